This is an optimization exercise on Yosys and OpenROAD, whose aim is small area, a short achievable clock period and few clock cycles per item, not a production implementation.
Where RTL was checked, it was by simulation tests only, not by an equivalence proof against the original.
The runs stand in the order in which they began. Some may have run side by side, so a run need not build on the results above it, and the first need not be the original design.
The series may have gaps, and a smaller design here may also do less where the tests do not look.
Only the layout flow was run in runs 2 to 7, 12, 14 to 16, 20 to 24, 26, 27, 29 and 33; the RTL was not checked for function there.

<file path="design/flow/run.sh">
#!/bin/bash
# synth_recipe.tcl (not shown) runs the flow's synth.tcl, then flattens the netlist and writes it again
# the make line also repeats each setting of config.mk as NAME=value (left out here)
make -C /OpenROAD-flow-scripts/flow DESIGN_CONFIG=/design/flow/config.mk WORK_HOME=/design/flow/orfs CLKGATE_MAP_FILE= SYNTH_SCRIPT=/design/flow/synth_recipe.tcl finish
</file>
<file path="design/flow/config.mk">
export PLATFORM = sky130hd
export DESIGN_NAME = dx_ecc
export DESIGN_NICKNAME = dx_ecc
export VERILOG_FILES = /design/flow/design.v
export SDC_FILE = /design/flow/constraint.sdc
export NUM_CORES = 4
export LEC_CHECK = 0
export CAP_MARGIN = 20
export CORE_MARGIN = 2
export CORE_UTILIZATION = 40
export SLEW_MARGIN = 20
</file>
<file path="design/flow/constraint.sdc">
create_clock -name core_clock -period 14.0 [get_ports {clk}]
set_input_delay 2.8000 -clock core_clock [delete_from_list [all_inputs] [get_ports {clk}]]
set_output_delay 2.8000 -clock core_clock [all_outputs]
set_load 0.01 [all_outputs]
</file>
<file path="design/flow/design.v">
module dx_ecc (
    input  wire        clk,
    input  wire        rst,
    input  wire        in_valid,
    output wire        in_ready,
    input  wire        in_op,
    input  wire [63:0] in_data,
    input  wire [15:0] in_check,
    output reg         out_valid,
    output reg  [63:0] out_data,
    output reg  [15:0] out_check,
    output reg  [2:0]  out_status
);
    localparam [2:0] ST_CLEAN   = 3'd0;
    localparam [2:0] ST_CORR1   = 3'd1;
    localparam [2:0] ST_CORR2   = 3'd2;
    localparam [2:0] ST_POISON  = 3'd3;
    localparam [2:0] ST_UNCORR  = 3'd4;
    localparam [14:0] G_POLY  = 15'h4377;   
    localparam [7:0]  M1_POLY = 8'h89;      
    localparam [15:0] POISON  = 16'hE9A6;
    function automatic [78*14-1:0] make_xj_table(input integer unused);
        reg [14:0] r;
        integer j;
        begin
            r = 15'd1;
            for (j = 0; j < 78; j = j + 1) begin
                make_xj_table[j*14 +: 14] = r[13:0];
                r = r << 1;
                if (r[14]) r = r ^ G_POLY;
            end
        end
    endfunction
    function automatic [127*7-1:0] make_alpha_table(input integer unused);
        reg [7:0] r;
        integer e;
        begin
            r = 8'd1;
            for (e = 0; e < 127; e = e + 1) begin
                make_alpha_table[e*7 +: 7] = r[6:0];
                r = r << 1;
                if (r[7]) r = r ^ M1_POLY;
            end
        end
    endfunction
    localparam [78*14-1:0] XJ_TABLE    = make_xj_table(0);
    localparam [127*7-1:0] ALPHA_TABLE = make_alpha_table(0);
    function automatic [13:0] xj_mod_g(input integer j);
        xj_mod_g = XJ_TABLE[j*14 +: 14];
    endfunction
    function automatic [6:0] gf_pow(input integer e);
        gf_pow = ALPHA_TABLE[(e % 127)*7 +: 7];
    endfunction
    function automatic [6:0] gf_mul(input [6:0] a, input [6:0] b);
        reg [6:0] aa, r;
        integer i;
        begin
            aa = a;
            r  = 7'd0;
            for (i = 0; i < 7; i = i + 1) begin
                if (b[i]) r = r ^ aa;
                aa = aa[6] ? ({aa[5:0], 1'b0} ^ M1_POLY[6:0]) : {aa[5:0], 1'b0};
            end
            gf_mul = r;
        end
    endfunction
    function automatic [15:0] pos_syn(input integer j);
        begin
            if (j < 78)
                pos_syn = {2'b01, xj_mod_g(j)};
            else if (j == 78)
                pos_syn = 16'h4000;
            else
                pos_syn = 16'h8000;
        end
    endfunction
    function automatic [13:0] data_rem(input [63:0] d);
        integer i;
        begin
            data_rem = 14'd0;
            for (i = 0; i < 64; i = i + 1)
                if (d[i]) data_rem = data_rem ^ xj_mod_g(14 + i);
        end
    endfunction
    function automatic [15:0] encode(input [63:0] d);
        reg [13:0] r;
        begin
            r = data_rem(d);
            encode = {1'b0, ^d ^ ^r, r};
        end
    endfunction
    reg        v0;
    reg        op0;
    reg [63:0] d0;
    reg [15:0] c0;
    assign in_ready = 1'b1;
    always @(posedge clk) begin
        if (rst)
            v0 <= 1'b0;
        else
            v0 <= in_valid;
        op0 <= in_op;
        d0  <= in_data;
        c0  <= in_check;
    end
    reg [13:0] rem0;
    reg [15:0] syn0;
    reg [6:0]  s1_0, s3_0, e0;
    integer k;
    always @* begin
        rem0 = data_rem(d0) ^ c0[13:0];
        syn0 = {c0[15], ^d0 ^ ^c0[14:0], rem0};
        s1_0 = 7'd0;
        s3_0 = 7'd0;
        for (k = 0; k < 14; k = k + 1) begin
            if (rem0[k]) begin
                s1_0 = s1_0 ^ gf_pow(k);
                s3_0 = s3_0 ^ gf_pow((3 * k) % 127);
            end
        end
        e0 = gf_mul(gf_mul(s1_0, s1_0), s1_0) ^ s3_0;
    end
    reg        v1;
    reg        op1;
    reg [63:0] d1;
    reg [15:0] syn1;
    reg [6:0]  s1_1, e1;
    always @(posedge clk) begin
        if (rst)
            v1 <= 1'b0;
        else
            v1 <= v0;
        op1  <= op0;
        d1   <= d0;
        syn1 <= syn0;
        s1_1 <= s1_0;
        e1   <= e0;
    end
    reg [77:0] root;        
    reg [6:0]  nroots;
    reg [6:0]  s1sq;
    reg [6:0]  loc;
    reg        s_zero, e_zero, s1_zero, p1, s15;
    reg        is_one, is_two, is_poison;
    reg [63:0] fixed;
    reg [63:0] dout;
    reg [2:0]  status;
    integer j;
    always @* begin
        s1sq   = gf_mul(s1_1, s1_1);
        nroots = 7'd0;
        for (j = 0; j < 78; j = j + 1) begin
            loc = gf_mul(s1_1, gf_pow((2 * j) % 127)) ^ gf_mul(s1sq, gf_pow(j)) ^ e1;
            root[j] = (loc == 7'd0);
            nroots  = nroots + {6'd0, root[j]};
        end
        s_zero  = (syn1[13:0] == 14'd0);
        s1_zero = (s1_1 == 7'd0);
        e_zero  = (e1 == 7'd0);
        p1      = syn1[14];
        s15     = syn1[15];
        is_one = (!s1_zero && e_zero && nroots == 7'd1 && p1 && !s15)    
              || (s_zero && p1 && !s15)                                  
              || (s_zero && !p1 && s15);                                 
        is_two = (!s1_zero && !e_zero && nroots == 7'd2 && !p1 && !s15)  
              || (!s1_zero && e_zero && nroots == 7'd1 && !p1 && !s15)   
              || (!s1_zero && e_zero && nroots == 7'd1 && p1 && s15)     
              || (s_zero && p1 && s15);                                  
        is_poison = (syn1 == {POISON[15], ^POISON[14:0], POISON[13:0]});
        for (j = 0; j < 80; j = j + 1)
            if (syn1 == ({POISON[15], ^POISON[14:0], POISON[13:0]} ^ pos_syn(j)))
                is_poison = 1'b1;
        fixed = d1;
        for (j = 14; j < 78; j = j + 1)
            if (root[j] && !s1_zero) fixed[j - 14] = ~d1[j - 14];
        if (!op1) begin
            status = ST_CLEAN;
            dout   = d1;
        end else if (syn1 == 16'd0) begin
            status = ST_CLEAN;
            dout   = d1;
        end else if (is_one) begin
            status = ST_CORR1;
            dout   = fixed;
        end else if (is_two) begin
            status = ST_CORR2;
            dout   = fixed;
        end else if (is_poison) begin
            status = ST_POISON;
            dout   = 64'd0;
        end else begin
            status = ST_UNCORR;
            dout   = 64'd0;
        end
    end
    always @(posedge clk) begin
        if (rst)
            out_valid <= 1'b0;
        else
            out_valid <= v1;
        out_data   <= dout;
        out_check  <= encode(dout);
        out_status <= status;
    end
endmodule
</file>
==> results of run 1 <==
[worst register-to-register path, delay by kind of cell, from the launching register on]
kind | cells | cell delay (ns)
compound gates | 2 | 0.83
buf+inv | 8 | 1.35
flops | 1 | 0.36
xor+xnor | 11 | 4.27
fa+ha+maj | 11 | 5.28
mux | 1 | 0.10
simple gates | 6 | 1.24
[flip-flops by register name, summed over array words and instances (netlist names)]
| register | cells |
|---|---|
| syn1 | 16 |
| d1 | 64 |
| d0 | 64 |
| out_status | 3 |
| out_check | 15 |
| out_data | 64 |
| s1_1 | 7 |
| v1 | 1 |
| op1 | 1 |
| c0 | 16 |
| e1 | 7 |
| v0 | 1 |
| out_valid | 1 |
| op0 | 1 |
[final cells by class]
class | count | share of cell area (%)
Clock buffer | 37 | 1.88
Tap cell | 1176 | 3.48
Clock inverter | 16 | 0.423
Antenna cell | 4 | 0.0237
Multi-Input combinational cell | 3232 | 72.0
Sequential cell | 261 | 12.4
Timing Repair Buffer | 434 | 8.90
Inverter | 101 | 0.897
[metrics by stage]
stage	worst slack [ns]	instances	hold slack, ns	utilization (%)	instance area, µm²
5_1_grt	0.0590	5257	0.336	46.8	42300
4_1_cts	0.639	5256	0.332	46.8	42200
3_3_place_gp	0.681	5200	0.313	45.6	41200
3_5_place_dp	0.772	5203	0.315	45.7	41300
2_1_floorplan	1.99	3785	0.310	-	36600
6_report	0.439	5261	0.331	46.8	42300
[cells in the mapped netlist (23+ instances only)]
cell type and number:
buf_2 49, nand2b_1 28, nor2_1 225, a21oi_1 68, xor2_1 320, nand4_1 37
clkbuf_1 85, o21ai_0 42, xnor2_2 30, inv_1 89, buf_1 34, xnor3_1 265
nor4_1 32, fa_1 67, and2_1 23, and3_1 29, xnor2_1 1317, mux2i_1 34
dfxtp_1 261, or3_1 34, nand2_1 153, nand3_1 88, nor3_1 89, ha_1 27
nor2b_1 23
[layer usage]
layer,share of wire [%],track usage (%),up-vias
met4,7.9,27.2,8
met3,15,17.1,665
met2,39,59.1,2615
met5,0.019,0,-
met1,38,54.4,15648
li1,-,-,13054
[worst min path at each step]
| stage | depth (start not counted) | slack, ns | to |
|---|---|---|---|
| final | 0 | 0.33 | syn1[15] |
| after global routing | 0 | 0.34 | syn1[15] |
| after CTS | 0 | 0.33 | syn1[15] |
| after detailed placement | 0 | 0.31 | syn1[15] |
| after global placement | 0 | 0.31 | op1 |
| after floorplan | 0 | 0.31 | op1 |
[kinds of logic after synthesis]
group	after synthesis	share of synthesized area, %
simple gates	840	11.7
mux	46	1.34
flops	261	14.3
fa+ha+maj	95	4.62
compound gates	278	5.23
xor+xnor	1971	59.3
other cells	2	0.0205
buf+inv	292	3.46
==> results.py, run 1 <==
metrics = {
    "setup_path": {
        "r2r_end": "out_check[14]",
        "endpoint_kind": "flop",
        "cp-start-kind": "flop",
        "r2r_start": "s1_1[0]",
        "rr_worst_depth": 39,
        "crit_fanout": 25,
        "crit_start": "s1_1[0]",
        "critPathRequiredTime_ns": 14.51,
        "critical_path_depth": 39,
        "cpMaxStageDelayCell": "xnor3_2",
        "crit_arrival_ns": 14.07,
        "path_class": "flop to flop",
        "endpoint": "out_check[14]",
        "reg2reg_slack_ns": 0.44,
        "max_stage_delay_ns": 0.69,
        "crit_path_frequent_cell": "fa_1",
        "critPathTopFamily": "adder cells",
        "path_buf_inv": 8,
    },
    "floorplan": {
        "start_util_pct": 40.5,
        "die_y_um": 306,
        "coreArea_um2": 90300,
        "dieArea_um2": 93900,
        "fp-row-count": 110,
        "io_pins": 169,
        "dieWidth_um": 306,
    },
    "finish": {
        "multi_input_area_um2": 30400,
        "mostFrequentLayoutCells": "1287 x xnor2_1, 316 x xor2_1, 264 x xnor3_1",
        "area_delta_synth_final_pct": 15.6,
        "seq_area_um2": 5240,
        "nets": 4237,
        "fillCellCount": 8699,
        "layout-drive-gt1-share_pct": 11.6,
        "mostFrequentLayoutCell": "xnor2_1",
    },
    "clock_tree": {
        "tritoncts": "built",
        "post_cts_buffers": 0,
        "cts_sinks": 261,
        "cts_buffer_depth": 3,
        "cts_resized": 0,
        "cts_made_buffers": 29,
        "holdBufCountCts": 0,
        "clkTransAtPathRegs_ns": 0.07,
        "htreeDepth": 1,
        "clk_latency_ns": 0.65,
        "root_buffer": "clkbuf_16",
    },
    "timing": {
        "fin_crit_ns": 13.56,
        "max-slew-margin-rel_pct": 7.96,
        "finalMaxSlewViolations": 0,
        "setup_viol_count_final": 0,
        "tightest_slew_ns": 1.37,
        "finalHoldViolCount": 0,
        "fin_skew_ns": 0.0529,
        "fin_crit_sh_pct": 96.9,
        "fmax_mhz": 73.7,
        "rsz0062_at_grt": "no",
        "tns_ns": 0,
    },
    "worst_hold_path": {
        "hp-start": "c0[15]",
        "hold_path.class": "flop to flop",
    },
    "placed_design": {
        "io_buffers": 166,
        "dp_hpwl_um": 164000,
        "gp_congestion": 1.14,
    },
    "yosys": {
        "ys.flop_type": "dfxtp_1",
        "synth_edf_count": 0,
        "ys_seq_area_share_pct": 14.3,
        "synth_nets": 3963,
        "synth_area_leaders": "xnor2_1 32%, xnor3_1 16%, dfxtp_1 14%",
        "yosysTopAreaCell": "xnor2_1",
        "yosys_warnings": 1,
        "synth_top_cell_area_share_pct": 31.5,
        "postSynth.asyncResetShare_pct": 0,
        "syn-cell-area_um2": 36600,
        "synthDistinctLibCells": 104,
        "synth.avg_cell_area_um2": 9.66,
        "syn_inst": 3785,
        "ys_seq_elements": 261,
    },
    "grt": {
        "grt_antenna_before_repair": 12,
        "grt_max_degree": 42,
        "grt_use_total_pct": 42.6,
        "grt_pass1_vias": 30302,
        "grt_pass1_wl_um": 270000,
        "grt_overflow_total": 0,
    },
    "flow_run": {
        "maxCapViolCount": 0,
    },
    "drt": {
        "route.detailed.drc": 0,
        "dr.pass1.iters": 6,
        "via_per_inst": 6.08,
        "antenna_left": 0,
        "drt_wl_total_um": 204000,
        "vias": 31990,
        "wl_per_cell_um": 38.8,
        "drt-initial-drc-count": 5286,
    },
    "outcome": {
        "outcome": "complete, no violations",
    },
}
Testbench counts, summed over its fixed seeds: cycles 12,024, items 12,000.
Power of run 1 is not shown: default switching activity piles up to over one toggle a cycle in this logic, so the estimate is an artifact.
==> run 2: changes to the inputs <==
==> design/flow/design.v (replaced) <==
module dx_ecc (
    input  wire        clk,
    input  wire        rst,
    input  wire        in_valid,
    output wire        in_ready,
    input  wire        in_op,
    input  wire [63:0] in_data,
    input  wire [15:0] in_check,
    output reg         out_valid,
    output reg  [63:0] out_data,
    output reg  [15:0] out_check,
    output reg  [2:0]  out_status
);
    assign in_ready = 1'b1;
    function automatic [6:0] gf_mul(input [6:0] a, input [6:0] b);
        reg [6:0] aa, r;
        integer i;
        begin
            aa = a;
            r  = 7'd0;
            for (i = 0; i < 7; i = i + 1) begin
                if (b[i]) r = r ^ aa;
                aa = aa[6] ? ({aa[5:0], 1'b0} ^ 7'h09) : {aa[5:0], 1'b0};
            end
            gf_mul = r;
        end
    endfunction
    function automatic [6:0] gf_inv3(input [6:0] x);
        case (x)
            7'd0: gf_inv3 = 7'h0;
            7'd1: gf_inv3 = 7'h1;
            7'd2: gf_inv3 = 7'h11;
            7'd3: gf_inv3 = 7'h18;
            7'd4: gf_inv3 = 7'h13;
            7'd5: gf_inv3 = 7'h52;
            7'd6: gf_inv3 = 7'h3;
            7'd7: gf_inv3 = 7'h7a;
            7'd8: gf_inv3 = 7'h31;
            7'd9: gf_inv3 = 7'h38;
            7'd10: gf_inv3 = 7'h28;
            7'd11: gf_inv3 = 7'h21;
            7'd12: gf_inv3 = 7'h33;
            7'd13: gf_inv3 = 7'h4;
            7'd14: gf_inv3 = 7'h2d;
            7'd15: gf_inv3 = 7'h47;
            7'd16: gf_inv3 = 7'h17;
            7'd17: gf_inv3 = 7'h24;
            7'd18: gf_inv3 = 7'h7;
            7'd19: gf_inv3 = 7'h58;
            7'd20: gf_inv3 = 7'h5;
            7'd21: gf_inv3 = 7'h2c;
            7'd22: gf_inv3 = 7'h15;
            7'd23: gf_inv3 = 7'h60;
            7'd24: gf_inv3 = 7'h35;
            7'd25: gf_inv3 = 7'h1e;
            7'd26: gf_inv3 = 7'h44;
            7'd27: gf_inv3 = 7'h64;
            7'd28: gf_inv3 = 7'h50;
            7'd29: gf_inv3 = 7'h2e;
            7'd30: gf_inv3 = 7'h7f;
            7'd31: gf_inv3 = 7'h67;
            7'd32: gf_inv3 = 7'h75;
            7'd33: gf_inv3 = 7'h12;
            7'd34: gf_inv3 = 7'h40;
            7'd35: gf_inv3 = 7'h73;
            7'd36: gf_inv3 = 7'h77;
            7'd37: gf_inv3 = 7'h26;
            7'd38: gf_inv3 = 7'hb;
            7'd39: gf_inv3 = 7'h2f;
            7'd40: gf_inv3 = 7'h55;
            7'd41: gf_inv3 = 7'h7c;
            7'd42: gf_inv3 = 7'h41;
            7'd43: gf_inv3 = 7'h2;
            7'd44: gf_inv3 = 7'h57;
            7'd45: gf_inv3 = 7'h3a;
            7'd46: gf_inv3 = 7'hc;
            7'd47: gf_inv3 = 7'h6e;
            7'd48: gf_inv3 = 7'h53;
            7'd49: gf_inv3 = 7'h5d;
            7'd50: gf_inv3 = 7'h65;
            7'd51: gf_inv3 = 7'h56;
            7'd52: gf_inv3 = 7'h4c;
            7'd53: gf_inv3 = 7'h3e;
            7'd54: gf_inv3 = 7'h48;
            7'd55: gf_inv3 = 7'h42;
            7'd56: gf_inv3 = 7'ha;
            7'd57: gf_inv3 = 7'h5a;
            7'd58: gf_inv3 = 7'h63;
            7'd59: gf_inv3 = 7'h4f;
            7'd60: gf_inv3 = 7'h78;
            7'd61: gf_inv3 = 7'h51;
            7'd62: gf_inv3 = 7'h7b;
            7'd63: gf_inv3 = 7'h1f;
            7'd64: gf_inv3 = 7'h5b;
            7'd65: gf_inv3 = 7'h1a;
            7'd66: gf_inv3 = 7'h20;
            7'd67: gf_inv3 = 7'h1c;
            7'd68: gf_inv3 = 7'h8;
            7'd69: gf_inv3 = 7'h49;
            7'd70: gf_inv3 = 7'h3d;
            7'd71: gf_inv3 = 7'h6f;
            7'd72: gf_inv3 = 7'h79;
            7'd73: gf_inv3 = 7'h16;
            7'd74: gf_inv3 = 7'h62;
            7'd75: gf_inv3 = 7'he;
            7'd76: gf_inv3 = 7'h32;
            7'd77: gf_inv3 = 7'h6d;
            7'd78: gf_inv3 = 7'h72;
            7'd79: gf_inv3 = 7'h36;
            7'd80: gf_inv3 = 7'h5f;
            7'd81: gf_inv3 = 7'h10;
            7'd82: gf_inv3 = 7'h4b;
            7'd83: gf_inv3 = 7'h46;
            7'd84: gf_inv3 = 7'h19;
            7'd85: gf_inv3 = 7'h27;
            7'd86: gf_inv3 = 7'h22;
            7'd87: gf_inv3 = 7'h6a;
            7'd88: gf_inv3 = 7'h7d;
            7'd89: gf_inv3 = 7'h5c;
            7'd90: gf_inv3 = 7'h25;
            7'd91: gf_inv3 = 7'h71;
            7'd92: gf_inv3 = 7'h45;
            7'd93: gf_inv3 = 7'h1d;
            7'd94: gf_inv3 = 7'h6b;
            7'd95: gf_inv3 = 7'h34;
            7'd96: gf_inv3 = 7'h39;
            7'd97: gf_inv3 = 7'h70;
            7'd98: gf_inv3 = 7'h5e;
            7'd99: gf_inv3 = 7'h2b;
            7'd100: gf_inv3 = 7'h59;
            7'd101: gf_inv3 = 7'h69;
            7'd102: gf_inv3 = 7'h6c;
            7'd103: gf_inv3 = 7'h4e;
            7'd104: gf_inv3 = 7'h4d;
            7'd105: gf_inv3 = 7'h37;
            7'd106: gf_inv3 = 7'h61;
            7'd107: gf_inv3 = 7'h3b;
            7'd108: gf_inv3 = 7'h9;
            7'd109: gf_inv3 = 7'h14;
            7'd110: gf_inv3 = 7'h2a;
            7'd111: gf_inv3 = 7'h66;
            7'd112: gf_inv3 = 7'h23;
            7'd113: gf_inv3 = 7'h43;
            7'd114: gf_inv3 = 7'h29;
            7'd115: gf_inv3 = 7'h6;
            7'd116: gf_inv3 = 7'h3f;
            7'd117: gf_inv3 = 7'h4a;
            7'd118: gf_inv3 = 7'h7e;
            7'd119: gf_inv3 = 7'h54;
            7'd120: gf_inv3 = 7'hf;
            7'd121: gf_inv3 = 7'h76;
            7'd122: gf_inv3 = 7'h1b;
            7'd123: gf_inv3 = 7'h68;
            7'd124: gf_inv3 = 7'h3c;
            7'd125: gf_inv3 = 7'h30;
            7'd126: gf_inv3 = 7'h74;
            7'd127: gf_inv3 = 7'hd;
            default: gf_inv3 = 7'h0;
        endcase
    endfunction
    function automatic [6:0] gf_cube(input [6:0] x);
        case (x)
            7'd0: gf_cube = 7'h0;
            7'd1: gf_cube = 7'h1;
            7'd2: gf_cube = 7'h8;
            7'd3: gf_cube = 7'hf;
            7'd4: gf_cube = 7'h40;
            7'd5: gf_cube = 7'h55;
            7'd6: gf_cube = 7'h78;
            7'd7: gf_cube = 7'h6b;
            7'd8: gf_cube = 7'h24;
            7'd9: gf_cube = 7'h6d;
            7'd10: gf_cube = 7'h5;
            7'd11: gf_cube = 7'h4a;
            7'd12: gf_cube = 7'h7f;
            7'd13: gf_cube = 7'h22;
            7'd14: gf_cube = 7'h6e;
            7'd15: gf_cube = 7'h35;
            7'd16: gf_cube = 7'h32;
            7'd17: gf_cube = 7'h31;
            7'd18: gf_cube = 7'h5e;
            7'd19: gf_cube = 7'h5b;
            7'd20: gf_cube = 7'h28;
            7'd21: gf_cube = 7'h3f;
            7'd22: gf_cube = 7'h74;
            7'd23: gf_cube = 7'h65;
            7'd24: gf_cube = 7'h47;
            7'd25: gf_cube = 7'hc;
            7'd26: gf_cube = 7'h2;
            7'd27: gf_cube = 7'h4f;
            7'd28: gf_cube = 7'h46;
            7'd29: gf_cube = 7'h19;
            7'd30: gf_cube = 7'h33;
            7'd31: gf_cube = 7'h6a;
            7'd32: gf_cube = 7'hb;
            7'd33: gf_cube = 7'h62;
            7'd34: gf_cube = 7'h13;
            7'd35: gf_cube = 7'h7c;
            7'd36: gf_cube = 7'h5d;
            7'd37: gf_cube = 7'h20;
            7'd38: gf_cube = 7'h75;
            7'd39: gf_cube = 7'he;
            7'd40: gf_cube = 7'h52;
            7'd41: gf_cube = 7'h73;
            7'd42: gf_cube = 7'h63;
            7'd43: gf_cube = 7'h44;
            7'd44: gf_cube = 7'h1f;
            7'd45: gf_cube = 7'h2a;
            7'd46: gf_cube = 7'h1e;
            7'd47: gf_cube = 7'h2d;
            7'd48: gf_cube = 7'h1c;
            7'd49: gf_cube = 7'h77;
            7'd50: gf_cube = 7'h60;
            7'd51: gf_cube = 7'hd;
            7'd52: gf_cube = 7'h10;
            7'd53: gf_cube = 7'h6f;
            7'd54: gf_cube = 7'h5c;
            7'd55: gf_cube = 7'h25;
            7'd56: gf_cube = 7'h14;
            7'd57: gf_cube = 7'h37;
            7'd58: gf_cube = 7'h41;
            7'd59: gf_cube = 7'h64;
            7'd60: gf_cube = 7'h3;
            7'd61: gf_cube = 7'h34;
            7'd62: gf_cube = 7'h66;
            7'd63: gf_cube = 7'h57;
            7'd64: gf_cube = 7'h58;
            7'd65: gf_cube = 7'h2b;
            7'd66: gf_cube = 7'h26;
            7'd67: gf_cube = 7'h53;
            7'd68: gf_cube = 7'h11;
            7'd69: gf_cube = 7'h76;
            7'd70: gf_cube = 7'h5f;
            7'd71: gf_cube = 7'h3e;
            7'd72: gf_cube = 7'h45;
            7'd73: gf_cube = 7'h7e;
            7'd74: gf_cube = 7'h12;
            7'd75: gf_cube = 7'h2f;
            7'd76: gf_cube = 7'h17;
            7'd77: gf_cube = 7'h38;
            7'd78: gf_cube = 7'h70;
            7'd79: gf_cube = 7'h59;
            7'd80: gf_cube = 7'h3d;
            7'd81: gf_cube = 7'h4c;
            7'd82: gf_cube = 7'h27;
            7'd83: gf_cube = 7'h50;
            7'd84: gf_cube = 7'h2e;
            7'd85: gf_cube = 7'h4b;
            7'd86: gf_cube = 7'h4;
            7'd87: gf_cube = 7'h67;
            7'd88: gf_cube = 7'h71;
            7'd89: gf_cube = 7'h48;
            7'd90: gf_cube = 7'h42;
            7'd91: gf_cube = 7'h7d;
            7'd92: gf_cube = 7'h79;
            7'd93: gf_cube = 7'h54;
            7'd94: gf_cube = 7'h7a;
            7'd95: gf_cube = 7'h51;
            7'd96: gf_cube = 7'h69;
            7'd97: gf_cube = 7'h72;
            7'd98: gf_cube = 7'h7;
            7'd99: gf_cube = 7'h1a;
            7'd100: gf_cube = 7'h36;
            7'd101: gf_cube = 7'h39;
            7'd102: gf_cube = 7'h68;
            7'd103: gf_cube = 7'h61;
            7'd104: gf_cube = 7'h9;
            7'd105: gf_cube = 7'h5a;
            7'd106: gf_cube = 7'h4e;
            7'd107: gf_cube = 7'h1b;
            7'd108: gf_cube = 7'h4d;
            7'd109: gf_cube = 7'ha;
            7'd110: gf_cube = 7'h3a;
            7'd111: gf_cube = 7'h7b;
            7'd112: gf_cube = 7'h29;
            7'd113: gf_cube = 7'h30;
            7'd114: gf_cube = 7'h23;
            7'd115: gf_cube = 7'h3c;
            7'd116: gf_cube = 7'h2c;
            7'd117: gf_cube = 7'h21;
            7'd118: gf_cube = 7'h16;
            7'd119: gf_cube = 7'h1d;
            7'd120: gf_cube = 7'h18;
            7'd121: gf_cube = 7'h49;
            7'd122: gf_cube = 7'h3b;
            7'd123: gf_cube = 7'h6c;
            7'd124: gf_cube = 7'h6;
            7'd125: gf_cube = 7'h43;
            7'd126: gf_cube = 7'h15;
            7'd127: gf_cube = 7'h56;
            default: gf_cube = 7'h0;
        endcase
    endfunction
    function automatic [0:0] in_set(input [6:0] x);
        case (x)
            7'd0: in_set = 1'h0;
            7'd1: in_set = 1'h1;
            7'd2: in_set = 1'h1;
            7'd3: in_set = 1'h1;
            7'd4: in_set = 1'h1;
            7'd5: in_set = 1'h1;
            7'd6: in_set = 1'h1;
            7'd7: in_set = 1'h0;
            7'd8: in_set = 1'h1;
            7'd9: in_set = 1'h1;
            7'd10: in_set = 1'h1;
            7'd11: in_set = 1'h1;
            7'd12: in_set = 1'h1;
            7'd13: in_set = 1'h0;
            7'd14: in_set = 1'h0;
            7'd15: in_set = 1'h0;
            7'd16: in_set = 1'h1;
            7'd17: in_set = 1'h0;
            7'd18: in_set = 1'h1;
            7'd19: in_set = 1'h0;
            7'd20: in_set = 1'h1;
            7'd21: in_set = 1'h0;
            7'd22: in_set = 1'h1;
            7'd23: in_set = 1'h0;
            7'd24: in_set = 1'h1;
            7'd25: in_set = 1'h1;
            7'd26: in_set = 1'h0;
            7'd27: in_set = 1'h1;
            7'd28: in_set = 1'h0;
            7'd29: in_set = 1'h1;
            7'd30: in_set = 1'h0;
            7'd31: in_set = 1'h1;
            7'd32: in_set = 1'h1;
            7'd33: in_set = 1'h0;
            7'd34: in_set = 1'h0;
            7'd35: in_set = 1'h1;
            7'd36: in_set = 1'h1;
            7'd37: in_set = 1'h1;
            7'd38: in_set = 1'h0;
            7'd39: in_set = 1'h1;
            7'd40: in_set = 1'h1;
            7'd41: in_set = 1'h1;
            7'd42: in_set = 1'h0;
            7'd43: in_set = 1'h1;
            7'd44: in_set = 1'h1;
            7'd45: in_set = 1'h1;
            7'd46: in_set = 1'h0;
            7'd47: in_set = 1'h1;
            7'd48: in_set = 1'h1;
            7'd49: in_set = 1'h0;
            7'd50: in_set = 1'h1;
            7'd51: in_set = 1'h1;
            7'd52: in_set = 1'h0;
            7'd53: in_set = 1'h1;
            7'd54: in_set = 1'h1;
            7'd55: in_set = 1'h1;
            7'd56: in_set = 1'h0;
            7'd57: in_set = 1'h1;
            7'd58: in_set = 1'h1;
            7'd59: in_set = 1'h0;
            7'd60: in_set = 1'h0;
            7'd61: in_set = 1'h1;
            7'd62: in_set = 1'h1;
            7'd63: in_set = 1'h0;
            7'd64: in_set = 1'h1;
            7'd65: in_set = 1'h1;
            7'd66: in_set = 1'h0;
            7'd67: in_set = 1'h0;
            7'd68: in_set = 1'h0;
            7'd69: in_set = 1'h1;
            7'd70: in_set = 1'h1;
            7'd71: in_set = 1'h0;
            7'd72: in_set = 1'h1;
            7'd73: in_set = 1'h1;
            7'd74: in_set = 1'h1;
            7'd75: in_set = 1'h1;
            7'd76: in_set = 1'h0;
            7'd77: in_set = 1'h0;
            7'd78: in_set = 1'h0;
            7'd79: in_set = 1'h0;
            7'd80: in_set = 1'h1;
            7'd81: in_set = 1'h1;
            7'd82: in_set = 1'h1;
            7'd83: in_set = 1'h1;
            7'd84: in_set = 1'h0;
            7'd85: in_set = 1'h1;
            7'd86: in_set = 1'h1;
            7'd87: in_set = 1'h1;
            7'd88: in_set = 1'h1;
            7'd89: in_set = 1'h0;
            7'd90: in_set = 1'h1;
            7'd91: in_set = 1'h0;
            7'd92: in_set = 1'h0;
            7'd93: in_set = 1'h1;
            7'd94: in_set = 1'h1;
            7'd95: in_set = 1'h1;
            7'd96: in_set = 1'h1;
            7'd97: in_set = 1'h1;
            7'd98: in_set = 1'h0;
            7'd99: in_set = 1'h0;
            7'd100: in_set = 1'h1;
            7'd101: in_set = 1'h0;
            7'd102: in_set = 1'h1;
            7'd103: in_set = 1'h0;
            7'd104: in_set = 1'h0;
            7'd105: in_set = 1'h0;
            7'd106: in_set = 1'h1;
            7'd107: in_set = 1'h1;
            7'd108: in_set = 1'h1;
            7'd109: in_set = 1'h1;
            7'd110: in_set = 1'h1;
            7'd111: in_set = 1'h1;
            7'd112: in_set = 1'h0;
            7'd113: in_set = 1'h1;
            7'd114: in_set = 1'h1;
            7'd115: in_set = 1'h1;
            7'd116: in_set = 1'h1;
            7'd117: in_set = 1'h0;
            7'd118: in_set = 1'h0;
            7'd119: in_set = 1'h0;
            7'd120: in_set = 1'h0;
            7'd121: in_set = 1'h0;
            7'd122: in_set = 1'h1;
            7'd123: in_set = 1'h0;
            7'd124: in_set = 1'h1;
            7'd125: in_set = 1'h1;
            7'd126: in_set = 1'h0;
            7'd127: in_set = 1'h0;
            default: in_set = 1'h0;
        endcase
    endfunction
    wire [0:0] v1;
    wire [0:0] op1;
    wire [63:0] d1;
    wire [6:0] s11;
    wire [6:0] s31;
    wire [0:0] p11;
    wire [0:0] s151;
    wire [14:0] cb1;
    wire [0:0] v2;
    wire [0:0] op2;
    wire [63:0] d2;
    wire [6:0] s12;
    wire [6:0] i32;
    wire [6:0] s32;
    wire [0:0] szero2;
    wire [0:0] pz2;
    wire [0:0] p12;
    wire [0:0] s152;
    wire [14:0] cb2;
    reg  [0:0] v3;
    reg  [0:0] op3;
    reg  [63:0] d3;
    reg  [6:0] s13;
    reg  [6:0] z03;
    reg  [0:0] t03;
    reg  [0:0] ez3;
    reg  [0:0] szero3;
    reg  [0:0] pz3;
    reg  [0:0] p13;
    reg  [0:0] s153;
    reg  [14:0] cb3;
    wire [0:0] v4;
    wire [0:0] op4;
    wire [63:0] d4;
    wire [6:0] x14;
    wire [6:0] x24;
    wire [0:0] corr4;
    wire [0:0] keep4;
    wire [0:0] e784;
    wire [2:0] st4;
    wire [14:0] cb4;
    reg  [0:0] v5;
    reg  [63:0] od5;
    reg  [14:0] oc5;
    reg  [2:0] st5;
    reg v0, op0; reg [63:0] d0; reg [15:0] c0;
    always @(posedge clk) begin
        if (rst) v0 <= 1'b0; else v0 <= in_valid;
        op0 <= in_op; d0 <= in_data; c0 <= in_check;
    end
    wire [6:0] a0, b0, sa0, sb0; wire [13:0] rem0; wire q0;
    assign a0[0] = ^(d0 & 64'hfaa16f3959836ba3);
    assign a0[1] = ^(d0 & 64'hf542de72b306d746);
    assign a0[2] = ^(d0 & 64'hea85bce5660dae8c);
    assign a0[3] = ^(d0 & 64'h2faa16f3959836ba);
    assign a0[4] = ^(d0 & 64'h5f542de72b306d74);
    assign a0[5] = ^(d0 & 64'hbea85bce5660dae8);
    assign a0[6] = ^(d0 & 64'h7d50b79cacc1b5d1);
    assign b0[0] = ^(d0 & 64'h6c73ae13055a4a79);
    assign b0[1] = ^(d0 & 64'hede8b2f8819b1ceb);
    assign b0[2] = ^(d0 & 64'hd253c8d43fbb7a2c);
    assign b0[3] = ^(d0 & 64'hb494f2350feede8b);
    assign b0[4] = ^(d0 & 64'h3639d70982ad253c);
    assign b0[5] = ^(d0 & 64'h76f4597c40cd8e75);
    assign b0[6] = ^(d0 & 64'h6929e46a1fddbd16);
    assign sa0[0] = a0[0] ^ ^(c0[13:0] & 14'h881);
    assign sa0[1] = a0[1] ^ ^(c0[13:0] & 14'h1102);
    assign sa0[2] = a0[2] ^ ^(c0[13:0] & 14'h2204);
    assign sa0[3] = a0[3] ^ ^(c0[13:0] & 14'hc88);
    assign sa0[4] = a0[4] ^ ^(c0[13:0] & 14'h1910);
    assign sa0[5] = a0[5] ^ ^(c0[13:0] & 14'h3220);
    assign sa0[6] = a0[6] ^ ^(c0[13:0] & 14'h2440);
    assign sb0[0] = b0[0] ^ ^(c0[13:0] & 14'h6a1);
    assign sb0[1] = b0[1] ^ ^(c0[13:0] & 14'h2130);
    assign sb0[2] = b0[2] ^ ^(c0[13:0] & 14'h2f88);
    assign sb0[3] = b0[3] ^ ^(c0[13:0] & 14'hbe2);
    assign sb0[4] = b0[4] ^ ^(c0[13:0] & 14'h2350);
    assign sb0[5] = b0[5] ^ ^(c0[13:0] & 14'h3098);
    assign sb0[6] = b0[6] ^ ^(c0[13:0] & 14'h17c4);
    assign rem0[0] = ^({b0, a0} & 14'h30fc);
    assign rem0[1] = ^({b0, a0} & 14'h3704);
    assign rem0[2] = ^({b0, a0} & 14'h8f5);
    assign rem0[3] = ^({b0, a0} & 14'h46a);
    assign rem0[4] = ^({b0, a0} & 14'h10a9);
    assign rem0[5] = ^({b0, a0} & 14'h352e);
    assign rem0[6] = ^({b0, a0} & 14'h1aa1);
    assign rem0[7] = ^({b0, a0} & 14'h1742);
    assign rem0[8] = ^({b0, a0} & 14'haf9);
    assign rem0[9] = ^({b0, a0} & 14'h268f);
    assign rem0[10] = ^({b0, a0} & 14'h349f);
    assign rem0[11] = ^({b0, a0} & 14'h27bf);
    assign rem0[12] = ^({b0, a0} & 14'h3dff);
    assign rem0[13] = ^({b0, a0} & 14'h2e7e);
    assign q0 = ^(d0 & 64'he61b2862283a5edf);
    wire p0 = q0 ^ ^({b0, a0} & 14'hfd4) ^ ^c0[14:0];
    assign v1 = v0;
    assign op1 = op0;
    assign d1 = d0;
    assign s11 = sa0;
    assign s31 = sb0;
    assign p11 = p0;
    assign s151 = c0[15];
    assign cb1 = op0 ? c0[14:0] : {q0, rem0};
    wire [6:0] ts1 = s11 ^ 7'h40, ts3 = s31 ^ 7'h4a;
    wire tz = (ts1 == 7'd0) && (ts3 == 7'd0);
    wire pz1 = (tz && ({s151, p11} != 2'b01)) || (({s151, p11} == 2'b11) && in_set(ts1) && (gf_cube(ts1) == ts3));
    assign v2 = v1;
    assign op2 = op1;
    assign d2 = d1;
    assign s12 = s11;
    assign i32 = gf_inv3(s11);
    assign s32 = s31;
    assign szero2 = (s11 == 7'd0) && (s31 == 7'd0);
    assign pz2 = pz1;
    assign p12 = p11;
    assign s152 = s151;
    assign cb2 = cb1;
    wire [6:0] pp2 = gf_mul(s32, i32);
    wire [6:0] z2;
    assign z2[0] = ^(pp2 & 7'h0);
    assign z2[1] = ^(pp2 & 7'h5c);
    assign z2[2] = ^(pp2 & 7'h58);
    assign z2[3] = ^(pp2 & 7'h60);
    assign z2[4] = ^(pp2 & 7'h16);
    assign z2[5] = ^(pp2 & 7'h68);
    assign z2[6] = ^(pp2 & 7'h48);
    always @(posedge clk) begin
        if (rst) v3 <= 1'b0; else v3 <= v2;
        op3 <= op2;
        d3 <= d2;
        s13 <= s12;
        z03 <= z2;
        t03 <= ^(pp2 & 7'h1);
        ez3 <= pp2 == 7'd1;
        szero3 <= szero2;
        pz3 <= pz2;
        p13 <= p12;
        s153 <= s152;
        cb3 <= cb2;
    end
    wire [6:0] x13 = gf_mul(s13, z03);
    wire [6:0] x23 = x13 ^ s13;
    wire s1z3 = (s13 == 7'd0);
    wire ok1 = !s1z3 && ez3 && in_set(x23);
    wire ok2 = !s1z3 && !ez3 && t03 && in_set(x13) && in_set(x23);
    wire one3 = (ok1 && p13 && !s153) || (szero3 && (p13 ^ s153));
    wire two3 = (ok2 && !p13 && !s153) || (ok1 && (p13 == s153)) || (szero3 && p13 && s153);
    wire clean3 = szero3 && !p13 && !s153;
    wire [2:0] st3 = !op3 || clean3 ? 3'd0 : one3 ? 3'd1 : two3 ? 3'd2 : pz3 ? 3'd3 : 3'd4;
    assign v4 = v3;
    assign op4 = op3;
    assign d4 = d3;
    assign x14 = x13;
    assign x24 = x23;
    assign corr4 = op3 && (one3 || two3);
    assign keep4 = !op3 || clean3 || one3 || two3;
    assign e784 = p13 ^ (ez3 && !szero3);
    assign st4 = st3;
    assign cb4 = cb3;
    reg [77:0] hit4;
    integer j;
    always @* begin
        hit4[0] = (x14 == 7'h1) || (x24 == 7'h1);
        hit4[1] = (x14 == 7'h2) || (x24 == 7'h2);
        hit4[2] = (x14 == 7'h4) || (x24 == 7'h4);
        hit4[3] = (x14 == 7'h8) || (x24 == 7'h8);
        hit4[4] = (x14 == 7'h10) || (x24 == 7'h10);
        hit4[5] = (x14 == 7'h20) || (x24 == 7'h20);
        hit4[6] = (x14 == 7'h40) || (x24 == 7'h40);
        hit4[7] = (x14 == 7'h9) || (x24 == 7'h9);
        hit4[8] = (x14 == 7'h12) || (x24 == 7'h12);
        hit4[9] = (x14 == 7'h24) || (x24 == 7'h24);
        hit4[10] = (x14 == 7'h48) || (x24 == 7'h48);
        hit4[11] = (x14 == 7'h19) || (x24 == 7'h19);
        hit4[12] = (x14 == 7'h32) || (x24 == 7'h32);
        hit4[13] = (x14 == 7'h64) || (x24 == 7'h64);
        hit4[14] = (x14 == 7'h41) || (x24 == 7'h41);
        hit4[15] = (x14 == 7'hb) || (x24 == 7'hb);
        hit4[16] = (x14 == 7'h16) || (x24 == 7'h16);
        hit4[17] = (x14 == 7'h2c) || (x24 == 7'h2c);
        hit4[18] = (x14 == 7'h58) || (x24 == 7'h58);
        hit4[19] = (x14 == 7'h39) || (x24 == 7'h39);
        hit4[20] = (x14 == 7'h72) || (x24 == 7'h72);
        hit4[21] = (x14 == 7'h6d) || (x24 == 7'h6d);
        hit4[22] = (x14 == 7'h53) || (x24 == 7'h53);
        hit4[23] = (x14 == 7'h2f) || (x24 == 7'h2f);
        hit4[24] = (x14 == 7'h5e) || (x24 == 7'h5e);
        hit4[25] = (x14 == 7'h35) || (x24 == 7'h35);
        hit4[26] = (x14 == 7'h6a) || (x24 == 7'h6a);
        hit4[27] = (x14 == 7'h5d) || (x24 == 7'h5d);
        hit4[28] = (x14 == 7'h33) || (x24 == 7'h33);
        hit4[29] = (x14 == 7'h66) || (x24 == 7'h66);
        hit4[30] = (x14 == 7'h45) || (x24 == 7'h45);
        hit4[31] = (x14 == 7'h3) || (x24 == 7'h3);
        hit4[32] = (x14 == 7'h6) || (x24 == 7'h6);
        hit4[33] = (x14 == 7'hc) || (x24 == 7'hc);
        hit4[34] = (x14 == 7'h18) || (x24 == 7'h18);
        hit4[35] = (x14 == 7'h30) || (x24 == 7'h30);
        hit4[36] = (x14 == 7'h60) || (x24 == 7'h60);
        hit4[37] = (x14 == 7'h49) || (x24 == 7'h49);
        hit4[38] = (x14 == 7'h1b) || (x24 == 7'h1b);
        hit4[39] = (x14 == 7'h36) || (x24 == 7'h36);
        hit4[40] = (x14 == 7'h6c) || (x24 == 7'h6c);
        hit4[41] = (x14 == 7'h51) || (x24 == 7'h51);
        hit4[42] = (x14 == 7'h2b) || (x24 == 7'h2b);
        hit4[43] = (x14 == 7'h56) || (x24 == 7'h56);
        hit4[44] = (x14 == 7'h25) || (x24 == 7'h25);
        hit4[45] = (x14 == 7'h4a) || (x24 == 7'h4a);
        hit4[46] = (x14 == 7'h1d) || (x24 == 7'h1d);
        hit4[47] = (x14 == 7'h3a) || (x24 == 7'h3a);
        hit4[48] = (x14 == 7'h74) || (x24 == 7'h74);
        hit4[49] = (x14 == 7'h61) || (x24 == 7'h61);
        hit4[50] = (x14 == 7'h4b) || (x24 == 7'h4b);
        hit4[51] = (x14 == 7'h1f) || (x24 == 7'h1f);
        hit4[52] = (x14 == 7'h3e) || (x24 == 7'h3e);
        hit4[53] = (x14 == 7'h7c) || (x24 == 7'h7c);
        hit4[54] = (x14 == 7'h71) || (x24 == 7'h71);
        hit4[55] = (x14 == 7'h6b) || (x24 == 7'h6b);
        hit4[56] = (x14 == 7'h5f) || (x24 == 7'h5f);
        hit4[57] = (x14 == 7'h37) || (x24 == 7'h37);
        hit4[58] = (x14 == 7'h6e) || (x24 == 7'h6e);
        hit4[59] = (x14 == 7'h55) || (x24 == 7'h55);
        hit4[60] = (x14 == 7'h23) || (x24 == 7'h23);
        hit4[61] = (x14 == 7'h46) || (x24 == 7'h46);
        hit4[62] = (x14 == 7'h5) || (x24 == 7'h5);
        hit4[63] = (x14 == 7'ha) || (x24 == 7'ha);
        hit4[64] = (x14 == 7'h14) || (x24 == 7'h14);
        hit4[65] = (x14 == 7'h28) || (x24 == 7'h28);
        hit4[66] = (x14 == 7'h50) || (x24 == 7'h50);
        hit4[67] = (x14 == 7'h29) || (x24 == 7'h29);
        hit4[68] = (x14 == 7'h52) || (x24 == 7'h52);
        hit4[69] = (x14 == 7'h2d) || (x24 == 7'h2d);
        hit4[70] = (x14 == 7'h5a) || (x24 == 7'h5a);
        hit4[71] = (x14 == 7'h3d) || (x24 == 7'h3d);
        hit4[72] = (x14 == 7'h7a) || (x24 == 7'h7a);
        hit4[73] = (x14 == 7'h7d) || (x24 == 7'h7d);
        hit4[74] = (x14 == 7'h73) || (x24 == 7'h73);
        hit4[75] = (x14 == 7'h6f) || (x24 == 7'h6f);
        hit4[76] = (x14 == 7'h57) || (x24 == 7'h57);
        hit4[77] = (x14 == 7'h27) || (x24 == 7'h27);
    end
    wire [63:0] od4 = {64{keep4}} & (d4 ^ ({64{corr4}} & hit4[77:14]));
    wire [14:0] oc4 = {15{keep4}} & (cb4 ^ ({15{corr4}} & {e784, hit4[13:0]}));
    always @(posedge clk) begin
        if (rst) v5 <= 1'b0; else v5 <= v4;
        od5 <= od4;
        oc5 <= oc4;
        st5 <= st4;
    end
    always @* begin
        out_valid  = v5;
        out_data   = od5;
        out_check  = {1'b0, oc5};
        out_status = st5;
    end
endmodule
==> results.py, run 2 <==
metrics = {
    "outcome": {
        "outcome": "complete, no violations",
    },
    "yosys": {
        "ys_top_cells_by_count": "304 x xnor2_1, 265 x dfxtp_1, 244 x nand2_1",
        "ys_seq_elements": 265,
        "syn-cell-area_um2": 17100,
        "synth_top_cell_area_share_pct": 31.1,
        "syn_inst": 1972,
        "synth_nets": 2083,
        "yosysMostFrequentCell": "xnor2_1",
        "yosysTopAreaCell": "dfxtp_1",
        "ys_seq_area_share_pct": 31.1,
        "ys.flop_type": "dfxtp_1",
        "synth_area_leaders": "dfxtp_1 31%, xnor2_1 16%, xnor3_1 6.3%",
        "postSynth.asyncResetShare_pct": 0,
        "synth_edf_count": 0,
        "synthDistinctLibCells": 81,
        "synth.avg_cell_area_um2": 8.65,
        "yosys_warnings": 1,
    },
    "finish": {
        "reg_top3": "d0: 64 flops, d3: 64 flops, od5: 64 flops",
        "mostFrequentLayoutCells": "304 x xnor2_1, 264 x dfxtp_1, 244 x nand2_1",
        "mostFrequentLayoutCell": "xnor2_1",
        "final_util_pct": 47.5,
        "layout-drive-gt1-share_pct": 5.34,
        "fillCellCount": 4075,
        "area_delta_synth_final_pct": 16.9,
        "nets": 2170,
    },
    "floorplan": {
        "die_y_um": 211,
        "fp-row-count": 75,
        "io_pins": 169,
        "dieWidth_um": 211,
        "start_util_pct": 40.6,
        "dieArea_um2": 44300,
        "coreArea_um2": 42000,
    },
    "clock_tree": {
        "htreeDepth": 1,
        "post_cts_buffers": 0,
        "holdBufCountCts": 0,
        "cts_sinks": 265,
        "root_buffer": "clkbuf_16",
        "tritoncts": "built",
        "cts_made_buffers": 29,
        "cts_buffer_depth": 3,
        "clk_latency_ns": 0.58,
        "cts_resized": 0,
        "clkTransAtPathRegs_ns": 0.06,
    },
    "drt": {
        "wl_per_cell_um": 23.8,
        "vias": 15383,
        "route.detailed.drc": 0,
        "dr.pass1.iters": 6,
        "via_per_inst": 5.87,
        "drt_wl_total_um": 62300,
        "antenna_left": 0,
        "drt-initial-drc-count": 2216,
    },
    "placed_design": {
        "gp_congestion": 0.994,
        "io_buffers": 166,
        "dp_hpwl_um": 46800,
    },
    "timing": {
        "fin_crit_sh_pct": 53.7,
        "finalMaxSlewViolations": 0,
        "fmax_mhz": 133,
        "setup_viol_count_final": 0,
        "rsz0062_at_grt": "no",
        "fin_crit_ns": 7.52,
        "max-slew-margin-rel_pct": 36.0,
        "fin_skew_ns": 0.0182,
        "tightest_slew_ns": 0.953,
        "tns_ns": 0,
        "finalHoldViolCount": 0,
    },
    "setup_path": {
        "path_class": "flop to flop",
        "endpoint_kind": "flop",
        "crit_arrival_ns": 8.02,
        "crit_fanout": 27,
        "critPathRequiredTime_ns": 14.50,
        "cp-start-kind": "flop",
    },
    "grt": {
        "grt_overflow_total": 0,
        "grt_use_total_pct": 27.5,
        "grt_max_degree": 143,
        "grt_pass1_wl_um": 92600,
        "grt_antenna_before_repair": 1,
        "grt_pass1_vias": 14511,
    },
    "worst_hold_path": {
        "hold_path.class": "flop to flop",
    },
    "flow_run": {
        "maxCapViolCount": 0,
    },
}
-- run 2: worst paths after layout --
path | cells after the start | endpoint | from | slack (ns)
setup / recovery | 19 | z03[1] | d0[61] | 6.48
hold reg to reg | 0 | d3[47] | d0[47] | 0.39
setup reg to reg | 19 | z03[1] | d0[61] | 6.48
hold / removal | 0 | d3[47] | d0[47] | 0.39
-- run 2: through the flow --
step                      area (µm²)  hold WS [ns]  setup slack, ns  std cells
after detailed placement       19000         0.385             6.71       2566
after global routing           20000         0.407             6.18       2619
after CTS                      19900         0.394             6.67       2618
after global placement         19000         0.376             6.61       2566
final                          20000         0.394             6.48       2620
after floorplan                17100         0.326             7.81       1972
-- run 2: kinds of logic after synthesis --
kind of cell	Yosys count	synth area share, %
XOR/XNOR	451	28.6
flip-flops	265	31.1
adder cells (fa/ha/maj)	27	1.98
other	2	0.0440
buffers and inverters	159	4.16
AO/OA/AOI/OAI	483	17.6
multiplexers	28	1.88
AND/OR/NAND/NOR	557	14.6
-- run 2: critical path: stages (launching register included) --
cell and delay, ns:
dfxtp_1 0.45, xor2_1 0.41, xnor3_1 0.58, xnor2_1 0.20, xnor3_2 0.57, xor2_2 0.16, buf_4 0.33, clkinv_1 0.84
nor2_1 0.78, o311ai_1 0.19, o211ai_1 0.15, o32a_1 0.51, a211oi_1 0.10, a41o_1 0.24, a221o_1 0.34, a222oi_1 0.77
xnor2_1 0.16, ha_1 0.33, xnor2_1 0.19, xnor2_1 0.13
-- run 2: routing by layer --
metal / up-vias / part of all wire, % / GRT usage (%)
met2: 904 / 42 / 40.3
met3: 134 / 11 / 5.26
li1: 7039 / - / -
met4: 0 / 3.0 / 7.50
met1: 7306 / 45 / 41.0
met5: - / 0 / 0
-- run 2: final cells by class --
type                            count  area [µm²]  area share, %
Multi-Input combinational cell   1548       11100           55.5
Sequential cell                   265        5310           26.6
Timing Repair Buffer              188        1850           9.25
Clock buffer                       38         810           4.06
Tap cell                          539         674           3.38
Clock inverter                     14         135          0.677
Inverter                           27         104          0.520
Antenna cell                        1        2.50         0.0125
Power of run 2 is left out for the same reason.
==> run 3: changes to the inputs <==
--- a/design/flow/design.v
+++ b/design/flow/design.v
@@ -432,29 +432,29 @@
     wire [0:0] p11;
     wire [0:0] s151;
     wire [14:0] cb1;
-    wire [0:0] v2;
-    wire [0:0] op2;
-    wire [63:0] d2;
-    wire [6:0] s12;
-    wire [6:0] i32;
-    wire [6:0] s32;
-    wire [0:0] szero2;
-    wire [0:0] pz2;
-    wire [0:0] p12;
-    wire [0:0] s152;
-    wire [14:0] cb2;
-    reg  [0:0] v3;
-    reg  [0:0] op3;
-    reg  [63:0] d3;
-    reg  [6:0] s13;
-    reg  [6:0] z03;
-    reg  [0:0] t03;
-    reg  [0:0] ez3;
-    reg  [0:0] szero3;
-    reg  [0:0] pz3;
-    reg  [0:0] p13;
-    reg  [0:0] s153;
-    reg  [14:0] cb3;
+    reg  [0:0] v2;
+    reg  [0:0] op2;
+    reg  [63:0] d2;
+    reg  [6:0] s12;
+    reg  [6:0] i32;
+    reg  [6:0] s32;
+    reg  [0:0] szero2;
+    reg  [0:0] pz2;
+    reg  [0:0] p12;
+    reg  [0:0] s152;
+    reg  [14:0] cb2;
+    wire [0:0] v3;
+    wire [0:0] op3;
+    wire [63:0] d3;
+    wire [6:0] s13;
+    wire [6:0] z03;
+    wire [0:0] t03;
+    wire [0:0] ez3;
+    wire [0:0] szero3;
+    wire [0:0] pz3;
+    wire [0:0] p13;
+    wire [0:0] s153;
+    wire [14:0] cb3;
     wire [0:0] v4;
     wire [0:0] op4;
     wire [63:0] d4;
@@ -530,17 +530,19 @@
     wire [6:0] ts1 = s11 ^ 7'h40, ts3 = s31 ^ 7'h4a;
     wire tz = (ts1 == 7'd0) && (ts3 == 7'd0);
     wire pz1 = (tz && ({s151, p11} != 2'b01)) || (({s151, p11} == 2'b11) && in_set(ts1) && (gf_cube(ts1) == ts3));
-    assign v2 = v1;
-    assign op2 = op1;
-    assign d2 = d1;
-    assign s12 = s11;
-    assign i32 = gf_inv3(s11);
-    assign s32 = s31;
-    assign szero2 = (s11 == 7'd0) && (s31 == 7'd0);
-    assign pz2 = pz1;
-    assign p12 = p11;
-    assign s152 = s151;
-    assign cb2 = cb1;
+    always @(posedge clk) begin
+        if (rst) v2 <= 1'b0; else v2 <= v1;
+        op2 <= op1;
+        d2 <= d1;
+        s12 <= s11;
+        i32 <= gf_inv3(s11);
+        s32 <= s31;
+        szero2 <= (s11 == 7'd0) && (s31 == 7'd0);
+        pz2 <= pz1;
+        p12 <= p11;
+        s152 <= s151;
+        cb2 <= cb1;
+    end
     wire [6:0] pp2 = gf_mul(s32, i32);
     wire [6:0] z2;
     assign z2[0] = ^(pp2 & 7'h0);
@@ -550,20 +552,18 @@
     assign z2[4] = ^(pp2 & 7'h16);
     assign z2[5] = ^(pp2 & 7'h68);
     assign z2[6] = ^(pp2 & 7'h48);
-    always @(posedge clk) begin
-        if (rst) v3 <= 1'b0; else v3 <= v2;
-        op3 <= op2;
-        d3 <= d2;
-        s13 <= s12;
-        z03 <= z2;
-        t03 <= ^(pp2 & 7'h1);
-        ez3 <= pp2 == 7'd1;
-        szero3 <= szero2;
-        pz3 <= pz2;
-        p13 <= p12;
-        s153 <= s152;
-        cb3 <= cb2;
-    end
+    assign v3 = v2;
+    assign op3 = op2;
+    assign d3 = d2;
+    assign s13 = s12;
+    assign z03 = z2;
+    assign t03 = ^(pp2 & 7'h1);
+    assign ez3 = pp2 == 7'd1;
+    assign szero3 = szero2;
+    assign pz3 = pz2;
+    assign p13 = p12;
+    assign s153 = s152;
+    assign cb3 = cb2;
     wire [6:0] x13 = gf_mul(s13, z03);
     wire [6:0] x23 = x13 ^ s13;
     wire s1z3 = (s13 == 7'd0);
==> results.py, run 3 <==
metrics = {
    "placed_design": {
        "dp_cells": 2735,
        "placed_cell_area_um2": 19800,
        "gp_congestion": 0.954,
        "dp_hpwl_um": 47000,
        "io_buffers": 166,
    },
    "finish": {
        "antenna_cells": 0,
        "design_area_um2": 20700,
        "nets": 2293,
        "final_util_pct": 47.1,
        "mostFrequentLayoutCells": "317 x xnor2_1, 270 x dfxtp_1, 180 x nand2_1",
        "mostFrequentLayoutCell": "xnor2_1",
        "layout-drive-gt1-share_pct": 5.24,
        "reg_top3": "d0: 64 flops, d2: 64 flops, od5: 64 flops",
        "fin_cells": 2785,
        "area_delta_synth_final_pct": 16.6,
    },
    "timing": {
        "setup_viol_count_final": 0,
        "tns_ns": 0,
        "fin_crit_ns": 7.59,
        "finalMaxSlewViolations": 0,
        "fmax_mhz": 132,
        "tightest_slew_ns": 1.05,
        "rsz0062_at_grt": "no",
        "max-slew-margin-rel_pct": 29.7,
        "finalHoldViolCount": 0,
        "fin_crit_sh_pct": 54.2,
        "fin_skew_ns": 0.0213,
    },
    "setup_path": {
        "path_class": "flop to flop",
        "crit_arrival_ns": 8.01,
        "critPathRequiredTime_ns": 14.41,
        "cpMaxStageDelayCell": "buf_4",
        "endpoint_kind": "flop",
        "cp-start-kind": "flop",
        "path_cells": "xor2_2 -> nand2_1 -> xnor2_1 -> xnor3_1 -> xnor2_1 -> inv_1 -> ha_1 -> xnor3_1 -> xor3_1 -> mux2i_1 -> nor2_1 -> a31oi_2 -> xor2_2 -> inv_2 -> xnor2_2 -> ha_1 -> nor2_1 -> a32o_1 -> a2111oi_0 -> a22oi_2 -> a32oi_4 -> buf_4 -> nor2_1 -> nor4b_1",
        "max_stage_delay_ns": 0.73,
        "crit_path_frequent_cell": "nor2_1",
        "crit_fanout": 80,
    },
    "yosys": {
        "yosysMostFrequentCell": "xnor2_1",
        "postSynth.asyncResetShare_pct": 0,
        "synthDistinctLibCells": 85,
        "synth_area_leaders": "dfxtp_1 31%, xnor2_1 16%, xor2_1 4.8%",
        "syn_inst": 2107,
        "yosys_warnings": 1,
        "syn-cell-area_um2": 17800,
        "ys.flop_type": "dfxtp_1",
        "ys_seq_area_share_pct": 30.5,
        "synth_top_cell_area_share_pct": 30.5,
        "synth.avg_cell_area_um2": 8.44,
        "yosysTopAreaCell": "dfxtp_1",
        "ys_top_cells_by_count": "321 x xnor2_1, 271 x dfxtp_1, 180 x nand2_1",
        "ys_seq_elements": 271,
        "synth_nets": 2227,
        "synth_edf_count": 0,
    },
    "clock_tree": {
        "cts_buffer_depth": 3,
        "root_buffer": "clkbuf_16",
        "htreeDepth": 1,
        "clk_latency_ns": 0.58,
        "cts_sinks": 271,
        "cts_resized": 0,
        "holdBufCountCts": 0,
        "cts_made_buffers": 28,
        "tritoncts": "built",
        "post_cts_buffers": 0,
        "clkTransAtPathRegs_ns": 0.07,
    },
    "floorplan": {
        "coreArea_um2": 44000,
        "start_util_pct": 40.4,
        "dieWidth_um": 215,
        "fp-row-count": 77,
        "dieArea_um2": 46200,
        "die_y_um": 215,
        "io_pins": 169,
    },
    "drt": {
        "wl_per_cell_um": 22.7,
        "vias": 16245,
        "dr.pass1.iters": 8,
        "via_per_inst": 5.83,
        "antenna_left": 0,
        "drt_wl_total_um": 63300,
        "route.detailed.drc": 0,
        "drt-initial-drc-count": 2211,
    },
    "flow_run": {
        "maxCapViolCount": 0,
    },
    "grt": {
        "grt_overflow_total": 0,
        "grt_use_total_pct": 26.3,
        "grt_max_degree": 141,
        "grt_antenna_before_repair": 0,
        "grt_pass1_vias": 15005,
        "grt_pass1_wl_um": 94500,
    },
    "worst_hold_path": {
        "hold_path.class": "flop to flop",
    },
    "outcome": {
        "outcome": "complete, no violations",
    },
}
## run 3: logic make-up after synthesis
group	synth area share, %
AOI/OAI and AO/OA	21.3
adders and majority gates	2.53
other	0.0422
DFF	30.5
and+or+nand+nor	12.7
buffers and inverters	5.66
xor gates and xnor gates	25.1
muxes	2.20
## run 3: per-stage QoR
step	hold WS, ns	worst slack (ns)
after detailed placement	0.384	6.64
after CTS	0.393	6.63
after floorplan	0.329	7.82
final	0.390	6.41
after global placement	0.385	6.91
after global routing	0.395	6.09
## run 3: area by class of cell
type / instances / area (µm²)
Clock buffer: 39 / 812
Sequential cell: 271 / 5430
Inverter: 109 / 409
Clock inverter: 11 / 159
Multi-Input combinational cell: 1583 / 11400
Timing Repair Buffer: 180 / 1770
Tap cell: 592 / 741
Fill cell: 4266 / 23300
## run 3: worst paths after layout
kind / from / to / slack, ns / depth (start not counted)
setup / recovery: s32[6] / st5[2] / 6.41 / 24
hold / removal: d0[13] / d2[13] / 0.39 / 0
hold reg to reg: d0[13] / d2[13] / 0.39 / 0
setup reg to reg: s32[6] / st5[2] / 6.41 / 24
## run 3: layer usage
metal,up-vias,wire (µm),GRT usage (%)
li1,7538,-,-
met1,7720,28600,38.6
met2,869,27700,40.5
met3,118,5450,4.01
met4,0,1530,5.60
met5,-,0,0
## run 3: critical path: cells and delay by family (launching register included)
family | cells | cell delay (ns)
fa+ha+maj | 2 | 0.71
flops | 1 | 0.62
buf+inv | 3 | 1.04
xor+xnor | 8 | 2.59
simple gates | 5 | 0.56
mux | 1 | 0.19
compound gates | 5 | 1.61
Power of run 3 is left out for the same reason.
--- run 4: outline of the changes from run 3 ---
design/flow/design.v: 682 -> 1001 lines; modules unchanged: 0
  dx_ecc: edited, 682 -> 1001 lines, shown in part
==> module dx_ecc, changes in run 4, first 76 of 565 lines <==
@@ -424,25 +424,25 @@
             default: in_set = 1'h0;
         endcase
     endfunction
-    wire [0:0] v1;
-    wire [0:0] op1;
-    wire [63:0] d1;
-    wire [6:0] s11;
-    wire [6:0] s31;
-    wire [0:0] p11;
-    wire [0:0] s151;
-    wire [14:0] cb1;
-    reg  [0:0] v2;
-    reg  [0:0] op2;
-    reg  [63:0] d2;
-    reg  [6:0] s12;
-    reg  [6:0] i32;
-    reg  [6:0] s32;
-    reg  [0:0] szero2;
-    reg  [0:0] pz2;
-    reg  [0:0] p12;
-    reg  [0:0] s152;
-    reg  [14:0] cb2;
+    reg  [0:0] v1;
+    reg  [0:0] op1;
+    reg  [63:0] d1;
+    reg  [6:0] s11;
+    reg  [6:0] s31;
+    reg  [0:0] p11;
+    reg  [0:0] s151;
+    reg  [14:0] cb1;
+    wire [0:0] v2;
+    wire [0:0] op2;
+    wire [63:0] d2;
+    wire [6:0] s12;
+    wire [6:0] i32;
+    wire [6:0] s32;
+    wire [0:0] szero2;
+    wire [0:0] pz2;
+    wire [0:0] p12;
+    wire [0:0] s152;
+    wire [14:0] cb2;
     wire [0:0] v3;
     wire [0:0] op3;
     wire [63:0] d3;
@@ -455,94 +455,411 @@
     wire [0:0] p13;
     wire [0:0] s153;
     wire [14:0] cb3;
-    wire [0:0] v4;
-    wire [0:0] op4;
-    wire [63:0] d4;
-    wire [6:0] x14;
-    wire [6:0] x24;
-    wire [0:0] corr4;
-    wire [0:0] keep4;
-    wire [0:0] e784;
-    wire [2:0] st4;
-    wire [14:0] cb4;
+    reg  [0:0] v4;
+    reg  [0:0] op4;
+    reg  [63:0] d4;
+    reg  [6:0] x14;
+    reg  [6:0] x24;
+    reg  [0:0] corr4;
+    reg  [0:0] keep4;
+    reg  [0:0] e784;
+    reg  [2:0] st4;
+    reg  [14:0] cb4;
     reg  [0:0] v5;
     reg  [63:0] od5;
     reg  [14:0] oc5;
     reg  [2:0] st5;
-    reg v0, op0; reg [63:0] d0; reg [15:0] c0;
+    wire v0 = in_valid, op0 = in_op; wire [63:0] d0 = in_data; wire [15:0] c0 = in_check;
+    wire [6:0] a0, b0, sc10, sc30, sa0, sb0; wire [13:0] rem0; wire q0, pd0;
--- a/design/flow/config.mk
+++ b/design/flow/config.mk
@@ -5,6 +5,7 @@
 export SDC_FILE = /design/flow/constraint.sdc
 export NUM_CORES = 4
 export LEC_CHECK = 0
+export ABC_AREA = 1
 export CAP_MARGIN = 20
 export CORE_MARGIN = 2
 export CORE_UTILIZATION = 40
==> results.py, run 4 <==
metrics = {
    "outcome": {
        "outcome": "complete, no violations",
    },
    "clock_tree": {
        "holdBufCountCts": 0,
        "clk_latency_ns": 0.59,
        "htreeDepth": 1,
        "tritoncts": "built",
        "cts_sinks": 287,
        "cts_resized": 0,
        "post_cts_buffers": 0,
        "clkTransAtPathRegs_ns": 0.06,
        "cts_buffer_depth": 3,
        "root_buffer": "clkbuf_16",
        "cts_made_buffers": 31,
    },
    "timing": {
        "hold_ws_ns": 0.321,
        "fmax_mhz": 141,
        "tightest_slew_ns": 0.971,
        "finalHoldViolCount": 0,
        "setup_viol_count_final": 0,
        "fin_crit_sh_pct": 50.6,
        "max-slew-margin-rel_pct": 35.2,
        "final.setup.worst_slack_ns": 6.92,
        "finalMaxSlewViolations": 0,
        "rsz0062_at_grt": "no",
        "fin_skew_ns": 0.0123,
        "fin_crit_ns": 7.08,
        "tns_ns": 0,
    },
    "drt": {
        "dr.pass1.iters": 6,
        "drt_wl_total_um": 60400,
        "wl_per_cell_um": 20.3,
        "via_per_inst": 5.45,
        "route.detailed.drc": 0,
        "drt-initial-drc-count": 1672,
        "vias": 16222,
        "antenna_left": 0,
    },
    "floorplan": {
        "io_pins": 169,
        "dieWidth_um": 211,
        "dieArea_um2": 44500,
        "fp-row-count": 75,
        "start_util_pct": 40.7,
        "coreArea_um2": 42100,
        "die_y_um": 211,
    },
    "yosys": {
        "synth.avg_cell_area_um2": 7.47,
        "syn_inst": 2293,
        "synth_area_leaders": "dfxtp_1 34%, nand2_1 9.8%, xor2_1 9.2%",
        "yosysTopAreaCell": "dfxtp_1",
        "yosys_warnings": 1,
        "ys.flop_type": "dfxtp_1",
        "postSynth.asyncResetShare_pct": 0,
        "synth_nets": 2409,
        "syn-cell-area_um2": 17100,
        "synth_top_cell_area_share_pct": 33.5,
        "ys_seq_area_share_pct": 33.5,
        "synthDistinctLibCells": 59,
        "yosysMostFrequentCell": "nand2_1",
        "synth_edf_count": 0,
        "ys_top_cells_by_count": "445 x nand2_1, 287 x dfxtp_1, 180 x xor2_1",
        "ys_seq_elements": 287,
    },
    "setup_path": {
        "crit_arrival_ns": 7.54,
        "cp-start-kind": "input pin",
        "path_class": "input pin to flop",
        "critPathRequiredTime_ns": 14.46,
        "endpoint_kind": "flop",
        "reg2reg_slack_ns": 8.69,
        "crit_fanout": 11,
    },
    "finish": {
        "layout-drive-gt1-share_pct": 5.63,
        "mostFrequentLayoutCell": "nand2_1",
        "mostFrequentLayoutCells": "445 x nand2_1, 286 x dfxtp_1, 178 x xor2_1",
        "antenna_cells": 0,
        "nets": 2526,
        "fillCellCount": 4215,
        "reg_top3": "d1: 64 flops, d4: 64 flops, od5: 64 flops",
        "area_delta_synth_final_pct": 17.8,
    },
    "grt": {
        "grt_pass1_vias": 15140,
        "grt_overflow_total": 0,
        "grt_use_total_pct": 26.7,
        "grt_antenna_before_repair": 3,
        "grt_max_degree": 88,
        "grt_pass1_wl_um": 91100,
    },
    "flow_run": {
        "maxCapViolCount": 0,
    },
    "placed_design": {
        "place_ws_ns": 6.40,
        "gp_congestion": 0.974,
        "io_buffers": 166,
        "dp_hpwl_um": 47100,
    },
    "worst_hold_path": {
        "hold_path.class": "flop to flop",
    },
}
==> run 4: cell types whose count changed after synthesis, sizes merged, moves of 47 or more <==
| cell | previous run | this run |
|---|---|---|
| nand2 | 180 | 463 |
| clkbuf | 110 | 63 |
| o32ai | 82 | 1 |
| nand3 | 32 | 158 |
| xnor2 | 324 | 173 |
| nor3 | 16 | 89 |
| inv | 107 | 180 |
| o21ai | 154 | 94 |
| xor2 | 101 | 196 |
==> run 4: cells by family after synthesis <==
group	after synthesis	synth area share [%]
simple gates	960	25.0
xor+xnor	369	20.0
compound gates	368	12.8
flops	287	33.5
buf+inv	275	6.40
fa+ha+maj	32	2.34
other cells	2	0.0438
==> run 4: path summary, 6_finish.rpt <==
check	startpoint	to	cells past startpoint
setup / recovery	in_data[43]	flop	22
hold / removal	st4[1]	st5[1]	0
setup reg to reg	s31[5]	st4[1]	31
hold reg to reg	st4[1]	st5[1]	0
==> run 4: layer usage <==
layer	vias to the layer above	GRT usage, %	part of all wire, %
met4	0	9.03	3.3
li1	7830	-	-
met3	121	3.58	7.5
met2	706	40.9	43
met5	-	0	0
met1	7565	38.5	46
==> run 4: layout make-up <==
type                            instances  area, µm²  area share [%]
Multi-Input combinational cell       1731      10300            51.1
Inverter                              182        686            3.40
Clock inverter                         18        175           0.868
Sequential cell                       287       5750            28.5
Timing Repair Buffer                  177       1740            8.65
Clock buffer                           40        840            4.16
Tap cell                              539        674            3.34
==> run 4: metrics by stage <==
stage | cell area [µm²] | utilization (%) | cells
2_1_floorplan | 17100 | - | 2293
3_3_place_gp | 19200 | 45.5 | 2916
3_5_place_dp | 19200 | 45.5 | 2916
4_1_cts | 20200 | 47.9 | 2974
5_1_grt | 20200 | 47.9 | 2974
6_report | 20200 | 47.9 | 2974
==> run 4: worst max-delay path, stage by stage <==
cell	delay, ns
clkdlybuf4s50_1	0.51
xnor2_1	0.37
xor2_1	0.27
xor2_1	0.38
or2_2	0.18
nand2_1	0.09
xor2_2	0.24
xor2_1	0.21
inv_1	0.06
nand2_1	0.05
nand2_1	0.13
xor2_2	0.46
inv_1	0.35
ha_1	0.38
nor2_1	0.38
o21ai_0	0.16
nand2_1	0.07
o21ai_0	0.08
a21oi_1	0.16
o21ai_1	0.07
nor2_1	0.09
a31oi_1	0.05
Power of run 4 is left out for the same reason.
==> run 5: changes to the inputs <==
--- a/design/flow/design.v
+++ b/design/flow/design.v
@@ -443,28 +443,28 @@
     wire [0:0] p12;
     wire [0:0] s152;
     wire [14:0] cb2;
-    wire [0:0] v3;
-    wire [0:0] op3;
-    wire [63:0] d3;
-    wire [6:0] s13;
-    wire [6:0] z03;
-    wire [0:0] t03;
-    wire [0:0] ez3;
-    wire [0:0] szero3;
-    wire [0:0] pz3;
-    wire [0:0] p13;
-    wire [0:0] s153;
-    wire [14:0] cb3;
-    reg  [0:0] v4;
-    reg  [0:0] op4;
-    reg  [63:0] d4;
-    reg  [6:0] x14;
-    reg  [6:0] x24;
-    reg  [0:0] corr4;
-    reg  [0:0] keep4;
-    reg  [0:0] e784;
-    reg  [2:0] st4;
-    reg  [14:0] cb4;
+    reg  [0:0] v3;
+    reg  [0:0] op3;
+    reg  [63:0] d3;
+    reg  [6:0] s13;
+    reg  [6:0] z03;
+    reg  [0:0] t03;
+    reg  [0:0] ez3;
+    reg  [0:0] szero3;
+    reg  [0:0] pz3;
+    reg  [0:0] p13;
+    reg  [0:0] s153;
+    reg  [14:0] cb3;
+    wire [0:0] v4;
+    wire [0:0] op4;
+    wire [63:0] d4;
+    wire [6:0] x14;
+    wire [6:0] x24;
+    wire [0:0] corr4;
+    wire [0:0] keep4;
+    wire [0:0] e784;
+    wire [2:0] st4;
+    wire [14:0] cb4;
     reg  [0:0] v5;
     reg  [63:0] od5;
     reg  [14:0] oc5;
@@ -869,18 +869,20 @@
     assign z2[4] = ^(pp2 & 7'h16);
     assign z2[5] = ^(pp2 & 7'h68);
     assign z2[6] = ^(pp2 & 7'h48);
-    assign v3 = v2;
-    assign op3 = op2;
-    assign d3 = d2;
-    assign s13 = s12;
-    assign z03 = z2;
-    assign t03 = ^(pp2 & 7'h1);
-    assign ez3 = pp2 == 7'd1;
-    assign szero3 = szero2;
-    assign pz3 = pz2;
-    assign p13 = p12;
-    assign s153 = s152;
-    assign cb3 = cb2;
+    always @(posedge clk) begin
+        if (rst) v3 <= 1'b0; else v3 <= v2;
+        op3 <= op2;
+        d3 <= d2;
+        s13 <= s12;
+        z03 <= z2;
+        t03 <= ^(pp2 & 7'h1);
+        ez3 <= pp2 == 7'd1;
+        szero3 <= szero2;
+        pz3 <= pz2;
+        p13 <= p12;
+        s153 <= s152;
+        cb3 <= cb2;
+    end
     wire [6:0] x13 = gf_mul(s13, z03);
     wire [6:0] x23 = x13 ^ s13;
     wire s1z3 = (s13 == 7'd0);
@@ -890,18 +892,16 @@
     wire two3 = (ok2 && !p13 && !s153) || (ok1 && (p13 == s153)) || (szero3 && p13 && s153);
     wire clean3 = szero3 && !p13 && !s153;
     wire [2:0] st3 = !op3 || clean3 ? 3'd0 : one3 ? 3'd1 : two3 ? 3'd2 : pz3 ? 3'd3 : 3'd4;
-    always @(posedge clk) begin
-        if (rst) v4 <= 1'b0; else v4 <= v3;
-        op4 <= op3;
-        d4 <= d3;
-        x14 <= x13;
-        x24 <= x23;
-        corr4 <= op3 && (one3 || two3);
-        keep4 <= !op3 || clean3 || one3 || two3;
-        e784 <= p13 ^ (ez3 && !szero3);
-        st4 <= st3;
-        cb4 <= cb3;
-    end
+    assign v4 = v3;
+    assign op4 = op3;
+    assign d4 = d3;
+    assign x14 = x13;
+    assign x24 = x23;
+    assign corr4 = op3 && (one3 || two3);
+    assign keep4 = !op3 || clean3 || one3 || two3;
+    assign e784 = p13 ^ (ez3 && !szero3);
+    assign st4 = st3;
+    assign cb4 = cb3;
     reg [77:0] hit4;
     integer j;
     always @* begin
==> results.py, run 5 <==
metrics = {
    "yosys": {
        "yosysMostFrequentCell": "nand2_1",
        "ys.flop_type": "dfxtp_1",
        "synthDistinctLibCells": 46,
        "yosysTopAreaCell": "dfxtp_1",
        "postSynth.asyncResetShare_pct": 0,
        "synth.avg_cell_area_um2": 6.67,
        "ys_seq_area_share_pct": 30.5,
        "synth_edf_count": 0,
        "syn-cell-area_um2": 18800,
        "ys_top_cells_by_count": "829 x nand2_1, 338 x inv_1, 289 x nand3_1",
        "synth_top_cell_area_share_pct": 30.5,
        "ys_seq_elements": 287,
        "synth_nets": 2937,
        "syn_inst": 2820,
        "yosys_warnings": 1,
        "synth_area_leaders": "dfxtp_1 31%, nand2_1 17%, xor2_1 8.5%",
    },
    "drt": {
        "drt_wl_total_um": 67100,
        "via_per_inst": 5.22,
        "vias": 18558,
        "drt-initial-drc-count": 1644,
        "route.detailed.drc": 0,
        "dr.pass1.iters": 6,
        "antenna_left": 0,
        "wl_per_cell_um": 18.9,
    },
    "setup_path": {
        "critPathRequiredTime_ns": 14.44,
        "crit_fanout": 12,
        "path_class": "input pin to flop",
        "endpoint_kind": "flop",
        "cpMaxStageDelayCell": "xor2_1",
        "path_cells": "clkdlybuf4s50_1 -> xnor2_1 -> xor2_1 -> inv_1 -> nand2_1 -> nand2_1 -> xor2_1 -> nand2_1 -> nand2_1 -> nand3_1 -> nand2_1 -> nand2_1 -> nand2_1 -> inv_2 -> ha_1 -> inv_1 -> nor2_1 -> inv_1 -> nand3_1 -> nand2_1 -> nand2_1 -> nand3_1 -> nand3_1 -> nand2_1",
        "max_stage_delay_ns": 0.53,
        "path_buf_inv": 5,
        "crit_arrival_ns": 7.30,
        "cp-start-kind": "input pin",
        "critPathTopFamily": "simple AND/OR/NAND/NOR gates",
        "crit_path_frequent_cell": "nand2_1",
    },
    "timing": {
        "fin_crit_ns": 6.86,
        "fin_crit_sh_pct": 49.0,
        "fin_skew_ns": 0.0249,
        "finalMaxSlewViolations": 0,
        "rsz0062_at_grt": "no",
        "hold_ws_ns": 0.322,
        "fmax_mhz": 146,
        "tns_ns": 0,
        "tightest_slew_ns": 1.03,
        "setup_viol_count_final": 0,
        "max-slew-margin-rel_pct": 31.4,
        "finalHoldViolCount": 0,
    },
    "grt": {
        "met2_usage_pct": 44.2,
        "grt_overflow_total": 0,
        "met1_usage_pct": 35.3,
        "grt_pass1_wl_um": 103000,
        "gr-usage-met3_pct": 4.05,
        "grt_max_degree": 106,
        "grt_use_total_pct": 26.9,
        "grt_antenna_before_repair": 4,
        "grt_pass1_vias": 17478,
        "top_usage_layer": "met2",
    },
    "placed_design": {
        "io_buffers": 166,
        "dp_hpwl_um": 52600,
        "gp_congestion": 0.984,
    },
    "finish": {
        "nets": 3040,
        "mostFrequentLayoutCell": "nand2_1",
        "fillCellCount": 4784,
        "area_delta_synth_final_pct": 16.6,
        "layout-drive-gt1-share_pct": 4.21,
        "mostFrequentLayoutCells": "828 x nand2_1, 338 x inv_1, 289 x nand3_1",
        "final_util_pct": 47.2,
        "reg_top3": "d1: 64 flops, d3: 64 flops, od5: 64 flops",
    },
    "floorplan": {
        "fp-row-count": 79,
        "dieWidth_um": 221,
        "coreArea_um2": 46500,
        "io_pins": 169,
        "start_util_pct": 40.5,
        "dieArea_um2": 48800,
        "die_y_um": 221,
    },
    "clock_tree": {
        "cts_resized": 0,
        "tritoncts": "built",
        "clkTransAtPathRegs_ns": 0.06,
        "htreeDepth": 2,
        "post_cts_buffers": 0,
        "cts_sinks": 287,
        "root_buffer": "clkbuf_16",
        "holdBufCountCts": 0,
        "cts_buffer_depth": 3,
        "clk_latency_ns": 0.57,
        "cts_made_buffers": 35,
    },
    "flow_run": {
        "maxCapViolCount": 0,
    },
    "worst_hold_path": {
        "hold_path.class": "flop to flop",
    },
    "outcome": {
        "outcome": "complete, no violations",
    },
}
run 5: logic make-up after synthesis:
group,synth area share [%]
simple gates,33.1
buf+inv,10.2
xor+xnor,16.9
flops,30.5
compound gates,6.95
fa+ha+maj,2.19
other cells,0.0399
run 5: final timing paths:
kind                                   from  endpoint  slack [ns]  depth (start not counted)
worst min register to register       d1[14]    d3[14]        0.32                          0
worst min-delay path                 d1[14]    d3[14]        0.32                          0
worst max-delay path            in_data[16]      flop        7.14                         24
worst max register to register       s13[5]   od5[62]        8.72                         28
run 5: final cells by class:
cell class	count	area (µm²)	area share, %
well taps	607	759	3.46
clock buffers	49	988	4.51
diodes	1	2.50	0.0114
clock inverters	13	189	0.861
inverters	358	1340	6.13
flip-flops and latches	287	5750	26.2
multi-input cells	2064	11200	50.9
repair buffers	177	1740	7.95
run 5: per-layer routing:
| metal | share of wire, % | vias to the layer above |
|---|---|---|
| met4 | 3.7 | 4 |
| met2 | 46 | 732 |
| met5 | 0.042 | - |
| met1 | 44 | 8550 |
| met3 | 6.5 | 130 |
| li1 | - | 9142 |
run 5: per-stage QoR:
stage | area, µm² | setup slack, ns | instances
after floorplan | 18800 | 8.26 | 2820
after global placement | 20800 | 6.77 | 3493
after detailed placement | 20800 | 6.73 | 3493
after CTS | 21900 | 7.28 | 3555
after global routing | 21900 | 6.82 | 3555
final | 21900 | 7.14 | 3556
Power of run 5 is left out for the same reason.
## Run 6: large edit since run 5, in outline
design/flow/design.v: 1001 -> 653 lines; modules unchanged: 0
  dx_ecc: edited, 1001 -> 653 lines, shown in part
==> module dx_ecc, changes in run 6, first 44 of 843 lines <==
@@ -13,416 +13,73 @@
 );
     assign in_ready = 1'b1;
     function automatic [6:0] gf_mul(input [6:0] a, input [6:0] b);
-        reg [6:0] aa, r;
+        reg [12:0] p;
         integer i;
         begin
-            aa = a;
-            r  = 7'd0;
-            for (i = 0; i < 7; i = i + 1) begin
-                if (b[i]) r = r ^ aa;
-                aa = aa[6] ? ({aa[5:0], 1'b0} ^ 7'h09) : {aa[5:0], 1'b0};
-            end
-            gf_mul = r;
+            p = 13'd0;
+            for (i = 0; i < 7; i = i + 1)
+                if (b[i]) p = p ^ ({6'd0, a} << i);
+            for (i = 12; i >= 7; i = i - 1)
+                if (p[i]) p = p ^ (13'h89 << (i - 7));
+            gf_mul = p[6:0];
         end
     endfunction
+    localparam [127:0] GF_INV3_T0 = 128'h85171f397d3521e1ec0715d9c155d956;
+    localparam [127:0] GF_INV3_T1 = 128'h077bca8c40edde83cfa9b8fae20590f0;
+    localparam [127:0] GF_INV3_T2 = 128'hd3d8a3c4b729aac8883ed3b1ef77e000;
+    localparam [127:0] GF_INV3_T3 = 128'h9d7459fd639529fbdb72e2c062284688;
+    localparam [127:0] GF_INV3_T4 = 128'h76d02a17ab13d34bf22b331b534913bc;
+    localparam [127:0] GF_INV3_T5 = 128'h7a55ce6bcde0f5c45424a2b9e9a25f80;
+    localparam [127:0] GF_INV3_T6 = 128'h4ae285f65b8d65a17edf971ddc8880a0;
     function automatic [6:0] gf_inv3(input [6:0] x);
-        case (x)
-            7'd0: gf_inv3 = 7'h0;
-            7'd1: gf_inv3 = 7'h1;
-            7'd2: gf_inv3 = 7'h11;
-            7'd3: gf_inv3 = 7'h18;
-            7'd4: gf_inv3 = 7'h13;
-            7'd5: gf_inv3 = 7'h52;
-            7'd6: gf_inv3 = 7'h3;
-            7'd7: gf_inv3 = 7'h7a;
-            7'd8: gf_inv3 = 7'h31;
-            7'd9: gf_inv3 = 7'h38;
-            7'd10: gf_inv3 = 7'h28;
-            7'd11: gf_inv3 = 7'h21;
--- a/design/flow/config.mk
+++ b/design/flow/config.mk
@@ -5,7 +5,6 @@
 export SDC_FILE = /design/flow/constraint.sdc
 export NUM_CORES = 4
 export LEC_CHECK = 0
-export ABC_AREA = 1
 export CAP_MARGIN = 20
 export CORE_MARGIN = 2
 export CORE_UTILIZATION = 40
==> results.py, run 6 <==
metrics = {
    "finish": {
        "multi_input_area_um2": 10500,
        "nets": 2190,
        "mostFrequentLayoutCell": "xnor2_1",
        "fillCellCount": 4299,
        "layout-drive-gt1-share_pct": 5.84,
        "antenna_cells": 0,
        "final_util_pct": 47.8,
        "mostFrequentLayoutCells": "427 x xnor2_1, 381 x dfxtp_1, 247 x nand2_1",
        "seq_area_um2": 7690,
        "area_delta_synth_final_pct": 18.3,
    },
    "setup_path": {
        "crit_arrival_ns": 6.78,
        "crit_path_frequent_cell": "xnor2_1",
        "r2r_start": "e2[4]",
        "cpMaxStageDelayCell": "xnor2_1",
        "cp-start-kind": "input pin",
        "max_stage_delay_ns": 0.77,
        "path_class": "input pin to flop",
        "endpoint_kind": "flop",
        "crit_start": "in_data[15]",
        "crit_fanout": 4,
        "reg2reg_slack_ns": 8.20,
        "path_cells": "clkdlybuf4s50_1 -> xnor2_1 -> xnor2_1 -> xnor2_1 -> xnor2_1 -> xnor2_1 -> xnor2_1 -> xnor2_1 -> xnor2_1 -> xnor2_1 -> xnor2_1 -> xnor2_1 -> xnor2_1 -> o21ai_0",
        "critPathRequiredTime_ns": 14.39,
    },
    "flow_run": {
        "maxCapViolCount": 0,
    },
    "outcome": {
        "outcome": "complete, no violations",
    },
    "yosys": {
        "postSynth.asyncResetShare_pct": 0,
        "ys.flop_type": "dfxtp_1",
        "syn-cell-area_um2": 18700,
        "ys_top_cells_by_count": "427 x xnor2_1, 384 x dfxtp_1, 247 x nand2_1",
        "synth_top_cell_area_share_pct": 41.1,
        "syn_inst": 1967,
        "synth.avg_cell_area_um2": 9.52,
        "yosysTopAreaCell": "dfxtp_1",
        "synthDistinctLibCells": 73,
        "synth_edf_count": 0,
        "synth_area_leaders": "dfxtp_1 41%, xnor2_1 20%, nand2_1 5.0%",
        "ys_seq_elements": 384,
        "yosys_warnings": 1,
        "yosysMostFrequentCell": "xnor2_1",
        "synth_nets": 2082,
        "ys_seq_area_share_pct": 41.1,
    },
    "timing": {
        "setup_viol_count_final": 0,
        "fin_crit_ns": 6.40,
        "tightest_slew_ns": 1.09,
        "finalHoldViolCount": 0,
        "max-slew-margin-rel_pct": 27.5,
        "fin_crit_sh_pct": 45.7,
        "tns_ns": 0,
        "final.setup.worst_slack_ns": 7.60,
        "fmax_mhz": 156,
        "rsz0062_at_grt": "no",
        "finalMaxSlewViolations": 0,
        "fin_skew_ns": 0.0193,
    },
    "drt": {
        "drt-initial-drc-count": 1399,
        "via_per_inst": 5.13,
        "antenna_left": 0,
        "wl_per_cell_um": 20.1,
        "vias": 13913,
        "drt_wl_total_um": 54600,
        "route.detailed.drc": 0,
        "dr.pass1.iters": 5,
    },
    "grt": {
        "grt_max_degree": 89,
        "grt_pass1_vias": 13199,
        "top_usage_layer": "met2",
        "grt_antenna_before_repair": 3,
        "grt_use_total_pct": 22.2,
        "met2_usage_pct": 33.7,
        "gr-usage-met3_pct": 3.46,
        "grt_overflow_total": 0,
        "met1_usage_pct": 32.8,
        "grt_pass1_wl_um": 81100,
    },
    "worst_hold_path": {
        "hold_path.class": "flop to flop",
        "hp-start": "d2[33]",
    },
    "placed_design": {
        "gp_congestion": 0.961,
        "place_ws_ns": 7.10,
        "dp_hpwl_um": 41200,
        "io_buffers": 166,
    },
    "floorplan": {
        "dieWidth_um": 220,
        "dieArea_um2": 48600,
        "die_y_um": 220,
        "coreArea_um2": 46400,
        "io_pins": 169,
        "fp-row-count": 79,
        "start_util_pct": 40.4,
    },
    "clock_tree": {
        "root_buffer": "clkbuf_16",
        "cts_buffer_depth": 3,
        "cts_resized": 0,
        "clk_latency_ns": 0.55,
        "cts_sinks": 384,
        "tritoncts": "built",
        "htreeDepth": 2,
        "holdBufCountCts": 0,
        "cts_made_buffers": 40,
        "clkTransAtPathRegs_ns": 0.06,
        "post_cts_buffers": 0,
    },
}
==> run 6: layout make-up <==
cell class | instances | share of cell area, %
multi-input combinational | 1443 | 47.2
sequential | 384 | 34.7
timing repair buffer | 173 | 7.74
clock buffer | 52 | 5.04
tap | 607 | 3.43
clock inverter | 20 | 1.30
inverter | 33 | 0.559
==> run 6: final timing paths <==
check / end / cells past startpoint
hold reg to reg: d4[33] / 0
setup reg to reg: st4[0] / 17
hold / removal: d4[33] / 0
setup / recovery: cb1[12] / 14
==> run 6: per-stage QoR <==
stage / instances / hold slack (ns) / area, µm²
CTS: 2712 / 0.324 / 22200
detailed placement: 2640 / 0.312 / 20700
global placement: 2640 / 0.310 / 20700
global route: 2712 / 0.328 / 22200
floorplan: 1967 / 0.310 / 18700
finish: 2712 / 0.324 / 22200
==> run 6: logic make-up after synthesis <==
logic type,after synthesis,synth area share (%)
XOR/XNOR,556,28.7
AND/OR/NAND/NOR,507,12.5
flip-flops,384,41.1
AO/OA/AOI/OAI,326,11.0
buffers and inverters,140,3.09
adder cells (fa/ha/maj),31,2.07
multiplexers,21,1.56
other,2,0.0401
==> run 6: worst max-delay path: cells and delay by family <==
family	cells	cell delay (ns)
XOR/XNOR	12	3.37
AO/OA/AOI/OAI	1	0.08
buffers and inverters	1	0.53
==> run 6: metal layers <==
metal  up-vias  part of all wire [%]
met4         4                   2.0
met2       519                    44
met5         -                 0.049
li1       6763                     -
met3        77                   6.5
met1      6550                    47
Power of run 6 is left out for the same reason.
==> run 7: changes to the inputs <==
--- a/design/flow/design.v
+++ b/design/flow/design.v
@@ -89,37 +89,37 @@
     reg  [0:0] p11;
     reg  [0:0] s151;
     reg  [14:0] cb1;
-    reg  [0:0] v2;
-    reg  [0:0] op2;
-    reg  [63:0] d2;
-    reg  [6:0] s12;
-    reg  [6:0] e2;
-    reg  [6:0] i32;
-    reg  [0:0] p12;
-    reg  [0:0] s152;
-    reg  [14:0] cb2;
-    wire [0:0] v3;
-    wire [0:0] op3;
-    wire [63:0] d3;
-    wire [6:0] s13;
-    wire [6:0] z3;
-    wire [0:0] t03;
-    wire [0:0] ez3;
-    wire [0:0] szero3;
-    wire [0:0] pz3;
-    wire [0:0] p13;
-    wire [0:0] s153;
-    wire [14:0] cb3;
-    reg  [0:0] v4;
-    reg  [0:0] op4;
-    reg  [63:0] d4;
-    reg  [6:0] x14;
-    reg  [6:0] x24;
-    reg  [0:0] corr4;
-    reg  [0:0] keep4;
-    reg  [0:0] e784;
-    reg  [2:0] st4;
-    reg  [14:0] cb4;
+    wire [0:0] v2;
+    wire [0:0] op2;
+    wire [63:0] d2;
+    wire [6:0] s12;
+    wire [6:0] e2;
+    wire [6:0] i32;
+    wire [0:0] p12;
+    wire [0:0] s152;
+    wire [14:0] cb2;
+    reg  [0:0] v3;
+    reg  [0:0] op3;
+    reg  [63:0] d3;
+    reg  [6:0] s13;
+    reg  [6:0] z3;
+    reg  [0:0] t03;
+    reg  [0:0] ez3;
+    reg  [0:0] szero3;
+    reg  [0:0] pz3;
+    reg  [0:0] p13;
+    reg  [0:0] s153;
+    reg  [14:0] cb3;
+    wire [0:0] v4;
+    wire [0:0] op4;
+    wire [63:0] d4;
+    wire [6:0] x14;
+    wire [6:0] x24;
+    wire [0:0] corr4;
+    wire [0:0] keep4;
+    wire [0:0] e784;
+    wire [2:0] st4;
+    wire [14:0] cb4;
     reg  [0:0] v5;
     reg  [63:0] od5;
     reg  [14:0] oc5;
@@ -504,17 +504,15 @@
     end
     wire [6:0] e1 = gf_mul(s11, gf_sq(s11)) ^ s31;
     wire [6:0] i31 = gf_inv3(s11);
-    always @(posedge clk) begin
-        if (rst) v2 <= 1'b0; else v2 <= v1;
-        op2 <= op1;
-        d2 <= d1;
-        s12 <= s11;
-        e2 <= e1;
-        i32 <= i31;
-        p12 <= p11;
-        s152 <= s151;
-        cb2 <= cb1;
-    end
+    assign v2 = v1;
+    assign op2 = op1;
+    assign d2 = d1;
+    assign s12 = s11;
+    assign e2 = e1;
+    assign i32 = i31;
+    assign p12 = p11;
+    assign s152 = s151;
+    assign cb2 = cb1;
     wire [6:0] k2 = gf_mul(e2, i32);
     wire [6:0] z2 = gf_ht(k2);
     wire t02 = ~^(k2 & 7'h01);
@@ -524,18 +522,20 @@
     wire ts2 = in_set(ts12) && (e2 == (pois_lin(s12) ^ 7'h12));
     wire [1:0] tp2 = {s152, p12} ^ 2'd2;
     wire pz2 = (tz2 && (tp2 != 2'd3)) || (ts2 && (tp2 == 2'd1));
-    assign v3 = v2;
-    assign op3 = op2;
-    assign d3 = d2;
-    assign s13 = s12;
-    assign z3 = z2;
-    assign t03 = t02;
-    assign ez3 = ez2;
-    assign szero3 = (s12 == 7'd0) && ez2;
-    assign pz3 = pz2;
-    assign p13 = p12;
-    assign s153 = s152;
-    assign cb3 = cb2;
+    always @(posedge clk) begin
+        if (rst) v3 <= 1'b0; else v3 <= v2;
+        op3 <= op2;
+        d3 <= d2;
+        s13 <= s12;
+        z3 <= z2;
+        t03 <= t02;
+        ez3 <= ez2;
+        szero3 <= (s12 == 7'd0) && ez2;
+        pz3 <= pz2;
+        p13 <= p12;
+        s153 <= s152;
+        cb3 <= cb2;
+    end
     wire [6:0] x13 = gf_mul(s13, z3);
     wire [6:0] x23 = x13 ^ s13;
     wire s1z3 = (s13 == 7'd0);
@@ -545,18 +545,16 @@
     wire two3 = (ok23 && !p13 && !s153) || (ok13 && (p13 == s153)) || (szero3 && p13 && s153);
     wire clean3 = szero3 && !p13 && !s153;
     wire [2:0] st3 = !op3 || clean3 ? 3'd0 : one3 ? 3'd1 : two3 ? 3'd2 : pz3 ? 3'd3 : 3'd4;
-    always @(posedge clk) begin
-        if (rst) v4 <= 1'b0; else v4 <= v3;
-        op4 <= op3;
-        d4 <= d3;
-        x14 <= x13;
-        x24 <= x23;
-        corr4 <= op3 && (one3 || two3);
-        keep4 <= !op3 || clean3 || one3 || two3;
-        e784 <= p13 ^ (ez3 && !szero3);
-        st4 <= st3;
-        cb4 <= cb3;
-    end
+    assign v4 = v3;
+    assign op4 = op3;
+    assign d4 = d3;
+    assign x14 = x13;
+    assign x24 = x23;
+    assign corr4 = op3 && (one3 || two3);
+    assign keep4 = !op3 || clean3 || one3 || two3;
+    assign e784 = p13 ^ (ez3 && !szero3);
+    assign st4 = st3;
+    assign cb4 = cb3;
     wire [77:0] hit4;
     assign hit4[0] = (x14 == 7'h01) || (x24 == 7'h01);
     assign hit4[1] = (x14 == 7'h02) || (x24 == 7'h02);
==> results.py, run 7 <==
metrics = {
    "outcome": {
        "outcome": "complete, no violations",
    },
    "yosys": {
        "synth_top_cell_area_share_pct": 31.1,
        "ys_seq_area_share_pct": 31.1,
        "syn-cell-area_um2": 18000,
        "ys.flop_type": "dfxtp_1",
        "yosysTopAreaCell": "dfxtp_1",
        "synth-xor-area-share_pct": 25.9,
        "synthDistinctLibCells": 87,
        "yosysMostFrequentCell": "xnor2_1",
        "synth_edf_count": 0,
        "postSynth.asyncResetShare_pct": 0,
        "synth_nets": 2114,
        "synth_compound_area_share_pct": 14.9,
        "syn_inst": 2002,
        "synth_comb_area_leader": "XOR/XNOR gates",
        "ys_top_cells_by_count": "366 x xnor2_1, 280 x dfxtp_1, 221 x nand2_1",
        "synthAdderAreaFrac_pct": 1.94,
        "yosys_warnings": 1,
        "synth.avg_cell_area_um2": 9.00,
        "synth_area_leaders": "dfxtp_1 31%, xnor2_1 18%, nor2b_1 6.3%",
        "ys_seq_elements": 280,
        "synth-simple-area-share_pct": 20.0,
        "muxShareOfSynthArea_pct": 2.12,
    },
    "timing": {
        "fin_crit_ns": 6.57,
        "fin_skew_ns": 0.0135,
        "rsz0062_at_grt": "no",
        "fmax_mhz": 152,
        "tns_ns": 0,
        "finalMaxSlewViolations": 0,
        "max-slew-margin-rel_pct": 25.4,
        "fin_crit_sh_pct": 46.9,
        "setup_viol_count_final": 0,
        "tightest_slew_ns": 1.12,
        "hold_ws_ns": 0.324,
        "finalHoldViolCount": 0,
    },
    "worst_hold_path": {
        "hp-start": "d1[51]",
        "hold_path.class": "flop to flop",
    },
    "clock_tree": {
        "clk_latency_ns": 0.57,
        "post_cts_buffers": 0,
        "cts_sinks": 280,
        "tritoncts": "built",
        "cts_resized": 0,
        "cts_buffer_depth": 3,
        "holdBufCountCts": 0,
        "clkTransAtPathRegs_ns": 0.06,
        "root_buffer": "clkbuf_16",
        "htreeDepth": 1,
        "cts_made_buffers": 30,
    },
    "grt": {
        "grt_max_degree": 121,
        "grt_use_total_pct": 24.6,
        "grt_pass1_wl_um": 88800,
        "grt_antenna_before_repair": 5,
        "grt_overflow_total": 0,
        "grt_pass1_vias": 14245,
    },
    "setup_path": {
        "crit_start": "s13[4]",
        "critPathRequiredTime_ns": 14.41,
        "endpoint_kind": "flop",
        "r2r_start": "s13[4]",
        "path_class": "flop to flop",
        "crit_arrival_ns": 6.98,
        "cp-start-kind": "flop",
        "crit_fanout": 120,
    },
    "floorplan": {
        "dieArea_um2": 46800,
        "coreArea_um2": 44300,
        "die_y_um": 216,
        "fp-row-count": 77,
        "dieWidth_um": 216,
        "start_util_pct": 40.7,
        "io_pins": 169,
    },
    "finish": {
        "layout-drive-gt1-share_pct": 5.54,
        "mostFrequentLayoutCell": "xnor2_1",
        "nets": 2200,
        "reg_top3": "d1: 64 flops, d3: 64 flops, od5: 64 flops",
        "mostFrequentLayoutCells": "366 x xnor2_1, 277 x dfxtp_1, 221 x nand2_1",
        "area_delta_synth_final_pct": 16.4,
    },
    "drt": {
        "route.detailed.drc": 0,
        "drt-initial-drc-count": 1635,
        "drt_wl_total_um": 59400,
        "wl_per_cell_um": 22.0,
        "dr.pass1.iters": 6,
        "vias": 15294,
        "via_per_inst": 5.65,
        "antenna_left": 0,
    },
    "placed_design": {
        "io_buffers": 166,
        "gp_congestion": 0.982,
        "dp_hpwl_um": 44600,
    },
    "flow_run": {
        "maxCapViolCount": 0,
    },
}
## run 7: cell count changes in the layout (fill, tap and decap cells not counted), sizes merged, moves of 11 or more
cell	change
and4	+77
nand2	-26
o21ai	-26
nand3	-19
and2	-70
a311o	+84
inv	-12
o211ai	-23
nand2b	+15
nor2b	+163
buf	+11
a21oi	-23
dfxtp	-104
xnor2	-67
## run 7: worst paths after layout
path / endpoint / slack [ns] / cells after the start
setup / recovery: oc5[14] / 7.43 / 18
hold reg to reg: d3[51] / 0.32 / 0
setup reg to reg: oc5[14] / 7.43 / 18
hold / removal: d3[51] / 0.32 / 0
## run 7: cell families (layout without fill, tap and decap cells)
logic type,count (synthesis),in the layout
flops,280,280
mux,27,27
other cells,2,3
buf+inv,152,262
compound gates,354,354
simple gates,666,666
xor+xnor,493,493
fa+ha+maj,28,28
## run 7: final cells by class
class,instances,area [µm²]
timing repair buffer,184,1800
clock inverter,12,148
fill,4327,23300
clock buffer,44,905
inverter,22,82.6
tap,592,741
sequential,280,5610
antenna,1,2.50
multi-input combinational,1570,11700
## run 7: per-layer routing
layer	vias to the layer above	GRT usage [%]	part of all wire (%)
met1	7388	37.4	48
met4	0	4.98	2.0
met3	73	2.72	6.9
met2	680	37.2	43
met5	-	0	0
li1	7153	-	-
## run 7: worst max-delay path: stages, from the launching register on
cell and delay [ns]:
dfxtp_1 0.65, nand2_1 0.10, xnor3_1 0.42, xnor2_1 0.20
xor2_1 0.47, inv_1 0.26, xnor2_1 0.48, inv_1 0.20
ha_1 0.30, nand2_1 0.11, nand2_1 0.07, o32a_1 0.29
a32o_1 0.24, a2bb2oi_4 0.22, a21boi_4 0.27, a311o_2 0.57
buf_4 0.91, nand2_1 0.12, o311ai_1 0.50
## run 7: through the flow
step	area, µm²	util (%)	worst slack [ns]	std cells
final	21000	47.3	7.43	2705
after global routing	21000	47.3	6.79	2704
after CTS	21000	47.3	7.45	2704
after detailed placement	19900	44.9	7.00	2648
after global placement	19900	44.9	6.92	2648
after floorplan	18000	-	8.49	2002
Power of run 7 is left out for the same reason.
## Run 8: large edit since run 7, in outline
design/flow/design.v: 651 -> 621 lines; modules unchanged: 0
  dx_ecc: edited, 651 -> 621 lines, shown in part
==> module dx_ecc as of run 8, first 45 of 621 lines <==
module dx_ecc (
    input  wire        clk,
    input  wire        rst,
    input  wire        in_valid,
    output wire        in_ready,
    input  wire        in_op,
    input  wire [63:0] in_data,
    input  wire [15:0] in_check,
    output reg         out_valid,
    output reg  [63:0] out_data,
    output reg  [15:0] out_check,
    output reg  [2:0]  out_status
);
    assign in_ready = 1'b1;
    function automatic [6:0] gf_mul(input [6:0] a, input [6:0] b);
        reg [12:0] p;
        integer i;
        begin
            p = 13'd0;
            for (i = 0; i < 7; i = i + 1)
                if (b[i]) p = p ^ ({6'd0, a} << i);
            for (i = 12; i >= 7; i = i - 1)
                if (p[i]) p = p ^ (13'h89 << (i - 7));
            gf_mul = p[6:0];
        end
    endfunction
    localparam [127:0] GF_INV3_T0 = 128'h85171f397d3521e1ec0715d9c155d956;
    localparam [127:0] GF_INV3_T1 = 128'h077bca8c40edde83cfa9b8fae20590f0;
    localparam [127:0] GF_INV3_T2 = 128'hd3d8a3c4b729aac8883ed3b1ef77e000;
    localparam [127:0] GF_INV3_T3 = 128'h9d7459fd639529fbdb72e2c062284688;
    localparam [127:0] GF_INV3_T4 = 128'h76d02a17ab13d34bf22b331b534913bc;
    localparam [127:0] GF_INV3_T5 = 128'h7a55ce6bcde0f5c45424a2b9e9a25f80;
    localparam [127:0] GF_INV3_T6 = 128'h4ae285f65b8d65a17edf971ddc8880a0;
    function automatic [6:0] gf_inv3(input [6:0] x);
        begin
            gf_inv3[0] = GF_INV3_T0[x];
            gf_inv3[1] = GF_INV3_T1[x];
            gf_inv3[2] = GF_INV3_T2[x];
            gf_inv3[3] = GF_INV3_T3[x];
            gf_inv3[4] = GF_INV3_T4[x];
            gf_inv3[5] = GF_INV3_T5[x];
            gf_inv3[6] = GF_INV3_T6[x];
        end
    endfunction
    localparam [127:0] IN_SET_T0 = 128'h341efc53e5ef0f6366edbbb9ab551f7e;
==> results.py, run 8 <==
metrics = {
    "grt": {
        "grt_pass1_wl_um": 81500,
        "grt_max_degree": 82,
        "grt_overflow_total": 0,
        "grt_pass1_vias": 13069,
        "grt_use_total_pct": 25.7,
        "grt_antenna_before_repair": 1,
    },
    "yosys": {
        "ys_top_cells_by_count": "398 x xnor2_1, 281 x dfxtp_1, 250 x nor2_1",
        "synth_compound_area_share_pct": 11.7,
        "synth_comb_area_leader": "XOR/XNOR gates",
        "synth_edf_count": 0,
        "syn_inst": 1841,
        "ys.flop_type": "dfxtp_1",
        "synth_nets": 1954,
        "synthAdderAreaFrac_pct": 2.25,
        "muxShareOfSynthArea_pct": 2.33,
        "synth-simple-area-share_pct": 14.5,
        "postSynth.asyncResetShare_pct": 0,
        "synth.avg_cell_area_um2": 8.76,
        "synth-xor-area-share_pct": 31.1,
        "ys_seq_elements": 281,
        "synth_top_cell_area_share_pct": 34.9,
        "ys_seq_area_share_pct": 34.9,
        "syn-cell-area_um2": 16100,
        "yosys_warnings": 1,
        "synth_area_leaders": "dfxtp_1 35%, xnor2_1 22%, nor2_1 5.8%",
        "yosysTopAreaCell": "dfxtp_1",
        "yosysMostFrequentCell": "xnor2_1",
        "synthDistinctLibCells": 78,
    },
    "drt": {
        "antenna_left": 0,
        "dr.pass1.iters": 5,
        "vias": 13505,
        "route.detailed.drc": 0,
        "drt-initial-drc-count": 1454,
        "via_per_inst": 5.41,
        "wl_per_cell_um": 21.9,
        "drt_wl_total_um": 54500,
    },
    "setup_path": {
        "crit_fanout": 53,
        "cp-start-kind": "flop",
        "endpoint_kind": "flop",
        "critPathRequiredTime_ns": 14.45,
        "crit_arrival_ns": 6.67,
        "path_class": "flop to flop",
    },
    "floorplan": {
        "start_util_pct": 40.6,
        "fp-row-count": 73,
        "dieWidth_um": 205,
        "coreArea_um2": 39700,
        "die_y_um": 205,
        "dieArea_um2": 41900,
        "io_pins": 169,
    },
    "timing": {
        "tns_ns": 0,
        "fin_crit_sh_pct": 44.4,
        "max-slew-margin-rel_pct": 37.1,
        "fin_crit_ns": 6.22,
        "finalHoldViolCount": 0,
        "rsz0062_at_grt": "no",
        "fin_skew_ns": 0.0118,
        "tightest_slew_ns": 0.937,
        "finalMaxSlewViolations": 0,
        "setup_viol_count_final": 0,
        "fmax_mhz": 161,
    },
    "worst_hold_path": {
        "hold_path.class": "flop to flop",
    },
    "finish": {
        "area_delta_synth_final_pct": 18.8,
        "nets": 2063,
        "layout-drive-gt1-share_pct": 5.89,
        "reg_top3": "d_1: 64 flops, d_2: 64 flops, od_3: 64 flops",
        "mostFrequentLayoutCell": "xnor2_1",
        "mostFrequentLayoutCells": "396 x xnor2_1, 280 x dfxtp_1, 250 x nor2_1",
        "fillCellCount": 3797,
        "antenna_cells": 0,
    },
    "clock_tree": {
        "cts_resized": 0,
        "post_cts_buffers": 0,
        "holdBufCountCts": 0,
        "cts_buffer_depth": 3,
        "root_buffer": "clkbuf_16",
        "tritoncts": "built",
        "clk_latency_ns": 0.57,
        "cts_sinks": 281,
        "cts_made_buffers": 29,
        "htreeDepth": 1,
        "clkTransAtPathRegs_ns": 0.07,
    },
    "placed_design": {
        "dp_hpwl_um": 41200,
        "io_buffers": 166,
        "gp_congestion": 0.980,
    },
    "outcome": {
        "outcome": "complete, no violations",
    },
    "flow_run": {
        "maxCapViolCount": 0,
    },
}
run 8: cell count changes in the layout (fill, tap and decap cells not counted), sizes merged, moves of 17 or more:
cell	previous run	this run
a311o	85	1
nor2	83	252
nor2b	180	11
xnor2	370	411
nand2	221	240
and4	78	0
xor2	102	85
run 8: cell families (layout without fill, tap and decap cells):
| family | after synthesis | count (layout) |
|---|---|---|
| simple gates | 573 | 573 |
| xor+xnor | 518 | 518 |
| compound gates | 283 | 283 |
| flops | 281 | 281 |
| buf+inv | 121 | 249 |
| mux | 34 | 34 |
| fa+ha+maj | 29 | 29 |
| other cells | 2 | 2 |
run 8: routing by layer:
metal  vias to the layer above  global-route usage, %  share of wire, %
met5                         -                      0             0.024
met4                         2                   8.20               3.4
met3                       116                   4.33               7.9
met2                       675                   39.4                44
met1                      6378                   36.6                45
li1                       6334                      -                 -
run 8: final cells by class:
class | instances | area, µm² | area share, %
Multi-Input combinational cell | 1439 | 10000 | 52.3
Inverter | 22 | 83.8 | 0.438
Clock inverter | 16 | 238 | 1.24
Clock buffer | 34 | 785 | 4.10
Sequential cell | 281 | 5630 | 29.4
Timing Repair Buffer | 177 | 1740 | 9.11
Tap cell | 525 | 657 | 3.43
run 8: stage by stage:
| step | hold WS (ns) | utilization [%] | instances | worst slack (ns) | instance area, µm² |
|---|---|---|---|---|---|
| final | 0.323 | 48.2 | 2494 | 7.78 | 19100 |
| after global routing | 0.322 | 48.2 | 2494 | 7.46 | 19100 |
| after CTS | 0.324 | 48.2 | 2494 | 7.67 | 19100 |
| after detailed placement | 0.312 | 45.6 | 2444 | 7.69 | 18100 |
| after global placement | 0.310 | 45.6 | 2444 | 7.78 | 18100 |
| after floorplan | 0.310 | - | 1841 | 8.71 | 16100 |
run 8: path summary, 6_finish.rpt:
kind,endpoint,depth (start not counted),slack (ns),start
setup reg to reg,z_2[1],16,7.78,c_1[10]
setup / recovery,z_2[1],16,7.78,c_1[10]
hold reg to reg,d_2[29],0,0.32,d_1[29]
hold / removal,d_2[29],0,0.32,d_1[29]
run 8: worst max-delay path, stage by stage (launching register included):
cell and delay (ns):
dfxtp_1 0.35, xnor2_1 0.47, xnor3_1 0.38, xor2_4 0.15
buf_4 0.49, clkinv_2 0.79, nand2_1 0.53, a21boi_0 0.22
o211ai_1 0.13, a31oi_2 0.64, inv_1 0.15, nand2_2 0.11
xor2_1 0.14, xnor3_1 0.45, xor2_2 0.18, xnor3_2 0.50
xnor3_1 0.37
Testbench counts for the RTL of run 8, summed over its fixed seeds: cycles 12,024, items 12,000.
Power of run 8 is left out for the same reason.
==> run 9: changes to the inputs <==
==> design/flow/flow/run.sh (new file) <==
#!/bin/bash
# Own flow: the standard layout (standard synthesis unchanged), with
#  - port buffers of sky130_fd_sc_hd__buf_2 instead of the automatically chosen cell;
set -euo pipefail
bash standard.sh \
  "SETUP_SLACK_MARGIN=${FLOW_SETUP_MARGIN:-9.5}" \
  "BUFFER_PORTS_ARGS=-buffer_cell sky130_fd_sc_hd__buf_2" \
  finish > standard_make.log 2>&1
==> design/flow/standard.sh (new file) <==
#!/bin/bash
# synth_recipe.tcl (not shown) runs the flow's synth.tcl, then flattens the netlist and writes it again
# the make line also repeats each setting of config.mk as NAME=value (left out here)
make -C /OpenROAD-flow-scripts/flow DESIGN_CONFIG=/design/flow/config.mk WORK_HOME=/design/flow/orfs CLKGATE_MAP_FILE= SYNTH_SCRIPT=/design/flow/synth_recipe.tcl "${@:-finish}"
removed: design/flow/run.sh
==> results.py, run 9 <==
metrics = {
    "outcome": {
        "outcome": "complete, no violations",
    },
    "yosys": {
        "synth_comb_area_leader": "XOR/XNOR gates",
        "ys_seq_area_share_pct": 34.9,
        "ys_top_cells_by_count": "398 x xnor2_1, 281 x dfxtp_1, 250 x nor2_1",
        "syn_inst": 1841,
        "ys.flop_type": "dfxtp_1",
        "yosysTopAreaCell": "dfxtp_1",
        "synthDistinctLibCells": 78,
        "synth_compound_area_share_pct": 11.7,
        "yosysMostFrequentCell": "xnor2_1",
        "synth_nets": 1954,
        "ys_seq_elements": 281,
        "syn-cell-area_um2": 16100,
        "synth-xor-area-share_pct": 31.1,
        "muxShareOfSynthArea_pct": 2.33,
        "postSynth.asyncResetShare_pct": 0,
        "synth_area_leaders": "dfxtp_1 35%, xnor2_1 22%, nor2_1 5.8%",
        "synthAdderAreaFrac_pct": 2.25,
        "synth_edf_count": 0,
        "synth_top_cell_area_share_pct": 34.9,
        "synth.avg_cell_area_um2": 8.76,
        "synth-simple-area-share_pct": 14.5,
        "yosys_warnings": 1,
    },
    "setup_path": {
        "endpoint_kind": "flop",
        "reg2reg_slack_ns": 9.49,
        "crit_fanout": 6,
        "r2r_end": "z_2[5]",
        "max_stage_delay_ns": 0.44,
        "crit_arrival_ns": 4.97,
        "r2r_start": "c_1[13]",
        "crit_start": "c_1[13]",
        "cp-start-kind": "flop",
        "cpMaxStageDelayCell": "xnor3_2",
        "critPathRequiredTime_ns": 14.45,
        "path_cells": "xnor2_4 -> buf_6 -> xnor3_2 -> buf_12 -> ha_4 -> buf_2 -> xnor2_1 -> a21oi_1 -> xnor2_2 -> xnor2_2 -> xor3_2 -> buf_4 -> nor2b_2 -> xnor2_2 -> xnor2_2 -> xnor2_2 -> xnor3_2 -> buf_6 -> xnor2_1",
        "rr_worst_depth": 19,
        "path_class": "flop to flop",
        "crit_path_frequent_cell": "xnor2_2",
    },
    "timing": {
        "finalHoldViolCount": 0,
        "tightest_slew_ns": 0.822,
        "fin_crit_ns": 4.51,
        "fmax_mhz": 222,
        "max-slew-margin-rel_pct": 45.2,
        "setup_viol_count_final": 0,
        "tns_ns": 0,
        "fin_skew_ns": 0.0255,
        "finalMaxSlewViolations": 0,
        "fin_crit_sh_pct": 32.2,
        "rsz0062_at_grt": "yes",
    },
    "placed_design": {
        "dp_hpwl_um": 40000,
        "io_buffers": 166,
        "gp_congestion": 0.978,
    },
    "floorplan": {
        "fp-row-count": 73,
        "die_y_um": 205,
        "start_util_pct": 40.6,
        "dieArea_um2": 41900,
        "dieWidth_um": 205,
        "io_pins": 169,
        "coreArea_um2": 39700,
    },
    "clock_tree": {
        "htreeDepth": 1,
        "clk_latency_ns": 0.59,
        "tritoncts": "built",
        "clkTransAtPathRegs_ns": 0.06,
        "cts_made_buffers": 30,
        "cts_sinks": 281,
        "holdBufCountCts": 0,
        "cts_buffer_depth": 3,
        "root_buffer": "clkbuf_16",
    },
    "grt": {
        "grt_antenna_before_repair": 2,
        "grt_overflow_total": 0,
        "grt_use_total_pct": 26.2,
        "grt_pass1_vias": 13361,
        "grt_pass1_wl_um": 83400,
        "grt_max_degree": 82,
    },
    "finish": {
        "reg_top3": "d_1: 64 flops, d_2: 64 flops, od_3: 64 flops",
        "antenna_cells": 0,
        "layout-drive-gt1-share_pct": 25.7,
        "nets": 2178,
        "mostFrequentLayoutCell": "xnor2_1",
        "area_delta_synth_final_pct": 28.0,
        "mostFrequentLayoutCells": "346 x xnor2_1, 255 x dfxtp_1, 241 x nor2_1",
    },
    "drt": {
        "wl_per_cell_um": 22.4,
        "via_per_inst": 5.45,
        "route.detailed.drc": 0,
        "dr.pass1.iters": 6,
        "drt_wl_total_um": 58600,
        "antenna_left": 0,
        "vias": 14234,
        "drt-initial-drc-count": 1566,
    },
    "worst_hold_path": {
        "hold_path.class": "flop to flop",
        "holdPathStages": 0,
        "hp-start": "d_1[53]",
        "hold_path_end": "d_2[53]",
    },
    "flow_run": {
        "maxCapViolCount": 0,
    },
}
## run 9: cell type report
| class | count | area, µm² |
|---|---|---|
| Multi-Input combinational cell | 1439 | 11000 |
| Inverter | 22 | 130 |
| Fill cell | 3678 | 19100 |
| Clock buffer | 41 | 842 |
| Clock inverter | 14 | 138 |
| Timing Repair Buffer | 291 | 2230 |
| Sequential cell | 281 | 5680 |
| Tap cell | 525 | 657 |
## run 9: layer usage
metal	track usage, %	part of all wire [%]
met5	0	0
met4	6.44	3.0
met2	42.0	46
met3	3.12	7.6
met1	37.2	44
## run 9: kinds of logic after synthesis
family | count (synthesis)
muxes | 34
other | 2
and+or+nand+nor | 573
AOI/OAI and AO/OA | 283
adders and majority gates | 29
DFF | 281
xor gates and xnor gates | 518
buffers and inverters | 121
## run 9: repair_timing
item,4_1_cts,5_1_grt
setup buffers,61,42
gates resized for setup,130,90
setup endpoints to repair,92,85
pin swaps,32,57
cloned,5,7
## run 9: worst max-delay path by stage
stage	slack [ns]	endpoint	depth (start not counted)
5_1_grt	9.31	z_2[5]	20
3_5_place_dp	7.94	z_2[1]	16
6_report	9.49	z_2[5]	19
2_1_floorplan	9.48	z_2[1]	18
3_3_place_gp	7.97	z_2[1]	16
4_1_cts	9.48	z_2[1]	19
## run 9: worst max-delay path, delay by kind of cell (launching register included)
family                     cells  cell delay (ns)
buffers and inverters          5             0.77
adders and majority gates      1             0.32
xor gates and xnor gates      11             2.52
and+or+nand+nor                1             0.15
AOI/OAI and AO/OA              1             0.24
DFF                            1             0.37
## run 9: per-stage QoR
step                hold WS [ns]  instance area (µm²)  setup WS (ns)  util, %  instances
global route               0.320                20600           9.31     51.9       2613
detailed placement         0.312                17400           7.94     43.8       2443
CTS                        0.317                19700           9.48     49.6       2564
finish                     0.318                20600           9.49     51.9       2613
global placement           0.310                17400           7.97     43.8       2443
floorplan                  0.310                16300           9.48        -       1841
Power of run 9 is left out for the same reason.
==> run 10: changes to the inputs <==
==> design/flow/flow/run.sh (replaced) <==
#!/bin/bash
# Own flow: the standard layout (standard synthesis unchanged), with
#  - port buffers of sky130_fd_sc_hd__buf_2 instead of the automatically chosen cell;
set -euo pipefail
bash standard.sh \
  "SETUP_SLACK_MARGIN=${FLOW_SETUP_MARGIN:-10.0}" \
  "BUFFER_PORTS_ARGS=-buffer_cell sky130_fd_sc_hd__buf_2" \
  finish > standard_make.log 2>&1
==> results.py, run 10 <==
metrics = {
    "outcome": {
        "outcome": "complete, no violations",
    },
    "finish": {
        "antenna_cells": 0,
        "mostFrequentLayoutCells": "302 x xnor2_1, 252 x dfxtp_1, 231 x nand2_1",
        "seq_area_um2": 5690,
        "mostFrequentLayoutCell": "xnor2_1",
        "area_delta_synth_final_pct": 42.5,
        "multi_input_area_um2": 12100,
        "layout-drive-gt1-share_pct": 34.8,
        "fillCellCount": 3417,
        "nets": 2254,
        "reg_top3": "d_1: 64 flops, d_2: 64 flops, od_3: 64 flops",
    },
    "grt": {
        "grt_antenna_before_repair": 1,
        "grt_pass1_vias": 14117,
        "grt_overflow_total": 0,
        "grt_pass1_wl_um": 90400,
        "grt_max_degree": 81,
        "grt_use_total_pct": 28.9,
    },
    "setup_path": {
        "path_class": "flop to flop",
        "critPathRequiredTime_ns": 14.48,
        "r2r_start": "r_1[10]",
        "crit_arrival_ns": 4.84,
        "rr_worst_depth": 17,
        "r2r_end": "z_2[1]",
        "cp-start-kind": "flop",
        "crit_fanout": 14,
        "reg2reg_slack_ns": 9.63,
        "endpoint_kind": "flop",
    },
    "clock_tree": {
        "cts_buffer_depth": 3,
        "cts_sinks": 281,
        "tritoncts": "built",
        "cts_made_buffers": 30,
        "holdBufCountCts": 0,
        "clk_latency_ns": 0.60,
        "root_buffer": "clkbuf_16",
        "clkTransAtPathRegs_ns": 0.07,
        "htreeDepth": 1,
    },
    "placed_design": {
        "gp_congestion": 0.971,
        "dp_hpwl_um": 41000,
        "io_buffers": 166,
    },
    "yosys": {
        "yosys_warnings": 1,
        "synth_edf_count": 0,
        "synth_nets": 1954,
        "ys_seq_area_share_pct": 34.9,
        "synthDistinctLibCells": 78,
        "ys.flop_type": "dfxtp_1",
        "yosysMostFrequentCell": "xnor2_1",
        "synth.avg_cell_area_um2": 8.76,
        "ys_top_cells_by_count": "398 x xnor2_1, 281 x dfxtp_1, 250 x nor2_1",
        "synth_top_cell_area_share_pct": 34.9,
        "ys_seq_elements": 281,
        "yosysTopAreaCell": "dfxtp_1",
        "synth_area_leaders": "dfxtp_1 35%, xnor2_1 22%, nor2_1 5.8%",
        "postSynth.asyncResetShare_pct": 0,
        "syn_inst": 1841,
        "syn-cell-area_um2": 16100,
    },
    "timing": {
        "tns_ns": 0,
        "rsz0062_at_grt": "yes",
        "fin_crit_sh_pct": 31.2,
        "finalMaxSlewViolations": 0,
        "max-slew-margin-rel_pct": 46.2,
        "fin_crit_ns": 4.37,
        "tightest_slew_ns": 0.806,
        "setup_viol_count_final": 0,
        "finalHoldViolCount": 0,
        "fin_skew_ns": 0.0239,
        "fmax_mhz": 229,
    },
    "floorplan": {
        "fp-row-count": 73,
        "coreArea_um2": 39700,
        "io_pins": 169,
        "die_y_um": 205,
        "dieArea_um2": 41900,
        "start_util_pct": 40.6,
        "dieWidth_um": 205,
    },
    "flow_run": {
        "maxCapViolCount": 0,
    },
    "drt": {
        "dr.pass1.iters": 7,
        "via_per_inst": 5.60,
        "wl_per_cell_um": 24.3,
        "route.detailed.drc": 0,
        "antenna_left": 0,
        "drt-initial-drc-count": 1728,
        "vias": 15070,
        "drt_wl_total_um": 65300,
    },
    "worst_hold_path": {
        "hold_path.class": "flop to flop",
        "hold_path_end": "d_2[9]",
        "hp-start": "d_1[9]",
        "holdPathStages": 0,
    },
}
==> run 10: area by class of cell <==
cell class,instances,area share [%]
clock buffer,33,3.36
clock inverter,22,1.16
inverter,22,0.599
multi-input combinational,1440,52.8
sequential,281,24.8
tap,525,2.86
timing repair buffer,364,14.3
timing repair inverter,2,0.120
==> run 10: how the worst max path moves through the flow <==
stage	from	endpoint	slack [ns]	cells past startpoint
global route	r_1[7]	z_2[1]	9.37	17
CTS	c_1[10]	z_2[1]	9.74	17
detailed placement	c_1[11]	z_2[1]	8.20	16
global placement	c_1[11]	z_2[1]	8.26	16
finish	r_1[10]	z_2[1]	9.63	17
floorplan	in_data[27]	pd_1	9.58	8
==> run 10: through the flow <==
step                worst slack, ns  instances  util, %  hold slack [ns]  area [µm²]
floorplan                      9.58       1841        -            0.310       16700
global placement               8.26       2443     44.7            0.311       17800
detailed placement             8.20       2443     44.7            0.312       17800
CTS                            9.74       2623     53.2            0.327       21100
global route                   9.37       2689     57.8            0.329       23000
finish                         9.63       2689     57.8            0.327       23000
==> run 10: cell families (layout without fill, tap and decap cells) <==
group                      count (synthesis)  in the layout  synth area share (%)
adders and majority gates                 29             29                  2.25
and+or+nand+nor                          573            573                  14.5
AOI/OAI and AO/OA                        283            283                  11.7
buffers and inverters                    121            443                  3.25
DFF                                      281            281                  34.9
xor gates and xnor gates                 518            519                  31.1
other                                      2              2                0.0466
muxes                                     34             34                  2.33
==> run 10: repair_timing <==
action,4_1_cts,5_1_grt
setup buffers,107,50
pin swaps,69,165
cloned,18,16
resized for setup,197,213
endpoints found under the setup margin,98,100
==> run 10: layer usage <==
| metal | vias up | track usage, % | share of wire, % |
|---|---|---|---|
| met2 | 912 | 44.7 | 44 |
| li1 | 6737 | - | - |
| met1 | 7207 | 40.0 | 41 |
| met4 | 0 | 11.2 | 5.3 |
| met5 | - | 0 | 0 |
| met3 | 214 | 5.04 | 9.7 |
==> run 10: critical path: stages (launching register included) <==
cell       delay [ns]
dfxtp_2          0.34
xnor2_2          0.18
buf_6            0.13
xnor3_2          0.48
xor2_4           0.23
buf_12           0.20
clkinv_16        0.10
xnor2_1          0.30
nor2_1           0.12
xnor2_2          0.17
xnor2_2          0.24
xor3_2           0.46
buf_4            0.19
nor2_1           0.13
xor2_1           0.24
xnor2_2          0.20
xnor2_2          0.18
xnor3_1          0.35
Power of run 10 is left out for the same reason.
==> run 11: changes to the inputs <==
==> design/flow/flow/run.sh (replaced) <==
#!/bin/bash
# Own flow: the standard layout (standard synthesis unchanged), with
#  - port buffers of sky130_fd_sc_hd__buf_2 instead of the automatically chosen cell;
set -euo pipefail
bash standard.sh \
  "SETUP_SLACK_MARGIN=${FLOW_SETUP_MARGIN:-10.5}" \
  "BUFFER_PORTS_ARGS=-buffer_cell sky130_fd_sc_hd__buf_2" \
  finish > standard_make.log 2>&1
==> results.py, run 11 <==
metrics = {
    "finish": {
        "mostFrequentLayoutCells": "249 x xnor2_1, 231 x nand2_1, 216 x nor2_1",
        "reg_top3": "d_1: 64 flops, d_2: 64 flops, od_3: 64 flops",
        "final_util_pct": 61.2,
        "layout-drive-gt1-share_pct": 39.9,
        "area_delta_synth_final_pct": 50.8,
        "fillCellCount": 3162,
        "nets": 2293,
        "mostFrequentLayoutCell": "xnor2_1",
    },
    "yosys": {
        "ys.flop_type": "dfxtp_1",
        "syn-cell-area_um2": 16100,
        "synth_area_leaders": "dfxtp_1 35%, xnor2_1 22%, nor2_1 5.8%",
        "ys_seq_area_share_pct": 34.9,
        "synth_nets": 1954,
        "synth_edf_count": 0,
        "syn_inst": 1841,
        "synth.avg_cell_area_um2": 8.76,
        "ys_top_cells_by_count": "398 x xnor2_1, 281 x dfxtp_1, 250 x nor2_1",
        "synth_top_cell_area_share_pct": 34.9,
        "yosysMostFrequentCell": "xnor2_1",
        "postSynth.asyncResetShare_pct": 0,
        "yosys_warnings": 1,
        "ys_seq_elements": 281,
        "yosysTopAreaCell": "dfxtp_1",
        "synthDistinctLibCells": 78,
    },
    "grt": {
        "grt_antenna_before_repair": 3,
        "grt_pass1_wl_um": 92900,
        "grt_pass1_vias": 14738,
        "grt_overflow_total": 0,
        "grt_use_total_pct": 29.6,
        "grt_max_degree": 82,
    },
    "timing": {
        "rsz0062_at_grt": "yes",
        "max-slew-margin-rel_pct": 45.9,
        "fmax_mhz": 226,
        "fin_crit_ns": 4.43,
        "finalHoldViolCount": 0,
        "finalMaxSlewViolations": 0,
        "fin_skew_ns": 0.0369,
        "tightest_slew_ns": 0.812,
        "fin_crit_sh_pct": 31.7,
        "tns_ns": 0,
        "setup_viol_count_final": 0,
    },
    "placed_design": {
        "io_buffers": 166,
        "dp_hpwl_um": 41100,
        "gp_congestion": 0.978,
    },
    "clock_tree": {
        "cts_sinks": 281,
        "clk_latency_ns": 0.60,
        "clkTransAtPathRegs_ns": 0.06,
        "htreeDepth": 1,
        "cts_buffer_depth": 3,
        "tritoncts": "built",
        "root_buffer": "clkbuf_16",
        "cts_made_buffers": 30,
    },
    "drt": {
        "drt_wl_total_um": 64600,
        "route.detailed.drc": 0,
        "dr.pass1.iters": 8,
        "via_per_inst": 5.57,
        "wl_per_cell_um": 23.7,
        "antenna_left": 0,
        "vias": 15184,
        "drt-initial-drc-count": 1681,
    },
    "setup_path": {
        "crit_arrival_ns": 4.90,
        "endpoint_kind": "flop",
        "crit_fanout": 6,
        "critPathRequiredTime_ns": 14.47,
        "path_class": "flop to flop",
        "cp-start-kind": "flop",
    },
    "floorplan": {
        "fp-row-count": 73,
        "dieWidth_um": 205,
        "dieArea_um2": 41900,
        "die_y_um": 205,
        "io_pins": 169,
        "coreArea_um2": 39700,
        "start_util_pct": 40.6,
    },
    "outcome": {
        "outcome": "complete, no violations",
    },
    "worst_hold_path": {
        "hold_path.class": "flop to flop",
    },
    "flow_run": {
        "maxCapViolCount": 0,
    },
}
-- run 11: layout make-up --
type / count / area, µm² / area share [%]
repair buffers: 402 / 3880 / 16.0
diodes: 1 / 2.50 / 0.0103
clock inverters: 15 / 158 / 0.649
repair inverters: 2 / 32.5 / 0.134
well taps: 525 / 657 / 2.70
clock buffers: 38 / 811 / 3.34
multi-input cells: 1441 / 12800 / 52.9
inverters: 22 / 146 / 0.602
flip-flops and latches: 281 / 5770 / 23.7
-- run 11: worst paths after layout --
path | from | to | slack, ns | cells past startpoint
max | c_1[6] | z_2[1] | 9.57 | 17
min | d_1[55] | d_2[55] | 0.33 | 0
max reg2reg | c_1[6] | z_2[1] | 9.57 | 17
min reg2reg | d_1[55] | d_2[55] | 0.33 | 0
-- run 11: what timing repair did --
| item | 4_1_cts | 5_1_grt |
|---|---|---|
| setup buffers | 170 | 43 |
| gates resized for setup | 450 | 164 |
| setup endpoints to repair | 191 | 191 |
| pin swaps | 166 | 122 |
| gates cloned | 18 | 0 |
| hold buffers | 0 | 0 |
-- run 11: worst max-delay path: stages (launching register included) --
cell	delay [ns]
dfxtp_4	0.37
xnor2_4	0.19
xnor3_2	0.49
buf_12	0.16
ha_4	0.35
xnor2_4	0.18
o22ai_1	0.13
a32oi_1	0.22
o211ai_1	0.16
xnor2_2	0.19
buf_6	0.16
buf_6	0.12
xor3_2	0.42
nor2_1	0.14
xnor2_1	0.18
xor2_2	0.23
xnor3_2	0.42
xnor3_1	0.20
-- run 11: metal layers --
metal  wire (µm)  vias to the layer above  GRT usage [%]  part of all wire (%)
li1            -                     6792              -                     -
met1       26100                     7303           40.1                    40
met2       29900                      892           47.2                    46
met3        5570                      197           4.88                   8.6
met4        3020                        0           10.9                   4.7
met5           0                        -              0                     0
-- run 11: cells by family after synthesis --
kind of cell | share of synthesized area [%]
flops | 34.9
compound gates | 11.7
buf+inv | 3.25
simple gates | 14.5
fa+ha+maj | 2.25
other cells | 0.0466
xor+xnor | 31.1
mux | 2.33
-- run 11: stage by stage --
stage | worst slack [ns] | std cells | area, µm² | hold WS, ns
floorplan | 9.58 | 1841 | 17000 | 0.310
global placement | 8.15 | 2442 | 18000 | 0.311
detailed placement | 8.15 | 2442 | 18000 | 0.312
CTS | 9.71 | 2683 | 23000 | 0.318
global route | 9.47 | 2726 | 24300 | 0.324
finish | 9.57 | 2727 | 24300 | 0.325
Power of run 11 is left out for the same reason.
==> run 12: too many edits to list; what changed since run 11 <==
design/flow/design.v: 621 -> 645 lines; modules unchanged: 0
  dx_ecc: edited, 621 -> 645 lines, shown in part
==> module dx_ecc, changes in run 12, first 80 of 367 lines <==
@@ -84,12 +84,15 @@
     wire [0:0] v_0;
     reg  [0:0] v_1;
     reg  [0:0] v_2;
+    reg  [0:0] v_3;
     wire [0:0] op_0;
     reg  [0:0] op_1;
     reg  [0:0] op_2;
+    reg  [0:0] op_3;
     wire [63:0] d_0;
     reg  [63:0] d_1;
     reg  [63:0] d_2;
+    reg  [63:0] d_3;
     wire [15:0] c_0;
     reg  [15:0] c_1;
     wire [13:0] r_0;
@@ -101,43 +104,52 @@
     wire [13:0] syn_1;
     wire [0:0] p1_1;
     reg  [0:0] p1_2;
+    reg  [0:0] p1_3;
     wire [0:0] s15_1;
     reg  [0:0] s15_2;
+    reg  [0:0] s15_3;
     wire [14:0] cb_1;
     reg  [14:0] cb_2;
+    reg  [14:0] cb_3;
     wire [6:0] s1_1;
     reg  [6:0] s1_2;
     wire [6:0] s3_1;
     wire [6:0] e_1;
+    reg  [6:0] e_2;
     wire [6:0] i3_1;
-    wire [6:0] z_1;
-    reg  [6:0] z_2;
-    wire [0:0] t0_1;
-    reg  [0:0] t0_2;
-    wire [0:0] ez_1;
-    reg  [0:0] ez_2;
-    wire [0:0] szero_1;
-    reg  [0:0] szero_2;
-    wire [0:0] pz_1;
-    reg  [0:0] pz_2;
+    reg  [6:0] i3_2;
+    wire [6:0] z_2;
+    wire [0:0] t0_2;
+    reg  [0:0] t0_3;
+    wire [0:0] ez_2;
+    reg  [0:0] ez_3;
+    wire [0:0] szero_2;
+    reg  [0:0] szero_3;
+    wire [0:0] pz_2;
+    reg  [0:0] pz_3;
     wire [6:0] x1_2;
+    reg  [6:0] x1_3;
     wire [6:0] x2_2;
+    reg  [6:0] x2_3;
     wire [0:0] in1_2;
+    reg  [0:0] in1_3;
     wire [0:0] in2_2;
+    reg  [0:0] in2_3;
     wire [0:0] s1z_2;
-    wire [0:0] corr_2;
-    wire [0:0] keep_2;
-    wire [0:0] e78_2;
-    wire [2:0] st_2;
-    wire [77:0] hit_2;
-    wire [63:0] od_2;
-    reg  [63:0] od_3;
-    wire [14:0] oc_2;
-    reg  [14:0] oc_3;
-    wire [2:0] ost_2;
-    reg  [2:0] ost_3;
-    wire [0:0] ov_2;
-    reg  [0:0] ov_3;
+    reg  [0:0] s1z_3;
+    wire [0:0] corr_3;
+    wire [0:0] keep_3;
+    wire [0:0] e78_3;
+    wire [2:0] st_3;
==> design/flow/flow/run.sh (replaced) <==
#!/bin/bash
# Own flow: the standard layout (standard synthesis unchanged), with
#  - port buffers of sky130_fd_sc_hd__buf_2 instead of the automatically chosen cell;
set -euo pipefail
bash standard.sh \
  "SETUP_SLACK_MARGIN=${FLOW_SETUP_MARGIN:-9.8}" \
  "BUFFER_PORTS_ARGS=-buffer_cell sky130_fd_sc_hd__buf_2" \
  finish > standard_make.log 2>&1
==> results.py, run 12 <==
metrics = {
    "outcome": {
        "outcome": "complete, no violations",
    },
    "clock_tree": {
        "htreeDepth": 2,
        "root_buffer": "clkbuf_16",
        "clkTransAtPathRegs_ns": 0.06,
        "cts_made_buffers": 39,
        "holdBufCountCts": 0,
        "cts_buffer_depth": 3,
        "tritoncts": "built",
        "cts_sinks": 389,
        "clk_latency_ns": 0.56,
    },
    "timing": {
        "setup_viol_count_final": 0,
        "finalMaxSlewViolations": 0,
        "finalHoldViolCount": 0,
        "fin_crit_ns": 4.39,
        "tns_ns": 0,
        "fmax_mhz": 228,
        "tightest_slew_ns": 0.844,
        "fin_skew_ns": 0.0275,
        "max-slew-margin-rel_pct": 43.7,
        "rsz0062_at_grt": "yes",
        "fin_crit_sh_pct": 31.3,
    },
    "yosys": {
        "synth_edf_count": 0,
        "ys_seq_area_share_pct": 43.5,
        "postSynth.asyncResetShare_pct": 0,
        "ys.flop_type": "dfxtp_1",
        "syn-cell-area_um2": 17900,
        "synth_top_cell_area_share_pct": 43.5,
        "ys_seq_elements": 389,
        "ys_top_cells_by_count": "389 x dfxtp_1, 326 x xnor2_1, 214 x nand2_1",
        "synthDistinctLibCells": 62,
        "synth_nets": 2020,
        "syn_inst": 1906,
        "synth_area_leaders": "dfxtp_1 43%, xnor2_1 16%, xor2_1 7.3%",
        "yosysTopAreaCell": "dfxtp_1",
        "yosys_warnings": 1,
        "yosysMostFrequentCell": "dfxtp_1",
        "synth.avg_cell_area_um2": 9.40,
    },
    "grt": {
        "grt_use_total_pct": 22.9,
        "grt_overflow_total": 0,
        "grt_antenna_before_repair": 5,
        "grt_pass1_vias": 13417,
        "grt_pass1_wl_um": 81800,
        "grt_max_degree": 80,
    },
    "floorplan": {
        "dieArea_um2": 46500,
        "die_y_um": 216,
        "fp-row-count": 77,
        "io_pins": 169,
        "start_util_pct": 40.5,
        "coreArea_um2": 44200,
        "dieWidth_um": 216,
    },
    "worst_hold_path": {
        "hold_path.class": "flop to flop",
        "holdPathStages": 0,
    },
    "drt": {
        "antenna_left": 0,
        "via_per_inst": 5.25,
        "route.detailed.drc": 0,
        "dr.pass1.iters": 6,
        "wl_per_cell_um": 20.4,
        "drt_wl_total_um": 55200,
        "drt-initial-drc-count": 1524,
        "vias": 14170,
    },
    "setup_path": {
        "path_class": "flop to flop",
        "cp-start-kind": "flop",
        "cpMaxStageDelayCell": "xnor3_1",
        "critPathRequiredTime_ns": 14.46,
        "path_cells": "buf_4 -> nand2_1 -> xor2_1 -> xnor2_2 -> xnor3_2 -> buf_12 -> xnor2_4 -> buf_4 -> nor2_1 -> mux2_2 -> a22oi_1 -> xor2_1 -> xnor3_1 -> inv_1 -> o311a_1 -> o311a_1 -> a211oi_2",
        "endpoint_kind": "flop",
        "crit_arrival_ns": 4.85,
        "crit_fanout": 12,
        "rr_worst_depth": 17,
        "max_stage_delay_ns": 0.53,
    },
    "finish": {
        "mostFrequentLayoutCells": "375 x dfxtp_1, 286 x xnor2_1, 211 x nand2_1",
        "layout-drive-gt1-share_pct": 20.0,
        "design_area_um2": 21600,
        "final_util_pct": 48.9,
        "area_delta_synth_final_pct": 20.7,
        "mostFrequentLayoutCell": "dfxtp_1",
        "nets": 2191,
        "fillCellCount": 4158,
    },
    "placed_design": {
        "dp_hpwl_um": 40300,
        "io_buffers": 166,
        "gp_congestion": 0.961,
        "placed_cell_area_um2": 19400,
    },
    "flow_run": {
        "maxCapViolCount": 0,
    },
}
==> run 12: path summary, 6_finish.rpt <==
| check | startpoint | endpoint | slack [ns] |
|---|---|---|---|
| setup / recovery | e_2[0] | in2_3 | 9.61 |
| hold / removal | d_2[20] | d_3[20] | 0.31 |
| setup reg to reg | e_2[0] | in2_3 | 9.61 |
| hold reg to reg | d_2[20] | d_3[20] | 0.31 |
==> run 12: per-layer routing <==
layer | up-vias | track usage [%] | routed length (µm)
li1 | 6739 | - | -
met1 | 6712 | 34.4 | 26000
met2 | 640 | 34.6 | 24200
met3 | 77 | 3.21 | 3990
met4 | 2 | 5.33 | 992
met5 | - | 0 | 9
==> run 12: layout make-up <==
class                      count  area (µm²)  area share, %
inverter                      31         130          0.602
clock inverter                22         272           1.26
clock buffer                  49        1080           5.02
timing repair inverter         2        10.0         0.0463
sequential                   389        7840           36.2
tap                          592         741           3.43
antenna                        1        2.50         0.0116
multi-input combinational   1388       10200           47.2
timing repair buffer         226        1330           6.17
==> run 12: cells by family after synthesis <==
kind of cell / after synthesis / share of synthesized area (%)
muxes: 40 / 2.38
DFF: 389 / 43.5
AOI/OAI and AO/OA: 312 / 11.2
and+or+nand+nor: 505 / 11.9
other: 2 / 0.0419
buffers and inverters: 131 / 2.92
adders and majority gates: 30 / 2.09
xor gates and xnor gates: 497 / 25.9
==> run 12: timing repair <==
action                                  in CTS  in global routing
setup buffers                               27                 20
gates resized for setup                     55                 36
cloned                                       1                  3
endpoints found under the setup margin      19                 17
pin swaps                                   11                 11
==> run 12: critical path: cells and delay by family (launching register included) <==
family / cells / cell delay, ns
xor gates and xnor gates: 6 / 2.02
AOI/OAI and AO/OA: 4 / 0.82
and+or+nand+nor: 2 / 0.12
muxes: 1 / 0.28
buffers and inverters: 4 / 0.70
DFF: 1 / 0.35
==> run 12: stage by stage <==
stage	hold WS [ns]	worst slack [ns]	instances
floorplan	0.310	9.74	1906
global placement	0.310	8.65	2577
detailed placement	0.312	8.58	2577
CTS	0.306	9.54	2676
global route	0.314	9.40	2699
finish	0.309	9.61	2700
Power of run 12 is left out for the same reason.
==> run 13: changes to the inputs <==
==> design/flow/design.v: back to that of run 8 <==
==> design/flow/flow/run.sh (replaced) <==
#!/bin/bash
# Own flow: the standard layout (standard synthesis unchanged), with
#  - port buffers of sky130_fd_sc_hd__buf_2 instead of the automatically chosen cell;
set -euo pipefail
bash standard.sh \
  "SETUP_SLACK_MARGIN=${FLOW_SETUP_MARGIN:-9.0}" \
  "BUFFER_PORTS_ARGS=-buffer_cell sky130_fd_sc_hd__buf_2" \
  finish > standard_make.log 2>&1
==> results.py, run 13 <==
metrics = {
    "yosys": {
        "syn_inst": 1841,
        "yosysMostFrequentCell": "xnor2_1",
        "ys_seq_elements": 281,
        "synth_area_leaders": "dfxtp_1 35%, xnor2_1 22%, nor2_1 5.8%",
        "postSynth.asyncResetShare_pct": 0,
        "synth.avg_cell_area_um2": 8.76,
        "ys.flop_type": "dfxtp_1",
        "synth_edf_count": 0,
        "synth_nets": 1954,
        "yosys_warnings": 1,
        "yosysTopAreaCell": "dfxtp_1",
        "synthDistinctLibCells": 78,
        "ys_top_cells_by_count": "398 x xnor2_1, 281 x dfxtp_1, 250 x nor2_1",
        "ys_seq_area_share_pct": 34.9,
        "synth_top_cell_area_share_pct": 34.9,
        "syn-cell-area_um2": 16100,
    },
    "clock_tree": {
        "root_buffer": "clkbuf_16",
        "cts_buffer_depth": 3,
        "cts_sinks": 281,
        "tritoncts": "built",
        "htreeDepth": 1,
        "cts_made_buffers": 30,
        "clk_latency_ns": 0.59,
        "clkTransAtPathRegs_ns": 0.07,
    },
    "floorplan": {
        "io_pins": 169,
        "start_util_pct": 40.6,
        "coreArea_um2": 39700,
        "fp-row-count": 73,
        "die_y_um": 205,
        "dieWidth_um": 205,
        "dieArea_um2": 41900,
    },
    "setup_path": {
        "critPathRequiredTime_ns": 14.46,
        "endpoint_kind": "flop",
        "path_class": "flop to flop",
        "crit_arrival_ns": 5.27,
        "crit_fanout": 24,
        "cp-start-kind": "flop",
    },
    "drt": {
        "route.detailed.drc": 0,
        "wl_per_cell_um": 21.9,
        "drt_wl_total_um": 55300,
        "vias": 13801,
        "via_per_inst": 5.46,
        "antenna_left": 0,
        "drt-initial-drc-count": 1454,
        "dr.pass1.iters": 6,
    },
    "timing": {
        "final.setup.worst_slack_ns": 9.19,
        "setup_viol_count_final": 0,
        "fin_skew_ns": 0.0323,
        "rsz0062_at_grt": "yes",
        "finalHoldViolCount": 0,
        "finalMaxSlewViolations": 0,
        "tns_ns": 0,
        "fin_crit_sh_pct": 34.3,
        "tightest_slew_ns": 0.814,
        "max-slew-margin-rel_pct": 45.7,
        "fin_crit_ns": 4.81,
        "fmax_mhz": 208,
    },
    "finish": {
        "antenna_cells": 0,
        "mostFrequentLayoutCell": "xnor2_1",
        "nets": 2095,
        "mostFrequentLayoutCells": "376 x xnor2_1, 264 x dfxtp_1, 247 x nor2_1",
        "fillCellCount": 3762,
        "reg_top3": "d_1: 64 flops, d_2: 64 flops, od_3: 64 flops",
        "layout-drive-gt1-share_pct": 18.8,
        "design_area_um2": 19300,
        "area_delta_synth_final_pct": 19.7,
    },
    "worst_hold_path": {
        "hold_path.class": "flop to flop",
    },
    "placed_design": {
        "dp_hpwl_um": 40400,
        "io_buffers": 166,
        "place_ws_ns": 7.75,
        "gp_congestion": 0.960,
        "placed_cell_area_um2": 17300,
    },
    "grt": {
        "grt_use_total_pct": 25.7,
        "grt_pass1_vias": 12972,
        "grt_overflow_total": 0,
        "grt_antenna_before_repair": 0,
        "grt_pass1_wl_um": 81800,
        "grt_max_degree": 81,
    },
    "outcome": {
        "outcome": "complete, no violations",
    },
    "flow_run": {
        "maxCapViolCount": 0,
    },
}
[run 13: cell count changes after synthesis, sizes merged, moves of 12 or more]
cell / change
dfxtp: -108
nor3: -22
nand2: +26
nand3: -12
buf: +13
xnor2: +85
xor2: -65
nor2: +84
clkbuf: -14
[run 13: kinds of logic (layout without fill, tap and decap cells)]
logic type / after synthesis / count (layout) / synth area share, %
and+or+nand+nor: 573 / 573 / 14.5
buffers and inverters: 121 / 284 / 3.25
other: 2 / 2 / 0.0466
DFF: 281 / 281 / 34.9
muxes: 34 / 34 / 2.33
adders and majority gates: 29 / 29 / 2.25
AOI/OAI and AO/OA: 283 / 283 / 11.7
xor gates and xnor gates: 518 / 518 / 31.1
[run 13: final cells by class]
cell class / instances / area, µm² / area share (%)
Inverter: 22 / 134 / 0.694
Timing Repair Buffer: 208 / 1310 / 6.77
Clock inverter: 11 / 150 / 0.778
Clock buffer: 43 / 910 / 4.71
Tap cell: 525 / 657 / 3.40
Multi-Input combinational cell: 1439 / 10500 / 54.4
Sequential cell: 281 / 5650 / 29.3
[run 13: path summary, 6_finish.rpt]
kind / startpoint / endpoint / slack (ns) / depth (start not counted)
worst max-delay path: r_1[13] / z_2[1] / 9.19 / 15
worst min-delay path: d_1[6] / d_2[6] / 0.32 / 0
worst max register to register: r_1[13] / z_2[1] / 9.19 / 15
worst min register to register: d_1[6] / d_2[6] / 0.32 / 0
[run 13: layer usage]
metal	GRT usage (%)	wire (µm)
met5	0	0
met4	6.96	1530
met3	3.39	4310
met2	39.7	24700
met1	37.5	24800
[run 13: timing repair]
action,CTS,global route
hold endpoints to repair,0,0
setup buffers,9,21
cloned,2,1
pin swaps,5,11
hold buffers,0,0
gates resized for setup,49,64
endpoints found under the setup margin,88,84
[run 13: through the flow]
step | instances | hold slack [ns] | util (%)
4_1_cts | 2507 | 0.324 | 47.2
5_1_grt | 2529 | 0.328 | 48.6
3_3_place_gp | 2442 | 0.310 | 43.5
2_1_floorplan | 1841 | 0.310 | -
6_report | 2529 | 0.322 | 48.6
3_5_place_dp | 2442 | 0.312 | 43.5
[run 13: worst max-delay path, cell delays in order, from the launching register on]
cell and delay (ns):
dfxtp_1 0.46, xnor2_4 0.15, xnor2_2 0.30, xor2_2 0.19, buf_6 0.28, inv_2 0.29
mux2i_1 0.21, xnor2_1 0.49, xnor2_4 0.21, xnor2_1 0.59, or3_1 0.19, nand2_1 0.06
a22oi_1 0.25, xnor2_2 0.20, xnor3_2 0.43, xnor3_1 0.39
Testbench counts for the RTL of run 13, summed over its fixed seeds: cycles 12,024, items 12,000.
Power of run 13 is left out for the same reason.
## Run 14: large edit since run 13, in outline
design/flow/design.v: 621 -> 676 lines; modules unchanged: 0
  dx_ecc: edited, 621 -> 676 lines, shown in part
==> module dx_ecc, changes in run 14, first 64 of 781 lines <==
@@ -12,6 +12,15 @@
     output reg  [2:0]  out_status
 );
     assign in_ready = 1'b1;
+    function automatic [12:0] gf_pmul(input [6:0] a, input [6:0] b);
+        integer i, j;
+        begin
+            gf_pmul = 13'd0;
+            for (i = 0; i < 7; i = i + 1)
+                for (j = 0; j < 7; j = j + 1)
+                    gf_pmul[i + j] = gf_pmul[i + j] ^ (a[i] & b[j]);
+        end
+    endfunction
     function automatic [6:0] gf_mul(input [6:0] a, input [6:0] b);
         reg [12:0] p;
         integer i;
@@ -70,6 +79,17 @@
             gf_ht[6] = ^(x & 7'h48);
         end
     endfunction
+    function automatic [6:0] gf_ht13(input [12:0] x);
+        begin
+            gf_ht13[0] = ^(x & 13'h0000);
+            gf_ht13[1] = ^(x & 13'h13dc);
+            gf_ht13[2] = ^(x & 13'h11d8);
+            gf_ht13[3] = ^(x & 13'h1660);
+            gf_ht13[4] = ^(x & 13'h0a16);
+            gf_ht13[5] = ^(x & 13'h1ae8);
+            gf_ht13[6] = ^(x & 13'h08c8);
+        end
+    endfunction
     function automatic [6:0] pois_lin(input [6:0] x);
         begin
             pois_lin[0] = ^(x & 7'h1c);
@@ -92,22 +112,21 @@
     reg  [63:0] d_2;
     wire [15:0] c_0;
     reg  [15:0] c_1;
-    wire [13:0] r_0;
-    reg  [13:0] r_1;
+    wire [6:0] s1_0;
+    reg  [6:0] s1_1;
+    reg  [6:0] s1_2;
+    wire [6:0] s3_0;
+    reg  [6:0] s3_1;
     wire [0:0] q_0;
     reg  [0:0] q_1;
-    wire [0:0] pd_0;
-    reg  [0:0] pd_1;
-    wire [13:0] syn_1;
-    wire [0:0] p1_1;
+    wire [0:0] p1_0;
+    reg  [0:0] p1_1;
     reg  [0:0] p1_2;
-    wire [0:0] s15_1;
+    wire [0:0] s15_0;
+    reg  [0:0] s15_1;
     reg  [0:0] s15_2;
     wire [14:0] cb_1;
     reg  [14:0] cb_2;
-    wire [6:0] s1_1;
-    reg  [6:0] s1_2;
-    wire [6:0] s3_1;
     wire [6:0] e_1;
==> design/flow/flow/run.sh (replaced) <==
#!/bin/bash
# Own flow: the standard layout (standard synthesis unchanged), with
#  - port buffers of sky130_fd_sc_hd__buf_2 instead of the automatically chosen cell;
set -euo pipefail
bash standard.sh \
  "SETUP_SLACK_MARGIN=${FLOW_SETUP_MARGIN:-9.3}" \
  "BUFFER_PORTS_ARGS=-buffer_cell sky130_fd_sc_hd__buf_2" \
  finish > standard_make.log 2>&1
==> results.py, run 14 <==
metrics = {
    "clock_tree": {
        "cts_buffer_depth": 3,
        "tritoncts": "built",
        "cts_made_buffers": 26,
        "root_buffer": "clkbuf_16",
        "cts_sinks": 281,
        "clkTransAtPathRegs_ns": 0.07,
        "clk_latency_ns": 0.56,
        "htreeDepth": 1,
    },
    "drt": {
        "drt_wl_total_um": 54700,
        "antenna_left": 0,
        "via_per_inst": 5.48,
        "route.detailed.drc": 0,
        "dr.pass1.iters": 6,
        "drt-initial-drc-count": 1675,
        "wl_per_cell_um": 22.0,
        "vias": 13651,
    },
    "yosys": {
        "syn_inst": 1835,
        "yosysMostFrequentCell": "xnor2_1",
        "ys.flop_type": "dfxtp_1",
        "yosys_warnings": 1,
        "synthDistinctLibCells": 85,
        "synth_comb_area_leader": "XOR/XNOR gates",
        "muxShareOfSynthArea_pct": 6.76,
        "synth-xor-area-share_pct": 26.7,
        "ys_top_cells_by_count": "352 x xnor2_1, 281 x dfxtp_1, 264 x nand2_1",
        "yosysTopAreaCell": "dfxtp_1",
        "synth_area_leaders": "dfxtp_1 34%, xnor2_1 19%, nand2_1 6.0%",
        "synthAdderAreaFrac_pct": 2.03,
        "synth-simple-area-share_pct": 14.6,
        "synth_top_cell_area_share_pct": 33.9,
        "syn-cell-area_um2": 16600,
        "ys_seq_area_share_pct": 33.9,
        "synth_compound_area_share_pct": 11.8,
        "ys_seq_elements": 281,
        "synth_edf_count": 0,
        "synth.avg_cell_area_um2": 9.05,
        "postSynth.asyncResetShare_pct": 0,
        "synth_nets": 1946,
    },
    "placed_design": {
        "io_buffers": 166,
        "dp_hpwl_um": 41300,
        "dp_cells": 2432,
        "gp_congestion": 0.981,
    },
    "setup_path": {
        "critPathRequiredTime_ns": 14.41,
        "reg2reg_slack_ns": 9.52,
        "crit_arrival_ns": 5.00,
        "r2r_start": "s1_1[4]",
        "cp-start-kind": "input pin",
        "crit_start": "in_data[62]",
        "r2r_end": "z_2[5]",
        "rr_worst_depth": 13,
        "crit_fanout": 4,
        "endpoint": "s3_1[2]",
        "endpoint_kind": "flop",
        "path_class": "input pin to flop",
    },
    "timing": {
        "finalHoldViolCount": 0,
        "fmax_mhz": 218,
        "finalMaxSlewViolations": 0,
        "rsz0062_at_grt": "no",
        "tightest_slew_ns": 0.904,
        "fin_crit_ns": 4.59,
        "tns_ns": 0,
        "fin_crit_sh_pct": 32.8,
        "setup_viol_count_final": 0,
        "max-slew-margin-rel_pct": 39.3,
        "fin_skew_ns": 0.0226,
    },
    "floorplan": {
        "coreArea_um2": 40900,
        "io_pins": 169,
        "start_util_pct": 40.6,
        "fp-row-count": 74,
        "die_y_um": 208,
        "dieArea_um2": 43200,
        "dieWidth_um": 208,
    },
    "finish": {
        "seq_area_um2": 5630,
        "mostFrequentLayoutCells": "345 x xnor2_1, 276 x dfxtp_1, 264 x nand2_1",
        "fin_cells": 2489,
        "multi_input_area_um2": 10500,
        "reg_top3": "d_1: 64 flops, d_2: 64 flops, od_3: 64 flops",
        "area_delta_synth_final_pct": 13.0,
        "nets": 2047,
        "final_util_pct": 45.9,
        "layout-drive-gt1-share_pct": 15.3,
        "fillCellCount": 3975,
        "mostFrequentLayoutCell": "xnor2_1",
    },
    "worst_hold_path": {
        "hp-start": "d_1[25]",
        "hold_path.class": "flop to flop",
    },
    "grt": {
        "grt_antenna_before_repair": 3,
        "grt_pass1_vias": 12640,
        "grt_use_total_pct": 24.1,
        "grt_overflow_total": 0,
        "grt_max_degree": 85,
        "grt_pass1_wl_um": 80500,
    },
    "outcome": {
        "outcome": "complete, no violations",
    },
    "flow_run": {
        "maxCapViolCount": 0,
    },
}
-- run 14: repair_timing --
| action | in CTS | in global routing |
|---|---|---|
| setup buffers | 2 | 2 |
| pin swaps | 2 | 1 |
| hold buffers | 0 | 0 |
| cloned | 4 | 0 |
| endpoints found under the setup margin | 71 | 88 |
| endpoints found under the hold margin | 0 | 0 |
| resized for setup | 11 | 26 |
-- run 14: worst min path at each step --
stage | endpoint | slack (ns) | cells past startpoint
floorplan | d_2[0] | 0.31 | 0
global placement | d_2[44] | 0.31 | 0
detailed placement | d_2[15] | 0.31 | 0
CTS | d_2[25] | 0.32 | 0
global route | d_2[41] | 0.33 | 0
finish | d_2[25] | 0.31 | 0
-- run 14: kinds of logic after synthesis --
kind of cell,count (synthesis)
flops,281
compound gates,290
mux,104
buf+inv,135
simple gates,533
other cells,2
fa+ha+maj,27
xor+xnor,463
-- run 14: cell type report --
cell class,instances,share of cell area (%)
Multi-Input combinational cell,1421,55.7
Sequential cell,281,30.0
Timing Repair Buffer,182,5.34
Clock buffer,31,3.67
Tap cell,532,3.54
Clock inverter,17,1.23
Inverter,22,0.480
Timing Repair inverter,2,0.0533
Antenna cell,1,0.0133
-- run 14: metrics by stage --
step | setup WS [ns] | area [µm²] | hold slack (ns)
floorplan | 9.51 | 16600 | 0.310
global placement | 8.66 | 17600 | 0.310
finish | 9.41 | 18800 | 0.314
detailed placement | 8.74 | 17600 | 0.312
global route | 9.31 | 18800 | 0.329
CTS | 9.26 | 18600 | 0.320
-- run 14: routing by layer --
metal / up-vias / global-route usage [%] / routed length [µm]
met5: - / 0 / 0
met4: 0 / 4.82 / 1200
met3: 84 / 3.86 / 4460
met2: 684 / 36.2 / 23400
met1: 6423 / 36.2 / 25700
li1: 6460 / - / -
-- run 14: worst max-delay path, cell delays in order --
cell,delay [ns]
buf_2,0.18
xor2_1,0.42
xnor2_1,0.30
xnor2_1,0.17
xnor2_1,0.40
xnor2_1,0.23
xnor3_1,0.49
Power of run 14 is left out for the same reason.
==> run 15: changes to the inputs <==
==> design/flow/flow/run.sh (replaced) <==
#!/bin/bash
# Own flow: the standard layout (standard synthesis unchanged), with
#  - port buffers of sky130_fd_sc_hd__buf_2 instead of the automatically chosen cell;
set -euo pipefail
bash standard.sh \
  "SETUP_SLACK_MARGIN=${FLOW_SETUP_MARGIN:-9.5}" \
  "BUFFER_PORTS_ARGS=-buffer_cell sky130_fd_sc_hd__buf_2" \
  finish > standard_make.log 2>&1
--- a/design/flow/config.mk
+++ b/design/flow/config.mk
@@ -7,5 +7,5 @@
 export LEC_CHECK = 0
 export CAP_MARGIN = 20
 export CORE_MARGIN = 2
-export CORE_UTILIZATION = 40
+export CORE_UTILIZATION = 60
 export SLEW_MARGIN = 20
==> results.py, run 15 <==
metrics = {
    "timing": {
        "hold_ws_ns": 0.307,
        "finalHoldViolCount": 0,
        "setup_viol_count_final": 0,
        "fin_crit_sh_pct": 31.6,
        "rsz0062_at_grt": "no",
        "finalMaxSlewViolations": 0,
        "fmax_mhz": 226,
        "tns_ns": 0,
        "fin_skew_ns": 0.0246,
        "max-slew-margin-rel_pct": 41.5,
        "tightest_slew_ns": 0.877,
        "final.setup.worst_slack_ns": 9.58,
        "fin_crit_ns": 4.42,
    },
    "clock_tree": {
        "cts_sinks": 281,
        "clk_latency_ns": 0.55,
        "cts_made_buffers": 28,
        "holdBufCountCts": 0,
        "cts_buffer_depth": 3,
        "tritoncts": "built",
        "root_buffer": "clkbuf_16",
        "htreeDepth": 1,
        "clkTransAtPathRegs_ns": 0.06,
    },
    "finish": {
        "fin_cells": 2332,
        "mostFrequentLayoutCell": "xnor2_1",
        "antenna_cells": 0,
        "mostFrequentLayoutCells": "341 x xnor2_1, 272 x dfxtp_1, 264 x nand2_1",
        "area_delta_synth_final_pct": 12.9,
        "nets": 2052,
        "reg_top3": "d_1: 64 flops, d_2: 64 flops, od_3: 64 flops",
        "layout-drive-gt1-share_pct": 15.9,
    },
    "grt": {
        "met2_usage_pct": 54.1,
        "gr-usage-met3_pct": 6.07,
        "top_usage_layer": "met2",
        "grt_antenna_before_repair": 0,
        "grt_use_total_pct": 34.8,
        "grt_pass1_wl_um": 76500,
        "met1_usage_pct": 49.7,
        "grt_max_degree": 102,
        "grt_overflow_total": 0,
        "grt_pass1_vias": 12656,
    },
    "setup_path": {
        "critPathTopFamily": "XOR/XNOR gates",
        "rr_worst_depth": 14,
        "critPathRequiredTime_ns": 14.42,
        "path_class": "input pin to flop",
        "crit_arrival_ns": 4.84,
        "endpoint_kind": "flop",
        "crit_path_frequent_cell": "xnor2_1",
        "r2r_start": "s1_1[3]",
        "cp-start-kind": "input pin",
        "cpMaxStageDelayCell": "xnor2_1",
        "max_stage_delay_ns": 0.47,
        "crit_fanout": 3,
        "r2r_end": "z_2[5]",
        "path_cells": "buf_2 -> xor2_1 -> xnor2_1 -> xnor2_1 -> xnor2_1 -> xor2_1 -> xnor2_1 -> xnor2_1",
        "reg2reg_slack_ns": 9.65,
        "path_buf_inv": 1,
    },
    "yosys": {
        "synth_nets": 1946,
        "syn-cell-area_um2": 16600,
        "synthDistinctLibCells": 85,
        "ys_top_cells_by_count": "352 x xnor2_1, 281 x dfxtp_1, 264 x nand2_1",
        "synth_area_leaders": "dfxtp_1 34%, xnor2_1 19%, nand2_1 6.0%",
        "yosys_warnings": 1,
        "synth_top_cell_area_share_pct": 33.9,
        "ys.flop_type": "dfxtp_1",
        "yosysMostFrequentCell": "xnor2_1",
        "postSynth.asyncResetShare_pct": 0,
        "synth_edf_count": 0,
        "yosysTopAreaCell": "dfxtp_1",
        "synth.avg_cell_area_um2": 9.05,
        "syn_inst": 1835,
        "ys_seq_elements": 281,
        "ys_seq_area_share_pct": 33.9,
    },
    "drt": {
        "route.detailed.drc": 0,
        "antenna_left": 0,
        "via_per_inst": 5.97,
        "vias": 13924,
        "dr.pass1.iters": 6,
        "drt-initial-drc-count": 1808,
        "wl_per_cell_um": 22.6,
        "drt_wl_total_um": 52800,
    },
    "floorplan": {
        "die_y_um": 170,
        "start_util_pct": 61.3,
        "fp-row-count": 60,
        "io_pins": 169,
        "coreArea_um2": 27100,
        "dieWidth_um": 170,
        "dieArea_um2": 29000,
    },
    "placed_design": {
        "dp_cells": 2275,
        "gp_congestion": 0.995,
        "io_buffers": 166,
        "dp_hpwl_um": 38400,
        "place_ws_ns": 8.87,
    },
    "outcome": {
        "outcome": "complete, no violations",
    },
    "worst_hold_path": {
        "hold_path_end": "d_2[55]",
        "hp-start": "d_1[55]",
        "hold_path.class": "flop to flop",
        "holdPathStages": 0,
    },
    "flow_run": {
        "maxCapViolCount": 0,
    },
}
run 15: per-layer routing:
metal | share of wire (%) | up-vias
li1 | - | 6446
met3 | 9.2 | 116
met2 | 45 | 802
met4 | 3.0 | 0
met1 | 43 | 6560
met5 | 0 | -
run 15: final cells by class:
cell class / instances / area [µm²]
Tap cell: 372 / 465
Clock buffer: 31 / 712
Fill cell: 2194 / 8340
Sequential cell: 281 / 5640
Multi-Input combinational cell: 1419 / 10500
Inverter: 22 / 86.3
Timing Repair inverter: 1 / 5.00
Clock inverter: 18 / 253
Timing Repair Buffer: 188 / 1090
run 15: repair_timing:
item                                    in CTS  in global routing
endpoints found under the setup margin      87                 90
cloned                                       1                  3
resized for setup                           16                 36
setup buffers                                3                  1
pin swaps                                    1                  2
run 15: worst max-delay path by stage:
stage | start | to | cells after the start
final | in_data[42] | s1_1[6] | 8
after global routing | s1_1[1] | z_2[5] | 14
after CTS | s1_2[6] | od_3[4] | 17
after detailed placement | s1_1[4] | z_2[5] | 15
after global placement | s1_1[4] | z_2[5] | 15
after floorplan | in_data[62] | s3_1[2] | 6
run 15: per-stage QoR:
step                area (µm²)  utilization [%]
floorplan                16600                -
global placement         17400             64.3
detailed placement       17400             64.3
CTS                      18500             68.3
global route             18800             69.2
finish                   18800             69.2
run 15: cell families after synthesis:
kind of cell / share of synthesized area, %
simple gates: 14.6
xor+xnor: 26.7
compound gates: 11.8
flops: 33.9
buf+inv: 4.20
mux: 6.76
fa+ha+maj: 2.03
other cells: 0.0452
run 15: worst register-to-register path, delay by kind of cell, from the launching register on:
kind                   cells  cell delay, ns
AO/OA/AOI/OAI              4            1.31
flip-flops                 1            0.31
AND/OR/NAND/NOR            1            0.06
XOR/XNOR                   6            1.30
buffers and inverters      3            1.25
Power of run 15 is left out for the same reason.
==> run 16: changes to the inputs <==
--- a/design/flow/design.v
+++ b/design/flow/design.v
@@ -104,12 +104,14 @@
     wire [0:0] v_0;
     reg  [0:0] v_1;
     reg  [0:0] v_2;
+    reg  [0:0] v_3;
     wire [0:0] op_0;
     reg  [0:0] op_1;
     reg  [0:0] op_2;
     wire [63:0] d_0;
     reg  [63:0] d_1;
     reg  [63:0] d_2;
+    reg  [63:0] d_3;
     wire [15:0] c_0;
     reg  [15:0] c_1;
     wire [6:0] s1_0;
@@ -127,6 +129,7 @@
     reg  [0:0] s15_2;
     wire [14:0] cb_1;
     reg  [14:0] cb_2;
+    reg  [14:0] cb_3;
     wire [6:0] e_1;
     wire [6:0] i3_1;
     wire [6:0] z_1;
@@ -140,23 +143,29 @@
     wire [0:0] pz_1;
     reg  [0:0] pz_2;
     wire [6:0] x1_2;
+    reg  [6:0] x1_3;
     wire [6:0] x2_2;
+    reg  [6:0] x2_3;
     wire [0:0] in1_2;
     wire [0:0] in2_2;
     wire [0:0] s1z_2;
     wire [0:0] corr_2;
+    reg  [0:0] corr_3;
     wire [0:0] keep_2;
+    reg  [0:0] keep_3;
     wire [0:0] e78_2;
+    reg  [0:0] e78_3;
     wire [2:0] st_2;
-    wire [77:0] hit_2;
-    wire [63:0] od_2;
-    reg  [63:0] od_3;
-    wire [14:0] oc_2;
-    reg  [14:0] oc_3;
-    wire [2:0] ost_2;
-    reg  [2:0] ost_3;
-    wire [0:0] ov_2;
-    reg  [0:0] ov_3;
+    reg  [2:0] st_3;
+    wire [77:0] hit_3;
+    wire [63:0] od_3;
+    reg  [63:0] od_4;
+    wire [14:0] oc_3;
+    reg  [14:0] oc_4;
+    wire [2:0] ost_3;
+    reg  [2:0] ost_4;
+    wire [0:0] ov_3;
+    reg  [0:0] ov_4;
     generate if (1) begin : g_in
         assign v_0 = in_valid;
         assign op_0 = in_op;
@@ -555,98 +564,100 @@
         assign e78_2 = p1_2 ^ (ez_2 && !szero_2);
     end endgenerate
     generate if (1) begin : g_hit
-        assign hit_2[0] = (x1_2 == 7'h01) || (x2_2 == 7'h01);
-        assign hit_2[1] = (x1_2 == 7'h02) || (x2_2 == 7'h02);
-        assign hit_2[2] = (x1_2 == 7'h04) || (x2_2 == 7'h04);
-        assign hit_2[3] = (x1_2 == 7'h08) || (x2_2 == 7'h08);
-        assign hit_2[4] = (x1_2 == 7'h10) || (x2_2 == 7'h10);
-        assign hit_2[5] = (x1_2 == 7'h20) || (x2_2 == 7'h20);
-        assign hit_2[6] = (x1_2 == 7'h40) || (x2_2 == 7'h40);
-        assign hit_2[7] = (x1_2 == 7'h09) || (x2_2 == 7'h09);
-        assign hit_2[8] = (x1_2 == 7'h12) || (x2_2 == 7'h12);
-        assign hit_2[9] = (x1_2 == 7'h24) || (x2_2 == 7'h24);
-        assign hit_2[10] = (x1_2 == 7'h48) || (x2_2 == 7'h48);
-        assign hit_2[11] = (x1_2 == 7'h19) || (x2_2 == 7'h19);
-        assign hit_2[12] = (x1_2 == 7'h32) || (x2_2 == 7'h32);
-        assign hit_2[13] = (x1_2 == 7'h64) || (x2_2 == 7'h64);
-        assign hit_2[14] = (x1_2 == 7'h41) || (x2_2 == 7'h41);
-        assign hit_2[15] = (x1_2 == 7'h0b) || (x2_2 == 7'h0b);
-        assign hit_2[16] = (x1_2 == 7'h16) || (x2_2 == 7'h16);
-        assign hit_2[17] = (x1_2 == 7'h2c) || (x2_2 == 7'h2c);
-        assign hit_2[18] = (x1_2 == 7'h58) || (x2_2 == 7'h58);
-        assign hit_2[19] = (x1_2 == 7'h39) || (x2_2 == 7'h39);
-        assign hit_2[20] = (x1_2 == 7'h72) || (x2_2 == 7'h72);
-        assign hit_2[21] = (x1_2 == 7'h6d) || (x2_2 == 7'h6d);
-        assign hit_2[22] = (x1_2 == 7'h53) || (x2_2 == 7'h53);
-        assign hit_2[23] = (x1_2 == 7'h2f) || (x2_2 == 7'h2f);
-        assign hit_2[24] = (x1_2 == 7'h5e) || (x2_2 == 7'h5e);
-        assign hit_2[25] = (x1_2 == 7'h35) || (x2_2 == 7'h35);
-        assign hit_2[26] = (x1_2 == 7'h6a) || (x2_2 == 7'h6a);
-        assign hit_2[27] = (x1_2 == 7'h5d) || (x2_2 == 7'h5d);
-        assign hit_2[28] = (x1_2 == 7'h33) || (x2_2 == 7'h33);
-        assign hit_2[29] = (x1_2 == 7'h66) || (x2_2 == 7'h66);
-        assign hit_2[30] = (x1_2 == 7'h45) || (x2_2 == 7'h45);
-        assign hit_2[31] = (x1_2 == 7'h03) || (x2_2 == 7'h03);
-        assign hit_2[32] = (x1_2 == 7'h06) || (x2_2 == 7'h06);
-        assign hit_2[33] = (x1_2 == 7'h0c) || (x2_2 == 7'h0c);
-        assign hit_2[34] = (x1_2 == 7'h18) || (x2_2 == 7'h18);
-        assign hit_2[35] = (x1_2 == 7'h30) || (x2_2 == 7'h30);
-        assign hit_2[36] = (x1_2 == 7'h60) || (x2_2 == 7'h60);
-        assign hit_2[37] = (x1_2 == 7'h49) || (x2_2 == 7'h49);
-        assign hit_2[38] = (x1_2 == 7'h1b) || (x2_2 == 7'h1b);
-        assign hit_2[39] = (x1_2 == 7'h36) || (x2_2 == 7'h36);
-        assign hit_2[40] = (x1_2 == 7'h6c) || (x2_2 == 7'h6c);
-        assign hit_2[41] = (x1_2 == 7'h51) || (x2_2 == 7'h51);
-        assign hit_2[42] = (x1_2 == 7'h2b) || (x2_2 == 7'h2b);
-        assign hit_2[43] = (x1_2 == 7'h56) || (x2_2 == 7'h56);
-        assign hit_2[44] = (x1_2 == 7'h25) || (x2_2 == 7'h25);
-        assign hit_2[45] = (x1_2 == 7'h4a) || (x2_2 == 7'h4a);
-        assign hit_2[46] = (x1_2 == 7'h1d) || (x2_2 == 7'h1d);
-        assign hit_2[47] = (x1_2 == 7'h3a) || (x2_2 == 7'h3a);
-        assign hit_2[48] = (x1_2 == 7'h74) || (x2_2 == 7'h74);
-        assign hit_2[49] = (x1_2 == 7'h61) || (x2_2 == 7'h61);
-        assign hit_2[50] = (x1_2 == 7'h4b) || (x2_2 == 7'h4b);
-        assign hit_2[51] = (x1_2 == 7'h1f) || (x2_2 == 7'h1f);
-        assign hit_2[52] = (x1_2 == 7'h3e) || (x2_2 == 7'h3e);
-        assign hit_2[53] = (x1_2 == 7'h7c) || (x2_2 == 7'h7c);
-        assign hit_2[54] = (x1_2 == 7'h71) || (x2_2 == 7'h71);
-        assign hit_2[55] = (x1_2 == 7'h6b) || (x2_2 == 7'h6b);
-        assign hit_2[56] = (x1_2 == 7'h5f) || (x2_2 == 7'h5f);
-        assign hit_2[57] = (x1_2 == 7'h37) || (x2_2 == 7'h37);
-        assign hit_2[58] = (x1_2 == 7'h6e) || (x2_2 == 7'h6e);
-        assign hit_2[59] = (x1_2 == 7'h55) || (x2_2 == 7'h55);
-        assign hit_2[60] = (x1_2 == 7'h23) || (x2_2 == 7'h23);
-        assign hit_2[61] = (x1_2 == 7'h46) || (x2_2 == 7'h46);
-        assign hit_2[62] = (x1_2 == 7'h05) || (x2_2 == 7'h05);
-        assign hit_2[63] = (x1_2 == 7'h0a) || (x2_2 == 7'h0a);
-        assign hit_2[64] = (x1_2 == 7'h14) || (x2_2 == 7'h14);
-        assign hit_2[65] = (x1_2 == 7'h28) || (x2_2 == 7'h28);
-        assign hit_2[66] = (x1_2 == 7'h50) || (x2_2 == 7'h50);
-        assign hit_2[67] = (x1_2 == 7'h29) || (x2_2 == 7'h29);
-        assign hit_2[68] = (x1_2 == 7'h52) || (x2_2 == 7'h52);
-        assign hit_2[69] = (x1_2 == 7'h2d) || (x2_2 == 7'h2d);
-        assign hit_2[70] = (x1_2 == 7'h5a) || (x2_2 == 7'h5a);
-        assign hit_2[71] = (x1_2 == 7'h3d) || (x2_2 == 7'h3d);
-        assign hit_2[72] = (x1_2 == 7'h7a) || (x2_2 == 7'h7a);
-        assign hit_2[73] = (x1_2 == 7'h7d) || (x2_2 == 7'h7d);
-        assign hit_2[74] = (x1_2 == 7'h73) || (x2_2 == 7'h73);
-        assign hit_2[75] = (x1_2 == 7'h6f) || (x2_2 == 7'h6f);
-        assign hit_2[76] = (x1_2 == 7'h57) || (x2_2 == 7'h57);
-        assign hit_2[77] = (x1_2 == 7'h27) || (x2_2 == 7'h27);
+        assign hit_3[0] = (x1_3 == 7'h01) || (x2_3 == 7'h01);
+        assign hit_3[1] = (x1_3 == 7'h02) || (x2_3 == 7'h02);
+        assign hit_3[2] = (x1_3 == 7'h04) || (x2_3 == 7'h04);
+        assign hit_3[3] = (x1_3 == 7'h08) || (x2_3 == 7'h08);
+        assign hit_3[4] = (x1_3 == 7'h10) || (x2_3 == 7'h10);
+        assign hit_3[5] = (x1_3 == 7'h20) || (x2_3 == 7'h20);
+        assign hit_3[6] = (x1_3 == 7'h40) || (x2_3 == 7'h40);
+        assign hit_3[7] = (x1_3 == 7'h09) || (x2_3 == 7'h09);
+        assign hit_3[8] = (x1_3 == 7'h12) || (x2_3 == 7'h12);
+        assign hit_3[9] = (x1_3 == 7'h24) || (x2_3 == 7'h24);
+        assign hit_3[10] = (x1_3 == 7'h48) || (x2_3 == 7'h48);
+        assign hit_3[11] = (x1_3 == 7'h19) || (x2_3 == 7'h19);
+        assign hit_3[12] = (x1_3 == 7'h32) || (x2_3 == 7'h32);
+        assign hit_3[13] = (x1_3 == 7'h64) || (x2_3 == 7'h64);
+        assign hit_3[14] = (x1_3 == 7'h41) || (x2_3 == 7'h41);
+        assign hit_3[15] = (x1_3 == 7'h0b) || (x2_3 == 7'h0b);
+        assign hit_3[16] = (x1_3 == 7'h16) || (x2_3 == 7'h16);
+        assign hit_3[17] = (x1_3 == 7'h2c) || (x2_3 == 7'h2c);
+        assign hit_3[18] = (x1_3 == 7'h58) || (x2_3 == 7'h58);
+        assign hit_3[19] = (x1_3 == 7'h39) || (x2_3 == 7'h39);
+        assign hit_3[20] = (x1_3 == 7'h72) || (x2_3 == 7'h72);
+        assign hit_3[21] = (x1_3 == 7'h6d) || (x2_3 == 7'h6d);
+        assign hit_3[22] = (x1_3 == 7'h53) || (x2_3 == 7'h53);
+        assign hit_3[23] = (x1_3 == 7'h2f) || (x2_3 == 7'h2f);
+        assign hit_3[24] = (x1_3 == 7'h5e) || (x2_3 == 7'h5e);
+        assign hit_3[25] = (x1_3 == 7'h35) || (x2_3 == 7'h35);
+        assign hit_3[26] = (x1_3 == 7'h6a) || (x2_3 == 7'h6a);
+        assign hit_3[27] = (x1_3 == 7'h5d) || (x2_3 == 7'h5d);
+        assign hit_3[28] = (x1_3 == 7'h33) || (x2_3 == 7'h33);
+        assign hit_3[29] = (x1_3 == 7'h66) || (x2_3 == 7'h66);
+        assign hit_3[30] = (x1_3 == 7'h45) || (x2_3 == 7'h45);
+        assign hit_3[31] = (x1_3 == 7'h03) || (x2_3 == 7'h03);
+        assign hit_3[32] = (x1_3 == 7'h06) || (x2_3 == 7'h06);
+        assign hit_3[33] = (x1_3 == 7'h0c) || (x2_3 == 7'h0c);
+        assign hit_3[34] = (x1_3 == 7'h18) || (x2_3 == 7'h18);
+        assign hit_3[35] = (x1_3 == 7'h30) || (x2_3 == 7'h30);
+        assign hit_3[36] = (x1_3 == 7'h60) || (x2_3 == 7'h60);
+        assign hit_3[37] = (x1_3 == 7'h49) || (x2_3 == 7'h49);
+        assign hit_3[38] = (x1_3 == 7'h1b) || (x2_3 == 7'h1b);
+        assign hit_3[39] = (x1_3 == 7'h36) || (x2_3 == 7'h36);
+        assign hit_3[40] = (x1_3 == 7'h6c) || (x2_3 == 7'h6c);
+        assign hit_3[41] = (x1_3 == 7'h51) || (x2_3 == 7'h51);
+        assign hit_3[42] = (x1_3 == 7'h2b) || (x2_3 == 7'h2b);
+        assign hit_3[43] = (x1_3 == 7'h56) || (x2_3 == 7'h56);
+        assign hit_3[44] = (x1_3 == 7'h25) || (x2_3 == 7'h25);
+        assign hit_3[45] = (x1_3 == 7'h4a) || (x2_3 == 7'h4a);
+        assign hit_3[46] = (x1_3 == 7'h1d) || (x2_3 == 7'h1d);
+        assign hit_3[47] = (x1_3 == 7'h3a) || (x2_3 == 7'h3a);
+        assign hit_3[48] = (x1_3 == 7'h74) || (x2_3 == 7'h74);
+        assign hit_3[49] = (x1_3 == 7'h61) || (x2_3 == 7'h61);
+        assign hit_3[50] = (x1_3 == 7'h4b) || (x2_3 == 7'h4b);
+        assign hit_3[51] = (x1_3 == 7'h1f) || (x2_3 == 7'h1f);
+        assign hit_3[52] = (x1_3 == 7'h3e) || (x2_3 == 7'h3e);
+        assign hit_3[53] = (x1_3 == 7'h7c) || (x2_3 == 7'h7c);
+        assign hit_3[54] = (x1_3 == 7'h71) || (x2_3 == 7'h71);
+        assign hit_3[55] = (x1_3 == 7'h6b) || (x2_3 == 7'h6b);
+        assign hit_3[56] = (x1_3 == 7'h5f) || (x2_3 == 7'h5f);
+        assign hit_3[57] = (x1_3 == 7'h37) || (x2_3 == 7'h37);
+        assign hit_3[58] = (x1_3 == 7'h6e) || (x2_3 == 7'h6e);
+        assign hit_3[59] = (x1_3 == 7'h55) || (x2_3 == 7'h55);
+        assign hit_3[60] = (x1_3 == 7'h23) || (x2_3 == 7'h23);
+        assign hit_3[61] = (x1_3 == 7'h46) || (x2_3 == 7'h46);
+        assign hit_3[62] = (x1_3 == 7'h05) || (x2_3 == 7'h05);
+        assign hit_3[63] = (x1_3 == 7'h0a) || (x2_3 == 7'h0a);
+        assign hit_3[64] = (x1_3 == 7'h14) || (x2_3 == 7'h14);
+        assign hit_3[65] = (x1_3 == 7'h28) || (x2_3 == 7'h28);
+        assign hit_3[66] = (x1_3 == 7'h50) || (x2_3 == 7'h50);
+        assign hit_3[67] = (x1_3 == 7'h29) || (x2_3 == 7'h29);
+        assign hit_3[68] = (x1_3 == 7'h52) || (x2_3 == 7'h52);
+        assign hit_3[69] = (x1_3 == 7'h2d) || (x2_3 == 7'h2d);
+        assign hit_3[70] = (x1_3 == 7'h5a) || (x2_3 == 7'h5a);
+        assign hit_3[71] = (x1_3 == 7'h3d) || (x2_3 == 7'h3d);
+        assign hit_3[72] = (x1_3 == 7'h7a) || (x2_3 == 7'h7a);
+        assign hit_3[73] = (x1_3 == 7'h7d) || (x2_3 == 7'h7d);
+        assign hit_3[74] = (x1_3 == 7'h73) || (x2_3 == 7'h73);
+        assign hit_3[75] = (x1_3 == 7'h6f) || (x2_3 == 7'h6f);
+        assign hit_3[76] = (x1_3 == 7'h57) || (x2_3 == 7'h57);
+        assign hit_3[77] = (x1_3 == 7'h27) || (x2_3 == 7'h27);
     end endgenerate
     generate if (1) begin : g_out
-        assign od_2 = {64{keep_2}} & (d_2 ^ ({64{corr_2}} & hit_2[77:14]));
-        assign oc_2 = {15{keep_2}} & (cb_2 ^ ({15{corr_2}} & {e78_2, hit_2[13:0]}));
-        assign ost_2 = st_2;
-        assign ov_2 = v_2;
+        assign od_3 = {64{keep_3}} & (d_3 ^ ({64{corr_3}} & hit_3[77:14]));
+        assign oc_3 = {15{keep_3}} & (cb_3 ^ ({15{corr_3}} & {e78_3, hit_3[13:0]}));
+        assign ost_3 = st_3;
+        assign ov_3 = v_3;
     end endgenerate
     always @(posedge clk) begin
         v_1 <= rst ? 1'b0 : v_0;
         v_2 <= rst ? 1'b0 : v_1;
+        v_3 <= rst ? 1'b0 : v_2;
         op_1 <= op_0;
         op_2 <= op_1;
         d_1 <= d_0;
         d_2 <= d_1;
+        d_3 <= d_2;
         c_1 <= c_0;
         s1_1 <= s1_0;
         s1_2 <= s1_1;
@@ -657,20 +668,27 @@
         s15_1 <= s15_0;
         s15_2 <= s15_1;
         cb_2 <= cb_1;
+        cb_3 <= cb_2;
         z_2 <= z_1;
         t0_2 <= t0_1;
         ez_2 <= ez_1;
         szero_2 <= szero_1;
         pz_2 <= pz_1;
-        od_3 <= od_2;
-        oc_3 <= oc_2;
-        ost_3 <= ost_2;
-        ov_3 <= rst ? 1'b0 : ov_2;
+        x1_3 <= x1_2;
+        x2_3 <= x2_2;
+        corr_3 <= corr_2;
+        keep_3 <= keep_2;
+        e78_3 <= e78_2;
+        st_3 <= st_2;
+        od_4 <= od_3;
+        oc_4 <= oc_3;
+        ost_4 <= ost_3;
+        ov_4 <= rst ? 1'b0 : ov_3;
     end
     always @* begin
-        out_valid  = ov_3;
-        out_data   = od_3;
-        out_check  = {1'b0, oc_3};
-        out_status = ost_3;
+        out_valid  = ov_4;
+        out_data   = od_4;
+        out_check  = {1'b0, oc_4};
+        out_status = ost_4;
     end
 endmodule
==> design/flow/flow/run.sh (replaced) <==
#!/bin/bash
# Own flow: the standard layout (standard synthesis unchanged), with
#  - port buffers of sky130_fd_sc_hd__buf_2 instead of the automatically chosen cell;
set -euo pipefail
bash standard.sh \
  "SETUP_SLACK_MARGIN=${FLOW_SETUP_MARGIN:-9.9}" \
  "BUFFER_PORTS_ARGS=-buffer_cell sky130_fd_sc_hd__buf_2" \
  finish > standard_make.log 2>&1
--- a/design/flow/config.mk
+++ b/design/flow/config.mk
@@ -7,5 +7,5 @@
 export LEC_CHECK = 0
 export CAP_MARGIN = 20
 export CORE_MARGIN = 2
-export CORE_UTILIZATION = 60
+export CORE_UTILIZATION = 40
 export SLEW_MARGIN = 20
==> results.py, run 16 <==
metrics = {
    "grt": {
        "grt_antenna_before_repair": 0,
        "grt_max_degree": 80,
        "grt_use_total_pct": 23.3,
        "grt_pass1_vias": 13569,
        "grt_overflow_total": 0,
        "grt_pass1_wl_um": 83800,
    },
    "finish": {
        "layout-drive-gt1-share_pct": 22.3,
        "mostFrequentLayoutCell": "dfxtp_1",
        "nets": 2210,
        "antenna_cells": 0,
        "area_delta_synth_final_pct": 22.1,
        "final_util_pct": 49.7,
        "fillCellCount": 4206,
        "fin_cells": 2734,
        "mostFrequentLayoutCells": "369 x dfxtp_1, 363 x xnor2_1, 222 x nand2_1",
    },
    "timing": {
        "fmax_mhz": 247,
        "max-slew-margin-rel_pct": 31.6,
        "setup_viol_count_final": 0,
        "finalHoldViolCount": 0,
        "rsz0062_at_grt": "yes",
        "finalMaxSlewViolations": 0,
        "tns_ns": 0,
        "fin_skew_ns": 0.0232,
        "fin_crit_sh_pct": 28.9,
        "tightest_slew_ns": 1.02,
        "fin_crit_ns": 4.04,
    },
    "floorplan": {
        "fp-row-count": 78,
        "io_pins": 169,
        "coreArea_um2": 45600,
        "dieArea_um2": 48100,
        "start_util_pct": 40.7,
        "die_y_um": 219,
        "dieWidth_um": 219,
    },
    "yosys": {
        "synthDistinctLibCells": 89,
        "synth_edf_count": 0,
        "ys_top_cells_by_count": "404 x xnor2_1, 381 x dfxtp_1, 224 x nand2_1",
        "syn_inst": 1913,
        "synth_area_leaders": "dfxtp_1 41%, xnor2_1 19%, nand2_1 4.5%",
        "yosysMostFrequentCell": "xnor2_1",
        "ys_seq_area_share_pct": 41.1,
        "ys_seq_elements": 381,
        "yosys_warnings": 1,
        "syn-cell-area_um2": 18500,
        "synth_nets": 2020,
        "synth_top_cell_area_share_pct": 41.1,
        "ys.flop_type": "dfxtp_1",
        "synth.avg_cell_area_um2": 9.69,
        "yosysTopAreaCell": "dfxtp_1",
        "postSynth.asyncResetShare_pct": 0,
    },
    "setup_path": {
        "rr_worst_depth": 16,
        "path_class": "input pin to flop",
        "cp-start-kind": "input pin",
        "critPathRequiredTime_ns": 14.47,
        "crit_arrival_ns": 4.52,
        "crit_fanout": 3,
        "endpoint_kind": "flop",
    },
    "placed_design": {
        "dp_cells": 2585,
        "gp_congestion": 0.960,
        "dp_hpwl_um": 41700,
        "io_buffers": 166,
    },
    "clock_tree": {
        "cts_sinks": 381,
        "cts_buffer_depth": 3,
        "cts_made_buffers": 39,
        "htreeDepth": 2,
        "holdBufCountCts": 0,
        "clkTransAtPathRegs_ns": 0.06,
        "clk_latency_ns": 0.56,
        "root_buffer": "clkbuf_16",
        "tritoncts": "built",
    },
    "drt": {
        "route.detailed.drc": 0,
        "vias": 14264,
        "wl_per_cell_um": 21.4,
        "drt-initial-drc-count": 1447,
        "drt_wl_total_um": 58600,
        "antenna_left": 0,
        "dr.pass1.iters": 8,
        "via_per_inst": 5.22,
    },
    "worst_hold_path": {
        "holdPathStages": 0,
        "hold_path.class": "flop to flop",
    },
    "outcome": {
        "outcome": "complete, no violations",
    },
    "flow_run": {
        "maxCapViolCount": 0,
    },
}
## run 16: cell types whose count changed after synthesis, sizes merged, moves of 17 or more
cell / delta
nand2: -40
nor2: +20
buf: -17
dfxtp: +100
mux2i: -82
xnor2: +56
and2: +74
nand2b: -18
nand3: -63
## run 16: area by class of cell
cell class | instances | area, µm² | area share [%]
clock buffers | 52 | 1110 | 4.92
clock inverters | 20 | 220 | 0.973
inverters | 22 | 105 | 0.464
multi-input cells | 1408 | 11100 | 49.1
flip-flops and latches | 381 | 7650 | 33.8
well taps | 600 | 751 | 3.32
repair buffers | 251 | 1690 | 7.47
## run 16: layer usage
layer,vias to the layer above,global-route usage (%),wire length [µm]
met5,-,0,0
met4,0,5.81,1330
met3,87,5.49,5190
met2,640,36.9,26400
met1,6798,32.0,25700
li1,6739,-,-
## run 16: worst max-delay path, stage by stage
cell     delay, ns
buf_2         0.15
xor2_1        0.29
xor2_1        0.26
xnor2_2       0.16
xnor2_2       0.27
xnor2_1       0.13
xnor2_1       0.27
xnor2_1       0.18
## run 16: cells by family after synthesis
group / share of synthesized area (%)
buf+inv: 3.48
flops: 41.1
fa+ha+maj: 1.61
other cells: 0.0405
simple gates: 13.9
xor+xnor: 27.4
mux: 2.09
compound gates: 10.3
## run 16: timing repair
| item | CTS | global route |
|---|---|---|
| pin swaps | 17 | 24 |
| gates cloned | 2 | 4 |
| setup buffers | 35 | 36 |
| resized for setup | 72 | 49 |
| setup endpoints to repair | 21 | 16 |
## run 16: final timing paths
kind,from,end,slack (ns)
min,d_2[4],d_3[4],0.31
min reg2reg,d_2[4],d_3[4],0.31
max,in_data[15],s3_1[3],9.96
max reg2reg,s1_1[0],z_2[5],9.96
## run 16: through the flow
step                      cell area, µm²  setup WS, ns  hold WS [ns]
after CTS                          22000          9.88         0.319
after detailed placement           19900          8.50         0.312
after floorplan                    18800          9.68         0.310
after global placement             19900          8.63         0.311
after global routing               22600          9.86         0.321
final                              22600          9.96         0.314
Power of run 16 is left out for the same reason.
==> run 17: changes to the inputs <==
--- a/design/flow/design.v
+++ b/design/flow/design.v
@@ -104,14 +104,12 @@
     wire [0:0] v_0;
     reg  [0:0] v_1;
     reg  [0:0] v_2;
-    reg  [0:0] v_3;
     wire [0:0] op_0;
     reg  [0:0] op_1;
     reg  [0:0] op_2;
     wire [63:0] d_0;
     reg  [63:0] d_1;
     reg  [63:0] d_2;
-    reg  [63:0] d_3;
     wire [15:0] c_0;
     reg  [15:0] c_1;
     wire [6:0] s1_0;
@@ -129,7 +127,6 @@
     reg  [0:0] s15_2;
     wire [14:0] cb_1;
     reg  [14:0] cb_2;
-    reg  [14:0] cb_3;
     wire [6:0] e_1;
     wire [6:0] i3_1;
     wire [6:0] z_1;
@@ -143,29 +140,23 @@
     wire [0:0] pz_1;
     reg  [0:0] pz_2;
     wire [6:0] x1_2;
-    reg  [6:0] x1_3;
     wire [6:0] x2_2;
-    reg  [6:0] x2_3;
     wire [0:0] in1_2;
     wire [0:0] in2_2;
     wire [0:0] s1z_2;
     wire [0:0] corr_2;
-    reg  [0:0] corr_3;
     wire [0:0] keep_2;
-    reg  [0:0] keep_3;
     wire [0:0] e78_2;
-    reg  [0:0] e78_3;
     wire [2:0] st_2;
-    reg  [2:0] st_3;
-    wire [77:0] hit_3;
-    wire [63:0] od_3;
-    reg  [63:0] od_4;
-    wire [14:0] oc_3;
-    reg  [14:0] oc_4;
-    wire [2:0] ost_3;
-    reg  [2:0] ost_4;
-    wire [0:0] ov_3;
-    reg  [0:0] ov_4;
+    wire [77:0] hit_2;
+    wire [63:0] od_2;
+    reg  [63:0] od_3;
+    wire [14:0] oc_2;
+    reg  [14:0] oc_3;
+    wire [2:0] ost_2;
+    reg  [2:0] ost_3;
+    wire [0:0] ov_2;
+    reg  [0:0] ov_3;
     generate if (1) begin : g_in
         assign v_0 = in_valid;
         assign op_0 = in_op;
@@ -534,9 +525,9 @@
         assign i3_1 = gf_inv3(s1_1);
     end endgenerate
     generate if (1) begin : g_K
-        wire [12:0] kp = gf_pmul(e_1, i3_1);
+        wire [12:0] kp = gf_pmul(s3_1, i3_1);
         assign z_1 = gf_ht13(kp);
-        assign t0_1 = ~^(kp & 13'h0881);
+        assign t0_1 = ^(kp & 13'h0881);
         assign ez_1 = (e_1 == 7'd0);
         assign szero_1 = (s1_1 == 7'd0) && (e_1 == 7'd0);
         wire [6:0] ts1 = s1_1 ^ 7'h40;
@@ -564,100 +555,98 @@
         assign e78_2 = p1_2 ^ (ez_2 && !szero_2);
     end endgenerate
     generate if (1) begin : g_hit
-        assign hit_3[0] = (x1_3 == 7'h01) || (x2_3 == 7'h01);
-        assign hit_3[1] = (x1_3 == 7'h02) || (x2_3 == 7'h02);
-        assign hit_3[2] = (x1_3 == 7'h04) || (x2_3 == 7'h04);
-        assign hit_3[3] = (x1_3 == 7'h08) || (x2_3 == 7'h08);
-        assign hit_3[4] = (x1_3 == 7'h10) || (x2_3 == 7'h10);
-        assign hit_3[5] = (x1_3 == 7'h20) || (x2_3 == 7'h20);
-        assign hit_3[6] = (x1_3 == 7'h40) || (x2_3 == 7'h40);
-        assign hit_3[7] = (x1_3 == 7'h09) || (x2_3 == 7'h09);
-        assign hit_3[8] = (x1_3 == 7'h12) || (x2_3 == 7'h12);
-        assign hit_3[9] = (x1_3 == 7'h24) || (x2_3 == 7'h24);
-        assign hit_3[10] = (x1_3 == 7'h48) || (x2_3 == 7'h48);
-        assign hit_3[11] = (x1_3 == 7'h19) || (x2_3 == 7'h19);
-        assign hit_3[12] = (x1_3 == 7'h32) || (x2_3 == 7'h32);
-        assign hit_3[13] = (x1_3 == 7'h64) || (x2_3 == 7'h64);
-        assign hit_3[14] = (x1_3 == 7'h41) || (x2_3 == 7'h41);
-        assign hit_3[15] = (x1_3 == 7'h0b) || (x2_3 == 7'h0b);
-        assign hit_3[16] = (x1_3 == 7'h16) || (x2_3 == 7'h16);
-        assign hit_3[17] = (x1_3 == 7'h2c) || (x2_3 == 7'h2c);
-        assign hit_3[18] = (x1_3 == 7'h58) || (x2_3 == 7'h58);
-        assign hit_3[19] = (x1_3 == 7'h39) || (x2_3 == 7'h39);
-        assign hit_3[20] = (x1_3 == 7'h72) || (x2_3 == 7'h72);
-        assign hit_3[21] = (x1_3 == 7'h6d) || (x2_3 == 7'h6d);
-        assign hit_3[22] = (x1_3 == 7'h53) || (x2_3 == 7'h53);
-        assign hit_3[23] = (x1_3 == 7'h2f) || (x2_3 == 7'h2f);
-        assign hit_3[24] = (x1_3 == 7'h5e) || (x2_3 == 7'h5e);
-        assign hit_3[25] = (x1_3 == 7'h35) || (x2_3 == 7'h35);
-        assign hit_3[26] = (x1_3 == 7'h6a) || (x2_3 == 7'h6a);
-        assign hit_3[27] = (x1_3 == 7'h5d) || (x2_3 == 7'h5d);
-        assign hit_3[28] = (x1_3 == 7'h33) || (x2_3 == 7'h33);
-        assign hit_3[29] = (x1_3 == 7'h66) || (x2_3 == 7'h66);
-        assign hit_3[30] = (x1_3 == 7'h45) || (x2_3 == 7'h45);
-        assign hit_3[31] = (x1_3 == 7'h03) || (x2_3 == 7'h03);
-        assign hit_3[32] = (x1_3 == 7'h06) || (x2_3 == 7'h06);
-        assign hit_3[33] = (x1_3 == 7'h0c) || (x2_3 == 7'h0c);
-        assign hit_3[34] = (x1_3 == 7'h18) || (x2_3 == 7'h18);
-        assign hit_3[35] = (x1_3 == 7'h30) || (x2_3 == 7'h30);
-        assign hit_3[36] = (x1_3 == 7'h60) || (x2_3 == 7'h60);
-        assign hit_3[37] = (x1_3 == 7'h49) || (x2_3 == 7'h49);
-        assign hit_3[38] = (x1_3 == 7'h1b) || (x2_3 == 7'h1b);
-        assign hit_3[39] = (x1_3 == 7'h36) || (x2_3 == 7'h36);
-        assign hit_3[40] = (x1_3 == 7'h6c) || (x2_3 == 7'h6c);
-        assign hit_3[41] = (x1_3 == 7'h51) || (x2_3 == 7'h51);
-        assign hit_3[42] = (x1_3 == 7'h2b) || (x2_3 == 7'h2b);
-        assign hit_3[43] = (x1_3 == 7'h56) || (x2_3 == 7'h56);
-        assign hit_3[44] = (x1_3 == 7'h25) || (x2_3 == 7'h25);
-        assign hit_3[45] = (x1_3 == 7'h4a) || (x2_3 == 7'h4a);
-        assign hit_3[46] = (x1_3 == 7'h1d) || (x2_3 == 7'h1d);
-        assign hit_3[47] = (x1_3 == 7'h3a) || (x2_3 == 7'h3a);
-        assign hit_3[48] = (x1_3 == 7'h74) || (x2_3 == 7'h74);
-        assign hit_3[49] = (x1_3 == 7'h61) || (x2_3 == 7'h61);
-        assign hit_3[50] = (x1_3 == 7'h4b) || (x2_3 == 7'h4b);
-        assign hit_3[51] = (x1_3 == 7'h1f) || (x2_3 == 7'h1f);
-        assign hit_3[52] = (x1_3 == 7'h3e) || (x2_3 == 7'h3e);
-        assign hit_3[53] = (x1_3 == 7'h7c) || (x2_3 == 7'h7c);
-        assign hit_3[54] = (x1_3 == 7'h71) || (x2_3 == 7'h71);
-        assign hit_3[55] = (x1_3 == 7'h6b) || (x2_3 == 7'h6b);
-        assign hit_3[56] = (x1_3 == 7'h5f) || (x2_3 == 7'h5f);
-        assign hit_3[57] = (x1_3 == 7'h37) || (x2_3 == 7'h37);
-        assign hit_3[58] = (x1_3 == 7'h6e) || (x2_3 == 7'h6e);
-        assign hit_3[59] = (x1_3 == 7'h55) || (x2_3 == 7'h55);
-        assign hit_3[60] = (x1_3 == 7'h23) || (x2_3 == 7'h23);
-        assign hit_3[61] = (x1_3 == 7'h46) || (x2_3 == 7'h46);
-        assign hit_3[62] = (x1_3 == 7'h05) || (x2_3 == 7'h05);
-        assign hit_3[63] = (x1_3 == 7'h0a) || (x2_3 == 7'h0a);
-        assign hit_3[64] = (x1_3 == 7'h14) || (x2_3 == 7'h14);
-        assign hit_3[65] = (x1_3 == 7'h28) || (x2_3 == 7'h28);
-        assign hit_3[66] = (x1_3 == 7'h50) || (x2_3 == 7'h50);
-        assign hit_3[67] = (x1_3 == 7'h29) || (x2_3 == 7'h29);
-        assign hit_3[68] = (x1_3 == 7'h52) || (x2_3 == 7'h52);
-        assign hit_3[69] = (x1_3 == 7'h2d) || (x2_3 == 7'h2d);
-        assign hit_3[70] = (x1_3 == 7'h5a) || (x2_3 == 7'h5a);
-        assign hit_3[71] = (x1_3 == 7'h3d) || (x2_3 == 7'h3d);
-        assign hit_3[72] = (x1_3 == 7'h7a) || (x2_3 == 7'h7a);
-        assign hit_3[73] = (x1_3 == 7'h7d) || (x2_3 == 7'h7d);
-        assign hit_3[74] = (x1_3 == 7'h73) || (x2_3 == 7'h73);
-        assign hit_3[75] = (x1_3 == 7'h6f) || (x2_3 == 7'h6f);
-        assign hit_3[76] = (x1_3 == 7'h57) || (x2_3 == 7'h57);
-        assign hit_3[77] = (x1_3 == 7'h27) || (x2_3 == 7'h27);
+        assign hit_2[0] = (x1_2 == 7'h01) || (x2_2 == 7'h01);
+        assign hit_2[1] = (x1_2 == 7'h02) || (x2_2 == 7'h02);
+        assign hit_2[2] = (x1_2 == 7'h04) || (x2_2 == 7'h04);
+        assign hit_2[3] = (x1_2 == 7'h08) || (x2_2 == 7'h08);
+        assign hit_2[4] = (x1_2 == 7'h10) || (x2_2 == 7'h10);
+        assign hit_2[5] = (x1_2 == 7'h20) || (x2_2 == 7'h20);
+        assign hit_2[6] = (x1_2 == 7'h40) || (x2_2 == 7'h40);
+        assign hit_2[7] = (x1_2 == 7'h09) || (x2_2 == 7'h09);
+        assign hit_2[8] = (x1_2 == 7'h12) || (x2_2 == 7'h12);
+        assign hit_2[9] = (x1_2 == 7'h24) || (x2_2 == 7'h24);
+        assign hit_2[10] = (x1_2 == 7'h48) || (x2_2 == 7'h48);
+        assign hit_2[11] = (x1_2 == 7'h19) || (x2_2 == 7'h19);
+        assign hit_2[12] = (x1_2 == 7'h32) || (x2_2 == 7'h32);
+        assign hit_2[13] = (x1_2 == 7'h64) || (x2_2 == 7'h64);
+        assign hit_2[14] = (x1_2 == 7'h41) || (x2_2 == 7'h41);
+        assign hit_2[15] = (x1_2 == 7'h0b) || (x2_2 == 7'h0b);
+        assign hit_2[16] = (x1_2 == 7'h16) || (x2_2 == 7'h16);
+        assign hit_2[17] = (x1_2 == 7'h2c) || (x2_2 == 7'h2c);
+        assign hit_2[18] = (x1_2 == 7'h58) || (x2_2 == 7'h58);
+        assign hit_2[19] = (x1_2 == 7'h39) || (x2_2 == 7'h39);
+        assign hit_2[20] = (x1_2 == 7'h72) || (x2_2 == 7'h72);
+        assign hit_2[21] = (x1_2 == 7'h6d) || (x2_2 == 7'h6d);
+        assign hit_2[22] = (x1_2 == 7'h53) || (x2_2 == 7'h53);
+        assign hit_2[23] = (x1_2 == 7'h2f) || (x2_2 == 7'h2f);
+        assign hit_2[24] = (x1_2 == 7'h5e) || (x2_2 == 7'h5e);
+        assign hit_2[25] = (x1_2 == 7'h35) || (x2_2 == 7'h35);
+        assign hit_2[26] = (x1_2 == 7'h6a) || (x2_2 == 7'h6a);
+        assign hit_2[27] = (x1_2 == 7'h5d) || (x2_2 == 7'h5d);
+        assign hit_2[28] = (x1_2 == 7'h33) || (x2_2 == 7'h33);
+        assign hit_2[29] = (x1_2 == 7'h66) || (x2_2 == 7'h66);
+        assign hit_2[30] = (x1_2 == 7'h45) || (x2_2 == 7'h45);
+        assign hit_2[31] = (x1_2 == 7'h03) || (x2_2 == 7'h03);
+        assign hit_2[32] = (x1_2 == 7'h06) || (x2_2 == 7'h06);
+        assign hit_2[33] = (x1_2 == 7'h0c) || (x2_2 == 7'h0c);
+        assign hit_2[34] = (x1_2 == 7'h18) || (x2_2 == 7'h18);
+        assign hit_2[35] = (x1_2 == 7'h30) || (x2_2 == 7'h30);
+        assign hit_2[36] = (x1_2 == 7'h60) || (x2_2 == 7'h60);
+        assign hit_2[37] = (x1_2 == 7'h49) || (x2_2 == 7'h49);
+        assign hit_2[38] = (x1_2 == 7'h1b) || (x2_2 == 7'h1b);
+        assign hit_2[39] = (x1_2 == 7'h36) || (x2_2 == 7'h36);
+        assign hit_2[40] = (x1_2 == 7'h6c) || (x2_2 == 7'h6c);
+        assign hit_2[41] = (x1_2 == 7'h51) || (x2_2 == 7'h51);
+        assign hit_2[42] = (x1_2 == 7'h2b) || (x2_2 == 7'h2b);
+        assign hit_2[43] = (x1_2 == 7'h56) || (x2_2 == 7'h56);
+        assign hit_2[44] = (x1_2 == 7'h25) || (x2_2 == 7'h25);
+        assign hit_2[45] = (x1_2 == 7'h4a) || (x2_2 == 7'h4a);
+        assign hit_2[46] = (x1_2 == 7'h1d) || (x2_2 == 7'h1d);
+        assign hit_2[47] = (x1_2 == 7'h3a) || (x2_2 == 7'h3a);
+        assign hit_2[48] = (x1_2 == 7'h74) || (x2_2 == 7'h74);
+        assign hit_2[49] = (x1_2 == 7'h61) || (x2_2 == 7'h61);
+        assign hit_2[50] = (x1_2 == 7'h4b) || (x2_2 == 7'h4b);
+        assign hit_2[51] = (x1_2 == 7'h1f) || (x2_2 == 7'h1f);
+        assign hit_2[52] = (x1_2 == 7'h3e) || (x2_2 == 7'h3e);
+        assign hit_2[53] = (x1_2 == 7'h7c) || (x2_2 == 7'h7c);
+        assign hit_2[54] = (x1_2 == 7'h71) || (x2_2 == 7'h71);
+        assign hit_2[55] = (x1_2 == 7'h6b) || (x2_2 == 7'h6b);
+        assign hit_2[56] = (x1_2 == 7'h5f) || (x2_2 == 7'h5f);
+        assign hit_2[57] = (x1_2 == 7'h37) || (x2_2 == 7'h37);
+        assign hit_2[58] = (x1_2 == 7'h6e) || (x2_2 == 7'h6e);
+        assign hit_2[59] = (x1_2 == 7'h55) || (x2_2 == 7'h55);
+        assign hit_2[60] = (x1_2 == 7'h23) || (x2_2 == 7'h23);
+        assign hit_2[61] = (x1_2 == 7'h46) || (x2_2 == 7'h46);
+        assign hit_2[62] = (x1_2 == 7'h05) || (x2_2 == 7'h05);
+        assign hit_2[63] = (x1_2 == 7'h0a) || (x2_2 == 7'h0a);
+        assign hit_2[64] = (x1_2 == 7'h14) || (x2_2 == 7'h14);
+        assign hit_2[65] = (x1_2 == 7'h28) || (x2_2 == 7'h28);
+        assign hit_2[66] = (x1_2 == 7'h50) || (x2_2 == 7'h50);
+        assign hit_2[67] = (x1_2 == 7'h29) || (x2_2 == 7'h29);
+        assign hit_2[68] = (x1_2 == 7'h52) || (x2_2 == 7'h52);
+        assign hit_2[69] = (x1_2 == 7'h2d) || (x2_2 == 7'h2d);
+        assign hit_2[70] = (x1_2 == 7'h5a) || (x2_2 == 7'h5a);
+        assign hit_2[71] = (x1_2 == 7'h3d) || (x2_2 == 7'h3d);
+        assign hit_2[72] = (x1_2 == 7'h7a) || (x2_2 == 7'h7a);
+        assign hit_2[73] = (x1_2 == 7'h7d) || (x2_2 == 7'h7d);
+        assign hit_2[74] = (x1_2 == 7'h73) || (x2_2 == 7'h73);
+        assign hit_2[75] = (x1_2 == 7'h6f) || (x2_2 == 7'h6f);
+        assign hit_2[76] = (x1_2 == 7'h57) || (x2_2 == 7'h57);
+        assign hit_2[77] = (x1_2 == 7'h27) || (x2_2 == 7'h27);
     end endgenerate
     generate if (1) begin : g_out
-        assign od_3 = {64{keep_3}} & (d_3 ^ ({64{corr_3}} & hit_3[77:14]));
-        assign oc_3 = {15{keep_3}} & (cb_3 ^ ({15{corr_3}} & {e78_3, hit_3[13:0]}));
-        assign ost_3 = st_3;
-        assign ov_3 = v_3;
+        assign od_2 = {64{keep_2}} & (d_2 ^ ({64{corr_2}} & hit_2[77:14]));
+        assign oc_2 = {15{keep_2}} & (cb_2 ^ ({15{corr_2}} & {e78_2, hit_2[13:0]}));
+        assign ost_2 = st_2;
+        assign ov_2 = v_2;
     end endgenerate
     always @(posedge clk) begin
         v_1 <= rst ? 1'b0 : v_0;
         v_2 <= rst ? 1'b0 : v_1;
-        v_3 <= rst ? 1'b0 : v_2;
         op_1 <= op_0;
         op_2 <= op_1;
         d_1 <= d_0;
         d_2 <= d_1;
-        d_3 <= d_2;
         c_1 <= c_0;
         s1_1 <= s1_0;
         s1_2 <= s1_1;
@@ -668,27 +657,20 @@
         s15_1 <= s15_0;
         s15_2 <= s15_1;
         cb_2 <= cb_1;
-        cb_3 <= cb_2;
         z_2 <= z_1;
         t0_2 <= t0_1;
         ez_2 <= ez_1;
         szero_2 <= szero_1;
         pz_2 <= pz_1;
-        x1_3 <= x1_2;
-        x2_3 <= x2_2;
-        corr_3 <= corr_2;
-        keep_3 <= keep_2;
-        e78_3 <= e78_2;
-        st_3 <= st_2;
-        od_4 <= od_3;
-        oc_4 <= oc_3;
-        ost_4 <= ost_3;
-        ov_4 <= rst ? 1'b0 : ov_3;
+        od_3 <= od_2;
+        oc_3 <= oc_2;
+        ost_3 <= ost_2;
+        ov_3 <= rst ? 1'b0 : ov_2;
     end
     always @* begin
-        out_valid  = ov_4;
-        out_data   = od_4;
-        out_check  = {1'b0, oc_4};
-        out_status = ost_4;
+        out_valid  = ov_3;
+        out_data   = od_3;
+        out_check  = {1'b0, oc_3};
+        out_status = ost_3;
     end
 endmodule
==> design/flow/flow/run.sh (replaced) <==
#!/bin/bash
# Own flow: the standard layout (standard synthesis unchanged), with
#  - port buffers of sky130_fd_sc_hd__buf_2 instead of the automatically chosen cell;
set -euo pipefail
bash standard.sh \
  "SETUP_SLACK_MARGIN=${FLOW_SETUP_MARGIN:-9.3}" \
  "BUFFER_PORTS_ARGS=-buffer_cell sky130_fd_sc_hd__buf_2" \
  finish > standard_make.log 2>&1
==> results.py, run 17 <==
metrics = {
    "placed_design": {
        "dp_hpwl_um": 40800,
        "place_ws_ns": 8.16,
        "gp_congestion": 0.996,
        "io_buffers": 166,
    },
    "grt": {
        "top_usage_layer": "met2",
        "grt_pass1_vias": 12874,
        "grt_use_total_pct": 25.0,
        "gr-usage-met3_pct": 3.41,
        "met2_usage_pct": 38.8,
        "grt_pass1_wl_um": 79800,
        "met1_usage_pct": 36.0,
        "grt_antenna_before_repair": 5,
        "grt_max_degree": 90,
        "grt_overflow_total": 0,
    },
    "timing": {
        "fmax_mhz": 221,
        "finalHoldViolCount": 0,
        "fin_crit_sh_pct": 32.3,
        "rsz0062_at_grt": "no",
        "tightest_slew_ns": 1.08,
        "hold_ws_ns": 0.321,
        "max-slew-margin-rel_pct": 27.5,
        "tns_ns": 0,
        "finalMaxSlewViolations": 0,
        "fin_skew_ns": 0.0184,
        "setup_viol_count_final": 0,
        "fin_crit_ns": 4.52,
        "final.setup.worst_slack_ns": 9.48,
    },
    "yosys": {
        "ys_seq_area_share_pct": 34.7,
        "ys.flop_type": "dfxtp_1",
        "ys_seq_elements": 281,
        "postSynth.asyncResetShare_pct": 0,
        "synth_area_leaders": "dfxtp_1 35%, xnor2_1 19%, nand2_1 6.6%",
        "synth_nets": 1942,
        "synth_edf_count": 0,
        "syn_inst": 1831,
        "yosys_warnings": 1,
        "syn-cell-area_um2": 16200,
        "yosysMostFrequentCell": "xnor2_1",
        "synth.avg_cell_area_um2": 8.86,
        "ys_top_cells_by_count": "361 x xnor2_1, 284 x nand2_1, 281 x dfxtp_1",
        "synth_top_cell_area_share_pct": 34.7,
        "synthDistinctLibCells": 74,
        "yosysTopAreaCell": "dfxtp_1",
    },
    "drt": {
        "wl_per_cell_um": 21.6,
        "dr.pass1.iters": 6,
        "drt-initial-drc-count": 1415,
        "vias": 13487,
        "antenna_left": 0,
        "via_per_inst": 5.40,
        "drt_wl_total_um": 54000,
        "route.detailed.drc": 0,
    },
    "floorplan": {
        "fp-row-count": 73,
        "coreArea_um2": 39900,
        "start_util_pct": 40.7,
        "dieArea_um2": 42200,
        "io_pins": 169,
        "dieWidth_um": 205,
        "die_y_um": 205,
    },
    "setup_path": {
        "cpMaxStageDelayCell": "xnor2_1",
        "r2r_start": "s1_1[0]",
        "max_stage_delay_ns": 0.44,
        "critPathRequiredTime_ns": 14.48,
        "path_cells": "buf_2 -> nand2_1 -> xnor2_1 -> xnor2_1 -> xnor2_1 -> xnor2_1 -> xor2_1 -> xnor2_1",
        "rr_worst_depth": 14,
        "r2r_end": "z_2[1]",
        "endpoint_kind": "flop",
        "crit_path_frequent_cell": "xnor2_1",
        "crit_fanout": 23,
        "path_class": "input pin to flop",
        "reg2reg_slack_ns": 9.49,
        "cp-start-kind": "input pin",
        "crit_arrival_ns": 5.00,
    },
    "finish": {
        "final_util_pct": 47.3,
        "fillCellCount": 3855,
        "mostFrequentLayoutCells": "354 x xnor2_1, 284 x nand2_1, 268 x dfxtp_1",
        "reg_top3": "d_1: 64 flops, d_2: 64 flops, od_3: 64 flops",
        "nets": 2060,
        "area_delta_synth_final_pct": 16.3,
        "layout-drive-gt1-share_pct": 16.2,
        "mostFrequentLayoutCell": "xnor2_1",
    },
    "clock_tree": {
        "clk_latency_ns": 0.56,
        "cts_sinks": 281,
        "root_buffer": "clkbuf_16",
        "htreeDepth": 1,
        "cts_made_buffers": 30,
        "cts_buffer_depth": 3,
        "holdBufCountCts": 0,
        "clkTransAtPathRegs_ns": 0.06,
        "tritoncts": "built",
    },
    "worst_hold_path": {
        "hold_path_end": "d_2[58]",
        "holdPathStages": 0,
        "hold_path.class": "flop to flop",
        "hp-start": "d_1[58]",
    },
    "flow_run": {
        "maxCapViolCount": 0,
    },
    "outcome": {
        "outcome": "complete, no violations",
    },
}
run 17: cell type report:
class,count,area [µm²],share of cell area [%]
Clock buffer,36,813,4.31
Timing Repair Buffer,192,1080,5.74
Antenna cell,1,2.50,0.0133
Inverter,21,87.6,0.464
Tap cell,525,657,3.48
Sequential cell,281,5640,29.9
Multi-Input combinational cell,1423,10300,54.5
Clock inverter,19,304,1.61
run 17: how the worst max path moves through the flow:
stage                      from       end  slack (ns)  cells past startpoint
floorplan           in_data[43]   s1_1[5]        9.60                      6
global placement        s1_2[4]  od_3[18]        8.31                     16
detailed placement      s1_2[4]  od_3[18]        8.16                     16
CTS                      z_2[4]   oc_3[1]        9.31                     18
global route             z_2[6]  od_3[15]        9.29                     15
finish                    in_op      p1_1        9.48                      8
run 17: stage by stage:
stage / instance area, µm² / cells
after floorplan: 16200 / 1831
after global placement: 17400 / 2428
after detailed placement: 17400 / 2428
after CTS: 18700 / 2489
after global routing: 18900 / 2497
final: 18900 / 2498
run 17: cell families after synthesis:
kind of cell,synth area share (%)
buffers and inverters,3.25
xor gates and xnor gates,27.7
adders and majority gates,2.08
AOI/OAI and AO/OA,12.3
other,0.0463
muxes,5.32
and+or+nand+nor,14.7
DFF,34.7
run 17: layer usage:
metal / up-vias / wire [µm] / part of all wire [%]
li1: 6380 / - / -
met1: 6385 / 24400 / 45
met2: 627 / 24100 / 45
met3: 93 / 3950 / 7.3
met4: 2 / 1560 / 2.9
met5: - / 15 / 0.028
run 17: repair_timing:
action                     CTS  global route
setup endpoints to repair   87            86
setup buffers                5             8
pin swaps                    3             4
resized for setup           33            26
cloned                       1             0
run 17: critical path, delay by kind of cell:
family	cells	cell delay [ns]
buffers and inverters	1	0.36
and+or+nand+nor	1	0.27
xor gates and xnor gates	6	1.56
Testbench counts for the RTL of run 17, summed over its fixed seeds: cycles 12,024, items 12,000.
Power of run 17 is left out for the same reason.
==> run 18: changes to the inputs <==
==> design/flow/flow/run.sh (replaced) <==
#!/bin/bash
# Own flow: the standard layout (standard synthesis unchanged), with
#  - port buffers of sky130_fd_sc_hd__buf_2 instead of the automatically chosen cell;
set -euo pipefail
bash standard.sh \
  "SETUP_SLACK_MARGIN=${FLOW_SETUP_MARGIN:-9.5}" \
  "BUFFER_PORTS_ARGS=-buffer_cell sky130_fd_sc_hd__buf_2" \
  finish > standard_make.log 2>&1
--- a/design/flow/config.mk
+++ b/design/flow/config.mk
@@ -5,7 +5,8 @@
 export SDC_FILE = /design/flow/constraint.sdc
 export NUM_CORES = 4
 export LEC_CHECK = 0
+export ABC_AREA = 1
 export CAP_MARGIN = 20
 export CORE_MARGIN = 2
-export CORE_UTILIZATION = 40
+export CORE_UTILIZATION = 60
 export SLEW_MARGIN = 20
==> results.py, run 18 <==
metrics = {
    "grt": {
        "grt_antenna_before_repair": 5,
        "grt_overflow_total": 0,
        "grt_use_total_pct": 36.7,
        "grt_pass1_wl_um": 87800,
        "grt_max_degree": 133,
        "grt_pass1_vias": 15646,
    },
    "clock_tree": {
        "tritoncts": "built",
        "clkTransAtPathRegs_ns": 0.06,
        "post_cts_buffers": 0,
        "cts_sinks": 281,
        "clk_latency_ns": 0.58,
        "htreeDepth": 1,
        "cts_buffer_depth": 3,
        "root_buffer": "clkbuf_16",
        "holdBufCountCts": 0,
        "cts_made_buffers": 28,
    },
    "timing": {
        "tightest_slew_ns": 1.06,
        "finalHoldViolCount": 0,
        "setup_viol_count_final": 0,
        "finalMaxSlewViolations": 0,
        "fmax_mhz": 225,
        "max-slew-margin-rel_pct": 29.6,
        "fin_crit_sh_pct": 31.7,
        "fin_skew_ns": 0.0547,
        "fin_crit_ns": 4.44,
        "tns_ns": 0,
        "rsz0062_at_grt": "no",
    },
    "placed_design": {
        "gp_congestion": 0.996,
        "placed_cell_area_um2": 18400,
        "io_buffers": 166,
        "dp_hpwl_um": 44000,
    },
    "yosys": {
        "ys.flop_type": "dfxtp_1",
        "synth.avg_cell_area_um2": 7.04,
        "synthDistinctLibCells": 45,
        "yosysMostFrequentCell": "nand2_1",
        "synth_area_leaders": "dfxtp_1 32%, nand2_1 14%, xor2_1 12%",
        "synth_nets": 2596,
        "synth_top_cell_area_share_pct": 32.2,
        "syn-cell-area_um2": 17500,
        "synth_edf_count": 0,
        "yosys_warnings": 1,
        "ys_seq_area_share_pct": 32.2,
        "syn_inst": 2485,
        "ys_top_cells_by_count": "639 x nand2_1, 281 x dfxtp_1, 259 x inv_1",
        "postSynth.asyncResetShare_pct": 0,
        "ys_seq_elements": 281,
        "yosysTopAreaCell": "dfxtp_1",
    },
    "finish": {
        "mostFrequentLayoutCells": "635 x nand2_1, 267 x dfxtp_1, 259 x inv_1",
        "layout-drive-gt1-share_pct": 11.7,
        "mostFrequentLayoutCell": "nand2_1",
        "fillCellCount": 2487,
        "final_util_pct": 67.9,
        "design_area_um2": 19500,
        "area_delta_synth_final_pct": 11.4,
        "reg_top3": "d_1: 64 flops, d_2: 64 flops, od_3: 64 flops",
        "antenna_cells": 0,
        "nets": 2699,
    },
    "flow_run": {
        "maxCapViolCount": 0,
    },
    "drt": {
        "drt-initial-drc-count": 2446,
        "vias": 17180,
        "via_per_inst": 5.75,
        "drt_wl_total_um": 58900,
        "dr.pass1.iters": 6,
        "route.detailed.drc": 0,
        "antenna_left": 0,
        "wl_per_cell_um": 19.7,
    },
    "setup_path": {
        "rr_worst_depth": 26,
        "endpoint_kind": "flop",
        "path_cells": "buf_2 -> xnor2_1 -> xor2_1 -> xor2_1 -> xnor2_1 -> xor2_1 -> xor2_1",
        "path_class": "input pin to flop",
        "max_stage_delay_ns": 0.38,
        "cpMaxStageDelayCell": "xor2_1",
        "critPathRequiredTime_ns": 14.45,
        "crit_arrival_ns": 4.89,
        "reg2reg_slack_ns": 9.81,
        "cp-start-kind": "input pin",
        "endpoint": "s1_1[2]",
        "r2r_start": "z_2[1]",
        "crit_fanout": 3,
        "crit_start": "in_data[9]",
        "r2r_end": "od_3[59]",
        "crit_path_frequent_cell": "xor2_1",
    },
    "floorplan": {
        "coreArea_um2": 28700,
        "io_pins": 169,
        "die_y_um": 175,
        "dieWidth_um": 175,
        "dieArea_um2": 30500,
        "start_util_pct": 61.0,
        "fp-row-count": 62,
    },
    "outcome": {
        "outcome": "complete, no violations",
    },
    "worst_hold_path": {
        "hold_path.class": "flop to flop",
    },
}
-- run 18: changes by cell type in the layout (fill, tap and decap cells not counted), moves of 108 or more --
cell / change
inv_1: +245
nand2_1: +351
nand3_1: +183
nor2_1: +108
xnor2_1: -185
xor2_1: +141
-- run 18: cell families (layout without fill, tap and decap cells) --
family	count (synthesis)	in the layout	share of synthesized area, %
other	2	2	0.0429
XOR/XNOR	418	418	21.0
buffers and inverters	382	503	9.30
AND/OR/NAND/NOR	1165	1165	28.4
multiplexers	3	3	0.186
adder cells (fa/ha/maj)	27	27	1.93
flip-flops	281	281	32.2
AO/OA/AOI/OAI	207	207	6.94
-- run 18: area by class of cell --
type                       count  area [µm²]  area share (%)
multi-input combinational   1822       10400            53.2
sequential                   281        5660            29.0
inverter                     276        1040            5.31
timing repair buffer         179         991            5.08
clock buffer                  36         791            4.06
tap                          384         480            2.46
clock inverter                12         168           0.860
-- run 18: per-stage QoR --
| stage | std cells | hold slack [ns] | setup WS (ns) |
|---|---|---|---|
| 5_1_grt | 2990 | 0.297 | 9.51 |
| 2_1_floorplan | 2485 | 0.310 | 9.50 |
| 6_report | 2990 | 0.288 | 9.56 |
| 3_3_place_gp | 2939 | 0.312 | 8.92 |
| 4_1_cts | 2987 | 0.295 | 9.52 |
| 3_5_place_dp | 2939 | 0.312 | 8.97 |
-- run 18: per-layer routing --
| metal | GRT usage [%] | part of all wire, % | wire length, µm | up-vias |
|---|---|---|---|---|
| met2 | 59.1 | 45 | 26500 | 1083 |
| met3 | 6.29 | 11 | 6400 | 195 |
| li1 | - | - | - | 8068 |
| met1 | 49.9 | 40 | 23800 | 7830 |
| met5 | 0 | 0.044 | 26 | - |
| met4 | 12.1 | 3.8 | 2240 | 4 |
-- run 18: worst min-delay path by stage --
stage | from | endpoint | slack (ns) | cells after the start
floorplan | d_1[0] | d_2[0] | 0.31 | 0
global placement | d_1[29] | d_2[29] | 0.31 | 0
detailed placement | d_1[15] | d_2[15] | 0.31 | 0
CTS | d_1[36] | d_2[36] | 0.29 | 0
global route | d_1[36] | d_2[36] | 0.30 | 0
finish | d_1[36] | d_2[36] | 0.29 | 0
-- run 18: worst max-delay path: cells and delay by family --
family | cells | cell delay [ns]
buffers and inverters | 1 | 0.14
XOR/XNOR | 6 | 1.93
-- run 18: repair_timing --
item / in CTS / in global routing
gates resized for setup: 5 / 25
cloned: 0 / 3
endpoints found under the setup margin: 67 / 90
endpoints found under the hold margin: 0 / 0
Power of run 18 is left out for the same reason.
==> run 19: changes to the inputs <==
--- a/design/flow/config.mk
+++ b/design/flow/config.mk
@@ -5,8 +5,8 @@
 export SDC_FILE = /design/flow/constraint.sdc
 export NUM_CORES = 4
 export LEC_CHECK = 0
-export ABC_AREA = 1
 export CAP_MARGIN = 20
 export CORE_MARGIN = 2
 export CORE_UTILIZATION = 60
+export CTS_BUF_LIST = sky130_fd_sc_hd__clkbuf_4 sky130_fd_sc_hd__clkbuf_8
 export SLEW_MARGIN = 20
==> results.py, run 19 <==
metrics = {
    "yosys": {
        "yosys_warnings": 1,
        "ys_seq_elements": 281,
        "synth_edf_count": 0,
        "synth_top_cell_area_share_pct": 34.7,
        "syn-cell-area_um2": 16200,
        "synth_area_leaders": "dfxtp_1 35%, xnor2_1 19%, nand2_1 6.6%",
        "ys_seq_area_share_pct": 34.7,
        "synth_nets": 1942,
        "ys.flop_type": "dfxtp_1",
        "yosysMostFrequentCell": "xnor2_1",
        "synthDistinctLibCells": 74,
        "synth.avg_cell_area_um2": 8.86,
        "postSynth.asyncResetShare_pct": 0,
        "ys_top_cells_by_count": "361 x xnor2_1, 284 x nand2_1, 281 x dfxtp_1",
        "yosysTopAreaCell": "dfxtp_1",
        "syn_inst": 1831,
    },
    "drt": {
        "wl_per_cell_um": 22.1,
        "highest_layer": "met5",
        "dr.pass1.iters": 7,
        "route.detailed.drc": 0,
        "antenna_left": 0,
        "drt-initial-drc-count": 1912,
        "via_per_inst": 6.02,
        "wl_met3_um": 5570,
        "drt_wl_total_um": 51700,
        "wl_met2_um": 22700,
        "vias": 14068,
        "wl_met1_um": 21700,
    },
    "clock_tree": {
        "cts_buffer_depth": 3,
        "clk_latency_ns": 0.57,
        "htreeDepth": 2,
        "clkTransAtPathRegs_ns": 0.07,
        "root_buffer": "clkbuf_8",
        "holdBufCountCts": 0,
        "cts_sinks": 281,
        "tritoncts": "built",
        "cts_made_buffers": 44,
    },
    "floorplan": {
        "io_pins": 169,
        "fp-row-count": 60,
        "start_util_pct": 60.7,
        "coreArea_um2": 26700,
        "die_y_um": 168,
        "dieArea_um2": 28400,
        "dieWidth_um": 168,
    },
    "grt": {
        "grt_overflow_total": 0,
        "grt_pass1_wl_um": 77500,
        "grt_max_degree": 90,
        "grt_antenna_before_repair": 1,
        "grt_pass1_vias": 13218,
        "grt_use_total_pct": 35.5,
    },
    "setup_path": {
        "crit_path_frequent_cell": "xnor2_1",
        "critPathRequiredTime_ns": 14.45,
        "reg2reg_slack_ns": 9.64,
        "crit_arrival_ns": 4.88,
        "critPathTopFamily": "XOR/XNOR gates",
        "crit_fanout": 3,
        "path_buf_inv": 1,
        "cpMaxStageDelayCell": "xnor2_1",
        "path_cells": "buf_2 -> xor2_1 -> xnor2_1 -> xnor2_1 -> xnor2_1 -> xnor2_1 -> xnor2_1 -> xnor2_1",
        "path_class": "input pin to flop",
        "endpoint_kind": "flop",
        "max_stage_delay_ns": 0.63,
        "cp-start-kind": "input pin",
    },
    "timing": {
        "fmax_mhz": 226,
        "fin_crit_sh_pct": 31.6,
        "fin_crit_ns": 4.43,
        "tns_ns": 0,
        "fin_skew_ns": 0.0371,
        "rsz0062_at_grt": "no",
        "max-slew-margin-rel_pct": 34.0,
        "setup_viol_count_final": 0,
        "finalMaxSlewViolations": 0,
        "tightest_slew_ns": 0.987,
        "finalHoldViolCount": 0,
    },
    "finish": {
        "nets": 2075,
        "antenna_cells": 0,
        "mostFrequentLayoutCells": "353 x xnor2_1, 283 x nand2_1, 266 x dfxtp_1",
        "fillCellCount": 2170,
        "mostFrequentLayoutCell": "xnor2_1",
        "area_delta_synth_final_pct": 14.3,
        "reg_top3": "d_1: 64 flops, d_2: 64 flops, od_3: 64 flops",
        "layout-drive-gt1-share_pct": 17.6,
    },
    "flow_run": {
        "maxCapViolCount": 0,
    },
    "outcome": {
        "outcome": "complete, no violations",
    },
    "placed_design": {
        "gp_congestion": 1.03,
        "dp_hpwl_um": 38000,
        "io_buffers": 166,
    },
    "worst_hold_path": {
        "hold_path.class": "flop to flop",
    },
}
==> run 19: cell type report <==
type	count	area (µm²)	share of cell area, %
repair buffers	192	1090	5.90
clock inverters	13	114	0.614
flip-flops and latches	281	5660	30.5
multi-input cells	1424	10300	55.6
inverters	21	86.3	0.466
clock buffers	66	846	4.56
well taps	341	427	2.30
==> run 19: final timing paths <==
check | start | to | depth (start not counted)
worst min register to register | d_1[24] | d_2[24] | 0
worst min-delay path | d_1[24] | d_2[24] | 0
worst max-delay path | in_data[16] | p1_1 | 8
worst max register to register | z_2[5] | oc_3[10] | 14
==> run 19: timing repair <==
action	CTS	global route
pin swaps	6	6
setup buffers	7	5
gates resized for setup	38	32
cloned	3	0
setup endpoints to repair	88	91
==> run 19: layer usage <==
metal | global-route usage (%) | up-vias
met1 | 49.7 | 6593
met3 | 7.51 | 152
met4 | 11.2 | 2
li1 | - | 6434
met2 | 55.1 | 887
met5 | 0 | -
==> run 19: through the flow <==
step	hold slack (ns)	cells	util, %	worst slack [ns]	area (µm²)
2_1_floorplan	0.310	1831	-	9.60	16200
3_3_place_gp	0.311	2244	64.1	8.32	17100
3_5_place_dp	0.312	2244	64.1	8.18	17100
4_1_cts	0.310	2333	68.7	9.50	18400
5_1_grt	0.324	2338	69.4	9.49	18500
6_report	0.309	2338	69.4	9.57	18500
==> run 19: kinds of logic (layout without fill, tap and decap cells) <==
kind of cell,count (synthesis),after routing,synth area share (%)
buffers and inverters,127,292,3.25
multiplexers,78,78,5.32
AND/OR/NAND/NOR,529,529,14.7
XOR/XNOR,482,482,27.7
adder cells (fa/ha/maj),27,27,2.08
other,2,2,0.0463
AO/OA/AOI/OAI,305,306,12.3
flip-flops,281,281,34.7
==> run 19: worst reg2reg max path, stage by stage (launching register included) <==
cell and delay [ns]:
dfxtp_1 0.47, nand2_1 0.10, xor3_2 0.46, xnor3_1 0.46, xnor3_2 0.38, nor2_2 0.26, a21boi_0 0.13, and3_1 0.19
or4_4 0.60, a211o_4 0.38, a31oi_4 0.25, buf_4 0.20, buf_16 0.16, nand2_1 0.09, mux2i_1 0.13
Power of run 19 is left out for the same reason.
==> run 20: changes to the inputs <==
--- a/design/flow/design.v
+++ b/design/flow/design.v
@@ -164,7 +164,6 @@
         assign c_0 = in_check;
     end endgenerate
     generate if (1) begin : g_S
-        wire [13:0] cg = c_0[13:0] & {14{op_0}};
         wire [275:0] xt;
         assign xt[0] = d_0[10] ^ d_0[61];
         assign xt[1] = d_0[11] ^ d_0[62];
@@ -191,43 +190,43 @@
         assign xt[22] = d_0[57] ^ xt[4];
         assign xt[23] = d_0[15] ^ d_0[18];
         assign xt[24] = d_0[34] ^ d_0[39];
-        assign xt[25] = d_0[48] ^ cg[9];
+        assign xt[25] = d_0[48] ^ c_0[9];
         assign xt[26] = d_0[55] ^ d_0[63];
         assign xt[27] = d_0[8] ^ xt[8];
         assign xt[28] = d_0[32] ^ xt[2];
         assign xt[29] = d_0[33] ^ xt[5];
-        assign xt[30] = cg[7] ^ xt[10];
-        assign xt[31] = cg[8] ^ xt[14];
+        assign xt[30] = c_0[7] ^ xt[10];
+        assign xt[31] = c_0[8] ^ xt[14];
         assign xt[32] = d_0[31] ^ xt[6];
         assign xt[33] = d_0[0] ^ d_0[22];
         assign xt[34] = d_0[21] ^ d_0[27];
-        assign xt[35] = d_0[40] ^ cg[13];
+        assign xt[35] = d_0[40] ^ c_0[13];
         assign xt[36] = d_0[28] ^ xt[12];
         assign xt[37] = d_0[29] ^ xt[24];
         assign xt[38] = d_0[49] ^ xt[17];
         assign xt[39] = d_0[51] ^ xt[7];
         assign xt[40] = d_0[56] ^ xt[11];
-        assign xt[41] = cg[10] ^ xt[18];
+        assign xt[41] = c_0[10] ^ xt[18];
         assign xt[42] = xt[16] ^ xt[26];
         assign xt[43] = d_0[30] ^ xt[22];
-        assign xt[44] = cg[11] ^ xt[30];
+        assign xt[44] = c_0[11] ^ xt[30];
         assign xt[45] = xt[13] ^ xt[29];
         assign xt[46] = xt[15] ^ xt[21];
         assign xt[47] = xt[20] ^ xt[27];
         assign xt[48] = d_0[50] ^ xt[23];
-        assign xt[49] = cg[5] ^ xt[42];
-        assign xt[50] = cg[12] ^ xt[31];
+        assign xt[49] = c_0[5] ^ xt[42];
+        assign xt[50] = c_0[12] ^ xt[31];
         assign xt[51] = xt[19] ^ xt[25];
-        assign xt[52] = cg[6] ^ xt[47];
+        assign xt[52] = c_0[6] ^ xt[47];
         assign xt[53] = xt[32] ^ xt[39];
         assign xt[54] = xt[33] ^ xt[46];
         assign xt[55] = xt[41] ^ xt[51];
-        assign xt[56] = cg[4] ^ xt[35];
+        assign xt[56] = c_0[4] ^ xt[35];
         assign xt[57] = d_0[58] ^ xt[28];
         assign xt[58] = d_0[63] ^ xt[38];
         assign xt[59] = xt[6] ^ xt[48];
         assign xt[60] = xt[34] ^ xt[37];
-        assign xt[61] = cg[3] ^ xt[44];
+        assign xt[61] = c_0[3] ^ xt[44];
         assign xt[62] = xt[1] ^ xt[43];
         assign xt[63] = xt[40] ^ xt[50];
         assign xt[64] = d_0[0] ^ d_0[48];
@@ -235,7 +234,7 @@
         assign xt[66] = d_0[9] ^ d_0[23];
         assign xt[67] = d_0[11] ^ d_0[25];
         assign xt[68] = d_0[12] ^ d_0[15];
-        assign xt[69] = d_0[19] ^ cg[7];
+        assign xt[69] = d_0[19] ^ c_0[7];
         assign xt[70] = d_0[26] ^ d_0[59];
         assign xt[71] = d_0[32] ^ d_0[40];
         assign xt[72] = d_0[33] ^ d_0[61];
@@ -245,16 +244,16 @@
         assign xt[76] = d_0[45] ^ xt[34];
         assign xt[77] = d_0[47] ^ xt[10];
         assign xt[78] = d_0[51] ^ xt[0];
-        assign xt[79] = cg[0] ^ xt[7];
-        assign xt[80] = cg[8] ^ xt[13];
-        assign xt[81] = cg[9] ^ xt[67];
-        assign xt[82] = cg[13] ^ xt[2];
+        assign xt[79] = c_0[0] ^ xt[7];
+        assign xt[80] = c_0[8] ^ xt[13];
+        assign xt[81] = c_0[9] ^ xt[67];
+        assign xt[82] = c_0[13] ^ xt[2];
         assign xt[83] = xt[4] ^ xt[73];
         assign xt[84] = xt[35] ^ xt[68];
         assign xt[85] = d_0[38] ^ xt[36];
-        assign xt[86] = cg[1] ^ xt[36];
-        assign xt[87] = cg[2] ^ xt[28];
-        assign xt[88] = cg[4] ^ xt[19];
+        assign xt[86] = c_0[1] ^ xt[36];
+        assign xt[87] = c_0[2] ^ xt[28];
+        assign xt[88] = c_0[4] ^ xt[19];
         assign xt[89] = xt[5] ^ xt[20];
         assign xt[90] = xt[11] ^ xt[79];
         assign xt[91] = xt[21] ^ xt[77];
@@ -296,7 +295,7 @@
         assign xt[127] = xt[124] ^ xt[125];
         assign xt[128] = xt[126] ^ xt[127];
         assign xt[129] = d_0[7] ^ d_0[16];
-        assign xt[130] = cg[13] ^ xt[5];
+        assign xt[130] = c_0[13] ^ xt[5];
         assign xt[131] = xt[8] ^ xt[11];
         assign xt[132] = xt[14] ^ xt[25];
         assign xt[133] = xt[26] ^ xt[129];
@@ -309,7 +308,7 @@
         assign xt[140] = xt[138] ^ xt[139];
         assign xt[141] = d_0[20] ^ d_0[49];
         assign xt[142] = d_0[55] ^ d_0[56];
-        assign xt[143] = cg[10] ^ xt[8];
+        assign xt[143] = c_0[10] ^ xt[8];
         assign xt[144] = xt[16] ^ xt[66];
         assign xt[145] = xt[70] ^ xt[141];
         assign xt[146] = xt[142] ^ xt[143];
@@ -322,7 +321,7 @@
         assign xt[153] = d_0[10] ^ d_0[14];
         assign xt[154] = d_0[43] ^ d_0[50];
         assign xt[155] = d_0[57] ^ d_0[60];
-        assign xt[156] = cg[11] ^ xt[71];
+        assign xt[156] = c_0[11] ^ xt[71];
         assign xt[157] = xt[153] ^ xt[154];
         assign xt[158] = xt[155] ^ xt[27];
         assign xt[159] = xt[29] ^ xt[156];
@@ -335,7 +334,7 @@
         assign xt[166] = d_0[3] ^ d_0[14];
         assign xt[167] = d_0[21] ^ d_0[22];
         assign xt[168] = d_0[35] ^ d_0[44];
-        assign xt[169] = cg[12] ^ xt[3];
+        assign xt[169] = c_0[12] ^ xt[3];
         assign xt[170] = xt[24] ^ xt[70];
         assign xt[171] = xt[72] ^ xt[166];
         assign xt[172] = xt[167] ^ xt[168];
@@ -355,7 +354,7 @@
         assign xt[186] = xt[184] ^ xt[103];
         assign xt[187] = xt[104] ^ xt[185];
         assign xt[188] = xt[186] ^ xt[187];
-        assign xt[189] = cg[5] ^ xt[72];
+        assign xt[189] = c_0[5] ^ xt[72];
         assign xt[190] = xt[28] ^ xt[30];
         assign xt[191] = xt[83] ^ xt[189];
         assign xt[192] = xt[90] ^ xt[190];
@@ -380,8 +379,8 @@
         assign xt[211] = xt[97] ^ xt[209];
         assign xt[212] = xt[108] ^ xt[210];
         assign xt[213] = xt[211] ^ xt[212];
-        assign xt[214] = d_0[52] ^ cg[1];
-        assign xt[215] = cg[6] ^ xt[33];
+        assign xt[214] = d_0[52] ^ c_0[1];
+        assign xt[215] = c_0[6] ^ xt[33];
         assign xt[216] = xt[66] ^ xt[214];
         assign xt[217] = xt[74] ^ xt[76];
         assign xt[218] = xt[81] ^ xt[215];
@@ -401,7 +400,7 @@
         assign xt[232] = xt[94] ^ xt[231];
         assign xt[233] = xt[232] ^ xt[109];
         assign xt[234] = d_0[2] ^ d_0[55];
-        assign xt[235] = cg[3] ^ cg[12];
+        assign xt[235] = c_0[3] ^ c_0[12];
         assign xt[236] = xt[7] ^ xt[69];
         assign xt[237] = xt[234] ^ xt[235];
         assign xt[238] = xt[56] ^ xt[74];
@@ -412,7 +411,7 @@
         assign xt[243] = xt[241] ^ xt[104];
         assign xt[244] = xt[242] ^ xt[243];
         assign xt[245] = d_0[22] ^ d_0[46];
-        assign xt[246] = d_0[53] ^ cg[2];
+        assign xt[246] = d_0[53] ^ c_0[2];
         assign xt[247] = xt[23] ^ xt[69];
         assign xt[248] = xt[245] ^ xt[246];
         assign xt[249] = xt[78] ^ xt[247];
@@ -431,7 +430,7 @@
         assign xt[262] = xt[260] ^ xt[93];
         assign xt[263] = xt[97] ^ xt[261];
         assign xt[264] = xt[262] ^ xt[263];
-        assign xt[265] = cg[0] ^ c_0[14];
+        assign xt[265] = c_0[0] ^ c_0[14];
         assign xt[266] = xt[265] ^ xt[48];
         assign xt[267] = xt[45] ^ xt[60];
         assign xt[268] = xt[86] ^ xt[87];
@@ -518,7 +517,7 @@
         assign rd[11] = xr[37];
         assign rd[12] = xr[38];
         assign rd[13] = xr[40];
-        assign cb_1 = op_1 ? c_1[14:0] : {q_1, rd};
+        assign cb_1 = op_1 ? c_1[14:0] : {q_1, rd ^ c_1[13:0]};
     end endgenerate
     generate if (1) begin : g_E
         assign e_1 = gf_mul(s1_1, gf_sq(s1_1)) ^ s3_1;
==> results.py, run 20 <==
metrics = {
    "drt": {
        "wl_per_cell_um": 22.8,
        "dr.pass1.iters": 8,
        "via_per_inst": 6.02,
        "vias": 14425,
        "antenna_left": 0,
        "route.detailed.drc": 0,
        "drt-initial-drc-count": 2162,
        "drt_wl_total_um": 54700,
    },
    "flow_run": {
        "maxCapViolCount": 0,
    },
    "grt": {
        "grt_max_degree": 89,
        "grt_overflow_total": 0,
        "grt_pass1_wl_um": 79700,
        "grt_antenna_before_repair": 0,
        "grt_use_total_pct": 35.9,
        "grt_pass1_vias": 13169,
    },
    "outcome": {
        "outcome": "complete, no violations",
    },
    "yosys": {
        "ys_seq_elements": 281,
        "syn-cell-area_um2": 16800,
        "synth_nets": 1943,
        "ys.flop_type": "dfxtp_1",
        "yosysMostFrequentCell": "xnor2_1",
        "synth_area_leaders": "dfxtp_1 33%, xnor2_1 20%, xor2_1 5.4%",
        "synthDistinctLibCells": 85,
        "synth_top_cell_area_share_pct": 33.4,
        "synth_edf_count": 0,
        "ys_seq_area_share_pct": 33.4,
        "synth.avg_cell_area_um2": 9.20,
        "ys_top_cells_by_count": "384 x xnor2_1, 281 x dfxtp_1, 209 x nand2_1",
        "yosysTopAreaCell": "dfxtp_1",
        "postSynth.asyncResetShare_pct": 0,
        "yosys_warnings": 1,
        "syn_inst": 1832,
    },
    "setup_path": {
        "path_buf_inv": 1,
        "path_cells": "buf_2 -> xor2_1 -> xnor2_1 -> xnor2_1 -> xnor2_1 -> xnor2_1 -> xnor2_1 -> xnor2_1 -> xnor2_1",
        "crit_arrival_ns": 4.88,
        "reg2reg_slack_ns": 9.57,
        "crit_fanout": 3,
        "endpoint_kind": "flop",
        "critPathRequiredTime_ns": 14.46,
        "cp-start-kind": "input pin",
        "path_class": "input pin to flop",
        "crit_path_frequent_cell": "xnor2_1",
        "cpMaxStageDelayCell": "xor2_1",
        "critPathTopFamily": "XOR/XNOR gates",
        "max_stage_delay_ns": 0.45,
    },
    "clock_tree": {
        "root_buffer": "clkbuf_8",
        "htreeDepth": 2,
        "clk_latency_ns": 0.58,
        "holdBufCountCts": 0,
        "cts_made_buffers": 44,
        "tritoncts": "built",
        "clkTransAtPathRegs_ns": 0.07,
        "cts_buffer_depth": 3,
        "cts_sinks": 281,
    },
    "finish": {
        "mostFrequentLayoutCells": "371 x xnor2_1, 266 x dfxtp_1, 208 x nand2_1",
        "antenna_cells": 0,
        "layout-drive-gt1-share_pct": 19.4,
        "final_util_pct": 70.1,
        "nets": 2096,
        "multi_input_area_um2": 11000,
        "fillCellCount": 2265,
        "reg_top3": "d_1: 64 flops, d_2: 64 flops, od_3: 64 flops",
        "fin_cells": 2397,
        "mostFrequentLayoutCell": "xnor2_1",
        "seq_area_um2": 5660,
        "area_delta_synth_final_pct": 15.2,
    },
    "floorplan": {
        "coreArea_um2": 27700,
        "dieArea_um2": 29400,
        "dieWidth_um": 172,
        "die_y_um": 172,
        "io_pins": 169,
        "start_util_pct": 60.8,
        "fp-row-count": 61,
    },
    "placed_design": {
        "gp_congestion": 0.998,
        "dp_cells": 2286,
        "io_buffers": 166,
        "dp_hpwl_um": 38700,
    },
    "timing": {
        "finalMaxSlewViolations": 0,
        "fin_crit_sh_pct": 31.6,
        "rsz0062_at_grt": "no",
        "max-slew-margin-rel_pct": 48.7,
        "fin_crit_ns": 4.43,
        "fin_skew_ns": 0.0569,
        "fmax_mhz": 226,
        "setup_viol_count_final": 0,
        "finalHoldViolCount": 0,
        "tightest_slew_ns": 0.764,
        "tns_ns": 0,
    },
    "worst_hold_path": {
        "hold_path.class": "flop to flop",
    },
}
-- run 20: worst paths after layout --
check	start	endpoint	cells after the start
setup / recovery	in_data[59]	p1_1	9
hold / removal	d_1[0]	d_2[0]	0
setup reg to reg	s1_2[2]	od_3[58]	20
hold reg to reg	d_1[0]	d_2[0]	0
-- run 20: logic make-up (layout without fill, tap and decap cells) --
logic type | count (synthesis) | after routing | synth area share (%)
other | 2 | 2 | 0.0446
DFF | 281 | 281 | 33.4
adders and majority gates | 27 | 27 | 2.01
and+or+nand+nor | 508 | 508 | 13.9
buffers and inverters | 125 | 307 | 3.33
AOI/OAI and AO/OA | 312 | 317 | 14.1
muxes | 57 | 57 | 3.62
xor gates and xnor gates | 520 | 520 | 29.7
-- run 20: per-stage QoR --
stage / hold WS (ns) / setup WS [ns] / instance area [µm²]
after floorplan: 0.310 / 9.51 / 16800
final: 0.275 / 9.57 / 19400
after detailed placement: 0.312 / 8.09 / 17800
after CTS: 0.281 / 9.53 / 19000
after global placement: 0.310 / 8.42 / 17800
after global routing: 0.301 / 9.41 / 19400
-- run 20: final cells by class --
cell class	instances	share of cell area, %
clock buffers	66	4.23
well taps	378	2.44
repair inverters	1	0.0258
multi-input cells	1431	56.9
flip-flops and latches	281	29.1
repair buffers	203	6.09
inverters	23	0.503
clock inverters	14	0.677
-- run 20: worst register-to-register path: cells and delay by family, from the launching register on --
| kind | cells | cell delay (ns) |
|---|---|---|
| muxes | 1 | 0.14 |
| buffers and inverters | 4 | 0.75 |
| xor gates and xnor gates | 3 | 0.57 |
| and+or+nand+nor | 4 | 0.53 |
| adders and majority gates | 1 | 0.22 |
| DFF | 1 | 0.39 |
| AOI/OAI and AO/OA | 7 | 1.68 |
-- run 20: metal layers --
| metal | vias to the layer above | part of all wire, % | global-route usage (%) |
|---|---|---|---|
| li1 | 6556 | - | - |
| met1 | 6778 | 42 | 51.3 |
| met2 | 947 | 44 | 55.2 |
| met3 | 144 | 11 | 6.24 |
| met4 | 0 | 3.2 | 11.1 |
| met5 | - | 0 | 0 |
-- run 20: what timing repair did --
action | CTS | global route
pin swaps | 5 | 15
setup buffers | 4 | 19
gates cloned | 4 | 4
gates resized for setup | 46 | 37
setup endpoints to repair | 88 | 89
Power of run 20 is left out for the same reason.
==> run 21: changes to the inputs <==
==> design/flow/flow/run.sh (replaced) <==
#!/bin/bash
# Own flow: the standard layout (standard synthesis unchanged), with
#  - port buffers of sky130_fd_sc_hd__buf_2 instead of the automatically chosen cell;
set -euo pipefail
bash standard.sh \
  "SETUP_SLACK_MARGIN=${FLOW_SETUP_MARGIN:-9.7}" \
  "BUFFER_PORTS_ARGS=-buffer_cell sky130_fd_sc_hd__buf_2" \
  finish > standard_make.log 2>&1
==> results.py, run 21 <==
metrics = {
    "floorplan": {
        "fp-row-count": 61,
        "die_y_um": 172,
        "dieWidth_um": 172,
        "start_util_pct": 60.8,
        "dieArea_um2": 29400,
        "io_pins": 169,
        "coreArea_um2": 27700,
    },
    "setup_path": {
        "crit_fanout": 10,
        "max_stage_delay_ns": 0.62,
        "crit_arrival_ns": 4.81,
        "critPathRequiredTime_ns": 14.46,
        "cpMaxStageDelayCell": "xor3_1",
        "endpoint_kind": "flop",
        "path_cells": "nand2_1 -> xor2_2 -> xor3_1 -> xor3_1 -> nand3_1 -> o2111ai_2 -> o31ai_4 -> buf_12 -> a21oi_4 -> buf_6 -> nand2_1 -> mux2i_1",
        "path_class": "flop to flop",
        "cp-start-kind": "flop",
    },
    "timing": {
        "tns_ns": 0,
        "fmax_mhz": 230,
        "finalHoldViolCount": 0,
        "finalMaxSlewViolations": 0,
        "setup_viol_count_final": 0,
        "tightest_slew_ns": 0.846,
        "fin_crit_sh_pct": 31.1,
        "max-slew-margin-rel_pct": 43.2,
        "fin_crit_ns": 4.35,
        "rsz0062_at_grt": "yes",
        "fin_skew_ns": 0.0222,
    },
    "finish": {
        "mostFrequentLayoutCells": "353 x xnor2_1, 266 x dfxtp_1, 206 x nand2_1",
        "nets": 2125,
        "area_delta_synth_final_pct": 19.8,
        "mostFrequentLayoutCell": "xnor2_1",
        "layout-drive-gt1-share_pct": 22.4,
        "reg_top3": "d_1: 64 flops, d_2: 64 flops, od_3: 64 flops",
    },
    "grt": {
        "grt_max_degree": 89,
        "grt_pass1_wl_um": 79000,
        "grt_pass1_vias": 13187,
        "grt_antenna_before_repair": 1,
        "grt_use_total_pct": 35.6,
        "grt_overflow_total": 0,
    },
    "drt": {
        "via_per_inst": 6.01,
        "drt_wl_total_um": 55400,
        "drt-initial-drc-count": 1992,
        "route.detailed.drc": 0,
        "vias": 14565,
        "antenna_left": 0,
        "dr.pass1.iters": 6,
        "wl_per_cell_um": 22.9,
    },
    "clock_tree": {
        "cts_buffer_depth": 3,
        "clk_latency_ns": 0.55,
        "clkTransAtPathRegs_ns": 0.06,
        "tritoncts": "built",
        "htreeDepth": 2,
        "cts_sinks": 281,
        "cts_made_buffers": 43,
        "root_buffer": "clkbuf_8",
    },
    "flow_run": {
        "maxCapViolCount": 0,
    },
    "placed_design": {
        "io_buffers": 166,
        "dp_hpwl_um": 38400,
        "gp_congestion": 0.994,
    },
    "yosys": {
        "synth_nets": 1943,
        "ys_seq_elements": 281,
        "ys.flop_type": "dfxtp_1",
        "synth_edf_count": 0,
        "syn-cell-area_um2": 16800,
        "postSynth.asyncResetShare_pct": 0,
        "synth_top_cell_area_share_pct": 33.4,
        "ys_top_cells_by_count": "384 x xnor2_1, 281 x dfxtp_1, 209 x nand2_1",
        "synth_area_leaders": "dfxtp_1 33%, xnor2_1 20%, xor2_1 5.4%",
        "synthDistinctLibCells": 85,
        "syn_inst": 1832,
        "synth.avg_cell_area_um2": 9.20,
        "yosys_warnings": 1,
        "yosysMostFrequentCell": "xnor2_1",
        "ys_seq_area_share_pct": 33.4,
        "yosysTopAreaCell": "dfxtp_1",
    },
    "worst_hold_path": {
        "hold_path.class": "flop to flop",
    },
    "outcome": {
        "outcome": "complete, no violations",
    },
}
run 21: cell types whose count changed in the layout (fill, tap and decap cells not counted), sizes merged:
cell	before	now
buf	201	222
clkbuf	67	72
o211a	6	10
clkinv	8	5
bufbuf	1	0
bufinv	2	3
clkinvlp	7	6
diode	0	1
inv	21	22
run 21: cell families (layout without fill, tap and decap cells):
logic type,after synthesis,count (layout),share of synthesized area [%]
other,2,3,0.0446
adders and majority gates,27,27,2.01
muxes,57,57,3.62
AOI/OAI and AO/OA,312,321,14.1
xor gates and xnor gates,520,520,29.7
DFF,281,281,33.4
buffers and inverters,125,330,3.33
and+or+nand+nor,508,508,13.9
run 21: final cells by class:
cell class / count / area (µm²)
inverter: 23 / 97.6
clock buffer: 65 / 826
clock inverter: 12 / 153
fill: 2127 / 7520
sequential: 281 / 5670
multi-input combinational: 1435 / 11400
timing repair buffer: 229 / 1510
tap: 378 / 473
antenna: 1 / 2.50
timing repair inverter: 1 / 5.00
run 21: final timing paths:
check | slack (ns) | from | to | cells after the start
worst max register to register | 9.65 | z_2[3] | od_3[44] | 12
worst min-delay path | 0.31 | d_1[34] | d_2[34] | 0
worst max-delay path | 9.65 | z_2[3] | od_3[44] | 12
worst min register to register | 0.31 | d_1[34] | d_2[34] | 0
run 21: repair_timing:
item                       4_1_cts  5_1_grt
pin swaps                        9       25
resized for setup               66       72
setup endpoints to repair       90       94
setup buffers                   14       29
hold buffers                     0        0
gates cloned                     5       13
run 21: metrics by stage:
stage,utilization (%),instance area (µm²),cells,hold slack (ns),setup WS [ns]
2_1_floorplan,-,16900,1832,0.310,9.58
3_3_place_gp,64.5,17900,2286,0.310,8.63
3_5_place_dp,64.5,17900,2286,0.312,8.46
4_1_cts,69.8,19400,2382,0.314,9.67
5_1_grt,72.8,20200,2424,0.320,9.62
6_report,72.9,20200,2425,0.307,9.65
run 21: metal layers:
metal | wire length, µm | track usage, % | up-vias
met5 | 11 | 0 | -
met4 | 2110 | 11.8 | 2
met3 | 5890 | 5.38 | 168
met2 | 24600 | 54.4 | 952
met1 | 22900 | 51.4 | 6821
li1 | - | - | 6622
run 21: critical path: cells and delay by family, from the launching register on:
family | cells | cell delay [ns]
AOI/OAI and AO/OA | 3 | 0.95
DFF | 1 | 0.41
muxes | 1 | 0.22
buffers and inverters | 2 | 0.44
xor gates and xnor gates | 3 | 1.47
and+or+nand+nor | 3 | 0.75
Power of run 21 is left out for the same reason.
==> run 22: changes to the inputs <==
--- a/design/flow/design.v
+++ b/design/flow/design.v
@@ -106,7 +106,6 @@
     reg  [0:0] v_2;
     wire [0:0] op_0;
     reg  [0:0] op_1;
-    reg  [0:0] op_2;
     wire [63:0] d_0;
     reg  [63:0] d_1;
     reg  [63:0] d_2;
@@ -121,32 +120,36 @@
     reg  [0:0] q_1;
     wire [0:0] p1_0;
     reg  [0:0] p1_1;
-    reg  [0:0] p1_2;
     wire [0:0] s15_0;
     reg  [0:0] s15_1;
-    reg  [0:0] s15_2;
     wire [14:0] cb_1;
     reg  [14:0] cb_2;
     wire [6:0] e_1;
     wire [6:0] i3_1;
     wire [6:0] z_1;
     reg  [6:0] z_2;
-    wire [0:0] t0_1;
-    reg  [0:0] t0_2;
-    wire [0:0] ez_1;
-    reg  [0:0] ez_2;
-    wire [0:0] szero_1;
-    reg  [0:0] szero_2;
+    wire [0:0] a1_1;
+    reg  [0:0] a1_2;
+    wire [0:0] a2_1;
+    reg  [0:0] a2_2;
+    wire [0:0] a3_1;
+    reg  [0:0] a3_2;
+    wire [0:0] b1_1;
+    reg  [0:0] b1_2;
+    wire [0:0] b2_1;
+    reg  [0:0] b2_2;
+    wire [0:0] cl_1;
+    reg  [0:0] cl_2;
     wire [0:0] pz_1;
     reg  [0:0] pz_2;
+    wire [0:0] e78_1;
+    reg  [0:0] e78_2;
     wire [6:0] x1_2;
     wire [6:0] x2_2;
     wire [0:0] in1_2;
     wire [0:0] in2_2;
-    wire [0:0] s1z_2;
     wire [0:0] corr_2;
     wire [0:0] keep_2;
-    wire [0:0] e78_2;
     wire [2:0] st_2;
     wire [77:0] hit_2;
     wire [63:0] od_2;
@@ -526,9 +529,17 @@
     generate if (1) begin : g_K
         wire [12:0] kp = gf_pmul(s3_1, i3_1);
         assign z_1 = gf_ht13(kp);
-        assign t0_1 = ^(kp & 13'h0881);
-        assign ez_1 = (e_1 == 7'd0);
-        assign szero_1 = (s1_1 == 7'd0) && (e_1 == 7'd0);
+        wire t0 = ^(kp & 13'h0881);
+        wire ez = (e_1 == 7'd0);
+        wire s1z = (s1_1 == 7'd0);
+        wire szero = s1z && ez;
+        assign a1_1 = op_1 && !s1z && ez && p1_1 && !s15_1;
+        assign a2_1 = op_1 && !s1z && ez && (p1_1 == s15_1);
+        assign a3_1 = op_1 && !s1z && !ez && t0 && !p1_1 && !s15_1;
+        assign b1_1 = op_1 && szero && (p1_1 ^ s15_1);
+        assign b2_1 = op_1 && szero && p1_1 && s15_1;
+        assign cl_1 = !op_1 || (szero && !p1_1 && !s15_1);
+        assign e78_1 = p1_1 ^ (ez && !szero);
         wire [6:0] ts1 = s1_1 ^ 7'h40;
         wire tz = (ts1 == 7'd0) && (e_1 == 7'h12);
         wire ts = in_set(ts1) && (e_1 == (pois_lin(s1_1) ^ 7'h12));
@@ -540,18 +551,13 @@
         assign x2_2 = x1_2 ^ s1_2;
         assign in1_2 = in_set(x1_2);
         assign in2_2 = in_set(x2_2);
-        assign s1z_2 = (s1_2 == 7'd0);
     end endgenerate
     generate if (1) begin : g_st
-        wire ok1 = !s1z_2 && ez_2 && in2_2;
-        wire ok2 = !s1z_2 && !ez_2 && t0_2 && in1_2 && in2_2;
-        wire one = (ok1 && p1_2 && !s15_2) || (szero_2 && (p1_2 ^ s15_2));
-        wire two = (ok2 && !p1_2 && !s15_2) || (ok1 && (p1_2 == s15_2)) || (szero_2 && p1_2 && s15_2);
-        wire clean = szero_2 && !p1_2 && !s15_2;
-        assign st_2 = !op_2 || clean ? 3'd0 : one ? 3'd1 : two ? 3'd2 : pz_2 ? 3'd3 : 3'd4;
-        assign corr_2 = op_2 && (one || two);
-        assign keep_2 = !op_2 || clean || one || two;
-        assign e78_2 = p1_2 ^ (ez_2 && !szero_2);
+        wire one = b1_2 || (a1_2 && in2_2);
+        wire two = b2_2 || (a2_2 && in2_2) || (a3_2 && in1_2 && in2_2);
+        assign st_2 = cl_2 ? 3'd0 : one ? 3'd1 : two ? 3'd2 : pz_2 ? 3'd3 : 3'd4;
+        assign corr_2 = one || two;
+        assign keep_2 = cl_2 || one || two;
     end endgenerate
     generate if (1) begin : g_hit
         assign hit_2[0] = (x1_2 == 7'h01) || (x2_2 == 7'h01);
@@ -634,8 +640,8 @@
         assign hit_2[77] = (x1_2 == 7'h27) || (x2_2 == 7'h27);
     end endgenerate
     generate if (1) begin : g_out
-        assign od_2 = {64{keep_2}} & (d_2 ^ ({64{corr_2}} & hit_2[77:14]));
-        assign oc_2 = {15{keep_2}} & (cb_2 ^ ({15{corr_2}} & {e78_2, hit_2[13:0]}));
+        assign od_2 = corr_2 ? (d_2 ^ hit_2[77:14]) : (d_2 & {64{keep_2}});
+        assign oc_2 = corr_2 ? (cb_2 ^ {e78_2, hit_2[13:0]}) : (cb_2 & {15{keep_2}});
         assign ost_2 = st_2;
         assign ov_2 = v_2;
     end endgenerate
@@ -643,7 +649,6 @@
         v_1 <= rst ? 1'b0 : v_0;
         v_2 <= rst ? 1'b0 : v_1;
         op_1 <= op_0;
-        op_2 <= op_1;
         d_1 <= d_0;
         d_2 <= d_1;
         c_1 <= c_0;
@@ -652,15 +657,17 @@
         s3_1 <= s3_0;
         q_1 <= q_0;
         p1_1 <= p1_0;
-        p1_2 <= p1_1;
         s15_1 <= s15_0;
-        s15_2 <= s15_1;
         cb_2 <= cb_1;
         z_2 <= z_1;
-        t0_2 <= t0_1;
-        ez_2 <= ez_1;
-        szero_2 <= szero_1;
+        a1_2 <= a1_1;
+        a2_2 <= a2_1;
+        a3_2 <= a3_1;
+        b1_2 <= b1_1;
+        b2_2 <= b2_1;
+        cl_2 <= cl_1;
         pz_2 <= pz_1;
+        e78_2 <= e78_1;
         od_3 <= od_2;
         oc_3 <= oc_2;
         ost_3 <= ost_2;
==> design/flow/flow/run.sh (replaced) <==
#!/bin/bash
# Own flow: the standard layout (standard synthesis unchanged), with
#  - port buffers of sky130_fd_sc_hd__buf_2 instead of the automatically chosen cell;
set -euo pipefail
bash standard.sh \
  "SETUP_SLACK_MARGIN=${FLOW_SETUP_MARGIN:-9.5}" \
  "BUFFER_PORTS_ARGS=-buffer_cell sky130_fd_sc_hd__buf_2" \
  finish > standard_make.log 2>&1
==> results.py, run 22 <==
metrics = {
    "grt": {
        "grt_pass1_wl_um": 80600,
        "grt_pass1_vias": 13457,
        "grt_overflow_total": 0,
        "grt_max_degree": 84,
        "grt_use_total_pct": 36.8,
        "grt_antenna_before_repair": 1,
    },
    "drt": {
        "wl_met2_um": 25000,
        "dr.pass1.iters": 7,
        "wl_per_cell_um": 24.0,
        "highest_layer": "met4",
        "drt-initial-drc-count": 2082,
        "antenna_left": 0,
        "wl_met1_um": 23300,
        "vias": 14856,
        "drt_wl_total_um": 56000,
        "via_per_inst": 6.36,
        "route.detailed.drc": 0,
        "wl_met3_um": 5830,
    },
    "yosys": {
        "yosysTopAreaCell": "dfxtp_1",
        "synth_compound_area_share_pct": 16.2,
        "yosys_warnings": 1,
        "synth_nets": 1929,
        "syn-cell-area_um2": 16500,
        "synth-xor-area-share_pct": 27.4,
        "ys.flop_type": "dfxtp_1",
        "ys_seq_elements": 282,
        "synth_comb_area_leader": "XOR/XNOR gates",
        "ys_top_cells_by_count": "349 x xnor2_1, 282 x dfxtp_1, 169 x nand2_1",
        "ys_seq_area_share_pct": 34.2,
        "synth.avg_cell_area_um2": 9.10,
        "synth_edf_count": 0,
        "syn_inst": 1815,
        "synthAdderAreaFrac_pct": 2.27,
        "muxShareOfSynthArea_pct": 1.18,
        "yosysMostFrequentCell": "xnor2_1",
        "synthDistinctLibCells": 82,
        "synth-simple-area-share_pct": 15.2,
        "synth_top_cell_area_share_pct": 34.2,
        "synth_area_leaders": "dfxtp_1 34%, xnor2_1 19%, xor2_1 5.8%",
        "postSynth.asyncResetShare_pct": 0,
    },
    "setup_path": {
        "endpoint_kind": "flop",
        "reg2reg_slack_ns": 9.61,
        "cp-start-kind": "input pin",
        "crit_fanout": 3,
        "r2r_end": "od_3[29]",
        "crit_arrival_ns": 4.93,
        "critPathRequiredTime_ns": 14.48,
        "path_class": "input pin to flop",
        "r2r_start": "s1_2[4]",
        "rr_worst_depth": 14,
    },
    "timing": {
        "finalHoldViolCount": 0,
        "fin_crit_sh_pct": 31.8,
        "fmax_mhz": 225,
        "tightest_slew_ns": 0.970,
        "setup_viol_count_final": 0,
        "max-slew-margin-rel_pct": 34.9,
        "fin_crit_ns": 4.45,
        "rsz0062_at_grt": "yes",
        "finalMaxSlewViolations": 0,
        "fin_skew_ns": 0.0543,
        "tns_ns": 0,
    },
    "floorplan": {
        "die_y_um": 170,
        "start_util_pct": 61.1,
        "dieWidth_um": 170,
        "dieArea_um2": 28900,
        "io_pins": 169,
        "coreArea_um2": 27000,
        "fp-row-count": 60,
    },
    "outcome": {
        "outcome": "complete, no violations",
    },
    "clock_tree": {
        "clkTransAtPathRegs_ns": 0.06,
        "clk_latency_ns": 0.60,
        "root_buffer": "clkbuf_8",
        "cts_made_buffers": 44,
        "cts_sinks": 282,
        "htreeDepth": 2,
        "tritoncts": "built",
        "cts_buffer_depth": 3,
    },
    "finish": {
        "area_delta_synth_final_pct": 14.9,
        "mostFrequentLayoutCell": "xnor2_1",
        "layout-drive-gt1-share_pct": 17.6,
        "nets": 2072,
        "reg_top3": "d_1: 64 flops, d_2: 64 flops, od_3: 64 flops",
        "fillCellCount": 2096,
        "mostFrequentLayoutCells": "338 x xnor2_1, 275 x dfxtp_1, 168 x nand2_1",
    },
    "flow_run": {
        "maxCapViolCount": 0,
    },
    "worst_hold_path": {
        "holdPathStages": 0,
        "hold_path.class": "flop to flop",
        "hold_path_end": "d_2[37]",
        "hp-start": "d_1[37]",
    },
    "placed_design": {
        "dp_hpwl_um": 40000,
        "io_buffers": 166,
        "gp_congestion": 0.987,
    },
}
run 22: cell types whose count changed after synthesis, moves of 39 or more:
cell      change
nor3_1       +79
nand2_1      -40
nand2b_1     -39
a211o_1      +68
and3_1       +78
run 22: what timing repair did:
action                     4_1_cts  5_1_grt
hold buffers                     0        0
resized for setup               37       32
setup buffers                    5       11
gates cloned                     1        4
setup endpoints to repair       92       89
pin swaps                        3        3
run 22: logic make-up (layout without fill, tap and decap cells):
family                   Yosys count  after routing
other                              2              5
flip-flops                       282            282
AND/OR/NAND/NOR                  521            521
adder cells (fa/ha/maj)           30             30
XOR/XNOR                         481            481
AO/OA/AOI/OAI                    351            351
buffers and inverters            130            306
multiplexers                      18             18
run 22: cell type report:
class	count	area, µm²	share of cell area, %
clock buffer	68	842	4.44
multi-input combinational	1403	10600	55.7
timing repair buffer	198	1200	6.31
timing repair inverter	1	5.00	0.0264
sequential	282	5650	29.8
inverter	28	123	0.646
tap	341	427	2.25
antenna	3	7.51	0.0396
clock inverter	11	154	0.811
run 22: through the flow:
step	utilization, %	area, µm²	cells	hold slack (ns)	setup WS, ns
floorplan	-	16500	1815	0.310	9.54
global placement	64.3	17400	2232	0.311	8.68
detailed placement	64.3	17400	2232	0.312	8.53
CTS	68.8	18600	2317	0.310	9.52
global route	70.2	19000	2332	0.315	9.46
finish	70.2	19000	2335	0.295	9.55
run 22: metal layers:
layer  track usage [%]  vias up
li1                  -     6632
met3              6.40      156
met4              12.0        0
met5                 0        -
met2              57.1      944
met1              51.9     7124
run 22: how the worst max path moves through the flow:
| stage | startpoint | endpoint | slack [ns] | depth (start not counted) |
|---|---|---|---|---|
| floorplan | in_data[60] | p1_1 | 9.54 | 8 |
| global placement | s1_2[4] | od_3[40] | 8.68 | 17 |
| detailed placement | s1_2[4] | oc_3[12] | 8.53 | 17 |
| CTS | s1_2[3] | oc_3[12] | 9.52 | 17 |
| global route | z_2[6] | od_3[21] | 9.46 | 13 |
| finish | in_data[42] | p1_1 | 9.55 | 8 |
run 22: worst max-delay path, cell delays in order:
cell,delay (ns)
buf_2,0.15
xnor2_1,0.60
xnor2_2,0.24
xnor2_1,0.40
xnor2_1,0.23
xnor2_1,0.18
xnor2_1,0.17
xnor2_1,0.15
Power of run 22 is left out for the same reason.
==> run 23: changes to the inputs <==
--- a/design/flow/design.v
+++ b/design/flow/design.v
@@ -68,6 +68,17 @@
             gf_sq[6] = ^(x & 7'h28);
         end
     endfunction
+    function automatic [6:0] gf_cube(input [6:0] x);
+        begin
+            gf_cube[0] = x[0] ^ x[5] ^ (x[1] & x[3]) ^ (x[2] & x[3]) ^ (x[2] & x[6]) ^ (x[3] & x[4]) ^ (x[3] & x[5]) ^ (x[3] & x[6]) ^ (x[4] & x[5]) ^ (x[4] & x[6]);
+            gf_cube[1] = x[4] ^ x[5] ^ (x[0] & x[1]) ^ (x[0] & x[4]) ^ (x[0] & x[6]) ^ (x[1] & x[6]) ^ (x[2] & x[3]) ^ (x[2] & x[4]) ^ (x[2] & x[5]) ^ (x[4] & x[6]) ^ (x[5] & x[6]);
+            gf_cube[2] = x[3] ^ (x[0] & x[1]) ^ (x[0] & x[2]) ^ (x[1] & x[4]) ^ (x[1] & x[6]) ^ (x[2] & x[5]) ^ (x[3] & x[5]) ^ (x[4] & x[5]) ^ (x[4] & x[6]);
+            gf_cube[3] = x[1] ^ x[5] ^ x[6] ^ (x[0] & x[3]) ^ (x[0] & x[5]) ^ (x[1] & x[3]) ^ (x[2] & x[3]) ^ (x[2] & x[4]) ^ (x[2] & x[6]) ^ (x[3] & x[5]) ^ (x[3] & x[6]) ^ (x[5] & x[6]);
+            gf_cube[4] = x[4] ^ x[6] ^ (x[0] & x[2]) ^ (x[0] & x[6]) ^ (x[1] & x[2]) ^ (x[1] & x[5]) ^ (x[1] & x[6]) ^ (x[2] & x[3]) ^ (x[2] & x[4]) ^ (x[2] & x[5]) ^ (x[3] & x[4]) ^ (x[3] & x[5]) ^ (x[3] & x[6]) ^ (x[4] & x[6]) ^ (x[5] & x[6]);
+            gf_cube[5] = x[3] ^ x[4] ^ (x[0] & x[5]) ^ (x[0] & x[6]) ^ (x[1] & x[2]) ^ (x[1] & x[3]) ^ (x[1] & x[4]) ^ (x[1] & x[6]) ^ (x[3] & x[5]) ^ (x[3] & x[6]) ^ (x[4] & x[5]) ^ (x[5] & x[6]);
+            gf_cube[6] = x[2] ^ x[6] ^ (x[0] & x[3]) ^ (x[0] & x[5]) ^ (x[0] & x[6]) ^ (x[1] & x[4]) ^ (x[1] & x[6]) ^ (x[2] & x[4]) ^ (x[3] & x[4]) ^ (x[3] & x[5]) ^ (x[4] & x[6]);
+        end
+    endfunction
     function automatic [6:0] gf_ht(input [6:0] x);
         begin
             gf_ht[0] = ^(x & 7'h00);
@@ -523,7 +534,7 @@
         assign cb_1 = op_1 ? c_1[14:0] : {q_1, rd ^ c_1[13:0]};
     end endgenerate
     generate if (1) begin : g_E
-        assign e_1 = gf_mul(s1_1, gf_sq(s1_1)) ^ s3_1;
+        assign e_1 = gf_cube(s1_1) ^ s3_1;
         assign i3_1 = gf_inv3(s1_1);
     end endgenerate
     generate if (1) begin : g_K
==> results.py, run 23 <==
metrics = {
    "outcome": {
        "outcome": "complete, no violations",
    },
    "setup_path": {
        "crit_arrival_ns": 4.90,
        "endpoint_kind": "flop",
        "crit_fanout": 41,
        "path_class": "flop to flop",
        "cp-start-kind": "flop",
        "critPathRequiredTime_ns": 14.48,
    },
    "finish": {
        "area_delta_synth_final_pct": 15.1,
        "fin_cells": 2295,
        "layout-drive-gt1-share_pct": 17.9,
        "nets": 2039,
        "mostFrequentLayoutCell": "xnor2_1",
        "reg_top3": "d_1: 64 flops, d_2: 64 flops, od_3: 64 flops",
        "mostFrequentLayoutCells": "354 x xnor2_1, 270 x dfxtp_1, 169 x nand2_1",
    },
    "yosys": {
        "synth_compound_area_share_pct": 15.1,
        "postSynth.asyncResetShare_pct": 0,
        "ys_seq_area_share_pct": 34.8,
        "yosysTopAreaCell": "dfxtp_1",
        "ys_top_cells_by_count": "363 x xnor2_1, 282 x dfxtp_1, 170 x nand2_1",
        "synth-xor-area-share_pct": 27.5,
        "synth_area_leaders": "dfxtp_1 35%, xnor2_1 20%, xor2_1 6.0%",
        "syn_inst": 1773,
        "synth_comb_area_leader": "XOR/XNOR gates",
        "muxShareOfSynthArea_pct": 1.35,
        "synthAdderAreaFrac_pct": 2.62,
        "ys.flop_type": "dfxtp_1",
        "ys_seq_elements": 282,
        "yosysMostFrequentCell": "xnor2_1",
        "syn-cell-area_um2": 16200,
        "yosys_warnings": 1,
        "synthDistinctLibCells": 74,
        "synth_edf_count": 0,
        "synth_top_cell_area_share_pct": 34.8,
        "synth_nets": 1891,
        "synth.avg_cell_area_um2": 9.16,
        "synth-simple-area-share_pct": 15.4,
    },
    "timing": {
        "tightest_slew_ns": 0.789,
        "setup_viol_count_final": 0,
        "tns_ns": 0,
        "fin_crit_ns": 4.41,
        "max-slew-margin-rel_pct": 47.0,
        "fin_skew_ns": 0.0458,
        "fin_crit_sh_pct": 31.5,
        "fmax_mhz": 227,
        "finalMaxSlewViolations": 0,
        "finalHoldViolCount": 0,
        "rsz0062_at_grt": "no",
    },
    "clock_tree": {
        "cts_sinks": 282,
        "cts_made_buffers": 44,
        "clkTransAtPathRegs_ns": 0.06,
        "cts_buffer_depth": 3,
        "root_buffer": "clkbuf_8",
        "tritoncts": "built",
        "htreeDepth": 2,
        "holdBufCountCts": 0,
        "clk_latency_ns": 0.58,
    },
    "drt": {
        "dr.pass1.iters": 6,
        "drt-initial-drc-count": 2062,
        "vias": 14286,
        "wl_per_cell_um": 23.2,
        "drt_wl_total_um": 53200,
        "via_per_inst": 6.22,
        "antenna_left": 0,
        "route.detailed.drc": 0,
    },
    "flow_run": {
        "maxCapViolCount": 0,
    },
    "floorplan": {
        "die_y_um": 169,
        "fp-row-count": 60,
        "dieArea_um2": 28400,
        "coreArea_um2": 26700,
        "io_pins": 169,
        "dieWidth_um": 169,
        "start_util_pct": 60.8,
    },
    "grt": {
        "grt_pass1_wl_um": 78200,
        "grt_pass1_vias": 13074,
        "grt_use_total_pct": 35.9,
        "grt_max_degree": 83,
        "grt_overflow_total": 0,
        "grt_antenna_before_repair": 1,
    },
    "worst_hold_path": {
        "hold_path.class": "flop to flop",
    },
    "placed_design": {
        "dp_hpwl_um": 38400,
        "gp_congestion": 1.03,
        "dp_cells": 2195,
        "io_buffers": 166,
    },
}
==> run 23: path summary, 6_finish.rpt <==
check | start | endpoint | slack [ns] | depth (start not counted)
worst min-delay path | d_1[14] | d_2[14] | 0.30 | 0
worst max register to register | s1_2[4] | oc_3[2] | 9.59 | 16
worst max-delay path | s1_2[4] | oc_3[2] | 9.59 | 16
worst min register to register | d_1[14] | d_2[14] | 0.30 | 0
==> run 23: final cells by class <==
| type | count | area (µm²) |
|---|---|---|
| diodes | 3 | 7.51 |
| clock buffers | 60 | 782 |
| clock inverters | 16 | 249 |
| fillers | 2112 | 8030 |
| inverters | 18 | 67.6 |
| multi-input cells | 1372 | 10300 |
| flip-flops and latches | 282 | 5670 |
| well taps | 341 | 427 |
| repair buffers | 203 | 1200 |
==> run 23: cells by family after synthesis <==
kind of cell,after synthesis
compound gates,314
xor+xnor,488
fa+ha+maj,34
buf+inv,119
flops,282
mux,19
other cells,2
simple gates,515
==> run 23: metal layers <==
metal	part of all wire, %	global-route usage, %
met5	0	0
met4	2.9	9.33
met3	11	5.35
met2	44	55.6
met1	43	52.5
==> run 23: timing repair <==
action | 4_1_cts | 5_1_grt
gates cloned | 0 | 3
pin swaps | 2 | 12
setup buffers | 2 | 16
resized for setup | 25 | 36
endpoints found under the setup margin | 85 | 85
==> run 23: worst max-delay path: stages (launching register included) <==
cell       delay [ns]
dfxtp_2          0.50
nand2_1          0.15
xor2_2           0.22
xnor2_2          0.29
xnor3_2          0.41
inv_1            0.16
ha_1             0.27
or3_1            0.37
a32o_1           0.27
o2111ai_2        0.22
o311ai_4         0.18
a311o_2          0.44
buf_12           0.20
nor2_4           0.19
buf_4            0.15
buf_12           0.16
a211o_1          0.14
==> run 23: through the flow <==
step | setup WS [ns] | utilization, % | cell area, µm² | hold WS (ns)
finish | 9.59 | 70.0 | 18700 | 0.299
global route | 9.48 | 69.9 | 18700 | 0.323
CTS | 9.50 | 68.6 | 18300 | 0.312
detailed placement | 8.32 | 64.2 | 17200 | 0.312
global placement | 8.57 | 64.2 | 17200 | 0.311
floorplan | 9.55 | - | 16200 | 0.310
Power of run 23 is left out for the same reason.
==> run 24: changes to the inputs <==
--- a/design/flow/design.v
+++ b/design/flow/design.v
@@ -178,6 +178,7 @@
         assign c_0 = in_check;
     end endgenerate
     generate if (1) begin : g_S
+        wire [13:0] cg = c_0[13:0] & {14{op_0}};
         wire [275:0] xt;
         assign xt[0] = d_0[10] ^ d_0[61];
         assign xt[1] = d_0[11] ^ d_0[62];
@@ -204,43 +205,43 @@
         assign xt[22] = d_0[57] ^ xt[4];
         assign xt[23] = d_0[15] ^ d_0[18];
         assign xt[24] = d_0[34] ^ d_0[39];
-        assign xt[25] = d_0[48] ^ c_0[9];
+        assign xt[25] = d_0[48] ^ cg[9];
         assign xt[26] = d_0[55] ^ d_0[63];
         assign xt[27] = d_0[8] ^ xt[8];
         assign xt[28] = d_0[32] ^ xt[2];
         assign xt[29] = d_0[33] ^ xt[5];
-        assign xt[30] = c_0[7] ^ xt[10];
-        assign xt[31] = c_0[8] ^ xt[14];
+        assign xt[30] = cg[7] ^ xt[10];
+        assign xt[31] = cg[8] ^ xt[14];
         assign xt[32] = d_0[31] ^ xt[6];
         assign xt[33] = d_0[0] ^ d_0[22];
         assign xt[34] = d_0[21] ^ d_0[27];
-        assign xt[35] = d_0[40] ^ c_0[13];
+        assign xt[35] = d_0[40] ^ cg[13];
         assign xt[36] = d_0[28] ^ xt[12];
         assign xt[37] = d_0[29] ^ xt[24];
         assign xt[38] = d_0[49] ^ xt[17];
         assign xt[39] = d_0[51] ^ xt[7];
         assign xt[40] = d_0[56] ^ xt[11];
-        assign xt[41] = c_0[10] ^ xt[18];
+        assign xt[41] = cg[10] ^ xt[18];
         assign xt[42] = xt[16] ^ xt[26];
         assign xt[43] = d_0[30] ^ xt[22];
-        assign xt[44] = c_0[11] ^ xt[30];
+        assign xt[44] = cg[11] ^ xt[30];
         assign xt[45] = xt[13] ^ xt[29];
         assign xt[46] = xt[15] ^ xt[21];
         assign xt[47] = xt[20] ^ xt[27];
         assign xt[48] = d_0[50] ^ xt[23];
-        assign xt[49] = c_0[5] ^ xt[42];
-        assign xt[50] = c_0[12] ^ xt[31];
+        assign xt[49] = cg[5] ^ xt[42];
+        assign xt[50] = cg[12] ^ xt[31];
         assign xt[51] = xt[19] ^ xt[25];
-        assign xt[52] = c_0[6] ^ xt[47];
+        assign xt[52] = cg[6] ^ xt[47];
         assign xt[53] = xt[32] ^ xt[39];
         assign xt[54] = xt[33] ^ xt[46];
         assign xt[55] = xt[41] ^ xt[51];
-        assign xt[56] = c_0[4] ^ xt[35];
+        assign xt[56] = cg[4] ^ xt[35];
         assign xt[57] = d_0[58] ^ xt[28];
         assign xt[58] = d_0[63] ^ xt[38];
         assign xt[59] = xt[6] ^ xt[48];
         assign xt[60] = xt[34] ^ xt[37];
-        assign xt[61] = c_0[3] ^ xt[44];
+        assign xt[61] = cg[3] ^ xt[44];
         assign xt[62] = xt[1] ^ xt[43];
         assign xt[63] = xt[40] ^ xt[50];
         assign xt[64] = d_0[0] ^ d_0[48];
@@ -248,7 +249,7 @@
         assign xt[66] = d_0[9] ^ d_0[23];
         assign xt[67] = d_0[11] ^ d_0[25];
         assign xt[68] = d_0[12] ^ d_0[15];
-        assign xt[69] = d_0[19] ^ c_0[7];
+        assign xt[69] = d_0[19] ^ cg[7];
         assign xt[70] = d_0[26] ^ d_0[59];
         assign xt[71] = d_0[32] ^ d_0[40];
         assign xt[72] = d_0[33] ^ d_0[61];
@@ -258,16 +259,16 @@
         assign xt[76] = d_0[45] ^ xt[34];
         assign xt[77] = d_0[47] ^ xt[10];
         assign xt[78] = d_0[51] ^ xt[0];
-        assign xt[79] = c_0[0] ^ xt[7];
-        assign xt[80] = c_0[8] ^ xt[13];
-        assign xt[81] = c_0[9] ^ xt[67];
-        assign xt[82] = c_0[13] ^ xt[2];
+        assign xt[79] = cg[0] ^ xt[7];
+        assign xt[80] = cg[8] ^ xt[13];
+        assign xt[81] = cg[9] ^ xt[67];
+        assign xt[82] = cg[13] ^ xt[2];
         assign xt[83] = xt[4] ^ xt[73];
         assign xt[84] = xt[35] ^ xt[68];
         assign xt[85] = d_0[38] ^ xt[36];
-        assign xt[86] = c_0[1] ^ xt[36];
-        assign xt[87] = c_0[2] ^ xt[28];
-        assign xt[88] = c_0[4] ^ xt[19];
+        assign xt[86] = cg[1] ^ xt[36];
+        assign xt[87] = cg[2] ^ xt[28];
+        assign xt[88] = cg[4] ^ xt[19];
         assign xt[89] = xt[5] ^ xt[20];
         assign xt[90] = xt[11] ^ xt[79];
         assign xt[91] = xt[21] ^ xt[77];
@@ -309,7 +310,7 @@
         assign xt[127] = xt[124] ^ xt[125];
         assign xt[128] = xt[126] ^ xt[127];
         assign xt[129] = d_0[7] ^ d_0[16];
-        assign xt[130] = c_0[13] ^ xt[5];
+        assign xt[130] = cg[13] ^ xt[5];
         assign xt[131] = xt[8] ^ xt[11];
         assign xt[132] = xt[14] ^ xt[25];
         assign xt[133] = xt[26] ^ xt[129];
@@ -322,7 +323,7 @@
         assign xt[140] = xt[138] ^ xt[139];
         assign xt[141] = d_0[20] ^ d_0[49];
         assign xt[142] = d_0[55] ^ d_0[56];
-        assign xt[143] = c_0[10] ^ xt[8];
+        assign xt[143] = cg[10] ^ xt[8];
         assign xt[144] = xt[16] ^ xt[66];
         assign xt[145] = xt[70] ^ xt[141];
         assign xt[146] = xt[142] ^ xt[143];
@@ -335,7 +336,7 @@
         assign xt[153] = d_0[10] ^ d_0[14];
         assign xt[154] = d_0[43] ^ d_0[50];
         assign xt[155] = d_0[57] ^ d_0[60];
-        assign xt[156] = c_0[11] ^ xt[71];
+        assign xt[156] = cg[11] ^ xt[71];
         assign xt[157] = xt[153] ^ xt[154];
         assign xt[158] = xt[155] ^ xt[27];
         assign xt[159] = xt[29] ^ xt[156];
@@ -348,7 +349,7 @@
         assign xt[166] = d_0[3] ^ d_0[14];
         assign xt[167] = d_0[21] ^ d_0[22];
         assign xt[168] = d_0[35] ^ d_0[44];
-        assign xt[169] = c_0[12] ^ xt[3];
+        assign xt[169] = cg[12] ^ xt[3];
         assign xt[170] = xt[24] ^ xt[70];
         assign xt[171] = xt[72] ^ xt[166];
         assign xt[172] = xt[167] ^ xt[168];
@@ -368,7 +369,7 @@
         assign xt[186] = xt[184] ^ xt[103];
         assign xt[187] = xt[104] ^ xt[185];
         assign xt[188] = xt[186] ^ xt[187];
-        assign xt[189] = c_0[5] ^ xt[72];
+        assign xt[189] = cg[5] ^ xt[72];
         assign xt[190] = xt[28] ^ xt[30];
         assign xt[191] = xt[83] ^ xt[189];
         assign xt[192] = xt[90] ^ xt[190];
@@ -393,8 +394,8 @@
         assign xt[211] = xt[97] ^ xt[209];
         assign xt[212] = xt[108] ^ xt[210];
         assign xt[213] = xt[211] ^ xt[212];
-        assign xt[214] = d_0[52] ^ c_0[1];
-        assign xt[215] = c_0[6] ^ xt[33];
+        assign xt[214] = d_0[52] ^ cg[1];
+        assign xt[215] = cg[6] ^ xt[33];
         assign xt[216] = xt[66] ^ xt[214];
         assign xt[217] = xt[74] ^ xt[76];
         assign xt[218] = xt[81] ^ xt[215];
@@ -414,7 +415,7 @@
         assign xt[232] = xt[94] ^ xt[231];
         assign xt[233] = xt[232] ^ xt[109];
         assign xt[234] = d_0[2] ^ d_0[55];
-        assign xt[235] = c_0[3] ^ c_0[12];
+        assign xt[235] = cg[3] ^ cg[12];
         assign xt[236] = xt[7] ^ xt[69];
         assign xt[237] = xt[234] ^ xt[235];
         assign xt[238] = xt[56] ^ xt[74];
@@ -425,7 +426,7 @@
         assign xt[243] = xt[241] ^ xt[104];
         assign xt[244] = xt[242] ^ xt[243];
         assign xt[245] = d_0[22] ^ d_0[46];
-        assign xt[246] = d_0[53] ^ c_0[2];
+        assign xt[246] = d_0[53] ^ cg[2];
         assign xt[247] = xt[23] ^ xt[69];
         assign xt[248] = xt[245] ^ xt[246];
         assign xt[249] = xt[78] ^ xt[247];
@@ -444,7 +445,7 @@
         assign xt[262] = xt[260] ^ xt[93];
         assign xt[263] = xt[97] ^ xt[261];
         assign xt[264] = xt[262] ^ xt[263];
-        assign xt[265] = c_0[0] ^ c_0[14];
+        assign xt[265] = cg[0] ^ c_0[14];
         assign xt[266] = xt[265] ^ xt[48];
         assign xt[267] = xt[45] ^ xt[60];
         assign xt[268] = xt[86] ^ xt[87];
@@ -531,7 +532,7 @@
         assign rd[11] = xr[37];
         assign rd[12] = xr[38];
         assign rd[13] = xr[40];
-        assign cb_1 = op_1 ? c_1[14:0] : {q_1, rd ^ c_1[13:0]};
+        assign cb_1 = op_1 ? c_1[14:0] : {q_1, rd};
     end endgenerate
     generate if (1) begin : g_E
         assign e_1 = gf_cube(s1_1) ^ s3_1;
==> results.py, run 24 <==
metrics = {
    "yosys": {
        "synth_edf_count": 0,
        "synth_nets": 2021,
        "synth-simple-area-share_pct": 15.3,
        "yosys_warnings": 1,
        "synth.avg_cell_area_um2": 8.98,
        "yosysMostFrequentCell": "xnor2_1",
        "synthDistinctLibCells": 82,
        "ys_top_cells_by_count": "347 x xnor2_1, 282 x dfxtp_1, 211 x nand2_1",
        "ys.flop_type": "dfxtp_1",
        "synth_comb_area_leader": "XOR/XNOR gates",
        "postSynth.asyncResetShare_pct": 0,
        "yosysTopAreaCell": "dfxtp_1",
        "syn_inst": 1903,
        "muxShareOfSynthArea_pct": 2.01,
        "synthAdderAreaFrac_pct": 2.49,
        "ys_seq_elements": 282,
        "synth_area_leaders": "dfxtp_1 33%, xnor2_1 18%, xor2_1 5.2%",
        "synth-xor-area-share_pct": 26.4,
        "ys_seq_area_share_pct": 33.0,
        "synth_compound_area_share_pct": 15.4,
        "synth_top_cell_area_share_pct": 33.0,
        "syn-cell-area_um2": 17100,
    },
    "floorplan": {
        "die_y_um": 173,
        "start_util_pct": 61.2,
        "dieWidth_um": 173,
        "io_pins": 169,
        "fp-row-count": 61,
        "coreArea_um2": 27900,
        "dieArea_um2": 29900,
    },
    "finish": {
        "mostFrequentLayoutCell": "xnor2_1",
        "seq_area_um2": 5660,
        "reg_top3": "d_1: 64 flops, d_2: 64 flops, od_3: 64 flops",
        "fillCellCount": 2307,
        "area_delta_synth_final_pct": 13.4,
        "multi_input_area_um2": 10800,
        "fin_cells": 2436,
        "final_util_pct": 69.4,
        "nets": 2144,
        "mostFrequentLayoutCells": "333 x xnor2_1, 274 x dfxtp_1, 211 x nand2_1",
        "antenna_cells": 0,
        "layout-drive-gt1-share_pct": 18.4,
    },
    "grt": {
        "grt_antenna_before_repair": 0,
        "grt_use_total_pct": 35.6,
        "grt_pass1_wl_um": 83300,
        "grt_pass1_vias": 13917,
        "grt_max_degree": 85,
        "grt_overflow_total": 0,
    },
    "drt": {
        "vias": 15030,
        "antenna_left": 0,
        "via_per_inst": 6.17,
        "drt_wl_total_um": 55100,
        "drt-initial-drc-count": 2184,
        "dr.pass1.iters": 8,
        "route.detailed.drc": 0,
        "wl_per_cell_um": 22.6,
    },
    "setup_path": {
        "reg2reg_slack_ns": 9.60,
        "critPathTopFamily": "XOR/XNOR gates",
        "r2r_end": "oc_3[9]",
        "cpMaxStageDelayCell": "xnor2_1",
        "path_cells": "buf_2 -> xnor2_1 -> xnor2_1 -> xnor2_1 -> xnor2_1 -> xnor2_1 -> xnor2_1 -> xnor2_1",
        "max_stage_delay_ns": 0.70,
        "crit_path_frequent_cell": "xnor2_1",
        "r2r_start": "z_2[4]",
        "crit_arrival_ns": 4.85,
        "rr_worst_depth": 16,
        "path_class": "input pin to flop",
        "endpoint_kind": "flop",
        "critPathRequiredTime_ns": 14.42,
        "cp-start-kind": "input pin",
        "path_buf_inv": 1,
        "crit_fanout": 4,
    },
    "timing": {
        "rsz0062_at_grt": "yes",
        "finalHoldViolCount": 0,
        "fin_crit_ns": 4.43,
        "fin_crit_sh_pct": 31.6,
        "setup_viol_count_final": 0,
        "finalMaxSlewViolations": 0,
        "tightest_slew_ns": 1.03,
        "fmax_mhz": 226,
        "tns_ns": 0,
        "fin_skew_ns": 0.0253,
        "max-slew-margin-rel_pct": 31.0,
    },
    "worst_hold_path": {
        "holdPathStages": 0,
        "hold_path_end": "d_2[29]",
        "hold_path.class": "flop to flop",
        "hp-start": "d_1[29]",
    },
    "placed_design": {
        "dp_hpwl_um": 40400,
        "gp_congestion": 1.03,
        "dp_cells": 2346,
        "io_buffers": 166,
    },
    "clock_tree": {
        "clkTransAtPathRegs_ns": 0.06,
        "htreeDepth": 2,
        "cts_buffer_depth": 3,
        "clk_latency_ns": 0.56,
        "root_buffer": "clkbuf_8",
        "cts_sinks": 282,
        "tritoncts": "built",
        "cts_made_buffers": 44,
    },
    "outcome": {
        "outcome": "complete, no violations",
    },
    "flow_run": {
        "maxCapViolCount": 0,
    },
}
## run 24: changes by cell type in the layout (fill, tap and decap cells not counted), moves of 63 or more
cell      change
o221ai_1     +77
a211o_1      -72
inv_1        +85
o22a_1       -64
nor3_1       -65
and3_1       -63
## run 24: layout make-up
| cell class | count | share of cell area [%] |
|---|---|---|
| well taps | 378 | 2.44 |
| inverters | 101 | 1.96 |
| flip-flops and latches | 282 | 29.2 |
| repair buffers | 189 | 5.47 |
| multi-input cells | 1408 | 55.9 |
| clock inverters | 12 | 0.806 |
| clock buffers | 66 | 4.26 |
## run 24: how the worst max path moves through the flow
stage / from / to / slack [ns] / cells after the start
after global placement: s1_2[3] / od_3[0] / 8.11 / 16
final: in_data[24] / s3_1[3] / 9.57 / 8
after global routing: z_2[4] / oc_3[9] / 9.46 / 16
after CTS: s1_2[5] / od_3[49] / 9.49 / 12
after floorplan: in_data[60] / p1_1 / 9.57 / 8
after detailed placement: s1_2[3] / od_3[0] / 7.94 / 16
## run 24: worst register-to-register path: stages, from the launching register on
cell	delay, ns
dfxtp_1	0.48
nand2_1	0.13
xnor2_1	0.30
xnor2_2	0.17
xnor2_2	0.22
inv_1	0.14
xnor2_2	0.28
inv_1	0.17
ha_4	0.25
mux2_2	0.27
mux2_4	0.26
o221a_4	0.30
o2111a_1	0.26
clkbuf_8	0.25
o21ai_4	0.30
buf_4	0.28
o221ai_1	0.20
## run 24: cells by family (layout without fill, tap and decap cells)
| kind of cell | Yosys count | in the layout |
|---|---|---|
| muxes | 30 | 30 |
| buffers and inverters | 215 | 368 |
| adders and majority gates | 34 | 34 |
| and+or+nand+nor | 522 | 522 |
| xor gates and xnor gates | 475 | 476 |
| AOI/OAI and AO/OA | 343 | 344 |
| DFF | 282 | 282 |
| other | 2 | 2 |
## run 24: metal layers
layer	vias to the layer above	GRT usage, %	share of wire (%)
li1	6921	-	-
met1	7075	50.4	43
met2	905	55.3	44
met3	129	6.02	9.9
met4	0	11.9	3.6
met5	-	0	0
## run 24: through the flow
stage          setup WS [ns]  hold WS (ns)  area, µm²
2_1_floorplan           9.57         0.310      17100
3_3_place_gp            8.11         0.310      18000
3_5_place_dp            7.94         0.312      18000
4_1_cts                 9.49         0.325      19100
5_1_grt                 9.46         0.325      19400
6_report                9.57         0.322      19400
## run 24: repair_timing
action / 4_1_cts / 5_1_grt
endpoints found under the setup margin: 87 / 86
pin swaps: 2 / 6
gates cloned: 1 / 1
gates resized for setup: 30 / 33
hold buffers: 0 / 0
setup buffers: 3 / 7
Power of run 24 is left out for the same reason.
==> run 25: changes to the inputs <==
==> design/flow/design.v: back to that of run 17 <==
--- a/design/flow/config.mk
+++ b/design/flow/config.mk
@@ -9,4 +9,6 @@
 export CORE_MARGIN = 2
 export CORE_UTILIZATION = 60
 export CTS_BUF_LIST = sky130_fd_sc_hd__clkbuf_4 sky130_fd_sc_hd__clkbuf_8
+export CTS_CLUSTER_DIAMETER = 80
+export CTS_CLUSTER_SIZE = 16
 export SLEW_MARGIN = 20
==> results.py, run 25 <==
metrics = {
    "outcome": {
        "outcome": "complete, no violations",
    },
    "setup_path": {
        "critPathRequiredTime_ns": 14.44,
        "crit_arrival_ns": 4.84,
        "r2r_start": "z_2[6]",
        "path_class": "input pin to flop",
        "r2r_end": "od_3[0]",
        "endpoint_kind": "flop",
        "endpoint": "s3_1[1]",
        "crit_start": "in_data[16]",
        "crit_fanout": 3,
        "cp-start-kind": "input pin",
        "rr_worst_depth": 14,
        "reg2reg_slack_ns": 9.60,
    },
    "floorplan": {
        "start_util_pct": 60.7,
        "die_y_um": 168,
        "io_pins": 169,
        "dieArea_um2": 28400,
        "dieWidth_um": 168,
        "coreArea_um2": 26700,
        "fp-row-count": 60,
    },
    "yosys": {
        "ys_top_cells_by_count": "361 x xnor2_1, 284 x nand2_1, 281 x dfxtp_1",
        "yosysMostFrequentCell": "xnor2_1",
        "syn-cell-area_um2": 16200,
        "ys.flop_type": "dfxtp_1",
        "synth_edf_count": 0,
        "synthDistinctLibCells": 74,
        "yosysTopAreaCell": "dfxtp_1",
        "yosys_warnings": 1,
        "postSynth.asyncResetShare_pct": 0,
        "synth_nets": 1942,
        "synth_area_leaders": "dfxtp_1 35%, xnor2_1 19%, nand2_1 6.6%",
        "syn_inst": 1831,
        "ys_seq_elements": 281,
        "synth.avg_cell_area_um2": 8.86,
        "ys_seq_area_share_pct": 34.7,
        "synth_top_cell_area_share_pct": 34.7,
    },
    "drt": {
        "dr.pass1.iters": 6,
        "route.detailed.drc": 0,
        "antenna_left": 0,
        "drt_wl_total_um": 50900,
        "vias": 13808,
        "drt-initial-drc-count": 1907,
        "wl_per_cell_um": 22.2,
        "via_per_inst": 6.02,
    },
    "placed_design": {
        "placed_cell_area_um2": 17100,
        "dp_hpwl_um": 38000,
        "io_buffers": 166,
        "dp_cells": 2244,
        "gp_congestion": 1.03,
    },
    "grt": {
        "grt_use_total_pct": 34.8,
        "grt_max_degree": 90,
        "grt_pass1_vias": 12880,
        "grt_pass1_wl_um": 76100,
        "grt_antenna_before_repair": 2,
        "grt_overflow_total": 0,
    },
    "timing": {
        "finalHoldViolCount": 0,
        "tightest_slew_ns": 0.986,
        "fin_crit_ns": 4.40,
        "rsz0062_at_grt": "no",
        "fin_crit_sh_pct": 31.4,
        "fmax_mhz": 227,
        "tns_ns": 0,
        "finalMaxSlewViolations": 0,
        "fin_skew_ns": 0.0565,
        "setup_viol_count_final": 0,
        "max-slew-margin-rel_pct": 34.0,
    },
    "finish": {
        "seq_area_um2": 5660,
        "mostFrequentLayoutCells": "354 x xnor2_1, 283 x nand2_1, 265 x dfxtp_1",
        "area_delta_synth_final_pct": 11.1,
        "layout-drive-gt1-share_pct": 15.6,
        "multi_input_area_um2": 10300,
        "mostFrequentLayoutCell": "xnor2_1",
        "antenna_cells": 0,
        "nets": 2057,
        "design_area_um2": 18000,
        "reg_top3": "d_1: 64 flops, d_2: 64 flops, od_3: 64 flops",
        "fin_cells": 2292,
        "fillCellCount": 2250,
    },
    "clock_tree": {
        "tritoncts": "built",
        "clk_latency_ns": 0.58,
        "root_buffer": "clkbuf_8",
        "cts_sinks": 281,
        "htreeDepth": 1,
        "clkTransAtPathRegs_ns": 0.10,
        "cts_buffer_depth": 3,
        "cts_made_buffers": 24,
    },
    "worst_hold_path": {
        "hold_path.class": "flop to flop",
    },
    "flow_run": {
        "maxCapViolCount": 0,
    },
}
run 25: changes by cell type after synthesis, sizes merged, moves of 29 or more:
cell,delta
nand2b,+52
mux2i,+50
nand2,+72
or4,-46
a31oi,+29
o221ai,-79
or2,-36
nand4,-37
o22ai,+44
inv,-82
run 25: worst min-delay path by stage:
stage,startpoint,to,slack (ns),cells past startpoint
finish,d_1[52],d_2[52],0.30,0
global route,d_1[14],d_2[14],0.31,0
CTS,d_1[52],d_2[52],0.31,0
detailed placement,d_1[40],d_2[40],0.31,0
global placement,d_1[25],d_2[25],0.31,0
floorplan,d_1[0],d_2[0],0.31,0
run 25: what timing repair did:
item,CTS,global route
pin swaps,6,7
cloned,3,0
gates resized for setup,41,28
setup endpoints to repair,88,91
hold buffers,0,0
setup buffers,7,7
run 25: final cells by class:
cell class              instances  area share [%]
clock buffers                  25            1.91
clock inverters                 6           0.527
inverters                      21           0.479
multi-input cells            1424            57.2
flip-flops and latches        281            31.4
well taps                     341            2.37
repair buffers                194            6.18
run 25: through the flow:
stage / worst slack (ns) / hold WS, ns / util, %
floorplan: 9.60 / 0.310 / -
global placement: 8.32 / 0.311 / 64.1
detailed placement: 8.18 / 0.312 / 64.1
CTS: 9.51 / 0.310 / 66.8
global route: 9.44 / 0.314 / 67.5
finish: 9.60 / 0.299 / 67.5
run 25: kinds of logic after synthesis:
family | synth area share [%]
compound gates | 12.3
xor+xnor | 27.7
fa+ha+maj | 2.08
buf+inv | 3.25
flops | 34.7
mux | 5.32
other cells | 0.0463
simple gates | 14.7
run 25: worst max-delay path, stage by stage:
cell	delay (ns)
buf_2	0.13
xor2_1	0.17
xnor2_1	0.61
xnor2_1	0.20
xor2_1	0.37
xnor2_1	0.13
xnor2_1	0.25
xnor2_1	0.18
run 25: per-layer routing:
metal | vias up | share of wire [%] | track usage, %
li1 | 6360 | - | -
met1 | 6451 | 43 | 49.5
met2 | 859 | 43 | 53.4
met3 | 136 | 11 | 6.71
met4 | 2 | 3.6 | 11.4
met5 | - | 0.022 | 0
Testbench counts for the RTL of run 25, summed over its fixed seeds: cycles 12,024, items 12,000.
Power of run 25 is left out for the same reason.
==> run 26: changes to the inputs <==
==> design/flow/design.v: back to that of run 23 <==
==> results.py, run 26 <==
metrics = {
    "outcome": {
        "outcome": "complete, no violations",
    },
    "yosys": {
        "synthAdderAreaFrac_pct": 2.62,
        "ys_seq_area_share_pct": 34.8,
        "syn_inst": 1773,
        "postSynth.asyncResetShare_pct": 0,
        "synth_edf_count": 0,
        "synth-simple-area-share_pct": 15.4,
        "synth_comb_area_leader": "XOR/XNOR gates",
        "synth-xor-area-share_pct": 27.5,
        "synth_compound_area_share_pct": 15.1,
        "yosysMostFrequentCell": "xnor2_1",
        "synthDistinctLibCells": 74,
        "ys.flop_type": "dfxtp_1",
        "yosys_warnings": 1,
        "syn-cell-area_um2": 16200,
        "synth_area_leaders": "dfxtp_1 35%, xnor2_1 20%, xor2_1 6.0%",
        "synth_top_cell_area_share_pct": 34.8,
        "yosysTopAreaCell": "dfxtp_1",
        "ys_top_cells_by_count": "363 x xnor2_1, 282 x dfxtp_1, 170 x nand2_1",
        "muxShareOfSynthArea_pct": 1.35,
        "synth_nets": 1891,
        "synth.avg_cell_area_um2": 9.16,
        "ys_seq_elements": 282,
    },
    "setup_path": {
        "crit_start": "s1_2[4]",
        "critical_path_depth": 16,
        "rr_worst_depth": 16,
        "path_class": "flop to flop",
        "crit_path_frequent_cell": "buf_12",
        "path_buf_inv": 4,
        "critPathRequiredTime_ns": 14.46,
        "reg2reg_slack_ns": 9.59,
        "max_stage_delay_ns": 0.46,
        "r2r_start": "s1_2[4]",
        "crit_arrival_ns": 4.88,
        "endpoint": "od_3[15]",
        "critPathTopFamily": "compound AO/OA/AOI/OAI gates",
        "cpMaxStageDelayCell": "dfxtp_4",
        "endpoint_kind": "flop",
        "crit_fanout": 41,
        "cp-start-kind": "flop",
        "r2r_end": "od_3[15]",
        "path_cells": "nand2_1 -> xor2_2 -> xnor2_2 -> xnor3_2 -> inv_1 -> ha_1 -> or3_1 -> a32o_1 -> o2111ai_2 -> o311ai_4 -> a311o_2 -> buf_12 -> nor2_4 -> buf_4 -> buf_12 -> a211o_1",
    },
    "placed_design": {
        "io_buffers": 166,
        "dp_hpwl_um": 38400,
        "gp_congestion": 1.03,
    },
    "clock_tree": {
        "holdBufCountCts": 0,
        "cts_made_buffers": 22,
        "htreeDepth": 1,
        "cts_buffer_depth": 3,
        "clk_latency_ns": 0.55,
        "clkTransAtPathRegs_ns": 0.11,
        "root_buffer": "clkbuf_8",
        "tritoncts": "built",
        "cts_sinks": 282,
    },
    "timing": {
        "max-slew-margin-rel_pct": 47.7,
        "fin_skew_ns": 0.0507,
        "fin_crit_ns": 4.41,
        "tns_ns": 0,
        "fmax_mhz": 227,
        "finalHoldViolCount": 0,
        "fin_crit_sh_pct": 31.5,
        "setup_viol_count_final": 0,
        "finalMaxSlewViolations": 0,
        "tightest_slew_ns": 0.779,
        "rsz0062_at_grt": "no",
    },
    "floorplan": {
        "die_y_um": 169,
        "dieWidth_um": 169,
        "io_pins": 169,
        "coreArea_um2": 26700,
        "fp-row-count": 60,
        "start_util_pct": 60.8,
        "dieArea_um2": 28400,
    },
    "grt": {
        "grt_pass1_vias": 12732,
        "grt_antenna_before_repair": 0,
        "grt_max_degree": 83,
        "grt_pass1_wl_um": 76600,
        "grt_overflow_total": 0,
        "grt_use_total_pct": 35.0,
    },
    "finish": {
        "mostFrequentLayoutCells": "354 x xnor2_1, 267 x dfxtp_1, 169 x nand2_1",
        "reg_top3": "d_1: 64 flops, d_2: 64 flops, od_3: 64 flops",
        "mostFrequentLayoutCell": "xnor2_1",
        "nets": 2025,
        "antenna_cells": 0,
        "area_delta_synth_final_pct": 11.6,
        "layout-drive-gt1-share_pct": 16.2,
        "fillCellCount": 2192,
    },
    "drt": {
        "via_per_inst": 6.25,
        "wl_per_cell_um": 23.2,
        "route.detailed.drc": 0,
        "dr.pass1.iters": 6,
        "drt-initial-drc-count": 1868,
        "antenna_left": 0,
        "vias": 14056,
        "drt_wl_total_um": 52300,
    },
    "flow_run": {
        "maxCapViolCount": 0,
    },
    "worst_hold_path": {
        "hold_path.class": "flop to flop",
    },
}
==> run 26: timing repair <==
item	CTS	global route
pin swaps	2	12
gates cloned	0	3
gates resized for setup	26	44
setup buffers	2	24
endpoints found under the setup margin	85	85
==> run 26: logic make-up after synthesis <==
| kind of cell | Yosys count |
|---|---|
| compound gates | 314 |
| xor+xnor | 488 |
| fa+ha+maj | 34 |
| buf+inv | 119 |
| flops | 282 |
| mux | 19 |
| other cells | 2 |
| simple gates | 515 |
==> run 26: metal layers <==
metal / up-vias / share of wire, % / GRT usage, %
met5: - / 0 / 0
met4: 0 / 3.0 / 8.32
met3: 118 / 10 / 4.02
met2: 856 / 44 / 54.0
met1: 6676 / 43 / 52.5
li1: 6406 / - / -
==> run 26: area by class of cell <==
class	instances	area [µm²]	area share [%]
clock buffers	23	317	1.75
clock inverters	3	30.0	0.166
inverters	18	67.6	0.373
multi-input cells	1372	10300	56.9
flip-flops and latches	282	5680	31.4
well taps	341	427	2.35
repair buffers	211	1280	7.08
==> run 26: how the worst min path moves through the flow <==
| stage | cells past startpoint | end | start |
|---|---|---|---|
| 6_report | 0 | d_2[19] | d_1[19] |
| 4_1_cts | 0 | d_2[19] | d_1[19] |
| 2_1_floorplan | 0 | d_2[0] | d_1[0] |
| 5_1_grt | 0 | d_2[19] | d_1[19] |
| 3_3_place_gp | 0 | d_2[16] | d_1[16] |
| 3_5_place_dp | 0 | d_2[16] | d_1[16] |
==> run 26: stage by stage <==
stage / hold WS, ns / cells / utilization (%) / area [µm²] / worst slack, ns
final: 0.295 / 2250 / 67.8 / 18100 / 9.59
after global routing: 0.317 / 2250 / 67.8 / 18100 / 9.47
after CTS: 0.302 / 2223 / 66.1 / 17700 / 9.49
after detailed placement: 0.312 / 2195 / 64.2 / 17200 / 8.32
after global placement: 0.311 / 2195 / 64.2 / 17200 / 8.57
after floorplan: 0.310 / 1773 / - / 16200 / 9.55
==> run 26: worst reg2reg max path, cell delays in order, from the launching register on <==
cell	delay, ns
dfxtp_4	0.46
nand2_1	0.12
xor2_2	0.21
xnor2_2	0.28
xnor3_2	0.44
inv_1	0.16
ha_1	0.28
or3_1	0.38
a32o_1	0.27
o2111ai_2	0.23
o311ai_4	0.19
a311o_2	0.46
buf_12	0.19
nor2_4	0.20
buf_4	0.15
buf_12	0.15
a211o_1	0.16
Power of run 26 is left out for the same reason.
==> run 27: changes to the inputs <==
--- a/design/flow/design.v
+++ b/design/flow/design.v
@@ -68,17 +68,6 @@
             gf_sq[6] = ^(x & 7'h28);
         end
     endfunction
-    function automatic [6:0] gf_cube(input [6:0] x);
-        begin
-            gf_cube[0] = x[0] ^ x[5] ^ (x[1] & x[3]) ^ (x[2] & x[3]) ^ (x[2] & x[6]) ^ (x[3] & x[4]) ^ (x[3] & x[5]) ^ (x[3] & x[6]) ^ (x[4] & x[5]) ^ (x[4] & x[6]);
-            gf_cube[1] = x[4] ^ x[5] ^ (x[0] & x[1]) ^ (x[0] & x[4]) ^ (x[0] & x[6]) ^ (x[1] & x[6]) ^ (x[2] & x[3]) ^ (x[2] & x[4]) ^ (x[2] & x[5]) ^ (x[4] & x[6]) ^ (x[5] & x[6]);
-            gf_cube[2] = x[3] ^ (x[0] & x[1]) ^ (x[0] & x[2]) ^ (x[1] & x[4]) ^ (x[1] & x[6]) ^ (x[2] & x[5]) ^ (x[3] & x[5]) ^ (x[4] & x[5]) ^ (x[4] & x[6]);
-            gf_cube[3] = x[1] ^ x[5] ^ x[6] ^ (x[0] & x[3]) ^ (x[0] & x[5]) ^ (x[1] & x[3]) ^ (x[2] & x[3]) ^ (x[2] & x[4]) ^ (x[2] & x[6]) ^ (x[3] & x[5]) ^ (x[3] & x[6]) ^ (x[5] & x[6]);
-            gf_cube[4] = x[4] ^ x[6] ^ (x[0] & x[2]) ^ (x[0] & x[6]) ^ (x[1] & x[2]) ^ (x[1] & x[5]) ^ (x[1] & x[6]) ^ (x[2] & x[3]) ^ (x[2] & x[4]) ^ (x[2] & x[5]) ^ (x[3] & x[4]) ^ (x[3] & x[5]) ^ (x[3] & x[6]) ^ (x[4] & x[6]) ^ (x[5] & x[6]);
-            gf_cube[5] = x[3] ^ x[4] ^ (x[0] & x[5]) ^ (x[0] & x[6]) ^ (x[1] & x[2]) ^ (x[1] & x[3]) ^ (x[1] & x[4]) ^ (x[1] & x[6]) ^ (x[3] & x[5]) ^ (x[3] & x[6]) ^ (x[4] & x[5]) ^ (x[5] & x[6]);
-            gf_cube[6] = x[2] ^ x[6] ^ (x[0] & x[3]) ^ (x[0] & x[5]) ^ (x[0] & x[6]) ^ (x[1] & x[4]) ^ (x[1] & x[6]) ^ (x[2] & x[4]) ^ (x[3] & x[4]) ^ (x[3] & x[5]) ^ (x[4] & x[6]);
-        end
-    endfunction
     function automatic [6:0] gf_ht(input [6:0] x);
         begin
             gf_ht[0] = ^(x & 7'h00);
@@ -124,7 +113,6 @@
     reg  [15:0] c_1;
     wire [6:0] s1_0;
     reg  [6:0] s1_1;
-    reg  [6:0] s1_2;
     wire [6:0] s3_0;
     reg  [6:0] s3_1;
     wire [0:0] q_0;
@@ -139,16 +127,18 @@
     wire [6:0] i3_1;
     wire [6:0] z_1;
     reg  [6:0] z_2;
+    wire [6:0] s1g_1;
+    reg  [6:0] s1g_2;
     wire [0:0] a1_1;
     reg  [0:0] a1_2;
-    wire [0:0] a2_1;
-    reg  [0:0] a2_2;
+    wire [0:0] a12_1;
+    reg  [0:0] a12_2;
     wire [0:0] a3_1;
     reg  [0:0] a3_2;
     wire [0:0] b1_1;
     reg  [0:0] b1_2;
-    wire [0:0] b2_1;
-    reg  [0:0] b2_2;
+    wire [0:0] k0_1;
+    reg  [0:0] k0_2;
     wire [0:0] cl_1;
     reg  [0:0] cl_2;
     wire [0:0] pz_1;
@@ -159,7 +149,6 @@
     wire [6:0] x2_2;
     wire [0:0] in1_2;
     wire [0:0] in2_2;
-    wire [0:0] corr_2;
     wire [0:0] keep_2;
     wire [2:0] st_2;
     wire [77:0] hit_2;
@@ -178,6 +167,7 @@
         assign c_0 = in_check;
     end endgenerate
     generate if (1) begin : g_S
+        wire [13:0] cg = c_0[13:0] & {14{op_0}};
         wire [275:0] xt;
         assign xt[0] = d_0[10] ^ d_0[61];
         assign xt[1] = d_0[11] ^ d_0[62];
@@ -204,43 +194,43 @@
         assign xt[22] = d_0[57] ^ xt[4];
         assign xt[23] = d_0[15] ^ d_0[18];
         assign xt[24] = d_0[34] ^ d_0[39];
-        assign xt[25] = d_0[48] ^ c_0[9];
+        assign xt[25] = d_0[48] ^ cg[9];
         assign xt[26] = d_0[55] ^ d_0[63];
         assign xt[27] = d_0[8] ^ xt[8];
         assign xt[28] = d_0[32] ^ xt[2];
         assign xt[29] = d_0[33] ^ xt[5];
-        assign xt[30] = c_0[7] ^ xt[10];
-        assign xt[31] = c_0[8] ^ xt[14];
+        assign xt[30] = cg[7] ^ xt[10];
+        assign xt[31] = cg[8] ^ xt[14];
         assign xt[32] = d_0[31] ^ xt[6];
         assign xt[33] = d_0[0] ^ d_0[22];
         assign xt[34] = d_0[21] ^ d_0[27];
-        assign xt[35] = d_0[40] ^ c_0[13];
+        assign xt[35] = d_0[40] ^ cg[13];
         assign xt[36] = d_0[28] ^ xt[12];
         assign xt[37] = d_0[29] ^ xt[24];
         assign xt[38] = d_0[49] ^ xt[17];
         assign xt[39] = d_0[51] ^ xt[7];
         assign xt[40] = d_0[56] ^ xt[11];
-        assign xt[41] = c_0[10] ^ xt[18];
+        assign xt[41] = cg[10] ^ xt[18];
         assign xt[42] = xt[16] ^ xt[26];
         assign xt[43] = d_0[30] ^ xt[22];
-        assign xt[44] = c_0[11] ^ xt[30];
+        assign xt[44] = cg[11] ^ xt[30];
         assign xt[45] = xt[13] ^ xt[29];
         assign xt[46] = xt[15] ^ xt[21];
         assign xt[47] = xt[20] ^ xt[27];
         assign xt[48] = d_0[50] ^ xt[23];
-        assign xt[49] = c_0[5] ^ xt[42];
-        assign xt[50] = c_0[12] ^ xt[31];
+        assign xt[49] = cg[5] ^ xt[42];
+        assign xt[50] = cg[12] ^ xt[31];
         assign xt[51] = xt[19] ^ xt[25];
-        assign xt[52] = c_0[6] ^ xt[47];
+        assign xt[52] = cg[6] ^ xt[47];
         assign xt[53] = xt[32] ^ xt[39];
         assign xt[54] = xt[33] ^ xt[46];
         assign xt[55] = xt[41] ^ xt[51];
-        assign xt[56] = c_0[4] ^ xt[35];
+        assign xt[56] = cg[4] ^ xt[35];
         assign xt[57] = d_0[58] ^ xt[28];
         assign xt[58] = d_0[63] ^ xt[38];
         assign xt[59] = xt[6] ^ xt[48];
         assign xt[60] = xt[34] ^ xt[37];
-        assign xt[61] = c_0[3] ^ xt[44];
+        assign xt[61] = cg[3] ^ xt[44];
         assign xt[62] = xt[1] ^ xt[43];
         assign xt[63] = xt[40] ^ xt[50];
         assign xt[64] = d_0[0] ^ d_0[48];
@@ -248,7 +238,7 @@
         assign xt[66] = d_0[9] ^ d_0[23];
         assign xt[67] = d_0[11] ^ d_0[25];
         assign xt[68] = d_0[12] ^ d_0[15];
-        assign xt[69] = d_0[19] ^ c_0[7];
+        assign xt[69] = d_0[19] ^ cg[7];
         assign xt[70] = d_0[26] ^ d_0[59];
         assign xt[71] = d_0[32] ^ d_0[40];
         assign xt[72] = d_0[33] ^ d_0[61];
@@ -258,16 +248,16 @@
         assign xt[76] = d_0[45] ^ xt[34];
         assign xt[77] = d_0[47] ^ xt[10];
         assign xt[78] = d_0[51] ^ xt[0];
-        assign xt[79] = c_0[0] ^ xt[7];
-        assign xt[80] = c_0[8] ^ xt[13];
-        assign xt[81] = c_0[9] ^ xt[67];
-        assign xt[82] = c_0[13] ^ xt[2];
+        assign xt[79] = cg[0] ^ xt[7];
+        assign xt[80] = cg[8] ^ xt[13];
+        assign xt[81] = cg[9] ^ xt[67];
+        assign xt[82] = cg[13] ^ xt[2];
         assign xt[83] = xt[4] ^ xt[73];
         assign xt[84] = xt[35] ^ xt[68];
         assign xt[85] = d_0[38] ^ xt[36];
-        assign xt[86] = c_0[1] ^ xt[36];
-        assign xt[87] = c_0[2] ^ xt[28];
-        assign xt[88] = c_0[4] ^ xt[19];
+        assign xt[86] = cg[1] ^ xt[36];
+        assign xt[87] = cg[2] ^ xt[28];
+        assign xt[88] = cg[4] ^ xt[19];
         assign xt[89] = xt[5] ^ xt[20];
         assign xt[90] = xt[11] ^ xt[79];
         assign xt[91] = xt[21] ^ xt[77];
@@ -309,7 +299,7 @@
         assign xt[127] = xt[124] ^ xt[125];
         assign xt[128] = xt[126] ^ xt[127];
         assign xt[129] = d_0[7] ^ d_0[16];
-        assign xt[130] = c_0[13] ^ xt[5];
+        assign xt[130] = cg[13] ^ xt[5];
         assign xt[131] = xt[8] ^ xt[11];
         assign xt[132] = xt[14] ^ xt[25];
         assign xt[133] = xt[26] ^ xt[129];
@@ -322,7 +312,7 @@
         assign xt[140] = xt[138] ^ xt[139];
         assign xt[141] = d_0[20] ^ d_0[49];
         assign xt[142] = d_0[55] ^ d_0[56];
-        assign xt[143] = c_0[10] ^ xt[8];
+        assign xt[143] = cg[10] ^ xt[8];
         assign xt[144] = xt[16] ^ xt[66];
         assign xt[145] = xt[70] ^ xt[141];
         assign xt[146] = xt[142] ^ xt[143];
@@ -335,7 +325,7 @@
         assign xt[153] = d_0[10] ^ d_0[14];
         assign xt[154] = d_0[43] ^ d_0[50];
         assign xt[155] = d_0[57] ^ d_0[60];
-        assign xt[156] = c_0[11] ^ xt[71];
+        assign xt[156] = cg[11] ^ xt[71];
         assign xt[157] = xt[153] ^ xt[154];
         assign xt[158] = xt[155] ^ xt[27];
         assign xt[159] = xt[29] ^ xt[156];
@@ -348,7 +338,7 @@
         assign xt[166] = d_0[3] ^ d_0[14];
         assign xt[167] = d_0[21] ^ d_0[22];
         assign xt[168] = d_0[35] ^ d_0[44];
-        assign xt[169] = c_0[12] ^ xt[3];
+        assign xt[169] = cg[12] ^ xt[3];
         assign xt[170] = xt[24] ^ xt[70];
         assign xt[171] = xt[72] ^ xt[166];
         assign xt[172] = xt[167] ^ xt[168];
@@ -368,7 +358,7 @@
         assign xt[186] = xt[184] ^ xt[103];
         assign xt[187] = xt[104] ^ xt[185];
         assign xt[188] = xt[186] ^ xt[187];
-        assign xt[189] = c_0[5] ^ xt[72];
+        assign xt[189] = cg[5] ^ xt[72];
         assign xt[190] = xt[28] ^ xt[30];
         assign xt[191] = xt[83] ^ xt[189];
         assign xt[192] = xt[90] ^ xt[190];
@@ -393,8 +383,8 @@
         assign xt[211] = xt[97] ^ xt[209];
         assign xt[212] = xt[108] ^ xt[210];
         assign xt[213] = xt[211] ^ xt[212];
-        assign xt[214] = d_0[52] ^ c_0[1];
-        assign xt[215] = c_0[6] ^ xt[33];
+        assign xt[214] = d_0[52] ^ cg[1];
+        assign xt[215] = cg[6] ^ xt[33];
         assign xt[216] = xt[66] ^ xt[214];
         assign xt[217] = xt[74] ^ xt[76];
         assign xt[218] = xt[81] ^ xt[215];
@@ -414,7 +404,7 @@
         assign xt[232] = xt[94] ^ xt[231];
         assign xt[233] = xt[232] ^ xt[109];
         assign xt[234] = d_0[2] ^ d_0[55];
-        assign xt[235] = c_0[3] ^ c_0[12];
+        assign xt[235] = cg[3] ^ cg[12];
         assign xt[236] = xt[7] ^ xt[69];
         assign xt[237] = xt[234] ^ xt[235];
         assign xt[238] = xt[56] ^ xt[74];
@@ -425,7 +415,7 @@
         assign xt[243] = xt[241] ^ xt[104];
         assign xt[244] = xt[242] ^ xt[243];
         assign xt[245] = d_0[22] ^ d_0[46];
-        assign xt[246] = d_0[53] ^ c_0[2];
+        assign xt[246] = d_0[53] ^ cg[2];
         assign xt[247] = xt[23] ^ xt[69];
         assign xt[248] = xt[245] ^ xt[246];
         assign xt[249] = xt[78] ^ xt[247];
@@ -444,7 +434,7 @@
         assign xt[262] = xt[260] ^ xt[93];
         assign xt[263] = xt[97] ^ xt[261];
         assign xt[264] = xt[262] ^ xt[263];
-        assign xt[265] = c_0[0] ^ c_0[14];
+        assign xt[265] = cg[0] ^ c_0[14];
         assign xt[266] = xt[265] ^ xt[48];
         assign xt[267] = xt[45] ^ xt[60];
         assign xt[268] = xt[86] ^ xt[87];
@@ -531,10 +521,10 @@
         assign rd[11] = xr[37];
         assign rd[12] = xr[38];
         assign rd[13] = xr[40];
-        assign cb_1 = op_1 ? c_1[14:0] : {q_1, rd ^ c_1[13:0]};
+        assign cb_1 = op_1 ? c_1[14:0] : {q_1, rd};
     end endgenerate
     generate if (1) begin : g_E
-        assign e_1 = gf_cube(s1_1) ^ s3_1;
+        assign e_1 = gf_mul(s1_1, gf_sq(s1_1)) ^ s3_1;
         assign i3_1 = gf_inv3(s1_1);
     end endgenerate
     generate if (1) begin : g_K
@@ -544,13 +534,14 @@
         wire ez = (e_1 == 7'd0);
         wire s1z = (s1_1 == 7'd0);
         wire szero = s1z && ez;
+        assign s1g_1 = s1_1 & {7{op_1}};
         assign a1_1 = op_1 && !s1z && ez && p1_1 && !s15_1;
-        assign a2_1 = op_1 && !s1z && ez && (p1_1 == s15_1);
+        assign a12_1 = op_1 && !s1z && ez && !(p1_1 && !s15_1) && (p1_1 == s15_1);
         assign a3_1 = op_1 && !s1z && !ez && t0 && !p1_1 && !s15_1;
         assign b1_1 = op_1 && szero && (p1_1 ^ s15_1);
-        assign b2_1 = op_1 && szero && p1_1 && s15_1;
+        assign k0_1 = !op_1 || szero;
         assign cl_1 = !op_1 || (szero && !p1_1 && !s15_1);
-        assign e78_1 = p1_1 ^ (ez && !szero);
+        assign e78_1 = op_1 && (p1_1 ^ (ez && !szero));
         wire [6:0] ts1 = s1_1 ^ 7'h40;
         wire tz = (ts1 == 7'd0) && (e_1 == 7'h12);
         wire ts = in_set(ts1) && (e_1 == (pois_lin(s1_1) ^ 7'h12));
@@ -558,17 +549,16 @@
         assign pz_1 = (tz && (tp != 2'd3)) || (ts && (tp == 2'd1));
     end endgenerate
     generate if (1) begin : g_X
-        assign x1_2 = gf_mul(s1_2, z_2);
-        assign x2_2 = x1_2 ^ s1_2;
+        assign x1_2 = gf_mul(s1g_2, z_2);
+        assign x2_2 = x1_2 ^ s1g_2;
         assign in1_2 = in_set(x1_2);
         assign in2_2 = in_set(x2_2);
     end endgenerate
     generate if (1) begin : g_st
         wire one = b1_2 || (a1_2 && in2_2);
-        wire two = b2_2 || (a2_2 && in2_2) || (a3_2 && in1_2 && in2_2);
+        wire two = !cl_2 && !one && k0_2 || (a12_2 && in2_2) || (a3_2 && in1_2 && in2_2);
         assign st_2 = cl_2 ? 3'd0 : one ? 3'd1 : two ? 3'd2 : pz_2 ? 3'd3 : 3'd4;
-        assign corr_2 = one || two;
-        assign keep_2 = cl_2 || one || two;
+        assign keep_2 = k0_2 || ((a1_2 || a12_2) && in2_2) || (a3_2 && in1_2 && in2_2);
     end endgenerate
     generate if (1) begin : g_hit
         assign hit_2[0] = (x1_2 == 7'h01) || (x2_2 == 7'h01);
@@ -651,8 +641,8 @@
         assign hit_2[77] = (x1_2 == 7'h27) || (x2_2 == 7'h27);
     end endgenerate
     generate if (1) begin : g_out
-        assign od_2 = corr_2 ? (d_2 ^ hit_2[77:14]) : (d_2 & {64{keep_2}});
-        assign oc_2 = corr_2 ? (cb_2 ^ {e78_2, hit_2[13:0]}) : (cb_2 & {15{keep_2}});
+        assign od_2 = {64{keep_2}} & (d_2 ^ hit_2[77:14]);
+        assign oc_2 = {15{keep_2}} & (cb_2 ^ {e78_2, hit_2[13:0]});
         assign ost_2 = st_2;
         assign ov_2 = v_2;
     end endgenerate
@@ -664,18 +654,18 @@
         d_2 <= d_1;
         c_1 <= c_0;
         s1_1 <= s1_0;
-        s1_2 <= s1_1;
         s3_1 <= s3_0;
         q_1 <= q_0;
         p1_1 <= p1_0;
         s15_1 <= s15_0;
         cb_2 <= cb_1;
         z_2 <= z_1;
+        s1g_2 <= s1g_1;
         a1_2 <= a1_1;
-        a2_2 <= a2_1;
+        a12_2 <= a12_1;
         a3_2 <= a3_1;
         b1_2 <= b1_1;
-        b2_2 <= b2_1;
+        k0_2 <= k0_1;
         cl_2 <= cl_1;
         pz_2 <= pz_1;
         e78_2 <= e78_1;
==> results.py, run 27 <==
metrics = {
    "setup_path": {
        "critPathTopFamily": "XOR/XNOR gates",
        "rr_worst_depth": 14,
        "cp-start-kind": "input pin",
        "max_stage_delay_ns": 0.57,
        "path_buf_inv": 1,
        "crit_arrival_ns": 4.89,
        "endpoint_kind": "flop",
        "critical_path_depth": 8,
        "crit_path_frequent_cell": "xnor2_1",
        "cpMaxStageDelayCell": "xnor2_1",
        "path_class": "input pin to flop",
        "path_cells": "buf_2 -> xnor2_1 -> xnor2_1 -> xnor2_1 -> xnor2_1 -> xor2_1 -> xnor2_1 -> xnor2_1",
        "crit_fanout": 4,
        "critPathRequiredTime_ns": 14.44,
    },
    "timing": {
        "fin_skew_ns": 0.0544,
        "tns_ns": 0,
        "setup_viol_count_final": 0,
        "max-slew-margin-rel_pct": 43.1,
        "fin_crit_ns": 4.45,
        "tightest_slew_ns": 0.847,
        "finalMaxSlewViolations": 0,
        "fin_crit_sh_pct": 31.8,
        "fmax_mhz": 225,
        "rsz0062_at_grt": "yes",
        "finalHoldViolCount": 0,
        "final.setup.worst_slack_ns": 9.55,
    },
    "drt": {
        "drt-initial-drc-count": 1468,
        "antenna_left": 0,
        "drt_wl_total_um": 47100,
        "vias": 12726,
        "wl_per_cell_um": 21.4,
        "wl_met3_um": 3910,
        "wl_met1_um": 21300,
        "route.detailed.drc": 0,
        "dr.pass1.iters": 6,
        "via_per_inst": 5.79,
        "wl_met2_um": 20600,
        "highest_layer": "met4",
    },
    "yosys": {
        "synth_comb_area_leader": "XOR/XNOR gates",
        "ys.flop_type": "dfxtp_1",
        "syn_inst": 1742,
        "synthAdderAreaFrac_pct": 2.38,
        "ys_top_cells_by_count": "404 x xnor2_1, 282 x dfxtp_1, 218 x nand2_1",
        "synthDistinctLibCells": 79,
        "synth-xor-area-share_pct": 31.3,
        "postSynth.asyncResetShare_pct": 0,
        "muxShareOfSynthArea_pct": 2.62,
        "synth-simple-area-share_pct": 12.9,
        "synth_compound_area_share_pct": 11.6,
        "ys_seq_elements": 282,
        "ys_seq_area_share_pct": 35.9,
        "synth.avg_cell_area_um2": 9.04,
        "yosysTopAreaCell": "dfxtp_1",
        "synth_edf_count": 0,
        "synth_area_leaders": "dfxtp_1 36%, xnor2_1 22%, xor2_1 6.0%",
        "yosys_warnings": 1,
        "yosysMostFrequentCell": "xnor2_1",
        "syn-cell-area_um2": 15700,
        "synth_top_cell_area_share_pct": 35.9,
        "synth_nets": 1856,
    },
    "clock_tree": {
        "htreeDepth": 1,
        "clkTransAtPathRegs_ns": 0.09,
        "clk_latency_ns": 0.57,
        "cts_made_buffers": 22,
        "root_buffer": "clkbuf_8",
        "tritoncts": "built",
        "cts_buffer_depth": 3,
        "holdBufCountCts": 0,
        "cts_sinks": 282,
    },
    "finish": {
        "fin_cells": 2198,
        "fillCellCount": 2241,
        "layout-drive-gt1-share_pct": 14.6,
        "reg_top3": "d_1: 64 flops, d_2: 64 flops, od_3: 64 flops",
        "mostFrequentLayoutCell": "xnor2_1",
        "mostFrequentLayoutCells": "399 x xnor2_1, 275 x dfxtp_1, 218 x nand2_1",
        "area_delta_synth_final_pct": 9.50,
        "design_area_um2": 17200,
        "antenna_cells": 0,
        "nets": 1973,
    },
    "floorplan": {
        "dieArea_um2": 27500,
        "fp-row-count": 59,
        "dieWidth_um": 166,
        "coreArea_um2": 25900,
        "start_util_pct": 60.8,
        "io_pins": 169,
        "die_y_um": 166,
    },
    "placed_design": {
        "place_ws_ns": 8.87,
        "gp_congestion": 0.998,
        "dp_hpwl_um": 35800,
        "placed_cell_area_um2": 16600,
        "io_buffers": 166,
        "dp_cells": 2158,
    },
    "grt": {
        "grt_use_total_pct": 32.7,
        "grt_max_degree": 94,
        "grt_antenna_before_repair": 1,
        "grt_pass1_wl_um": 70600,
        "grt_pass1_vias": 11694,
        "grt_overflow_total": 0,
    },
    "worst_hold_path": {
        "hold_path.class": "flop to flop",
        "holdPathStages": 0,
    },
    "outcome": {
        "outcome": "complete, no violations",
    },
    "flow_run": {
        "maxCapViolCount": 0,
    },
}
[run 27: cell count changes after synthesis, moves of 26 or more]
| cell | previous run | this run |
|---|---|---|
| a211o_1 | 75 | 3 |
| and3_1 | 77 | 5 |
| nand2_1 | 170 | 218 |
| nor2_1 | 72 | 140 |
| nor3_1 | 97 | 13 |
| o21ai_0 | 29 | 55 |
| o22a_1 | 69 | 0 |
| o22ai_1 | 3 | 81 |
| xnor2_1 | 363 | 404 |
[run 27: per-layer routing]
layer	track usage (%)	vias to the layer above
met1	48.4	5970
met3	4.67	93
met5	0	-
met2	50.2	673
met4	8.28	0
li1	-	5990
[run 27: cell type report]
class | count | area [µm²] | area share (%)
multi-input combinational | 1341 | 9670 | 56.1
sequential | 282 | 5650 | 32.8
timing repair buffer | 189 | 1030 | 5.99
tap | 335 | 419 | 2.43
clock buffer | 25 | 338 | 1.96
inverter | 23 | 96.3 | 0.559
clock inverter | 3 | 30.0 | 0.174
[run 27: timing repair]
item / CTS / global route
setup endpoints to repair: 85 / 89
setup buffers: 1 / 11
pin swaps: 1 / 2
resized for setup: 17 / 17
[run 27: cell families (layout without fill, tap and decap cells)]
logic type               Yosys count  count (layout)
flip-flops                       282             282
multiplexers                      35              35
buffers and inverters            119             240
adder cells (fa/ha/maj)           30              30
AND/OR/NAND/NOR                  468             468
XOR/XNOR                         531             531
AO/OA/AOI/OAI                    275             275
other                              2               2
[run 27: metrics by stage]
step	util, %	hold WS (ns)
CTS	65.9	0.304
floorplan	-	0.310
global route	66.5	0.308
global placement	64.2	0.311
finish	66.5	0.309
detailed placement	64.2	0.312
[run 27: worst paths after layout]
check | from | slack [ns] | to
max | in_data[24] | 9.55 | s3_1[3]
min | d_1[14] | 0.31 | d_2[14]
max reg2reg | s1_1[1] | 9.63 | z_2[1]
min reg2reg | d_1[14] | 0.31 | d_2[14]
Power of run 27 is left out for the same reason.
==> run 28: changes to the inputs <==
--- a/design/flow/design.v
+++ b/design/flow/design.v
@@ -106,6 +106,7 @@
     reg  [0:0] v_2;
     wire [0:0] op_0;
     reg  [0:0] op_1;
+    reg  [0:0] op_2;
     wire [63:0] d_0;
     reg  [63:0] d_1;
     reg  [63:0] d_2;
@@ -119,8 +120,10 @@
     reg  [0:0] q_1;
     wire [0:0] p1_0;
     reg  [0:0] p1_1;
+    reg  [0:0] p1_2;
     wire [0:0] s15_0;
     reg  [0:0] s15_1;
+    reg  [0:0] s15_2;
     wire [14:0] cb_1;
     reg  [14:0] cb_2;
     wire [6:0] e_1;
@@ -129,27 +132,21 @@
     reg  [6:0] z_2;
     wire [6:0] s1g_1;
     reg  [6:0] s1g_2;
-    wire [0:0] a1_1;
-    reg  [0:0] a1_2;
-    wire [0:0] a12_1;
-    reg  [0:0] a12_2;
-    wire [0:0] a3_1;
-    reg  [0:0] a3_2;
-    wire [0:0] b1_1;
-    reg  [0:0] b1_2;
-    wire [0:0] k0_1;
-    reg  [0:0] k0_2;
-    wire [0:0] cl_1;
-    reg  [0:0] cl_2;
+    wire [0:0] t0_1;
+    reg  [0:0] t0_2;
+    wire [0:0] ez_1;
+    reg  [0:0] ez_2;
+    wire [0:0] szero_1;
+    reg  [0:0] szero_2;
     wire [0:0] pz_1;
     reg  [0:0] pz_2;
-    wire [0:0] e78_1;
-    reg  [0:0] e78_2;
     wire [6:0] x1_2;
     wire [6:0] x2_2;
     wire [0:0] in1_2;
     wire [0:0] in2_2;
+    wire [0:0] s1z_2;
     wire [0:0] keep_2;
+    wire [0:0] e78_2;
     wire [2:0] st_2;
     wire [77:0] hit_2;
     wire [63:0] od_2;
@@ -528,20 +525,12 @@
         assign i3_1 = gf_inv3(s1_1);
     end endgenerate
     generate if (1) begin : g_K
+        assign s1g_1 = s1_1 & {7{op_1}};
         wire [12:0] kp = gf_pmul(s3_1, i3_1);
         assign z_1 = gf_ht13(kp);
-        wire t0 = ^(kp & 13'h0881);
-        wire ez = (e_1 == 7'd0);
-        wire s1z = (s1_1 == 7'd0);
-        wire szero = s1z && ez;
-        assign s1g_1 = s1_1 & {7{op_1}};
-        assign a1_1 = op_1 && !s1z && ez && p1_1 && !s15_1;
-        assign a12_1 = op_1 && !s1z && ez && !(p1_1 && !s15_1) && (p1_1 == s15_1);
-        assign a3_1 = op_1 && !s1z && !ez && t0 && !p1_1 && !s15_1;
-        assign b1_1 = op_1 && szero && (p1_1 ^ s15_1);
-        assign k0_1 = !op_1 || szero;
-        assign cl_1 = !op_1 || (szero && !p1_1 && !s15_1);
-        assign e78_1 = op_1 && (p1_1 ^ (ez && !szero));
+        assign t0_1 = ^(kp & 13'h0881);
+        assign ez_1 = (e_1 == 7'd0);
+        assign szero_1 = (s1_1 == 7'd0) && (e_1 == 7'd0);
         wire [6:0] ts1 = s1_1 ^ 7'h40;
         wire tz = (ts1 == 7'd0) && (e_1 == 7'h12);
         wire ts = in_set(ts1) && (e_1 == (pois_lin(s1_1) ^ 7'h12));
@@ -553,12 +542,17 @@
         assign x2_2 = x1_2 ^ s1g_2;
         assign in1_2 = in_set(x1_2);
         assign in2_2 = in_set(x2_2);
+        assign s1z_2 = (s1g_2 == 7'd0);
     end endgenerate
     generate if (1) begin : g_st
-        wire one = b1_2 || (a1_2 && in2_2);
-        wire two = !cl_2 && !one && k0_2 || (a12_2 && in2_2) || (a3_2 && in1_2 && in2_2);
-        assign st_2 = cl_2 ? 3'd0 : one ? 3'd1 : two ? 3'd2 : pz_2 ? 3'd3 : 3'd4;
-        assign keep_2 = k0_2 || ((a1_2 || a12_2) && in2_2) || (a3_2 && in1_2 && in2_2);
+        wire ok1 = !s1z_2 && ez_2 && in2_2;
+        wire ok2 = !s1z_2 && !ez_2 && t0_2 && in1_2 && in2_2;
+        wire one = (ok1 && p1_2 && !s15_2) || (szero_2 && (p1_2 ^ s15_2));
+        wire two = (ok2 && !p1_2 && !s15_2) || (ok1 && (p1_2 == s15_2)) || (szero_2 && p1_2 && s15_2);
+        wire clean = szero_2 && !p1_2 && !s15_2;
+        assign st_2 = !op_2 || clean ? 3'd0 : one ? 3'd1 : two ? 3'd2 : pz_2 ? 3'd3 : 3'd4;
+        assign keep_2 = !op_2 || clean || one || two;
+        assign e78_2 = op_2 && (p1_2 ^ (ez_2 && !szero_2));
     end endgenerate
     generate if (1) begin : g_hit
         assign hit_2[0] = (x1_2 == 7'h01) || (x2_2 == 7'h01);
@@ -650,6 +644,7 @@
         v_1 <= rst ? 1'b0 : v_0;
         v_2 <= rst ? 1'b0 : v_1;
         op_1 <= op_0;
+        op_2 <= op_1;
         d_1 <= d_0;
         d_2 <= d_1;
         c_1 <= c_0;
@@ -657,18 +652,16 @@
         s3_1 <= s3_0;
         q_1 <= q_0;
         p1_1 <= p1_0;
+        p1_2 <= p1_1;
         s15_1 <= s15_0;
+        s15_2 <= s15_1;
         cb_2 <= cb_1;
         z_2 <= z_1;
         s1g_2 <= s1g_1;
-        a1_2 <= a1_1;
-        a12_2 <= a12_1;
-        a3_2 <= a3_1;
-        b1_2 <= b1_1;
-        k0_2 <= k0_1;
-        cl_2 <= cl_1;
+        t0_2 <= t0_1;
+        ez_2 <= ez_1;
+        szero_2 <= szero_1;
         pz_2 <= pz_1;
-        e78_2 <= e78_1;
         od_3 <= od_2;
         oc_3 <= oc_2;
         ost_3 <= ost_2;
==> results.py, run 28 <==
metrics = {
    "yosys": {
        "synth_area_leaders": "dfxtp_1 35%, xnor2_1 23%, xor2_1 5.5%",
        "synthDistinctLibCells": 92,
        "synth_edf_count": 0,
        "synth.avg_cell_area_um2": 9.31,
        "ys_seq_area_share_pct": 35.1,
        "yosysTopAreaCell": "dfxtp_1",
        "synth_top_cell_area_share_pct": 35.1,
        "syn_inst": 1721,
        "synth_nets": 1833,
        "ys.flop_type": "dfxtp_1",
        "ys_seq_elements": 281,
        "yosysMostFrequentCell": "xnor2_1",
        "postSynth.asyncResetShare_pct": 0,
        "yosys_warnings": 1,
        "syn-cell-area_um2": 16000,
        "ys_top_cells_by_count": "412 x xnor2_1, 281 x dfxtp_1, 201 x nand2_1",
    },
    "setup_path": {
        "crit_start": "in_data[61]",
        "path_cells": "buf_2 -> xor2_1 -> xnor2_1 -> xor2_1 -> xnor2_1 -> xnor2_1 -> xnor2_1 -> xnor2_1 -> xnor2_1",
        "rr_worst_depth": 14,
        "endpoint_kind": "flop",
        "endpoint": "p1_1",
        "critPathTopFamily": "XOR/XNOR gates",
        "path_class": "input pin to flop",
        "cpMaxStageDelayCell": "xor2_1",
        "reg2reg_slack_ns": 9.66,
        "r2r_end": "z_2[1]",
        "path_buf_inv": 1,
        "crit_path_frequent_cell": "xnor2_1",
        "crit_arrival_ns": 4.87,
        "critical_path_depth": 9,
        "r2r_start": "s1_1[1]",
        "crit_fanout": 4,
        "cp-start-kind": "input pin",
        "critPathRequiredTime_ns": 14.50,
        "max_stage_delay_ns": 0.40,
    },
    "drt": {
        "wl_per_cell_um": 22.8,
        "dr.pass1.iters": 16,
        "vias": 12952,
        "via_per_inst": 5.95,
        "antenna_left": 0,
        "drt_wl_total_um": 49500,
        "drt-initial-drc-count": 1667,
        "route.detailed.drc": 0,
    },
    "timing": {
        "rsz0062_at_grt": "no",
        "max-slew-margin-rel_pct": 25.6,
        "tightest_slew_ns": 1.11,
        "setup_viol_count_final": 0,
        "fin_skew_ns": 0.0279,
        "fin_crit_ns": 4.38,
        "finalMaxSlewViolations": 0,
        "fmax_mhz": 229,
        "final.setup.worst_slack_ns": 9.62,
        "fin_crit_sh_pct": 31.3,
        "finalHoldViolCount": 0,
        "tns_ns": 0,
        "hold_ws_ns": 0.321,
    },
    "floorplan": {
        "fp-row-count": 59,
        "die_y_um": 167,
        "dieWidth_um": 167,
        "dieArea_um2": 28000,
        "coreArea_um2": 26100,
        "io_pins": 169,
        "start_util_pct": 61.3,
    },
    "finish": {
        "mostFrequentLayoutCell": "xnor2_1",
        "antenna_cells": 0,
        "area_delta_synth_final_pct": 8.57,
        "reg_top3": "d_1: 64 flops, d_2: 64 flops, od_3: 64 flops",
        "layout-drive-gt1-share_pct": 15.5,
        "seq_area_um2": 5630,
        "mostFrequentLayoutCells": "410 x xnor2_1, 277 x dfxtp_1, 201 x nand2_1",
        "multi_input_area_um2": 9960,
        "nets": 1948,
        "fillCellCount": 2180,
    },
    "placed_design": {
        "io_buffers": 166,
        "gp_congestion": 1.02,
        "dp_hpwl_um": 37900,
        "place_ws_ns": 9.08,
    },
    "clock_tree": {
        "holdBufCountCts": 0,
        "htreeDepth": 1,
        "clkTransAtPathRegs_ns": 0.10,
        "cts_made_buffers": 22,
        "cts_sinks": 281,
        "clk_latency_ns": 0.56,
        "tritoncts": "built",
        "root_buffer": "clkbuf_8",
        "cts_buffer_depth": 3,
    },
    "worst_hold_path": {
        "hold_path.class": "flop to flop",
        "holdPathStages": 0,
    },
    "grt": {
        "grt_overflow_total": 0,
        "grt_antenna_before_repair": 2,
        "grt_use_total_pct": 34.2,
        "grt_pass1_wl_um": 73700,
        "grt_pass1_vias": 12215,
        "grt_max_degree": 87,
    },
    "outcome": {
        "outcome": "complete, no violations",
    },
    "flow_run": {
        "maxCapViolCount": 0,
    },
}
run 28: how the worst min path moves through the flow:
| stage | start | endpoint | slack [ns] |
|---|---|---|---|
| floorplan | d_1[0] | d_2[0] | 0.31 |
| detailed placement | d_1[3] | d_2[3] | 0.31 |
| global placement | d_1[31] | d_2[31] | 0.31 |
| global route | d_1[0] | d_2[0] | 0.33 |
| finish | d_1[3] | d_2[3] | 0.32 |
| CTS | d_1[3] | d_2[3] | 0.32 |
run 28: what timing repair did:
action	in CTS	in global routing
gates resized for setup	7	22
endpoints found under the setup margin	81	86
setup buffers	0	2
pin swaps	0	2
run 28: layout make-up:
cell class                 instances  area share [%]
tap                              335            2.41
inverter                          21           0.453
clock inverter                     4           0.194
clock buffer                      24            1.90
multi-input combinational       1333            57.2
sequential                       281            32.4
timing repair buffer             177            5.45
run 28: stage by stage:
| step | util (%) | area [µm²] | cells |
|---|---|---|---|
| after global routing | 66.6 | 17400 | 2175 |
| after detailed placement | 64.6 | 16900 | 2145 |
| after global placement | 64.6 | 16900 | 2145 |
| after CTS | 66.2 | 17300 | 2173 |
| final | 66.6 | 17400 | 2175 |
| after floorplan | - | 16000 | 1721 |
run 28: per-layer routing:
layer | share of wire [%] | wire (µm) | up-vias | GRT usage, %
li1 | - | - | 5974 | -
met1 | 43 | 21200 | 6110 | 49.1
met2 | 44 | 21900 | 767 | 53.1
met3 | 10 | 5140 | 101 | 6.24
met4 | 2.8 | 1370 | 0 | 9.26
met5 | 0 | 0 | - | 0
run 28: cell families (layout without fill, tap and decap cells):
family / after synthesis / count (layout) / share of synthesized area [%]
compound gates: 279 / 279 / 11.9
xor+xnor: 544 / 544 / 32.0
mux: 30 / 30 / 2.29
simple gates: 450 / 450 / 13.1
other cells: 2 / 2 / 0.0468
flops: 281 / 281 / 35.1
fa+ha+maj: 28 / 28 / 2.19
buf+inv: 107 / 226 / 3.38
Testbench counts for the RTL of run 28, summed over its fixed seeds: cycles 12,024, items 12,000.
Power of run 28 is left out for the same reason.
==> run 29: changes to the inputs <==
--- a/design/flow/design.v
+++ b/design/flow/design.v
@@ -68,6 +68,17 @@
             gf_sq[6] = ^(x & 7'h28);
         end
     endfunction
+    function automatic [6:0] gf_cube(input [6:0] x);
+        begin
+            gf_cube[0] = x[0] ^ x[5] ^ (x[1] & x[3]) ^ (x[2] & x[3]) ^ (x[2] & x[6]) ^ (x[3] & x[4]) ^ (x[3] & x[5]) ^ (x[3] & x[6]) ^ (x[4] & x[5]) ^ (x[4] & x[6]);
+            gf_cube[1] = x[4] ^ x[5] ^ (x[0] & x[1]) ^ (x[0] & x[4]) ^ (x[0] & x[6]) ^ (x[1] & x[6]) ^ (x[2] & x[3]) ^ (x[2] & x[4]) ^ (x[2] & x[5]) ^ (x[4] & x[6]) ^ (x[5] & x[6]);
+            gf_cube[2] = x[3] ^ (x[0] & x[1]) ^ (x[0] & x[2]) ^ (x[1] & x[4]) ^ (x[1] & x[6]) ^ (x[2] & x[5]) ^ (x[3] & x[5]) ^ (x[4] & x[5]) ^ (x[4] & x[6]);
+            gf_cube[3] = x[1] ^ x[5] ^ x[6] ^ (x[0] & x[3]) ^ (x[0] & x[5]) ^ (x[1] & x[3]) ^ (x[2] & x[3]) ^ (x[2] & x[4]) ^ (x[2] & x[6]) ^ (x[3] & x[5]) ^ (x[3] & x[6]) ^ (x[5] & x[6]);
+            gf_cube[4] = x[4] ^ x[6] ^ (x[0] & x[2]) ^ (x[0] & x[6]) ^ (x[1] & x[2]) ^ (x[1] & x[5]) ^ (x[1] & x[6]) ^ (x[2] & x[3]) ^ (x[2] & x[4]) ^ (x[2] & x[5]) ^ (x[3] & x[4]) ^ (x[3] & x[5]) ^ (x[3] & x[6]) ^ (x[4] & x[6]) ^ (x[5] & x[6]);
+            gf_cube[5] = x[3] ^ x[4] ^ (x[0] & x[5]) ^ (x[0] & x[6]) ^ (x[1] & x[2]) ^ (x[1] & x[3]) ^ (x[1] & x[4]) ^ (x[1] & x[6]) ^ (x[3] & x[5]) ^ (x[3] & x[6]) ^ (x[4] & x[5]) ^ (x[5] & x[6]);
+            gf_cube[6] = x[2] ^ x[6] ^ (x[0] & x[3]) ^ (x[0] & x[5]) ^ (x[0] & x[6]) ^ (x[1] & x[4]) ^ (x[1] & x[6]) ^ (x[2] & x[4]) ^ (x[3] & x[4]) ^ (x[3] & x[5]) ^ (x[4] & x[6]);
+        end
+    endfunction
     function automatic [6:0] gf_ht(input [6:0] x);
         begin
             gf_ht[0] = ^(x & 7'h00);
@@ -521,7 +532,7 @@
         assign cb_1 = op_1 ? c_1[14:0] : {q_1, rd};
     end endgenerate
     generate if (1) begin : g_E
-        assign e_1 = gf_mul(s1_1, gf_sq(s1_1)) ^ s3_1;
+        assign e_1 = gf_cube(s1_1) ^ s3_1;
         assign i3_1 = gf_inv3(s1_1);
     end endgenerate
     generate if (1) begin : g_K
==> results.py, run 29 <==
metrics = {
    "clock_tree": {
        "cts_buffer_depth": 3,
        "cts_made_buffers": 23,
        "clkTransAtPathRegs_ns": 0.10,
        "holdBufCountCts": 0,
        "tritoncts": "built",
        "root_buffer": "clkbuf_8",
        "cts_sinks": 281,
        "clk_latency_ns": 0.59,
        "htreeDepth": 1,
    },
    "finish": {
        "area_delta_synth_final_pct": 8.88,
        "multi_input_area_um2": 10100,
        "reg_top3": "d_1: 64 flops, d_2: 64 flops, od_3: 64 flops",
        "mostFrequentLayoutCell": "xnor2_1",
        "nets": 1942,
        "fillCellCount": 2288,
        "design_area_um2": 17600,
        "mostFrequentLayoutCells": "355 x xnor2_1, 277 x dfxtp_1, 179 x nand2_1",
        "layout-drive-gt1-share_pct": 15.1,
        "seq_area_um2": 5630,
    },
    "floorplan": {
        "dieWidth_um": 168,
        "die_y_um": 168,
        "io_pins": 169,
        "start_util_pct": 60.6,
        "coreArea_um2": 26700,
        "dieArea_um2": 28300,
        "fp-row-count": 60,
    },
    "grt": {
        "grt_use_total_pct": 33.4,
        "grt_max_degree": 82,
        "grt_overflow_total": 0,
        "grt_pass1_wl_um": 72200,
        "grt_pass1_vias": 11838,
        "grt_antenna_before_repair": 1,
    },
    "yosys": {
        "postSynth.asyncResetShare_pct": 0,
        "syn_inst": 1713,
        "yosys_warnings": 1,
        "synthDistinctLibCells": 81,
        "synth_top_cell_area_share_pct": 34.7,
        "ys_seq_area_share_pct": 34.7,
        "synth_nets": 1830,
        "syn-cell-area_um2": 16200,
        "synth.avg_cell_area_um2": 9.45,
        "ys.flop_type": "dfxtp_1",
        "ys_seq_elements": 281,
        "synth_edf_count": 0,
        "ys_top_cells_by_count": "357 x xnor2_1, 281 x dfxtp_1, 179 x nand2_1",
        "synth_area_leaders": "dfxtp_1 35%, xnor2_1 19%, xor2_1 9.3%",
        "yosysTopAreaCell": "dfxtp_1",
        "yosysMostFrequentCell": "xnor2_1",
    },
    "drt": {
        "drt-initial-drc-count": 1395,
        "wl_per_cell_um": 22.2,
        "route.detailed.drc": 0,
        "antenna_left": 0,
        "dr.pass1.iters": 6,
        "vias": 12641,
        "via_per_inst": 5.82,
        "drt_wl_total_um": 48200,
    },
    "setup_path": {
        "crit_fanout": 38,
        "cp-start-kind": "flop",
        "cpMaxStageDelayCell": "xor3_1",
        "rr_worst_depth": 13,
        "crit_arrival_ns": 4.79,
        "endpoint_kind": "flop",
        "max_stage_delay_ns": 0.52,
        "path_cells": "buf_6 -> clkinvlp_4 -> ha_4 -> mux2_2 -> o211a_1 -> o31ai_1 -> o21ai_0 -> o21ai_0 -> xor2_1 -> xnor3_1 -> xnor2_1 -> xor3_1 -> xor2_1",
        "critPathRequiredTime_ns": 14.43,
        "path_class": "flop to flop",
    },
    "timing": {
        "max-slew-margin-rel_pct": 31.9,
        "fin_crit_sh_pct": 31.2,
        "final.setup.worst_slack_ns": 9.63,
        "fmax_mhz": 229,
        "tns_ns": 0,
        "fin_crit_ns": 4.37,
        "finalMaxSlewViolations": 0,
        "setup_viol_count_final": 0,
        "tightest_slew_ns": 1.02,
        "rsz0062_at_grt": "yes",
        "finalHoldViolCount": 0,
        "fin_skew_ns": 0.0762,
    },
    "placed_design": {
        "gp_congestion": 0.984,
        "dp_hpwl_um": 36500,
        "placed_cell_area_um2": 17100,
        "io_buffers": 166,
        "place_ws_ns": 9.16,
    },
    "flow_run": {
        "maxCapViolCount": 0,
    },
    "worst_hold_path": {
        "hold_path.class": "flop to flop",
        "holdPathStages": 0,
    },
    "outcome": {
        "outcome": "complete, no violations",
    },
}
## run 29: kinds of logic (layout without fill, tap and decap cells)
group                    after synthesis  after routing  share of synthesized area, %
XOR/XNOR                             557            557                          32.4
AND/OR/NAND/NOR                      433            433                          13.3
flip-flops                           281            281                          34.7
AO/OA/AOI/OAI                        265            265                          11.5
buffers and inverters                115            232                          3.40
adder cells (fa/ha/maj)               33             33                          2.55
multiplexers                          27             27                          2.06
other                                  2              3                        0.0464
## run 29: what timing repair did
| action | 4_1_cts | 5_1_grt |
|---|---|---|
| setup buffers | 0 | 3 |
| gates resized for setup | 8 | 25 |
| cloned | 2 | 0 |
| endpoints found under the setup margin | 83 | 86 |
## run 29: final cells by class
type                            instances  area share, %
Antenna cell                            1         0.0142
Clock buffer                           25           1.88
Clock inverter                          5          0.319
Inverter                               23          0.554
Multi-Input combinational cell       1317           57.5
Sequential cell                       281           32.0
Tap cell                              341           2.42
Timing Repair Buffer                  177           5.28
Timing Repair inverter                  2         0.0710
## run 29: through the flow
stage                     util [%]  cells  hold WS (ns)
after floorplan                  -   1713         0.310
after global placement        63.8   2136         0.312
after detailed placement      63.8   2136         0.312
after CTS                     65.4   2168         0.296
after global routing          66.0   2171         0.315
final                         66.0   2172         0.290
## run 29: worst paths after layout
kind                            slack (ns)     from       to
worst min register to register        0.29  d_1[53]  d_2[53]
worst min-delay path                  0.29  d_1[53]  d_2[53]
worst max-delay path                  9.63  s1_1[1]   z_2[2]
worst max register to register        9.63  s1_1[1]   z_2[2]
## run 29: worst max-delay path, delay by kind of cell, from the launching register on
kind                       cells  cell delay, ns
buffers and inverters          2            0.60
muxes                          1            0.30
xor gates and xnor gates       5            1.64
adders and majority gates      1            0.35
DFF                            1            0.34
AOI/OAI and AO/OA              4            1.01
## run 29: metal layers
layer,global-route usage (%),wire [µm]
met5,0,13
met4,7.12,1120
met3,4.91,4370
met2,51.7,21200
met1,49.3,21500
Power of run 29 is left out for the same reason.
==> run 30: changes to the inputs <==
--- a/design/flow/design.v
+++ b/design/flow/design.v
@@ -68,17 +68,6 @@
             gf_sq[6] = ^(x & 7'h28);
         end
     endfunction
-    function automatic [6:0] gf_cube(input [6:0] x);
-        begin
-            gf_cube[0] = x[0] ^ x[5] ^ (x[1] & x[3]) ^ (x[2] & x[3]) ^ (x[2] & x[6]) ^ (x[3] & x[4]) ^ (x[3] & x[5]) ^ (x[3] & x[6]) ^ (x[4] & x[5]) ^ (x[4] & x[6]);
-            gf_cube[1] = x[4] ^ x[5] ^ (x[0] & x[1]) ^ (x[0] & x[4]) ^ (x[0] & x[6]) ^ (x[1] & x[6]) ^ (x[2] & x[3]) ^ (x[2] & x[4]) ^ (x[2] & x[5]) ^ (x[4] & x[6]) ^ (x[5] & x[6]);
-            gf_cube[2] = x[3] ^ (x[0] & x[1]) ^ (x[0] & x[2]) ^ (x[1] & x[4]) ^ (x[1] & x[6]) ^ (x[2] & x[5]) ^ (x[3] & x[5]) ^ (x[4] & x[5]) ^ (x[4] & x[6]);
-            gf_cube[3] = x[1] ^ x[5] ^ x[6] ^ (x[0] & x[3]) ^ (x[0] & x[5]) ^ (x[1] & x[3]) ^ (x[2] & x[3]) ^ (x[2] & x[4]) ^ (x[2] & x[6]) ^ (x[3] & x[5]) ^ (x[3] & x[6]) ^ (x[5] & x[6]);
-            gf_cube[4] = x[4] ^ x[6] ^ (x[0] & x[2]) ^ (x[0] & x[6]) ^ (x[1] & x[2]) ^ (x[1] & x[5]) ^ (x[1] & x[6]) ^ (x[2] & x[3]) ^ (x[2] & x[4]) ^ (x[2] & x[5]) ^ (x[3] & x[4]) ^ (x[3] & x[5]) ^ (x[3] & x[6]) ^ (x[4] & x[6]) ^ (x[5] & x[6]);
-            gf_cube[5] = x[3] ^ x[4] ^ (x[0] & x[5]) ^ (x[0] & x[6]) ^ (x[1] & x[2]) ^ (x[1] & x[3]) ^ (x[1] & x[4]) ^ (x[1] & x[6]) ^ (x[3] & x[5]) ^ (x[3] & x[6]) ^ (x[4] & x[5]) ^ (x[5] & x[6]);
-            gf_cube[6] = x[2] ^ x[6] ^ (x[0] & x[3]) ^ (x[0] & x[5]) ^ (x[0] & x[6]) ^ (x[1] & x[4]) ^ (x[1] & x[6]) ^ (x[2] & x[4]) ^ (x[3] & x[4]) ^ (x[3] & x[5]) ^ (x[4] & x[6]);
-        end
-    endfunction
     function automatic [6:0] gf_ht(input [6:0] x);
         begin
             gf_ht[0] = ^(x & 7'h00);
@@ -532,7 +521,7 @@
         assign cb_1 = op_1 ? c_1[14:0] : {q_1, rd};
     end endgenerate
     generate if (1) begin : g_E
-        assign e_1 = gf_cube(s1_1) ^ s3_1;
+        assign e_1 = gf_mul(s1_1, gf_sq(s1_1)) ^ s3_1;
         assign i3_1 = gf_inv3(s1_1);
     end endgenerate
     generate if (1) begin : g_K
--- a/design/flow/config.mk
+++ b/design/flow/config.mk
@@ -7,7 +7,7 @@
 export LEC_CHECK = 0
 export CAP_MARGIN = 20
 export CORE_MARGIN = 2
-export CORE_UTILIZATION = 60
+export CORE_UTILIZATION = 68
 export CTS_BUF_LIST = sky130_fd_sc_hd__clkbuf_4 sky130_fd_sc_hd__clkbuf_8
 export CTS_CLUSTER_DIAMETER = 80
 export CTS_CLUSTER_SIZE = 16
==> results.py, run 30 <==
metrics = {
    "yosys": {
        "yosys_warnings": 1,
        "ys.flop_type": "dfxtp_1",
        "ys_seq_area_share_pct": 35.1,
        "synth_area_leaders": "dfxtp_1 35%, xnor2_1 23%, xor2_1 5.5%",
        "synth_edf_count": 0,
        "ys_seq_elements": 281,
        "synth.avg_cell_area_um2": 9.31,
        "synth_nets": 1833,
        "ys_top_cells_by_count": "412 x xnor2_1, 281 x dfxtp_1, 201 x nand2_1",
        "yosysTopAreaCell": "dfxtp_1",
        "synth_top_cell_area_share_pct": 35.1,
        "postSynth.asyncResetShare_pct": 0,
        "syn_inst": 1721,
        "yosysMostFrequentCell": "xnor2_1",
        "synthDistinctLibCells": 92,
        "syn-cell-area_um2": 16000,
    },
    "floorplan": {
        "io_pins": 169,
        "coreArea_um2": 23300,
        "die_y_um": 158,
        "dieWidth_um": 158,
        "fp-row-count": 56,
        "dieArea_um2": 24800,
        "start_util_pct": 68.7,
    },
    "clock_tree": {
        "htreeDepth": 1,
        "cts_made_buffers": 22,
        "cts_buffer_depth": 3,
        "holdBufCountCts": 0,
        "root_buffer": "clkbuf_8",
        "clkTransAtPathRegs_ns": 0.09,
        "cts_sinks": 281,
        "clk_latency_ns": 0.56,
        "tritoncts": "built",
    },
    "grt": {
        "grt_overflow_total": 0,
        "grt_max_degree": 89,
        "grt_use_total_pct": 38.3,
        "grt_antenna_before_repair": 4,
        "grt_pass1_wl_um": 72400,
        "grt_pass1_vias": 12320,
    },
    "finish": {
        "fillCellCount": 1663,
        "mostFrequentLayoutCells": "411 x xnor2_1, 276 x dfxtp_1, 201 x nand2_1",
        "nets": 1951,
        "mostFrequentLayoutCell": "xnor2_1",
        "area_delta_synth_final_pct": 8.40,
        "design_area_um2": 17400,
        "layout-drive-gt1-share_pct": 15.7,
        "reg_top3": "d_1: 64 flops, d_2: 64 flops, od_3: 64 flops",
    },
    "drt": {
        "vias": 13303,
        "wl_per_cell_um": 22.5,
        "via_per_inst": 6.15,
        "route.detailed.drc": 0,
        "antenna_left": 0,
        "dr.pass1.iters": 6,
        "drt_wl_total_um": 48700,
        "drt-initial-drc-count": 1820,
    },
    "setup_path": {
        "cp-start-kind": "flop",
        "crit_path_frequent_cell": "xnor2_1",
        "reg2reg_slack_ns": 9.48,
        "r2r_start": "s1_1[0]",
        "cpMaxStageDelayCell": "a311oi_1",
        "max_stage_delay_ns": 0.56,
        "path_cells": "buf_4 -> inv_1 -> ha_2 -> mux2_2 -> o211a_1 -> a311oi_1 -> o22ai_2 -> nand2_1 -> xor3_1 -> xnor3_2 -> xnor2_1 -> xnor2_1 -> xnor3_1 -> xnor2_1",
        "crit_arrival_ns": 4.95,
        "r2r_end": "z_2[1]",
        "path_class": "flop to flop",
        "crit_fanout": 28,
        "endpoint_kind": "flop",
        "path_buf_inv": 2,
        "critPathTopFamily": "XOR/XNOR gates",
        "rr_worst_depth": 14,
        "critPathRequiredTime_ns": 14.43,
    },
    "flow_run": {
        "maxCapViolCount": 0,
    },
    "timing": {
        "fmax_mhz": 221,
        "setup_viol_count_final": 0,
        "finalHoldViolCount": 0,
        "max-slew-margin-rel_pct": 31.4,
        "fin_crit_ns": 4.52,
        "tightest_slew_ns": 1.03,
        "fin_crit_sh_pct": 32.3,
        "finalMaxSlewViolations": 0,
        "rsz0062_at_grt": "yes",
        "hold_ws_ns": 0.331,
        "final.setup.worst_slack_ns": 9.48,
        "fin_skew_ns": 0.0367,
        "tns_ns": 0,
    },
    "placed_design": {
        "placed_cell_area_um2": 16900,
        "io_buffers": 166,
        "dp_hpwl_um": 36900,
        "place_ws_ns": 9.09,
        "gp_congestion": 1.03,
    },
    "worst_hold_path": {
        "holdPathStages": 0,
        "hold_path_end": "d_2[32]",
        "hold_path.class": "flop to flop",
        "hp-start": "d_1[32]",
    },
    "outcome": {
        "outcome": "complete, no violations",
    },
}
==> run 30: cell types whose count changed after synthesis, moves of 10 or more <==
cell / previous run / this run
xor2_1: 172 / 101
and2_1: 101 / 18
nand3_1: 26 / 12
nor2_1: 43 / 112
xnor2_1: 357 / 412
buf_4: 4 / 14
nand2_1: 179 / 201
nor2_4: 0 / 10
==> run 30: cells by family after synthesis <==
| logic type | synth area share (%) |
|---|---|
| compound gates | 11.9 |
| xor+xnor | 32.0 |
| fa+ha+maj | 2.19 |
| buf+inv | 3.38 |
| flops | 35.1 |
| mux | 2.29 |
| other cells | 0.0468 |
| simple gates | 13.1 |
==> run 30: metal layers <==
| layer | vias to the layer above | part of all wire (%) | global-route usage [%] |
|---|---|---|---|
| met3 | 194 | 12 | 8.12 |
| met1 | 6132 | 39 | 53.6 |
| met4 | 4 | 4.0 | 12.9 |
| met5 | - | 0.051 | 0 |
| met2 | 987 | 44 | 59.0 |
| li1 | 5986 | - | - |
==> run 30: how the worst max path moves through the flow <==
stage	from	end	cells after the start
final	s1_1[0]	z_2[1]	14
after global routing	s1_1[0]	z_2[1]	14
after CTS	s1_1[1]	z_2[1]	13
after detailed placement	in_data[62]	p1_1	9
after global placement	s1_1[1]	z_2[1]	14
after floorplan	in_data[61]	p1_1	8
==> run 30: metrics by stage <==
stage,util [%],instances
floorplan,-,1721
CTS,74.0,2157
finish,74.5,2162
global route,74.5,2161
detailed placement,72.3,2129
global placement,72.3,2129
==> run 30: repair_timing <==
action,4_1_cts,5_1_grt
cloned,1,0
setup endpoints to repair,83,86
setup buffers,0,4
gates resized for setup,9,17
==> run 30: worst reg2reg max path: stages (launching register included) <==
cell	delay (ns)
dfxtp_1	0.32
buf_4	0.33
inv_1	0.20
ha_2	0.38
mux2_2	0.34
o211a_1	0.21
a311oi_1	0.56
o22ai_2	0.28
nand2_1	0.15
xor3_1	0.21
xnor3_2	0.43
xnor2_1	0.20
xnor2_1	0.17
xnor3_1	0.48
xnor2_1	0.14
==> run 30: layout make-up <==
cell class	instances	area (µm²)	area share (%)
sequential	281	5630	32.4
timing repair inverter	1	5.00	0.0288
clock inverter	4	35.0	0.202
inverter	21	82.6	0.475
timing repair buffer	179	952	5.48
clock buffer	23	310	1.79
multi-input combinational	1333	9960	57.3
antenna	1	2.50	0.0144
tap	319	399	2.30
Testbench counts for the RTL of run 30, summed over its fixed seeds: cycles 12,024, items 12,000.
Power of run 30 is left out for the same reason.
==> run 31: changes to the inputs <==
==> design/flow/flow/run.sh (replaced) <==
#!/bin/bash
# Own flow: the standard layout (standard synthesis unchanged), with
#  - port buffers of sky130_fd_sc_hd__buf_2 instead of the automatically chosen cell;
set -euo pipefail
bash standard.sh \
  "SETUP_SLACK_MARGIN=${FLOW_SETUP_MARGIN:-9.3}" \
  "BUFFER_PORTS_ARGS=-buffer_cell sky130_fd_sc_hd__buf_2" \
  finish > standard_make.log 2>&1
--- a/design/flow/config.mk
+++ b/design/flow/config.mk
@@ -7,7 +7,7 @@
 export LEC_CHECK = 0
 export CAP_MARGIN = 20
 export CORE_MARGIN = 2
-export CORE_UTILIZATION = 68
+export CORE_UTILIZATION = 60
 export CTS_BUF_LIST = sky130_fd_sc_hd__clkbuf_4 sky130_fd_sc_hd__clkbuf_8
 export CTS_CLUSTER_DIAMETER = 80
 export CTS_CLUSTER_SIZE = 16
==> results.py, run 31 <==
metrics = {
    "finish": {
        "layout-drive-gt1-share_pct": 15.0,
        "mostFrequentLayoutCells": "411 x xnor2_1, 277 x dfxtp_1, 201 x nand2_1",
        "fillCellCount": 2193,
        "final_util_pct": 66.2,
        "design_area_um2": 17300,
        "antenna_cells": 0,
        "mostFrequentLayoutCell": "xnor2_1",
        "nets": 1946,
        "area_delta_synth_final_pct": 7.97,
        "reg_top3": "d_1: 64 flops, d_2: 64 flops, od_3: 64 flops",
    },
    "timing": {
        "max-slew-margin-rel_pct": 24.2,
        "fmax_mhz": 215,
        "finalMaxSlewViolations": 0,
        "tightest_slew_ns": 1.14,
        "fin_crit_ns": 4.66,
        "setup_viol_count_final": 0,
        "tns_ns": 0,
        "fin_skew_ns": 0.0306,
        "fin_crit_sh_pct": 33.3,
        "finalHoldViolCount": 0,
        "rsz0062_at_grt": "yes",
    },
    "drt": {
        "via_per_inst": 5.93,
        "drt_wl_total_um": 49500,
        "route.detailed.drc": 0,
        "antenna_left": 0,
        "wl_per_cell_um": 22.8,
        "vias": 12892,
        "drt-initial-drc-count": 1750,
        "dr.pass1.iters": 16,
    },
    "worst_hold_path": {
        "hold_path.class": "flop to flop",
    },
    "yosys": {
        "synth.avg_cell_area_um2": 9.31,
        "synth_top_cell_area_share_pct": 35.1,
        "syn_inst": 1721,
        "ys_seq_area_share_pct": 35.1,
        "ys_top_cells_by_count": "412 x xnor2_1, 281 x dfxtp_1, 201 x nand2_1",
        "synth_nets": 1833,
        "yosysMostFrequentCell": "xnor2_1",
        "synth_area_leaders": "dfxtp_1 35%, xnor2_1 23%, xor2_1 5.5%",
        "ys.flop_type": "dfxtp_1",
        "ys_seq_elements": 281,
        "synthDistinctLibCells": 92,
        "syn-cell-area_um2": 16000,
        "yosysTopAreaCell": "dfxtp_1",
        "yosys_warnings": 1,
        "postSynth.asyncResetShare_pct": 0,
        "synth_edf_count": 0,
    },
    "grt": {
        "grt_antenna_before_repair": 2,
        "grt_use_total_pct": 34.2,
        "grt_overflow_total": 0,
        "grt_pass1_wl_um": 73700,
        "grt_max_degree": 87,
        "grt_pass1_vias": 12204,
    },
    "placed_design": {
        "dp_hpwl_um": 37900,
        "placed_cell_area_um2": 16900,
        "gp_congestion": 1.02,
        "io_buffers": 166,
    },
    "floorplan": {
        "die_y_um": 167,
        "start_util_pct": 61.3,
        "coreArea_um2": 26100,
        "dieArea_um2": 28000,
        "io_pins": 169,
        "fp-row-count": 59,
        "dieWidth_um": 167,
    },
    "setup_path": {
        "endpoint_kind": "flop",
        "path_class": "flop to flop",
        "crit_arrival_ns": 5.09,
        "critPathRequiredTime_ns": 14.43,
        "crit_fanout": 36,
        "cp-start-kind": "flop",
    },
    "clock_tree": {
        "cts_made_buffers": 22,
        "clkTransAtPathRegs_ns": 0.11,
        "tritoncts": "built",
        "cts_buffer_depth": 3,
        "htreeDepth": 1,
        "root_buffer": "clkbuf_8",
        "post_cts_buffers": 0,
        "cts_sinks": 281,
        "holdBufCountCts": 0,
        "clk_latency_ns": 0.56,
    },
    "outcome": {
        "outcome": "complete, no violations",
    },
    "flow_run": {
        "maxCapViolCount": 0,
    },
}
## run 31: worst max-delay path: stages, from the launching register on
cell and delay, ns:
dfxtp_1 0.32, buf_4 0.34, inv_1 0.22, ha_2 0.59, or3b_2 0.53, o211ai_1 0.14, o311a_1 0.28, o32ai_4 0.16
nand2_1 0.12, xor3_1 0.42, xnor3_2 0.43, xnor2_1 0.20, xnor2_1 0.18, xnor3_1 0.48, xnor2_1 0.13
## run 31: cell families after synthesis
logic type,Yosys count,synth area share (%)
adders and majority gates,28,2.19
xor gates and xnor gates,544,32.0
DFF,281,35.1
muxes,30,2.29
buffers and inverters,107,3.38
other,2,0.0468
and+or+nand+nor,450,13.1
AOI/OAI and AO/OA,279,11.9
## run 31: what timing repair did
action | 4_1_cts | 5_1_grt
endpoints found under the setup margin | 5 | 84
pin swaps | 0 | 0
gates resized for setup | 2 | 10
gates cloned | 0 | 0
## run 31: cell type report
type | instances | area, µm² | area share (%)
multi-input cells | 1333 | 9900 | 57.2
clock buffers | 24 | 330 | 1.91
well taps | 335 | 419 | 2.42
flip-flops and latches | 281 | 5630 | 32.5
clock inverters | 4 | 33.8 | 0.195
repair buffers | 175 | 915 | 5.28
inverters | 21 | 78.8 | 0.455
## run 31: path summary, 6_finish.rpt
path         startpoint  endpoint  slack, ns  depth (start not counted)
min reg2reg      d_1[3]    d_2[3]       0.32                          0
max reg2reg     s1_1[1]    z_2[1]       9.34                         14
max             s1_1[1]    z_2[1]       9.34                         14
min              d_1[3]    d_2[3]       0.32                          0
## run 31: layer usage
metal | GRT usage (%) | vias up | wire length (µm)
met5 | 0 | - | 0
met4 | 9.07 | 0 | 1270
met3 | 6.29 | 96 | 4880
met2 | 53.3 | 746 | 21800
met1 | 49.0 | 6086 | 21600
li1 | - | 5964 | -
## run 31: metrics by stage
| stage | setup slack, ns | instances | hold slack [ns] |
|---|---|---|---|
| floorplan | 9.53 | 1721 | 0.310 |
| global placement | 9.07 | 2145 | 0.311 |
| detailed placement | 9.08 | 2145 | 0.312 |
| CTS | 9.33 | 2173 | 0.321 |
| global route | 9.18 | 2173 | 0.335 |
| finish | 9.34 | 2173 | 0.319 |
Power of run 31 is left out for the same reason.
--- run 32: outline of the changes from run 31 ---
design/flow/design.v: 676 -> 661 lines; modules unchanged: 0
  dx_ecc: edited, 676 -> 661 lines, shown in part
==> module dx_ecc as of run 32, first 46 of 661 lines <==
module dx_ecc (
    input  wire        clk,
    input  wire        rst,
    input  wire        in_valid,
    output wire        in_ready,
    input  wire        in_op,
    input  wire [63:0] in_data,
    input  wire [15:0] in_check,
    output reg         out_valid,
    output reg  [63:0] out_data,
    output reg  [15:0] out_check,
    output reg  [2:0]  out_status
);
    assign in_ready = 1'b1;
    function automatic [12:0] gf_pmul(input [6:0] a, input [6:0] b);
        integer i, j;
        begin
            gf_pmul = 13'd0;
            for (i = 0; i < 7; i = i + 1)
                for (j = 0; j < 7; j = j + 1)
                    gf_pmul[i + j] = gf_pmul[i + j] ^ (a[i] & b[j]);
        end
    endfunction
    function automatic [6:0] gf_mul(input [6:0] a, input [6:0] b);
        reg [12:0] p;
        integer i;
        begin
            p = 13'd0;
            for (i = 0; i < 7; i = i + 1)
                if (b[i]) p = p ^ ({6'd0, a} << i);
            for (i = 12; i >= 7; i = i - 1)
                if (p[i]) p = p ^ (13'h89 << (i - 7));
            gf_mul = p[6:0];
        end
    endfunction
    localparam [127:0] GF_INV3_T0 = 128'h85171f397d3521e1ec0715d9c155d956;
    localparam [127:0] GF_INV3_T1 = 128'h077bca8c40edde83cfa9b8fae20590f0;
    localparam [127:0] GF_INV3_T2 = 128'hd3d8a3c4b729aac8883ed3b1ef77e000;
    localparam [127:0] GF_INV3_T3 = 128'h9d7459fd639529fbdb72e2c062284688;
    localparam [127:0] GF_INV3_T4 = 128'h76d02a17ab13d34bf22b331b534913bc;
    localparam [127:0] GF_INV3_T5 = 128'h7a55ce6bcde0f5c45424a2b9e9a25f80;
    localparam [127:0] GF_INV3_T6 = 128'h4ae285f65b8d65a17edf971ddc8880a0;
    function automatic [6:0] gf_inv3(input [6:0] x);
        begin
            gf_inv3[0] = GF_INV3_T0[x];
            gf_inv3[1] = GF_INV3_T1[x];
==> design/flow/flow/run.sh (replaced) <==
#!/bin/bash
# Own flow: the standard layout (standard synthesis unchanged), with
#  - port buffers of sky130_fd_sc_hd__buf_2 instead of the automatically chosen cell;
set -euo pipefail
bash standard.sh \
  "SETUP_SLACK_MARGIN=${FLOW_SETUP_MARGIN:-9.5}" \
  "BUFFER_PORTS_ARGS=-buffer_cell sky130_fd_sc_hd__buf_2" \
  finish > standard_make.log 2>&1
==> results.py, run 32 <==
metrics = {
    "outcome": {
        "outcome": "complete, no violations",
    },
    "setup_path": {
        "reg2reg_slack_ns": 9.55,
        "crit_path_frequent_cell": "xnor3_1",
        "crit_fanout": 36,
        "cp-start-kind": "flop",
        "path_cells": "buf_8 -> inv_1 -> ha_2 -> nand2_1 -> o21ai_0 -> nor4_1 -> a311o_1 -> or4_4 -> nand2_8 -> xnor2_4 -> xnor2_2 -> xnor3_1 -> xnor3_2 -> xnor3_1 -> xnor2_1",
        "cpMaxStageDelayCell": "or4_4",
        "critPathTopFamily": "XOR/XNOR gates",
        "max_stage_delay_ns": 0.52,
        "endpoint_kind": "flop",
        "path_buf_inv": 2,
        "critPathRequiredTime_ns": 14.46,
        "crit_arrival_ns": 4.91,
        "path_class": "flop to flop",
    },
    "clock_tree": {
        "cts_buffer_depth": 3,
        "clkTransAtPathRegs_ns": 0.10,
        "clk_latency_ns": 0.58,
        "tritoncts": "built",
        "htreeDepth": 1,
        "cts_sinks": 280,
        "root_buffer": "clkbuf_8",
        "cts_made_buffers": 22,
    },
    "timing": {
        "setup_viol_count_final": 0,
        "finalMaxSlewViolations": 0,
        "fmax_mhz": 225,
        "max-slew-margin-rel_pct": 28.6,
        "hold_ws_ns": 0.292,
        "fin_crit_ns": 4.45,
        "fin_crit_sh_pct": 31.8,
        "tns_ns": 0,
        "rsz0062_at_grt": "yes",
        "fin_skew_ns": 0.0530,
        "finalHoldViolCount": 0,
        "tightest_slew_ns": 1.07,
    },
    "flow_run": {
        "maxCapViolCount": 0,
    },
    "yosys": {
        "synth-simple-area-share_pct": 13.2,
        "yosysMostFrequentCell": "xnor2_1",
        "synth_nets": 1851,
        "synthAdderAreaFrac_pct": 2.08,
        "syn-cell-area_um2": 15600,
        "synth_top_cell_area_share_pct": 35.9,
        "synthDistinctLibCells": 84,
        "muxShareOfSynthArea_pct": 1.15,
        "syn_inst": 1741,
        "synth_compound_area_share_pct": 12.2,
        "ys_seq_elements": 280,
        "ys_seq_area_share_pct": 35.9,
        "synth_area_leaders": "dfxtp_1 36%, xnor2_1 23%, xor2_1 6.6%",
        "ys.flop_type": "dfxtp_1",
        "postSynth.asyncResetShare_pct": 0,
        "synth-xor-area-share_pct": 31.6,
        "synth.avg_cell_area_um2": 8.97,
        "yosys_warnings": 1,
        "synth_comb_area_leader": "XOR/XNOR gates",
        "yosysTopAreaCell": "dfxtp_1",
        "synth_edf_count": 0,
        "ys_top_cells_by_count": "410 x xnor2_1, 280 x dfxtp_1, 214 x nand2_1",
    },
    "finish": {
        "fillCellCount": 2216,
        "fin_cells": 2190,
        "reg_top3": "d_1: 64 flops, d_2: 64 flops, od_3: 64 flops",
        "mostFrequentLayoutCells": "406 x xnor2_1, 271 x dfxtp_1, 214 x nand2_1",
        "mostFrequentLayoutCell": "xnor2_1",
        "nets": 1960,
        "design_area_um2": 17000,
        "area_delta_synth_final_pct": 8.92,
        "layout-drive-gt1-share_pct": 14.6,
    },
    "grt": {
        "grt_overflow_total": 0,
        "grt_pass1_vias": 11506,
        "grt_pass1_wl_um": 68800,
        "grt_antenna_before_repair": 2,
        "grt_use_total_pct": 33.5,
        "grt_max_degree": 80,
    },
    "drt": {
        "drt_wl_total_um": 47100,
        "drt-initial-drc-count": 1399,
        "dr.pass1.iters": 6,
        "wl_per_cell_um": 21.5,
        "route.detailed.drc": 0,
        "via_per_inst": 5.80,
        "antenna_left": 0,
        "vias": 12698,
    },
    "floorplan": {
        "die_y_um": 165,
        "fp-row-count": 59,
        "coreArea_um2": 25800,
        "dieWidth_um": 165,
        "dieArea_um2": 27300,
        "io_pins": 169,
        "start_util_pct": 60.6,
    },
    "worst_hold_path": {
        "hold_path.class": "flop to flop",
    },
    "placed_design": {
        "placed_cell_area_um2": 16400,
        "io_buffers": 166,
        "dp_hpwl_um": 35800,
        "gp_congestion": 1.01,
        "dp_cells": 2152,
    },
}
-- run 32: cell count changes after synthesis, moves of 6 or more --
cell      delta
a21oi_1      +7
nor2_4      -10
xnor2_2      -7
o21ai_0      +8
xor2_1      +16
nor2b_1      -7
mux2_2       -8
nand2_1     +13
buf_2        -6
a21boi_0     -7
buf_6        +7
nand3_1      +6
clkbuf_1    +13
nor2_1      +28
-- run 32: metrics by stage --
step	utilization, %	setup slack (ns)
2_1_floorplan	-	9.71
3_3_place_gp	63.7	9.12
3_5_place_dp	63.7	8.90
4_1_cts	65.2	9.51
5_1_grt	66.0	9.38
6_report	66.0	9.55
-- run 32: logic make-up after synthesis --
logic type | after synthesis
muxes | 16
and+or+nand+nor | 471
adders and majority gates | 26
DFF | 280
buffers and inverters | 118
xor gates and xnor gates | 541
AOI/OAI and AO/OA | 287
other | 2
-- run 32: worst reg2reg max path, delay by kind of cell (launching register included) --
kind | cells | cell delay [ns]
flops | 1 | 0.32
fa+ha+maj | 1 | 0.39
compound gates | 2 | 0.54
buf+inv | 2 | 0.46
simple gates | 4 | 1.01
xor+xnor | 6 | 1.67
-- run 32: repair_timing --
| action | 4_1_cts | 5_1_grt |
|---|---|---|
| endpoints found under the setup margin | 85 | 87 |
| hold buffers | 0 | 0 |
| hold endpoints to repair | 0 | 0 |
| setup buffers | 1 | 8 |
| pin swaps | 1 | 5 |
| cloned | 0 | 0 |
| gates resized for setup | 18 | 29 |
-- run 32: worst paths after layout --
kind,endpoint,depth (start not counted),from
setup reg to reg,z_2[1],15,s1_1[1]
hold / removal,d_2[36],0,d_1[36]
hold reg to reg,d_2[36],0,d_1[36]
setup / recovery,z_2[1],15,s1_1[1]
-- run 32: layout make-up --
class / instances / area, µm² / share of cell area [%]
Antenna cell: 2 / 5.00 / 0.0294
Clock buffer: 22 / 303 / 1.78
Clock inverter: 5 / 42.5 / 0.250
Inverter: 20 / 81.3 / 0.478
Multi-Input combinational cell: 1343 / 9540 / 56.1
Sequential cell: 280 / 5620 / 33.0
Tap cell: 335 / 419 / 2.47
Timing Repair Buffer: 183 / 991 / 5.83
-- run 32: layer usage --
| layer | GRT usage, % | routed length [µm] | share of wire, % |
|---|---|---|---|
| met1 | 48.5 | 20500 | 43 |
| met2 | 50.8 | 20500 | 43 |
| met3 | 6.34 | 4680 | 9.9 |
| met4 | 9.95 | 1520 | 3.2 |
| met5 | 0 | 0 | 0 |
Testbench counts for the RTL of run 32, summed over its fixed seeds: cycles 12,024, items 12,000.
Power of run 32 is left out for the same reason.
==> run 33: changes to the inputs <==
--- a/design/flow/design.v
+++ b/design/flow/design.v
@@ -518,8 +518,9 @@
         assign ez_1 = (e_1 == 7'd0);
         assign szero_1 = (s1_1 == 7'd0) && (e_1 == 7'd0);
         wire [6:0] ts1 = s1_1 ^ 7'h40;
-        wire tz = (ts1 == 7'd0) && (e_1 == 7'h12);
-        wire ts = in_set(ts1) && (e_1 == (pois_lin(s1_1) ^ 7'h12));
+        wire ecmp = (e_1 == (pois_lin(s1_1) ^ 7'h12));
+        wire tz = (ts1 == 7'd0) && ecmp;
+        wire ts = in_set(ts1) && ecmp;
         wire [1:0] tp = {s15_1, p1_1} ^ 2'd2;
         assign pz_1 = (tz && (tp != 2'd3)) || (ts && (tp == 2'd1));
     end endgenerate
==> results.py, run 33 <==
metrics = {
    "finish": {
        "antenna_cells": 0,
        "fillCellCount": 2273,
        "area_delta_synth_final_pct": 8.57,
        "nets": 1972,
        "design_area_um2": 17600,
        "reg_top3": "d_1: 64 flops, d_2: 64 flops, od_3: 64 flops",
        "mostFrequentLayoutCells": "321 x xnor2_1, 272 x dfxtp_1, 178 x nand2_1",
        "layout-drive-gt1-share_pct": 14.9,
        "mostFrequentLayoutCell": "xnor2_1",
    },
    "grt": {
        "grt_pass1_vias": 12215,
        "grt_max_degree": 90,
        "grt_pass1_wl_um": 74500,
        "grt_antenna_before_repair": 1,
        "grt_use_total_pct": 34.4,
        "grt_overflow_total": 0,
    },
    "placed_design": {
        "io_buffers": 166,
        "gp_congestion": 1.01,
        "dp_hpwl_um": 38400,
        "placed_cell_area_um2": 17000,
    },
    "drt": {
        "route.detailed.drc": 0,
        "wl_met3_um": 5060,
        "highest_layer": "met4",
        "drt-initial-drc-count": 1506,
        "wl_met2_um": 22100,
        "vias": 13317,
        "dr.pass1.iters": 6,
        "antenna_left": 0,
        "via_per_inst": 6.03,
        "wl_per_cell_um": 22.8,
        "drt_wl_total_um": 50300,
        "wl_met1_um": 21700,
    },
    "clock_tree": {
        "tritoncts": "built",
        "cts_sinks": 280,
        "cts_made_buffers": 22,
        "clk_latency_ns": 0.56,
        "root_buffer": "clkbuf_8",
        "cts_buffer_depth": 3,
        "htreeDepth": 1,
        "clkTransAtPathRegs_ns": 0.10,
    },
    "yosys": {
        "ys_top_cells_by_count": "327 x xnor2_1, 280 x dfxtp_1, 178 x nand2_1",
        "synth_comb_area_leader": "XOR/XNOR gates",
        "ys_seq_area_share_pct": 34.6,
        "postSynth.asyncResetShare_pct": 0,
        "synth_edf_count": 0,
        "synth-simple-area-share_pct": 14.7,
        "synth.avg_cell_area_um2": 9.23,
        "synthDistinctLibCells": 83,
        "yosysTopAreaCell": "dfxtp_1",
        "yosys_warnings": 1,
        "synth_nets": 1865,
        "syn_inst": 1756,
        "yosysMostFrequentCell": "xnor2_1",
        "synth-xor-area-share_pct": 31.2,
        "synthAdderAreaFrac_pct": 1.93,
        "ys.flop_type": "dfxtp_1",
        "synth_area_leaders": "dfxtp_1 35%, xnor2_1 18%, xor2_1 9.2%",
        "syn-cell-area_um2": 16200,
        "muxShareOfSynthArea_pct": 1.67,
        "ys_seq_elements": 280,
        "synth_top_cell_area_share_pct": 34.6,
        "synth_compound_area_share_pct": 12.3,
    },
    "timing": {
        "fin_crit_ns": 4.31,
        "finalHoldViolCount": 0,
        "tns_ns": 0,
        "fin_crit_sh_pct": 30.8,
        "fin_skew_ns": 0.0173,
        "fmax_mhz": 232,
        "max-slew-margin-rel_pct": 41.1,
        "finalMaxSlewViolations": 0,
        "tightest_slew_ns": 0.883,
        "rsz0062_at_grt": "no",
        "setup_viol_count_final": 0,
    },
    "setup_path": {
        "critPathRequiredTime_ns": 14.46,
        "crit_fanout": 4,
        "endpoint_kind": "flop",
        "crit_start": "in_data[61]",
        "path_class": "input pin to flop",
        "crit_arrival_ns": 4.77,
        "r2r_start": "s1_1[5]",
        "cp-start-kind": "input pin",
    },
    "floorplan": {
        "dieArea_um2": 28300,
        "die_y_um": 168,
        "dieWidth_um": 168,
        "io_pins": 169,
        "start_util_pct": 60.6,
        "coreArea_um2": 26700,
        "fp-row-count": 60,
    },
    "flow_run": {
        "maxCapViolCount": 0,
    },
    "worst_hold_path": {
        "hold_path.class": "flop to flop",
        "hp-start": "d_1[29]",
    },
    "outcome": {
        "outcome": "complete, no violations",
    },
}
==> run 33: cell count changes after synthesis, moves of 10 or more <==
cell,before,now
and2_1,14,94
nand2_1,214,178
nand3_1,18,30
nor2_1,140,51
o21ai_0,48,67
xnor2_1,410,327
xor2_1,117,171
xor3_1,1,11
==> run 33: cell type report <==
cell class | count | area, µm² | area share (%)
multi-input combinational | 1357 | 10100 | 57.6
sequential | 280 | 5620 | 31.9
timing repair buffer | 184 | 978 | 5.56
tap | 341 | 427 | 2.43
clock buffer | 23 | 310 | 1.76
inverter | 18 | 77.6 | 0.441
clock inverter | 5 | 40.0 | 0.228
==> run 33: critical path, cell delays in order <==
cell,delay [ns]
buf_2,0.13
xor2_1,0.27
xnor2_1,0.23
xor2_1,0.39
xor2_1,0.31
xnor2_1,0.20
xnor3_1,0.43
==> run 33: final timing paths <==
check	end	slack, ns	cells after the start
hold reg to reg	d_2[29]	0.33	0
setup reg to reg	z_2[1]	9.70	11
hold / removal	d_2[29]	0.33	0
setup / recovery	s3_1[1]	9.69	7
==> run 33: routing by layer <==
layer,up-vias,GRT usage [%]
met5,-,0
met4,0,8.40
met3,108,5.05
met2,772,53.1
met1,6316,50.8
li1,6121,-
==> run 33: repair_timing <==
action	4_1_cts	5_1_grt
pin swaps	0	2
setup endpoints to repair	86	86
resized for setup	9	23
hold buffers	0	0
setup buffers	0	10
==> run 33: through the flow <==
step           hold slack (ns)  setup slack [ns]  std cells  util, %
4_1_cts                  0.328              9.52       2198     65.2
6_report                 0.328              9.69       2208     65.8
3_3_place_gp             0.310              8.92       2170     63.7
3_5_place_dp             0.312              8.84       2170     63.7
5_1_grt                  0.330              9.51       2208     65.8
2_1_floorplan            0.310              9.56       1756        -
==> run 33: logic make-up after synthesis <==
group,count (synthesis)
AO/OA/AOI/OAI,302
XOR/XNOR,529
adder cells (fa/ha/maj),25
buffers and inverters,119
flip-flops,280
multiplexers,26
other,2
AND/OR/NAND/NOR,473
Power of run 33 is left out for the same reason.
==> run 34: changes to the inputs <==
--- a/design/flow/design.v
+++ b/design/flow/design.v
@@ -518,9 +518,8 @@
         assign ez_1 = (e_1 == 7'd0);
         assign szero_1 = (s1_1 == 7'd0) && (e_1 == 7'd0);
         wire [6:0] ts1 = s1_1 ^ 7'h40;
-        wire ecmp = (e_1 == (pois_lin(s1_1) ^ 7'h12));
-        wire tz = (ts1 == 7'd0) && ecmp;
-        wire ts = in_set(ts1) && ecmp;
+        wire tz = (ts1 == 7'd0) && (e_1 == 7'h12);
+        wire ts = in_set(ts1) && (e_1 == (pois_lin(s1_1) ^ 7'h12));
         wire [1:0] tp = {s15_1, p1_1} ^ 2'd2;
         assign pz_1 = (tz && (tp != 2'd3)) || (ts && (tp == 2'd1));
     end endgenerate
--- a/design/flow/config.mk
+++ b/design/flow/config.mk
@@ -7,7 +7,7 @@
 export LEC_CHECK = 0
 export CAP_MARGIN = 20
 export CORE_MARGIN = 2
-export CORE_UTILIZATION = 60
+export CORE_UTILIZATION = 50
 export CTS_BUF_LIST = sky130_fd_sc_hd__clkbuf_4 sky130_fd_sc_hd__clkbuf_8
 export CTS_CLUSTER_DIAMETER = 80
 export CTS_CLUSTER_SIZE = 16
==> results.py, run 34 <==
metrics = {
    "yosys": {
        "ys_top_cells_by_count": "410 x xnor2_1, 280 x dfxtp_1, 214 x nand2_1",
        "syn_inst": 1741,
        "synth.avg_cell_area_um2": 8.97,
        "synth_edf_count": 0,
        "synth_nets": 1851,
        "synth_area_leaders": "dfxtp_1 36%, xnor2_1 23%, xor2_1 6.6%",
        "yosysTopAreaCell": "dfxtp_1",
        "ys.flop_type": "dfxtp_1",
        "ys_seq_area_share_pct": 35.9,
        "synthDistinctLibCells": 84,
        "synth_top_cell_area_share_pct": 35.9,
        "syn-cell-area_um2": 15600,
        "ys_seq_elements": 280,
        "yosysMostFrequentCell": "xnor2_1",
        "postSynth.asyncResetShare_pct": 0,
        "yosys_warnings": 1,
    },
    "setup_path": {
        "critPathTopFamily": "XOR/XNOR gates",
        "crit_fanout": 4,
        "path_buf_inv": 1,
        "crit_path_frequent_cell": "xnor2_1",
        "critPathRequiredTime_ns": 14.46,
        "max_stage_delay_ns": 0.47,
        "cp-start-kind": "input pin",
        "path_class": "input pin to flop",
        "cpMaxStageDelayCell": "xor2_1",
        "path_cells": "buf_2 -> xor2_1 -> xnor2_1 -> xor2_1 -> xor2_1 -> xnor2_1 -> xnor2_1 -> xnor2_1",
        "endpoint_kind": "flop",
        "crit_arrival_ns": 4.87,
    },
    "timing": {
        "rsz0062_at_grt": "yes",
        "fin_crit_ns": 4.41,
        "fin_skew_ns": 0.0356,
        "max-slew-margin-rel_pct": 29.3,
        "fin_crit_sh_pct": 31.5,
        "finalHoldViolCount": 0,
        "finalMaxSlewViolations": 0,
        "fmax_mhz": 227,
        "setup_viol_count_final": 0,
        "tns_ns": 0,
        "tightest_slew_ns": 1.06,
    },
    "drt": {
        "drt_wl_total_um": 49600,
        "vias": 12611,
        "wl_per_cell_um": 22.0,
        "dr.pass1.iters": 5,
        "route.detailed.drc": 0,
        "drt-initial-drc-count": 1420,
        "via_per_inst": 5.60,
        "antenna_left": 0,
    },
    "grt": {
        "grt_use_total_pct": 29.3,
        "grt_pass1_wl_um": 74100,
        "grt_overflow_total": 0,
        "grt_pass1_vias": 11741,
        "grt_max_degree": 80,
        "grt_antenna_before_repair": 1,
    },
    "finish": {
        "fillCellCount": 2871,
        "mostFrequentLayoutCells": "407 x xnor2_1, 268 x dfxtp_1, 213 x nand2_1",
        "mostFrequentLayoutCell": "xnor2_1",
        "layout-drive-gt1-share_pct": 14.9,
        "multi_input_area_um2": 9540,
        "seq_area_um2": 5630,
        "reg_top3": "d_1: 64 flops, d_2: 64 flops, od_3: 64 flops",
        "area_delta_synth_final_pct": 9.75,
        "nets": 1964,
        "antenna_cells": 0,
    },
    "clock_tree": {
        "root_buffer": "clkbuf_8",
        "clk_latency_ns": 0.57,
        "tritoncts": "built",
        "clkTransAtPathRegs_ns": 0.10,
        "holdBufCountCts": 0,
        "cts_made_buffers": 22,
        "cts_buffer_depth": 3,
        "cts_sinks": 280,
        "htreeDepth": 1,
    },
    "worst_hold_path": {
        "hold_path.class": "flop to flop",
    },
    "placed_design": {
        "dp_hpwl_um": 37500,
        "gp_congestion": 0.986,
        "io_buffers": 166,
    },
    "flow_run": {
        "maxCapViolCount": 0,
    },
    "floorplan": {
        "coreArea_um2": 30700,
        "dieArea_um2": 32600,
        "start_util_pct": 50.9,
        "die_y_um": 181,
        "io_pins": 169,
        "fp-row-count": 64,
        "dieWidth_um": 181,
    },
    "outcome": {
        "outcome": "complete, no violations",
    },
}
run 34: per-stage QoR:
step           utilization, %  hold slack [ns]  setup WS [ns]  cells  cell area, µm²
2_1_floorplan               -            0.310           9.71   1741           15600
3_3_place_gp             53.8            0.310           9.06   2214           16500
3_5_place_dp             53.8            0.312           8.94   2214           16500
4_1_cts                  55.2            0.307           9.47   2242           16900
5_1_grt                  55.9            0.303           9.45   2253           17100
6_report                 55.9            0.299           9.59   2253           17100
run 34: area by class of cell:
cell class / count / share of cell area (%)
Clock buffer: 23 / 1.85
Clock inverter: 4 / 0.219
Inverter: 20 / 0.475
Multi-Input combinational cell: 1343 / 55.7
Sequential cell: 280 / 32.8
Tap cell: 396 / 2.89
Timing Repair Buffer: 187 / 6.06
run 34: path summary, 6_finish.rpt:
| check | cells after the start | from | endpoint | slack (ns) |
|---|---|---|---|---|
| hold / removal | 0 | d_1[19] | d_2[19] | 0.30 |
| setup reg to reg | 15 | s1_1[1] | z_2[1] | 9.65 |
| setup / recovery | 8 | in_data[61] | s3_1[4] | 9.59 |
| hold reg to reg | 0 | d_1[19] | d_2[19] | 0.30 |
run 34: cell families after synthesis:
logic type | after synthesis | share of synthesized area [%]
buffers and inverters | 118 | 3.80
other | 2 | 0.0481
AND/OR/NAND/NOR | 471 | 13.2
flip-flops | 280 | 35.9
AO/OA/AOI/OAI | 287 | 12.2
XOR/XNOR | 541 | 31.6
multiplexers | 16 | 1.15
adder cells (fa/ha/maj) | 26 | 2.08
run 34: timing repair:
action | 4_1_cts | 5_1_grt
setup buffers | 1 | 11
resized for setup | 20 | 30
setup endpoints to repair | 85 | 86
pin swaps | 1 | 5
hold endpoints to repair | 0 | 0
run 34: layer usage:
layer | GRT usage [%] | routed length, µm | vias to the layer above
li1 | - | - | 5997
met1 | 44.4 | 23100 | 5902
met2 | 44.1 | 21500 | 632
met3 | 3.47 | 3780 | 80
met4 | 7.16 | 1280 | 0
met5 | 0 | 0 | -
Testbench counts for the RTL of run 34, summed over its fixed seeds: cycles 12,024, items 12,000.
Power of run 34 is left out for the same reason.
==> run 35: changes to the inputs <==
==> design/flow/flow/run.sh (replaced) <==
#!/bin/bash
# Own flow: the standard layout (standard synthesis unchanged), with
#  - port buffers of sky130_fd_sc_hd__buf_2 instead of the automatically chosen cell;
set -euo pipefail
bash standard.sh \
  "SETUP_SLACK_MARGIN=${FLOW_SETUP_MARGIN:-9.6}" \
  "BUFFER_PORTS_ARGS=-buffer_cell sky130_fd_sc_hd__buf_2" \
  finish > standard_make.log 2>&1
--- a/design/flow/config.mk
+++ b/design/flow/config.mk
@@ -7,7 +7,7 @@
 export LEC_CHECK = 0
 export CAP_MARGIN = 20
 export CORE_MARGIN = 2
-export CORE_UTILIZATION = 50
+export CORE_UTILIZATION = 60
 export CTS_BUF_LIST = sky130_fd_sc_hd__clkbuf_4 sky130_fd_sc_hd__clkbuf_8
 export CTS_CLUSTER_DIAMETER = 80
 export CTS_CLUSTER_SIZE = 16
==> results.py, run 35 <==
metrics = {
    "timing": {
        "fmax_mhz": 229,
        "fin_skew_ns": 0.0581,
        "finalHoldViolCount": 0,
        "max-slew-margin-rel_pct": 29.0,
        "setup_viol_count_final": 0,
        "tightest_slew_ns": 1.06,
        "fin_crit_ns": 4.36,
        "fin_crit_sh_pct": 31.1,
        "finalMaxSlewViolations": 0,
        "rsz0062_at_grt": "yes",
        "tns_ns": 0,
    },
    "drt": {
        "antenna_left": 0,
        "drt_wl_total_um": 47700,
        "drt-initial-drc-count": 1452,
        "vias": 12797,
        "dr.pass1.iters": 5,
        "wl_per_cell_um": 21.7,
        "route.detailed.drc": 0,
        "via_per_inst": 5.82,
    },
    "clock_tree": {
        "cts_sinks": 280,
        "tritoncts": "built",
        "clk_latency_ns": 0.58,
        "cts_made_buffers": 22,
        "root_buffer": "clkbuf_8",
        "cts_buffer_depth": 3,
        "htreeDepth": 1,
        "holdBufCountCts": 0,
        "clkTransAtPathRegs_ns": 0.10,
    },
    "floorplan": {
        "io_pins": 169,
        "start_util_pct": 60.6,
        "fp-row-count": 59,
        "die_y_um": 165,
        "coreArea_um2": 25800,
        "dieWidth_um": 165,
        "dieArea_um2": 27300,
    },
    "setup_path": {
        "critPathRequiredTime_ns": 14.46,
        "endpoint_kind": "flop",
        "crit_fanout": 4,
        "cp-start-kind": "input pin",
        "crit_arrival_ns": 4.82,
        "path_class": "input pin to flop",
    },
    "yosys": {
        "synth-simple-area-share_pct": 13.2,
        "muxShareOfSynthArea_pct": 1.15,
        "synthAdderAreaFrac_pct": 2.08,
        "syn_inst": 1741,
        "synth_nets": 1851,
        "yosys_warnings": 1,
        "yosysTopAreaCell": "dfxtp_1",
        "syn-cell-area_um2": 15600,
        "synth.avg_cell_area_um2": 8.97,
        "yosysMostFrequentCell": "xnor2_1",
        "ys.flop_type": "dfxtp_1",
        "ys_top_cells_by_count": "410 x xnor2_1, 280 x dfxtp_1, 214 x nand2_1",
        "ys_seq_elements": 280,
        "synth_edf_count": 0,
        "synth_area_leaders": "dfxtp_1 36%, xnor2_1 23%, xor2_1 6.6%",
        "synth_comb_area_leader": "XOR/XNOR gates",
        "synthDistinctLibCells": 84,
        "ys_seq_area_share_pct": 35.9,
        "synth_top_cell_area_share_pct": 35.9,
        "synth_compound_area_share_pct": 12.2,
        "postSynth.asyncResetShare_pct": 0,
        "synth-xor-area-share_pct": 31.6,
    },
    "placed_design": {
        "gp_congestion": 1.01,
        "dp_cells": 2152,
        "io_buffers": 166,
        "dp_hpwl_um": 35800,
    },
    "grt": {
        "grt_pass1_wl_um": 68900,
        "grt_max_degree": 80,
        "grt_pass1_vias": 11495,
        "grt_use_total_pct": 33.6,
        "grt_antenna_before_repair": 2,
        "grt_overflow_total": 0,
    },
    "finish": {
        "area_delta_synth_final_pct": 10.0,
        "antenna_cells": 0,
        "fin_cells": 2200,
        "nets": 1972,
        "layout-drive-gt1-share_pct": 15.6,
        "mostFrequentLayoutCells": "406 x xnor2_1, 269 x dfxtp_1, 214 x nand2_1",
        "mostFrequentLayoutCell": "xnor2_1",
        "reg_top3": "d_1: 64 flops, d_2: 64 flops, od_3: 64 flops",
    },
    "outcome": {
        "outcome": "complete, no violations",
    },
    "worst_hold_path": {
        "hold_path.class": "flop to flop",
    },
    "flow_run": {
        "maxCapViolCount": 0,
    },
}
run 35: cell counts after synthesis:
No cell type changed its count.
run 35: timing repair:
action                     in CTS  in global routing
setup endpoints to repair      88                 86
resized for setup              30                 36
cloned                          0                  1
pin swaps                       2                  7
setup buffers                   3                 17
run 35: final timing paths:
check / start / to / slack (ns) / cells past startpoint
max: in_data[19] / s3_1[4] / 9.64 / 8
min: d_1[36] / d_2[36] / 0.29 / 0
max reg2reg: s1_1[1] / z_2[1] / 9.75 / 15
min reg2reg: d_1[36] / d_2[36] / 0.29 / 0
run 35: cells by family after synthesis:
family	Yosys count
compound gates	287
xor+xnor	541
fa+ha+maj	26
buf+inv	118
flops	280
mux	16
other cells	2
simple gates	471
run 35: critical path, cell delays in order:
cell and delay (ns):
buf_2 0.14, xnor2_1 0.78, xnor2_1 0.19, xnor2_1 0.29, xnor2_1 0.17, xnor2_1 0.16, xnor2_1 0.16, xnor2_1 0.13
run 35: area by class of cell:
type | instances | area, µm²
Tap cell | 335 | 419
Clock inverter | 5 | 42.5
Multi-Input combinational cell | 1343 | 9570
Inverter | 20 | 86.3
Fill cell | 2190 | 8590
Sequential cell | 280 | 5620
Clock buffer | 22 | 303
Timing Repair Buffer | 195 | 1140
run 35: through the flow:
stage	setup WS, ns	hold WS [ns]	util [%]	area (µm²)
after global routing	9.56	0.289	66.7	17200
after CTS	9.60	0.285	65.5	16900
after global placement	9.12	0.310	63.7	16400
after floorplan	9.71	0.310	-	15600
after detailed placement	8.90	0.312	63.7	16400
final	9.64	0.288	66.7	17200
run 35: per-layer routing:
layer	global-route usage [%]	vias up	wire length (µm)
li1	-	6008	-
met1	48.6	5937	20400
met2	51.0	746	20800
met3	6.64	106	4970
met4	9.76	0	1500
met5	0	-	0
Power of run 35 is left out for the same reason.
==> run 36: changes to the inputs <==
==> design/flow/flow/run.sh (replaced) <==
#!/bin/bash
# Own flow: the standard layout (standard synthesis unchanged), with
#  - port buffers of sky130_fd_sc_hd__buf_2 instead of the automatically chosen cell;
set -euo pipefail
bash standard.sh \
  "SETUP_SLACK_MARGIN=${FLOW_SETUP_MARGIN:-9.7}" \
  "BUFFER_PORTS_ARGS=-buffer_cell sky130_fd_sc_hd__buf_2" \
  finish > standard_make.log 2>&1
--- a/design/flow/config.mk
+++ b/design/flow/config.mk
@@ -7,7 +7,7 @@
 export LEC_CHECK = 0
 export CAP_MARGIN = 20
 export CORE_MARGIN = 2
-export CORE_UTILIZATION = 60
+export CORE_UTILIZATION = 50
 export CTS_BUF_LIST = sky130_fd_sc_hd__clkbuf_4 sky130_fd_sc_hd__clkbuf_8
 export CTS_CLUSTER_DIAMETER = 80
 export CTS_CLUSTER_SIZE = 16
==> results.py, run 36 <==
metrics = {
    "outcome": {
        "outcome": "complete, no violations",
    },
    "setup_path": {
        "crit_start": "in_data[42]",
        "r2r_end": "z_2[1]",
        "critPathRequiredTime_ns": 14.46,
        "path_class": "input pin to flop",
        "crit_fanout": 3,
        "rr_worst_depth": 15,
        "endpoint": "s3_1[4]",
        "cp-start-kind": "input pin",
        "crit_arrival_ns": 4.69,
        "r2r_start": "s1_1[1]",
        "reg2reg_slack_ns": 9.86,
        "endpoint_kind": "flop",
    },
    "drt": {
        "route.detailed.drc": 0,
        "drt-initial-drc-count": 1440,
        "wl_per_cell_um": 22.1,
        "via_per_inst": 5.59,
        "vias": 12693,
        "dr.pass1.iters": 6,
        "drt_wl_total_um": 50200,
        "antenna_left": 0,
    },
    "finish": {
        "area_delta_synth_final_pct": 11.4,
        "reg_top3": "d_1: 64 flops, d_2: 64 flops, od_3: 64 flops",
        "antenna_cells": 0,
        "layout-drive-gt1-share_pct": 16.8,
        "mostFrequentLayoutCell": "xnor2_1",
        "nets": 1981,
        "mostFrequentLayoutCells": "406 x xnor2_1, 265 x dfxtp_1, 212 x nand2_1",
        "design_area_um2": 17400,
    },
    "timing": {
        "fin_crit_ns": 4.23,
        "finalHoldViolCount": 0,
        "fin_skew_ns": 0.0336,
        "hold_ws_ns": 0.301,
        "rsz0062_at_grt": "yes",
        "tightest_slew_ns": 1.06,
        "fmax_mhz": 236,
        "max-slew-margin-rel_pct": 29.3,
        "fin_crit_sh_pct": 30.2,
        "final.setup.worst_slack_ns": 9.77,
        "tns_ns": 0,
        "finalMaxSlewViolations": 0,
        "setup_viol_count_final": 0,
    },
    "placed_design": {
        "io_buffers": 166,
        "gp_congestion": 0.986,
        "placed_cell_area_um2": 16500,
        "dp_hpwl_um": 37500,
        "place_ws_ns": 8.94,
    },
    "clock_tree": {
        "cts_sinks": 280,
        "tritoncts": "built",
        "clk_latency_ns": 0.56,
        "cts_made_buffers": 22,
        "root_buffer": "clkbuf_8",
        "cts_buffer_depth": 3,
        "htreeDepth": 1,
        "holdBufCountCts": 0,
        "clkTransAtPathRegs_ns": 0.10,
    },
    "yosys": {
        "ys_top_cells_by_count": "410 x xnor2_1, 280 x dfxtp_1, 214 x nand2_1",
        "synth_top_cell_area_share_pct": 35.9,
        "postSynth.asyncResetShare_pct": 0,
        "yosysMostFrequentCell": "xnor2_1",
        "ys_seq_area_share_pct": 35.9,
        "syn_inst": 1741,
        "synth.avg_cell_area_um2": 8.97,
        "ys.flop_type": "dfxtp_1",
        "syn-cell-area_um2": 15600,
        "synthDistinctLibCells": 84,
        "ys_seq_elements": 280,
        "yosys_warnings": 1,
        "yosysTopAreaCell": "dfxtp_1",
        "synth_nets": 1851,
        "synth_area_leaders": "dfxtp_1 36%, xnor2_1 23%, xor2_1 6.6%",
        "synth_edf_count": 0,
    },
    "floorplan": {
        "dieArea_um2": 32600,
        "fp-row-count": 64,
        "coreArea_um2": 30700,
        "die_y_um": 181,
        "start_util_pct": 50.9,
        "io_pins": 169,
        "dieWidth_um": 181,
    },
    "grt": {
        "grt_antenna_before_repair": 1,
        "grt_use_total_pct": 29.3,
        "grt_pass1_vias": 11793,
        "grt_max_degree": 80,
        "grt_pass1_wl_um": 74200,
        "grt_overflow_total": 0,
    },
    "worst_hold_path": {
        "hp-start": "d_1[19]",
        "hold_path.class": "flop to flop",
    },
    "flow_run": {
        "maxCapViolCount": 0,
    },
}
-- run 36: worst min path at each step --
stage | to | slack [ns] | cells past startpoint
3_5_place_dp | d_2[28] | 0.31 | 0
3_3_place_gp | d_2[37] | 0.31 | 0
6_report | d_2[19] | 0.30 | 0
4_1_cts | d_2[21] | 0.31 | 0
5_1_grt | d_2[21] | 0.30 | 0
2_1_floorplan | d_2[0] | 0.31 | 0
-- run 36: routing by layer --
metal / part of all wire, % / up-vias / track usage, % / wire length, µm
li1: - / 6024 / - / -
met1: 46 / 5913 / 44.4 / 23100
met2: 43 / 668 / 44.1 / 21700
met3: 8.2 / 88 / 3.63 / 4130
met4: 2.6 / 0 / 7.19 / 1300
met5: 0 / - / 0 / 0
-- run 36: through the flow --
stage | utilization, % | std cells
floorplan | - | 1741
global placement | 53.8 | 2214
detailed placement | 53.8 | 2214
CTS | 55.4 | 2247
global route | 56.7 | 2270
finish | 56.7 | 2270
-- run 36: worst max-delay path: stages --
cell	delay, ns
buf_2	0.12
xor2_1	0.20
xnor2_1	0.46
xnor2_1	0.22
xnor2_1	0.29
xnor2_1	0.11
xnor2_1	0.30
xnor2_1	0.18
-- run 36: area by class of cell --
type	instances	area, µm²
Clock inverter	4	37.5
Fill cell	2840	13300
Clock buffer	23	317
Inverter	20	90.1
Multi-Input combinational cell	1343	9630
Sequential cell	280	5630
Tap cell	396	495
Timing Repair Buffer	204	1180
-- run 36: cells by family after synthesis --
family	after synthesis	share of synthesized area (%)
compound gates	287	12.2
xor+xnor	541	31.6
fa+ha+maj	26	2.08
buf+inv	118	3.80
flops	280	35.9
mux	16	1.15
other cells	2	0.0481
simple gates	471	13.2
-- run 36: repair_timing --
action	CTS	global route
setup buffers	6	22
gates resized for setup	29	48
gates cloned	0	1
pin swaps	4	11
setup endpoints to repair	88	93
Power of run 36 is left out for the same reason.
==> run 37: changes to the inputs <==
==> design/flow/flow/run.sh (replaced) <==
#!/bin/bash
# Own flow: the standard layout (standard synthesis unchanged), with
#  - port buffers of sky130_fd_sc_hd__buf_2 instead of the automatically chosen cell;
set -euo pipefail
bash standard.sh \
  "SETUP_SLACK_MARGIN=${FLOW_SETUP_MARGIN:-10.0}" \
  "BUFFER_PORTS_ARGS=-buffer_cell sky130_fd_sc_hd__buf_2" \
  finish > standard_make.log 2>&1
--- a/design/flow/config.mk
+++ b/design/flow/config.mk
@@ -7,7 +7,7 @@
 export LEC_CHECK = 0
 export CAP_MARGIN = 20
 export CORE_MARGIN = 2
-export CORE_UTILIZATION = 50
+export CORE_UTILIZATION = 60
 export CTS_BUF_LIST = sky130_fd_sc_hd__clkbuf_4 sky130_fd_sc_hd__clkbuf_8
 export CTS_CLUSTER_DIAMETER = 80
 export CTS_CLUSTER_SIZE = 16
==> results.py, run 37 <==
metrics = {
    "floorplan": {
        "die_y_um": 165,
        "io_pins": 169,
        "coreArea_um2": 25800,
        "dieWidth_um": 165,
        "start_util_pct": 60.6,
        "fp-row-count": 59,
        "dieArea_um2": 27300,
    },
    "yosys": {
        "synthDistinctLibCells": 84,
        "synth_edf_count": 0,
        "syn-cell-area_um2": 15600,
        "ys_top_cells_by_count": "410 x xnor2_1, 280 x dfxtp_1, 214 x nand2_1",
        "yosysTopAreaCell": "dfxtp_1",
        "ys_seq_elements": 280,
        "yosysMostFrequentCell": "xnor2_1",
        "synth_area_leaders": "dfxtp_1 36%, xnor2_1 23%, xor2_1 6.6%",
        "ys_seq_area_share_pct": 35.9,
        "yosys_warnings": 1,
        "syn_inst": 1741,
        "ys.flop_type": "dfxtp_1",
        "synth_top_cell_area_share_pct": 35.9,
        "postSynth.asyncResetShare_pct": 0,
        "synth.avg_cell_area_um2": 8.97,
        "synth_nets": 1851,
    },
    "setup_path": {
        "path_cells": "buf_2 -> xor2_4 -> buf_4 -> xnor2_2 -> xor2_1 -> xnor2_1 -> xnor2_1 -> xnor2_1 -> xnor2_1",
        "crit_path_frequent_cell": "xnor2_1",
        "crit_fanout": 4,
        "r2r_start": "s1_1[0]",
        "reg2reg_slack_ns": 9.96,
        "critPathTopFamily": "XOR/XNOR gates",
        "r2r_end": "z_2[1]",
        "critPathRequiredTime_ns": 14.46,
        "path_buf_inv": 2,
        "crit_arrival_ns": 4.57,
        "path_class": "input pin to flop",
        "cpMaxStageDelayCell": "xnor2_1",
        "endpoint_kind": "flop",
        "max_stage_delay_ns": 0.29,
        "cp-start-kind": "input pin",
        "rr_worst_depth": 15,
    },
    "timing": {
        "fin_crit_sh_pct": 29.3,
        "tns_ns": 0,
        "fin_skew_ns": 0.0470,
        "fmax_mhz": 243,
        "max-slew-margin-rel_pct": 31.8,
        "finalHoldViolCount": 0,
        "fin_crit_ns": 4.11,
        "setup_viol_count_final": 0,
        "rsz0062_at_grt": "yes",
        "finalMaxSlewViolations": 0,
        "tightest_slew_ns": 1.02,
    },
    "clock_tree": {
        "cts_made_buffers": 22,
        "clkTransAtPathRegs_ns": 0.09,
        "cts_buffer_depth": 3,
        "root_buffer": "clkbuf_8",
        "clk_latency_ns": 0.57,
        "htreeDepth": 1,
        "tritoncts": "built",
        "cts_sinks": 280,
    },
    "drt": {
        "drt-initial-drc-count": 1640,
        "antenna_left": 0,
        "dr.pass1.iters": 5,
        "via_per_inst": 5.83,
        "wl_per_cell_um": 21.5,
        "vias": 13006,
        "drt_wl_total_um": 47900,
        "route.detailed.drc": 0,
    },
    "grt": {
        "grt_max_degree": 81,
        "grt_antenna_before_repair": 0,
        "grt_pass1_vias": 11799,
        "grt_use_total_pct": 34.0,
        "top_usage_layer": "met2",
        "grt_overflow_total": 0,
        "met1_usage_pct": 49.9,
        "grt_pass1_wl_um": 70200,
        "met2_usage_pct": 51.3,
        "gr-usage-met3_pct": 5.57,
    },
    "finish": {
        "nets": 2002,
        "mostFrequentLayoutCell": "xnor2_1",
        "fin_cells": 2230,
        "layout-drive-gt1-share_pct": 20.8,
        "reg_top3": "d_1: 64 flops, d_2: 64 flops, od_3: 64 flops",
        "antenna_cells": 0,
        "area_delta_synth_final_pct": 16.2,
        "mostFrequentLayoutCells": "377 x xnor2_1, 262 x dfxtp_1, 210 x nand2_1",
    },
    "placed_design": {
        "io_buffers": 166,
        "dp_hpwl_um": 35600,
        "dp_cells": 2151,
        "gp_congestion": 1.00,
    },
    "flow_run": {
        "maxCapViolCount": 0,
    },
    "outcome": {
        "outcome": "complete, no violations",
    },
    "worst_hold_path": {
        "hold_path.class": "flop to flop",
        "holdPathStages": 0,
        "hp-start": "d_1[40]",
        "hold_path_end": "d_2[40]",
    },
}
## run 37: metal layers
| metal | wire length (µm) | vias to the layer above |
|---|---|---|
| met5 | 0 | - |
| met4 | 1640 | 0 |
| met3 | 5080 | 126 |
| met2 | 20700 | 799 |
| met1 | 20500 | 6001 |
| li1 | - | 6080 |
## run 37: through the flow
stage | utilization [%] | hold WS (ns) | cell area (µm²) | setup WS (ns)
after floorplan | - | 0.310 | 15900 | 9.80
after global placement | 64.7 | 0.311 | 16700 | 9.01
after detailed placement | 64.7 | 0.312 | 16700 | 8.86
after CTS | 68.1 | 0.292 | 17500 | 9.95
after global routing | 70.4 | 0.309 | 18100 | 9.87
final | 70.4 | 0.300 | 18100 | 9.89
## run 37: cells by family (layout without fill, tap and decap cells)
group           after synthesis  after routing  synth area share (%)
fa+ha+maj                    26             26                  2.08
simple gates                471            471                  13.2
flops                       280            280                  35.9
compound gates              287            287                  12.2
other cells                   2              2                0.0481
buf+inv                     118            272                  3.80
xor+xnor                    541            541                  31.6
mux                          16             16                  1.15
## run 37: worst reg2reg max path: stages (launching register included)
cell and delay [ns]:
dfxtp_4 0.43, clkinvlp_4 0.19, ha_4 0.24, buf_4 0.18, or3b_1 0.44, nor3b_1 0.17
a31oi_1 0.16, o311ai_1 0.14, a32oi_1 0.24, nand2_2 0.16, nand2_1 0.12, xnor2_1 0.15
xnor3_2 0.41, xnor3_2 0.40, xnor3_1 0.41, xnor2_1 0.14
## run 37: repair_timing
action	4_1_cts	5_1_grt
setup buffers	21	31
pin swaps	9	24
endpoints found under the setup margin	100	97
hold buffers	0	0
gates resized for setup	67	65
## run 37: how the worst max path moves through the flow
stage | cells after the start | slack, ns | start | to
2_1_floorplan | 7 | 9.80 | in_data[61] | s3_1[4]
3_3_place_gp | 19 | 9.01 | s1g_2[6] | ost_3[2]
3_5_place_dp | 14 | 8.86 | s1_1[0] | z_2[1]
4_1_cts | 14 | 9.95 | s1_1[0] | z_2[1]
5_1_grt | 16 | 9.87 | s1_1[0] | z_2[1]
6_report | 9 | 9.89 | in_data[45] | s3_1[1]
## run 37: cell type report
cell class / instances / area [µm²]
Clock buffer: 23 / 317
Clock inverter: 4 / 63.8
Fill cell: 2033 / 7620
Inverter: 20 / 93.8
Multi-Input combinational cell: 1343 / 10300
Sequential cell: 280 / 5650
Tap cell: 335 / 419
Timing Repair Buffer: 225 / 1350
Power of run 37 is left out for the same reason.
==> run 38: changes to the inputs <==
==> design/flow/flow/run.sh (replaced) <==
#!/bin/bash
# Own flow: the standard layout (standard synthesis unchanged), with
#  - port buffers of sky130_fd_sc_hd__buf_2 instead of the automatically chosen cell;
set -euo pipefail
bash standard.sh \
  "SETUP_SLACK_MARGIN=${FLOW_SETUP_MARGIN:-10.2}" \
  "BUFFER_PORTS_ARGS=-buffer_cell sky130_fd_sc_hd__buf_2" \
  finish > standard_make.log 2>&1
==> results.py, run 38 <==
metrics = {
    "outcome": {
        "outcome": "complete, no violations",
    },
    "timing": {
        "fin_crit_sh_pct": 29.1,
        "hold_ws_ns": 0.284,
        "setup_viol_count_final": 0,
        "finalHoldViolCount": 0,
        "rsz0062_at_grt": "yes",
        "fin_crit_ns": 4.08,
        "finalMaxSlewViolations": 0,
        "fmax_mhz": 245,
        "fin_skew_ns": 0.0611,
        "tns_ns": 0,
        "tightest_slew_ns": 0.775,
        "max-slew-margin-rel_pct": 48.0,
    },
    "floorplan": {
        "start_util_pct": 60.6,
        "dieWidth_um": 165,
        "coreArea_um2": 25800,
        "io_pins": 169,
        "die_y_um": 165,
        "dieArea_um2": 27300,
        "fp-row-count": 59,
    },
    "grt": {
        "grt_max_degree": 81,
        "grt_overflow_total": 0,
        "grt_pass1_vias": 12507,
        "grt_use_total_pct": 36.4,
        "grt_pass1_wl_um": 75100,
        "grt_antenna_before_repair": 1,
    },
    "setup_path": {
        "path_cells": "buf_2 -> xor2_4 -> xnor2_2 -> xor2_1 -> xnor2_2 -> xnor2_2 -> xnor2_1 -> xnor2_1",
        "path_buf_inv": 1,
        "path_class": "input pin to flop",
        "critPathRequiredTime_ns": 14.46,
        "rr_worst_depth": 14,
        "cp-start-kind": "input pin",
        "r2r_start": "s1g_2[6]",
        "crit_path_frequent_cell": "xnor2_2",
        "critPathTopFamily": "XOR/XNOR gates",
        "endpoint_kind": "flop",
        "r2r_end": "ost_3[2]",
        "crit_fanout": 3,
        "cpMaxStageDelayCell": "xor2_1",
        "crit_arrival_ns": 4.54,
        "reg2reg_slack_ns": 10.19,
        "max_stage_delay_ns": 0.37,
    },
    "yosys": {
        "yosysTopAreaCell": "dfxtp_1",
        "synth_area_leaders": "dfxtp_1 36%, xnor2_1 23%, xor2_1 6.6%",
        "syn_inst": 1741,
        "synthDistinctLibCells": 84,
        "synth_nets": 1851,
        "yosysMostFrequentCell": "xnor2_1",
        "ys_seq_elements": 280,
        "ys_seq_area_share_pct": 35.9,
        "synth_edf_count": 0,
        "ys_top_cells_by_count": "410 x xnor2_1, 280 x dfxtp_1, 214 x nand2_1",
        "ys.flop_type": "dfxtp_1",
        "syn-cell-area_um2": 15600,
        "postSynth.asyncResetShare_pct": 0,
        "synth.avg_cell_area_um2": 8.97,
        "yosys_warnings": 1,
        "synth_top_cell_area_share_pct": 35.9,
    },
    "worst_hold_path": {
        "hp-start": "d_1[52]",
        "hold_path.class": "flop to flop",
        "holdPathStages": 0,
        "hold_path_end": "d_2[52]",
    },
    "clock_tree": {
        "root_buffer": "clkbuf_8",
        "clk_latency_ns": 0.60,
        "tritoncts": "built",
        "clkTransAtPathRegs_ns": 0.10,
        "htreeDepth": 1,
        "holdBufCountCts": 0,
        "cts_sinks": 280,
        "cts_buffer_depth": 3,
        "cts_made_buffers": 23,
    },
    "finish": {
        "mostFrequentLayoutCell": "xnor2_1",
        "layout-drive-gt1-share_pct": 32.6,
        "antenna_cells": 0,
        "reg_top3": "d_1: 64 flops, d_2: 64 flops, od_3: 64 flops",
        "seq_area_um2": 5720,
        "nets": 2088,
        "mostFrequentLayoutCells": "313 x xnor2_1, 216 x dfxtp_1, 196 x nand2_1",
        "fillCellCount": 1573,
        "area_delta_synth_final_pct": 31.5,
        "multi_input_area_um2": 11300,
    },
    "drt": {
        "dr.pass1.iters": 7,
        "vias": 14169,
        "drt-initial-drc-count": 1887,
        "antenna_left": 0,
        "via_per_inst": 6.11,
        "route.detailed.drc": 0,
        "wl_per_cell_um": 24.3,
        "drt_wl_total_um": 56400,
    },
    "placed_design": {
        "dp_hpwl_um": 35800,
        "io_buffers": 166,
        "gp_congestion": 1.03,
    },
    "flow_run": {
        "maxCapViolCount": 0,
    },
}
[run 38: layout make-up]
| type | count | share of cell area, % |
|---|---|---|
| clock inverters | 5 | 0.293 |
| multi-input cells | 1343 | 55.1 |
| repair buffers | 310 | 12.6 |
| well taps | 335 | 2.04 |
| clock buffers | 25 | 1.62 |
| flip-flops and latches | 280 | 27.9 |
| inverters | 20 | 0.500 |
[run 38: kinds of logic (layout without fill, tap and decap cells)]
logic type | count (synthesis) | after routing | synth area share, %
buf+inv | 118 | 360 | 3.80
simple gates | 471 | 471 | 13.2
fa+ha+maj | 26 | 26 | 2.08
flops | 280 | 280 | 35.9
other cells | 2 | 2 | 0.0481
xor+xnor | 541 | 541 | 31.6
compound gates | 287 | 287 | 12.2
mux | 16 | 16 | 1.15
[run 38: how the worst max path moves through the flow]
stage / from / cells past startpoint / endpoint
finish: in_data[5] / 8 / s3_1[4]
global route: in_data[5] / 8 / s3_1[4]
CTS: od_3[3] / 1 / out_data[3]
detailed placement: in_op / 8 / s3_1[1]
global placement: in_op / 8 / s3_1[1]
floorplan: in_data[61] / 7 / s3_1[4]
[run 38: stage by stage]
| step | area, µm² | setup slack [ns] | cells | utilization, % |
|---|---|---|---|---|
| after floorplan | 16100 | 9.80 | 1741 | - |
| after global placement | 16900 | 9.23 | 2154 | 65.4 |
| after detailed placement | 16900 | 9.22 | 2154 | 65.4 |
| after CTS | 18900 | 10.13 | 2254 | 73.4 |
| after global routing | 20500 | 9.95 | 2318 | 79.7 |
| final | 20500 | 9.92 | 2318 | 79.7 |
[run 38: worst register-to-register path: cells and delay by family, from the launching register on]
kind            cells  cell delay (ns)
xor+xnor            3             1.26
compound gates      5             0.90
simple gates        4             0.75
flops               1             0.43
buf+inv             2             0.36
[run 38: routing by layer]
metal / wire length, µm / track usage [%]
met5: 13 / 0
met4: 2870 / 11.2
met3: 6580 / 7.12
met2: 25400 / 56.1
met1: 21500 / 51.6
[run 38: timing repair]
item / CTS / global route
setup endpoints to repair: 189 / 186
pin swaps: 70 / 79
gates resized for setup: 206 / 229
setup buffers: 68 / 61
gates cloned: 2 / 3
endpoints found under the hold margin: 0 / 0
Power of run 38 is left out for the same reason.
==> run 39: changes to the inputs <==
==> design/flow/flow/run.sh (replaced) <==
#!/bin/bash
# Own flow: the standard layout (standard synthesis unchanged), with
#  - port buffers of sky130_fd_sc_hd__buf_2 instead of the automatically chosen cell;
set -euo pipefail
bash standard.sh \
  "SETUP_SLACK_MARGIN=${FLOW_SETUP_MARGIN:-9.8}" \
  "BUFFER_PORTS_ARGS=-buffer_cell sky130_fd_sc_hd__buf_2" \
  finish > standard_make.log 2>&1
==> results.py, run 39 <==
metrics = {
    "grt": {
        "grt_pass1_vias": 11608,
        "gr-usage-met3_pct": 5.27,
        "met2_usage_pct": 50.8,
        "grt_overflow_total": 0,
        "top_usage_layer": "met2",
        "grt_pass1_wl_um": 69700,
        "grt_max_degree": 81,
        "met1_usage_pct": 49.8,
        "grt_antenna_before_repair": 1,
        "grt_use_total_pct": 33.6,
    },
    "timing": {
        "max-slew-margin-rel_pct": 27.9,
        "fin_crit_sh_pct": 29.6,
        "fin_crit_ns": 4.15,
        "rsz0062_at_grt": "yes",
        "fmax_mhz": 241,
        "setup_viol_count_final": 0,
        "tns_ns": 0,
        "fin_skew_ns": 0.0171,
        "tightest_slew_ns": 1.08,
        "finalMaxSlewViolations": 0,
        "finalHoldViolCount": 0,
    },
    "floorplan": {
        "coreArea_um2": 25800,
        "dieWidth_um": 165,
        "io_pins": 169,
        "start_util_pct": 60.6,
        "die_y_um": 165,
        "fp-row-count": 59,
        "dieArea_um2": 27300,
    },
    "yosys": {
        "syn_inst": 1741,
        "yosys_warnings": 1,
        "synth_top_cell_area_share_pct": 35.9,
        "ys_seq_elements": 280,
        "synthDistinctLibCells": 84,
        "synth_comb_area_leader": "XOR/XNOR gates",
        "yosysMostFrequentCell": "xnor2_1",
        "ys_top_cells_by_count": "410 x xnor2_1, 280 x dfxtp_1, 214 x nand2_1",
        "ys_seq_area_share_pct": 35.9,
        "synth_compound_area_share_pct": 12.2,
        "postSynth.asyncResetShare_pct": 0,
        "ys.flop_type": "dfxtp_1",
        "synth_edf_count": 0,
        "synth-simple-area-share_pct": 13.2,
        "synth_area_leaders": "dfxtp_1 36%, xnor2_1 23%, xor2_1 6.6%",
        "yosysTopAreaCell": "dfxtp_1",
        "synth_nets": 1851,
        "muxShareOfSynthArea_pct": 1.15,
        "synth-xor-area-share_pct": 31.6,
        "synth.avg_cell_area_um2": 8.97,
        "syn-cell-area_um2": 15600,
        "synthAdderAreaFrac_pct": 2.08,
    },
    "finish": {
        "antenna_cells": 0,
        "nets": 1993,
        "mostFrequentLayoutCell": "xnor2_1",
        "fillCellCount": 2146,
        "reg_top3": "d_1: 64 flops, d_2: 64 flops, od_3: 64 flops",
        "mostFrequentLayoutCells": "400 x xnor2_1, 263 x dfxtp_1, 213 x nand2_1",
        "area_delta_synth_final_pct": 12.5,
        "layout-drive-gt1-share_pct": 18.1,
    },
    "placed_design": {
        "dp_hpwl_um": 35300,
        "io_buffers": 166,
        "gp_congestion": 1.04,
    },
    "setup_path": {
        "crit_arrival_ns": 4.62,
        "cp-start-kind": "input pin",
        "r2r_start": "s1_1[1]",
        "critPathRequiredTime_ns": 14.47,
        "endpoint_kind": "flop",
        "path_class": "input pin to flop",
        "reg2reg_slack_ns": 9.86,
        "endpoint": "s3_1[1]",
        "r2r_end": "z_2[1]",
        "rr_worst_depth": 15,
        "crit_start": "in_data[61]",
        "crit_fanout": 4,
    },
    "drt": {
        "drt-initial-drc-count": 1712,
        "vias": 12965,
        "wl_per_cell_um": 21.5,
        "drt_wl_total_um": 47900,
        "route.detailed.drc": 0,
        "dr.pass1.iters": 6,
        "antenna_left": 0,
        "via_per_inst": 5.84,
    },
    "outcome": {
        "outcome": "complete, no violations",
    },
    "clock_tree": {
        "htreeDepth": 1,
        "root_buffer": "clkbuf_8",
        "tritoncts": "built",
        "cts_sinks": 280,
        "cts_buffer_depth": 3,
        "clkTransAtPathRegs_ns": 0.10,
        "cts_made_buffers": 22,
        "clk_latency_ns": 0.56,
        "holdBufCountCts": 0,
    },
    "flow_run": {
        "maxCapViolCount": 0,
    },
    "worst_hold_path": {
        "hold_path.class": "flop to flop",
        "holdPathStages": 0,
    },
}
run 39: cell types whose count changed in the layout (fill, tap and decap cells not counted), moves of 17 or more:
cell     delta
buf_2      +67
xnor2_1    +87
dfxtp_2    -39
dfxtp_1    +47
xor2_4     -18
buf_6      -62
xnor2_4    -22
xnor2_2    -65
buf_4      -82
xor2_1     +28
nand2_1    +17
run 39: area by class of cell:
type	count	area [µm²]	area share, %
Multi-Input combinational cell	1343	9770	55.6
Timing Repair Buffer	216	1290	7.33
Sequential cell	280	5640	32.1
Tap cell	335	419	2.39
Clock buffer	23	310	1.77
Inverter	20	93.8	0.534
Clock inverter	4	41.3	0.235
run 39: worst min path at each step:
stage | startpoint | endpoint | slack, ns
6_report | d_1[0] | d_2[0] | 0.33
3_5_place_dp | d_1[31] | d_2[31] | 0.31
4_1_cts | d_1[4] | d_2[4] | 0.33
5_1_grt | d_1[45] | d_2[45] | 0.33
3_3_place_gp | d_1[49] | d_2[49] | 0.31
2_1_floorplan | d_1[0] | d_2[0] | 0.31
run 39: logic make-up after synthesis:
logic type,after synthesis
adders and majority gates,26
other,2
muxes,16
AOI/OAI and AO/OA,287
DFF,280
buffers and inverters,118
and+or+nand+nor,471
xor gates and xnor gates,541
run 39: metrics by stage:
stage	std cells	hold WS (ns)	cell area (µm²)	utilization, %	worst slack, ns
2_1_floorplan	1741	0.310	15700	-	9.79
6_report	2221	0.334	17600	68.2	9.85
4_1_cts	2185	0.329	17100	66.3	9.77
3_3_place_gp	2152	0.310	16500	63.9	9.14
5_1_grt	2221	0.334	17600	68.2	9.72
3_5_place_dp	2152	0.312	16500	63.9	8.99
run 39: what timing repair did:
| item | in CTS | in global routing |
|---|---|---|
| pin swaps | 3 | 11 |
| cloned | 1 | 0 |
| gates resized for setup | 49 | 46 |
| setup endpoints to repair | 90 | 90 |
| setup buffers | 5 | 36 |
run 39: layer usage:
metal | vias up | wire length [µm]
met3 | 131 | 4930
met1 | 5943 | 20700
met5 | - | 0
met2 | 826 | 20800
li1 | 6065 | -
met4 | 0 | 1460
run 39: critical path, stage by stage:
cell	delay, ns
buf_2	0.15
xor2_2	0.20
xnor2_2	0.27
xor2_2	0.17
xnor2_1	0.43
xnor2_1	0.17
xnor2_1	0.24
xnor2_1	0.18
Power of run 39 is left out for the same reason.

==> what the ideal ports hide <==
No port has a modelled driver above. Below, the same layouts with a new extraction and two added sets of constraints.
Step 1: set_driving_cell puts a clkbuf_16 on clk and a buf_2 on each other input, an assumption about the parent block.
Step 2 adds t to the input delays and takes it off the output delays; t is the mean of the earliest and latest rising clock arrival at the registers after step 1. Input paths then give back, and output paths get back, about the clock's delay inside the block.
Slacks: ideal ports / drivers / drivers and shift; pairs: ideal ports / drivers.
run	t (ns)	slack for setup (ns)	hold slack, ns
run 1	0.686	0.439 / 0.439 / 0.439	0.331 / 0.331 / 0.331
run 2	0.631	6.477 / 6.477 / 6.477	0.394 / 0.394 / 0.394
run 3	0.621	6.406 / 6.406 / 6.406	0.390 / 0.390 / 0.390
run 4	0.637	6.920 / 6.950 / 6.313	0.321 / 0.321 / 0.321
run 5	0.615	7.143 / 7.174 / 6.559	0.322 / 0.322 / 0.322
run 6	0.601	7.603 / 7.635 / 7.034	0.324 / 0.324 / 0.324
run 7	0.619	7.431 / 7.431 / 7.058	0.324 / 0.324 / 0.324
run 8	0.616	7.782 / 7.782 / 7.782	0.323 / 0.323 / 0.323
run 9	0.627	9.488 / 9.488 / 9.037	0.318 / 0.318 / 0.318
run 10	0.646	9.632 / 9.632 / 9.394	0.327 / 0.327 / 0.327
run 11	0.643	9.567 / 9.567 / 9.254	0.325 / 0.325 / 0.325
run 12	0.599	9.612 / 9.612 / 9.264	0.309 / 0.309 / 0.309
run 13	0.623	9.195 / 9.195 / 8.881	0.322 / 0.322 / 0.322
run 14	0.598	9.412 / 9.441 / 8.843	0.314 / 0.314 / 0.314
run 15	0.593	9.578 / 9.611 / 9.018	0.307 / 0.307 / 0.307
run 16	0.607	9.956 / 9.963 / 9.376	0.314 / 0.314 / 0.314
run 17	0.599	9.481 / 9.489 / 8.907	0.321 / 0.321 / 0.321
run 18	0.610	9.558 / 9.590 / 8.980	0.288 / 0.288 / 0.288
run 19	0.595	9.573 / 9.601 / 9.006	0.309 / 0.309 / 0.309
run 20	0.603	9.575 / 9.579 / 9.000	0.275 / 0.275 / 0.275
run 21	0.588	9.646 / 9.646 / 9.174	0.307 / 0.307 / 0.307
run 22	0.622	9.553 / 9.580 / 8.958	0.295 / 0.295 / 0.295
run 23	0.607	9.587 / 9.587 / 9.085	0.299 / 0.299 / 0.299
run 24	0.592	9.572 / 9.597 / 9.008	0.322 / 0.322 / 0.322
run 25	0.600	9.600 / 9.601 / 9.027	0.299 / 0.299 / 0.299
run 26	0.579	9.586 / 9.586 / 9.085	0.295 / 0.295 / 0.295
run 27	0.595	9.554 / 9.570 / 8.975	0.309 / 0.309 / 0.309
run 28	0.603	9.624 / 9.647 / 9.044	0.321 / 0.321 / 0.321
run 29	0.604	9.631 / 9.631 / 9.124	0.290 / 0.290 / 0.290
run 30	0.600	9.483 / 9.483 / 9.036	0.331 / 0.331 / 0.331
run 31	0.601	9.339 / 9.339 / 9.054	0.319 / 0.319 / 0.319
run 32	0.594	9.547 / 9.547 / 9.074	0.292 / 0.292 / 0.292
run 33	0.607	9.693 / 9.695 / 9.103	0.328 / 0.328 / 0.328
run 34	0.597	9.593 / 9.604 / 9.007	0.299 / 0.299 / 0.299
run 35	0.595	9.641 / 9.661 / 9.066	0.288 / 0.288 / 0.288
run 36	0.597	9.770 / 9.793 / 9.196	0.301 / 0.301 / 0.301
run 37	0.595	9.893 / 9.904 / 9.309	0.300 / 0.300 / 0.300
run 38	0.621	9.921 / 9.948 / 9.326	0.284 / 0.284 / 0.284
run 39	0.607	9.852 / 9.859 / 9.273	0.334 / 0.334 / 0.334
After both steps setup and hold are still met in every run listed. For run 4, which loses most, drivers alone change the setup slack by +0.030 ns; drivers and shift together by -0.607 ns.
